Background: an optimization exercise with open tools, aiming at small area, a short achievable clock period and few clock cycles. Do not read the settings as production practice. At most, simulation tests tie the RTL to the original design; equivalence was not proved. The runs stand in the order in which they began. Some may have run side by side, so a run need not build on the results above it, and the first need not be the original design. Some runs may be left out. An edit can pass the tests and still lose a function that they never use. The RTL of runs 2 and 19 to 21 was laid out without a check of its function.

===== run.sh =====
#!/bin/bash
# synth_recipe.tcl (not shown) runs the flow's synth.tcl, then flattens the netlist and writes it again
# the make line also repeats each setting of config.mk as NAME=value (left out here)
make -C /OpenROAD-flow-scripts/flow DESIGN_CONFIG=/design/flow/config.mk WORK_HOME=/design/flow/orfs CLKGATE_MAP_FILE= SYNTH_SCRIPT=/design/flow/synth_recipe.tcl finish

===== config.mk =====
export PLATFORM = sky130hd
export DESIGN_NAME = fpdivsqrt
export DESIGN_NICKNAME = fpdivsqrt
export VERILOG_FILES = /design/flow/design.v
export SDC_FILE = /design/flow/constraint.sdc
export NUM_CORES = 4
export LEC_CHECK = 0
export CAP_MARGIN = 20
export CORE_MARGIN = 2
export CORE_UTILIZATION = 40
export SLEW_MARGIN = 20

===== constraint.sdc =====
create_clock -name core_clock -period 10.0 [get_ports {clk}]
set_input_delay 2.0000 -clock core_clock [delete_from_list [all_inputs] [get_ports {clk}]]
set_output_delay 2.0000 -clock core_clock [all_outputs]
set_load 0.01 [all_outputs]

===== design.v =====
module fpdivsqrt (
    input  wire        clk,
    input  wire        rst_n,
    input  wire        in_valid,
    output wire        in_ready,
    input  wire        in_op,
    input  wire [1:0]  in_rnd,
    input  wire        in_ftz,
    input  wire        in_canon,
    input  wire [31:0] in_a,
    input  wire [31:0] in_b,
    output reg         out_valid,
    output reg  [31:0] out_result,
    output reg  [5:0]  out_flags
);
    localparam [31:0] DNAN = 32'h7FC0_0000;
    localparam [31:0] MAXF = 32'h7F7F_FFFF;
    localparam [31:0] INF  = 32'h7F80_0000;
    localparam [1:0] S_IDLE = 2'd0, S_PREP = 2'd1, S_ITER = 2'd2, S_ROUND = 2'd3;
    reg [1:0]  state;
    reg [4:0]  count;
    reg        r_op;
    reg [1:0]  r_rnd;
    reg        r_ftz;
    reg        r_canon;
    reg [31:0] r_a, r_b;
    assign in_ready = (state == S_IDLE);
    wire        is_sqrt = r_op;
    wire        sa = r_a[31], sb = r_b[31];
    wire [7:0]  ea_f = r_a[30:23], eb_f = r_b[30:23];
    wire [22:0] fa = r_a[22:0], fb = r_b[22:0];
    wire a_nan  = (ea_f == 8'hFF) && (fa != 0);
    wire b_nan  = !is_sqrt && (eb_f == 8'hFF) && (fb != 0);
    wire a_snan = a_nan && !fa[22];
    wire b_snan = b_nan && !fb[22];
    wire a_inf  = (ea_f == 8'hFF) && (fa == 0);
    wire b_inf  = (eb_f == 8'hFF) && (fb == 0);
    wire a_sub  = (ea_f == 8'h00) && (fa != 0);
    wire b_sub  = !is_sqrt && (eb_f == 8'h00) && (fb != 0);
    wire a_zero = (ea_f == 8'h00) && ((fa == 0) || r_ftz);
    wire b_zero = (eb_f == 8'h00) && ((fb == 0) || r_ftz);
    wire den_in = r_ftz && (a_sub || b_sub);
    wire [23:0] ma = (ea_f == 0) ? {1'b0, fa} : {1'b1, fa};
    wire [23:0] mb = (eb_f == 0) ? {1'b0, fb} : {1'b1, fb};
    reg [4:0] lza, lzb;
    integer i;
    always @(*) begin
        lza = 5'd0;
        lzb = 5'd0;
        for (i = 0; i < 24; i = i + 1) begin
            if (ma[i]) lza = 5'd23 - i[4:0];
            if (mb[i]) lzb = 5'd23 - i[4:0];
        end
    end
    wire [23:0] na = ma << lza;
    wire [23:0] nb = mb << lzb;
    wire signed [10:0] xa = $signed({3'd0, (ea_f == 0) ? 8'd1 : ea_f}) - 11'sd127 - $signed({6'd0, lza});
    wire signed [10:0] xb = $signed({3'd0, (eb_f == 0) ? 8'd1 : eb_f}) - 11'sd127 - $signed({6'd0, lzb});
    wire       q_sign = is_sqrt ? sa : (sa ^ sb);
    reg        sp_sel;
    reg [31:0] sp_res;
    reg        sp_inv, sp_dz;
    always @(*) begin
        sp_sel = 1'b1;
        sp_inv = 1'b0;
        sp_dz  = 1'b0;
        sp_res = 32'd0;
        if (a_nan || b_nan) begin
            sp_res = r_canon ? DNAN : ((a_nan ? r_a : r_b) | 32'h0040_0000);
            sp_inv = a_snan || b_snan;
        end else if (is_sqrt) begin
            if (a_zero)      sp_res = {sa, 31'd0};
            else if (sa)     begin sp_res = DNAN; sp_inv = 1'b1; end
            else if (a_inf)  sp_res = INF;
            else             sp_sel = 1'b0;
        end else begin
            if ((a_inf && b_inf) || (a_zero && b_zero)) begin
                sp_res = DNAN; sp_inv = 1'b1;
            end else if (a_inf)         sp_res = {q_sign, INF[30:0]};
            else if (b_inf || a_zero)   sp_res = {q_sign, 31'd0};
            else if (b_zero) begin
                sp_res = {q_sign, INF[30:0]}; sp_dz = 1'b1;
            end else                    sp_sel = 1'b0;
        end
    end
    reg [26:0]         rem;       
    reg [23:0]         div;       
    reg [49:0]         rad;       
    reg [24:0]         quo;       
    reg signed [10:0]  e_res;     
    reg                k_sign, k_sel, k_inv, k_dz, k_den;
    reg [31:0]         k_res;
    wire [26:0] d_trial = rem - {3'd0, div};
    wire        d_ge    = !d_trial[26];
    wire [26:0] s_rem   = {rem[24:0], rad[49:48]};
    wire [26:0] s_try   = {quo[24:0], 2'b01};
    wire [26:0] s_trial = s_rem - s_try;
    wire        s_ge    = (s_rem >= s_try);
    wire        a_lt_b  = (na < nb);
    wire        xa_odd  = xa[0];
    wire [23:0] n_mant  = quo[24:1];
    wire        n_guard = quo[0];
    wire        n_stk   = (rem != 0);
    wire signed [12:0] e_unb = {{2{e_res[10]}}, e_res};
    function rnd_inc;
        input [1:0] mode;
        input       s, lsb, g, st;
        begin
            case (mode)
                2'd0: rnd_inc = g && (st || lsb);
                2'd1: rnd_inc = 1'b0;
                2'd2: rnd_inc = !s && (g || st);
                default: rnd_inc = s && (g || st);
            endcase
        end
    endfunction
    wire inc24   = rnd_inc(r_rnd, k_sign, n_mant[0], n_guard, n_stk);
    wire carry24 = inc24 && (n_mant == 24'hFF_FFFF);
    wire tiny    = (e_unb < -13'sd126) && !((e_unb == -13'sd127) && carry24);
    wire         is_sub_range = (e_unb < -13'sd126);
    wire signed [12:0] dsh_raw = -13'sd126 - e_unb;
    wire [5:0]   dsh = (dsh_raw > 13'sd26) ? 6'd26 : dsh_raw[5:0];
    wire [51:0]  dext = {n_mant, n_guard, n_stk, 26'd0} >> dsh;
    wire [23:0]  d_mant  = dext[51:28];
    wire         d_guard = dext[27];
    wire         d_stk   = |dext[26:0];
    wire [23:0]  f_mant  = is_sub_range ? d_mant  : n_mant;
    wire         f_guard = is_sub_range ? d_guard : n_guard;
    wire         f_stk   = is_sub_range ? d_stk   : n_stk;
    wire         inexact = f_guard || f_stk;
    wire         inc     = rnd_inc(r_rnd, k_sign, f_mant[0], f_guard, f_stk);
    wire [24:0]  r_mant  = {1'b0, f_mant} + {24'd0, inc};
    wire signed [12:0] e_b = is_sub_range ? {12'd0, r_mant[23]}
                                          : (e_unb + 13'sd127 + {12'd0, r_mant[24]});
    wire [22:0]  frac    = r_mant[24] ? 23'd0 : r_mant[22:0];
    wire         ovf     = !is_sub_range && (e_b >= 13'sd255);
    wire         to_max  = (r_rnd == 2'd1) || (r_rnd == 2'd3 && !k_sign) || (r_rnd == 2'd2 && k_sign);
    reg [31:0] res;
    reg [5:0]  flg;    
    always @(*) begin
        flg = {k_den, 5'b00000};
        if (k_sel) begin
            res = k_res;
            flg[0] = k_inv;
            flg[1] = k_dz;
        end else if (r_ftz && tiny) begin
            res = {k_sign, 31'd0};
            flg[4:3] = 2'b11;
            flg[5] = 1'b1;
        end else if (ovf) begin
            res = to_max ? {k_sign, MAXF[30:0]} : {k_sign, INF[30:0]};
            flg[4] = 1'b1;
            flg[2] = 1'b1;
        end else begin
            res = {k_sign, e_b[7:0], frac};
            flg[4] = inexact;
            flg[3] = tiny && inexact;
        end
    end
    always @(posedge clk) begin
        if (!rst_n) begin
            state     <= S_IDLE;
            out_valid <= 1'b0;
        end else begin
            out_valid <= 1'b0;
            case (state)
                S_IDLE: if (in_valid) state <= S_PREP;
                S_PREP: state <= S_ITER;
                S_ITER: if (count == 5'd24) state <= S_ROUND;
                default: begin
                    state     <= S_IDLE;
                    out_valid <= 1'b1;
                end
            endcase
        end
        case (state)
            S_IDLE: begin
                r_op    <= in_op;
                r_rnd   <= in_rnd;
                r_ftz   <= in_ftz;
                r_canon <= in_canon;
                r_a     <= in_a;
                r_b     <= in_b;
            end
            S_PREP: begin
                count  <= 5'd0;
                quo    <= 25'd0;
                k_sign <= q_sign;
                k_sel  <= sp_sel;
                k_res  <= sp_res;
                k_inv  <= sp_inv;
                k_dz   <= sp_dz;
                k_den  <= den_in;
                div    <= nb;
                if (is_sqrt) begin
                    rem   <= 27'd0;
                    rad   <= xa_odd ? {na, 26'd0} : {1'b0, na, 25'd0};
                    e_res <= (xa_odd ? (xa - 11'sd1) : xa) >>> 1;
                end else begin
                    rem   <= a_lt_b ? {2'b00, na, 1'b0} : {3'b000, na};
                    rad   <= 50'd0;
                    e_res <= xa - xb - (a_lt_b ? 11'sd1 : 11'sd0);
                end
            end
            S_ITER: begin
                count <= count + 5'd1;
                if (!r_op) begin
                    quo <= {quo[23:0], d_ge};
                    rem <= d_ge ? {d_trial[25:0], 1'b0} : {rem[25:0], 1'b0};
                end else begin
                    quo <= {quo[23:0], s_ge};
                    rem <= s_ge ? s_trial : s_rem;
                    rad <= {rad[47:0], 2'b00};
                end
            end
            default: begin
                out_result <= res;
                out_flags  <= flg;
            end
        endcase
    end
endmodule

==> results.tsv, run 1 <==
stage	metric	value	unit
synth	netlist_area	22200	um2
routing	vias_per_cell	6.16	
synth	synth_ff_type	edfxtp_1	
sta	clock_skew	15.8	ps
clock_network	cts_tree	done	
sta	fin_crit_sh	92.4	%
critical_path	critPathMaxFanout	13	
placement	hpwlAfterDp	70.3	mm
global_route	grt_overflow	0	
sta	min_period	9240	ps
cells_and_area	multi_input_area	13200	um2
synth	postSynthAreaPerCell	8.75	um2
clock_network	clk_latency	570	ps
sta	fin_tns_setup	0	ps
critical_path	critical_path_class	flip-flop to flip-flop	
clock_network	ctsHoldBuffers	0	
routing	wl_per_cell	26.3	um
floorplanning	rows	86	
routing	drt_iter0_markers	1927	
critical_path	worst-path-buf-inv	4	
global_route	antenna_found_initial	0	
cells_and_area	area_growth	15.1	%
cells_and_area	mostFrequentLayoutCells	nand2_1, edfxtp_1, nor2_1	
cells_and_area	fillCellCount	5331	
routing	dr.pass1.iters	5	
job	drv_cap	0	
outcome	status	complete, no violations	
min_path	hp-class	flip-flop to flip-flop	
clock_network	ctsResizeCount	0	
floorplanning	die_area	57400	um2
sta	setup_viol	0	
clock_network	ctsLongestPathBuffers	3	
cells_and_area	final_net_count	2830	
cells_and_area	drive_gt1_share	9.04	%
synth	synth_top_cell_by_area	edfxtp_1	
floorplanning	initial_core_util	40.4	%
floorplanning	coreArea	55000	um2
sta	finalHoldViolations	0	
critical_path	required	10290	ps
cells_and_area	final_common_cell	nand2_1	
synth	synth-edff-count	261	
clock_network	cts.sinks	264	
global_route	grt_pass1_vias	20236	
sta	rsz0062_at_grt	false	
critical_path	slowest_stage	o21ai_0	
synth	yosysSeqAreaShare	35.6	%
cells_and_area	diodes	0	
critical_path	crit_family	compound AO/OA/AOI/OAI gates	
critical_path	slowest_delay	630	ps
critical_path	worstSetupStartpointType	flip-flop	
routing	finalWirelength	89.5	mm
routing	route.detailed.drc	0	
critical_path	critPathCaptureType	flip-flop	
synth	syn-num-nets	2734	
synth	async_reset_ff_share	0	%
synth	synth_cell_types	103	
routing	ant_nets	0	
sta	finalMaxSlewViolations	0	
routing	num_vias	20952	
clock_network	clk_pin_slew	60	ps
synth	syn_inst	2536	
placement	gp_congestion	1.02	
clock_network	cts_setup_buffers	0	
floorplanning	die_h	240	um
synth	synth_top_area_share	35.3	%
sta	slew_headroom	26.8	%
synth	ys_warn_count	1	
global_route	grt_pass1_wl	132	mm
synth	ys_seq_elements	264	
sta	fmax	0.108	GHz
critical_path	arrival	9530	ps
floorplanning	fp.dieW	240	um
sta	tightest_slew	1100	ps
clock_network	cts_buffers	35	
global_route	grt_start_max_net_pins	72	
floorplanning	io_pins	112	
clock_network	htreeDepth	2	
placement	io_buffers	111	
cells_and_area	regArea	7900	um2
global_route	track_usage	30.9	%
clock_network	root_buffer	clkbuf_16	
synth	synth_area_leaders	edfxtp_1, ha_1, mux2i_1, nand2_1, a21oi_1	
critical_path	crit_top_cell	a21oi_1	
worst register-to-register path: cells and delay by family (launching register included):
family	cells	cell delay, ps
AOI/OAI and AO/OA	18	3360
and+or+nand+nor	9	1990
adders and majority gates	5	1970
buffers and inverters	4	600
DFF	1	490
muxes	2	400
xor gates and xnor gates	1	120
metrics by stage:
step                setup WS, ps  instance area, um2  hold WS, ps  std cells  utilization [%]
CTS                          907               25500          522       3404             46.5
finish                       762               25500          514       3404             46.5
detailed placement           928               24400          504       3343             44.4
global route                67.7               25500          541       3404             46.5
global placement             879               24400          497       3342             44.4
floorplan                    692               22200          477       2536                -
worst paths after layout:
| path | depth (start not counted) | to | start | slack (ps) |
|---|---|---|---|---|
| worst min register to register | 1 | out_flags[5] | k_den | 510 |
| worst max-delay path | 39 | e_res[10] | r_a[28] | 760 |
| worst max register to register | 39 | e_res[10] | r_a[28] | 760 |
| worst min-delay path | 1 | out_flags[5] | k_den | 510 |
sequential cells by signal (all words and copies together) (netlist names):
register    flops
k_res          32
out_result     32
r_a            32
r_b            32
rem            27
quo            25
rad            25
div            24
e_res          11
out_flags       6
count           5
r_rnd           2
state           2
k_den           1
k_dz            1
k_inv           1
k_sel           1
k_sign          1
out_valid       1
r_canon         1
r_ftz           1
r_op            1
routing by layer:
metal  part of all wire, %  vias to the layer above  GRT usage [%]
li1                      -                     9643              -
met1                    42                    10179           41.0
met2                    46                      947           50.3
met3                   7.2                      183           4.87
met4                   4.2                        0           12.6
met5                     0                        -              0
cell families (layout without fill, tap and decap cells):
family	count (synthesis)	count (layout)	synth area share, %
multiplexers	136	136	6.25
XOR/XNOR	103	103	4.10
AND/OR/NAND/NOR	893	893	19.3
AO/OA/AOI/OAI	703	703	21.9
buffers and inverters	310	430	5.46
adder cells (fa/ha/maj)	127	127	7.42
flip-flops	264	264	35.6
area by class of cell:
cell class	count	area share, %
sequential	264	30.9
clock buffer	40	3.54
multi-input combinational	1962	51.6
tap	748	3.66
inverter	172	2.53
timing repair buffer	197	6.95
clock inverter	21	0.798
synth_stat cells, types with 39 or more instances:
cell type and instances:
a21o_1 44, o21ai_0 124, nor4_1 55, edfxtp_1 261
nand3_1 64, xor2_1 39, nand4_1 40, ha_1 118
a21oi_1 186, clkbuf_1 103, and2_1 49, mux2i_1 116
nor3_1 71, xnor2_1 63, nand2_1 293, inv_1 170
nor2_1 199
Testbench counts, summed over its fixed seeds: cycles 134,400.
Power of run 1 is not shown: the default activity estimate is doubtful for this run.
==> run 2, diff against run 1 <==
==> design.v (replaced) <==
module fpdivsqrt (
    input  wire        clk,
    input  wire        rst_n,
    input  wire        in_valid,
    output wire        in_ready,
    input  wire        in_op,
    input  wire [1:0]  in_rnd,
    input  wire        in_ftz,
    input  wire        in_canon,
    input  wire [31:0] in_a,
    input  wire [31:0] in_b,
    output reg         out_valid,
    output reg  [31:0] out_result,
    output reg  [5:0]  out_flags
);
    localparam [7:0] EMAX = 8'hFF;
    function rnd_inc;
        input [1:0] mode;
        input       s, lsb, g, st;
        begin
            case (mode)
                2'd0: rnd_inc = g && (st || lsb);
                2'd1: rnd_inc = 1'b0;
                2'd2: rnd_inc = !s && (g || st);
                default: rnd_inc = s && (g || st);
            endcase
        end
    endfunction
    reg        rdy;
    reg        i_v, i_op, i_ftz, i_canon;
    reg [1:0]  i_rnd;
    reg [31:0] i_a, i_b;
    assign in_ready = rdy;
    always @(posedge clk) begin
        rdy     <= rst_n;
        i_v     <= rst_n && in_valid && rdy;
        i_op    <= in_op;
        i_rnd   <= in_rnd;
        i_ftz   <= in_ftz;
        i_canon <= in_canon;
        i_a     <= in_a;
        i_b     <= in_b;
    end
    wire        is_sqrt = i_op;
    wire        sa = i_a[31], sb = i_b[31];
    wire [7:0]  ea_f = i_a[30:23], eb_f = i_b[30:23];
    wire [22:0] fa = i_a[22:0], fb = i_b[22:0];
    wire a_nan  = (ea_f == 8'hFF) && (fa != 0);
    wire b_nan  = !is_sqrt && (eb_f == 8'hFF) && (fb != 0);
    wire a_snan = a_nan && !fa[22];
    wire b_snan = b_nan && !fb[22];
    wire a_inf  = (ea_f == 8'hFF) && (fa == 0);
    wire b_inf  = (eb_f == 8'hFF) && (fb == 0);
    wire a_sub  = (ea_f == 8'h00) && (fa != 0);
    wire b_sub  = !is_sqrt && (eb_f == 8'h00) && (fb != 0);
    wire a_zero = (ea_f == 8'h00) && ((fa == 0) || i_ftz);
    wire b_zero = (eb_f == 8'h00) && ((fb == 0) || i_ftz);
    wire den_in = i_ftz && (a_sub || b_sub);
    wire [23:0] ma = (ea_f == 0) ? {1'b0, fa} : {1'b1, fa};
    wire [23:0] mb = (eb_f == 0) ? {1'b0, fb} : {1'b1, fb};
    reg [4:0] lza, lzb;
    integer i;
    always @(*) begin
        lza = 5'd0;
        lzb = 5'd0;
        for (i = 0; i < 24; i = i + 1) begin
            if (ma[i]) lza = 5'd23 - i[4:0];
            if (mb[i]) lzb = 5'd23 - i[4:0];
        end
    end
    wire [23:0] na = ma << lza;
    wire [23:0] nb = mb << lzb;
    wire signed [10:0] xa = $signed({3'd0, (ea_f == 0) ? 8'd1 : ea_f}) - 11'sd127 - $signed({6'd0, lza});
    wire signed [10:0] xb = $signed({3'd0, (eb_f == 0) ? 8'd1 : eb_f}) - 11'sd127 - $signed({6'd0, lzb});
    wire signed [10:0] xq = is_sqrt ? (xa >>> 1) : (xa - xb);
    wire       q_sign = is_sqrt ? sa : (sa ^ sb);
    reg        sp_sel, sp_inv, sp_dz, sp_sgn;
    reg [1:0]  sp_kind;
    reg [21:0] sp_pay;
    always @(*) begin
        sp_sel  = 1'b1;
        sp_inv  = 1'b0;
        sp_dz   = 1'b0;
        sp_kind = 2'd0;
        sp_sgn  = q_sign;
        sp_pay  = 22'd0;
        if (a_nan || b_nan) begin
            sp_kind = 2'd2;
            sp_sgn  = i_canon ? 1'b0 : (a_nan ? sa : sb);
            sp_pay  = i_canon ? 22'd0 : (a_nan ? fa[21:0] : fb[21:0]);
            sp_inv  = a_snan || b_snan;
        end else if (is_sqrt) begin
            if (a_zero)      sp_kind = 2'd0;
            else if (sa)     begin sp_kind = 2'd2; sp_sgn = 1'b0; sp_inv = 1'b1; end
            else if (a_inf)  sp_kind = 2'd1;
            else             sp_sel = 1'b0;
        end else begin
            if ((a_inf && b_inf) || (a_zero && b_zero)) begin
                sp_kind = 2'd2; sp_sgn = 1'b0; sp_inv = 1'b1;
            end else if (a_inf)         sp_kind = 2'd1;
            else if (b_inf || a_zero)   sp_kind = 2'd0;
            else if (b_zero) begin
                sp_kind = 2'd1; sp_dz = 1'b1;
            end else                    sp_sel = 1'b0;
        end
    end
    reg        p_v, p_op, p_ftz, p_sel, p_sgn, p_odd;
    reg [1:0]  p_rnd;
    reg [9:0]  p_e;
    reg [22:0] p_na, p_d;
    always @(posedge clk) begin
        p_v   <= rst_n && i_v;
        p_op  <= i_op;
        p_rnd <= i_rnd;
        p_ftz <= i_ftz;
        p_sel <= sp_sel;
        p_sgn <= sp_sgn;
        p_odd <= xa[0];
        p_e   <= sp_sel ? {5'd0, sp_kind, den_in, sp_dz, sp_inv} : xq[9:0];
        p_na  <= na[22:0];
        p_d   <= sp_sel ? {1'b0, sp_pay} : nb[22:0];
    end
    wire        a_lt_b = (p_na < p_d);
    wire [24:0] s_num  = a_lt_b ? {1'b1, p_na, 1'b0} : {1'b0, 1'b1, p_na};
    wire [24:0] s_diff = s_num - {1'b0, 1'b1, p_d};
    wire [25:0] r_div  = {s_diff[23:0], 2'b00};
    wire [25:0] r_sqrt = p_odd ? {(p_na[22] ? 2'b10 : 2'b01), p_na[21:0], 2'b00}
                               : {2'b00, p_na, 1'b0};
    reg        s0_v, s0_op, s0_ftz, s0_sel, s0_sgn;
    reg [1:0]  s0_rnd;
    reg [9:0]  s0_e;
    reg [22:0] s0_d;
    reg [25:0] s0_r;
    always @(posedge clk) begin
        s0_v   <= rst_n && p_v;
        s0_op  <= p_op;
        s0_rnd <= p_rnd;
        s0_ftz <= p_ftz;
        s0_sel <= p_sel;
        s0_sgn <= p_sgn;
        s0_e   <= (p_op || p_sel) ? p_e : (p_e - {9'd0, a_lt_b});
        s0_d   <= p_d;
        s0_r   <= p_op ? r_sqrt : r_div;
    end
    wire [25:0] f1 = s0_op ? {{1'b1}, 1'b0, 1'b1, 23'd0} : {1'b1, s0_d, 2'b00};
    wire [27:0] t1 = {1'b0, s0_r, 1'b0} - {2'b00, f1};
    wire        b1 = !t1[27];
    wire [25:0] r2 = b1 ? t1[25:0] : {s0_r[24:0], 1'b0};
    wire [25:0] f2 = s0_op ? {{1'b1, b1}, 1'b0, 1'b1, 22'd0} : {1'b1, s0_d, 2'b00};
    wire [27:0] t2 = {1'b0, r2, 1'b0} - {2'b00, f2};
    wire        b2 = !t2[27];
    wire [25:0] r3 = b2 ? t2[25:0] : {r2[24:0], 1'b0};
    reg        s1_v, s1_op, s1_ftz, s1_sel, s1_sgn;
    reg [1:0]  s1_rnd;
    reg [9:0]  s1_e;
    reg [22:0] s1_d;
    reg [1:0] s1_q;
    reg [25:0] s1_r;
    always @(posedge clk) begin
        s1_v   <= rst_n && s0_v;
        s1_op <= s0_op;
        s1_rnd <= s0_rnd;
        s1_ftz <= s0_ftz;
        s1_sel <= s0_sel;
        s1_sgn <= s0_sgn;
        s1_e <= s0_e;
        s1_d <= s0_d;
        s1_q <= {b1, b2};
        s1_r <= r3;
    end
    wire [25:0] f3 = s1_op ? {{1'b1, s1_q}, 1'b0, 1'b1, 21'd0} : {1'b1, s1_d, 2'b00};
    wire [27:0] t3 = {1'b0, s1_r, 1'b0} - {2'b00, f3};
    wire        b3 = !t3[27];
    wire [25:0] r4 = b3 ? t3[25:0] : {s1_r[24:0], 1'b0};
    wire [25:0] f4 = s1_op ? {{1'b1, s1_q, b3}, 1'b0, 1'b1, 20'd0} : {1'b1, s1_d, 2'b00};
    wire [27:0] t4 = {1'b0, r4, 1'b0} - {2'b00, f4};
    wire        b4 = !t4[27];
    wire [25:0] r5 = b4 ? t4[25:0] : {r4[24:0], 1'b0};
    reg        s2_v, s2_op, s2_ftz, s2_sel, s2_sgn;
    reg [1:0]  s2_rnd;
    reg [9:0]  s2_e;
    reg [22:0] s2_d;
    reg [3:0] s2_q;
    reg [25:0] s2_r;
    always @(posedge clk) begin
        s2_v   <= rst_n && s1_v;
        s2_op <= s1_op;
        s2_rnd <= s1_rnd;
        s2_ftz <= s1_ftz;
        s2_sel <= s1_sel;
        s2_sgn <= s1_sgn;
        s2_e <= s1_e;
        s2_d <= s1_d;
        s2_q <= {s1_q, b3, b4};
        s2_r <= r5;
    end
    wire [25:0] f5 = s2_op ? {{1'b1, s2_q}, 1'b0, 1'b1, 19'd0} : {1'b1, s2_d, 2'b00};
    wire [27:0] t5 = {1'b0, s2_r, 1'b0} - {2'b00, f5};
    wire        b5 = !t5[27];
    wire [25:0] r6 = b5 ? t5[25:0] : {s2_r[24:0], 1'b0};
    wire [25:0] f6 = s2_op ? {{1'b1, s2_q, b5}, 1'b0, 1'b1, 18'd0} : {1'b1, s2_d, 2'b00};
    wire [27:0] t6 = {1'b0, r6, 1'b0} - {2'b00, f6};
    wire        b6 = !t6[27];
    wire [25:0] r7 = b6 ? t6[25:0] : {r6[24:0], 1'b0};
    reg        s3_v, s3_op, s3_ftz, s3_sel, s3_sgn;
    reg [1:0]  s3_rnd;
    reg [9:0]  s3_e;
    reg [22:0] s3_d;
    reg [5:0] s3_q;
    reg [25:0] s3_r;
    always @(posedge clk) begin
        s3_v   <= rst_n && s2_v;
        s3_op <= s2_op;
        s3_rnd <= s2_rnd;
        s3_ftz <= s2_ftz;
        s3_sel <= s2_sel;
        s3_sgn <= s2_sgn;
        s3_e <= s2_e;
        s3_d <= s2_d;
        s3_q <= {s2_q, b5, b6};
        s3_r <= r7;
    end
    wire [25:0] f7 = s3_op ? {{1'b1, s3_q}, 1'b0, 1'b1, 17'd0} : {1'b1, s3_d, 2'b00};
    wire [27:0] t7 = {1'b0, s3_r, 1'b0} - {2'b00, f7};
    wire        b7 = !t7[27];
    wire [25:0] r8 = b7 ? t7[25:0] : {s3_r[24:0], 1'b0};
    wire [25:0] f8 = s3_op ? {{1'b1, s3_q, b7}, 1'b0, 1'b1, 16'd0} : {1'b1, s3_d, 2'b00};
    wire [27:0] t8 = {1'b0, r8, 1'b0} - {2'b00, f8};
    wire        b8 = !t8[27];
    wire [25:0] r9 = b8 ? t8[25:0] : {r8[24:0], 1'b0};
    reg        s4_v, s4_op, s4_ftz, s4_sel, s4_sgn;
    reg [1:0]  s4_rnd;
    reg [9:0]  s4_e;
    reg [22:0] s4_d;
    reg [7:0] s4_q;
    reg [25:0] s4_r;
    always @(posedge clk) begin
        s4_v   <= rst_n && s3_v;
        s4_op <= s3_op;
        s4_rnd <= s3_rnd;
        s4_ftz <= s3_ftz;
        s4_sel <= s3_sel;
        s4_sgn <= s3_sgn;
        s4_e <= s3_e;
        s4_d <= s3_d;
        s4_q <= {s3_q, b7, b8};
        s4_r <= r9;
    end
    wire [25:0] f9 = s4_op ? {{1'b1, s4_q}, 1'b0, 1'b1, 15'd0} : {1'b1, s4_d, 2'b00};
    wire [27:0] t9 = {1'b0, s4_r, 1'b0} - {2'b00, f9};
    wire        b9 = !t9[27];
    wire [25:0] r10 = b9 ? t9[25:0] : {s4_r[24:0], 1'b0};
    wire [25:0] f10 = s4_op ? {{1'b1, s4_q, b9}, 1'b0, 1'b1, 14'd0} : {1'b1, s4_d, 2'b00};
    wire [27:0] t10 = {1'b0, r10, 1'b0} - {2'b00, f10};
    wire        b10 = !t10[27];
    wire [25:0] r11 = b10 ? t10[25:0] : {r10[24:0], 1'b0};
    reg        s5_v, s5_op, s5_ftz, s5_sel, s5_sgn;
    reg [1:0]  s5_rnd;
    reg [9:0]  s5_e;
    reg [22:0] s5_d;
    reg [9:0] s5_q;
    reg [25:0] s5_r;
    always @(posedge clk) begin
        s5_v   <= rst_n && s4_v;
        s5_op <= s4_op;
        s5_rnd <= s4_rnd;
        s5_ftz <= s4_ftz;
        s5_sel <= s4_sel;
        s5_sgn <= s4_sgn;
        s5_e <= s4_e;
        s5_d <= s4_d;
        s5_q <= {s4_q, b9, b10};
        s5_r <= r11;
    end
    wire [25:0] f11 = s5_op ? {{1'b1, s5_q}, 1'b0, 1'b1, 13'd0} : {1'b1, s5_d, 2'b00};
    wire [27:0] t11 = {1'b0, s5_r, 1'b0} - {2'b00, f11};
    wire        b11 = !t11[27];
    wire [25:0] r12 = b11 ? t11[25:0] : {s5_r[24:0], 1'b0};
    wire [25:0] f12 = s5_op ? {{1'b1, s5_q, b11}, 1'b0, 1'b1, 12'd0} : {1'b1, s5_d, 2'b00};
    wire [27:0] t12 = {1'b0, r12, 1'b0} - {2'b00, f12};
    wire        b12 = !t12[27];
    wire [25:0] r13 = b12 ? t12[25:0] : {r12[24:0], 1'b0};
    reg        s6_v, s6_op, s6_ftz, s6_sel, s6_sgn;
    reg [1:0]  s6_rnd;
    reg [9:0]  s6_e;
    reg [22:0] s6_d;
    reg [11:0] s6_q;
    reg [25:0] s6_r;
    always @(posedge clk) begin
        s6_v   <= rst_n && s5_v;
        s6_op <= s5_op;
        s6_rnd <= s5_rnd;
        s6_ftz <= s5_ftz;
        s6_sel <= s5_sel;
        s6_sgn <= s5_sgn;
        s6_e <= s5_e;
        s6_d <= s5_d;
        s6_q <= {s5_q, b11, b12};
        s6_r <= r13;
    end
    wire [25:0] f13 = s6_op ? {{1'b1, s6_q}, 1'b0, 1'b1, 11'd0} : {1'b1, s6_d, 2'b00};
    wire [27:0] t13 = {1'b0, s6_r, 1'b0} - {2'b00, f13};
    wire        b13 = !t13[27];
    wire [25:0] r14 = b13 ? t13[25:0] : {s6_r[24:0], 1'b0};
    wire [25:0] f14 = s6_op ? {{1'b1, s6_q, b13}, 1'b0, 1'b1, 10'd0} : {1'b1, s6_d, 2'b00};
    wire [27:0] t14 = {1'b0, r14, 1'b0} - {2'b00, f14};
    wire        b14 = !t14[27];
    wire [25:0] r15 = b14 ? t14[25:0] : {r14[24:0], 1'b0};
    reg        s7_v, s7_op, s7_ftz, s7_sel, s7_sgn;
    reg [1:0]  s7_rnd;
    reg [9:0]  s7_e;
    reg [22:0] s7_d;
    reg [13:0] s7_q;
    reg [25:0] s7_r;
    always @(posedge clk) begin
        s7_v   <= rst_n && s6_v;
        s7_op <= s6_op;
        s7_rnd <= s6_rnd;
        s7_ftz <= s6_ftz;
        s7_sel <= s6_sel;
        s7_sgn <= s6_sgn;
        s7_e <= s6_e;
        s7_d <= s6_d;
        s7_q <= {s6_q, b13, b14};
        s7_r <= r15;
    end
    wire [25:0] f15 = s7_op ? {{1'b1, s7_q}, 1'b0, 1'b1, 9'd0} : {1'b1, s7_d, 2'b00};
    wire [27:0] t15 = {1'b0, s7_r, 1'b0} - {2'b00, f15};
    wire        b15 = !t15[27];
    wire [25:0] r16 = b15 ? t15[25:0] : {s7_r[24:0], 1'b0};
    wire [25:0] f16 = s7_op ? {{1'b1, s7_q, b15}, 1'b0, 1'b1, 8'd0} : {1'b1, s7_d, 2'b00};
    wire [27:0] t16 = {1'b0, r16, 1'b0} - {2'b00, f16};
    wire        b16 = !t16[27];
    wire [25:0] r17 = b16 ? t16[25:0] : {r16[24:0], 1'b0};
    reg        s8_v, s8_op, s8_ftz, s8_sel, s8_sgn;
    reg [1:0]  s8_rnd;
    reg [9:0]  s8_e;
    reg [22:0] s8_d;
    reg [15:0] s8_q;
    reg [25:0] s8_r;
    always @(posedge clk) begin
        s8_v   <= rst_n && s7_v;
        s8_op <= s7_op;
        s8_rnd <= s7_rnd;
        s8_ftz <= s7_ftz;
        s8_sel <= s7_sel;
        s8_sgn <= s7_sgn;
        s8_e <= s7_e;
        s8_d <= s7_d;
        s8_q <= {s7_q, b15, b16};
        s8_r <= r17;
    end
    wire [25:0] f17 = s8_op ? {{1'b1, s8_q}, 1'b0, 1'b1, 7'd0} : {1'b1, s8_d, 2'b00};
    wire [27:0] t17 = {1'b0, s8_r, 1'b0} - {2'b00, f17};
    wire        b17 = !t17[27];
    wire [25:0] r18 = b17 ? t17[25:0] : {s8_r[24:0], 1'b0};
    wire [25:0] f18 = s8_op ? {{1'b1, s8_q, b17}, 1'b0, 1'b1, 6'd0} : {1'b1, s8_d, 2'b00};
    wire [27:0] t18 = {1'b0, r18, 1'b0} - {2'b00, f18};
    wire        b18 = !t18[27];
    wire [25:0] r19 = b18 ? t18[25:0] : {r18[24:0], 1'b0};
    reg        s9_v, s9_op, s9_ftz, s9_sel, s9_sgn;
    reg [1:0]  s9_rnd;
    reg [9:0]  s9_e;
    reg [22:0] s9_d;
    reg [17:0] s9_q;
    reg [25:0] s9_r;
    always @(posedge clk) begin
        s9_v   <= rst_n && s8_v;
        s9_op <= s8_op;
        s9_rnd <= s8_rnd;
        s9_ftz <= s8_ftz;
        s9_sel <= s8_sel;
        s9_sgn <= s8_sgn;
        s9_e <= s8_e;
        s9_d <= s8_d;
        s9_q <= {s8_q, b17, b18};
        s9_r <= r19;
    end
    wire [25:0] f19 = s9_op ? {{1'b1, s9_q}, 1'b0, 1'b1, 5'd0} : {1'b1, s9_d, 2'b00};
    wire [27:0] t19 = {1'b0, s9_r, 1'b0} - {2'b00, f19};
    wire        b19 = !t19[27];
    wire [25:0] r20 = b19 ? t19[25:0] : {s9_r[24:0], 1'b0};
    wire [25:0] f20 = s9_op ? {{1'b1, s9_q, b19}, 1'b0, 1'b1, 4'd0} : {1'b1, s9_d, 2'b00};
    wire [27:0] t20 = {1'b0, r20, 1'b0} - {2'b00, f20};
    wire        b20 = !t20[27];
    wire [25:0] r21 = b20 ? t20[25:0] : {r20[24:0], 1'b0};
    reg        s10_v, s10_op, s10_ftz, s10_sel, s10_sgn;
    reg [1:0]  s10_rnd;
    reg [9:0]  s10_e;
    reg [22:0] s10_d;
    reg [19:0] s10_q;
    reg [25:0] s10_r;
    always @(posedge clk) begin
        s10_v   <= rst_n && s9_v;
        s10_op <= s9_op;
        s10_rnd <= s9_rnd;
        s10_ftz <= s9_ftz;
        s10_sel <= s9_sel;
        s10_sgn <= s9_sgn;
        s10_e <= s9_e;
        s10_d <= s9_d;
        s10_q <= {s9_q, b19, b20};
        s10_r <= r21;
    end
    wire [25:0] f21 = s10_op ? {{1'b1, s10_q}, 1'b0, 1'b1, 3'd0} : {1'b1, s10_d, 2'b00};
    wire [27:0] t21 = {1'b0, s10_r, 1'b0} - {2'b00, f21};
    wire        b21 = !t21[27];
    wire [25:0] r22 = b21 ? t21[25:0] : {s10_r[24:0], 1'b0};
    wire [25:0] f22 = s10_op ? {{1'b1, s10_q, b21}, 1'b0, 1'b1, 2'd0} : {1'b1, s10_d, 2'b00};
    wire [27:0] t22 = {1'b0, r22, 1'b0} - {2'b00, f22};
    wire        b22 = !t22[27];
    wire [25:0] r23 = b22 ? t22[25:0] : {r22[24:0], 1'b0};
    reg        s11_v, s11_op, s11_ftz, s11_sel, s11_sgn;
    reg [1:0]  s11_rnd;
    reg [9:0]  s11_e;
    reg [22:0] s11_d;
    reg [21:0] s11_q;
    reg [25:0] s11_r;
    always @(posedge clk) begin
        s11_v   <= rst_n && s10_v;
        s11_op <= s10_op;
        s11_rnd <= s10_rnd;
        s11_ftz <= s10_ftz;
        s11_sel <= s10_sel;
        s11_sgn <= s10_sgn;
        s11_e <= s10_e;
        s11_d <= s10_d;
        s11_q <= {s10_q, b21, b22};
        s11_r <= r23;
    end
    wire [25:0] f23 = s11_op ? {{1'b1, s11_q}, 1'b0, 1'b1, 1'd0} : {1'b1, s11_d, 2'b00};
    wire [27:0] t23 = {1'b0, s11_r, 1'b0} - {2'b00, f23};
    wire        b23 = !t23[27];
    wire [25:0] r24 = b23 ? t23[25:0] : {s11_r[24:0], 1'b0};
    wire [25:0] f24 = s11_op ? {{1'b1, s11_q, b23}, 1'b0, 1'b1} : {1'b1, s11_d, 2'b00};
    wire [27:0] t24 = {1'b0, r24, 1'b0} - {2'b00, f24};
    wire        b24 = !t24[27];
    wire [25:0] r25 = b24 ? t24[25:0] : {r24[24:0], 1'b0};
    reg        s12_v, s12_op, s12_ftz, s12_sel, s12_sgn;
    reg [1:0]  s12_rnd;
    reg [9:0]  s12_e;
    reg [22:0] s12_d;
    reg [23:0] s12_q;
    reg [25:0] s12_r;
    always @(posedge clk) begin
        s12_v   <= rst_n && s11_v;
        s12_op <= s11_op;
        s12_rnd <= s11_rnd;
        s12_ftz <= s11_ftz;
        s12_sel <= s11_sel;
        s12_sgn <= s11_sgn;
        s12_e <= s11_e;
        s12_d <= s11_d;
        s12_q <= {s11_q, b23, b24};
        s12_r <= r25;
    end
    wire [23:0] n_mant  = {1'b1, s12_q[23:1]};
    wire        n_guard = s12_q[0];
    wire        n_stk   = (s12_r != 26'd0);
    wire signed [12:0] e_unb = {{3{s12_e[9]}}, s12_e};
    wire inc24   = rnd_inc(s12_rnd, s12_sgn, n_mant[0], n_guard, n_stk);
    wire carry24 = inc24 && (n_mant == 24'hFF_FFFF);
    wire tiny    = (e_unb < -13'sd126) && !((e_unb == -13'sd127) && carry24);
    wire         is_sub_range = (e_unb < -13'sd126);
    wire signed [12:0] dsh_raw = -13'sd126 - e_unb;
    wire [5:0]   dsh = (dsh_raw > 13'sd26) ? 6'd26 : dsh_raw[5:0];
    wire [51:0]  dext = {n_mant, n_guard, n_stk, 26'd0} >> dsh;
    wire [23:0]  d_mant  = dext[51:28];
    wire         d_guard = dext[27];
    wire         d_stk   = |dext[26:0];
    wire [12:0]  e_bias  = e_unb + 13'sd127;
    reg        u_v, u_ftz, u_sel, u_sgn, u_tiny, u_sub, u_guard, u_stk;
    reg [1:0]  u_rnd;
    reg [8:0]  u_eb;
    reg [23:0] u_mant;
    always @(posedge clk) begin
        u_v     <= rst_n && s12_v;
        u_ftz   <= s12_ftz;
        u_rnd   <= s12_rnd;
        u_sel   <= s12_sel;
        u_sgn   <= s12_sgn;
        u_tiny  <= tiny;
        u_sub   <= is_sub_range;
        u_guard <= is_sub_range ? d_guard : n_guard;
        u_stk   <= is_sub_range ? d_stk   : n_stk;
        u_mant  <= s12_sel ? {s12_e[4:3], s12_d[21:0]} : (is_sub_range ? d_mant : n_mant);
        u_eb    <= s12_sel ? {6'd0, s12_e[2:0]} : e_bias[8:0];
    end
    wire         inexact = u_guard || u_stk;
    wire         inc     = rnd_inc(u_rnd, u_sgn, u_mant[0], u_guard, u_stk);
    wire [24:0]  r_mant  = {1'b0, u_mant} + {24'd0, inc};
    wire [9:0]   e_b     = u_sub ? {9'd0, r_mant[23]} : ({1'b0, u_eb} + {9'd0, r_mant[24]});
    wire [22:0]  frac    = r_mant[24] ? 23'd0 : r_mant[22:0];
    wire         ovf     = !u_sub && (e_b >= 10'd255);
    wire         to_max  = (u_rnd == 2'd1) || (u_rnd == 2'd3 && !u_sgn) || (u_rnd == 2'd2 && u_sgn);
    reg [31:0] res;
    reg [5:0]  flg;    
    always @(*) begin
        flg = 6'd0;
        if (u_sel) begin
            case (u_mant[23:22])
                2'd0:    res = {u_sgn, 31'd0};
                2'd1:    res = {u_sgn, EMAX, 23'd0};
                default: res = {u_sgn, EMAX, 1'b1, u_mant[21:0]};
            endcase
            flg[5] = u_eb[2];
            flg[1] = u_eb[1];
            flg[0] = u_eb[0];
        end else if (u_ftz && u_tiny) begin
            res = {u_sgn, 31'd0};
            flg[4:3] = 2'b11;
            flg[5] = 1'b1;
        end else if (ovf) begin
            res = to_max ? {u_sgn, 8'hFE, 23'h7F_FFFF} : {u_sgn, EMAX, 23'd0};
            flg[4] = 1'b1;
            flg[2] = 1'b1;
        end else begin
            res = {u_sgn, e_b[7:0], frac};
            flg[4] = inexact;
            flg[3] = u_tiny && inexact;
        end
    end
    always @(posedge clk) begin
        out_valid  <= rst_n && u_v;
        out_result <= res;
        out_flags  <= flg;
    end
endmodule
==> run 2 against run 1 <==
- still clean on timing, DRC and antenna
- wire length up 91%
- register-to-register slack better by 600 ps
- critical path depth fell by 12
- synthesized cell count increased to 2.9 times the previous value
==> results.tsv, run 2 <==
stage	metric	value	unit	change
critical_path	reg2reg_from	s11_op		was r_a[28]
global_route	antenna_found_initial	5		was 0
cells_and_area	area_growth	11.8	%	was 15.1%
clock_network	cts.sinks	1205		was 264
sta	fin_tns_setup	0	ps	unchanged
floorplanning	die_area	172000	um2	was 57,400 um2
sta	clock_skew	39.5	ps	was 15.8 ps
critical_path	required	10670	ps	was 10,290 ps
synth	ys_seq_elements	1205		was 264
job	drv_cap	0		unchanged
cells_and_area	final_common_cell	dfxtp_1		was nand2_1
floorplanning	die_h	415	um	was 240 um
routing	finalWirelength	171	mm	was 89.5 mm
global_route	grt_pass1_wl	273	mm	was 132 mm
cells_and_area	final_util	45.1	%	was 46.5%
synth	synth-edff-count	0		was 261
clock_network	clk_pin_slew	60	ps	about the same
min_path	min-delay-start	s9_e[8]		was k_den
placement	hpwlAfterDp	134	mm	was 70.3 mm
synth	syn-num-nets	8014		was 2,734
clock_network	cts_buffers	131		was 35
routing	ant_nets	0		unchanged
global_route	grt_pass1_vias	51075		was 20,236
synth	synth_area_leaders	dfxtp_1, ha_1, mux2_2, mux2i_1, xnor2_1		was edfxtp_1, ha_1, mux2i_1, nand2_1, a21oi_1
clock_network	cts_setup_buffers	0		unchanged
synth	synth_top_area_share	35.8	%	was 35.3%
critical_path	critPathMaxFanout	31		was 13
min_path	min_path_cells	0		was 1
clock_network	root_buffer	clkbuf_16		unchanged
floorplanning	initial_core_util	40.3	%	was 40.4%
critical_path	slowest_delay	830	ps	was 630 ps
critical_path	slowest_stage	a2111oi_1		was o21ai_0
routing	dr.pass1.iters	8		was 5
floorplanning	io_pins	112		unchanged
synth	postSynthAreaPerCell	9.21	um2	was 8.75 um2
synth	ys_warn_count	1		unchanged
cells_and_area	fillCellCount	15840		was 5,331
routing	vias_per_cell	5.45		was 6.16
sta	tightest_slew	1070	ps	was 1100 ps
placement	placed_area	70800	um2	was 24,400 um2
routing	drt_iter0_markers	3480		was 1,927
sta	fmax	0.116	GHz	was 0.108 GHz
floorplanning	fp.dieW	415	um	was 240 um
sta	min_period	8640	ps	was 9240 ps
synth	syn_inst	7318		was 2,536
synth	synth_cell_types	108		was 103
min_path	holdPathEnd	s10_e[8]		was out_flags[5]
global_route	grt_overflow	0		unchanged
critical_path	rr_endpoint	s12_r[23]		was e_res[10]
outcome	status	complete, no violations		unchanged
sta	finalHoldViolations	0		unchanged
placement	io_buffers	111		unchanged
sta	slew_headroom	28.4	%	was 26.8%
cells_and_area	mostFrequentLayoutCells	dfxtp_1, ha_1, a21oi_1		was nand2_1, edfxtp_1, nor2_1
clock_network	htreeDepth	4		was 2
cells_and_area	fin_area	75400	um2	was 25,500 um2
cells_and_area	regArea	24100	um2	was 7900 um2
floorplanning	rows	150		was 86
critical_path	worst-path-buf-inv	2		was 4
critical_path	critical_path_class	flip-flop to flip-flop		unchanged
cells_and_area	multi_input_area	41600	um2	was 13,200 um2
synth	netlist_area	67400	um2	was 22,200 um2
cells_and_area	top_regs	i_a (32), i_b (32), out_result (32)		
clock_network	ctsHoldBuffers	0		unchanged
synth	synth_top_cell_by_area	dfxtp_1		was edfxtp_1
critical_path	reg2reg_depth	27		was 39
placement	gp_congestion	0.919		was 1.02
synth	async_reset_ff_share	0	%	unchanged
routing	wl_per_cell	17.6	um	was 26.3 um
sta	rsz0062_at_grt	false		unchanged
sta	finalMaxSlewViolations	0		unchanged
cells_and_area	final_net_count	8105		was 2,830
global_route	track_usage	19.3	%	was 30.9%
critical_path	critPathCaptureType	flip-flop		unchanged
routing	num_vias	52937		was 20,952
critical_path	crit_family	compound AO/OA/AOI/OAI gates		unchanged
floorplanning	coreArea	167000	um2	was 55,000 um2
global_route	grt_start_max_net_pins	58		was 72
routing	route.detailed.drc	0		unchanged
cells_and_area	drive_gt1_share	9.56	%	was 9.04%
synth	synth_ff_type	dfxtp_1		was edfxtp_1
synth	synth_most_common_cell	dfxtp_1		was nand2_1
clock_network	cts_tree	done		unchanged
sta	fin_crit_sh	86.4	%	was 92.4%
min_path	hp-class	flip-flop to flip-flop		unchanged
synth	yosysSeqAreaShare	35.8	%	was 35.6%
critical_path	arrival	9300	ps	was 9530 ps
clock_network	clk_latency	780	ps	was 570 ps
critical_path	worstSetupStartpointType	flip-flop		unchanged
critical_path	reg2reg_slack	1360	ps	was 760 ps
synth	yosys-top-cells-count	dfxtp_1, ha_1, a21oi_1, nor2_1, nand2_1		was nand2_1, edfxtp_1, nor2_1, a21oi_1, inv_1
sta	setup_viol	0		unchanged
clock_network	ctsLongestPathBuffers	3		unchanged
clock_network	ctsResizeCount	0		unchanged
-- run 2: cell types whose count changed after synthesis, moves of 141 or more --
cell,previous run,this run
ha_1,118,604
mux2_2,20,314
nand2b_1,11,211
nand2_1,293,488
edfxtp_1,261,0
xor2_1,39,180
a21oi_1,186,562
xnor2_1,63,325
o21ai_0,124,401
mux2i_1,116,300
nor2_1,199,516
dfxtp_1,3,1205
-- run 2: layout make-up --
type                            count  area share [%]
Timing Repair Buffer              161            1.97
Antenna cell                        1         0.00332
Tap cell                         2204            3.66
Inverter                          244            1.22
Clock buffer                      167            4.78
Clock inverter                     64            1.21
Sequential cell                  1205            32.0
Multi-Input combinational cell   5666            55.1
-- run 2: cells by family after synthesis --
| kind of cell | Yosys count | share of synthesized area [%] |
|---|---|---|
| adders and majority gates | 624 | 11.8 |
| xor gates and xnor gates | 505 | 6.56 |
| AOI/OAI and AO/OA | 1926 | 18.5 |
| and+or+nand+nor | 1955 | 14.1 |
| buffers and inverters | 447 | 2.69 |
| muxes | 656 | 10.5 |
| DFF | 1205 | 35.8 |
-- run 2: routing by layer --
| metal | wire length [um] | vias to the layer above | track usage, % | share of wire, % |
|---|---|---|---|---|
| met2 | 78700 | 1162 | 32.1 | 46 |
| met5 | 0 | - | 0 | 0 |
| met3 | 7820 | 259 | 2.51 | 4.6 |
| met1 | 80500 | 24857 | 26.1 | 47 |
| met4 | 3900 | 0 | 5.43 | 2.3 |
| li1 | - | 26659 | - | - |
-- run 2: metrics by stage --
step	worst slack [ps]	hold WS [ps]	std cells
2_1_floorplan	3040	310	7318
3_3_place_gp	1780	310	9480
3_5_place_dp	1570	312	9480
4_1_cts	1550	324	9711
5_1_grt	715	328	9712
6_report	1360	322	9712
-- run 2: how the worst max path moves through the flow --
stage,from,to,cells past startpoint
global placement,s11_op,s12_r[21],27
floorplan,s10_op,s11_r[24],28
global route,s11_op,s12_r[19],28
detailed placement,s11_op,s12_r[20],27
CTS,s11_op,s12_r[20],27
finish,s11_op,s12_r[23],27
Power of run 2 is not shown: default switching activity piles up to over one toggle a cycle in this logic, so the estimate is an artifact.
==> run 3, diff against run 2 <==
==> design.v (replaced) <==
module fpdivsqrt (
    input  wire        clk,
    input  wire        rst_n,
    input  wire        in_valid,
    output wire        in_ready,
    input  wire        in_op,
    input  wire [1:0]  in_rnd,
    input  wire        in_ftz,
    input  wire        in_canon,
    input  wire [31:0] in_a,
    input  wire [31:0] in_b,
    output reg         out_valid,
    output reg  [31:0] out_result,
    output reg  [5:0]  out_flags
);
    function rnd_inc;
        input [1:0] mode;
        input       s, lsb, g, st;
        begin
            case (mode)
                2'd0: rnd_inc = g && (st || lsb);
                2'd1: rnd_inc = 1'b0;
                2'd2: rnd_inc = !s && (g || st);
                default: rnd_inc = s && (g || st);
            endcase
        end
    endfunction
    reg        rdy;
    reg        i_v, i_op, i_ftz, i_canon;
    reg [1:0]  i_rnd;
    reg [31:0] i_a, i_b;
    assign in_ready = rdy;
    always @(posedge clk) begin
        rdy     <= rst_n;
        i_v     <= rst_n && in_valid && rdy;
        i_op    <= in_op;
        i_rnd   <= in_rnd;
        i_ftz   <= in_ftz;
        i_canon <= in_canon;
        i_a     <= in_a;
        i_b     <= in_b;
    end
    wire        is_sqrt = i_op;
    wire        sa = i_a[31], sb = i_b[31];
    wire [7:0]  ea_f = i_a[30:23], eb_f = i_b[30:23];
    wire [22:0] fa = i_a[22:0], fb = i_b[22:0];
    wire a_nan  = (ea_f == 8'hFF) && (fa != 0);
    wire b_nan  = !is_sqrt && (eb_f == 8'hFF) && (fb != 0);
    wire a_snan = a_nan && !fa[22];
    wire b_snan = b_nan && !fb[22];
    wire a_inf  = (ea_f == 8'hFF) && (fa == 0);
    wire b_inf  = (eb_f == 8'hFF) && (fb == 0);
    wire a_sub  = (ea_f == 8'h00) && (fa != 0);
    wire b_sub  = !is_sqrt && (eb_f == 8'h00) && (fb != 0);
    wire a_zero = (ea_f == 8'h00) && ((fa == 0) || i_ftz);
    wire b_zero = (eb_f == 8'h00) && ((fb == 0) || i_ftz);
    wire den_in = i_ftz && (a_sub || b_sub);
    wire [23:0] ma = (ea_f == 0) ? {1'b0, fa} : {1'b1, fa};
    wire [23:0] mb = (eb_f == 0) ? {1'b0, fb} : {1'b1, fb};
    wire [7:0]  ea_e = (ea_f == 0) ? 8'd1 : ea_f;
    wire [7:0]  eb_e = (eb_f == 0) ? 8'd1 : eb_f;
    reg [4:0] lza, lzb;
    integer i;
    always @(*) begin
        lza = 5'd0;
        lzb = 5'd0;
        for (i = 0; i < 24; i = i + 1) begin
            if (ma[i]) lza = 5'd23 - i[4:0];
            if (mb[i]) lzb = 5'd23 - i[4:0];
        end
    end
    wire       q_sign = is_sqrt ? sa : (sa ^ sb);
    reg        sp_sel, sp_inv, sp_dz, sp_sgn, sp_pb, sp_pz;
    reg [1:0]  sp_kind;
    always @(*) begin
        sp_sel  = 1'b1;
        sp_inv  = 1'b0;
        sp_dz   = 1'b0;
        sp_kind = 2'd0;
        sp_sgn  = q_sign;
        sp_pb   = 1'b0;
        sp_pz   = 1'b1;
        if (a_nan || b_nan) begin
            sp_kind = 2'd2;
            sp_sgn  = i_canon ? 1'b0 : (a_nan ? sa : sb);
            sp_pb   = !a_nan;
            sp_pz   = i_canon;
            sp_inv  = a_snan || b_snan;
        end else if (is_sqrt) begin
            if (a_zero)      sp_kind = 2'd0;
            else if (sa)     begin sp_kind = 2'd2; sp_sgn = 1'b0; sp_inv = 1'b1; end
            else if (a_inf)  sp_kind = 2'd1;
            else             sp_sel = 1'b0;
        end else begin
            if ((a_inf && b_inf) || (a_zero && b_zero)) begin
                sp_kind = 2'd2; sp_sgn = 1'b0; sp_inv = 1'b1;
            end else if (a_inf)         sp_kind = 2'd1;
            else if (b_inf || a_zero)   sp_kind = 2'd0;
            else if (b_zero) begin
                sp_kind = 2'd1; sp_dz = 1'b1;
            end else                    sp_sel = 1'b0;
        end
    end
    reg        c_v, c_op, c_ftz, c_sel, c_sgn, c_pb, c_pz, c_den, c_dz, c_inv;
    reg [1:0]  c_rnd, c_kind;
    reg [4:0]  c_lza, c_lzb;
    reg [7:0]  c_ea, c_eb;
    reg [23:0] c_ma, c_mb;
    always @(posedge clk) begin
        c_v    <= rst_n && i_v;
        c_op   <= i_op;
        c_rnd  <= i_rnd;
        c_ftz  <= i_ftz;
        c_sel  <= sp_sel;
        c_sgn  <= sp_sgn;
        c_pb   <= sp_pb;
        c_pz   <= sp_pz;
        c_kind <= sp_kind;
        c_den  <= den_in;
        c_dz   <= sp_dz;
        c_inv  <= sp_inv;
        c_lza  <= lza;
        c_lzb  <= lzb;
        c_ea   <= ea_e;
        c_eb   <= eb_e;
        c_ma   <= ma;
        c_mb   <= mb;
    end
    wire [23:0] na = c_ma << c_lza;
    wire [23:0] nb = c_mb << c_lzb;
    wire signed [10:0] xa = $signed({3'd0, c_ea}) - 11'sd127 - $signed({6'd0, c_lza});
    wire signed [10:0] xd = $signed({3'd0, c_ea}) - $signed({3'd0, c_eb})
                          - $signed({6'd0, c_lza}) + $signed({6'd0, c_lzb});
    wire signed [10:0] xq = c_op ? (xa >>> 1) : xd;
    wire [21:0] pay = c_pz ? 22'd0 : (c_pb ? c_mb[21:0] : c_ma[21:0]);
    reg        p_v, p_op, p_ftz, p_sel, p_sgn, p_odd;
    reg [1:0]  p_rnd;
    reg [9:0]  p_e;
    reg [22:0] p_na, p_d;
    always @(posedge clk) begin
        p_v   <= rst_n && c_v;
        p_op  <= c_op;
        p_rnd <= c_rnd;
        p_ftz <= c_ftz;
        p_sel <= c_sel;
        p_sgn <= c_sgn;
        p_odd <= xa[0];
        p_e   <= c_sel ? {5'd0, c_kind, c_den, c_dz, c_inv} : xq[9:0];
        p_na  <= na[22:0];
        p_d   <= c_sel ? {1'b0, pay} : nb[22:0];
    end
    wire [24:0] s_d1   = {1'b0, 1'b1, p_na} - {1'b0, 1'b1, p_d};    
    wire [24:0] s_d2   = {1'b1, p_na, 1'b0} - {1'b0, 1'b1, p_d};    
    wire        a_lt_b = s_d1[24];
    wire [23:0] s_diff = a_lt_b ? s_d2[23:0] : s_d1[23:0];
    wire [25:0] r_div  = {s_diff, 2'b00};
    wire [25:0] r_sqrt = p_odd ? {(p_na[22] ? 2'b10 : 2'b01), p_na[21:0], 2'b00}
                               : {2'b00, p_na, 1'b0};
    wire [9:0]  p_em1  = p_e - 10'd1;
    reg        s0_v, s0_sq, s0_ftz, s0_sel, s0_sgn;
    reg [1:0]  s0_rnd;
    reg [9:0]  s0_e;
    reg [25:0] s0_fr;
    reg [25:0] s0_r;
    always @(posedge clk) begin
        s0_v   <= rst_n && p_v;
        s0_sq  <= p_op && !p_sel;
        s0_rnd <= p_rnd;
        s0_ftz <= p_ftz;
        s0_sel <= p_sel;
        s0_sgn <= p_sgn;
        s0_e   <= (p_op || p_sel || !a_lt_b) ? p_e : p_em1;
        s0_fr  <= (p_op && !p_sel) ? {1'b1, 25'd0} : {1'b1, p_d, 2'b00};
        s0_r   <= p_op ? r_sqrt : r_div;
    end
    wire [25:0] f1 = s0_fr | {2'd0, s0_sq, 23'd0};
    wire [27:0] t1 = {1'b0, s0_r, 1'b0} - {2'b00, f1};
    wire        b1 = !t1[27];
    wire [25:0] r2 = b1 ? t1[25:0] : {s0_r[24:0], 1'b0};
    wire [25:0] fr2 = s0_fr | {1'd0, s0_sq & b1, 24'd0};
    reg        s1_v, s1_sq, s1_ftz, s1_sel, s1_sgn;
    reg [1:0]  s1_rnd;
    reg [9:0]  s1_e;
    reg [25:0] s1_fr;
    reg [25:0] s1_r;
    reg [0:0] s1_q;
    always @(posedge clk) begin
        s1_v   <= rst_n && s0_v;
        s1_sq <= s0_sq;
        s1_rnd <= s0_rnd;
        s1_ftz <= s0_ftz;
        s1_sel <= s0_sel;
        s1_sgn <= s0_sgn;
        s1_e <= s0_e;
        s1_fr <= fr2;
        s1_r <= r2;
        s1_q <= {b1};
    end
    wire [25:0] f2 = s1_fr | {3'd0, s1_sq, 22'd0};
    wire [27:0] t2 = {1'b0, s1_r, 1'b0} - {2'b00, f2};
    wire        b2 = !t2[27];
    wire [25:0] r3 = b2 ? t2[25:0] : {s1_r[24:0], 1'b0};
    wire [25:0] fr3 = s1_fr | {2'd0, s1_sq & b2, 23'd0};
    reg        s2_v, s2_sq, s2_ftz, s2_sel, s2_sgn;
    reg [1:0]  s2_rnd;
    reg [9:0]  s2_e;
    reg [25:0] s2_fr;
    reg [25:0] s2_r;
    reg [1:0] s2_q;
    always @(posedge clk) begin
        s2_v   <= rst_n && s1_v;
        s2_sq <= s1_sq;
        s2_rnd <= s1_rnd;
        s2_ftz <= s1_ftz;
        s2_sel <= s1_sel;
        s2_sgn <= s1_sgn;
        s2_e <= s1_e;
        s2_fr <= fr3;
        s2_r <= r3;
        s2_q <= {s1_q, b2};
    end
    wire [25:0] f3 = s2_fr | {4'd0, s2_sq, 21'd0};
    wire [27:0] t3 = {1'b0, s2_r, 1'b0} - {2'b00, f3};
    wire        b3 = !t3[27];
    wire [25:0] r4 = b3 ? t3[25:0] : {s2_r[24:0], 1'b0};
    wire [25:0] fr4 = s2_fr | {3'd0, s2_sq & b3, 22'd0};
    reg        s3_v, s3_sq, s3_ftz, s3_sel, s3_sgn;
    reg [1:0]  s3_rnd;
    reg [9:0]  s3_e;
    reg [25:0] s3_fr;
    reg [25:0] s3_r;
    reg [2:0] s3_q;
    always @(posedge clk) begin
        s3_v   <= rst_n && s2_v;
        s3_sq <= s2_sq;
        s3_rnd <= s2_rnd;
        s3_ftz <= s2_ftz;
        s3_sel <= s2_sel;
        s3_sgn <= s2_sgn;
        s3_e <= s2_e;
        s3_fr <= fr4;
        s3_r <= r4;
        s3_q <= {s2_q, b3};
    end
    wire [25:0] f4 = s3_fr | {5'd0, s3_sq, 20'd0};
    wire [27:0] t4 = {1'b0, s3_r, 1'b0} - {2'b00, f4};
    wire        b4 = !t4[27];
    wire [25:0] r5 = b4 ? t4[25:0] : {s3_r[24:0], 1'b0};
    wire [25:0] fr5 = s3_fr | {4'd0, s3_sq & b4, 21'd0};
    reg        s4_v, s4_sq, s4_ftz, s4_sel, s4_sgn;
    reg [1:0]  s4_rnd;
    reg [9:0]  s4_e;
    reg [25:0] s4_fr;
    reg [25:0] s4_r;
    reg [3:0] s4_q;
    always @(posedge clk) begin
        s4_v   <= rst_n && s3_v;
        s4_sq <= s3_sq;
        s4_rnd <= s3_rnd;
        s4_ftz <= s3_ftz;
        s4_sel <= s3_sel;
        s4_sgn <= s3_sgn;
        s4_e <= s3_e;
        s4_fr <= fr5;
        s4_r <= r5;
        s4_q <= {s3_q, b4};
    end
    wire [25:0] f5 = s4_fr | {6'd0, s4_sq, 19'd0};
    wire [27:0] t5 = {1'b0, s4_r, 1'b0} - {2'b00, f5};
    wire        b5 = !t5[27];
    wire [25:0] r6 = b5 ? t5[25:0] : {s4_r[24:0], 1'b0};
    wire [25:0] fr6 = s4_fr | {5'd0, s4_sq & b5, 20'd0};
    reg        s5_v, s5_sq, s5_ftz, s5_sel, s5_sgn;
    reg [1:0]  s5_rnd;
    reg [9:0]  s5_e;
    reg [25:0] s5_fr;
    reg [25:0] s5_r;
    reg [4:0] s5_q;
    always @(posedge clk) begin
        s5_v   <= rst_n && s4_v;
        s5_sq <= s4_sq;
        s5_rnd <= s4_rnd;
        s5_ftz <= s4_ftz;
        s5_sel <= s4_sel;
        s5_sgn <= s4_sgn;
        s5_e <= s4_e;
        s5_fr <= fr6;
        s5_r <= r6;
        s5_q <= {s4_q, b5};
    end
    wire [25:0] f6 = s5_fr | {7'd0, s5_sq, 18'd0};
    wire [27:0] t6 = {1'b0, s5_r, 1'b0} - {2'b00, f6};
    wire        b6 = !t6[27];
    wire [25:0] r7 = b6 ? t6[25:0] : {s5_r[24:0], 1'b0};
    wire [25:0] fr7 = s5_fr | {6'd0, s5_sq & b6, 19'd0};
    reg        s6_v, s6_sq, s6_ftz, s6_sel, s6_sgn;
    reg [1:0]  s6_rnd;
    reg [9:0]  s6_e;
    reg [25:0] s6_fr;
    reg [25:0] s6_r;
    reg [5:0] s6_q;
    always @(posedge clk) begin
        s6_v   <= rst_n && s5_v;
        s6_sq <= s5_sq;
        s6_rnd <= s5_rnd;
        s6_ftz <= s5_ftz;
        s6_sel <= s5_sel;
        s6_sgn <= s5_sgn;
        s6_e <= s5_e;
        s6_fr <= fr7;
        s6_r <= r7;
        s6_q <= {s5_q, b6};
    end
    wire [25:0] f7 = s6_fr | {8'd0, s6_sq, 17'd0};
    wire [27:0] t7 = {1'b0, s6_r, 1'b0} - {2'b00, f7};
    wire        b7 = !t7[27];
    wire [25:0] r8 = b7 ? t7[25:0] : {s6_r[24:0], 1'b0};
    wire [25:0] fr8 = s6_fr | {7'd0, s6_sq & b7, 18'd0};
    reg        s7_v, s7_sq, s7_ftz, s7_sel, s7_sgn;
    reg [1:0]  s7_rnd;
    reg [9:0]  s7_e;
    reg [25:0] s7_fr;
    reg [25:0] s7_r;
    reg [6:0] s7_q;
    always @(posedge clk) begin
        s7_v   <= rst_n && s6_v;
        s7_sq <= s6_sq;
        s7_rnd <= s6_rnd;
        s7_ftz <= s6_ftz;
        s7_sel <= s6_sel;
        s7_sgn <= s6_sgn;
        s7_e <= s6_e;
        s7_fr <= fr8;
        s7_r <= r8;
        s7_q <= {s6_q, b7};
    end
    wire [25:0] f8 = s7_fr | {9'd0, s7_sq, 16'd0};
    wire [27:0] t8 = {1'b0, s7_r, 1'b0} - {2'b00, f8};
    wire        b8 = !t8[27];
    wire [25:0] r9 = b8 ? t8[25:0] : {s7_r[24:0], 1'b0};
    wire [25:0] fr9 = s7_fr | {8'd0, s7_sq & b8, 17'd0};
    reg        s8_v, s8_sq, s8_ftz, s8_sel, s8_sgn;
    reg [1:0]  s8_rnd;
    reg [9:0]  s8_e;
    reg [25:0] s8_fr;
    reg [25:0] s8_r;
    reg [7:0] s8_q;
    always @(posedge clk) begin
        s8_v   <= rst_n && s7_v;
        s8_sq <= s7_sq;
        s8_rnd <= s7_rnd;
        s8_ftz <= s7_ftz;
        s8_sel <= s7_sel;
        s8_sgn <= s7_sgn;
        s8_e <= s7_e;
        s8_fr <= fr9;
        s8_r <= r9;
        s8_q <= {s7_q, b8};
    end
    wire [25:0] f9 = s8_fr | {10'd0, s8_sq, 15'd0};
    wire [27:0] t9 = {1'b0, s8_r, 1'b0} - {2'b00, f9};
    wire        b9 = !t9[27];
    wire [25:0] r10 = b9 ? t9[25:0] : {s8_r[24:0], 1'b0};
    wire [25:0] fr10 = s8_fr | {9'd0, s8_sq & b9, 16'd0};
    reg        s9_v, s9_sq, s9_ftz, s9_sel, s9_sgn;
    reg [1:0]  s9_rnd;
    reg [9:0]  s9_e;
    reg [25:0] s9_fr;
    reg [25:0] s9_r;
    reg [8:0] s9_q;
    always @(posedge clk) begin
        s9_v   <= rst_n && s8_v;
        s9_sq <= s8_sq;
        s9_rnd <= s8_rnd;
        s9_ftz <= s8_ftz;
        s9_sel <= s8_sel;
        s9_sgn <= s8_sgn;
        s9_e <= s8_e;
        s9_fr <= fr10;
        s9_r <= r10;
        s9_q <= {s8_q, b9};
    end
    wire [25:0] f10 = s9_fr | {11'd0, s9_sq, 14'd0};
    wire [27:0] t10 = {1'b0, s9_r, 1'b0} - {2'b00, f10};
    wire        b10 = !t10[27];
    wire [25:0] r11 = b10 ? t10[25:0] : {s9_r[24:0], 1'b0};
    wire [25:0] fr11 = s9_fr | {10'd0, s9_sq & b10, 15'd0};
    reg        s10_v, s10_sq, s10_ftz, s10_sel, s10_sgn;
    reg [1:0]  s10_rnd;
    reg [9:0]  s10_e;
    reg [25:0] s10_fr;
    reg [25:0] s10_r;
    reg [9:0] s10_q;
    always @(posedge clk) begin
        s10_v   <= rst_n && s9_v;
        s10_sq <= s9_sq;
        s10_rnd <= s9_rnd;
        s10_ftz <= s9_ftz;
        s10_sel <= s9_sel;
        s10_sgn <= s9_sgn;
        s10_e <= s9_e;
        s10_fr <= fr11;
        s10_r <= r11;
        s10_q <= {s9_q, b10};
    end
    wire [25:0] f11 = s10_fr | {12'd0, s10_sq, 13'd0};
    wire [27:0] t11 = {1'b0, s10_r, 1'b0} - {2'b00, f11};
    wire        b11 = !t11[27];
    wire [25:0] r12 = b11 ? t11[25:0] : {s10_r[24:0], 1'b0};
    wire [25:0] fr12 = s10_fr | {11'd0, s10_sq & b11, 14'd0};
    reg        s11_v, s11_sq, s11_ftz, s11_sel, s11_sgn;
    reg [1:0]  s11_rnd;
    reg [9:0]  s11_e;
    reg [25:0] s11_fr;
    reg [25:0] s11_r;
    reg [10:0] s11_q;
    always @(posedge clk) begin
        s11_v   <= rst_n && s10_v;
        s11_sq <= s10_sq;
        s11_rnd <= s10_rnd;
        s11_ftz <= s10_ftz;
        s11_sel <= s10_sel;
        s11_sgn <= s10_sgn;
        s11_e <= s10_e;
        s11_fr <= fr12;
        s11_r <= r12;
        s11_q <= {s10_q, b11};
    end
    wire [25:0] f12 = s11_fr | {13'd0, s11_sq, 12'd0};
    wire [27:0] t12 = {1'b0, s11_r, 1'b0} - {2'b00, f12};
    wire        b12 = !t12[27];
    wire [25:0] r13 = b12 ? t12[25:0] : {s11_r[24:0], 1'b0};
    wire [25:0] fr13 = s11_fr | {12'd0, s11_sq & b12, 13'd0};
    reg        s12_v, s12_sq, s12_ftz, s12_sel, s12_sgn;
    reg [1:0]  s12_rnd;
    reg [9:0]  s12_e;
    reg [25:0] s12_fr;
    reg [25:0] s12_r;
    reg [11:0] s12_q;
    always @(posedge clk) begin
        s12_v   <= rst_n && s11_v;
        s12_sq <= s11_sq;
        s12_rnd <= s11_rnd;
        s12_ftz <= s11_ftz;
        s12_sel <= s11_sel;
        s12_sgn <= s11_sgn;
        s12_e <= s11_e;
        s12_fr <= fr13;
        s12_r <= r13;
        s12_q <= {s11_q, b12};
    end
    wire [25:0] f13 = s12_fr | {14'd0, s12_sq, 11'd0};
    wire [27:0] t13 = {1'b0, s12_r, 1'b0} - {2'b00, f13};
    wire        b13 = !t13[27];
    wire [25:0] r14 = b13 ? t13[25:0] : {s12_r[24:0], 1'b0};
    wire [25:0] fr14 = s12_fr | {13'd0, s12_sq & b13, 12'd0};
    reg        s13_v, s13_sq, s13_ftz, s13_sel, s13_sgn;
    reg [1:0]  s13_rnd;
    reg [9:0]  s13_e;
    reg [25:0] s13_fr;
    reg [25:0] s13_r;
    reg [12:0] s13_q;
    always @(posedge clk) begin
        s13_v   <= rst_n && s12_v;
        s13_sq <= s12_sq;
        s13_rnd <= s12_rnd;
        s13_ftz <= s12_ftz;
        s13_sel <= s12_sel;
        s13_sgn <= s12_sgn;
        s13_e <= s12_e;
        s13_fr <= fr14;
        s13_r <= r14;
        s13_q <= {s12_q, b13};
    end
    wire [25:0] f14 = s13_fr | {15'd0, s13_sq, 10'd0};
    wire [27:0] t14 = {1'b0, s13_r, 1'b0} - {2'b00, f14};
    wire        b14 = !t14[27];
    wire [25:0] r15 = b14 ? t14[25:0] : {s13_r[24:0], 1'b0};
    wire [25:0] fr15 = s13_fr | {14'd0, s13_sq & b14, 11'd0};
    reg        s14_v, s14_sq, s14_ftz, s14_sel, s14_sgn;
    reg [1:0]  s14_rnd;
    reg [9:0]  s14_e;
    reg [25:0] s14_fr;
    reg [25:0] s14_r;
    reg [13:0] s14_q;
    always @(posedge clk) begin
        s14_v   <= rst_n && s13_v;
        s14_sq <= s13_sq;
        s14_rnd <= s13_rnd;
        s14_ftz <= s13_ftz;
        s14_sel <= s13_sel;
        s14_sgn <= s13_sgn;
        s14_e <= s13_e;
        s14_fr <= fr15;
        s14_r <= r15;
        s14_q <= {s13_q, b14};
    end
    wire [25:0] f15 = s14_fr | {16'd0, s14_sq, 9'd0};
    wire [27:0] t15 = {1'b0, s14_r, 1'b0} - {2'b00, f15};
    wire        b15 = !t15[27];
    wire [25:0] r16 = b15 ? t15[25:0] : {s14_r[24:0], 1'b0};
    wire [25:0] fr16 = s14_fr | {15'd0, s14_sq & b15, 10'd0};
    reg        s15_v, s15_sq, s15_ftz, s15_sel, s15_sgn;
    reg [1:0]  s15_rnd;
    reg [9:0]  s15_e;
    reg [25:0] s15_fr;
    reg [25:0] s15_r;
    reg [14:0] s15_q;
    always @(posedge clk) begin
        s15_v   <= rst_n && s14_v;
        s15_sq <= s14_sq;
        s15_rnd <= s14_rnd;
        s15_ftz <= s14_ftz;
        s15_sel <= s14_sel;
        s15_sgn <= s14_sgn;
        s15_e <= s14_e;
        s15_fr <= fr16;
        s15_r <= r16;
        s15_q <= {s14_q, b15};
    end
    wire [25:0] f16 = s15_fr | {17'd0, s15_sq, 8'd0};
    wire [27:0] t16 = {1'b0, s15_r, 1'b0} - {2'b00, f16};
    wire        b16 = !t16[27];
    wire [25:0] r17 = b16 ? t16[25:0] : {s15_r[24:0], 1'b0};
    wire [25:0] fr17 = s15_fr | {16'd0, s15_sq & b16, 9'd0};
    reg        s16_v, s16_sq, s16_ftz, s16_sel, s16_sgn;
    reg [1:0]  s16_rnd;
    reg [9:0]  s16_e;
    reg [25:0] s16_fr;
    reg [25:0] s16_r;
    reg [15:0] s16_q;
    always @(posedge clk) begin
        s16_v   <= rst_n && s15_v;
        s16_sq <= s15_sq;
        s16_rnd <= s15_rnd;
        s16_ftz <= s15_ftz;
        s16_sel <= s15_sel;
        s16_sgn <= s15_sgn;
        s16_e <= s15_e;
        s16_fr <= fr17;
        s16_r <= r17;
        s16_q <= {s15_q, b16};
    end
    wire [25:0] f17 = s16_fr | {18'd0, s16_sq, 7'd0};
    wire [27:0] t17 = {1'b0, s16_r, 1'b0} - {2'b00, f17};
    wire        b17 = !t17[27];
    wire [25:0] r18 = b17 ? t17[25:0] : {s16_r[24:0], 1'b0};
    wire [25:0] fr18 = s16_fr | {17'd0, s16_sq & b17, 8'd0};
    reg        s17_v, s17_sq, s17_ftz, s17_sel, s17_sgn;
    reg [1:0]  s17_rnd;
    reg [9:0]  s17_e;
    reg [25:0] s17_fr;
    reg [25:0] s17_r;
    reg [16:0] s17_q;
    always @(posedge clk) begin
        s17_v   <= rst_n && s16_v;
        s17_sq <= s16_sq;
        s17_rnd <= s16_rnd;
        s17_ftz <= s16_ftz;
        s17_sel <= s16_sel;
        s17_sgn <= s16_sgn;
        s17_e <= s16_e;
        s17_fr <= fr18;
        s17_r <= r18;
        s17_q <= {s16_q, b17};
    end
    wire [25:0] f18 = s17_fr | {19'd0, s17_sq, 6'd0};
    wire [27:0] t18 = {1'b0, s17_r, 1'b0} - {2'b00, f18};
    wire        b18 = !t18[27];
    wire [25:0] r19 = b18 ? t18[25:0] : {s17_r[24:0], 1'b0};
    wire [25:0] fr19 = s17_fr | {18'd0, s17_sq & b18, 7'd0};
    reg        s18_v, s18_sq, s18_ftz, s18_sel, s18_sgn;
    reg [1:0]  s18_rnd;
    reg [9:0]  s18_e;
    reg [25:0] s18_fr;
    reg [25:0] s18_r;
    reg [17:0] s18_q;
    always @(posedge clk) begin
        s18_v   <= rst_n && s17_v;
        s18_sq <= s17_sq;
        s18_rnd <= s17_rnd;
        s18_ftz <= s17_ftz;
        s18_sel <= s17_sel;
        s18_sgn <= s17_sgn;
        s18_e <= s17_e;
        s18_fr <= fr19;
        s18_r <= r19;
        s18_q <= {s17_q, b18};
    end
    wire [25:0] f19 = s18_fr | {20'd0, s18_sq, 5'd0};
    wire [27:0] t19 = {1'b0, s18_r, 1'b0} - {2'b00, f19};
    wire        b19 = !t19[27];
    wire [25:0] r20 = b19 ? t19[25:0] : {s18_r[24:0], 1'b0};
    wire [25:0] fr20 = s18_fr | {19'd0, s18_sq & b19, 6'd0};
    reg        s19_v, s19_sq, s19_ftz, s19_sel, s19_sgn;
    reg [1:0]  s19_rnd;
    reg [9:0]  s19_e;
    reg [25:0] s19_fr;
    reg [25:0] s19_r;
    reg [18:0] s19_q;
    always @(posedge clk) begin
        s19_v   <= rst_n && s18_v;
        s19_sq <= s18_sq;
        s19_rnd <= s18_rnd;
        s19_ftz <= s18_ftz;
        s19_sel <= s18_sel;
        s19_sgn <= s18_sgn;
        s19_e <= s18_e;
        s19_fr <= fr20;
        s19_r <= r20;
        s19_q <= {s18_q, b19};
    end
    wire [25:0] f20 = s19_fr | {21'd0, s19_sq, 4'd0};
    wire [27:0] t20 = {1'b0, s19_r, 1'b0} - {2'b00, f20};
    wire        b20 = !t20[27];
    wire [25:0] r21 = b20 ? t20[25:0] : {s19_r[24:0], 1'b0};
    wire [25:0] fr21 = s19_fr | {20'd0, s19_sq & b20, 5'd0};
    reg        s20_v, s20_sq, s20_ftz, s20_sel, s20_sgn;
    reg [1:0]  s20_rnd;
    reg [9:0]  s20_e;
    reg [25:0] s20_fr;
    reg [25:0] s20_r;
    reg [19:0] s20_q;
    always @(posedge clk) begin
        s20_v   <= rst_n && s19_v;
        s20_sq <= s19_sq;
        s20_rnd <= s19_rnd;
        s20_ftz <= s19_ftz;
        s20_sel <= s19_sel;
        s20_sgn <= s19_sgn;
        s20_e <= s19_e;
        s20_fr <= fr21;
        s20_r <= r21;
        s20_q <= {s19_q, b20};
    end
    wire [25:0] f21 = s20_fr | {22'd0, s20_sq, 3'd0};
    wire [27:0] t21 = {1'b0, s20_r, 1'b0} - {2'b00, f21};
    wire        b21 = !t21[27];
    wire [25:0] r22 = b21 ? t21[25:0] : {s20_r[24:0], 1'b0};
    wire [25:0] fr22 = s20_fr | {21'd0, s20_sq & b21, 4'd0};
    reg        s21_v, s21_sq, s21_ftz, s21_sel, s21_sgn;
    reg [1:0]  s21_rnd;
    reg [9:0]  s21_e;
    reg [25:0] s21_fr;
    reg [25:0] s21_r;
    reg [20:0] s21_q;
    always @(posedge clk) begin
        s21_v   <= rst_n && s20_v;
        s21_sq <= s20_sq;
        s21_rnd <= s20_rnd;
        s21_ftz <= s20_ftz;
        s21_sel <= s20_sel;
        s21_sgn <= s20_sgn;
        s21_e <= s20_e;
        s21_fr <= fr22;
        s21_r <= r22;
        s21_q <= {s20_q, b21};
    end
    wire [25:0] f22 = s21_fr | {23'd0, s21_sq, 2'd0};
    wire [27:0] t22 = {1'b0, s21_r, 1'b0} - {2'b00, f22};
    wire        b22 = !t22[27];
    wire [25:0] r23 = b22 ? t22[25:0] : {s21_r[24:0], 1'b0};
    wire [25:0] fr23 = s21_fr | {22'd0, s21_sq & b22, 3'd0};
    reg        s22_v, s22_sq, s22_ftz, s22_sel, s22_sgn;
    reg [1:0]  s22_rnd;
    reg [9:0]  s22_e;
    reg [25:0] s22_fr;
    reg [25:0] s22_r;
    reg [21:0] s22_q;
    always @(posedge clk) begin
        s22_v   <= rst_n && s21_v;
        s22_sq <= s21_sq;
        s22_rnd <= s21_rnd;
        s22_ftz <= s21_ftz;
        s22_sel <= s21_sel;
        s22_sgn <= s21_sgn;
        s22_e <= s21_e;
        s22_fr <= fr23;
        s22_r <= r23;
        s22_q <= {s21_q, b22};
    end
    wire [25:0] f23 = s22_fr | {24'd0, s22_sq, 1'd0};
    wire [27:0] t23 = {1'b0, s22_r, 1'b0} - {2'b00, f23};
    wire        b23 = !t23[27];
    wire [25:0] r24 = b23 ? t23[25:0] : {s22_r[24:0], 1'b0};
    wire [25:0] fr24 = s22_fr | {23'd0, s22_sq & b23, 2'd0};
    reg        s23_v, s23_sq, s23_ftz, s23_sel, s23_sgn;
    reg [1:0]  s23_rnd;
    reg [9:0]  s23_e;
    reg [25:0] s23_fr;
    reg [25:0] s23_r;
    reg [22:0] s23_q;
    always @(posedge clk) begin
        s23_v   <= rst_n && s22_v;
        s23_sq <= s22_sq;
        s23_rnd <= s22_rnd;
        s23_ftz <= s22_ftz;
        s23_sel <= s22_sel;
        s23_sgn <= s22_sgn;
        s23_e <= s22_e;
        s23_fr <= fr24;
        s23_r <= r24;
        s23_q <= {s22_q, b23};
    end
    wire [25:0] f24 = s23_fr | {25'd0, s23_sq};
    wire [27:0] t24 = {1'b0, s23_r, 1'b0} - {2'b00, f24};
    wire        b24 = !t24[27];
    wire [25:0] r25 = b24 ? t24[25:0] : {s23_r[24:0], 1'b0};
    wire [25:0] fr25 = s23_fr | {24'd0, s23_sq & b24, 1'd0};
    reg        s24_v, s24_sq, s24_ftz, s24_sel, s24_sgn;
    reg [1:0]  s24_rnd;
    reg [9:0]  s24_e;
    reg [25:0] s24_fr;
    reg [25:0] s24_r;
    reg [23:0] s24_q;
    always @(posedge clk) begin
        s24_v   <= rst_n && s23_v;
        s24_sq <= s23_sq;
        s24_rnd <= s23_rnd;
        s24_ftz <= s23_ftz;
        s24_sel <= s23_sel;
        s24_sgn <= s23_sgn;
        s24_e <= s23_e;
        s24_fr <= fr25;
        s24_r <= r25;
        s24_q <= {s23_q, b24};
    end
    wire        m_stk   = (s24_r != 26'd0);
    wire signed [12:0] e_unb = {{3{s24_e[9]}}, s24_e};
    wire        m_sub   = (e_unb < -13'sd126);
    wire signed [12:0] dsh_raw = -13'sd126 - e_unb;
    wire [4:0]  m_dsh   = (dsh_raw > 13'sd26) ? 5'd26 : dsh_raw[4:0];
    wire [12:0] e_bias  = e_unb + 13'sd127;
    reg        m_v, m_ftz, m_sel, m_sgn, m_stkr, m_subr, m_m127, m_ones;
    reg [1:0]  m_rnd;
    reg [4:0]  m_dshr;
    reg [8:0]  m_eb;
    reg [23:0] m_q;
    always @(posedge clk) begin
        m_v    <= rst_n && s24_v;
        m_ftz  <= s24_ftz;
        m_rnd  <= s24_rnd;
        m_sel  <= s24_sel;
        m_sgn  <= s24_sgn;
        m_stkr <= m_stk;
        m_subr <= m_sub;
        m_m127 <= (e_unb == -13'sd127);
        m_ones <= (s24_q[23:1] == 23'h7F_FFFF);
        m_dshr <= m_dsh;
        m_eb   <= s24_sel ? {6'd0, s24_e[2:0]} : e_bias[8:0];
        m_q    <= s24_sel ? {s24_e[4:3], s24_fr[23:2]} : s24_q;
    end
    wire [23:0] n_mant  = {1'b1, m_q[23:1]};
    wire        n_guard = m_q[0];
    wire        inc24   = rnd_inc(m_rnd, m_sgn, n_mant[0], n_guard, m_stkr);
    wire        carry24 = inc24 && m_ones;
    wire        tiny    = m_subr && !(m_m127 && carry24);
    wire [51:0] dext    = {n_mant, n_guard, m_stkr, 26'd0} >> m_dshr;
    wire [23:0] d_mant  = dext[51:28];
    wire        d_guard = dext[27];
    wire        d_stk   = |dext[26:0];
    reg        u_v, u_ftz, u_sel, u_sgn, u_tiny, u_sub, u_guard, u_stk, u_ovf0, u_ovf1;
    reg [1:0]  u_rnd;
    reg [7:0]  u_eb;
    reg [23:0] u_mant;
    always @(posedge clk) begin
        u_v     <= rst_n && m_v;
        u_ftz   <= m_ftz;
        u_rnd   <= m_rnd;
        u_sel   <= m_sel;
        u_sgn   <= m_sgn;
        u_tiny  <= tiny;
        u_sub   <= m_subr;
        u_guard <= m_subr ? d_guard : n_guard;
        u_stk   <= m_subr ? d_stk   : m_stkr;
        u_mant  <= m_sel ? m_q : (m_subr ? d_mant : n_mant);
        u_eb    <= m_eb[7:0];
        u_ovf0  <= (m_eb >= 9'd255);
        u_ovf1  <= (m_eb >= 9'd254);
    end
    wire         inexact = u_guard || u_stk;
    wire         inc     = rnd_inc(u_rnd, u_sgn, u_mant[0], u_guard, u_stk);
    wire [24:0]  m_inc   = {1'b0, u_mant} + 25'd1;
    wire [24:0]  r_mant  = inc ? m_inc : {1'b0, u_mant};
    wire         cy      = r_mant[24];
    wire [7:0]   eb_inc  = u_eb + 8'd1;
    wire [7:0]   e_b     = u_sub ? {7'd0, r_mant[23]} : (cy ? eb_inc : u_eb);
    wire [22:0]  frac    = cy ? 23'd0 : r_mant[22:0];
    wire         ovf     = !u_sub && (cy ? u_ovf1 : u_ovf0);
    wire         to_max  = (u_rnd == 2'd1) || (u_rnd == 2'd3 && !u_sgn) || (u_rnd == 2'd2 && u_sgn);
    reg [31:0] res;
    reg [5:0]  flg;    
    always @(*) begin
        flg = 6'd0;
        if (u_sel) begin
            case (u_mant[23:22])
                2'd0:    res = {u_sgn, 31'd0};
                2'd1:    res = {u_sgn, 8'hFF, 23'd0};
                default: res = {u_sgn, 8'hFF, 1'b1, u_mant[21:0]};
            endcase
            flg[5] = u_eb[2];
            flg[1] = u_eb[1];
            flg[0] = u_eb[0];
        end else if (u_ftz && u_tiny) begin
            res = {u_sgn, 31'd0};
            flg[4:3] = 2'b11;
            flg[5] = 1'b1;
        end else if (ovf) begin
            res = to_max ? {u_sgn, 8'hFE, 23'h7F_FFFF} : {u_sgn, 8'hFF, 23'd0};
            flg[4] = 1'b1;
            flg[2] = 1'b1;
        end else begin
            res = {u_sgn, e_b, frac};
            flg[4] = inexact;
            flg[3] = u_tiny && inexact;
        end
    end
    always @(posedge clk) begin
        out_valid  <= rst_n && u_v;
        out_result <= res;
        out_flags  <= flg;
    end
endmodule
==> run 3 against run 2 <==
- first-iteration DRC count is 10% lower
- wire length increased by 9.3%
- critical path depth decreased by 13
- worst setup slack better by 4400 ps
- count of clock-buffer cells in the layout increased by 146
- die area grew 32%
==> results.tsv, run 3 <==
stage	metric	value	unit	change
floorplanning	initial_core_util	40.1	%	was 40.3%
clock_network	clk_latency	890	ps	was 780 ps
synth	syn_inst	8915		was 7,318
placement	gp_congestion	0.869		was 0.919
clock_network	cts_setup_buffers	0		unchanged
sta	fin_tns_setup	0	ps	unchanged
outcome	status	complete, no violations		unchanged
critical_path	required	10750	ps	was 10,670 ps
sta	fmax	0.236	GHz	was 0.116 GHz
cells_and_area	drive_gt1_share	8.59	%	was 9.56%
routing	drt_iter0_markers	3122		was 3,480
cells_and_area	top_regs	i_a (32), i_b (32), out_result (32)		unchanged
synth	synth_top_cell_by_area	dfxtp_1		unchanged
floorplanning	die_h	476	um	was 415 um
routing	vias_per_cell	4.97		was 5.45
synth	synth_area_leaders	dfxtp_1, ha_1, a21oi_1, mux2_2, inv_1		was dfxtp_1, ha_1, mux2_2, mux2i_1, xnor2_1
clock_network	ctsHoldBuffers	0		unchanged
sta	rsz0062_at_grt	false		unchanged
synth	synth_ff_type	dfxtp_1		unchanged
clock_network	ctsResizeCount	0		unchanged
synth	synth_top_area_share	50.6	%	was 35.8%
min_path	hp-class	flip-flop to flip-flop		unchanged
global_route	track_usage	16.3	%	was 19.3%
floorplanning	io_pins	112		unchanged
global_route	grt_pass1_wl	305	mm	was 273 mm
critical_path	arrival	4980	ps	was 9300 ps
synth	async_reset_ff_share	0	%	unchanged
clock_network	ctsLongestPathBuffers	3		unchanged
cells_and_area	area_growth	13.5	%	was 11.8%
global_route	antenna_found_initial	3		was 5
synth	synth_most_common_cell	dfxtp_1		unchanged
floorplanning	fp.dieW	476	um	was 415 um
sta	min_period	4230	ps	was 8640 ps
clock_network	htreeDepth	4		unchanged
synth	postSynthAreaPerCell	9.99	um2	was 9.21 um2
floorplanning	die_area	226000	um2	was 172,000 um2
clock_network	root_buffer	clkbuf_16		unchanged
clock_network	cts.sinks	2253		was 1,205
routing	wl_per_cell	15.2	um	was 17.6 um
synth	ys_seq_elements	2253		was 1,205
sta	setup_viol	0		unchanged
synth	ys_warn_count	1		unchanged
global_route	grt_overflow	0		unchanged
sta	tightest_slew	936	ps	was 1070 ps
sta	fin_crit_sh	42.3	%	was 86.4%
cells_and_area	final_net_count	9796		was 8,105
critical_path	worstSetupStartpointType	flip-flop		unchanged
placement	hpwlAfterDp	141	mm	was 134 mm
synth	syn-num-nets	9628		was 8,014
routing	ant_nets	0		unchanged
sta	finalHoldViolations	0		unchanged
routing	dr.pass1.iters	5		was 8
job	drv_cap	0		unchanged
critical_path	critPathCaptureType	flip-flop		unchanged
sta	slew_headroom	37.5	%	was 28.4%
clock_network	cts_buffers	220		was 131
synth	synth_cell_types	102		was 108
sta	finalMaxSlewViolations	0		unchanged
global_route	grt_start_max_net_pins	54		was 58
sta	clock_skew	91.2	ps	was 39.5 ps
cells_and_area	fillCellCount	20766		was 15,840
routing	num_vias	60842		was 52,937
synth	synth-edff-count	0		unchanged
routing	route.detailed.drc	0		unchanged
floorplanning	coreArea	222000	um2	was 167,000 um2
placement	io_buffers	111		unchanged
global_route	grt_pass1_vias	60514		was 51,075
synth	yosys-top-cells-count	dfxtp_1, inv_1, nor2_1, a21oi_1, ha_1		was dfxtp_1, ha_1, a21oi_1, nor2_1, nand2_1
critical_path	critical_path_class	flip-flop to flip-flop		unchanged
floorplanning	rows	173		was 150
cells_and_area	final_common_cell	dfxtp_1		unchanged
synth	netlist_area	89100	um2	was 67,400 um2
cells_and_area	mostFrequentLayoutCells	dfxtp_1, inv_1, nor2_1		was dfxtp_1, ha_1, a21oi_1
routing	finalWirelength	187	mm	was 171 mm
clock_network	clk_pin_slew	60	ps	about the same
critical_path	critPathMaxFanout	26		was 31
synth	yosysSeqAreaShare	50.6	%	was 35.8%
clock_network	cts_tree	done		unchanged
==> run 3: critical path, stage by stage (launching register included) <==
cell,delay [ps]
dfxtp_1,370
inv_1,60
ha_1,260
nor2b_1,150
o21a_1,140
o21ai_0,120
a211oi_1,430
o21ai_0,330
o311ai_1,560
o211ai_1,170
a21oi_1,280
a21oi_2,90
buf_4,210
inv_1,530
mux2_2,400
==> run 3: kinds of logic (layout without fill, tap and decap cells) <==
group           Yosys count  after routing  synth area share [%]
fa+ha+maj               641            641                  9.27
flops                  2253           2253                  50.6
buf+inv                 949           1305                  4.08
mux                     423            423                  5.50
other cells               0              6                     0
xor+xnor                496            496                  4.88
simple gates           2061           2061                  10.9
compound gates         2092           2092                  14.8
==> run 3: worst paths after layout <==
kind,start,cells past startpoint,slack [ps],to
min,s5_q[2],0,240,s6_q[3]
max,s19_fr[3],14,5770,s20_r[24]
min reg2reg,s5_q[2],0,240,s6_q[3]
max reg2reg,s19_fr[3],14,5770,s20_r[24]
==> run 3: layout make-up <==
| class | instances | area (um2) | area share [%] |
|---|---|---|---|
| antenna | 6 | 15.0 | 0.0149 |
| clock buffer | 313 | 6310 | 6.25 |
| clock inverter | 97 | 1340 | 1.33 |
| inverter | 744 | 2790 | 2.76 |
| multi-input combinational | 5713 | 40400 | 39.9 |
| sequential | 2253 | 45100 | 44.6 |
| tap | 2975 | 3720 | 3.68 |
| timing repair buffer | 151 | 1410 | 1.40 |
==> run 3: routing by layer <==
layer	share of wire, %	global-route usage, %
met2	49	28.6
met5	0	0
met4	2.9	5.43
met3	3.4	2.46
met1	45	20.2
==> run 3: through the flow <==
| stage | util [%] | area [um2] | setup slack, ps | hold WS [ps] | cells |
|---|---|---|---|---|---|
| final | 45.6 | 101000 | 5770 | 239 | 12252 |
| after global routing | 45.6 | 101000 | 5380 | 226 | 12249 |
| after CTS | 45.5 | 101000 | 5720 | 223 | 12246 |
| after detailed placement | 42.1 | 93400 | 5780 | 312 | 11836 |
| after global placement | 42.1 | 93400 | 5840 | 310 | 11836 |
| after floorplan | - | 89100 | 6710 | 310 | 8915 |
Testbench counts for the RTL of run 3, summed over its fixed seeds: cycles 5,040.
Power of run 3 is not shown: the default activity estimate is doubtful for this run.
==> run 4, diff against run 3 <==
--- a/config.mk
+++ b/config.mk
@@ -8,4 +8,4 @@
 export CAP_MARGIN = 20
 export CORE_MARGIN = 2
-export CORE_UTILIZATION = 40
+export CORE_UTILIZATION = 65
 export SLEW_MARGIN = 20
==> run 4 against run 3 <==
- still clean
- fmax is 10% lower
- synthesized area stayed put
- clock skew is 53 ps lower
- die area is 38% lower
- first-iteration DRC count is 11% higher
- critical endpoint unchanged
- largest cell class unchanged
==> results.tsv, run 4 <==
stage	metric	value	unit	change
critical_path	crit_family	compound AO/OA/AOI/OAI gates		unchanged
routing	route.detailed.drc	0		unchanged
critical_path	reg2reg_depth	13		was 14
global_route	track_usage	25.9	%	was 16.3%
critical_path	critPathCaptureType	flip-flop		unchanged
floorplanning	initial_core_util	65.6	%	was 40.1%
floorplanning	fp.dieW	374	um	was 476 um
sta	finalHoldViolations	0		unchanged
clock_network	ctsResizeCount	0		unchanged
outcome	status	complete, no violations		unchanged
synth	syn-num-nets	9628		unchanged
routing	dr_wl_met3	6.51	mm	was 6.37 mm
critical_path	crit_end	s20_r[24]		unchanged
sta	fmax	0.213	GHz	was 0.236 GHz
routing	num_vias	61444		was 60,842
synth	ys_warn_count	1		unchanged
floorplanning	rows	135		was 173
synth	syn_inst	8915		unchanged
synth	synth_top_cell_by_area	dfxtp_1		unchanged
global_route	grt_overflow	0		unchanged
critical_path	rr_endpoint	s20_r[24]		unchanged
critical_path	worst-path-buf-inv	2		was 3
critical_path	path_cells	inv_1, ha_1, nor2b_1, o21a_1, o21ai_0, a211oi_1, o21ai_0, o311ai_1, o211ai_1, a21oi_1, a21oi_2, inv_1, mux2_2		was inv_1, ha_1, nor2b_1, o21a_1, o21ai_0, a211oi_1, o21ai_0, o311ai_1, o211ai_1, a21oi_1, a21oi_2, buf_4, inv_1, mux2_2
floorplanning	io_pins	112		unchanged
sta	clock_skew	38.5	ps	was 91.2 ps
synth	synth.area.mux_share	5.50	%	unchanged
critical_path	slowest_delay	790	ps	was 560 ps
cells_and_area	fillCellCount	9733		was 20,766
sta	slew_headroom	31.1	%	was 37.5%
synth	synth_top_area_share	50.6	%	unchanged
routing	finalWirelength	183	mm	was 187 mm
critical_path	slowest_stage	a21oi_2		was o311ai_1
routing	dr_wl_met2	90.7	mm	was 90.6 mm
sta	fin_tns_setup	0	ps	unchanged
synth	ys_seq_elements	2253		unchanged
critical_path	startpoint	s19_fr[3]		unchanged
synth	postSynthAreaPerCell	9.99	um2	unchanged
clock_network	clk_latency	820	ps	was 890 ps
clock_network	htreeDepth	4		unchanged
routing	wl_met1	79.2	mm	was 84.3 mm
synth	synth_cell_types	102		unchanged
clock_network	clk_pin_slew	60	ps	about the same
job	drv_cap	0		unchanged
cells_and_area	top_regs	i_a (32), i_b (32), out_result (32)		unchanged
critical_path	arrival	5410	ps	was 4980 ps
critical_path	reg2reg_slack	5300	ps	was 5770 ps
floorplanning	die_h	374	um	was 476 um
synth	synth_comb_area_leader	compound AO/OA/AOI/OAI gates		unchanged
routing	dr.pass1.iters	6		was 5
clock_network	cts_tree	done		unchanged
clock_network	cts_buffers	210		was 220
critical_path	critical_path_class	flip-flop to flip-flop		unchanged
placement	gp_congestion	0.905		was 0.869
synth	yosys-top-cells-count	dfxtp_1, inv_1, nor2_1, a21oi_1, ha_1		unchanged
min_path	hp-class	flip-flop to flip-flop		unchanged
synth	synth_ff_type	dfxtp_1		unchanged
critical_path	worstSetupStartpointType	flip-flop		unchanged
synth	async_reset_ff_share	0	%	unchanged
clock_network	ctsLongestPathBuffers	3		unchanged
synth	synth_most_common_cell	dfxtp_1		unchanged
placement	hpwlAfterDp	135	mm	was 141 mm
cells_and_area	diodes	0		was 6
critical_path	critical_path_depth	13		was 14
sta	rsz0062_at_grt	false		unchanged
routing	highest_layer	met4		unchanged
sta	min_period	4700	ps	was 4230 ps
floorplanning	die_area	140000	um2	was 226,000 um2
synth	synth-xor-area-share	4.88	%	unchanged
critical_path	critPathMaxFanout	26		unchanged
global_route	grt_start_max_net_pins	54		unchanged
synth	synth_compound_area_share	14.8	%	unchanged
cells_and_area	mostFrequentLayoutCells	dfxtp_1, inv_1, nor2_1		unchanged
cells_and_area	final_common_cell	dfxtp_1		unchanged
sta	setup_viol	0		unchanged
global_route	grt_pass1_vias	61580		was 60,514
routing	drt_iter0_markers	3460		was 3,122
clock_network	cts_setup_buffers	0		unchanged
synth	synth-edff-count	0		unchanged
critical_path	required	10710	ps	was 10,750 ps
routing	vias_per_cell	5.57		was 4.97
cells_and_area	final_net_count	9785		was 9,796
routing	wl_per_cell	16.6	um	was 15.2 um
global_route	grt_pass1_wl	302	mm	was 305 mm
synth	yosysSeqAreaShare	50.6	%	unchanged
floorplanning	coreArea	136000	um2	was 222,000 um2
placement	io_buffers	111		unchanged
sta	finalMaxSlewViolations	0		unchanged
routing	ant_nets	0		unchanged
clock_network	ctsHoldBuffers	0		unchanged
synth	netlist_area	89100	um2	unchanged
synth	yosys.area_share.adder	9.27	%	unchanged
clock_network	cts.sinks	2253		unchanged
sta	fin_crit_sh	47.0	%	was 42.3%
cells_and_area	area_growth	11.6	%	was 13.5%
global_route	antenna_found_initial	3		unchanged
critical_path	reg2reg_from	s19_fr[3]		unchanged
clock_network	root_buffer	clkbuf_16		unchanged
cells_and_area	drive_gt1_share	8.64	%	was 8.59%
synth	synth_area_leaders	dfxtp_1, ha_1, a21oi_1, mux2_2, inv_1		unchanged
sta	tightest_slew	1030	ps	was 936 ps
synth	synth-simple-area-share	10.9	%	unchanged
==> run 4: cell counts after synthesis <==
No cell type changed its count.
==> run 4: kinds of logic after synthesis <==
kind of cell             after synthesis
AO/OA/AOI/OAI                       2092
XOR/XNOR                             496
adder cells (fa/ha/maj)              641
buffers and inverters                949
flip-flops                          2253
multiplexers                         423
AND/OR/NAND/NOR                     2061
==> run 4: final cells by class <==
type | instances | area, um2 | area share (%)
clock buffer | 282 | 6040 | 6.07
tap | 1781 | 2230 | 2.24
inverter | 744 | 2790 | 2.81
clock inverter | 109 | 1490 | 1.50
sequential | 2253 | 45100 | 45.4
multi-input combinational | 5713 | 40400 | 40.6
timing repair buffer | 150 | 1400 | 1.41
==> run 4: worst min path at each step <==
stage | startpoint | endpoint | slack, ps | depth (start not counted)
after floorplan | i_rnd[0] | c_rnd[0] | 310 | 0
after global placement | i_rnd[1] | c_rnd[1] | 310 | 0
after detailed placement | s17_e[2] | s18_e[2] | 310 | 0
after CTS | s17_q[15] | s18_q[16] | 300 | 0
after global routing | s17_q[16] | s18_q[17] | 310 | 0
final | s17_q[15] | s18_q[16] | 300 | 0
==> run 4: through the flow <==
stage / area (um2) / setup slack [ps] / util (%) / hold slack (ps) / instances
finish: 99400 / 5300 / 73.2 / 299 / 11032
global route: 99400 / 4960 / 73.2 / 309 / 11032
CTS: 99400 / 5330 / 73.2 / 299 / 11032
detailed placement: 91900 / 5340 / 67.7 / 312 / 10641
global placement: 91900 / 5430 / 67.7 / 309 / 10641
floorplan: 89100 / 6710 / - / 310 / 8915
==> run 4: layer usage <==
layer  vias up  GRT usage (%)
met5         -              0
met4         0           9.89
met3       379           3.40
met2      1172           46.1
met1     28909           31.7
li1      30984              -
Power of run 4 is not shown: the default activity estimate is doubtful for this run.
==> run 5, diff against run 4 <==
--- a/config.mk
+++ b/config.mk
@@ -6,6 +6,8 @@
 export NUM_CORES = 4
 export LEC_CHECK = 0
-export CAP_MARGIN = 20
+export CAP_MARGIN = 50
 export CORE_MARGIN = 2
-export CORE_UTILIZATION = 65
-export SLEW_MARGIN = 20
+export CORE_UTILIZATION = 40
+export SETUP_SLACK_MARGIN = 5
+export SLEW_MARGIN = 70
+export TNS_END_PERCENT = 100
==> run 5 against run 4 <==
- still clean
- register-to-register slack improved by 860 ps
- global-route usage shrank 9.5 points
- highest routed layer unchanged
- worst hold slack worse by 63 ps
==> results.tsv, run 5 <==
stage	metric	value	unit	change
placement	io_buffers	111		unchanged
routing	wl_per_cell	15.3	um	was 16.6 um
sta	min_period	3850	ps	was 4700 ps
critical_path	reg2reg_slack	6150	ps	was 5300 ps
critical_path	critPathCaptureType	flip-flop		unchanged
sta	holdWs	236	ps	was 299 ps
global_route	grt_start_max_net_pins	54		unchanged
routing	route.detailed.drc	0		unchanged
critical_path	crit_top_cell	buf_4		
critical_path	path_cells	nor2b_1, ha_1, o211ai_1, o41ai_4, clkdlybuf4s18_2, and2_1, nand4_1, nor4_2, buf_4, mux2i_1, nor2_4, a21oi_1, buf_4, nand2b_2, o21ai_0, a22o_1		was inv_1, ha_1, nor2b_1, o21a_1, o21ai_0, a211oi_1, o21ai_0, o311ai_1, o211ai_1, a21oi_1, a21oi_2, inv_1, mux2_2
synth	ys_seq_elements	2253		unchanged
cells_and_area	mostFrequentLayoutCells	dfxtp_1, inv_1, nor2_1		unchanged
global_route	antenna_found_initial	7		was 3
floorplanning	coreArea	222000	um2	was 136,000 um2
routing	vias_per_cell	4.97		was 5.57
sta	finalHoldViolations	0		unchanged
floorplanning	initial_core_util	40.1	%	was 65.6%
placement	hpwlAfterDp	142	mm	was 135 mm
clock_network	ctsResizeCount	0		unchanged
synth	netlist_area	89100	um2	unchanged
critical_path	slowest_stage	dfxtp_1		was a21oi_2
clock_network	htreeDepth	4		unchanged
global_route	grt_pass1_wl	307	mm	was 302 mm
routing	drt_iter0_markers	2927		was 3,460
critical_path	crit_family	simple AND/OR/NAND/NOR gates		was compound AO/OA/AOI/OAI gates
synth	synth_top_area_share	50.6	%	unchanged
routing	dr.pass1.iters	6		unchanged
synth	synth_most_common_cell	dfxtp_1		unchanged
synth	synth_cell_types	102		unchanged
min_path	hp-class	flip-flop to flip-flop		unchanged
floorplanning	fp.dieW	476	um	was 374 um
critical_path	worstSetupStartpointType	flip-flop		unchanged
placement	dp.cells	11846		was 10,641
sta	fin_tns_setup	0	ps	unchanged
clock_network	root_buffer	clkbuf_16		unchanged
critical_path	critical_path_class	flip-flop to flip-flop		unchanged
global_route	grt_overflow	0		unchanged
clock_network	cts_buffers	221		was 210
floorplanning	die_area	226000	um2	was 140,000 um2
placement	gp_congestion	0.869		was 0.905
cells_and_area	final_cells	12270		was 11,032
sta	fin_crit_sh	38.5	%	was 47.0%
clock_network	clk_pin_slew	70	ps	was 60 ps
sta	fmax	0.260	GHz	was 0.213 GHz
sta	clock_skew	94.1	ps	was 38.5 ps
synth	yosys-top-cells-count	dfxtp_1, inv_1, nor2_1, a21oi_1, ha_1		unchanged
synth	postSynthAreaPerCell	9.99	um2	unchanged
sta	slew_headroom	71.1	%	was 31.1%
cells_and_area	final_net_count	9810		was 9,785
sta	finalMaxSlewViolations	0		unchanged
global_route	grt_pass1_vias	61128		was 61,580
routing	finalWirelength	188	mm	was 183 mm
sta	rsz0062_at_grt	false		unchanged
sta	setup_viol	0		unchanged
clock_network	cts_setup_buffers	0		unchanged
critical_path	critPathMaxFanout	23		was 26
cells_and_area	fin_area	102000	um2	was 99,400 um2
critical_path	slowest_delay	360	ps	was 790 ps
synth	synth_ff_type	dfxtp_1		unchanged
clock_network	ctsHoldBuffers	0		unchanged
clock_network	ctsLongestPathBuffers	3		unchanged
critical_path	required	10760	ps	was 10,710 ps
floorplanning	die_h	476	um	was 374 um
routing	num_vias	61026		was 61,444
outcome	status	complete, no violations		unchanged
synth	async_reset_ff_share	0	%	unchanged
synth	synth_top_cell_by_area	dfxtp_1		unchanged
critical_path	worst-path-buf-inv	3		was 2
placement	placed_area	93800	um2	was 91,900 um2
synth	yosysSeqAreaShare	50.6	%	unchanged
job	drv_cap	0		unchanged
floorplanning	rows	173		was 135
synth	ys_warn_count	1		unchanged
floorplanning	io_pins	112		unchanged
cells_and_area	area_growth	14.8	%	was 11.6%
sta	tightest_slew	428	ps	was 1030 ps
cells_and_area	top_regs	i_a (32), i_b (32), out_result (32)		unchanged
clock_network	clk_latency	910	ps	was 820 ps
cells_and_area	final_common_cell	dfxtp_1		unchanged
clock_network	cts.sinks	2253		unchanged
clock_network	cts_tree	done		unchanged
routing	ant_nets	0		unchanged
global_route	track_usage	16.4	%	was 25.9%
synth	syn-num-nets	9628		unchanged
cells_and_area	drive_gt1_share	9.82	%	was 8.64%
critical_path	arrival	4610	ps	was 5410 ps
synth	synth-edff-count	0		unchanged
synth	syn_inst	8915		unchanged
synth	synth_area_leaders	dfxtp_1, ha_1, a21oi_1, mux2_2, inv_1		unchanged
-- run 5: cell counts after synthesis --
No cell type changed its count.
-- run 5: final timing paths --
check	start	to	cells after the start
hold reg to reg	s2_e[0]	s3_e[0]	0
hold / removal	s2_e[0]	s3_e[0]	0
setup reg to reg	u_rnd[1]	out_result[11]	16
setup / recovery	u_rnd[1]	out_result[11]	16
-- run 5: cell type report --
cell class | instances | area, um2
diodes | 5 | 12.5
clock buffers | 310 | 6440
clock inverters | 106 | 1600
fillers | 20521 | 120000
inverters | 744 | 2800
multi-input cells | 5713 | 40900
flip-flops and latches | 2253 | 45100
well taps | 2975 | 3720
repair buffers | 164 | 1670
-- run 5: metrics by stage --
step,util [%],setup WS [ps]
6_report,46.1,6150
5_1_grt,46.1,5840
4_1_cts,45.9,6030
3_5_place_dp,42.3,6110
3_3_place_gp,42.1,5840
2_1_floorplan,-,6710
-- run 5: cell families (layout without fill, tap and decap cells) --
group	Yosys count	count (layout)	synth area share, %
DFF	2253	2253	50.6
AOI/OAI and AO/OA	2092	2092	14.8
and+or+nand+nor	2061	2061	10.9
buffers and inverters	949	1324	4.08
adders and majority gates	641	641	9.27
xor gates and xnor gates	496	496	4.88
muxes	423	423	5.50
other	0	5	0
-- run 5: worst register-to-register path, stage by stage, from the launching register on --
cell	delay (ps)
dfxtp_1	360
nor2b_1	150
ha_1	280
o211ai_1	130
o41ai_4	110
clkdlybuf4s18_2	330
and2_1	310
nand4_1	180
nor4_2	170
buf_4	230
mux2i_1	340
nor2_4	120
a21oi_1	140
buf_4	280
nand2b_2	210
o21ai_0	200
a22o_1	190
-- run 5: routing by layer --
layer | global-route usage, % | wire, um | vias up | part of all wire, %
met4 | 5.55 | 5060 | 0 | 2.7
met3 | 2.57 | 6270 | 330 | 3.3
li1 | - | - | 31048 | -
met5 | 0 | 0 | - | 0
met2 | 28.7 | 91400 | 955 | 49
met1 | 20.3 | 85300 | 28693 | 45
Power of run 5 is not shown: the default activity estimate is doubtful for this run.
==> run 6, diff against run 5 <==
==> flow/run.sh (new file) <==
#!/bin/bash
set -euo pipefail
bash standard.sh SETUP_SLACK_MARGIN=6.5 > standard.log 2>&1
==> standard.sh (new file) <==
#!/bin/bash
# synth_recipe.tcl (not shown) runs the flow's synth.tcl, then flattens the netlist and writes it again
# the make line also repeats each setting of config.mk as NAME=value (left out here)
make -C /OpenROAD-flow-scripts/flow DESIGN_CONFIG=/design/flow/config.mk WORK_HOME=/design/flow/orfs CLKGATE_MAP_FILE= SYNTH_SCRIPT=/design/flow/synth_recipe.tcl "${@:-finish}"
--- a/config.mk
+++ b/config.mk
@@ -9,5 +9,4 @@
 export CORE_MARGIN = 2
 export CORE_UTILIZATION = 40
-export SETUP_SLACK_MARGIN = 5
 export SLEW_MARGIN = 70
 export TNS_END_PERCENT = 100
removed: run.sh
==> run 6 against run 5 <==
- first-iteration DRC count grew 6.1%
- non-clock buffer count is 47 higher
- synthesized area unchanged
- still clean on timing, DRC and antenna
- via count increased by 0.74%
- global-route usage about the same
- critical path type is now flip-flop to output pin
- cell area rose by 1.3%
- sequential share of layout area shrank 0.53 points
- critical endpoint is now out_result[15]
- die area unchanged
- critical path depth shrank 15
- count of clock-buffer cells in the layout unchanged
- flip-flop and latch count is the same
- utilization grew 0.58 points
==> results.tsv, run 6 <==
stage	metric	value	unit	change
job	drv_cap	0		unchanged
sta	fin_tns_setup	0	ps	unchanged
sta	min_period	3420	ps	was 3850 ps
cells_and_area	drive_gt1_share	11.4	%	was 9.82%
cells_and_area	final_net_count	9860		was 9,810
synth	syn_inst	8915		unchanged
sta	holdWs	238	ps	was 236 ps
global_route	met3_usage	2.56	%	was 2.57%
sta	clock_skew	91.5	ps	was 94.1 ps
critical_path	worst-path-buf-inv	1		was 3
min_path	hp-class	flip-flop to flip-flop		unchanged
sta	slew_headroom	69.6	%	was 71.1%
routing	finalWirelength	193	mm	was 188 mm
critical_path	slowest_delay	310	ps	was 360 ps
critical_path	reg2reg_depth	15		was 16
clock_network	cts.sinks	2253		unchanged
synth	synth-edff-count	0		unchanged
floorplanning	die_h	476	um	unchanged
sta	tightest_slew	444	ps	was 428 ps
cells_and_area	final_common_cell	dfxtp_1		unchanged
sta	rsz0062_at_grt	true		was false
critical_path	critical_path_class	flip-flop to output pin		was flip-flop to flip-flop
sta	finalMaxSlewViolations	0		unchanged
clock_network	ctsHoldBuffers	0		unchanged
clock_network	ctsLongestPathBuffers	3		unchanged
synth	ys_seq_elements	2253		unchanged
placement	placed_area	93800	um2	unchanged
synth	netlist_area	89100	um2	unchanged
sta	finalHoldViolations	0		unchanged
placement	hpwlAfterDp	142	mm	unchanged
synth	synth_top_cell_by_area	dfxtp_1		unchanged
routing	ant_nets	0		unchanged
routing	num_vias	61477		was 61,026
global_route	grt_pass1_wl	308	mm	was 307 mm
floorplanning	die_area	226000	um2	unchanged
cells_and_area	mostFrequentLayoutCells	dfxtp_1, inv_1, nor2_1		unchanged
cells_and_area	fin_area	104000	um2	was 102,000 um2
clock_network	cts_buffers	221		unchanged
synth	synth_area_leaders	dfxtp_1, ha_1, a21oi_1, mux2_2, inv_1		unchanged
critical_path	crit_family	flip-flops		was simple AND/OR/NAND/NOR gates
placement	gp_congestion	0.869		unchanged
global_route	grt_start_max_net_pins	54		unchanged
synth	ys_warn_count	1		unchanged
min_path	min_path_cells	0		unchanged
clock_network	htreeDepth	4		unchanged
synth	synth_top_area_share	50.6	%	unchanged
floorplanning	rows	173		unchanged
routing	dr.pass1.iters	5		was 6
synth	yosysSeqAreaShare	50.6	%	unchanged
clock_network	clk_pin_slew	60	ps	was 70 ps
critical_path	slowest_stage	dfxtp_1		unchanged
sta	fin_crit_sh	34.2	%	was 38.5%
global_route	track_usage	16.4	%	about the same
critical_path	worstSetupStartpointType	flip-flop		unchanged
synth	synth_ff_type	dfxtp_1		unchanged
synth	synth_most_common_cell	dfxtp_1		unchanged
cells_and_area	multi_input_area	41500	um2	was 40,900 um2
global_route	grt_use_met2	28.8	%	was 28.7%
synth	async_reset_ff_share	0	%	unchanged
cells_and_area	fillCellCount	20453		was 20,521
global_route	grt_pass1_vias	61189		was 61,128
routing	vias_per_cell	4.99		was 4.97
floorplanning	io_pins	112		unchanged
synth	syn-num-nets	9628		unchanged
critical_path	critPathMaxFanout	1		was 23
cells_and_area	top_regs	i_a (32), i_b (32), out_result (32)		unchanged
sta	setup_viol	0		unchanged
critical_path	critical_path_depth	1		was 16
clock_network	root_buffer	clkbuf_16		unchanged
global_route	grt-busiest-layer	met2		unchanged
floorplanning	coreArea	222000	um2	unchanged
routing	drt_iter0_markers	3107		was 2,927
floorplanning	fp.dieW	476	um	unchanged
global_route	grt_util_met1	20.4	%	was 20.3%
global_route	grt_overflow	0		unchanged
outcome	status	complete, no violations		unchanged
routing	wl_per_cell	15.6	um	was 15.3 um
global_route	antenna_found_initial	8		was 7
sta	fmax	0.292	GHz	was 0.260 GHz
critical_path	path_cells	dlygate4sd2_1		was nor2b_1, ha_1, o211ai_1, o41ai_4, clkdlybuf4s18_2, and2_1, nand4_1, nor4_2, buf_4, mux2i_1, nor2_4, a21oi_1, buf_4, nand2b_2, o21ai_0, a22o_1
routing	route.detailed.drc	0		unchanged
placement	io_buffers	111		unchanged
synth	yosys-top-cells-count	dfxtp_1, inv_1, nor2_1, a21oi_1, ha_1		unchanged
critical_path	required	8000	ps	was 10,760 ps
synth	synth_cell_types	102		unchanged
critical_path	critPathCaptureType	output pin		was flip-flop
critical_path	arrival	1420	ps	was 4610 ps
clock_network	clk_latency	910	ps	about the same
cells_and_area	regArea	45100	um2	about the same
floorplanning	initial_core_util	40.1	%	unchanged
synth	postSynthAreaPerCell	9.99	um2	unchanged
cells_and_area	area_growth	16.2	%	was 14.8%
clock_network	cts_tree	done		unchanged
-- run 6: metrics by stage --
step,std cells,utilization (%),setup WS (ps)
3_5_place_dp,11846,42.3,6110
6_report,12321,46.7,6580
4_1_cts,12268,46.0,6470
2_1_floorplan,8915,-,6710
5_1_grt,12320,46.7,6480
3_3_place_gp,11836,42.1,5840
-- run 6: kinds of logic after synthesis --
logic type | synth area share, %
flops | 50.6
mux | 5.50
buf+inv | 4.08
simple gates | 10.9
xor+xnor | 4.88
fa+ha+maj | 9.27
compound gates | 14.8
-- run 6: area by class of cell --
| class | instances | share of cell area [%] |
|---|---|---|
| tap | 2975 | 3.60 |
| clock inverter | 106 | 1.55 |
| multi-input combinational | 5716 | 40.1 |
| inverter | 744 | 2.71 |
| antenna | 6 | 0.0145 |
| timing repair buffer | 211 | 2.22 |
| clock buffer | 310 | 6.23 |
| sequential | 2253 | 43.6 |
-- run 6: layer usage --
| metal | wire length (um) | up-vias |
|---|---|---|
| met1 | 86800 | 28994 |
| met5 | 0 | - |
| li1 | - | 31180 |
| met2 | 94100 | 980 |
| met3 | 6630 | 323 |
| met4 | 5240 | 0 |
-- run 6: worst paths after layout --
path	slack, ps	endpoint	startpoint
hold reg to reg	240	s3_e[0]	s2_e[0]
setup reg to reg	6600	s15_r[9]	s14_fr[11]
hold / removal	240	s3_e[0]	s2_e[0]
setup / recovery	6580	out_result[15]	out_result[15]
-- run 6: what timing repair did --
item,CTS,global route
pin swaps,11,51
setup buffers,6,32
resized for setup,123,174
endpoints found under the setup margin,241,398
endpoints found under the hold margin,0,0
gates cloned,0,11
Power of run 6 is not shown: the default activity estimate is doubtful for this run.
==> run 7, diff against run 6 <==
--- a/design.v
+++ b/design.v
@@ -27,18 +27,10 @@
     endfunction
     reg        rdy;
-    reg        i_v, i_op, i_ftz, i_canon;
-    reg [1:0]  i_rnd;
-    reg [31:0] i_a, i_b;
     assign in_ready = rdy;
-    always @(posedge clk) begin
-        rdy     <= rst_n;
-        i_v     <= rst_n && in_valid && rdy;
-        i_op    <= in_op;
-        i_rnd   <= in_rnd;
-        i_ftz   <= in_ftz;
-        i_canon <= in_canon;
-        i_a     <= in_a;
-        i_b     <= in_b;
-    end
+    always @(posedge clk) rdy <= rst_n;
+    wire        i_v = in_valid && rdy;
+    wire        i_op = in_op, i_ftz = in_ftz, i_canon = in_canon;
+    wire [1:0]  i_rnd = in_rnd;
+    wire [31:0] i_a = in_a, i_b = in_b;
     wire        is_sqrt = i_op;
     wire        sa = i_a[31], sb = i_b[31];
@@ -105,5 +97,6 @@
     reg [1:0]  c_rnd, c_kind;
     reg [4:0]  c_lza, c_lzb;
-    reg [7:0]  c_ea, c_eb;
+    reg [7:0]  c_ea;
+    reg [8:0]  c_ed;
     reg [23:0] c_ma, c_mb;
     always @(posedge clk) begin
@@ -123,5 +116,5 @@
         c_lzb  <= lzb;
         c_ea   <= ea_e;
-        c_eb   <= eb_e;
+        c_ed   <= {1'b0, ea_e} - {1'b0, eb_e};
         c_ma   <= ma;
         c_mb   <= mb;
@@ -130,5 +123,5 @@
     wire [23:0] nb = c_mb << c_lzb;
     wire signed [10:0] xa = $signed({3'd0, c_ea}) - 11'sd127 - $signed({6'd0, c_lza});
-    wire signed [10:0] xd = $signed({3'd0, c_ea}) - $signed({3'd0, c_eb})
+    wire signed [10:0] xd = $signed({{2{c_ed[8]}}, c_ed})
                           - $signed({6'd0, c_lza}) + $signed({6'd0, c_lzb});
     wire signed [10:0] xq = c_op ? (xa >>> 1) : xd;
@@ -760,5 +753,5 @@
     wire        d_guard = dext[27];
     wire        d_stk   = |dext[26:0];
-    reg        u_v, u_ftz, u_sel, u_sgn, u_tiny, u_sub, u_guard, u_stk, u_ovf0, u_ovf1;
+    reg        u_v, u_ftz, u_sel, u_sgn, u_tiny, u_sub, u_guard, u_stk, u_ovf0, u_ovf1, u_ones;
     reg [1:0]  u_rnd;
     reg [7:0]  u_eb;
@@ -778,4 +771,5 @@
         u_ovf0  <= (m_eb >= 9'd255);
         u_ovf1  <= (m_eb >= 9'd254);
+        u_ones  <= m_ones && !m_subr;    
     end
     wire         inexact = u_guard || u_stk;
@@ -783,5 +777,5 @@
     wire [24:0]  m_inc   = {1'b0, u_mant} + 25'd1;
     wire [24:0]  r_mant  = inc ? m_inc : {1'b0, u_mant};
-    wire         cy      = r_mant[24];
+    wire         cy      = inc && u_ones;    
     wire [7:0]   eb_inc  = u_eb + 8'd1;
     wire [7:0]   e_b     = u_sub ? {7'd0, r_mant[23]} : (cy ? eb_inc : u_eb);
==> run 7 against run 6 <==
- sequential share of layout area decreased by 0.76 points
- register-to-register slack got worse by 50 ps
- largest cell class unchanged
- fmax decreased by 0.91%
- critical path depth up 11
- first-iteration DRC count grew 7.7%
- synthesized cell count about the same
- clock skew shrank 20 ps
- cell area decreased by 1.3%
==> results.tsv, run 7 <==
stage	metric	value	unit	change
cells_and_area	final_util	46.7	%	about the same
routing	drt_iter0_markers	3345		was 3,107
global_route	grt_pass1_vias	61684		was 61,189
clock_network	cts_tree	done		unchanged
routing	finalWirelength	187	mm	was 193 mm
routing	ant_nets	0		unchanged
floorplanning	coreArea	219000	um2	was 222,000 um2
sta	rsz0062_at_grt	true		unchanged
global_route	grt_start_max_net_pins	55		was 54
cells_and_area	final_cells	12219		was 12,321
synth	synth_most_common_cell	dfxtp_1		unchanged
synth	postSynthAreaPerCell	9.87	um2	was 9.99 um2
sta	fmax	0.290	GHz	was 0.292 GHz
critical_path	reg2reg_slack	6550	ps	was 6600 ps
critical_path	reg2reg_from	s15_sq		was s14_fr[11]
clock_network	htreeDepth	4		unchanged
floorplanning	die_h	473	um	was 476 um
floorplanning	rows	172		was 173
floorplanning	initial_core_util	40.1	%	about the same
sta	finalHoldViolations	0		unchanged
cells_and_area	final_net_count	9870		was 9,860
sta	fin_crit_sh	34.5	%	was 34.2%
cells_and_area	final_common_cell	dfxtp_1		unchanged
global_route	track_usage	16.4	%	about the same
critical_path	crit_top_cell	nor2_1		
sta	tightest_slew	463	ps	was 444 ps
synth	synth_ff_type	dfxtp_1		unchanged
clock_network	cts.sinks	2185		was 2,253
synth	yosysSeqAreaShare	49.7	%	was 50.6%
clock_network	ctsHoldBuffers	0		unchanged
critical_path	arrival	4210	ps	was 1420 ps
clock_network	clk_latency	880	ps	was 910 ps
synth	synth-edff-count	0		unchanged
synth	yosys-top-cells-count	dfxtp_1, inv_1, a21oi_1, nand2_1, ha_1		was dfxtp_1, inv_1, nor2_1, a21oi_1, ha_1
sta	finalMaxSlewViolations	0		unchanged
critical_path	reg2reg_depth	12		was 15
routing	vias_per_cell	5.06		was 4.99
cells_and_area	fillCellCount	20231		was 20,453
critical_path	critical_path_class	flip-flop to flip-flop		was flip-flop to output pin
min_path	holdPathEnd	s2_e[0]		was s3_e[0]
min_path	min-delay-start	s1_e[0]		was s2_e[0]
cells_and_area	largest_reg_flops	32		
routing	num_vias	61787		was 61,477
cells_and_area	area_growth	16.2	%	about the same
routing	route.detailed.drc	0		unchanged
synth	syn_inst	8908		was 8,915
outcome	status	complete, no violations		unchanged
critical_path	slowest_delay	440	ps	was 310 ps
synth	async_reset_ff_share	0	%	unchanged
synth	synth_top_area_share	49.7	%	was 50.6%
global_route	antenna_found_initial	5		was 8
critical_path	rr_endpoint	s16_r[10]		was s15_r[9]
cells_and_area	drive_gt1_share	11.4	%	about the same
critical_path	slowest_stage	a221o_1		was dfxtp_1
global_route	grt_pass1_wl	306	mm	was 308 mm
clock_network	ctsLongestPathBuffers	3		unchanged
synth	syn-num-nets	9621		was 9,628
critical_path	path_cells	nor2_1, ha_1, o21a_1, o21ai_2, nor2_1, o31ai_4, o311ai_2, a221o_1, a31oi_2, a211o_1, buf_12, mux2_2		was dlygate4sd2_1
routing	wl_per_cell	15.3	um	was 15.6 um
routing	dr.pass1.iters	6		was 5
placement	io_buffers	111		unchanged
floorplanning	io_pins	112		unchanged
critical_path	critPathMaxFanout	45		was 1
sta	fin_tns_setup	0	ps	unchanged
synth	synth_cell_types	97		was 102
floorplanning	fp.dieW	473	um	was 476 um
min_path	hp-class	flip-flop to flip-flop		unchanged
sta	min_period	3450	ps	was 3420 ps
synth	netlist_area	88000	um2	was 89,100 um2
placement	hpwlAfterDp	141	mm	was 142 mm
floorplanning	die_area	224000	um2	was 226,000 um2
placement	dp.cells	11757		was 11,846
cells_and_area	mostFrequentLayoutCells	dfxtp_1, inv_1, nand2_1		was dfxtp_1, inv_1, nor2_1
clock_network	cts_buffers	221		unchanged
min_path	min_path_cells	0		unchanged
synth	synth_top_cell_by_area	dfxtp_1		unchanged
job	drv_cap	0		unchanged
critical_path	critPathCaptureType	flip-flop		was output pin
synth	ys_seq_elements	2185		was 2,253
critical_path	required	10750	ps	was 8000 ps
placement	gp_congestion	0.868		was 0.869
sta	setup_viol	0		unchanged
critical_path	worstSetupStartpointType	flip-flop		unchanged
cells_and_area	largest_register	out_result		
sta	slew_headroom	68.3	%	was 69.6%
global_route	grt_overflow	0		unchanged
sta	clock_skew	71.9	ps	was 91.5 ps
clock_network	root_buffer	clkbuf_16		unchanged
synth	ys_warn_count	1		unchanged
clock_network	clk_pin_slew	60	ps	about the same
synth	synth_area_leaders	dfxtp_1, ha_1, a21oi_1, mux2_2, inv_1		unchanged
-- run 7: cell types whose count changed after synthesis, moves of 24 or more --
cell,delta
a31oi_1,+24
a21oi_1,-42
o21a_1,-40
a21o_1,+34
nor2_1,-135
o21ai_0,+82
nand2_1,+114
dfxtp_1,-68
mux2i_1,+35
-- run 7: how the worst max path moves through the flow --
stage | from | endpoint | slack [ps] | depth (start not counted)
after global routing | in_a[1] | c_sgn | 6400 | 11
after CTS | s6_fr[3] | s7_r[10] | 6490 | 15
after detailed placement | in_a[27] | c_ed[8] | 5430 | 14
after floorplan | in_a[27] | c_ed[8] | 6230 | 13
after global placement | in_a[1] | c_sgn | 5300 | 10
final | s15_sq | s16_r[10] | 6550 | 12
-- run 7: what timing repair did --
action                     4_1_cts  5_1_grt
hold endpoints to repair         0        0
setup endpoints to repair      194      189
setup buffers                   12       32
resized for setup              174      120
pin swaps                       16       35
gates cloned                     0        3
-- run 7: cells by family after synthesis --
family,synth area share (%)
xor+xnor,5.06
simple gates,10.8
fa+ha+maj,9.39
buf+inv,4.17
compound gates,15.2
mux,5.64
flops,49.7
-- run 7: routing by layer --
layer  part of all wire [%]  global-route usage [%]
met5                 0.0069                       0
met1                     44                    19.9
met4                    3.4                    6.33
met3                    3.5                    2.55
met2                     49                    29.0
-- run 7: layout make-up --
| type | count | area [um2] | share of cell area [%] |
|---|---|---|---|
| flip-flops and latches | 2185 | 43800 | 42.8 |
| multi-input cells | 5768 | 41700 | 40.8 |
| clock buffers | 308 | 6370 | 6.23 |
| well taps | 2871 | 3590 | 3.51 |
| inverters | 765 | 2890 | 2.83 |
| repair buffers | 216 | 2230 | 2.18 |
| clock inverters | 103 | 1640 | 1.60 |
| diodes | 3 | 7.51 | 0.00735 |
-- run 7: through the flow --
stage	hold WS, ps	setup slack [ps]	cell area (um2)
floorplan	310	6230	88000
finish	267	6550	102000
CTS	258	6490	101000
detailed placement	312	5430	92900
global placement	310	5300	92300
global route	268	6400	102000
-- run 7: worst max-delay path: cells and delay by family (launching register included) --
kind            cells  cell delay (ps)
simple gates        2              220
flops               1              370
mux                 1              350
buf+inv             1              210
compound gates      7             1850
fa+ha+maj           1              310
Testbench counts for the RTL of run 7, summed over its fixed seeds: cycles 5,032.
Power of run 7 is not shown: the default activity estimate is doubtful for this run.
==> run 8, diff against run 7 <==
--- a/config.mk
+++ b/config.mk
@@ -6,4 +6,5 @@
 export NUM_CORES = 4
 export LEC_CHECK = 0
+export ABC_AREA = 1
 export CAP_MARGIN = 50
 export CORE_MARGIN = 2
==> run 8 against run 7 <==
- sequential share of layout area rose by 0.21 points
- highest routed layer is now met4
- count of clock-buffer cells in the layout down 17
- global-route usage grew 2.4 points
- final cell count rose by 12%
- utilization shrank 0.92 points
- cell area is 0.54% lower
==> results.tsv, run 8 <==
stage	metric	value	unit	change
routing	wl_per_cell	15.9	um	was 15.3 um
sta	holdWs	281	ps	was 267 ps
cells_and_area	regArea	43800	um2	about the same
min_path	min-delay-start	s19_q[9]		was s1_e[0]
synth	synth_cell_types	78		was 97
critical_path	rr_endpoint	p_e[8]		was s16_r[10]
routing	finalWirelength	217	mm	was 187 mm
synth	ys_seq_elements	2185		unchanged
cells_and_area	largest_register	out_result		unchanged
cells_and_area	mostFrequentLayoutCells	dfxtp_1, nand2_1, inv_1		was dfxtp_1, inv_1, nand2_1
floorplanning	coreArea	222000	um2	was 219,000 um2
clock_network	ctsLongestPathBuffers	3		unchanged
critical_path	worst-path-buf-inv	3		was 1
global_route	antenna_found_initial	7		was 5
synth	synth_most_common_cell	dfxtp_1		unchanged
global_route	grt_start_max_net_pins	54		was 55
clock_network	cts_buffers	222		was 221
clock_network	cts.sinks	2185		unchanged
floorplanning	rows	173		was 172
critical_path	reg2reg_depth	19		was 12
critical_path	slowest_delay	500	ps	was 440 ps
synth	ys_warn_count	1		unchanged
floorplanning	initial_core_util	40.2	%	was 40.1%
sta	finalHoldViolations	0		unchanged
global_route	grt_overflow	0		unchanged
clock_network	clk_latency	900	ps	was 880 ps
cells_and_area	area_growth	13.7	%	was 16.2%
placement	gp_congestion	0.911		was 0.868
critical_path	critPathMaxFanout	3		was 45
sta	clock_skew	79.8	ps	was 71.9 ps
floorplanning	die_area	227000	um2	was 224,000 um2
cells_and_area	multi_input_area	40100	um2	was 41,700 um2
routing	route.detailed.drc	0		unchanged
min_path	holdPathEnd	s20_q[10]		was s2_e[0]
clock_network	clk_pin_slew	60	ps	about the same
sta	tightest_slew	481	ps	was 463 ps
routing	num_vias	66242		was 61,787
critical_path	crit_family	buffers and inverters		was compound AO/OA/AOI/OAI gates
placement	hpwlAfterDp	172	mm	was 141 mm
critical_path	reg2reg_slack	6780	ps	was 6550 ps
floorplanning	die_h	477	um	was 473 um
clock_network	htreeDepth	4		unchanged
critical_path	critical_path_class	input pin to flip-flop		was flip-flop to flip-flop
min_path	hp-class	flip-flop to flip-flop		unchanged
floorplanning	io_pins	112		unchanged
critical_path	reg2reg_from	c_lzb[3]		was s15_sq
sta	fmax	0.292	GHz	was 0.290 GHz
critical_path	slowest_stage	clkdlybuf4s50_1		was a221o_1
cells_and_area	final_net_count	11193		was 9,870
global_route	track_usage	18.8	%	was 16.4%
routing	vias_per_cell	4.86		was 5.06
critical_path	arrival	4200	ps	was 4210 ps
placement	dp.cells	13228		was 11,757
synth	syn-num-nets	11032		was 9,621
synth	yosysSeqAreaShare	48.9	%	was 49.7%
cells_and_area	fin_area	102000	um2	about the same
cells_and_area	drive_gt1_share	8.60	%	was 11.4%
global_route	grt_pass1_wl	349	mm	was 306 mm
synth	syn_inst	10319		was 8,908
clock_network	cts_tree	done		unchanged
synth	synth_top_area_share	48.9	%	was 49.7%
job	drv_cap	0		unchanged
placement	io_buffers	111		unchanged
critical_path	worstSetupStartpointType	input pin		was flip-flop
synth	postSynthAreaPerCell	8.66	um2	was 9.87 um2
sta	slew_headroom	67.7	%	was 68.3%
global_route	grt_util_met1	23.9	%	was 19.9%
global_route	grt_use_met2	32.8	%	was 29.0%
synth	synth_ff_type	dfxtp_1		unchanged
sta	setup_viol	0		unchanged
sta	min_period	3430	ps	was 3450 ps
global_route	grt_pass1_vias	65824		was 61,684
synth	netlist_area	89400	um2	was 88,000 um2
synth	async_reset_ff_share	0	%	unchanged
placement	placed_area	93600	um2	was 92,900 um2
synth	synth_top_cell_by_area	dfxtp_1		unchanged
cells_and_area	largest_reg_flops	32		unchanged
cells_and_area	final_cells	13644		was 12,219
min_path	min_path_cells	0		unchanged
sta	fin_tns_setup	0	ps	unchanged
sta	rsz0062_at_grt	true		unchanged
floorplanning	fp.dieW	477	um	was 473 um
routing	ant_nets	0		unchanged
synth	yosys-top-cells-count	dfxtp_1, nand2_1, inv_1, o21ai_0, a21oi_1		was dfxtp_1, inv_1, a21oi_1, nand2_1, ha_1
critical_path	required	10770	ps	was 10,750 ps
clock_network	root_buffer	clkbuf_16		unchanged
cells_and_area	final_common_cell	dfxtp_1		unchanged
global_route	met3_usage	2.55	%	about the same
synth	synth-edff-count	0		unchanged
routing	dr.pass1.iters	10		was 6
critical_path	path_cells	clkdlybuf4s50_1, inv_1, nand4_1, nor2_4, inv_1, nand2_1, ha_2, fa_2, o21ai_2, a21oi_1, o21bai_1, nand2_1, nand2_1, a21oi_1		was nor2_1, ha_1, o21a_1, o21ai_2, nor2_1, o31ai_4, o311ai_2, a221o_1, a31oi_2, a211o_1, buf_12, mux2_2
critical_path	critPathCaptureType	flip-flop		unchanged
sta	fin_crit_sh	34.3	%	was 34.5%
sta	finalMaxSlewViolations	0		unchanged
outcome	status	complete, no violations		unchanged
synth	synth_area_leaders	dfxtp_1, ha_1, nand2_1, inv_1, o21ai_0		was dfxtp_1, ha_1, a21oi_1, mux2_2, inv_1
global_route	grt-busiest-layer	met2		unchanged
cells_and_area	fillCellCount	21484		was 20,231
critical_path	crit_top_cell	nand2_1		was nor2_1
routing	drt_iter0_markers	3945		was 3,345
## run 8: worst max-delay path by stage
| stage | from | end | slack [ps] | cells after the start |
|---|---|---|---|---|
| finish | in_b[30] | c_ed[8] | 6570 | 14 |
| global route | in_b[2] | c_lzb[0] | 6470 | 23 |
| CTS | out_result[10] | out_result[10] | 6480 | 1 |
| detailed placement | in_a[29] | c_ed[8] | 5500 | 13 |
| global placement | in_b[24] | c_ed[7] | 5560 | 15 |
| floorplan | in_a[29] | c_ed[8] | 6320 | 12 |
## run 8: area by class of cell
type	count	share of cell area, %
multi-input cells	6673	39.4
diodes	2	0.00492
repair buffers	149	1.36
flip-flops and latches	2185	43.1
well taps	2975	3.66
clock inverters	120	1.68
clock buffers	291	6.11
inverters	1249	4.72
## run 8: worst reg2reg max path: cells and delay by family, from the launching register on
kind | cells | cell delay, ps
flops | 1 | 590
fa+ha+maj | 2 | 950
buf+inv | 5 | 460
compound gates | 4 | 580
simple gates | 8 | 570
## run 8: kinds of logic after synthesis
family / share of synthesized area (%)
AO/OA/AOI/OAI: 14.4
XOR/XNOR: 5.10
adder cells (fa/ha/maj): 9.24
buffers and inverters: 6.72
flip-flops: 48.9
multiplexers: 0.291
AND/OR/NAND/NOR: 15.3
## run 8: per-layer routing
metal / vias up / part of all wire, %
met4: 0 / 3.1
met3: 380 / 3.8
met2: 1185 / 48
met5: - / 0
met1: 30442 / 45
li1: 34235 / -
## run 8: through the flow
step	worst slack (ps)	util [%]
floorplan	6320	-
finish	6570	45.7
global placement	5560	41.9
detailed placement	5500	42.1
CTS	6480	45.7
global route	6470	45.7
## run 8: repair_timing
action,4_1_cts,5_1_grt
resized for setup,103,30
hold buffers,0,0
setup endpoints to repair,41,20
setup buffers,0,1
pin swaps,0,6
Power of run 8 is not shown: the default activity estimate is doubtful for this run.
==> run 9, diff against run 8 <==
--- a/design.v
+++ b/design.v
@@ -154,5 +154,5 @@
     reg [1:0]  s0_rnd;
     reg [9:0]  s0_e;
-    reg [25:0] s0_fr;
+    reg [25:0] s0_nfr;
     reg [25:0] s0_r;
     always @(posedge clk) begin
@@ -164,16 +164,17 @@
         s0_sgn <= p_sgn;
         s0_e   <= (p_op || p_sel || !a_lt_b) ? p_e : p_em1;
-        s0_fr  <= (p_op && !p_sel) ? {1'b1, 25'd0} : {1'b1, p_d, 2'b00};
+        s0_nfr <= (p_op && !p_sel) ? {1'b0, {25{1'b1}}} : {1'b0, ~p_d, 2'b11};
         s0_r   <= p_op ? r_sqrt : r_div;
     end
-    wire [25:0] f1 = s0_fr | {2'd0, s0_sq, 23'd0};
-    wire [27:0] t1 = {1'b0, s0_r, 1'b0} - {2'b00, f1};
+    wire [25:0] nf1 = s0_nfr & ~{2'd0, s0_sq, 23'd0};
+    wire [28:0] t1x = {1'b0, s0_r, 1'b0, 1'b1} + {2'b11, nf1, 1'b1};
+    wire [27:0] t1 = t1x[28:1];
     wire        b1 = !t1[27];
     wire [25:0] r2 = b1 ? t1[25:0] : {s0_r[24:0], 1'b0};
-    wire [25:0] fr2 = s0_fr | {1'd0, s0_sq & b1, 24'd0};
+    wire [25:0] nfr2 = s0_nfr & ~{1'd0, s0_sq & b1, 24'd0};
     reg        s1_v, s1_sq, s1_ftz, s1_sel, s1_sgn;
     reg [1:0]  s1_rnd;
-    reg [9:0]  s1_e;
-    reg [25:0] s1_fr;
+    reg [8:0]  s1_e;
+    reg [25:0] s1_nfr;
     reg [25:0] s1_r;
     reg [0:0] s1_q;
@@ -185,18 +186,19 @@
         s1_sel <= s0_sel;
         s1_sgn <= s0_sgn;
-        s1_e <= s0_e;
-        s1_fr <= fr2;
+        s1_e <= (s0_e[9:8] == 2'b10) ? 9'h100 : (s0_e[9:8] == 2'b01) ? 9'h0FF : s0_e[8:0];
+        s1_nfr <= nfr2;
         s1_r <= r2;
         s1_q <= {b1};
     end
-    wire [25:0] f2 = s1_fr | {3'd0, s1_sq, 22'd0};
-    wire [27:0] t2 = {1'b0, s1_r, 1'b0} - {2'b00, f2};
+    wire [25:0] nf2 = s1_nfr & ~{3'd0, s1_sq, 22'd0};
+    wire [28:0] t2x = {1'b0, s1_r, 1'b0, 1'b1} + {2'b11, nf2, 1'b1};
+    wire [27:0] t2 = t2x[28:1];
     wire        b2 = !t2[27];
     wire [25:0] r3 = b2 ? t2[25:0] : {s1_r[24:0], 1'b0};
-    wire [25:0] fr3 = s1_fr | {2'd0, s1_sq & b2, 23'd0};
+    wire [25:0] nfr3 = s1_nfr & ~{2'd0, s1_sq & b2, 23'd0};
     reg        s2_v, s2_sq, s2_ftz, s2_sel, s2_sgn;
     reg [1:0]  s2_rnd;
-    reg [9:0]  s2_e;
-    reg [25:0] s2_fr;
+    reg [8:0]  s2_e;
+    reg [25:0] s2_nfr;
     reg [25:0] s2_r;
     reg [1:0] s2_q;
@@ -209,17 +211,18 @@
         s2_sgn <= s1_sgn;
         s2_e <= s1_e;
-        s2_fr <= fr3;
+        s2_nfr <= nfr3;
         s2_r <= r3;
         s2_q <= {s1_q, b2};
     end
-    wire [25:0] f3 = s2_fr | {4'd0, s2_sq, 21'd0};
-    wire [27:0] t3 = {1'b0, s2_r, 1'b0} - {2'b00, f3};
+    wire [25:0] nf3 = s2_nfr & ~{4'd0, s2_sq, 21'd0};
+    wire [28:0] t3x = {1'b0, s2_r, 1'b0, 1'b1} + {2'b11, nf3, 1'b1};
+    wire [27:0] t3 = t3x[28:1];
     wire        b3 = !t3[27];
     wire [25:0] r4 = b3 ? t3[25:0] : {s2_r[24:0], 1'b0};
-    wire [25:0] fr4 = s2_fr | {3'd0, s2_sq & b3, 22'd0};
+    wire [25:0] nfr4 = s2_nfr & ~{3'd0, s2_sq & b3, 22'd0};
     reg        s3_v, s3_sq, s3_ftz, s3_sel, s3_sgn;
     reg [1:0]  s3_rnd;
-    reg [9:0]  s3_e;
-    reg [25:0] s3_fr;
+    reg [8:0]  s3_e;
+    reg [25:0] s3_nfr;
     reg [25:0] s3_r;
     reg [2:0] s3_q;
@@ -232,17 +235,18 @@
         s3_sgn <= s2_sgn;
         s3_e <= s2_e;
-        s3_fr <= fr4;
+        s3_nfr <= nfr4;
         s3_r <= r4;
         s3_q <= {s2_q, b3};
     end
-    wire [25:0] f4 = s3_fr | {5'd0, s3_sq, 20'd0};
-    wire [27:0] t4 = {1'b0, s3_r, 1'b0} - {2'b00, f4};
+    wire [25:0] nf4 = s3_nfr & ~{5'd0, s3_sq, 20'd0};
+    wire [28:0] t4x = {1'b0, s3_r, 1'b0, 1'b1} + {2'b11, nf4, 1'b1};
+    wire [27:0] t4 = t4x[28:1];
     wire        b4 = !t4[27];
     wire [25:0] r5 = b4 ? t4[25:0] : {s3_r[24:0], 1'b0};
-    wire [25:0] fr5 = s3_fr | {4'd0, s3_sq & b4, 21'd0};
+    wire [25:0] nfr5 = s3_nfr & ~{4'd0, s3_sq & b4, 21'd0};
     reg        s4_v, s4_sq, s4_ftz, s4_sel, s4_sgn;
     reg [1:0]  s4_rnd;
-    reg [9:0]  s4_e;
-    reg [25:0] s4_fr;
+    reg [8:0]  s4_e;
+    reg [25:0] s4_nfr;
     reg [25:0] s4_r;
     reg [3:0] s4_q;
@@ -255,17 +259,18 @@
         s4_sgn <= s3_sgn;
         s4_e <= s3_e;
-        s4_fr <= fr5;
+        s4_nfr <= nfr5;
         s4_r <= r5;
         s4_q <= {s3_q, b4};
     end
-    wire [25:0] f5 = s4_fr | {6'd0, s4_sq, 19'd0};
-    wire [27:0] t5 = {1'b0, s4_r, 1'b0} - {2'b00, f5};
+    wire [25:0] nf5 = s4_nfr & ~{6'd0, s4_sq, 19'd0};
+    wire [28:0] t5x = {1'b0, s4_r, 1'b0, 1'b1} + {2'b11, nf5, 1'b1};
+    wire [27:0] t5 = t5x[28:1];
     wire        b5 = !t5[27];
     wire [25:0] r6 = b5 ? t5[25:0] : {s4_r[24:0], 1'b0};
-    wire [25:0] fr6 = s4_fr | {5'd0, s4_sq & b5, 20'd0};
+    wire [25:0] nfr6 = s4_nfr & ~{5'd0, s4_sq & b5, 20'd0};
     reg        s5_v, s5_sq, s5_ftz, s5_sel, s5_sgn;
     reg [1:0]  s5_rnd;
-    reg [9:0]  s5_e;
-    reg [25:0] s5_fr;
+    reg [8:0]  s5_e;
+    reg [25:0] s5_nfr;
     reg [25:0] s5_r;
     reg [4:0] s5_q;
@@ -278,17 +283,18 @@
         s5_sgn <= s4_sgn;
         s5_e <= s4_e;
-        s5_fr <= fr6;
+        s5_nfr <= nfr6;
         s5_r <= r6;
         s5_q <= {s4_q, b5};
     end
-    wire [25:0] f6 = s5_fr | {7'd0, s5_sq, 18'd0};
-    wire [27:0] t6 = {1'b0, s5_r, 1'b0} - {2'b00, f6};
+    wire [25:0] nf6 = s5_nfr & ~{7'd0, s5_sq, 18'd0};
+    wire [28:0] t6x = {1'b0, s5_r, 1'b0, 1'b1} + {2'b11, nf6, 1'b1};
+    wire [27:0] t6 = t6x[28:1];
     wire        b6 = !t6[27];
     wire [25:0] r7 = b6 ? t6[25:0] : {s5_r[24:0], 1'b0};
-    wire [25:0] fr7 = s5_fr | {6'd0, s5_sq & b6, 19'd0};
+    wire [25:0] nfr7 = s5_nfr & ~{6'd0, s5_sq & b6, 19'd0};
     reg        s6_v, s6_sq, s6_ftz, s6_sel, s6_sgn;
     reg [1:0]  s6_rnd;
-    reg [9:0]  s6_e;
-    reg [25:0] s6_fr;
+    reg [8:0]  s6_e;
+    reg [25:0] s6_nfr;
     reg [25:0] s6_r;
     reg [5:0] s6_q;
@@ -301,17 +307,18 @@
         s6_sgn <= s5_sgn;
         s6_e <= s5_e;
-        s6_fr <= fr7;
+        s6_nfr <= nfr7;
         s6_r <= r7;
         s6_q <= {s5_q, b6};
     end
-    wire [25:0] f7 = s6_fr | {8'd0, s6_sq, 17'd0};
-    wire [27:0] t7 = {1'b0, s6_r, 1'b0} - {2'b00, f7};
+    wire [25:0] nf7 = s6_nfr & ~{8'd0, s6_sq, 17'd0};
+    wire [28:0] t7x = {1'b0, s6_r, 1'b0, 1'b1} + {2'b11, nf7, 1'b1};
+    wire [27:0] t7 = t7x[28:1];
     wire        b7 = !t7[27];
     wire [25:0] r8 = b7 ? t7[25:0] : {s6_r[24:0], 1'b0};
-    wire [25:0] fr8 = s6_fr | {7'd0, s6_sq & b7, 18'd0};
+    wire [25:0] nfr8 = s6_nfr & ~{7'd0, s6_sq & b7, 18'd0};
     reg        s7_v, s7_sq, s7_ftz, s7_sel, s7_sgn;
     reg [1:0]  s7_rnd;
-    reg [9:0]  s7_e;
-    reg [25:0] s7_fr;
+    reg [8:0]  s7_e;
+    reg [25:0] s7_nfr;
     reg [25:0] s7_r;
     reg [6:0] s7_q;
@@ -324,17 +331,18 @@
         s7_sgn <= s6_sgn;
         s7_e <= s6_e;
-        s7_fr <= fr8;
+        s7_nfr <= nfr8;
         s7_r <= r8;
         s7_q <= {s6_q, b7};
     end
-    wire [25:0] f8 = s7_fr | {9'd0, s7_sq, 16'd0};
-    wire [27:0] t8 = {1'b0, s7_r, 1'b0} - {2'b00, f8};
+    wire [25:0] nf8 = s7_nfr & ~{9'd0, s7_sq, 16'd0};
+    wire [28:0] t8x = {1'b0, s7_r, 1'b0, 1'b1} + {2'b11, nf8, 1'b1};
+    wire [27:0] t8 = t8x[28:1];
     wire        b8 = !t8[27];
     wire [25:0] r9 = b8 ? t8[25:0] : {s7_r[24:0], 1'b0};
-    wire [25:0] fr9 = s7_fr | {8'd0, s7_sq & b8, 17'd0};
+    wire [25:0] nfr9 = s7_nfr & ~{8'd0, s7_sq & b8, 17'd0};
     reg        s8_v, s8_sq, s8_ftz, s8_sel, s8_sgn;
     reg [1:0]  s8_rnd;
-    reg [9:0]  s8_e;
-    reg [25:0] s8_fr;
+    reg [8:0]  s8_e;
+    reg [25:0] s8_nfr;
     reg [25:0] s8_r;
     reg [7:0] s8_q;
@@ -347,17 +355,18 @@
         s8_sgn <= s7_sgn;
         s8_e <= s7_e;
-        s8_fr <= fr9;
+        s8_nfr <= nfr9;
         s8_r <= r9;
         s8_q <= {s7_q, b8};
     end
-    wire [25:0] f9 = s8_fr | {10'd0, s8_sq, 15'd0};
-    wire [27:0] t9 = {1'b0, s8_r, 1'b0} - {2'b00, f9};
+    wire [25:0] nf9 = s8_nfr & ~{10'd0, s8_sq, 15'd0};
+    wire [28:0] t9x = {1'b0, s8_r, 1'b0, 1'b1} + {2'b11, nf9, 1'b1};
+    wire [27:0] t9 = t9x[28:1];
     wire        b9 = !t9[27];
     wire [25:0] r10 = b9 ? t9[25:0] : {s8_r[24:0], 1'b0};
-    wire [25:0] fr10 = s8_fr | {9'd0, s8_sq & b9, 16'd0};
+    wire [25:0] nfr10 = s8_nfr & ~{9'd0, s8_sq & b9, 16'd0};
     reg        s9_v, s9_sq, s9_ftz, s9_sel, s9_sgn;
     reg [1:0]  s9_rnd;
-    reg [9:0]  s9_e;
-    reg [25:0] s9_fr;
+    reg [8:0]  s9_e;
+    reg [25:0] s9_nfr;
     reg [25:0] s9_r;
     reg [8:0] s9_q;
@@ -370,17 +379,18 @@
         s9_sgn <= s8_sgn;
         s9_e <= s8_e;
-        s9_fr <= fr10;
+        s9_nfr <= nfr10;
         s9_r <= r10;
         s9_q <= {s8_q, b9};
     end
-    wire [25:0] f10 = s9_fr | {11'd0, s9_sq, 14'd0};
-    wire [27:0] t10 = {1'b0, s9_r, 1'b0} - {2'b00, f10};
+    wire [25:0] nf10 = s9_nfr & ~{11'd0, s9_sq, 14'd0};
+    wire [28:0] t10x = {1'b0, s9_r, 1'b0, 1'b1} + {2'b11, nf10, 1'b1};
+    wire [27:0] t10 = t10x[28:1];
     wire        b10 = !t10[27];
     wire [25:0] r11 = b10 ? t10[25:0] : {s9_r[24:0], 1'b0};
-    wire [25:0] fr11 = s9_fr | {10'd0, s9_sq & b10, 15'd0};
+    wire [25:0] nfr11 = s9_nfr & ~{10'd0, s9_sq & b10, 15'd0};
     reg        s10_v, s10_sq, s10_ftz, s10_sel, s10_sgn;
     reg [1:0]  s10_rnd;
-    reg [9:0]  s10_e;
-    reg [25:0] s10_fr;
+    reg [8:0]  s10_e;
+    reg [25:0] s10_nfr;
     reg [25:0] s10_r;
     reg [9:0] s10_q;
@@ -393,17 +403,18 @@
         s10_sgn <= s9_sgn;
         s10_e <= s9_e;
-        s10_fr <= fr11;
+        s10_nfr <= nfr11;
         s10_r <= r11;
         s10_q <= {s9_q, b10};
     end
-    wire [25:0] f11 = s10_fr | {12'd0, s10_sq, 13'd0};
-    wire [27:0] t11 = {1'b0, s10_r, 1'b0} - {2'b00, f11};
+    wire [25:0] nf11 = s10_nfr & ~{12'd0, s10_sq, 13'd0};
+    wire [28:0] t11x = {1'b0, s10_r, 1'b0, 1'b1} + {2'b11, nf11, 1'b1};
+    wire [27:0] t11 = t11x[28:1];
     wire        b11 = !t11[27];
     wire [25:0] r12 = b11 ? t11[25:0] : {s10_r[24:0], 1'b0};
-    wire [25:0] fr12 = s10_fr | {11'd0, s10_sq & b11, 14'd0};
+    wire [25:0] nfr12 = s10_nfr & ~{11'd0, s10_sq & b11, 14'd0};
     reg        s11_v, s11_sq, s11_ftz, s11_sel, s11_sgn;
     reg [1:0]  s11_rnd;
-    reg [9:0]  s11_e;
-    reg [25:0] s11_fr;
+    reg [8:0]  s11_e;
+    reg [25:0] s11_nfr;
     reg [25:0] s11_r;
     reg [10:0] s11_q;
@@ -416,17 +427,18 @@
         s11_sgn <= s10_sgn;
         s11_e <= s10_e;
-        s11_fr <= fr12;
+        s11_nfr <= nfr12;
         s11_r <= r12;
         s11_q <= {s10_q, b11};
     end
-    wire [25:0] f12 = s11_fr | {13'd0, s11_sq, 12'd0};
-    wire [27:0] t12 = {1'b0, s11_r, 1'b0} - {2'b00, f12};
+    wire [25:0] nf12 = s11_nfr & ~{13'd0, s11_sq, 12'd0};
+    wire [28:0] t12x = {1'b0, s11_r, 1'b0, 1'b1} + {2'b11, nf12, 1'b1};
+    wire [27:0] t12 = t12x[28:1];
     wire        b12 = !t12[27];
     wire [25:0] r13 = b12 ? t12[25:0] : {s11_r[24:0], 1'b0};
-    wire [25:0] fr13 = s11_fr | {12'd0, s11_sq & b12, 13'd0};
+    wire [25:0] nfr13 = s11_nfr & ~{12'd0, s11_sq & b12, 13'd0};
     reg        s12_v, s12_sq, s12_ftz, s12_sel, s12_sgn;
     reg [1:0]  s12_rnd;
-    reg [9:0]  s12_e;
-    reg [25:0] s12_fr;
+    reg [8:0]  s12_e;
+    reg [25:0] s12_nfr;
     reg [25:0] s12_r;
     reg [11:0] s12_q;
@@ -439,17 +451,18 @@
         s12_sgn <= s11_sgn;
         s12_e <= s11_e;
-        s12_fr <= fr13;
+        s12_nfr <= nfr13;
         s12_r <= r13;
         s12_q <= {s11_q, b12};
     end
-    wire [25:0] f13 = s12_fr | {14'd0, s12_sq, 11'd0};
-    wire [27:0] t13 = {1'b0, s12_r, 1'b0} - {2'b00, f13};
+    wire [25:0] nf13 = s12_nfr & ~{14'd0, s12_sq, 11'd0};
+    wire [28:0] t13x = {1'b0, s12_r, 1'b0, 1'b1} + {2'b11, nf13, 1'b1};
+    wire [27:0] t13 = t13x[28:1];
     wire        b13 = !t13[27];
     wire [25:0] r14 = b13 ? t13[25:0] : {s12_r[24:0], 1'b0};
-    wire [25:0] fr14 = s12_fr | {13'd0, s12_sq & b13, 12'd0};
+    wire [25:0] nfr14 = s12_nfr & ~{13'd0, s12_sq & b13, 12'd0};
     reg        s13_v, s13_sq, s13_ftz, s13_sel, s13_sgn;
     reg [1:0]  s13_rnd;
-    reg [9:0]  s13_e;
-    reg [25:0] s13_fr;
+    reg [8:0]  s13_e;
+    reg [25:0] s13_nfr;
     reg [25:0] s13_r;
     reg [12:0] s13_q;
@@ -462,17 +475,18 @@
         s13_sgn <= s12_sgn;
         s13_e <= s12_e;
-        s13_fr <= fr14;
+        s13_nfr <= nfr14;
         s13_r <= r14;
         s13_q <= {s12_q, b13};
     end
-    wire [25:0] f14 = s13_fr | {15'd0, s13_sq, 10'd0};
-    wire [27:0] t14 = {1'b0, s13_r, 1'b0} - {2'b00, f14};
+    wire [25:0] nf14 = s13_nfr & ~{15'd0, s13_sq, 10'd0};
+    wire [28:0] t14x = {1'b0, s13_r, 1'b0, 1'b1} + {2'b11, nf14, 1'b1};
+    wire [27:0] t14 = t14x[28:1];
     wire        b14 = !t14[27];
     wire [25:0] r15 = b14 ? t14[25:0] : {s13_r[24:0], 1'b0};
-    wire [25:0] fr15 = s13_fr | {14'd0, s13_sq & b14, 11'd0};
+    wire [25:0] nfr15 = s13_nfr & ~{14'd0, s13_sq & b14, 11'd0};
     reg        s14_v, s14_sq, s14_ftz, s14_sel, s14_sgn;
     reg [1:0]  s14_rnd;
-    reg [9:0]  s14_e;
-    reg [25:0] s14_fr;
+    reg [8:0]  s14_e;
+    reg [25:0] s14_nfr;
     reg [25:0] s14_r;
     reg [13:0] s14_q;
@@ -485,17 +499,18 @@
         s14_sgn <= s13_sgn;
         s14_e <= s13_e;
-        s14_fr <= fr15;
+        s14_nfr <= nfr15;
         s14_r <= r15;
         s14_q <= {s13_q, b14};
     end
-    wire [25:0] f15 = s14_fr | {16'd0, s14_sq, 9'd0};
-    wire [27:0] t15 = {1'b0, s14_r, 1'b0} - {2'b00, f15};
+    wire [25:0] nf15 = s14_nfr & ~{16'd0, s14_sq, 9'd0};
+    wire [28:0] t15x = {1'b0, s14_r, 1'b0, 1'b1} + {2'b11, nf15, 1'b1};
+    wire [27:0] t15 = t15x[28:1];
     wire        b15 = !t15[27];
     wire [25:0] r16 = b15 ? t15[25:0] : {s14_r[24:0], 1'b0};
-    wire [25:0] fr16 = s14_fr | {15'd0, s14_sq & b15, 10'd0};
+    wire [25:0] nfr16 = s14_nfr & ~{15'd0, s14_sq & b15, 10'd0};
     reg        s15_v, s15_sq, s15_ftz, s15_sel, s15_sgn;
     reg [1:0]  s15_rnd;
-    reg [9:0]  s15_e;
-    reg [25:0] s15_fr;
+    reg [8:0]  s15_e;
+    reg [25:0] s15_nfr;
     reg [25:0] s15_r;
     reg [14:0] s15_q;
@@ -508,17 +523,18 @@
         s15_sgn <= s14_sgn;
         s15_e <= s14_e;
-        s15_fr <= fr16;
+        s15_nfr <= nfr16;
         s15_r <= r16;
         s15_q <= {s14_q, b15};
     end
-    wire [25:0] f16 = s15_fr | {17'd0, s15_sq, 8'd0};
-    wire [27:0] t16 = {1'b0, s15_r, 1'b0} - {2'b00, f16};
+    wire [25:0] nf16 = s15_nfr & ~{17'd0, s15_sq, 8'd0};
+    wire [28:0] t16x = {1'b0, s15_r, 1'b0, 1'b1} + {2'b11, nf16, 1'b1};
+    wire [27:0] t16 = t16x[28:1];
     wire        b16 = !t16[27];
     wire [25:0] r17 = b16 ? t16[25:0] : {s15_r[24:0], 1'b0};
-    wire [25:0] fr17 = s15_fr | {16'd0, s15_sq & b16, 9'd0};
+    wire [25:0] nfr17 = s15_nfr & ~{16'd0, s15_sq & b16, 9'd0};
     reg        s16_v, s16_sq, s16_ftz, s16_sel, s16_sgn;
     reg [1:0]  s16_rnd;
-    reg [9:0]  s16_e;
-    reg [25:0] s16_fr;
+    reg [8:0]  s16_e;
+    reg [25:0] s16_nfr;
     reg [25:0] s16_r;
     reg [15:0] s16_q;
@@ -531,17 +547,18 @@
         s16_sgn <= s15_sgn;
         s16_e <= s15_e;
-        s16_fr <= fr17;
+        s16_nfr <= nfr17;
         s16_r <= r17;
         s16_q <= {s15_q, b16};
     end
-    wire [25:0] f17 = s16_fr | {18'd0, s16_sq, 7'd0};
-    wire [27:0] t17 = {1'b0, s16_r, 1'b0} - {2'b00, f17};
+    wire [25:0] nf17 = s16_nfr & ~{18'd0, s16_sq, 7'd0};
+    wire [28:0] t17x = {1'b0, s16_r, 1'b0, 1'b1} + {2'b11, nf17, 1'b1};
+    wire [27:0] t17 = t17x[28:1];
     wire        b17 = !t17[27];
     wire [25:0] r18 = b17 ? t17[25:0] : {s16_r[24:0], 1'b0};
-    wire [25:0] fr18 = s16_fr | {17'd0, s16_sq & b17, 8'd0};
+    wire [25:0] nfr18 = s16_nfr & ~{17'd0, s16_sq & b17, 8'd0};
     reg        s17_v, s17_sq, s17_ftz, s17_sel, s17_sgn;
     reg [1:0]  s17_rnd;
-    reg [9:0]  s17_e;
-    reg [25:0] s17_fr;
+    reg [8:0]  s17_e;
+    reg [25:0] s17_nfr;
     reg [25:0] s17_r;
     reg [16:0] s17_q;
@@ -554,17 +571,18 @@
         s17_sgn <= s16_sgn;
         s17_e <= s16_e;
-        s17_fr <= fr18;
+        s17_nfr <= nfr18;
         s17_r <= r18;
         s17_q <= {s16_q, b17};
     end
-    wire [25:0] f18 = s17_fr | {19'd0, s17_sq, 6'd0};
-    wire [27:0] t18 = {1'b0, s17_r, 1'b0} - {2'b00, f18};
+    wire [25:0] nf18 = s17_nfr & ~{19'd0, s17_sq, 6'd0};
+    wire [28:0] t18x = {1'b0, s17_r, 1'b0, 1'b1} + {2'b11, nf18, 1'b1};
+    wire [27:0] t18 = t18x[28:1];
     wire        b18 = !t18[27];
     wire [25:0] r19 = b18 ? t18[25:0] : {s17_r[24:0], 1'b0};
-    wire [25:0] fr19 = s17_fr | {18'd0, s17_sq & b18, 7'd0};
+    wire [25:0] nfr19 = s17_nfr & ~{18'd0, s17_sq & b18, 7'd0};
     reg        s18_v, s18_sq, s18_ftz, s18_sel, s18_sgn;
     reg [1:0]  s18_rnd;
-    reg [9:0]  s18_e;
-    reg [25:0] s18_fr;
+    reg [8:0]  s18_e;
+    reg [25:0] s18_nfr;
     reg [25:0] s18_r;
     reg [17:0] s18_q;
@@ -577,17 +595,18 @@
         s18_sgn <= s17_sgn;
         s18_e <= s17_e;
-        s18_fr <= fr19;
+        s18_nfr <= nfr19;
         s18_r <= r19;
         s18_q <= {s17_q, b18};
     end
-    wire [25:0] f19 = s18_fr | {20'd0, s18_sq, 5'd0};
-    wire [27:0] t19 = {1'b0, s18_r, 1'b0} - {2'b00, f19};
+    wire [25:0] nf19 = s18_nfr & ~{20'd0, s18_sq, 5'd0};
+    wire [28:0] t19x = {1'b0, s18_r, 1'b0, 1'b1} + {2'b11, nf19, 1'b1};
+    wire [27:0] t19 = t19x[28:1];
     wire        b19 = !t19[27];
     wire [25:0] r20 = b19 ? t19[25:0] : {s18_r[24:0], 1'b0};
-    wire [25:0] fr20 = s18_fr | {19'd0, s18_sq & b19, 6'd0};
+    wire [25:0] nfr20 = s18_nfr & ~{19'd0, s18_sq & b19, 6'd0};
     reg        s19_v, s19_sq, s19_ftz, s19_sel, s19_sgn;
     reg [1:0]  s19_rnd;
-    reg [9:0]  s19_e;
-    reg [25:0] s19_fr;
+    reg [8:0]  s19_e;
+    reg [25:0] s19_nfr;
     reg [25:0] s19_r;
     reg [18:0] s19_q;
@@ -600,17 +619,18 @@
         s19_sgn <= s18_sgn;
         s19_e <= s18_e;
-        s19_fr <= fr20;
+        s19_nfr <= nfr20;
         s19_r <= r20;
         s19_q <= {s18_q, b19};
     end
-    wire [25:0] f20 = s19_fr | {21'd0, s19_sq, 4'd0};
-    wire [27:0] t20 = {1'b0, s19_r, 1'b0} - {2'b00, f20};
+    wire [25:0] nf20 = s19_nfr & ~{21'd0, s19_sq, 4'd0};
+    wire [28:0] t20x = {1'b0, s19_r, 1'b0, 1'b1} + {2'b11, nf20, 1'b1};
+    wire [27:0] t20 = t20x[28:1];
     wire        b20 = !t20[27];
     wire [25:0] r21 = b20 ? t20[25:0] : {s19_r[24:0], 1'b0};
-    wire [25:0] fr21 = s19_fr | {20'd0, s19_sq & b20, 5'd0};
+    wire [25:0] nfr21 = s19_nfr & ~{20'd0, s19_sq & b20, 5'd0};
     reg        s20_v, s20_sq, s20_ftz, s20_sel, s20_sgn;
     reg [1:0]  s20_rnd;
-    reg [9:0]  s20_e;
-    reg [25:0] s20_fr;
+    reg [8:0]  s20_e;
+    reg [25:0] s20_nfr;
     reg [25:0] s20_r;
     reg [19:0] s20_q;
@@ -623,17 +643,18 @@
         s20_sgn <= s19_sgn;
         s20_e <= s19_e;
-        s20_fr <= fr21;
+        s20_nfr <= nfr21;
         s20_r <= r21;
         s20_q <= {s19_q, b20};
     end
-    wire [25:0] f21 = s20_fr | {22'd0, s20_sq, 3'd0};
-    wire [27:0] t21 = {1'b0, s20_r, 1'b0} - {2'b00, f21};
+    wire [25:0] nf21 = s20_nfr & ~{22'd0, s20_sq, 3'd0};
+    wire [28:0] t21x = {1'b0, s20_r, 1'b0, 1'b1} + {2'b11, nf21, 1'b1};
+    wire [27:0] t21 = t21x[28:1];
     wire        b21 = !t21[27];
     wire [25:0] r22 = b21 ? t21[25:0] : {s20_r[24:0], 1'b0};
-    wire [25:0] fr22 = s20_fr | {21'd0, s20_sq & b21, 4'd0};
+    wire [25:0] nfr22 = s20_nfr & ~{21'd0, s20_sq & b21, 4'd0};
     reg        s21_v, s21_sq, s21_ftz, s21_sel, s21_sgn;
     reg [1:0]  s21_rnd;
-    reg [9:0]  s21_e;
-    reg [25:0] s21_fr;
+    reg [8:0]  s21_e;
+    reg [25:0] s21_nfr;
     reg [25:0] s21_r;
     reg [20:0] s21_q;
@@ -646,17 +667,18 @@
         s21_sgn <= s20_sgn;
         s21_e <= s20_e;
-        s21_fr <= fr22;
+        s21_nfr <= nfr22;
         s21_r <= r22;
         s21_q <= {s20_q, b21};
     end
-    wire [25:0] f22 = s21_fr | {23'd0, s21_sq, 2'd0};
-    wire [27:0] t22 = {1'b0, s21_r, 1'b0} - {2'b00, f22};
+    wire [25:0] nf22 = s21_nfr & ~{23'd0, s21_sq, 2'd0};
+    wire [28:0] t22x = {1'b0, s21_r, 1'b0, 1'b1} + {2'b11, nf22, 1'b1};
+    wire [27:0] t22 = t22x[28:1];
     wire        b22 = !t22[27];
     wire [25:0] r23 = b22 ? t22[25:0] : {s21_r[24:0], 1'b0};
-    wire [25:0] fr23 = s21_fr | {22'd0, s21_sq & b22, 3'd0};
+    wire [25:0] nfr23 = s21_nfr & ~{22'd0, s21_sq & b22, 3'd0};
     reg        s22_v, s22_sq, s22_ftz, s22_sel, s22_sgn;
     reg [1:0]  s22_rnd;
-    reg [9:0]  s22_e;
-    reg [25:0] s22_fr;
+    reg [8:0]  s22_e;
+    reg [25:0] s22_nfr;
     reg [25:0] s22_r;
     reg [21:0] s22_q;
@@ -669,17 +691,18 @@
         s22_sgn <= s21_sgn;
         s22_e <= s21_e;
-        s22_fr <= fr23;
+        s22_nfr <= nfr23;
         s22_r <= r23;
         s22_q <= {s21_q, b22};
     end
-    wire [25:0] f23 = s22_fr | {24'd0, s22_sq, 1'd0};
-    wire [27:0] t23 = {1'b0, s22_r, 1'b0} - {2'b00, f23};
+    wire [25:0] nf23 = s22_nfr & ~{24'd0, s22_sq, 1'd0};
+    wire [28:0] t23x = {1'b0, s22_r, 1'b0, 1'b1} + {2'b11, nf23, 1'b1};
+    wire [27:0] t23 = t23x[28:1];
     wire        b23 = !t23[27];
     wire [25:0] r24 = b23 ? t23[25:0] : {s22_r[24:0], 1'b0};
-    wire [25:0] fr24 = s22_fr | {23'd0, s22_sq & b23, 2'd0};
+    wire [25:0] nfr24 = s22_nfr & ~{23'd0, s22_sq & b23, 2'd0};
     reg        s23_v, s23_sq, s23_ftz, s23_sel, s23_sgn;
     reg [1:0]  s23_rnd;
-    reg [9:0]  s23_e;
-    reg [25:0] s23_fr;
+    reg [8:0]  s23_e;
+    reg [25:0] s23_nfr;
     reg [25:0] s23_r;
     reg [22:0] s23_q;
@@ -692,18 +715,20 @@
         s23_sgn <= s22_sgn;
         s23_e <= s22_e;
-        s23_fr <= fr24;
+        s23_nfr <= nfr24;
         s23_r <= r24;
         s23_q <= {s22_q, b23};
     end
-    wire [25:0] f24 = s23_fr | {25'd0, s23_sq};
-    wire [27:0] t24 = {1'b0, s23_r, 1'b0} - {2'b00, f24};
+    wire [25:0] nf24 = s23_nfr & ~{25'd0, s23_sq};
+    wire [28:0] t24x = {1'b0, s23_r, 1'b0, 1'b1} + {2'b11, nf24, 1'b1};
+    wire [27:0] t24 = t24x[28:1];
     wire        b24 = !t24[27];
+    wire        stk25 = b24 ? (t24[25:0] != 26'd0) : (s23_r != 26'd0);
     wire [25:0] r25 = b24 ? t24[25:0] : {s23_r[24:0], 1'b0};
-    wire [25:0] fr25 = s23_fr | {24'd0, s23_sq & b24, 1'd0};
+    wire [25:0] nfr25 = s23_nfr & ~{24'd0, s23_sq & b24, 1'd0};
     reg        s24_v, s24_sq, s24_ftz, s24_sel, s24_sgn;
     reg [1:0]  s24_rnd;
-    reg [9:0]  s24_e;
-    reg [25:0] s24_fr;
-    reg [25:0] s24_r;
+    reg [8:0]  s24_e;
+    reg [25:0] s24_nfr;
+    reg        s24_stk;
     reg [23:0] s24_q;
     always @(posedge clk) begin
@@ -715,10 +740,10 @@
         s24_sgn <= s23_sgn;
         s24_e <= s23_e;
-        s24_fr <= fr25;
-        s24_r <= r25;
+        s24_nfr <= nfr25;
+        s24_stk <= stk25;
         s24_q <= {s23_q, b24};
     end
-    wire        m_stk   = (s24_r != 26'd0);
-    wire signed [12:0] e_unb = {{3{s24_e[9]}}, s24_e};
+    wire        m_stk   = s24_stk;
+    wire signed [12:0] e_unb = {{4{s24_e[8]}}, s24_e};
     wire        m_sub   = (e_unb < -13'sd126);
     wire signed [12:0] dsh_raw = -13'sd126 - e_unb;
@@ -742,5 +767,5 @@
         m_dshr <= m_dsh;
         m_eb   <= s24_sel ? {6'd0, s24_e[2:0]} : e_bias[8:0];
-        m_q    <= s24_sel ? {s24_e[4:3], s24_fr[23:2]} : s24_q;
+        m_q    <= s24_sel ? {s24_e[4:3], ~s24_nfr[23:2]} : s24_q;
     end
     wire [23:0] n_mant  = {1'b1, m_q[23:1]};
--- a/config.mk
+++ b/config.mk
@@ -6,5 +6,4 @@
 export NUM_CORES = 4
 export LEC_CHECK = 0
-export ABC_AREA = 1
 export CAP_MARGIN = 50
 export CORE_MARGIN = 2
==> run 9 against run 8 <==
- via count decreased by 11%
- worst hold slack improved by 9.0 ps
- utilization increased by 1.4 points
- fmax increased by 0.39%
- critical path type is now flip-flop to output pin
- largest cell class unchanged
==> results.tsv, run 9 <==
stage	metric	value	unit	change
outcome	status	complete, no violations		unchanged
critical_path	critPathCaptureType	output pin		was flip-flop
sta	rsz0062_at_grt	true		unchanged
global_route	antenna_found_initial	1		was 7
critical_path	critPathMaxFanout	1		was 3
synth	synth_area_leaders	dfxtp_1, ha_1, a21oi_1, o21ai_0, xnor2_1		was dfxtp_1, ha_1, nand2_1, inv_1, o21ai_0
routing	ant_nets	0		unchanged
sta	setup_viol	0		unchanged
cells_and_area	top_regs	out_result (32), s0_r (25), s23_r (25)		
synth	syn-num-nets	9122		was 11,032
min_path	hp-class	flip-flop to flip-flop		unchanged
synth	async_reset_ff_share	0	%	unchanged
routing	wl_per_cell	16.0	um	was 15.9 um
clock_network	ctsLongestPathBuffers	3		unchanged
cells_and_area	multi_input_area	41000	um2	was 40,100 um2
sta	fin_tns_setup	0	ps	unchanged
routing	dr.pass1.iters	5		was 10
min_path	min-delay-start	s15_q[10]		was s19_q[9]
floorplanning	rows	168		was 173
sta	clock_skew	83.3	ps	was 79.8 ps
global_route	grt_start_max_net_pins	47		was 54
cells_and_area	fillCellCount	19392		was 21,484
floorplanning	initial_core_util	40.3	%	was 40.2%
synth	ys_warn_count	1		unchanged
sta	fin_crit_sh	34.2	%	was 34.3%
critical_path	worstSetupStartpointType	flip-flop		was input pin
min_path	min_path_cells	0		unchanged
synth	postSynthAreaPerCell	10.0	um2	was 8.66 um2
cells_and_area	final_net_count	9344		was 11,193
clock_network	clk_latency	870	ps	was 900 ps
sta	tightest_slew	510	ps	was 481 ps
min_path	holdPathEnd	s16_q[11]		was s20_q[10]
floorplanning	fp.dieW	464	um	was 477 um
clock_network	root_buffer	clkbuf_16		unchanged
clock_network	cts.sinks	2137		was 2,185
floorplanning	io_pins	112		unchanged
sta	finalHoldViolations	0		unchanged
floorplanning	coreArea	210000	um2	was 222,000 um2
critical_path	slowest_stage	dfxtp_1		was clkdlybuf4s50_1
routing	vias_per_cell	5.09		was 4.86
global_route	grt_pass1_wl	299	mm	was 349 mm
clock_network	cts_buffers	216		was 222
cells_and_area	drive_gt1_share	10.8	%	was 8.60%
critical_path	reg2reg_slack	6610	ps	was 6780 ps
sta	slew_headroom	66.0	%	was 67.7%
synth	synth_top_cell_by_area	dfxtp_1		unchanged
critical_path	reg2reg_depth	14		was 19
sta	fmax	0.293	GHz	was 0.292 GHz
placement	gp_congestion	0.855		was 0.911
critical_path	crit_family	flip-flops		was buffers and inverters
routing	num_vias	59172		was 66,242
global_route	track_usage	16.6	%	was 18.8%
critical_path	required	8000	ps	was 10,770 ps
cells_and_area	regArea	42800	um2	was 43,800 um2
synth	synth_ff_type	dfxtp_1		unchanged
critical_path	arrival	1420	ps	was 4200 ps
synth	synth-edff-count	0		unchanged
cells_and_area	area_growth	16.9	%	was 13.7%
clock_network	clk_pin_slew	60	ps	about the same
placement	io_buffers	111		unchanged
cells_and_area	mostFrequentLayoutCells	dfxtp_1, nand2_1, a21oi_1		was dfxtp_1, nand2_1, inv_1
critical_path	rr_endpoint	s12_r[5]		was p_e[8]
synth	yosysSeqAreaShare	50.6	%	was 48.9%
synth	ys_seq_elements	2137		was 2,185
critical_path	critical_path_class	flip-flop to output pin		was input pin to flip-flop
placement	hpwlAfterDp	137	mm	was 172 mm
routing	finalWirelength	186	mm	was 217 mm
global_route	grt_overflow	0		unchanged
sta	min_period	3420	ps	was 3430 ps
floorplanning	die_area	215000	um2	was 227,000 um2
routing	drt_iter0_markers	3294		was 3,945
clock_network	cts_tree	done		unchanged
critical_path	path_cells	clkdlybuf4s15_1		was clkdlybuf4s50_1, inv_1, nand4_1, nor2_4, inv_1, nand2_1, ha_2, fa_2, o21ai_2, a21oi_1, o21bai_1, nand2_1, nand2_1, a21oi_1
synth	netlist_area	84500	um2	was 89,400 um2
floorplanning	die_h	464	um	was 477 um
critical_path	slowest_delay	320	ps	was 500 ps
synth	yosys-top-cells-count	dfxtp_1, nand2_1, a21oi_1, ha_1, nor2_1		was dfxtp_1, nand2_1, inv_1, o21ai_0, a21oi_1
cells_and_area	largest_register	out_result		unchanged
routing	route.detailed.drc	0		unchanged
synth	synth_top_area_share	50.6	%	was 48.9%
job	drv_cap	0		unchanged
synth	synth_cell_types	98		was 78
critical_path	reg2reg_from	s11_r[2]		was c_lzb[3]
cells_and_area	largest_reg_flops	32		unchanged
sta	finalMaxSlewViolations	0		unchanged
global_route	grt_pass1_vias	58499		was 65,824
critical_path	worst-path-buf-inv	1		was 3
synth	syn_inst	8409		was 10,319
cells_and_area	final_common_cell	dfxtp_1		unchanged
clock_network	htreeDepth	4		unchanged
synth	synth_most_common_cell	dfxtp_1		unchanged
run 9: cell families after synthesis:
kind of cell	synth area share, %
compound gates	15.9
mux	4.42
xor+xnor	5.22
simple gates	11.4
buf+inv	2.63
flops	50.6
fa+ha+maj	9.87
run 9: stage by stage:
stage          hold WS, ps  std cells  cell area [um2]  setup slack [ps]  utilization [%]
2_1_floorplan          310       8409            84600              6220                -
3_3_place_gp           310      11155            88600              5200             42.2
3_5_place_dp           312      11170            89200              5310             42.5
4_1_cts                285      11590            97400              6330             46.5
5_1_grt                295      11624            98800              6370             47.1
6_report               290      11626            98800              6580             47.1
run 9: how the worst max path moves through the flow:
stage                  start            end  slack [ps]  cells after the start
2_1_floorplan       in_a[27]        c_ed[8]        6220                     13
4_1_cts             s11_r[2]       s12_r[5]        6330                     14
3_3_place_gp         in_b[1]          c_sgn        5200                     11
5_1_grt             s11_r[2]       s12_r[5]        6370                     14
6_report       out_result[3]  out_result[3]        6580                      1
3_5_place_dp         in_a[0]          c_sgn        5310                     11
run 9: final cells by class:
type | count | area share [%]
diodes | 2 | 0.00507
clock buffers | 313 | 6.40
clock inverters | 93 | 1.48
inverters | 354 | 1.37
multi-input cells | 5712 | 41.5
flip-flops and latches | 2137 | 43.3
well taps | 2805 | 3.55
repair buffers | 210 | 2.40
run 9: metal layers:
metal	up-vias	global-route usage [%]	share of wire, %
li1	30000	-	-
met1	27954	21.7	47
met2	956	28.2	47
met3	262	2.49	3.8
met4	0	4.76	2.2
met5	-	0	0
run 9: timing repair:
item / CTS / global route
endpoints found under the setup margin: 272 / 342
resized for setup: 160 / 171
setup buffers: 12 / 21
hold buffers: 0 / 0
gates cloned: 2 / 9
pin swaps: 18 / 57
Testbench counts for the RTL of run 9, summed over its fixed seeds: cycles 5,032.
Power of run 9 is not shown: the default activity estimate is doubtful for this run.
==> run 10, diff against run 9 <==
--- a/design.v
+++ b/design.v
@@ -175,6 +175,6 @@
     reg        s1_v, s1_sq, s1_ftz, s1_sel, s1_sgn;
     reg [1:0]  s1_rnd;
-    reg [8:0]  s1_e;
     reg [25:0] s1_nfr;
+    reg [8:0]  s1_e;
     reg [25:0] s1_r;
     reg [0:0] s1_q;
@@ -199,6 +199,6 @@
     reg        s2_v, s2_sq, s2_ftz, s2_sel, s2_sgn;
     reg [1:0]  s2_rnd;
-    reg [8:0]  s2_e;
     reg [25:0] s2_nfr;
+    reg [8:0]  s2_e;
     reg [25:0] s2_r;
     reg [1:0] s2_q;
@@ -223,6 +223,6 @@
     reg        s3_v, s3_sq, s3_ftz, s3_sel, s3_sgn;
     reg [1:0]  s3_rnd;
-    reg [8:0]  s3_e;
     reg [25:0] s3_nfr;
+    reg [8:0]  s3_e;
     reg [25:0] s3_r;
     reg [2:0] s3_q;
@@ -247,6 +247,6 @@
     reg        s4_v, s4_sq, s4_ftz, s4_sel, s4_sgn;
     reg [1:0]  s4_rnd;
-    reg [8:0]  s4_e;
     reg [25:0] s4_nfr;
+    reg [8:0]  s4_e;
     reg [25:0] s4_r;
     reg [3:0] s4_q;
@@ -271,6 +271,6 @@
     reg        s5_v, s5_sq, s5_ftz, s5_sel, s5_sgn;
     reg [1:0]  s5_rnd;
-    reg [8:0]  s5_e;
     reg [25:0] s5_nfr;
+    reg [8:0]  s5_e;
     reg [25:0] s5_r;
     reg [4:0] s5_q;
@@ -295,6 +295,6 @@
     reg        s6_v, s6_sq, s6_ftz, s6_sel, s6_sgn;
     reg [1:0]  s6_rnd;
-    reg [8:0]  s6_e;
     reg [25:0] s6_nfr;
+    reg [8:0]  s6_e;
     reg [25:0] s6_r;
     reg [5:0] s6_q;
@@ -319,6 +319,6 @@
     reg        s7_v, s7_sq, s7_ftz, s7_sel, s7_sgn;
     reg [1:0]  s7_rnd;
-    reg [8:0]  s7_e;
     reg [25:0] s7_nfr;
+    reg [8:0]  s7_e;
     reg [25:0] s7_r;
     reg [6:0] s7_q;
@@ -343,6 +343,6 @@
     reg        s8_v, s8_sq, s8_ftz, s8_sel, s8_sgn;
     reg [1:0]  s8_rnd;
-    reg [8:0]  s8_e;
     reg [25:0] s8_nfr;
+    reg [8:0]  s8_e;
     reg [25:0] s8_r;
     reg [7:0] s8_q;
@@ -367,6 +367,6 @@
     reg        s9_v, s9_sq, s9_ftz, s9_sel, s9_sgn;
     reg [1:0]  s9_rnd;
-    reg [8:0]  s9_e;
     reg [25:0] s9_nfr;
+    reg [8:0]  s9_e;
     reg [25:0] s9_r;
     reg [8:0] s9_q;
@@ -391,6 +391,6 @@
     reg        s10_v, s10_sq, s10_ftz, s10_sel, s10_sgn;
     reg [1:0]  s10_rnd;
-    reg [8:0]  s10_e;
     reg [25:0] s10_nfr;
+    reg [8:0]  s10_e;
     reg [25:0] s10_r;
     reg [9:0] s10_q;
@@ -415,6 +415,6 @@
     reg        s11_v, s11_sq, s11_ftz, s11_sel, s11_sgn;
     reg [1:0]  s11_rnd;
-    reg [8:0]  s11_e;
     reg [25:0] s11_nfr;
+    reg [8:0]  s11_e;
     reg [25:0] s11_r;
     reg [10:0] s11_q;
@@ -439,6 +439,6 @@
     reg        s12_v, s12_sq, s12_ftz, s12_sel, s12_sgn;
     reg [1:0]  s12_rnd;
-    reg [8:0]  s12_e;
     reg [25:0] s12_nfr;
+    reg [8:0]  s12_e;
     reg [25:0] s12_r;
     reg [11:0] s12_q;
@@ -463,6 +463,6 @@
     reg        s13_v, s13_sq, s13_ftz, s13_sel, s13_sgn;
     reg [1:0]  s13_rnd;
-    reg [8:0]  s13_e;
     reg [25:0] s13_nfr;
+    reg [8:0]  s13_e;
     reg [25:0] s13_r;
     reg [12:0] s13_q;
@@ -487,6 +487,6 @@
     reg        s14_v, s14_sq, s14_ftz, s14_sel, s14_sgn;
     reg [1:0]  s14_rnd;
-    reg [8:0]  s14_e;
     reg [25:0] s14_nfr;
+    reg [8:0]  s14_e;
     reg [25:0] s14_r;
     reg [13:0] s14_q;
@@ -511,6 +511,6 @@
     reg        s15_v, s15_sq, s15_ftz, s15_sel, s15_sgn;
     reg [1:0]  s15_rnd;
-    reg [8:0]  s15_e;
     reg [25:0] s15_nfr;
+    reg [8:0]  s15_e;
     reg [25:0] s15_r;
     reg [14:0] s15_q;
@@ -535,6 +535,6 @@
     reg        s16_v, s16_sq, s16_ftz, s16_sel, s16_sgn;
     reg [1:0]  s16_rnd;
-    reg [8:0]  s16_e;
     reg [25:0] s16_nfr;
+    reg [8:0]  s16_e;
     reg [25:0] s16_r;
     reg [15:0] s16_q;
@@ -559,6 +559,6 @@
     reg        s17_v, s17_sq, s17_ftz, s17_sel, s17_sgn;
     reg [1:0]  s17_rnd;
-    reg [8:0]  s17_e;
     reg [25:0] s17_nfr;
+    reg [8:0]  s17_e;
     reg [25:0] s17_r;
     reg [16:0] s17_q;
@@ -583,6 +583,6 @@
     reg        s18_v, s18_sq, s18_ftz, s18_sel, s18_sgn;
     reg [1:0]  s18_rnd;
-    reg [8:0]  s18_e;
     reg [25:0] s18_nfr;
+    reg [8:0]  s18_e;
     reg [25:0] s18_r;
     reg [17:0] s18_q;
@@ -607,6 +607,6 @@
     reg        s19_v, s19_sq, s19_ftz, s19_sel, s19_sgn;
     reg [1:0]  s19_rnd;
-    reg [8:0]  s19_e;
     reg [25:0] s19_nfr;
+    reg [8:0]  s19_e;
     reg [25:0] s19_r;
     reg [18:0] s19_q;
@@ -631,6 +631,6 @@
     reg        s20_v, s20_sq, s20_ftz, s20_sel, s20_sgn;
     reg [1:0]  s20_rnd;
-    reg [8:0]  s20_e;
     reg [25:0] s20_nfr;
+    reg [8:0]  s20_e;
     reg [25:0] s20_r;
     reg [19:0] s20_q;
@@ -655,6 +655,6 @@
     reg        s21_v, s21_sq, s21_ftz, s21_sel, s21_sgn;
     reg [1:0]  s21_rnd;
-    reg [8:0]  s21_e;
     reg [25:0] s21_nfr;
+    reg [8:0]  s21_e;
     reg [25:0] s21_r;
     reg [20:0] s21_q;
@@ -679,6 +679,6 @@
     reg        s22_v, s22_sq, s22_ftz, s22_sel, s22_sgn;
     reg [1:0]  s22_rnd;
-    reg [8:0]  s22_e;
     reg [25:0] s22_nfr;
+    reg [8:0]  s22_e;
     reg [25:0] s22_r;
     reg [21:0] s22_q;
@@ -703,6 +703,6 @@
     reg        s23_v, s23_sq, s23_ftz, s23_sel, s23_sgn;
     reg [1:0]  s23_rnd;
-    reg [8:0]  s23_e;
     reg [25:0] s23_nfr;
+    reg [8:0]  s23_e;
     reg [25:0] s23_r;
     reg [22:0] s23_q;
@@ -728,6 +728,11 @@
     reg        s24_v, s24_sq, s24_ftz, s24_sel, s24_sgn;
     reg [1:0]  s24_rnd;
-    reg [8:0]  s24_e;
     reg [25:0] s24_nfr;
+    wire signed [12:0] e_unb = {{4{s23_e[8]}}, s23_e};
+    wire signed [12:0] dsh_raw = -13'sd126 - e_unb;
+    wire [12:0] e_bias  = e_unb + 13'sd127;
+    reg        s24_sub, s24_m127;
+    reg [4:0]  s24_dsh;
+    reg [8:0]  s24_eb;
     reg        s24_stk;
     reg [23:0] s24_q;
@@ -739,40 +744,19 @@
         s24_sel <= s23_sel;
         s24_sgn <= s23_sgn;
-        s24_e <= s23_e;
+        s24_sub  <= (e_unb < -13'sd126);
+        s24_m127 <= (e_unb == -13'sd127);
+        s24_dsh  <= (dsh_raw > 13'sd26) ? 5'd26 : dsh_raw[4:0];
+        s24_eb   <= s23_sel ? {4'd0, s23_e[4:0]} : e_bias[8:0];
         s24_nfr <= nfr25;
         s24_stk <= stk25;
         s24_q <= {s23_q, b24};
     end
-    wire        m_stk   = s24_stk;
-    wire signed [12:0] e_unb = {{4{s24_e[8]}}, s24_e};
-    wire        m_sub   = (e_unb < -13'sd126);
-    wire signed [12:0] dsh_raw = -13'sd126 - e_unb;
-    wire [4:0]  m_dsh   = (dsh_raw > 13'sd26) ? 5'd26 : dsh_raw[4:0];
-    wire [12:0] e_bias  = e_unb + 13'sd127;
-    reg        m_v, m_ftz, m_sel, m_sgn, m_stkr, m_subr, m_m127, m_ones;
-    reg [1:0]  m_rnd;
-    reg [4:0]  m_dshr;
-    reg [8:0]  m_eb;
-    reg [23:0] m_q;
-    always @(posedge clk) begin
-        m_v    <= rst_n && s24_v;
-        m_ftz  <= s24_ftz;
-        m_rnd  <= s24_rnd;
-        m_sel  <= s24_sel;
-        m_sgn  <= s24_sgn;
-        m_stkr <= m_stk;
-        m_subr <= m_sub;
-        m_m127 <= (e_unb == -13'sd127);
-        m_ones <= (s24_q[23:1] == 23'h7F_FFFF);
-        m_dshr <= m_dsh;
-        m_eb   <= s24_sel ? {6'd0, s24_e[2:0]} : e_bias[8:0];
-        m_q    <= s24_sel ? {s24_e[4:3], ~s24_nfr[23:2]} : s24_q;
-    end
-    wire [23:0] n_mant  = {1'b1, m_q[23:1]};
-    wire        n_guard = m_q[0];
-    wire        inc24   = rnd_inc(m_rnd, m_sgn, n_mant[0], n_guard, m_stkr);
-    wire        carry24 = inc24 && m_ones;
-    wire        tiny    = m_subr && !(m_m127 && carry24);
-    wire [51:0] dext    = {n_mant, n_guard, m_stkr, 26'd0} >> m_dshr;
+    wire [23:0] n_mant  = {1'b1, s24_q[23:1]};
+    wire        n_guard = s24_q[0];
+    wire        n_ones  = (s24_q[23:1] == 23'h7F_FFFF);
+    wire        inc24   = rnd_inc(s24_rnd, s24_sgn, n_mant[0], n_guard, s24_stk);
+    wire        carry24 = inc24 && n_ones;
+    wire        tiny    = s24_sub && !(s24_m127 && carry24);
+    wire [51:0] dext    = {n_mant, n_guard, s24_stk, 26'd0} >> s24_dsh;
     wire [23:0] d_mant  = dext[51:28];
     wire        d_guard = dext[27];
@@ -783,18 +767,18 @@
     reg [23:0] u_mant;
     always @(posedge clk) begin
-        u_v     <= rst_n && m_v;
-        u_ftz   <= m_ftz;
-        u_rnd   <= m_rnd;
-        u_sel   <= m_sel;
-        u_sgn   <= m_sgn;
+        u_v     <= rst_n && s24_v;
+        u_ftz   <= s24_ftz;
+        u_rnd   <= s24_rnd;
+        u_sel   <= s24_sel;
+        u_sgn   <= s24_sgn;
         u_tiny  <= tiny;
-        u_sub   <= m_subr;
-        u_guard <= m_subr ? d_guard : n_guard;
-        u_stk   <= m_subr ? d_stk   : m_stkr;
-        u_mant  <= m_sel ? m_q : (m_subr ? d_mant : n_mant);
-        u_eb    <= m_eb[7:0];
-        u_ovf0  <= (m_eb >= 9'd255);
-        u_ovf1  <= (m_eb >= 9'd254);
-        u_ones  <= m_ones && !m_subr;    
+        u_sub   <= s24_sub;
+        u_guard <= s24_sub ? d_guard : n_guard;
+        u_stk   <= s24_sub ? d_stk   : s24_stk;
+        u_mant  <= s24_sel ? {s24_eb[4:3], ~s24_nfr[23:2]} : (s24_sub ? d_mant : n_mant);
+        u_eb    <= s24_sel ? {5'd0, s24_eb[2:0]} : s24_eb[7:0];
+        u_ovf0  <= (s24_eb >= 9'd255);
+        u_ovf1  <= (s24_eb >= 9'd254);
+        u_ones  <= n_ones && !s24_sub;    
     end
     wire         inexact = u_guard || u_stk;
--- a/config.mk
+++ b/config.mk
@@ -9,4 +9,6 @@
 export CORE_MARGIN = 2
 export CORE_UTILIZATION = 40
+export CTS_CLUSTER_DIAMETER = 100
+export CTS_CLUSTER_SIZE = 30
 export SLEW_MARGIN = 70
 export TNS_END_PERCENT = 100
==> run 10 against run 9 <==
- wire length grew 0.82%
- utilization is 2.7 points lower
- flip-flop and latch count is 41 lower
- global-route usage increased by 0.37 points
- fmax down 5.3%
- sequential share of layout area up 1.9 points
- worst hold slack better by 26 ps
- final cell count down 2.8%
- critical path type is now input pin to flip-flop
- critical endpoint is now c_sgn
==> results.tsv, run 10 <==
stage	metric	value	unit	change
sta	rsz0062_at_grt	true		unchanged
synth	synth_top_cell_by_area	dfxtp_1		unchanged
routing	wl_per_cell	16.6	um	was 16.0 um
cells_and_area	area_growth	10.6	%	was 16.9%
clock_network	clk_pin_slew	100	ps	was 60 ps
sta	setup_viol	0		unchanged
sta	finalHoldViolations	0		unchanged
cells_and_area	final_common_cell	dfxtp_1		unchanged
clock_network	htreeDepth	3		was 4
routing	num_vias	58281		was 59,172
synth	synth_area_leaders	dfxtp_1, ha_1, a21oi_1, o21ai_0, xnor2_1		unchanged
synth	netlist_area	84000	um2	was 84,500 um2
floorplanning	die_area	214000	um2	was 215,000 um2
routing	finalWirelength	188	mm	was 186 mm
cells_and_area	top_regs	out_result (32), s0_r (25), s23_r (25)		unchanged
synth	synth_ff_type	dfxtp_1		unchanged
sta	fmax	0.277	GHz	was 0.293 GHz
sta	fin_tns_setup	0	ps	unchanged
routing	dr.pass1.iters	5		unchanged
synth	yosysSeqAreaShare	49.9	%	was 50.6%
placement	io_buffers	111		unchanged
clock_network	ctsLongestPathBuffers	3		unchanged
synth	postSynthAreaPerCell	10.1	um2	was 10.0 um2
floorplanning	rows	168		unchanged
synth	ys_seq_elements	2096		was 2,137
critical_path	worstSetupStartpointType	input pin		was flip-flop
routing	drt_iter0_markers	3646		was 3,294
cells_and_area	largest_register	out_result		unchanged
synth	async_reset_ff_share	0	%	unchanged
routing	ant_nets	0		unchanged
cells_and_area	largest_reg_flops	32		unchanged
synth	syn_inst	8353		was 8,409
clock_network	root_buffer	clkbuf_16		unchanged
synth	synth-edff-count	0		unchanged
cells_and_area	final_net_count	9149		was 9,344
global_route	grt_start_max_net_pins	51		was 47
cells_and_area	mostFrequentLayoutCells	dfxtp_1, a21oi_1, ha_1		was dfxtp_1, nand2_1, a21oi_1
outcome	status	complete, no violations		unchanged
sta	fin_crit_sh	36.1	%	was 34.2%
critical_path	critPathCaptureType	flip-flop		was output pin
synth	ys_warn_count	1		unchanged
floorplanning	fp.dieW	462	um	was 464 um
synth	syn-num-nets	9066		was 9,122
synth	synth_cell_types	90		was 98
routing	vias_per_cell	5.16		was 5.09
clock_network	cts_tree	done		unchanged
placement	gp_congestion	0.867		was 0.855
min_path	hp-class	flip-flop to flip-flop		unchanged
floorplanning	initial_core_util	40.2	%	was 40.3%
job	drv_cap	0		unchanged
synth	synth_most_common_cell	dfxtp_1		unchanged
global_route	grt_pass1_vias	56540		was 58,499
critical_path	arrival	4270	ps	was 1420 ps
clock_network	cts.sinks	2096		was 2,137
global_route	grt_overflow	0		unchanged
sta	holdWs	316	ps	was 290 ps
clock_network	clk_latency	790	ps	was 870 ps
synth	synth_top_area_share	49.9	%	was 50.6%
cells_and_area	drive_gt1_share	8.84	%	was 10.8%
global_route	track_usage	16.9	%	was 16.6%
routing	route.detailed.drc	0		unchanged
placement	hpwlAfterDp	143	mm	was 137 mm
floorplanning	coreArea	209000	um2	was 210,000 um2
floorplanning	die_h	462	um	was 464 um
global_route	antenna_found_initial	5		was 1
sta	slew_headroom	68.4	%	was 66.0%
sta	tightest_slew	470	ps	was 510 ps
critical_path	required	10660	ps	was 8000 ps
floorplanning	io_pins	112		unchanged
critical_path	critical_path_class	input pin to flip-flop		was flip-flop to output pin
critical_path	critPathMaxFanout	4		was 1
clock_network	cts_buffers	87		was 216
sta	clock_skew	47.9	ps	was 83.3 ps
synth	yosys-top-cells-count	dfxtp_1, a21oi_1, ha_1, nor2_1, nand2_1		was dfxtp_1, nand2_1, a21oi_1, ha_1, nor2_1
global_route	grt_pass1_wl	298	mm	was 299 mm
sta	min_period	3610	ps	was 3420 ps
sta	finalMaxSlewViolations	0		unchanged
run 10: path summary, 6_finish.rpt:
check / slack, ps / from / cells after the start / endpoint
worst max-delay path: 6390 / in_a[5] / 11 / c_sgn
worst min-delay path: 320 / s1_q / 0 / s2_q[1]
worst max register to register: 6450 / s22_r[2] / 12 / s23_r[21]
worst min register to register: 320 / s1_q / 0 / s2_q[1]
run 10: worst max-delay path: stages:
cell and delay (ps):
clkdlybuf4s50_1 440, nor2_1 220, and3_4 250, and4_2 280, and2_1 190, nand3_1 90
o31a_1 140, o22ai_2 180, nand2b_4 160, o32ai_1 70, a22o_1 240
run 10: repair_timing:
item / CTS / global route
setup buffers: 11 / 18
hold buffers: 0 / 0
cloned: 2 / 6
endpoints found under the hold margin: 0 / 0
gates resized for setup: 92 / 178
pin swaps: 19 / 58
setup endpoints to repair: 208 / 274
run 10: kinds of logic (layout without fill, tap and decap cells):
kind of cell	after synthesis	after routing	share of synthesized area, %
AOI/OAI and AO/OA	2221	2222	16.5
DFF	2096	2096	49.9
and+or+nand+nor	2013	2013	11.3
adders and majority gates	649	649	9.93
buffers and inverters	528	648	2.39
xor gates and xnor gates	494	494	5.15
muxes	352	352	4.78
other	0	18	0
run 10: cell type report:
class                   instances  area (um2)
fillers                     19712      116000
flip-flops and latches       2096       42000
multi-input cells            5730       41300
well taps                    2805        3510
clock buffers                  93        2210
repair buffers                194        2010
inverters                     326        1250
clock inverters                34         523
diodes                         18        45.0
repair inverters                1        8.76
run 10: per-layer routing:
layer | up-vias | GRT usage (%) | routed length [um]
li1 | 29630 | - | -
met1 | 27496 | 22.7 | 88800
met2 | 952 | 28.9 | 87900
met3 | 203 | 1.80 | 6400
met4 | 0 | 4.69 | 4620
met5 | - | 0 | 0
run 10: metrics by stage:
step	std cells	util, %	setup slack [ps]	cell area [um2]
after floorplan	8353	-	6150	84100
after global placement	11100	42.2	5260	88300
after detailed placement	11113	42.5	5260	88800
after CTS	11253	43.9	6260	91800
after global routing	11294	44.4	6330	92900
final	11297	44.4	6390	92900
Testbench counts for the RTL of run 10, summed over its fixed seeds: cycles 5,024.
Power of run 10 is not shown: the default activity estimate is doubtful for this run.
==> run 11, diff against run 10 <==
==> flow/run.sh (replaced) <==
#!/bin/bash
set -euo pipefail
bash standard.sh SETUP_SLACK_MARGIN=6.8 > standard.log 2>&1
==> run 11 against run 10 <==
- synthesized area unchanged
- still clean
- die area is the same
- non-clock buffer count increased by 128
- final cell count rose by 1.1%
- wire length increased by 4.7%
- critical path type unchanged
- clock skew is 7.0 ps lower
- global-route usage grew 0.48 points
- largest cell class is now multi-input gates
- worst setup slack better by 170 ps
- sequential share of layout area shrank 1.2 points
- via count increased by 1.8%
==> results.tsv, run 11 <==
stage	metric	value	unit	change
outcome	status	complete, no violations		unchanged
critical_path	critPathCaptureType	flip-flop		unchanged
global_route	grt_overflow	0		unchanged
global_route	grt_pass1_vias	57532		was 56,540
sta	clock_skew	40.9	ps	was 47.9 ps
global_route	track_usage	17.4	%	was 16.9%
critical_path	arrival	4110	ps	was 4270 ps
synth	postSynthAreaPerCell	10.1	um2	unchanged
clock_network	htreeDepth	3		unchanged
synth	async_reset_ff_share	0	%	unchanged
synth	synth_top_cell_by_area	dfxtp_1		unchanged
sta	tightest_slew	602	ps	was 470 ps
synth	netlist_area	84000	um2	unchanged
synth	synth-edff-count	0		unchanged
clock_network	ctsHoldBuffers	0		unchanged
synth	synth_area_leaders	dfxtp_1, ha_1, a21oi_1, o21ai_0, xnor2_1		unchanged
placement	io_buffers	111		unchanged
synth	syn_inst	8353		unchanged
placement	hpwlAfterDp	143	mm	about the same
synth	yosysSeqAreaShare	49.9	%	unchanged
sta	slew_headroom	59.5	%	was 68.4%
synth	synth_cell_types	90		unchanged
critical_path	critPathMaxFanout	3		was 4
sta	fin_crit_sh	34.4	%	was 36.1%
routing	vias_per_cell	5.19		was 5.16
synth	yosys-top-cells-count	dfxtp_1, a21oi_1, ha_1, nor2_1, nand2_1		unchanged
cells_and_area	mostFrequentLayoutCells	dfxtp_1, a21oi_1, nor2_1		was dfxtp_1, a21oi_1, ha_1
placement	gp_congestion	0.864		was 0.867
sta	finalHoldViolations	0		unchanged
cells_and_area	largest_register	out_result		unchanged
critical_path	slowest_stage	clkdlybuf4s50_1		unchanged
routing	wl_per_cell	17.2	um	was 16.6 um
routing	route.detailed.drc	0		unchanged
synth	synth_ff_type	dfxtp_1		unchanged
job	drv_cap	0		unchanged
routing	dr.pass1.iters	6		was 5
floorplanning	initial_core_util	40.2	%	unchanged
sta	fmax	0.291	GHz	was 0.277 GHz
clock_network	cts.sinks	2096		unchanged
synth	ys_warn_count	1		unchanged
sta	rsz0062_at_grt	true		unchanged
sta	setup_viol	0		unchanged
synth	synth_most_common_cell	dfxtp_1		unchanged
synth	ys_seq_elements	2096		unchanged
routing	num_vias	59339		was 58,281
sta	fin_tns_setup	0	ps	unchanged
floorplanning	die_h	462	um	unchanged
cells_and_area	final_common_cell	dfxtp_1		unchanged
cells_and_area	area_growth	13.7	%	was 10.6%
critical_path	critical_path_class	input pin to flip-flop		unchanged
floorplanning	rows	168		unchanged
critical_path	required	10670	ps	was 10,660 ps
clock_network	cts_buffers	87		unchanged
critical_path	path_cells	clkdlybuf4s50_1, nor2_2, and3_4, and4_4, nor2_1, o31a_1, o22ai_2, nand2b_4, o32ai_2, a22o_1		was clkdlybuf4s50_1, nor2_1, and3_4, and4_2, and2_1, nand3_1, o31a_1, o22ai_2, nand2b_4, o32ai_1, a22o_1
floorplanning	die_area	214000	um2	unchanged
clock_network	ctsLongestPathBuffers	3		unchanged
floorplanning	io_pins	112		unchanged
cells_and_area	fillCellCount	19469		was 19,712
synth	syn-num-nets	9066		unchanged
clock_network	clk_latency	780	ps	was 790 ps
floorplanning	coreArea	209000	um2	unchanged
floorplanning	fp.dieW	462	um	unchanged
critical_path	worstSetupStartpointType	input pin		unchanged
sta	min_period	3440	ps	was 3610 ps
clock_network	cts_tree	done		unchanged
clock_network	root_buffer	clkbuf_16		unchanged
sta	finalMaxSlewViolations	0		unchanged
min_path	hp-class	flip-flop to flip-flop		unchanged
cells_and_area	largest_reg_flops	32		unchanged
global_route	grt_start_max_net_pins	51		unchanged
clock_network	clk_pin_slew	110	ps	was 100 ps
critical_path	slowest_delay	460	ps	was 440 ps
global_route	antenna_found_initial	8		was 5
synth	synth_top_area_share	49.9	%	unchanged
cells_and_area	drive_gt1_share	13.5	%	was 8.84%
cells_and_area	top_regs	out_result (32), s0_r (25), s23_r (25)		unchanged
global_route	grt_pass1_wl	306	mm	was 298 mm
routing	drt_iter0_markers	3847		was 3,646
routing	ant_nets	0		unchanged
routing	finalWirelength	197	mm	was 188 mm
cells_and_area	final_net_count	9278		was 9,149
## run 11: cell counts after synthesis
No cell type changed its count.
## run 11: cell families (layout without fill, tap and decap cells)
group | count (synthesis) | after routing | share of synthesized area [%]
adder cells (fa/ha/maj) | 649 | 649 | 9.93
XOR/XNOR | 494 | 494 | 5.15
other | 0 | 23 | 0
multiplexers | 352 | 352 | 4.78
AND/OR/NAND/NOR | 2013 | 2013 | 11.3
AO/OA/AOI/OAI | 2221 | 2223 | 16.5
flip-flops | 2096 | 2096 | 49.9
buffers and inverters | 528 | 771 | 2.39
## run 11: final timing paths
kind / to / slack (ps) / start / cells past startpoint
worst max-delay path: c_sgn / 6560 / in_a[5] / 10
worst min register to register: s19_q[15] / 310 / s18_q[14] / 0
worst min-delay path: s19_q[15] / 310 / s18_q[14] / 0
worst max register to register: s23_r[21] / 6630 / s22_r[7] / 12
## run 11: critical path: cells and delay by family
family | cells | cell delay [ps]
and+or+nand+nor | 5 | 880
AOI/OAI and AO/OA | 4 | 780
buffers and inverters | 1 | 460
## run 11: final cells by class
| type | count | area, um2 | share of cell area (%) |
|---|---|---|---|
| clock buffers | 91 | 2190 | 2.29 |
| flip-flops and latches | 2096 | 42100 | 44.1 |
| inverters | 326 | 1270 | 1.33 |
| diodes | 23 | 57.6 | 0.0602 |
| multi-input cells | 5731 | 42700 | 44.6 |
| well taps | 2805 | 3510 | 3.67 |
| repair inverters | 1 | 11.3 | 0.0118 |
| repair buffers | 322 | 3230 | 3.38 |
| clock inverters | 31 | 517 | 0.541 |
## run 11: what timing repair did
action | in CTS | in global routing
endpoints found under the setup margin | 516 | 510
endpoints found under the hold margin | 0 | 0
setup buffers | 60 | 84
pin swaps | 91 | 170
cloned | 7 | 18
resized for setup | 560 | 354
## run 11: per-stage QoR
step | setup slack [ps] | hold WS, ps | std cells | util (%) | cell area [um2]
after floorplan | 6150 | 310 | 8353 | - | 84200
after global placement | 5190 | 309 | 11100 | 42.2 | 88300
after detailed placement | 5260 | 312 | 11111 | 42.5 | 88900
after CTS | 6620 | 316 | 11300 | 44.5 | 93100
after global routing | 6510 | 316 | 11423 | 45.7 | 95500
final | 6560 | 311 | 11426 | 45.7 | 95500
## run 11: routing by layer
layer  vias up  wire length, um  global-route usage (%)
met5         -                0                       0
met4         0             4780                    5.17
met3       230             6800                    1.70
met2      1017            92200                    29.6
met1     28175            92800                    23.4
li1      29917                -                       -
Power of run 11 is not shown: the default activity estimate is doubtful for this run.
==> run 12, diff against run 11 <==
--- a/design.v
+++ b/design.v
@@ -62,6 +62,6 @@
         end
     end
-    wire       q_sign = is_sqrt ? sa : (sa ^ sb);
-    reg        sp_sel, sp_inv, sp_dz, sp_sgn, sp_pb, sp_pz;
+    reg        sp_sel, sp_inv, sp_dz, sp_pb, sp_pz;
+    reg [1:0]  sp_ss;
     reg [1:0]  sp_kind;
     always @(*) begin
@@ -70,10 +70,10 @@
         sp_dz   = 1'b0;
         sp_kind = 2'd0;
-        sp_sgn  = q_sign;
+        sp_ss   = is_sqrt ? 2'd1 : 2'd3;
         sp_pb   = 1'b0;
         sp_pz   = 1'b1;
         if (a_nan || b_nan) begin
             sp_kind = 2'd2;
-            sp_sgn  = i_canon ? 1'b0 : (a_nan ? sa : sb);
+            sp_ss   = i_canon ? 2'd0 : (a_nan ? 2'd1 : 2'd2);
             sp_pb   = !a_nan;
             sp_pz   = i_canon;
@@ -81,10 +81,10 @@
         end else if (is_sqrt) begin
             if (a_zero)      sp_kind = 2'd0;
-            else if (sa)     begin sp_kind = 2'd2; sp_sgn = 1'b0; sp_inv = 1'b1; end
+            else if (sa)     begin sp_kind = 2'd2; sp_ss = 2'd0; sp_inv = 1'b1; end
             else if (a_inf)  sp_kind = 2'd1;
             else             sp_sel = 1'b0;
         end else begin
             if ((a_inf && b_inf) || (a_zero && b_zero)) begin
-                sp_kind = 2'd2; sp_sgn = 1'b0; sp_inv = 1'b1;
+                sp_kind = 2'd2; sp_ss = 2'd0; sp_inv = 1'b1;
             end else if (a_inf)         sp_kind = 2'd1;
             else if (b_inf || a_zero)   sp_kind = 2'd0;
@@ -94,5 +94,6 @@
         end
     end
-    reg        c_v, c_op, c_ftz, c_sel, c_sgn, c_pb, c_pz, c_den, c_dz, c_inv;
+    reg        c_v, c_op, c_ftz, c_sel, c_sa, c_sb, c_pb, c_pz, c_den, c_dz, c_inv;
+    reg [1:0]  c_ss;
     reg [1:0]  c_rnd, c_kind;
     reg [4:0]  c_lza, c_lzb;
@@ -106,5 +107,7 @@
         c_ftz  <= i_ftz;
         c_sel  <= sp_sel;
-        c_sgn  <= sp_sgn;
+        c_ss   <= sp_ss;
+        c_sa   <= sa;
+        c_sb   <= sb;
         c_pb   <= sp_pb;
         c_pz   <= sp_pz;
@@ -137,5 +140,5 @@
         p_ftz <= c_ftz;
         p_sel <= c_sel;
-        p_sgn <= c_sgn;
+        p_sgn <= (c_ss[0] & c_sa) ^ (c_ss[1] & c_sb);
         p_odd <= xa[0];
         p_e   <= c_sel ? {5'd0, c_kind, c_den, c_dz, c_inv} : xq[9:0];
==> flow/run.sh (replaced) <==
#!/bin/bash
set -euo pipefail
bash standard.sh SETUP_SLACK_MARGIN=6.5 > standard.log 2>&1
==> run 12 against run 11 <==
- synthesized cell count is 0.75% lower
- utilization shrank 1.1 points
- worst setup slack worse by 15 ps
- flip-flop and latch count is 3 higher
- worst hold slack better by 5.8 ps
- final cell count fell by 1.5%
- sequential share of layout area increased by 0.93 points
- fmax is 0.42% lower
- synthesized area rose by 0.46%
- non-clock buffer count down 95
- count of clock-buffer cells in the layout up 3
- critical path depth rose by 1
==> results.tsv, run 12 <==
stage	metric	value	unit	change
sta	tightest_slew	461	ps	was 602 ps
routing	wl_per_cell	16.7	um	was 17.2 um
clock_network	clk_latency	780	ps	about the same
cells_and_area	largest_register	out_result		unchanged
cells_and_area	final_common_cell	dfxtp_1		unchanged
global_route	grt_pass1_wl	298	mm	was 306 mm
floorplanning	die_h	463	um	was 462 um
routing	ant_nets	0		unchanged
routing	drt_iter0_markers	3030		was 3,847
placement	io_buffers	111		unchanged
cells_and_area	mostFrequentLayoutCells	dfxtp_1, a21oi_1, ha_1		was dfxtp_1, a21oi_1, nor2_1
synth	synth_cell_types	97		was 90
clock_network	ctsLongestPathBuffers	3		unchanged
placement	hpwlAfterDp	142	mm	was 143 mm
global_route	grt_start_max_net_pins	52		was 51
critical_path	worstSetupStartpointType	flip-flop		was input pin
critical_path	required	10630	ps	was 10,670 ps
floorplanning	initial_core_util	40.3	%	was 40.2%
routing	finalWirelength	188	mm	was 197 mm
clock_network	cts_buffers	87		unchanged
floorplanning	die_area	215000	um2	was 214,000 um2
placement	dp.cells	11066		was 11,111
synth	synth_most_common_cell	dfxtp_1		unchanged
routing	num_vias	58089		was 59,339
critical_path	arrival	4080	ps	was 4110 ps
job	drv_cap	0		unchanged
clock_network	cts.sinks	2099		was 2,096
sta	fin_crit_sh	34.5	%	was 34.4%
sta	fin_tns_setup	0	ps	unchanged
critical_path	critPathCaptureType	flip-flop		unchanged
outcome	status	complete, no violations		unchanged
global_route	track_usage	16.7	%	was 17.4%
routing	vias_per_cell	5.16		was 5.19
synth	synth_ff_type	dfxtp_1		unchanged
routing	route.detailed.drc	0		unchanged
sta	fmax	0.289	GHz	was 0.291 GHz
synth	async_reset_ff_share	0	%	unchanged
cells_and_area	drive_gt1_share	9.71	%	was 13.5%
sta	finalHoldViolations	0		unchanged
synth	synth_area_leaders	dfxtp_1, ha_1, a21oi_1, mux2_2, xnor2_1		was dfxtp_1, ha_1, a21oi_1, o21ai_0, xnor2_1
cells_and_area	top_regs	out_result (32), s0_r (25), s23_r (25)		unchanged
critical_path	critical_path_class	flip-flop to flip-flop		was input pin to flip-flop
global_route	grt_pass1_vias	57092		was 57,532
synth	ys_seq_elements	2099		was 2,096
clock_network	root_buffer	clkbuf_16		unchanged
synth	synth-edff-count	0		unchanged
cells_and_area	area_growth	10.8	%	was 13.7%
sta	clock_skew	43.4	ps	was 40.9 ps
cells_and_area	final_cells	11259		was 11,426
clock_network	htreeDepth	3		unchanged
synth	syn-num-nets	9003		was 9,066
placement	gp_congestion	0.868		was 0.864
synth	ys_warn_count	1		unchanged
synth	synth_top_cell_by_area	dfxtp_1		unchanged
cells_and_area	fillCellCount	19829		was 19,469
sta	setup_viol	0		unchanged
cells_and_area	largest_reg_flops	32		unchanged
routing	dr.pass1.iters	8		was 6
synth	netlist_area	84400	um2	was 84,000 um2
synth	yosysSeqAreaShare	49.8	%	was 49.9%
clock_network	clk_pin_slew	100	ps	was 110 ps
sta	finalMaxSlewViolations	0		unchanged
global_route	antenna_found_initial	7		was 8
floorplanning	io_pins	112		unchanged
floorplanning	fp.dieW	463	um	was 462 um
floorplanning	coreArea	210000	um2	was 209,000 um2
synth	synth_top_area_share	49.8	%	was 49.9%
cells_and_area	final_net_count	9132		was 9,278
floorplanning	rows	168		unchanged
global_route	grt_overflow	0		unchanged
synth	syn_inst	8290		was 8,353
min_path	hp-class	flip-flop to flip-flop		unchanged
sta	slew_headroom	69.0	%	was 59.5%
synth	yosys-top-cells-count	dfxtp_1, a21oi_1, ha_1, nor2_1, nand2_1		unchanged
critical_path	critPathMaxFanout	3		unchanged
synth	postSynthAreaPerCell	10.2	um2	was 10.1 um2
sta	min_period	3450	ps	was 3440 ps
clock_network	cts_tree	done		unchanged
sta	rsz0062_at_grt	true		unchanged
[run 12: path summary, 6_finish.rpt]
kind                 start  slack, ps       end  depth (start not counted)
setup / recovery    s23_sq       6550   s24_stk                         11
hold / removal    s22_e[0]        320  s23_e[0]                          0
setup reg to reg    s23_sq       6550   s24_stk                         11
hold reg to reg   s22_e[0]        320  s23_e[0]                          0
[run 12: routing by layer]
metal / up-vias / track usage, % / wire [um]
li1: 29431 / - / -
met4: 0 / 3.93 / 3320
met1: 27578 / 21.7 / 86100
met3: 185 / 1.78 / 6290
met5: - / 0 / 0
met2: 895 / 29.7 / 92000
[run 12: cell type report]
type                       count  area [um2]  area share [%]
clock inverter                27         415           0.444
multi-input combinational   5693       41800            44.7
inverter                     311        1190            1.27
clock buffer                  94        2280            2.44
timing repair buffer         227        2190            2.34
sequential                  2099       42100            45.0
tap                         2805        3510            3.75
antenna                        3        7.51         0.00803
[run 12: per-stage QoR]
stage / utilization (%) / worst slack [ps] / cell area (um2) / hold WS (ps)
after floorplan: - / 6210 / 84500 / 310
after global placement: 42.3 / 5300 / 88600 / 310
after detailed placement: 42.7 / 5380 / 89400 / 312
after CTS: 44.1 / 6500 / 92400 / 315
after global routing: 44.6 / 6440 / 93500 / 314
final: 44.6 / 6550 / 93500 / 317
[run 12: logic make-up (layout without fill, tap and decap cells)]
| family | after synthesis | after routing | share of synthesized area, % |
|---|---|---|---|
| DFF | 2099 | 2099 | 49.8 |
| AOI/OAI and AO/OA | 2094 | 2097 | 15.7 |
| and+or+nand+nor | 1989 | 1989 | 11.1 |
| adders and majority gates | 649 | 649 | 9.88 |
| xor gates and xnor gates | 512 | 512 | 5.31 |
| buffers and inverters | 501 | 659 | 2.30 |
| muxes | 446 | 446 | 5.93 |
| other | 0 | 3 | 0 |
[run 12: repair_timing]
item / in CTS / in global routing
setup buffers: 12 / 50
cloned: 2 / 4
endpoints found under the setup margin: 176 / 233
gates resized for setup: 86 / 113
pin swaps: 16 / 56
hold buffers: 0 / 0
[run 12: worst max-delay path, cell delays in order, from the launching register on]
cell	delay, ps
dfxtp_4	380
inv_1	60
fa_2	410
xnor2_2	240
o311ai_2	170
a2111oi_4	300
o2111ai_1	150
a211o_1	270
or4_1	510
or4_4	460
a2111oi_4	220
a41oi_1	150
Testbench counts for the RTL of run 12, summed over its fixed seeds: cycles 5,024.
Power of run 12 is not shown: the default activity estimate is doubtful for this run.
==> run 13, diff against run 12 <==
==> design.v: back to that of run 9 <==
==> run 13 against run 12 <==
- sequential share of layout area increased by 0.57 points
- register-to-register slack improved by 60 ps
- count of clock-buffer cells in the layout increased by 1
- critical path type is now input pin to flip-flop
- critical endpoint is now c_sgn
- highest routed layer is now met5
==> results.tsv, run 13 <==
stage	metric	value	unit	change
synth	synth_area_leaders	dfxtp_1, ha_1, a21oi_1, o21ai_0, xnor2_1		was dfxtp_1, ha_1, a21oi_1, mux2_2, xnor2_1
clock_network	clk_latency	780	ps	about the same
cells_and_area	mostFrequentLayoutCells	dfxtp_1, nand2_1, a21oi_1		was dfxtp_1, a21oi_1, ha_1
critical_path	critical_path_class	input pin to flip-flop		was flip-flop to flip-flop
min_path	hp-class	flip-flop to flip-flop		unchanged
cells_and_area	largest_reg_flops	32		unchanged
synth	ys_warn_count	1		unchanged
clock_network	cts_tree	done		unchanged
clock_network	htreeDepth	3		unchanged
floorplanning	die_h	464	um	was 463 um
cells_and_area	fin_area	94000	um2	was 93,500 um2
floorplanning	fp.dieW	464	um	was 463 um
sta	tightest_slew	495	ps	was 461 ps
critical_path	slowest_delay	510	ps	about the same
global_route	track_usage	16.3	%	was 16.7%
synth	yosysSeqAreaShare	50.6	%	was 49.8%
synth	syn_inst	8409		was 8,290
sta	finalMaxSlewViolations	0		unchanged
sta	rsz0062_at_grt	false		was true
global_route	grt_start_max_net_pins	47		was 52
global_route	antenna_found_initial	1		was 7
critical_path	worstSetupStartpointType	input pin		was flip-flop
synth	netlist_area	84500	um2	was 84,400 um2
global_route	grt_pass1_wl	293	mm	was 298 mm
routing	dr.pass1.iters	5		was 8
floorplanning	coreArea	210000	um2	about the same
clock_network	clk_pin_slew	110	ps	was 100 ps
cells_and_area	largest_register	out_result		unchanged
synth	ys_seq_elements	2137		was 2,099
global_route	grt_overflow	0		unchanged
cells_and_area	final_net_count	9239		was 9,132
job	drv_cap	0		unchanged
cells_and_area	top_regs	out_result (32), s0_r (25), s23_r (25)		unchanged
sta	slew_headroom	66.9	%	was 69.0%
synth	synth_ff_type	dfxtp_1		unchanged
critical_path	critPathMaxFanout	4		was 3
routing	num_vias	58311		was 58,089
routing	wl_per_cell	16.2	um	was 16.7 um
routing	finalWirelength	184	mm	was 188 mm
floorplanning	initial_core_util	40.3	%	about the same
placement	gp_congestion	0.855		was 0.868
routing	vias_per_cell	5.13		was 5.16
cells_and_area	drive_gt1_share	8.60	%	was 9.71%
synth	synth_cell_types	98		was 97
synth	async_reset_ff_share	0	%	unchanged
sta	fin_tns_setup	0	ps	unchanged
critical_path	crit_top_cell	nand2_1		was a2111oi_4
cells_and_area	final_common_cell	dfxtp_1		unchanged
outcome	status	complete, no violations		unchanged
global_route	grt_pass1_vias	57021		was 57,092
critical_path	slowest_stage	clkdlybuf4s50_1		was or4_1
synth	yosys-top-cells-count	dfxtp_1, nand2_1, a21oi_1, ha_1, nor2_1		was dfxtp_1, a21oi_1, ha_1, nor2_1, nand2_1
synth	postSynthAreaPerCell	10.0	um2	was 10.2 um2
critical_path	path_cells	clkdlybuf4s50_1, nor4_4, nand2_1, nor4_4, nor2_1, nor2_2, nand2_1, nand2_1, o21ai_0, a21oi_1, o22ai_1		was inv_1, fa_2, xnor2_2, o311ai_2, a2111oi_4, o2111ai_1, a211o_1, or4_1, or4_4, a2111oi_4, a41oi_1
floorplanning	die_area	215000	um2	about the same
floorplanning	rows	168		unchanged
placement	io_buffers	111		unchanged
synth	synth_top_cell_by_area	dfxtp_1		unchanged
critical_path	critPathCaptureType	flip-flop		unchanged
sta	fin_crit_sh	33.9	%	was 34.5%
routing	ant_nets	0		unchanged
floorplanning	io_pins	112		unchanged
critical_path	arrival	4040	ps	was 4080 ps
synth	synth_most_common_cell	dfxtp_1		unchanged
placement	placed_area	89200	um2	was 89,400 um2
synth	syn-num-nets	9122		was 9,003
sta	setup_viol	0		unchanged
cells_and_area	area_growth	11.3	%	was 10.8%
clock_network	ctsHoldBuffers	0		unchanged
clock_network	root_buffer	clkbuf_16		unchanged
sta	clock_skew	47.6	ps	was 43.4 ps
clock_network	cts.sinks	2137		was 2,099
placement	hpwlAfterDp	137	mm	was 142 mm
synth	synth-edff-count	0		unchanged
routing	drt_iter0_markers	3319		was 3,030
sta	finalHoldViolations	0		unchanged
clock_network	ctsLongestPathBuffers	3		unchanged
synth	synth_top_area_share	50.6	%	was 49.8%
sta	min_period	3390	ps	was 3450 ps
critical_path	required	10650	ps	was 10,630 ps
routing	route.detailed.drc	0		unchanged
clock_network	cts_buffers	88		was 87
sta	fmax	0.295	GHz	was 0.289 GHz
-- run 13: changes by cell type in the layout (fill, tap and decap cells not counted), moves of 19 or more --
| cell | change |
|---|---|
| dfxtp_1 | +38 |
| nand3_1 | -20 |
| and3_1 | -22 |
| o21ai_0 | +64 |
| o21ai_1 | +27 |
| inv_1 | +40 |
| o21a_1 | -21 |
| a21o_1 | -19 |
| nand2_1 | +114 |
| nor2_1 | -23 |
| mux2_2 | -105 |
-- run 13: kinds of logic (layout without fill, tap and decap cells) --
| kind of cell | count (synthesis) | count (layout) | share of synthesized area [%] |
|---|---|---|---|
| AOI/OAI and AO/OA | 2168 | 2169 | 15.9 |
| DFF | 2137 | 2137 | 50.6 |
| and+or+nand+nor | 2065 | 2065 | 11.4 |
| adders and majority gates | 649 | 649 | 9.87 |
| buffers and inverters | 561 | 711 | 2.63 |
| xor gates and xnor gates | 503 | 503 | 5.22 |
| muxes | 326 | 326 | 4.42 |
| other | 0 | 1 | 0 |
-- run 13: cell type report --
class	count	area, um2
multi-input combinational	5712	41000
fill	19869	116000
inverter	354	1360
sequential	2137	42800
antenna	1	2.50
clock buffer	95	2290
timing repair buffer	233	2590
clock inverter	29	378
tap	2805	3510
-- run 13: per-layer routing --
metal / GRT usage, % / share of wire, % / vias to the layer above
li1: - / - / 29633
met1: 21.8 / 48 / 27659
met2: 27.9 / 47 / 794
met3: 1.87 / 3.0 / 223
met4: 3.99 / 2.1 / 2
met5: 0 / 0.0071 / -
-- run 13: timing repair --
| action | in CTS | in global routing |
|---|---|---|
| pin swaps | 22 | 71 |
| resized for setup | 123 | 189 |
| setup endpoints to repair | 285 | 341 |
| setup buffers | 15 | 37 |
| cloned | 4 | 11 |
-- run 13: final timing paths --
path                                from   endpoint  slack, ps  cells after the start
worst max-delay path            in_a[19]      c_sgn       6610                     11
worst min-delay path            s18_e[7]   s19_e[7]        300                      0
worst max register to register    s20_sq  s21_r[19]       6610                     15
worst min register to register  s18_e[7]   s19_e[7]        300                      0
-- run 13: worst max-delay path, delay by kind of cell --
family	cells	cell delay, ps
buffers and inverters	1	510
AOI/OAI and AO/OA	3	330
and+or+nand+nor	7	1190
-- run 13: per-stage QoR --
stage	util, %	setup WS (ps)	instances	hold WS, ps
after floorplan	-	6220	8409	310
after global placement	42.2	5200	11155	310
after detailed placement	42.5	5310	11170	312
after CTS	44.1	6320	11313	309
after global routing	44.8	6450	11365	321
final	44.8	6610	11366	302
Testbench counts for the RTL of run 13, summed over its fixed seeds: cycles 5,032.
Power of run 13 is not shown: the default activity estimate is doubtful for this run.
==> run 14, diff against run 13 <==
==> design.v: back to that of run 12 <==
--- a/config.mk
+++ b/config.mk
@@ -11,4 +11,5 @@
 export CTS_CLUSTER_DIAMETER = 100
 export CTS_CLUSTER_SIZE = 30
+export PLACE_DENSITY = 0.75
 export SLEW_MARGIN = 70
 export TNS_END_PERCENT = 100
==> run 14 against run 13 <==
- cell area down 0.70%
- global-route usage up 0.51 points
- worst setup slack worse by 55 ps
- critical path depth down 2
- synthesized cell count down 1.4%
- first-iteration DRC count up 14%
- flip-flop and latch count down 38
- clock skew up 6.1 ps
- fmax down 1.6%
- wire length up 2.4%
- critical endpoint is now c_ss[1]
- largest cell class unchanged
==> results.tsv, run 14 <==
stage	metric	value	unit	change
sta	slew_headroom	67.9	%	was 66.9%
floorplanning	io_pins	112		unchanged
synth	synth_cell_types	97		was 98
synth	synth_top_cell_by_area	dfxtp_1		unchanged
critical_path	arrival	4080	ps	was 4040 ps
synth	synth_compound_area_share	15.7	%	was 15.9%
routing	ant_nets	0		unchanged
sta	fin_tns_setup	0	ps	unchanged
clock_network	clk_latency	770	ps	was 780 ps
critical_path	critPathMaxFanout	4		unchanged
global_route	grt_start_max_net_pins	52		was 47
cells_and_area	drive_gt1_share	9.89	%	was 8.60%
placement	gp_congestion	0.918		was 0.855
synth	postSynthAreaPerCell	10.2	um2	was 10.0 um2
clock_network	cts.sinks	2099		was 2,137
synth	synth_top_area_share	49.8	%	was 50.6%
synth	synth-xor-area-share	5.31	%	was 5.22%
clock_network	htreeDepth	3		unchanged
clock_network	ctsHoldBuffers	0		unchanged
synth	syn-num-nets	9003		was 9,122
sta	finalMaxSlewViolations	0		unchanged
critical_path	worstSetupStartpointType	input pin		unchanged
global_route	grt-busiest-layer	met2		unchanged
global_route	grt_overflow	0		unchanged
placement	hpwlAfterDp	144	mm	was 137 mm
cells_and_area	final_common_cell	dfxtp_1		unchanged
routing	drt_iter0_markers	3785		was 3,319
cells_and_area	diodes	0		was 1
routing	vias_per_cell	5.25		was 5.13
clock_network	cts_tree	done		unchanged
synth	async_reset_ff_share	0	%	unchanged
synth	synth_ff_type	dfxtp_1		unchanged
critical_path	rr_endpoint	s7_r[14]		was s21_r[19]
cells_and_area	largest_register	out_result		unchanged
global_route	grt_util_met1	19.6	%	was 21.8%
sta	fmax	0.290	GHz	was 0.295 GHz
routing	num_vias	58997		was 58,311
synth	ys_seq_elements	2099		was 2,137
cells_and_area	final_util	44.5	%	was 44.8%
min_path	holdPathEnd	s19_sgn		was s19_e[7]
cells_and_area	largest_reg_flops	32		unchanged
sta	clock_skew	53.7	ps	was 47.6 ps
clock_network	cts_buffers	84		was 88
critical_path	startpoint	in_b[12]		was in_a[19]
sta	rsz0062_at_grt	true		was false
synth	yosysSeqAreaShare	49.8	%	was 50.6%
floorplanning	rows	168		unchanged
cells_and_area	area_growth	10.6	%	was 11.3%
routing	wl_per_cell	16.8	um	was 16.2 um
sta	fin_crit_sh	34.5	%	was 33.9%
placement	io_buffers	111		unchanged
synth	synth_area_leaders	dfxtp_1, ha_1, a21oi_1, mux2_2, xnor2_1		was dfxtp_1, ha_1, a21oi_1, o21ai_0, xnor2_1
routing	dr.pass1.iters	5		unchanged
routing	route.detailed.drc	0		unchanged
synth	syn_inst	8290		was 8,409
routing	finalWirelength	189	mm	was 184 mm
global_route	grt_pass1_wl	301	mm	was 293 mm
critical_path	critPathCaptureType	flip-flop		unchanged
cells_and_area	mostFrequentLayoutCells	dfxtp_1, a21oi_1, nor2_1		was dfxtp_1, nand2_1, a21oi_1
synth	yosys-top-cells-count	dfxtp_1, a21oi_1, ha_1, nor2_1, nand2_1		was dfxtp_1, nand2_1, a21oi_1, ha_1, nor2_1
sta	tightest_slew	475	ps	was 495 ps
cells_and_area	fillCellCount	19364		was 19,869
synth	ys_warn_count	1		unchanged
global_route	met3_usage	2.15	%	was 1.87%
synth	synth_comb_area_leader	compound AO/OA/AOI/OAI gates		unchanged
critical_path	reg2reg_slack	6580	ps	was 6610 ps
min_path	min-delay-start	s18_sgn		was s18_e[7]
min_path	hp-class	flip-flop to flip-flop		unchanged
clock_network	root_buffer	clkbuf_16		unchanged
floorplanning	coreArea	210000	um2	about the same
synth	netlist_area	84400	um2	was 84,500 um2
global_route	antenna_found_initial	3		was 1
synth	synth-simple-area-share	11.1	%	was 11.4%
floorplanning	die_h	463	um	was 464 um
cells_and_area	top_regs	out_result (32), s0_r (25), s23_r (25)		unchanged
job	drv_cap	0		unchanged
clock_network	ctsLongestPathBuffers	3		unchanged
floorplanning	initial_core_util	40.3	%	about the same
min_path	min_path_cells	0		unchanged
synth	synth-edff-count	0		unchanged
sta	min_period	3450	ps	was 3390 ps
global_route	track_usage	16.8	%	was 16.3%
clock_network	clk_pin_slew	110	ps	about the same
sta	finalHoldViolations	0		unchanged
critical_path	critical_path_class	input pin to flip-flop		unchanged
global_route	grt_use_met2	30.6	%	was 27.9%
synth	yosys.area_share.adder	9.88	%	was 9.87%
critical_path	required	10640	ps	was 10,650 ps
global_route	grt_pass1_vias	59138		was 57,021
sta	setup_viol	0		unchanged
synth	synth.area.mux_share	5.93	%	was 4.42%
floorplanning	die_area	215000	um2	about the same
synth	synth_most_common_cell	dfxtp_1		unchanged
floorplanning	fp.dieW	463	um	was 464 um
critical_path	reg2reg_from	s6_nfr[3]		was s20_sq
critical_path	reg2reg_depth	12		was 15
cells_and_area	final_net_count	9122		was 9,239
outcome	status	complete, no violations		unchanged
[run 14: cell count changes after synthesis, sizes merged, moves of 20 or more]
| cell | delta |
|---|---|
| and3 | +22 |
| o21ai | -105 |
| nand2b | -21 |
| o21a | +20 |
| inv | -41 |
| mux2 | +118 |
| buf | -24 |
| dfxtp | -38 |
| nand2 | -113 |
[run 14: cell type report]
cell class,instances,area (um2),area share (%)
multi-input cells,5693,42000,45.0
repair buffers,220,2080,2.23
clock buffers,85,2110,2.26
clock inverters,15,322,0.345
well taps,2805,3510,3.76
flip-flops and latches,2099,42100,45.1
inverters,311,1190,1.28
[run 14: worst max path at each step]
| stage | endpoint | slack [ps] |
|---|---|---|
| after detailed placement | c_ed[8] | 5380 |
| after global routing | s7_r[8] | 6450 |
| final | c_ss[1] | 6550 |
| after CTS | s0_e[8] | 6500 |
| after floorplan | c_ed[8] | 6210 |
| after global placement | c_ed[8] | 5320 |
[run 14: critical path, stage by stage]
cell and delay, ps:
clkdlybuf4s50_1 520, nor4_4 380, nand2_1 180, nor3_4 240
nor2_1 80, nor2_2 160, a221o_1 260, mux2i_1 110
and2_1 160
[run 14: routing by layer]
layer / vias to the layer above / part of all wire [%]
li1: 29386 / -
met5: - / 0.012
met3: 425 / 3.6
met4: 4 / 4.7
met1: 27906 / 42
met2: 1276 / 49
[run 14: cells by family (layout without fill, tap and decap cells)]
group / Yosys count / in the layout
compound gates: 2094 / 2097
xor+xnor: 512 / 512
flops: 2099 / 2099
mux: 446 / 446
simple gates: 1989 / 1989
fa+ha+maj: 649 / 649
buf+inv: 501 / 631
[run 14: per-stage QoR]
step | hold WS (ps) | std cells | cell area (um2) | worst slack, ps
6_report | 323 | 11228 | 93300 | 6550
5_1_grt | 324 | 11228 | 93300 | 6450
4_1_cts | 324 | 11176 | 92100 | 6500
3_5_place_dp | 312 | 11062 | 89400 | 5380
3_3_place_gp | 310 | 11044 | 88600 | 5320
2_1_floorplan | 310 | 8290 | 84500 | 6210
[run 14: repair_timing]
| item | in CTS | in global routing |
|---|---|---|
| gates cloned | 1 | 5 |
| resized for setup | 99 | 127 |
| pin swaps | 19 | 51 |
| setup endpoints to repair | 176 | 255 |
| setup buffers | 13 | 44 |
Testbench counts for the RTL of run 14, summed over its fixed seeds: cycles 5,024.
Power of run 14 is not shown: the default activity estimate is doubtful for this run.
==> run 15, diff against run 14 <==
==> flow/run.sh (replaced) <==
#!/bin/bash
set -euo pipefail
bash standard.sh SETUP_SLACK_MARGIN=6.9 "BUFFER_PORTS_ARGS=-buffer_cell sky130_fd_sc_hd__buf_4" > standard.log 2>&1
--- a/config.mk
+++ b/config.mk
@@ -11,5 +11,4 @@
 export CTS_CLUSTER_DIAMETER = 100
 export CTS_CLUSTER_SIZE = 30
-export PLACE_DENSITY = 0.75
 export SLEW_MARGIN = 70
 export TNS_END_PERCENT = 100
==> run 15 against run 14 <==
- still clean on timing, DRC and antenna
- sequential share of layout area shrank 2.8 points
- first-iteration DRC count shrank 4.5%
- via count grew 2.0%
- global-route usage grew 1.1 points
- critical path depth grew 12
- flip-flop and latch count is the same
- critical endpoint is now c_ea[0]
==> results.tsv, run 15 <==
stage	metric	value	unit	change
synth	synth_area_leaders	dfxtp_1, ha_1, a21oi_1, mux2_2, xnor2_1		unchanged
clock_network	clk_latency	810	ps	was 770 ps
outcome	status	complete, no violations		unchanged
synth	yosys-top-cells-count	dfxtp_1, a21oi_1, ha_1, nor2_1, nand2_1		unchanged
cells_and_area	top_regs	out_result (32), s0_r (25), s23_r (25)		unchanged
routing	finalWirelength	204	mm	was 189 mm
sta	fmax	0.280	GHz	was 0.290 GHz
critical_path	critPathMaxFanout	3		was 4
global_route	grt_overflow	0		unchanged
synth	ys_seq_elements	2099		unchanged
global_route	antenna_found_initial	4		was 3
clock_network	cts_buffers	91		was 84
routing	route.detailed.drc	0		unchanged
clock_network	root_buffer	clkbuf_16		unchanged
routing	dr.pass1.iters	5		unchanged
synth	postSynthAreaPerCell	10.2	um2	unchanged
floorplanning	io_pins	112		unchanged
global_route	grt_pass1_wl	317	mm	was 301 mm
clock_network	htreeDepth	3		unchanged
synth	synth_top_area_share	49.8	%	unchanged
sta	fin_crit_sh	35.7	%	was 34.5%
critical_path	worst-path-buf-inv	18		was 1
critical_path	critical_path_class	input pin to flip-flop		unchanged
global_route	grt_pass1_vias	58517		was 59,138
critical_path	slowest_delay	130	ps	was 520 ps
sta	min_period	3570	ps	was 3450 ps
clock_network	cts.sinks	2099		unchanged
synth	synth.area.mux_share	5.93	%	unchanged
routing	drt_iter0_markers	3613		was 3,785
clock_network	clk_pin_slew	110	ps	about the same
sta	tightest_slew	711	ps	was 475 ps
critical_path	crit_top_cell	buf_4		
cells_and_area	area_growth	18.5	%	was 10.6%
synth	async_reset_ff_share	0	%	unchanged
routing	wl_per_cell	17.7	um	was 16.8 um
critical_path	critPathCaptureType	flip-flop		unchanged
sta	rsz0062_at_grt	true		unchanged
cells_and_area	largest_register	out_result		unchanged
cells_and_area	final_net_count	9382		was 9,122
synth	synth_ff_type	dfxtp_1		unchanged
synth	synth_top_cell_by_area	dfxtp_1		unchanged
routing	num_vias	60201		was 58,997
cells_and_area	largest_reg_flops	32		unchanged
synth	syn_inst	8290		unchanged
synth	synth-simple-area-share	11.1	%	unchanged
global_route	grt_start_max_net_pins	52		unchanged
sta	setup_viol	0		unchanged
sta	finalMaxSlewViolations	0		unchanged
placement	hpwlAfterDp	142	mm	was 144 mm
synth	synth-xor-area-share	5.31	%	unchanged
synth	synth_cell_types	97		unchanged
synth	synth-edff-count	0		unchanged
min_path	hp-class	flip-flop to flip-flop		unchanged
synth	synth_comb_area_leader	compound AO/OA/AOI/OAI gates		unchanged
clock_network	cts_tree	done		unchanged
sta	slew_headroom	52.3	%	was 67.9%
sta	clock_skew	58.7	ps	was 53.7 ps
job	drv_cap	0		unchanged
floorplanning	initial_core_util	40.3	%	unchanged
synth	yosysSeqAreaShare	49.8	%	unchanged
global_route	track_usage	17.9	%	was 16.8%
clock_network	ctsLongestPathBuffers	3		unchanged
critical_path	path_cells	buf_8, nor4_4, buf_6, nand2_4, nand2b_4, buf_6, buf_6, buf_6, buf_4, buf_6, buf_6, buf_4, buf_4, buf_6, buf_6, buf_4, buf_4, buf_4, buf_4, buf_4, buf_4		was clkdlybuf4s50_1, nor4_4, nand2_1, nor3_4, nor2_1, nor2_2, a221o_1, mux2i_1, and2_1
floorplanning	die_area	215000	um2	unchanged
critical_path	slowest_stage	buf_6		was clkdlybuf4s50_1
sta	fin_tns_setup	0	ps	unchanged
floorplanning	die_h	463	um	unchanged
cells_and_area	mostFrequentLayoutCells	dfxtp_1, a21oi_1, nor2_1		unchanged
critical_path	required	10710	ps	was 10,640 ps
synth	syn-num-nets	9003		unchanged
floorplanning	fp.dieW	463	um	unchanged
synth	netlist_area	84400	um2	unchanged
routing	ant_nets	0		unchanged
synth	synth_most_common_cell	dfxtp_1		unchanged
routing	vias_per_cell	5.22		was 5.25
synth	yosys.area_share.adder	9.88	%	unchanged
critical_path	worstSetupStartpointType	input pin		unchanged
placement	gp_congestion	0.868		was 0.918
critical_path	crit_family	buffers and inverters		was simple AND/OR/NAND/NOR gates
placement	io_buffers	111		unchanged
cells_and_area	final_util	47.7	%	was 44.5%
cells_and_area	final_common_cell	dfxtp_1		unchanged
cells_and_area	drive_gt1_share	19.8	%	was 9.89%
critical_path	arrival	4280	ps	was 4080 ps
synth	synth_compound_area_share	15.7	%	unchanged
synth	ys_warn_count	1		unchanged
floorplanning	rows	168		unchanged
floorplanning	coreArea	210000	um2	unchanged
sta	finalHoldViolations	0		unchanged
## run 15: cell count changes in the layout (fill, tap and decap cells not counted), sizes merged, moves of 8 or more
cell	before	now
clkbuf	95	107
inv	312	324
a21o	225	234
dlygate4sd2	44	0
diode	0	10
buf	103	444
clkinv	13	21
clkdlybuf4s50	45	1
clkinvlp	0	8
dlymetal6s2s	14	0
## run 15: layout make-up
cell class	instances	area, um2
clock inverters	40	658
repair buffers	459	5030
fillers	19211	110000
repair inverters	3	47.5
inverters	311	1260
well taps	2805	3510
multi-input cells	5704	44900
clock buffers	96	2320
flip-flops and latches	2099	42300
diodes	10	25.0
## run 15: what timing repair did
item	4_1_cts	5_1_grt
resized for setup	576	525
cloned	38	15
pin swaps	206	237
setup buffers	152	108
endpoints found under the setup margin	610	584
hold buffers	0	0
## run 15: cell families after synthesis
| kind of cell | after synthesis |
|---|---|
| flip-flops | 2099 |
| AO/OA/AOI/OAI | 2094 |
| buffers and inverters | 501 |
| multiplexers | 446 |
| XOR/XNOR | 512 |
| adder cells (fa/ha/maj) | 649 |
| AND/OR/NAND/NOR | 1989 |
## run 15: path summary, 6_finish.rpt
| path | endpoint | startpoint | slack, ps | cells after the start |
|---|---|---|---|---|
| worst max register to register | s24_stk | s23_nfr[2] | 6620 | 10 |
| worst min-delay path | s19_q[8] | s18_q[7] | 320 | 0 |
| worst max-delay path | c_ea[0] | in_a[27] | 6430 | 21 |
| worst min register to register | s19_q[8] | s18_q[7] | 320 | 0 |
## run 15: metrics by stage
step	hold slack, ps	instance area, um2	std cells	setup slack (ps)
6_report	317	100000	11527	6430
5_1_grt	330	100000	11526	6470
4_1_cts	317	96600	11393	6560
3_5_place_dp	312	89400	11067	5450
3_3_place_gp	309	88500	11048	5320
2_1_floorplan	310	84700	8290	6210
## run 15: layer usage
layer	vias up	part of all wire [%]	track usage, %
met4	0	2.2	4.25
met3	218	3.8	2.13
met5	-	0	0
li1	30018	-	-
met1	28895	48	25.1
met2	1070	46	29.3
Power of run 15 is not shown: the default activity estimate is doubtful for this run.
==> run 16, diff against run 15 <==
==> flow/run.sh (replaced) <==
#!/bin/bash
set -euo pipefail
bash standard.sh SETUP_SLACK_MARGIN=6.6 "BUFFER_PORTS_ARGS=-buffer_cell sky130_fd_sc_hd__buf_4" > standard.log 2>&1
--- a/config.mk
+++ b/config.mk
@@ -6,9 +6,9 @@
 export NUM_CORES = 4
 export LEC_CHECK = 0
-export CAP_MARGIN = 50
+export CAP_MARGIN = 20
 export CORE_MARGIN = 2
 export CORE_UTILIZATION = 40
 export CTS_CLUSTER_DIAMETER = 100
 export CTS_CLUSTER_SIZE = 30
-export SLEW_MARGIN = 70
+export SLEW_MARGIN = 20
 export TNS_END_PERCENT = 100
==> run 16 against run 15 <==
- synthesized cell count is the same
- fmax grew 4.2%
- worst hold slack gained 4.8 ps
- cell area shrank 6.9%
- wire length shrank 5.8%
- utilization shrank 3.3 points
- worst setup slack gained 140 ps
- flip-flop and latch count is the same
- non-clock buffer count shrank 250
- critical path type is now flip-flop to flip-flop
- highest routed layer unchanged
==> results.tsv, run 16 <==
stage	metric	value	unit	change
outcome	status	complete, no violations		unchanged
routing	finalWirelength	192	mm	was 204 mm
critical_path	required	10630	ps	was 10,710 ps
critical_path	startpoint	s23_sq		was in_a[27]
sta	setup_viol	0		unchanged
critical_path	critPathCaptureType	flip-flop		unchanged
synth	synth_most_common_cell	dfxtp_1		unchanged
routing	ant_nets	0		unchanged
critical_path	reg2reg_depth	11		was 10
cells_and_area	top_regs	out_result (32), s0_r (25), s23_r (25)		unchanged
clock_network	clk_latency	770	ps	was 810 ps
floorplanning	rows	168		unchanged
critical_path	reg2reg_from	s23_sq		was s23_nfr[2]
cells_and_area	final_util	44.4	%	was 47.7%
synth	ys_warn_count	1		unchanged
clock_network	cts_tree	done		unchanged
synth	ys_seq_elements	2099		unchanged
synth	yosys-top-cells-count	dfxtp_1, a21oi_1, ha_1, nor2_1, nand2_1		unchanged
placement	io_buffers	111		unchanged
cells_and_area	largest_reg_flops	32		unchanged
critical_path	slowest_delay	530	ps	was 130 ps
routing	num_vias	58663		was 60,201
critical_path	crit_end	s24_stk		was c_ea[0]
clock_network	root_buffer	clkbuf_16		unchanged
clock_network	cts_buffers	86		was 91
sta	slew_headroom	15.9	%	was 52.3%
global_route	antenna_found_initial	5		was 4
cells_and_area	multi_input_area	42000	um2	was 44,900 um2
clock_network	ctsLongestPathBuffers	3		unchanged
global_route	grt_start_max_net_pins	52		unchanged
placement	gp_congestion	0.862		was 0.868
critical_path	crit_top_cell	a2111oi_4		was buf_4
cells_and_area	fin_area	93100	um2	was 100,000 um2
global_route	grt_overflow	0		unchanged
sta	finalHoldViolations	0		unchanged
sta	tightest_slew	1260	ps	was 711 ps
cells_and_area	largest_register	out_result		unchanged
placement	placed_area	88400	um2	was 89,400 um2
critical_path	crit_family	compound AO/OA/AOI/OAI gates		was buffers and inverters
cells_and_area	fillCellCount	19842		was 19,211
routing	route.detailed.drc	0		unchanged
sta	rsz0062_at_grt	true		unchanged
synth	async_reset_ff_share	0	%	unchanged
routing	vias_per_cell	5.21		was 5.22
floorplanning	fp.dieW	463	um	unchanged
sta	finalMaxSlewViolations	0		unchanged
sta	fmax	0.292	GHz	was 0.280 GHz
floorplanning	die_h	463	um	unchanged
critical_path	critical_path_depth	11		was 21
critical_path	worst-path-buf-inv	1		was 18
cells_and_area	final_net_count	9138		was 9,382
clock_network	cts.sinks	2099		unchanged
floorplanning	coreArea	210000	um2	unchanged
critical_path	slowest_stage	or4_4		was buf_6
routing	drt_iter0_markers	3734		was 3,613
critical_path	rr_endpoint	s24_stk		unchanged
sta	min_period	3420	ps	was 3570 ps
synth	synth-edff-count	0		unchanged
critical_path	arrival	4050	ps	was 4280 ps
cells_and_area	regArea	42000	um2	was 42,300 um2
global_route	track_usage	16.9	%	was 17.9%
clock_network	htreeDepth	3		unchanged
synth	syn_inst	8290		unchanged
cells_and_area	final_common_cell	dfxtp_1		unchanged
job	drv_cap	0		unchanged
sta	fin_crit_sh	34.2	%	was 35.7%
placement	hpwlAfterDp	140	mm	was 142 mm
clock_network	clk_pin_slew	110	ps	about the same
floorplanning	die_area	215000	um2	unchanged
critical_path	critPathMaxFanout	2		was 3
routing	dr.pass1.iters	6		was 5
critical_path	path_cells	inv_2, fa_1, a211oi_2, o2111ai_2, a2111oi_4, o2111ai_1, a211o_1, or4_1, or4_4, a2111oi_4, a41oi_2		was buf_8, nor4_4, buf_6, nand2_4, nand2b_4, buf_6, buf_6, buf_6, buf_4, buf_6, buf_6, buf_4, buf_4, buf_6, buf_6, buf_4, buf_4, buf_4, buf_4, buf_4, buf_4
cells_and_area	area_growth	10.3	%	was 18.5%
min_path	hp-class	flip-flop to flip-flop		unchanged
synth	postSynthAreaPerCell	10.2	um2	unchanged
clock_network	ctsHoldBuffers	0		unchanged
synth	synth_top_cell_by_area	dfxtp_1		unchanged
synth	syn-num-nets	9003		unchanged
synth	yosysSeqAreaShare	49.8	%	unchanged
synth	synth_cell_types	97		unchanged
critical_path	reg2reg_slack	6580	ps	was 6620 ps
cells_and_area	drive_gt1_share	10.7	%	was 19.8%
synth	synth_area_leaders	dfxtp_1, ha_1, a21oi_1, mux2_2, xnor2_1		unchanged
critical_path	worstSetupStartpointType	flip-flop		was input pin
synth	synth_top_area_share	49.8	%	unchanged
floorplanning	initial_core_util	40.3	%	unchanged
global_route	grt_pass1_wl	301	mm	was 317 mm
floorplanning	io_pins	112		unchanged
critical_path	critical_path_class	flip-flop to flip-flop		was input pin to flip-flop
cells_and_area	mostFrequentLayoutCells	dfxtp_1, a21oi_1, ha_1		was dfxtp_1, a21oi_1, nor2_1
sta	clock_skew	36.6	ps	was 58.7 ps
sta	fin_tns_setup	0	ps	unchanged
synth	netlist_area	84400	um2	unchanged
global_route	grt_pass1_vias	57067		was 58,517
synth	synth_ff_type	dfxtp_1		unchanged
routing	wl_per_cell	17.0	um	was 17.7 um
[run 16: cell counts after synthesis]
Identical to the previous run, type by type.
[run 16: repair_timing]
action,4_1_cts,5_1_grt
setup endpoints to repair,469,587
gates cloned,14,17
pin swaps,32,68
gates resized for setup,108,149
setup buffers,25,43
[run 16: layout make-up]
class | count | share of cell area, %
Tap cell | 2805 | 3.77
Antenna cell | 5 | 0.0134
Multi-Input combinational cell | 5716 | 45.1
Timing Repair Buffer | 209 | 1.86
Inverter | 311 | 1.28
Clock inverter | 26 | 0.478
Sequential cell | 2099 | 45.2
Timing Repair inverter | 2 | 0.0161
Clock buffer | 90 | 2.35
[run 16: worst min-delay path by stage]
stage	from	to	slack, ps	cells past startpoint
floorplan	c_ftz	p_ftz	310	0
global placement	s6_e[8]	s7_e[8]	310	0
detailed placement	s9_e[7]	s10_e[7]	310	0
CTS	s0_sel	s1_sel	320	0
global route	s0_sel	s1_sel	330	0
finish	s0_sel	s1_sel	320	0
[run 16: logic make-up (layout without fill, tap and decap cells)]
logic type | after synthesis | count (layout) | share of synthesized area (%)
xor gates and xnor gates | 512 | 512 | 5.31
muxes | 446 | 446 | 5.93
adders and majority gates | 649 | 649 | 9.88
DFF | 2099 | 2099 | 49.8
AOI/OAI and AO/OA | 2094 | 2120 | 15.7
and+or+nand+nor | 1989 | 1989 | 11.1
buffers and inverters | 501 | 638 | 2.30
other | 0 | 5 | 0
[run 16: routing by layer]
metal	vias to the layer above	part of all wire, %	GRT usage (%)
met5	-	0	0
met4	0	1.9	4.01
met3	217	4.2	1.87
met2	997	48	29.3
met1	27932	46	22.5
li1	29517	-	-
[run 16: stage by stage]
stage | setup WS (ps) | hold WS [ps] | instances
floorplan | 6210 | 310 | 8290
global placement | 5790 | 310 | 11043
detailed placement | 5780 | 312 | 11043
CTS | 6560 | 317 | 11198
global route | 6480 | 326 | 11260
finish | 6580 | 322 | 11263
Power of run 16 is not shown: the default activity estimate is doubtful for this run.
==> run 17, diff against run 16 <==
--- a/config.mk
+++ b/config.mk
@@ -6,9 +6,9 @@
 export NUM_CORES = 4
 export LEC_CHECK = 0
-export CAP_MARGIN = 20
+export CAP_MARGIN = 50
 export CORE_MARGIN = 2
 export CORE_UTILIZATION = 40
 export CTS_CLUSTER_DIAMETER = 100
 export CTS_CLUSTER_SIZE = 30
-export SLEW_MARGIN = 20
+export SLEW_MARGIN = 70
 export TNS_END_PERCENT = 100
==> run 17 against run 16 <==
- cell area rose by 0.83%
- wire length fell by 1.7%
- critical path depth rose by 3
- synthesized cell count did not move
- count of clock-buffer cells in the layout rose by 5
- worst setup slack improved by 43 ps
- fmax rose by 1.3%
- non-clock buffer count rose by 23
- synthesized area did not move
- sequential share of layout area fell by 0.34 points
- die area did not move
- register-to-register slack improved by 70 ps
- largest cell class is now multi-input gates
- highest routed layer unchanged
==> results.tsv, run 17 <==
stage	metric	value	unit	change
outcome	status	complete, no violations		unchanged
placement	hpwlAfterDp	140	mm	about the same
floorplanning	coreArea	210000	um2	unchanged
synth	synth-edff-count	0		unchanged
synth	syn_inst	8290		unchanged
floorplanning	io_pins	112		unchanged
cells_and_area	drive_gt1_share	12.0	%	was 10.7%
cells_and_area	mostFrequentLayoutCells	dfxtp_1, a21oi_1, nor2_1, ha_1, nand2_1		was dfxtp_1, a21oi_1, ha_1
clock_network	ctsHoldBuffers	0		unchanged
sta	finalMaxSlewViolations	0		unchanged
synth	synth_most_common_cell	dfxtp_1		unchanged
min_path	min-delay-start	s14_q[10]		was s0_sel
floorplanning	die_h	463	um	unchanged
global_route	track_usage	16.7	%	was 16.9%
floorplanning	fp.dieW	463	um	unchanged
min_path	hp-class	flip-flop to flip-flop		unchanged
sta	fin_tns_setup	0	ps	unchanged
sta	fmax	0.296	GHz	was 0.292 GHz
sta	rsz0062_at_grt	true		unchanged
critical_path	worstSetupStartpointType	input pin		was flip-flop
critical_path	reg2reg_slack	6650	ps	was 6580 ps
synth	synth_top_cell_by_area	dfxtp_1		unchanged
cells_and_area	largest_register	out_result		unchanged
sta	finalHoldViolations	0		unchanged
cells_and_area	largest_reg_flops	32		unchanged
critical_path	reg2reg_from	s10_r[7]		was s23_sq
placement	place_ws	5750	ps	was 5780 ps
clock_network	cts_buffers	88		was 86
synth	syn-num-nets	9003		unchanged
sta	fin_ws	6620	ps	was 6580 ps
critical_path	reg2reg_depth	10		was 11
floorplanning	die_area	215000	um2	unchanged
critical_path	critPathMaxFanout	4		was 2
cells_and_area	area_growth	11.2	%	was 10.3%
routing	num_vias	58281		was 58,663
placement	gp_congestion	0.862		unchanged
critical_path	critical_path_class	input pin to flip-flop		was flip-flop to flip-flop
routing	route.detailed.drc	0		unchanged
cells_and_area	fin_area	93900	um2	was 93,100 um2
clock_network	clk_pin_slew	100	ps	was 110 ps
floorplanning	initial_core_util	40.3	%	unchanged
synth	yosys-top-cells-count	dfxtp_1, a21oi_1, ha_1, nor2_1, nand2_1		unchanged
floorplanning	rows	168		unchanged
synth	synth_area_leaders	dfxtp_1, ha_1, a21oi_1, mux2_2, xnor2_1		unchanged
routing	drt_iter0_markers	3267		was 3,734
sta	fin_crit_sh	33.8	%	was 34.2%
sta	clock_skew	53.6	ps	was 36.6 ps
critical_path	required	10650	ps	was 10,630 ps
job	drv_cap	0		unchanged
synth	async_reset_ff_share	0	%	unchanged
sta	tightest_slew	496	ps	was 1260 ps
synth	synth_top_area_share	49.8	%	unchanged
global_route	antenna_found_initial	4		was 5
sta	slew_headroom	66.6	%	was 15.9%
global_route	grt_overflow	0		unchanged
global_route	grt_start_max_net_pins	52		unchanged
clock_network	root_buffer	clkbuf_16		unchanged
critical_path	startpoint	in_a[29]		was s23_sq
synth	postSynthAreaPerCell	10.2	um2	unchanged
global_route	grt_pass1_wl	298	mm	was 301 mm
global_route	grt_pass1_vias	57015		was 57,067
sta	setup_viol	0		unchanged
routing	finalWirelength	189	mm	was 192 mm
cells_and_area	final_cells	11276		was 11,263
clock_network	htreeDepth	3		unchanged
routing	vias_per_cell	5.17		was 5.21
clock_network	cts_tree	done		unchanged
critical_path	crit_end	c_ed[8]		was s24_stk
placement	placed_area	89100	um2	was 88,400 um2
clock_network	cts.sinks	2099		unchanged
synth	synth_cell_types	97		unchanged
synth	ys_seq_elements	2099		unchanged
cells_and_area	final_common_cell	dfxtp_1		unchanged
clock_network	clk_latency	770	ps	about the same
synth	synth_ff_type	dfxtp_1		unchanged
critical_path	critPathCaptureType	flip-flop		unchanged
critical_path	rr_endpoint	s11_r[16]		was s24_stk
routing	wl_per_cell	16.7	um	was 17.0 um
placement	io_buffers	111		unchanged
synth	netlist_area	84400	um2	unchanged
routing	dr.pass1.iters	7		was 6
sta	min_period	3380	ps	was 3420 ps
cells_and_area	top_regs	out_result (32), s0_r (25), s23_r (25)		unchanged
placement	dp.cells	11062		was 11,043
synth	ys_warn_count	1		unchanged
synth	yosysSeqAreaShare	49.8	%	unchanged
clock_network	ctsLongestPathBuffers	3		unchanged
critical_path	arrival	4030	ps	was 4050 ps
cells_and_area	final_net_count	9145		was 9,138
routing	ant_nets	0		unchanged
==> run 17: cell types whose count changed in the layout (fill, tap and decap cells not counted), sizes merged, moves of 2 or more <==
cell      change
inv           +4
clkinv        +6
bufinv        -3
clkinvlp      -4
o21ba        -11
clkbuf       +10
a21oi         -6
diode         -2
buf          +17
==> run 17: timing repair <==
action / in CTS / in global routing
setup buffers: 14 / 51
cloned: 5 / 12
gates resized for setup: 69 / 138
pin swaps: 29 / 70
setup endpoints to repair: 225 / 306
==> run 17: logic make-up (layout without fill, tap and decap cells) <==
kind of cell | count (synthesis) | after routing | share of synthesized area (%)
buf+inv | 501 | 669 | 2.30
xor+xnor | 512 | 512 | 5.31
flops | 2099 | 2099 | 49.8
compound gates | 2094 | 2104 | 15.7
simple gates | 1989 | 1989 | 11.1
fa+ha+maj | 649 | 649 | 9.88
mux | 446 | 446 | 5.93
other cells | 0 | 3 | 0
==> run 17: how the worst min path moves through the flow <==
stage | depth (start not counted) | endpoint | slack, ps
floorplan | 0 | p_ftz | 310
global placement | 0 | s7_e[8] | 310
detailed placement | 0 | s11_q[3] | 310
CTS | 0 | s15_q[11] | 300
global route | 0 | s15_q[11] | 320
finish | 0 | s15_q[11] | 300
==> run 17: layout make-up <==
| class | count | area, um2 |
|---|---|---|
| Multi-Input combinational cell | 5700 | 42300 |
| Sequential cell | 2099 | 42100 |
| Timing Repair Buffer | 232 | 2100 |
| Inverter | 311 | 1200 |
| Clock buffer | 95 | 2280 |
| Fill cell | 19808 | 116000 |
| Clock inverter | 31 | 430 |
| Tap cell | 2805 | 3510 |
| Antenna cell | 3 | 7.51 |
==> run 17: critical path: stages <==
cell,delay [ps]
buf_8,110
nor4_4,320
nand2_2,90
nand2b_1,100
inv_1,50
ha_2,200
fa_2,370
nor2b_2,130
o21ai_1,80
nand2b_1,100
a21o_1,130
a21o_1,160
a21o_1,140
a21oi_2,50
==> run 17: metrics by stage <==
step	hold slack (ps)	utilization, %
after floorplan	310	-
after global placement	310	42.2
after detailed placement	312	42.5
after CTS	304	44.1
after global routing	324	44.8
final	296	44.8
==> run 17: layer usage <==
metal | part of all wire [%] | global-route usage, % | vias up
li1 | - | - | 29508
met1 | 46 | 21.9 | 27615
met2 | 48 | 29.2 | 912
met3 | 3.4 | 2.02 | 246
met4 | 2.1 | 3.81 | 0
met5 | 0 | 0 | -
Power of run 17 is not shown: the default activity estimate is doubtful for this run.
==> run 18, diff against run 17 <==
--- a/config.mk
+++ b/config.mk
@@ -8,5 +8,5 @@
 export CAP_MARGIN = 50
 export CORE_MARGIN = 2
-export CORE_UTILIZATION = 40
+export CORE_UTILIZATION = 55
 export CTS_CLUSTER_DIAMETER = 100
 export CTS_CLUSTER_SIZE = 30
==> run 18 against run 17 <==
- critical path type is now flip-flop to flip-flop
- critical path depth is 4 lower
- worst setup slack lost 59 ps
- synthesized cell count unchanged
- worst hold slack improved by 28 ps
- non-clock buffer count grew 6
- synthesized area stayed put
- count of clock-buffer cells in the layout decreased by 13
- largest cell class unchanged
- still clean
- register-to-register slack worse by 90 ps
- cell area down 1.5%
- critical endpoint is now s24_stk
- first-iteration DRC count is 5.4% higher
==> results.tsv, run 18 <==
stage	metric	value	unit	change
outcome	status	complete, no violations		unchanged
critical_path	required	10580	ps	was 10,650 ps
clock_network	clk_latency	760	ps	was 770 ps
floorplanning	coreArea	152000	um2	was 210,000 um2
job	drv_cap	0		unchanged
synth	syn_inst	8290		unchanged
critical_path	crit_top_cell	a2111oi_4		was a21o_1
global_route	track_usage	22.8	%	was 16.7%
global_route	grt_pass1_vias	55568		was 57,015
sta	clock_skew	33.0	ps	was 53.6 ps
global_route	grt_start_max_net_pins	52		unchanged
critical_path	reg2reg_depth	10		unchanged
clock_network	cts.sinks	2099		unchanged
synth	synth-edff-count	0		unchanged
critical_path	crit_family	compound AO/OA/AOI/OAI gates		was simple AND/OR/NAND/NOR gates
routing	route.detailed.drc	0		unchanged
clock_network	cts_tree	done		unchanged
placement	hpwlAfterDp	138	mm	was 140 mm
critical_path	worstSetupStartpointType	flip-flop		was input pin
sta	slew_headroom	69.9	%	was 66.6%
cells_and_area	fillCellCount	12817		was 19,808
synth	async_reset_ff_share	0	%	unchanged
critical_path	rr_endpoint	s24_stk		was s11_r[16]
synth	yosys-top-cells-count	dfxtp_1, a21oi_1, ha_1, nor2_1, nand2_1		unchanged
cells_and_area	final_net_count	9141		was 9,145
synth	postSynthAreaPerCell	10.2	um2	unchanged
floorplanning	initial_core_util	55.5	%	was 40.3%
sta	fin_crit_sh	34.4	%	was 33.8%
synth	ys_warn_count	1		unchanged
cells_and_area	mostFrequentLayoutCells	dfxtp_1, a21oi_1, nor2_1		was dfxtp_1, a21oi_1, nor2_1, ha_1, nand2_1
min_path	min-delay-start	s19_sgn		was s14_q[10]
cells_and_area	regArea	42100	um2	about the same
critical_path	arrival	4020	ps	was 4030 ps
min_path	min_path_cells	0		unchanged
critical_path	reg2reg_slack	6560	ps	was 6650 ps
placement	gp_congestion	0.891		was 0.862
critical_path	worst-path-buf-inv	0		was 2
routing	vias_per_cell	5.53		was 5.17
synth	synth_top_area_share	49.8	%	unchanged
critical_path	slowest_stage	or4_1		was fa_2
clock_network	root_buffer	clkbuf_16		unchanged
synth	synth_cell_types	97		unchanged
cells_and_area	largest_reg_flops	32		unchanged
synth	synth_most_common_cell	dfxtp_1		unchanged
sta	tightest_slew	445	ps	was 496 ps
cells_and_area	multi_input_area	42200	um2	was 42,300 um2
global_route	antenna_found_initial	7		was 4
cells_and_area	top_regs	out_result (32), s0_r (25), s23_r (25)		unchanged
global_route	grt_overflow	0		unchanged
placement	io_buffers	111		unchanged
floorplanning	io_pins	112		unchanged
sta	fmax	0.291	GHz	was 0.296 GHz
routing	num_vias	57949		was 58,281
sta	min_period	3440	ps	was 3380 ps
synth	synth_top_cell_by_area	dfxtp_1		unchanged
synth	netlist_area	84400	um2	unchanged
routing	wl_met1	90.4	mm	was 87.4 mm
global_route	grt_pass1_wl	293	mm	was 298 mm
floorplanning	fp.dieW	396	um	was 463 um
routing	dr_wl_met3	7.65	mm	was 6.32 mm
synth	synth_area_leaders	dfxtp_1, ha_1, a21oi_1, mux2_2, xnor2_1		unchanged
floorplanning	die_area	157000	um2	was 215,000 um2
synth	yosysSeqAreaShare	49.8	%	unchanged
routing	highest_layer	met4		unchanged
clock_network	cts_buffers	81		was 88
cells_and_area	drive_gt1_share	11.7	%	was 12.0%
sta	fin_tns_setup	0	ps	unchanged
synth	synth_ff_type	dfxtp_1		unchanged
routing	drt_iter0_markers	3442		was 3,267
clock_network	ctsLongestPathBuffers	3		unchanged
sta	finalMaxSlewViolations	0		unchanged
routing	dr.pass1.iters	6		was 7
cells_and_area	area_growth	9.54	%	was 11.2%
min_path	hp-class	flip-flop to flip-flop		unchanged
routing	ant_nets	0		unchanged
critical_path	path_cells	fa_2, a211oi_2, o2111ai_2, a2111oi_4, o2111ai_1, a211o_1, or4_1, or4_4, a2111oi_4, a41oi_2		was buf_8, nor4_4, nand2_2, nand2b_1, inv_1, ha_2, fa_2, nor2b_2, o21ai_1, nand2b_1, a21o_1, a21o_1, a21o_1, a21oi_2
synth	ys_seq_elements	2099		unchanged
floorplanning	rows	143		was 168
sta	rsz0062_at_grt	true		unchanged
routing	finalWirelength	185	mm	was 189 mm
critical_path	reg2reg_from	s23_nfr[2]		was s10_r[7]
critical_path	critPathCaptureType	flip-flop		unchanged
critical_path	critical_path_class	flip-flop to flip-flop		was input pin to flip-flop
routing	wl_per_cell	17.6	um	was 16.7 um
sta	setup_viol	0		unchanged
floorplanning	die_h	396	um	was 463 um
clock_network	htreeDepth	3		unchanged
routing	dr_wl_met2	83.0	mm	was 91.1 mm
critical_path	critPathMaxFanout	3		was 4
critical_path	slowest_delay	510	ps	was 370 ps
min_path	holdPathEnd	s20_sgn		was s15_q[11]
synth	syn-num-nets	9003		unchanged
clock_network	clk_pin_slew	110	ps	was 100 ps
cells_and_area	largest_register	out_result		unchanged
sta	finalHoldViolations	0		unchanged
cells_and_area	final_common_cell	dfxtp_1		unchanged
==> run 18: area by class of cell <==
class	count	share of cell area (%)
antenna	3	0.00812
clock buffer	82	2.21
clock inverter	15	0.306
inverter	311	1.29
multi-input combinational	5697	45.7
sequential	2099	45.5
tap	2030	2.75
timing repair buffer	238	2.25
==> run 18: repair_timing <==
action / in CTS / in global routing
pin swaps: 27 / 74
setup endpoints to repair: 265 / 341
cloned: 5 / 9
resized for setup: 79 / 124
setup buffers: 15 / 53
hold buffers: 0 / 0
==> run 18: through the flow <==
step / setup slack [ps] / std cells / instance area (um2) / hold slack (ps) / util [%]
3_3_place_gp: 5810 / 10270 / 87400 / 310 / 57.5
4_1_cts: 6580 / 10409 / 91100 / 329 / 59.9
5_1_grt: 6420 / 10472 / 92400 / 333 / 60.8
3_5_place_dp: 5820 / 10292 / 88200 / 312 / 58.0
6_report: 6560 / 10475 / 92400 / 325 / 60.8
2_1_floorplan: 6210 / 8290 / 84500 / 310 / -
==> run 18: how the worst max path moves through the flow <==
stage / slack (ps) / to / cells past startpoint / startpoint
6_report: 6560 / s24_stk / 10 / s23_nfr[2]
4_1_cts: 6580 / s24_stk / 10 / s23_r[1]
3_3_place_gp: 5810 / p_e[9] / 14 / c_lzb[1]
3_5_place_dp: 5820 / c_ed[8] / 14 / in_a[27]
5_1_grt: 6420 / s24_stk / 10 / s23_nfr[2]
2_1_floorplan: 6210 / c_ed[8] / 13 / in_a[23]
==> run 18: kinds of logic after synthesis <==
| group | Yosys count | synth area share [%] |
|---|---|---|
| AOI/OAI and AO/OA | 2094 | 15.7 |
| xor gates and xnor gates | 512 | 5.31 |
| adders and majority gates | 649 | 9.88 |
| buffers and inverters | 501 | 2.30 |
| DFF | 2099 | 49.8 |
| muxes | 446 | 5.93 |
| and+or+nand+nor | 1989 | 11.1 |
==> run 18: per-layer routing <==
layer,global-route usage [%],vias up
met5,0,-
met4,5.11,0
met3,3.03,205
met2,36.7,915
met1,32.4,27370
li1,-,29459
==> run 18: worst reg2reg max path, stage by stage (launching register included) <==
cell and delay (ps):
dfxtp_2 370, fa_2 500, a211oi_2 210, o2111ai_2 180, a2111oi_4 220, o2111ai_1 150, a211o_1 290, or4_1 510
or4_4 450, a2111oi_4 220, a41oi_2 220
Power of run 18 is not shown: the default activity estimate is doubtful for this run.
==> run 19, diff against run 18 <==
--- a/design.v
+++ b/design.v
@@ -722,47 +722,23 @@
         s23_q <= {s22_q, b23};
     end
-    wire [25:0] nf24 = s23_nfr & ~{25'd0, s23_sq};
-    wire [28:0] t24x = {1'b0, s23_r, 1'b0, 1'b1} + {2'b11, nf24, 1'b1};
-    wire [27:0] t24 = t24x[28:1];
-    wire        b24 = !t24[27];
-    wire        stk25 = b24 ? (t24[25:0] != 26'd0) : (s23_r != 26'd0);
-    wire [25:0] r25 = b24 ? t24[25:0] : {s23_r[24:0], 1'b0};
-    wire [25:0] nfr25 = s23_nfr & ~{24'd0, s23_sq & b24, 1'd0};
-    reg        s24_v, s24_sq, s24_ftz, s24_sel, s24_sgn;
-    reg [1:0]  s24_rnd;
-    reg [25:0] s24_nfr;
+    wire [25:0] nf24    = s23_nfr & ~{25'd0, s23_sq};
+    wire [28:0] t24x    = {1'b0, s23_r, 1'b0, 1'b1} + {2'b11, nf24, 1'b1};
+    wire        g24     = !t24x[28];     
+    wire        stk     = g24 ? ({s23_r, 1'b0} != {1'b0, ~nf24}) : (s23_r != 26'd0);
     wire signed [12:0] e_unb = {{4{s23_e[8]}}, s23_e};
+    wire        m_sub   = (e_unb < -13'sd126);
+    wire        m_m127  = (e_unb == -13'sd127);
     wire signed [12:0] dsh_raw = -13'sd126 - e_unb;
+    wire [4:0]  m_dsh   = (dsh_raw > 13'sd26) ? 5'd26 : dsh_raw[4:0];
     wire [12:0] e_bias  = e_unb + 13'sd127;
-    reg        s24_sub, s24_m127;
-    reg [4:0]  s24_dsh;
-    reg [8:0]  s24_eb;
-    reg        s24_stk;
-    reg [23:0] s24_q;
-    always @(posedge clk) begin
-        s24_v   <= rst_n && s23_v;
-        s24_sq <= s23_sq;
-        s24_rnd <= s23_rnd;
-        s24_ftz <= s23_ftz;
-        s24_sel <= s23_sel;
-        s24_sgn <= s23_sgn;
-        s24_sub  <= (e_unb < -13'sd126);
-        s24_m127 <= (e_unb == -13'sd127);
-        s24_dsh  <= (dsh_raw > 13'sd26) ? 5'd26 : dsh_raw[4:0];
-        s24_eb   <= s23_sel ? {4'd0, s23_e[4:0]} : e_bias[8:0];
-        s24_nfr <= nfr25;
-        s24_stk <= stk25;
-        s24_q <= {s23_q, b24};
-    end
-    wire [23:0] n_mant  = {1'b1, s24_q[23:1]};
-    wire        n_guard = s24_q[0];
-    wire        n_ones  = (s24_q[23:1] == 23'h7F_FFFF);
-    wire        inc24   = rnd_inc(s24_rnd, s24_sgn, n_mant[0], n_guard, s24_stk);
+    wire [23:0] n_mant  = {1'b1, s23_q};
+    wire        n_ones  = (s23_q == 23'h7F_FFFF);
+    wire        inc24   = rnd_inc(s23_rnd, s23_sgn, n_mant[0], g24, stk);
     wire        carry24 = inc24 && n_ones;
-    wire        tiny    = s24_sub && !(s24_m127 && carry24);
-    wire [51:0] dext    = {n_mant, n_guard, s24_stk, 26'd0} >> s24_dsh;
-    wire [23:0] d_mant  = dext[51:28];
-    wire        d_guard = dext[27];
-    wire        d_stk   = |dext[26:0];
+    wire        tiny    = m_sub && !(m_m127 && carry24);
+    wire [51:0] dm      = {n_mant, 28'd0} >> m_dsh;
+    wire [23:0] d_mant  = dm[51:28];
+    wire        d_guard = (m_dsh == 5'd0) ? g24 : dm[27];
+    wire        d_stk   = (dm[26:0] != 27'd0) || stk || ((m_dsh != 5'd0) && g24);
     reg        u_v, u_ftz, u_sel, u_sgn, u_tiny, u_sub, u_guard, u_stk, u_ovf0, u_ovf1, u_ones;
     reg [1:0]  u_rnd;
@@ -770,18 +746,18 @@
     reg [23:0] u_mant;
     always @(posedge clk) begin
-        u_v     <= rst_n && s24_v;
-        u_ftz   <= s24_ftz;
-        u_rnd   <= s24_rnd;
-        u_sel   <= s24_sel;
-        u_sgn   <= s24_sgn;
+        u_v     <= rst_n && s23_v;
+        u_ftz   <= s23_ftz;
+        u_rnd   <= s23_rnd;
+        u_sel   <= s23_sel;
+        u_sgn   <= s23_sgn;
         u_tiny  <= tiny;
-        u_sub   <= s24_sub;
-        u_guard <= s24_sub ? d_guard : n_guard;
-        u_stk   <= s24_sub ? d_stk   : s24_stk;
-        u_mant  <= s24_sel ? {s24_eb[4:3], ~s24_nfr[23:2]} : (s24_sub ? d_mant : n_mant);
-        u_eb    <= s24_sel ? {5'd0, s24_eb[2:0]} : s24_eb[7:0];
-        u_ovf0  <= (s24_eb >= 9'd255);
-        u_ovf1  <= (s24_eb >= 9'd254);
-        u_ones  <= n_ones && !s24_sub;    
+        u_sub   <= m_sub;
+        u_guard <= m_sub ? d_guard : g24;
+        u_stk   <= m_sub ? d_stk   : stk;
+        u_mant  <= s23_sel ? {s23_e[4:3], ~s23_nfr[23:2]} : (m_sub ? d_mant : n_mant);
+        u_eb    <= s23_sel ? {5'd0, s23_e[2:0]} : e_bias[7:0];
+        u_ovf0  <= (e_bias[8:0] >= 9'd255);
+        u_ovf1  <= (e_bias[8:0] >= 9'd254);
+        u_ones  <= n_ones && !m_sub;    
     end
     wire         inexact = u_guard || u_stk;
--- a/config.mk
+++ b/config.mk
@@ -8,5 +8,5 @@
 export CAP_MARGIN = 50
 export CORE_MARGIN = 2
-export CORE_UTILIZATION = 55
+export CORE_UTILIZATION = 40
 export CTS_CLUSTER_DIAMETER = 100
 export CTS_CLUSTER_SIZE = 30
==> run 19 against run 18 <==
- register-to-register slack worse by 270 ps
- synthesized area is 3.5% lower
- count of clock-buffer cells in the layout is 5 higher
- still clean on timing, DRC and antenna
- first-iteration DRC count is 18% lower
==> results.tsv, run 19 <==
stage	metric	value	unit	change
outcome	status	complete, no violations		unchanged
global_route	grt_start_max_net_pins	46		was 52
sta	clock_skew	59.2	ps	was 33.0 ps
synth	synth_comb_area_leader	compound AO/OA/AOI/OAI gates		unchanged
sta	fin_tns_setup	0	ps	unchanged
floorplanning	die_h	455	um	was 396 um
global_route	grt-busiest-layer	met2		unchanged
sta	setup_viol	0		unchanged
global_route	track_usage	17.4	%	was 22.8%
critical_path	worstSetupStartpointType	flip-flop		unchanged
synth	yosys-top-cells-count	dfxtp_1, a21oi_1, nor2_1, ha_1, nand2_1		was dfxtp_1, a21oi_1, ha_1, nor2_1, nand2_1
sta	slew_headroom	66.0	%	was 69.9%
critical_path	crit_end	u_stk		was s24_stk
floorplanning	rows	165		was 143
global_route	grt_pass1_vias	56803		was 55,568
routing	vias_per_cell	5.21		was 5.53
sta	finalHoldViolations	0		unchanged
synth	syn_inst	8029		was 8,290
critical_path	critPathMaxFanout	10		was 3
synth	yosysSeqAreaShare	49.9	%	was 49.8%
synth	postSynthAreaPerCell	10.1	um2	was 10.2 um2
placement	gp_congestion	0.846		was 0.891
critical_path	startpoint	s23_e[0]		was s23_nfr[2]
floorplanning	fp.dieW	455	um	was 396 um
min_path	hp-class	flip-flop to flip-flop		unchanged
synth	synth_top_cell_by_area	dfxtp_1		unchanged
routing	num_vias	57547		was 57,949
sta	fin_ws	6290	ps	was 6560 ps
clock_network	cts_buffers	82		was 81
routing	wl_per_cell	17.3	um	was 17.6 um
cells_and_area	final_util	46.8	%	was 60.8%
routing	finalWirelength	191	mm	was 185 mm
routing	ant_nets	0		unchanged
sta	holdWs	315	ps	was 325 ps
routing	drt_iter0_markers	2816		was 3,442
global_route	grt_use_met2	30.4	%	was 36.7%
synth	synth-simple-area-share	11.7	%	was 11.1%
sta	fin_crit_sh	37.1	%	was 34.4%
synth	ys_seq_elements	2030		was 2,099
floorplanning	coreArea	202000	um2	was 152,000 um2
cells_and_area	area_growth	16.3	%	was 9.54%
global_route	grt_util_met1	23.1	%	was 32.4%
critical_path	reg2reg_from	s23_e[0]		was s23_nfr[2]
synth	synth_compound_area_share	15.4	%	was 15.7%
global_route	grt_pass1_wl	298	mm	was 293 mm
synth	synth_top_area_share	49.9	%	was 49.8%
synth	synth.area.mux_share	5.07	%	was 5.93%
synth	synth_cell_types	96		was 97
synth	yosys.area_share.adder	10.2	%	was 9.88%
cells_and_area	mostFrequentLayoutCells	dfxtp_1, ha_1, nor2_1		was dfxtp_1, a21oi_1, nor2_1
critical_path	rr_endpoint	u_stk		was s24_stk
floorplanning	io_pins	112		unchanged
synth	synth_ff_type	dfxtp_1		unchanged
critical_path	arrival	4370	ps	was 4020 ps
floorplanning	initial_core_util	40.3	%	was 55.5%
synth	ys_warn_count	1		unchanged
sta	rsz0062_at_grt	true		unchanged
cells_and_area	drive_gt1_share	17.0	%	was 11.7%
critical_path	critical_path_class	flip-flop to flip-flop		unchanged
routing	route.detailed.drc	0		unchanged
placement	hpwlAfterDp	135	mm	was 138 mm
synth	synth_most_common_cell	dfxtp_1		unchanged
clock_network	cts.sinks	2030		was 2,099
cells_and_area	final_common_cell	dfxtp_1		unchanged
synth	synth-xor-area-share	5.33	%	was 5.31%
clock_network	htreeDepth	3		unchanged
synth	syn-num-nets	8742		was 9,003
cells_and_area	largest_register	out_result		unchanged
synth	synth-edff-count	0		unchanged
global_route	grt_overflow	0		unchanged
critical_path	required	10660	ps	was 10,580 ps
cells_and_area	top_regs	out_result (32), s0_r (25), s23_r (25)		unchanged
placement	place_ws	5090	ps	was 5820 ps
cells_and_area	final_net_count	9057		was 9,141
critical_path	reg2reg_depth	16		was 10
global_route	met3_usage	1.97	%	was 3.03%
clock_network	cts_tree	done		unchanged
clock_network	clk_pin_slew	120	ps	was 110 ps
global_route	antenna_found_initial	2		was 7
sta	finalMaxSlewViolations	0		unchanged
sta	min_period	3710	ps	was 3440 ps
placement	io_buffers	111		unchanged
synth	netlist_area	81500	um2	was 84,400 um2
sta	tightest_slew	506	ps	was 445 ps
clock_network	clk_latency	790	ps	was 760 ps
routing	dr.pass1.iters	7		was 6
floorplanning	die_area	207000	um2	was 157,000 um2
clock_network	root_buffer	clkbuf_16		unchanged
job	drv_cap	0		unchanged
clock_network	ctsHoldBuffers	0		unchanged
synth	synth_area_leaders	dfxtp_1, ha_1, a21oi_1, mux2_2, xnor2_1		unchanged
synth	async_reset_ff_share	0	%	unchanged
critical_path	critPathCaptureType	flip-flop		unchanged
critical_path	reg2reg_slack	6290	ps	was 6560 ps
clock_network	ctsLongestPathBuffers	3		unchanged
sta	fmax	0.270	GHz	was 0.291 GHz
cells_and_area	largest_reg_flops	32		unchanged
[run 19: worst min-delay path by stage]
stage                     startpoint         to  cells after the start
after floorplan                c_ftz      p_ftz                      0
after global placement     s21_q[14]  s22_q[15]                      0
after detailed placement   s22_q[17]  s23_q[18]                      0
after CTS                     s4_ftz     s5_ftz                      0
after global routing         s9_q[2]   s10_q[3]                      0
final                      s22_q[17]  s23_q[18]                      0
[run 19: logic make-up (layout without fill, tap and decap cells)]
| kind of cell | after synthesis | in the layout |
|---|---|---|
| flip-flops | 2030 | 2030 |
| AND/OR/NAND/NOR | 2009 | 2010 |
| AO/OA/AOI/OAI | 1984 | 1985 |
| adder cells (fa/ha/maj) | 649 | 649 |
| XOR/XNOR | 495 | 495 |
| buffers and inverters | 490 | 829 |
| multiplexers | 372 | 372 |
| other | 0 | 3 |
[run 19: area by class of cell]
type / count / area [um2]
multi-input cells: 5511 / 42400
fillers: 18572 / 108000
inverters: 284 / 1110
diodes: 3 / 7.51
repair buffers: 435 / 4670
clock inverters: 23 / 375
clock buffers: 87 / 2080
well taps: 2672 / 3340
flip-flops and latches: 2030 / 40700
[run 19: per-stage QoR]
stage	instance area, um2	cells
3_3_place_gp	85300	10644
5_1_grt	94700	11042
2_1_floorplan	81700	8029
3_5_place_dp	86300	10671
6_report	94700	11045
4_1_cts	91900	10917
[run 19: what timing repair did]
item,4_1_cts,5_1_grt
setup buffers,112,99
resized for setup,373,414
gates cloned,24,22
endpoints found under the setup margin,393,444
pin swaps,128,203
[run 19: critical path, cell delays in order (launching register included)]
cell	delay, ps
dfxtp_4	370
buf_12	140
ha_4	140
buf_6	140
a31oi_1	90
or3_4	410
a311oi_4	370
buf_12	170
buf_12	130
nor2_4	50
buf_4	160
a311oi_2	390
o21ai_2	140
mux2_4	310
nor4_4	310
a41oi_2	150
a2bb2oi_1	150
[run 19: per-layer routing]
metal,part of all wire [%],wire [um]
met2,48,91600
met5,0,0
met4,2.2,4170
met3,2.8,5420
met1,47,89500
Power of run 19 is not shown: the default activity estimate is doubtful for this run.
==> run 20, diff against run 19 <==
--- a/design.v
+++ b/design.v
@@ -707,5 +707,10 @@
     reg [1:0]  s23_rnd;
     reg [25:0] s23_nfr;
-    reg [8:0]  s23_e;
+    wire signed [12:0] e_unb = {{4{s22_e[8]}}, s22_e};
+    wire signed [12:0] dsh_raw = -13'sd126 - e_unb;
+    wire [12:0] e_bias  = e_unb + 13'sd127;
+    reg        s23_sub, s23_m127;
+    reg [4:0]  s23_dsh;
+    reg [8:0]  s23_eb;
     reg [25:0] s23_r;
     reg [22:0] s23_q;
@@ -717,5 +722,8 @@
         s23_sel <= s22_sel;
         s23_sgn <= s22_sgn;
-        s23_e <= s22_e;
+        s23_sub  <= (e_unb < -13'sd126);
+        s23_m127 <= (e_unb == -13'sd127);
+        s23_dsh  <= (dsh_raw > 13'sd26) ? 5'd26 : dsh_raw[4:0];
+        s23_eb   <= s22_sel ? {4'd0, s22_e[4:0]} : e_bias[8:0];
         s23_nfr <= nfr24;
         s23_r <= r24;
@@ -726,10 +734,7 @@
     wire        g24     = !t24x[28];     
     wire        stk     = g24 ? ({s23_r, 1'b0} != {1'b0, ~nf24}) : (s23_r != 26'd0);
-    wire signed [12:0] e_unb = {{4{s23_e[8]}}, s23_e};
-    wire        m_sub   = (e_unb < -13'sd126);
-    wire        m_m127  = (e_unb == -13'sd127);
-    wire signed [12:0] dsh_raw = -13'sd126 - e_unb;
-    wire [4:0]  m_dsh   = (dsh_raw > 13'sd26) ? 5'd26 : dsh_raw[4:0];
-    wire [12:0] e_bias  = e_unb + 13'sd127;
+    wire        m_sub   = s23_sub;
+    wire        m_m127  = s23_m127;
+    wire [4:0]  m_dsh   = s23_dsh;
     wire [23:0] n_mant  = {1'b1, s23_q};
     wire        n_ones  = (s23_q == 23'h7F_FFFF);
@@ -755,8 +760,8 @@
         u_guard <= m_sub ? d_guard : g24;
         u_stk   <= m_sub ? d_stk   : stk;
-        u_mant  <= s23_sel ? {s23_e[4:3], ~s23_nfr[23:2]} : (m_sub ? d_mant : n_mant);
-        u_eb    <= s23_sel ? {5'd0, s23_e[2:0]} : e_bias[7:0];
-        u_ovf0  <= (e_bias[8:0] >= 9'd255);
-        u_ovf1  <= (e_bias[8:0] >= 9'd254);
+        u_mant  <= s23_sel ? {s23_eb[4:3], ~s23_nfr[23:2]} : (m_sub ? d_mant : n_mant);
+        u_eb    <= s23_sel ? {5'd0, s23_eb[2:0]} : s23_eb[7:0];
+        u_ovf0  <= (s23_eb >= 9'd255);
+        u_ovf1  <= (s23_eb >= 9'd254);
         u_ones  <= n_ones && !m_sub;    
     end
==> run 20 against run 19 <==
- worst hold slack better by 9.6 ps
- largest cell class unchanged
- via count is 1.9% lower
- register-to-register slack better by 380 ps
- first-iteration DRC count is 24% higher
- synthesized area is 1.3% higher
- count of clock-buffer cells in the layout is 3 higher
- fmax is 7.6% higher
- synthesized cell count is 0.16% lower
- highest routed layer is now met5
- critical path type is now input pin to flip-flop
- flip-flop and latch count is 7 higher
==> results.tsv, run 20 <==
stage	metric	value	unit	change
outcome	status	complete, no violations		unchanged
synth	ys_seq_elements	2037		was 2,030
clock_network	clk_latency	790	ps	about the same
cells_and_area	final_net_count	8908		was 9,057
job	drv_cap	0		unchanged
floorplanning	die_h	458	um	was 455 um
sta	fin_tns_setup	0	ps	unchanged
critical_path	reg2reg_from	s8_r[2]		was s23_e[0]
critical_path	reg2reg_depth	12		was 16
global_route	antenna_found_initial	4		was 2
synth	yosys-top-cells-count	dfxtp_1, ha_1, a21oi_1, nand2_1, nor2_1		was dfxtp_1, a21oi_1, nor2_1, ha_1, nand2_1
routing	num_vias	56444		was 57,547
critical_path	worstSetupStartpointType	input pin		was flip-flop
routing	route.detailed.drc	0		unchanged
cells_and_area	largest_reg_flops	32		unchanged
critical_path	critical_path_class	input pin to flip-flop		was flip-flop to flip-flop
cells_and_area	mostFrequentLayoutCells	dfxtp_1, ha_1, a21oi_1		was dfxtp_1, ha_1, nor2_1
placement	io_buffers	111		unchanged
sta	min_period	3440	ps	was 3710 ps
synth	async_reset_ff_share	0	%	unchanged
critical_path	rr_endpoint	s9_r[6]		was u_stk
critical_path	required	10690	ps	was 10,660 ps
synth	yosysSeqAreaShare	49.4	%	was 49.9%
clock_network	root_buffer	clkbuf_16		unchanged
synth	syn-num-nets	8728		was 8,742
floorplanning	io_pins	112		unchanged
synth	syn_inst	8016		was 8,029
global_route	grt_start_max_net_pins	52		was 46
critical_path	arrival	4130	ps	was 4370 ps
min_path	min_path_cells	0		unchanged
clock_network	cts_buffers	87		was 82
routing	finalWirelength	181	mm	was 191 mm
cells_and_area	final_util	45.0	%	was 46.8%
critical_path	reg2reg_slack	6670	ps	was 6290 ps
floorplanning	initial_core_util	40.3	%	about the same
min_path	holdPathEnd	s21_q[10]		was s23_q[18]
sta	fmax	0.290	GHz	was 0.270 GHz
sta	fin_crit_sh	34.4	%	was 37.1%
synth	synth_top_cell_by_area	dfxtp_1		unchanged
min_path	hp-class	flip-flop to flip-flop		unchanged
synth	netlist_area	82500	um2	was 81,500 um2
sta	finalMaxSlewViolations	0		unchanged
sta	tightest_slew	485	ps	was 506 ps
synth	ys_warn_count	1		unchanged
clock_network	ctsLongestPathBuffers	3		unchanged
synth	synth_area_leaders	dfxtp_1, ha_1, mux2_2, a21oi_1, xnor2_1		was dfxtp_1, ha_1, a21oi_1, mux2_2, xnor2_1
floorplanning	coreArea	205000	um2	was 202,000 um2
synth	synth_most_common_cell	dfxtp_1		unchanged
global_route	grt_pass1_wl	288	mm	was 298 mm
cells_and_area	final_common_cell	dfxtp_1		unchanged
placement	hpwlAfterDp	136	mm	was 135 mm
floorplanning	die_area	210000	um2	was 207,000 um2
cells_and_area	largest_register	out_result		unchanged
global_route	track_usage	16.5	%	was 17.4%
sta	slew_headroom	67.4	%	was 66.0%
clock_network	htreeDepth	3		unchanged
synth	postSynthAreaPerCell	10.3	um2	was 10.1 um2
routing	vias_per_cell	5.17		was 5.21
synth	synth_cell_types	99		was 96
cells_and_area	top_regs	out_result (32), s0_r (25), s23_r (25)		unchanged
sta	finalHoldViolations	0		unchanged
sta	setup_viol	0		unchanged
placement	gp_congestion	0.876		was 0.846
global_route	grt_overflow	0		unchanged
sta	clock_skew	86.3	ps	was 59.2 ps
routing	ant_nets	0		unchanged
clock_network	ctsHoldBuffers	0		unchanged
synth	synth_ff_type	dfxtp_1		unchanged
cells_and_area	area_growth	11.6	%	was 16.3%
clock_network	cts.sinks	2037		was 2,030
synth	synth_top_area_share	49.4	%	was 49.9%
floorplanning	rows	166		was 165
critical_path	critPathCaptureType	flip-flop		unchanged
min_path	min-delay-start	s20_q[9]		was s22_q[17]
routing	wl_per_cell	16.6	um	was 17.3 um
clock_network	cts_tree	done		unchanged
floorplanning	fp.dieW	458	um	was 455 um
synth	synth-edff-count	0		unchanged
routing	dr.pass1.iters	6		was 7
clock_network	clk_pin_slew	110	ps	was 120 ps
routing	drt_iter0_markers	3503		was 2,816
global_route	grt_pass1_vias	55239		was 56,803
critical_path	critPathMaxFanout	4		was 10
cells_and_area	drive_gt1_share	12.6	%	was 17.0%
sta	rsz0062_at_grt	true		unchanged
-- run 20: changes by cell type after synthesis, moves of 33 or more --
cell     delta
mux2_2     +71
a21o_1     +53
o21ai_0    -47
xnor2_1    +41
xor2_1     -33
nor2_1    -113
-- run 20: worst max-delay path by stage --
stage / from / end / slack (ps) / cells after the start
2_1_floorplan: in_a[27] / c_ed[8] / 6220 / 13
3_3_place_gp: in_a[27] / c_ed[8] / 5390 / 14
3_5_place_dp: in_a[27] / c_ed[8] / 5490 / 15
4_1_cts: in_a[30] / c_ea[0] / 6580 / 20
5_1_grt: in_a[27] / c_ed[8] / 6470 / 16
6_report: in_a[27] / c_ed[8] / 6560 / 16
-- run 20: layer usage --
metal / wire length (um) / vias up / track usage [%]
met3: 7240 / 201 / 2.14
met2: 83400 / 935 / 27.6
met4: 3910 / 4 / 4.48
met5: 23 / - / 0
li1: - / 28678 / -
met1: 86500 / 26626 / 22.4
-- run 20: final cells by class --
cell class                 instances  area (um2)
fill                           19181      113000
multi-input combinational       5497       41300
sequential                      2037       40800
tap                             2688        3360
timing repair buffer             275        2640
clock buffer                      90        2200
inverter                         298        1140
clock inverter                    34         602
antenna                            1        2.50
-- run 20: stage by stage --
| stage | hold slack [ps] | instances | instance area [um2] | worst slack (ps) |
|---|---|---|---|---|
| after CTS | 324 | 10840 | 90400 | 6580 |
| after global placement | 310 | 10659 | 86300 | 5390 |
| after global routing | 327 | 10920 | 92100 | 6470 |
| after detailed placement | 312 | 10678 | 86900 | 5490 |
| after floorplan | 310 | 8016 | 82600 | 6220 |
| final | 325 | 10920 | 92100 | 6560 |
-- run 20: timing repair --
action / 4_1_cts / 5_1_grt
endpoints found under the setup margin: 224 / 347
cloned: 3 / 13
hold endpoints to repair: 0 / 0
gates resized for setup: 70 / 187
setup buffers: 35 / 64
pin swaps: 25 / 75
-- run 20: critical path, stage by stage --
cell	delay (ps)
buf_8	100
nor4_4	270
buf_4	200
nand2_4	70
nand2b_4	110
inv_4	40
ha_4	160
fa_2	340
nor2b_1	120
o21ai_1	70
nand2b_1	90
buf_6	120
a21o_1	110
a21o_1	140
a21o_1	120
a21oi_1	50
-- run 20: kinds of logic (layout without fill, tap and decap cells) --
kind of cell / Yosys count / in the layout / synth area share, %
multiplexers: 484 / 484 / 6.69
buffers and inverters: 485 / 697 / 2.33
AO/OA/AOI/OAI: 1938 / 1940 / 14.9
flip-flops: 2037 / 2037 / 49.4
XOR/XNOR: 502 / 502 / 5.33
adder cells (fa/ha/maj): 648 / 648 / 10.1
AND/OR/NAND/NOR: 1922 / 1923 / 11.2
other: 0 / 1 / 0
Power of run 20 is not shown: the default activity estimate is doubtful for this run.
==> run 21, diff against run 20 <==
--- a/design.v
+++ b/design.v
@@ -48,18 +48,19 @@
     wire b_zero = (eb_f == 8'h00) && ((fb == 0) || i_ftz);
     wire den_in = i_ftz && (a_sub || b_sub);
-    wire [23:0] ma = (ea_f == 0) ? {1'b0, fa} : {1'b1, fa};
-    wire [23:0] mb = (eb_f == 0) ? {1'b0, fb} : {1'b1, fb};
-    wire [7:0]  ea_e = (ea_f == 0) ? 8'd1 : ea_f;
-    wire [7:0]  eb_e = (eb_f == 0) ? 8'd1 : eb_f;
-    reg [4:0] lza, lzb;
+    wire        a_ez = (ea_f == 8'h00), b_ez = (eb_f == 8'h00);
+    wire [23:0] ma = a_ez ? {fa, 1'b0} : {1'b1, fa};
+    wire [23:0] mb = b_ez ? {fb, 1'b0} : {1'b1, fb};
+    reg [4:0] lfa, lfb;
     integer i;
     always @(*) begin
-        lza = 5'd0;
-        lzb = 5'd0;
-        for (i = 0; i < 24; i = i + 1) begin
-            if (ma[i]) lza = 5'd23 - i[4:0];
-            if (mb[i]) lzb = 5'd23 - i[4:0];
+        lfa = 5'd0;
+        lfb = 5'd0;
+        for (i = 0; i < 23; i = i + 1) begin
+            if (fa[i]) lfa = 5'd22 - i[4:0];
+            if (fb[i]) lfb = 5'd22 - i[4:0];
         end
     end
+    wire [4:0]  lza = a_ez ? lfa : 5'd0;
+    wire [4:0]  lzb = b_ez ? lfb : 5'd0;
     reg        sp_sel, sp_inv, sp_dz, sp_pb, sp_pz;
     reg [1:0]  sp_ss;
@@ -118,6 +119,6 @@
         c_lza  <= lza;
         c_lzb  <= lzb;
-        c_ea   <= ea_e;
-        c_ed   <= {1'b0, ea_e} - {1'b0, eb_e};
+        c_ea   <= ea_f;
+        c_ed   <= {1'b0, ea_f} - {1'b0, eb_f};
         c_ma   <= ma;
         c_mb   <= mb;
==> run 21 against run 20 <==
- critical path depth down 4
- sequential share of layout area up 0.13 points
- count of clock-buffer cells in the layout up 4
- cell area down 0.34%
- die area up 0.31%
- utilization down 0.24 points
- synthesized area up 0.32%
- synthesized cell count up 1.7%
==> results.tsv, run 21 <==
stage	metric	value	unit	change
outcome	status	complete, no violations		unchanged
sta	holdWs	300	ps	was 325 ps
placement	hpwlAfterDp	138	mm	was 136 mm
synth	yosysSeqAreaShare	49.3	%	was 49.4%
synth	postSynthAreaPerCell	10.2	um2	was 10.3 um2
cells_and_area	regArea	40800	um2	about the same
placement	placed_area	87100	um2	was 86,900 um2
synth	yosys-top-cells-count	dfxtp_1, a21oi_1, ha_1, nor2_1, nand2_1		was dfxtp_1, ha_1, a21oi_1, nand2_1, nor2_1
clock_network	clk_latency	790	ps	about the same
routing	dr_wl_met3	6.11	mm	was 7.24 mm
critical_path	path_cells	ha_1, o21a_1, or2_0, nor2b_1, a221o_1, a2111oi_4, nor3_2, a41oi_2, a211o_4, buf_12, inv_2, mux2_1		was buf_8, nor4_4, buf_4, nand2_4, nand2b_4, inv_4, ha_4, fa_2, nor2b_1, o21ai_1, nand2b_1, buf_6, a21o_1, a21o_1, a21o_1, a21oi_1
clock_network	clk_pin_slew	110	ps	about the same
floorplanning	coreArea	205000	um2	about the same
synth	ys_warn_count	1		unchanged
critical_path	worstSetupStartpointType	flip-flop		was input pin
floorplanning	rows	166		unchanged
routing	drt_iter0_markers	3344		was 3,503
cells_and_area	fillCellCount	19271		was 19,181
critical_path	reg2reg_slack	6670	ps	about the same
synth	synth-edff-count	0		unchanged
clock_network	cts_tree	done		unchanged
min_path	hp-class	flip-flop to flip-flop		unchanged
cells_and_area	mostFrequentLayoutCells	dfxtp_1, a21oi_1, ha_1		was dfxtp_1, ha_1, a21oi_1
sta	fmax	0.300	GHz	was 0.290 GHz
synth	syn_inst	8153		was 8,016
clock_network	root_buffer	clkbuf_16		unchanged
routing	ant_nets	0		unchanged
sta	rsz0062_at_grt	true		unchanged
job	drv_cap	0		unchanged
routing	dr_wl_met2	83.8	mm	was 83.4 mm
floorplanning	io_pins	112		unchanged
routing	highest_layer	met4		was met5
cells_and_area	final_net_count	8986		was 8,908
synth	synth_area_leaders	dfxtp_1, ha_1, a21oi_1, mux2_2, xnor2_1		was dfxtp_1, ha_1, mux2_2, a21oi_1, xnor2_1
cells_and_area	top_regs	out_result (32), s0_r (25), s23_r (25)		unchanged
global_route	track_usage	16.7	%	was 16.5%
synth	async_reset_ff_share	0	%	unchanged
global_route	grt_start_max_net_pins	51		was 52
critical_path	crit_family	compound AO/OA/AOI/OAI gates		was simple AND/OR/NAND/NOR gates
critical_path	worst-path-buf-inv	2		was 4
synth	netlist_area	82800	um2	was 82,500 um2
sta	fin_crit_sh	33.3	%	was 34.4%
critical_path	arrival	4000	ps	was 4130 ps
routing	wl_met1	89.3	mm	was 86.5 mm
global_route	grt_pass1_vias	55067		was 55,239
routing	route.detailed.drc	0		unchanged
sta	finalMaxSlewViolations	0		unchanged
cells_and_area	final_util	44.7	%	was 45.0%
sta	tightest_slew	498	ps	was 485 ps
sta	finalHoldViolations	0		unchanged
placement	io_buffers	111		unchanged
sta	fin_tns_setup	0	ps	unchanged
sta	min_period	3330	ps	was 3440 ps
routing	wl_per_cell	16.7	um	was 16.6 um
cells_and_area	largest_reg_flops	32		unchanged
routing	finalWirelength	184	mm	was 181 mm
clock_network	cts_buffers	89		was 87
synth	synth_ff_type	dfxtp_1		unchanged
critical_path	slowest_stage	a221o_1		was fa_2
critical_path	critical_path_class	flip-flop to flip-flop		was input pin to flip-flop
critical_path	slowest_delay	420	ps	was 340 ps
sta	clock_skew	54.5	ps	was 86.3 ps
cells_and_area	final_common_cell	dfxtp_1		unchanged
global_route	grt_pass1_wl	291	mm	was 288 mm
placement	gp_congestion	0.870		was 0.876
clock_network	ctsLongestPathBuffers	3		unchanged
synth	synth_cell_types	102		was 99
floorplanning	initial_core_util	40.3	%	about the same
sta	setup_viol	0		unchanged
global_route	antenna_found_initial	8		was 4
synth	synth_top_cell_by_area	dfxtp_1		unchanged
critical_path	required	10660	ps	was 10,690 ps
global_route	grt_overflow	0		unchanged
routing	num_vias	56935		was 56,444
critical_path	critPathMaxFanout	22		was 4
floorplanning	die_h	459	um	was 458 um
sta	slew_headroom	66.5	%	was 67.4%
routing	vias_per_cell	5.16		was 5.17
routing	dr.pass1.iters	7		was 6
clock_network	htreeDepth	3		unchanged
synth	synth_top_area_share	49.3	%	was 49.4%
synth	syn-num-nets	8865		was 8,728
synth	ys_seq_elements	2037		unchanged
cells_and_area	fin_area	91800	um2	was 92,100 um2
clock_network	ctsHoldBuffers	0		unchanged
critical_path	critPathCaptureType	flip-flop		unchanged
cells_and_area	drive_gt1_share	11.5	%	was 12.6%
cells_and_area	area_growth	10.9	%	was 11.6%
synth	synth_most_common_cell	dfxtp_1		unchanged
clock_network	cts.sinks	2037		unchanged
cells_and_area	largest_register	out_result		unchanged
cells_and_area	multi_input_area	41400	um2	was 41,300 um2
floorplanning	fp.dieW	459	um	was 458 um
floorplanning	die_area	211000	um2	was 210,000 um2
## run 21: metrics by stage
stage,instances,setup WS (ps)
CTS,10959,6600
detailed placement,10814,5830
global placement,10796,5630
global route,11038,6530
finish,11040,6670
floorplan,8153,6260
## run 21: final timing paths
kind / cells past startpoint / to / startpoint
setup / recovery: 12 / s11_r[18] / s10_r[5]
hold / removal: 0 / s12_q[9] / s11_q[8]
setup reg to reg: 12 / s11_r[18] / s10_r[5]
hold reg to reg: 0 / s12_q[9] / s11_q[8]
## run 21: kinds of logic after synthesis
kind of cell / after synthesis / share of synthesized area, %
AOI/OAI and AO/OA: 2062 / 15.6
xor gates and xnor gates: 494 / 5.23
adders and majority gates: 649 / 10.1
buffers and inverters: 514 / 2.45
DFF: 2037 / 49.3
muxes: 456 / 6.21
and+or+nand+nor: 1941 / 11.1
## run 21: worst reg2reg max path, stage by stage, from the launching register on
cell and delay, ps:
dfxtp_1 350, ha_1 340, o21a_1 200, or2_0 220
nor2b_1 140, a221o_1 420, a2111oi_4 340, nor3_2 130
a41oi_2 320, a211o_4 220, buf_12 160, inv_2 80
mux2_1 300
## run 21: routing by layer
metal | global-route usage [%] | up-vias
met5 | 0 | -
met4 | 5.14 | 0
met3 | 1.85 | 215
met2 | 27.7 | 899
met1 | 22.7 | 26726
li1 | - | 29095
## run 21: cell type report
type	count	share of cell area (%)
diodes	37	0.101
clock buffers	94	2.47
clock inverters	38	0.720
inverters	325	1.36
multi-input cells	5605	45.1
flip-flops and latches	2037	44.5
well taps	2688	3.67
repair buffers	216	2.11
## run 21: timing repair
action | CTS | global route
gates resized for setup | 76 | 115
pin swaps | 17 | 44
gates cloned | 2 | 7
endpoints found under the setup margin | 175 | 310
setup buffers | 11 | 35
Power of run 21 is not shown: the default activity estimate is doubtful for this run.
==> run 22, diff against run 21 <==
--- a/design.v
+++ b/design.v
@@ -63,39 +63,7 @@
     wire [4:0]  lza = a_ez ? lfa : 5'd0;
     wire [4:0]  lzb = b_ez ? lfb : 5'd0;
-    reg        sp_sel, sp_inv, sp_dz, sp_pb, sp_pz;
-    reg [1:0]  sp_ss;
-    reg [1:0]  sp_kind;
-    always @(*) begin
-        sp_sel  = 1'b1;
-        sp_inv  = 1'b0;
-        sp_dz   = 1'b0;
-        sp_kind = 2'd0;
-        sp_ss   = is_sqrt ? 2'd1 : 2'd3;
-        sp_pb   = 1'b0;
-        sp_pz   = 1'b1;
-        if (a_nan || b_nan) begin
-            sp_kind = 2'd2;
-            sp_ss   = i_canon ? 2'd0 : (a_nan ? 2'd1 : 2'd2);
-            sp_pb   = !a_nan;
-            sp_pz   = i_canon;
-            sp_inv  = a_snan || b_snan;
-        end else if (is_sqrt) begin
-            if (a_zero)      sp_kind = 2'd0;
-            else if (sa)     begin sp_kind = 2'd2; sp_ss = 2'd0; sp_inv = 1'b1; end
-            else if (a_inf)  sp_kind = 2'd1;
-            else             sp_sel = 1'b0;
-        end else begin
-            if ((a_inf && b_inf) || (a_zero && b_zero)) begin
-                sp_kind = 2'd2; sp_ss = 2'd0; sp_inv = 1'b1;
-            end else if (a_inf)         sp_kind = 2'd1;
-            else if (b_inf || a_zero)   sp_kind = 2'd0;
-            else if (b_zero) begin
-                sp_kind = 2'd1; sp_dz = 1'b1;
-            end else                    sp_sel = 1'b0;
-        end
-    end
-    reg        c_v, c_op, c_ftz, c_sel, c_sa, c_sb, c_pb, c_pz, c_den, c_dz, c_inv;
-    reg [1:0]  c_ss;
-    reg [1:0]  c_rnd, c_kind;
+    reg        c_v, c_op, c_ftz, c_canon, c_sa, c_sb, c_den;
+    reg        c_anan, c_bnan, c_asnan, c_bsnan, c_ainf, c_binf, c_azero, c_bzero;
+    reg [1:0]  c_rnd;
     reg [4:0]  c_lza, c_lzb;
     reg [7:0]  c_ea;
@@ -107,14 +75,16 @@
         c_rnd  <= i_rnd;
         c_ftz  <= i_ftz;
-        c_sel  <= sp_sel;
-        c_ss   <= sp_ss;
+        c_canon <= i_canon;
         c_sa   <= sa;
         c_sb   <= sb;
-        c_pb   <= sp_pb;
-        c_pz   <= sp_pz;
-        c_kind <= sp_kind;
         c_den  <= den_in;
-        c_dz   <= sp_dz;
-        c_inv  <= sp_inv;
+        c_anan <= a_nan;
+        c_bnan <= b_nan;
+        c_asnan <= a_snan;
+        c_bsnan <= b_snan;
+        c_ainf <= a_inf;
+        c_binf <= b_inf;
+        c_azero <= a_zero;
+        c_bzero <= b_zero;
         c_lza  <= lza;
         c_lzb  <= lzb;
@@ -130,5 +100,37 @@
                           - $signed({6'd0, c_lza}) + $signed({6'd0, c_lzb});
     wire signed [10:0] xq = c_op ? (xa >>> 1) : xd;
-    wire [21:0] pay = c_pz ? 22'd0 : (c_pb ? c_mb[21:0] : c_ma[21:0]);
+    reg        sp_sel, sp_inv, sp_dz, sp_pb, sp_pz;
+    reg [1:0]  sp_ss;
+    reg [1:0]  sp_kind;
+    always @(*) begin
+        sp_sel  = 1'b1;
+        sp_inv  = 1'b0;
+        sp_dz   = 1'b0;
+        sp_kind = 2'd0;
+        sp_ss   = c_op ? 2'd1 : 2'd3;
+        sp_pb   = 1'b0;
+        sp_pz   = 1'b1;
+        if (c_anan || c_bnan) begin
+            sp_kind = 2'd2;
+            sp_ss   = c_canon ? 2'd0 : (c_anan ? 2'd1 : 2'd2);
+            sp_pb   = !c_anan;
+            sp_pz   = c_canon;
+            sp_inv  = c_asnan || c_bsnan;
+        end else if (c_op) begin
+            if (c_azero)      sp_kind = 2'd0;
+            else if (c_sa)     begin sp_kind = 2'd2; sp_ss = 2'd0; sp_inv = 1'b1; end
+            else if (c_ainf)  sp_kind = 2'd1;
+            else             sp_sel = 1'b0;
+        end else begin
+            if ((c_ainf && c_binf) || (c_azero && c_bzero)) begin
+                sp_kind = 2'd2; sp_ss = 2'd0; sp_inv = 1'b1;
+            end else if (c_ainf)         sp_kind = 2'd1;
+            else if (c_binf || c_azero)   sp_kind = 2'd0;
+            else if (c_bzero) begin
+                sp_kind = 2'd1; sp_dz = 1'b1;
+            end else                    sp_sel = 1'b0;
+        end
+    end
+    wire [21:0] pay = sp_pz ? 22'd0 : (sp_pb ? c_mb[21:0] : c_ma[21:0]);
     reg        p_v, p_op, p_ftz, p_sel, p_sgn, p_odd;
     reg [1:0]  p_rnd;
@@ -140,10 +142,10 @@
         p_rnd <= c_rnd;
         p_ftz <= c_ftz;
-        p_sel <= c_sel;
-        p_sgn <= (c_ss[0] & c_sa) ^ (c_ss[1] & c_sb);
+        p_sel <= sp_sel;
+        p_sgn <= (sp_ss[0] & c_sa) ^ (sp_ss[1] & c_sb);
         p_odd <= xa[0];
-        p_e   <= c_sel ? {5'd0, c_kind, c_den, c_dz, c_inv} : xq[9:0];
+        p_e   <= sp_sel ? {5'd0, sp_kind, c_den, sp_dz, sp_inv} : xq[9:0];
         p_na  <= na[22:0];
-        p_d   <= c_sel ? {1'b0, pay} : nb[22:0];
+        p_d   <= sp_sel ? {1'b0, pay} : nb[22:0];
     end
     wire [24:0] s_d1   = {1'b0, 1'b1, p_na} - {1'b0, 1'b1, p_d};    
==> run 22 against run 21 <==
- global-route usage down 0.36 points
- critical path depth up 1
- clock skew up 9.3 ps
- via count up 0.69%
- still clean
- non-clock buffer count down 32
==> results.tsv, run 22 <==
stage	metric	value	unit	change
outcome	status	complete, no violations		unchanged
cells_and_area	drive_gt1_share	10.4	%	was 11.5%
sta	setup_viol	0		unchanged
sta	fin_crit_sh	32.8	%	was 33.3%
cells_and_area	top_regs	out_result (32), s0_r (25), s23_r (25)		unchanged
clock_network	cts.sinks	2037		unchanged
sta	rsz0062_at_grt	false		was true
critical_path	path_cells	inv_1, ha_1, fa_1, nand2b_4, a21oi_2, o211ai_1, a21oi_2, nor2_2, o31a_4, buf_6, nor4b_1, a21o_1, o31a_1		was ha_1, o21a_1, or2_0, nor2b_1, a221o_1, a2111oi_4, nor3_2, a41oi_2, a211o_4, buf_12, inv_2, mux2_1
min_path	hp-class	flip-flop to flip-flop		unchanged
critical_path	critPathMaxFanout	11		was 22
synth	yosys-top-cells-count	dfxtp_1, a21oi_1, ha_1, nor2_1, nand2_1		unchanged
clock_network	cts_tree	done		unchanged
synth	syn_inst	8137		was 8,153
sta	tightest_slew	475	ps	was 498 ps
floorplanning	rows	167		was 166
sta	fmax	0.305	GHz	was 0.300 GHz
synth	ys_warn_count	1		unchanged
synth	ys_seq_elements	2037		unchanged
synth	yosysSeqAreaShare	49.0	%	was 49.3%
critical_path	arrival	3970	ps	was 4000 ps
placement	io_buffers	111		unchanged
critical_path	rr_endpoint	s0_r[18]		was s11_r[18]
cells_and_area	regArea	40800	um2	about the same
cells_and_area	largest_reg_flops	32		unchanged
cells_and_area	multi_input_area	41500	um2	was 41,400 um2
floorplanning	initial_core_util	40.2	%	was 40.3%
synth	synth_top_cell_by_area	dfxtp_1		unchanged
critical_path	critPathCaptureType	flip-flop		unchanged
floorplanning	die_area	212000	um2	was 211,000 um2
critical_path	reg2reg_depth	13		was 12
clock_network	clk_pin_slew	110	ps	about the same
routing	ant_nets	0		unchanged
routing	num_vias	57326		was 56,935
sta	fin_tns_setup	0	ps	unchanged
clock_network	root_buffer	clkbuf_16		unchanged
critical_path	crit_top_cell	a21oi_2		
sta	clock_skew	63.8	ps	was 54.5 ps
global_route	grt_overflow	0		unchanged
critical_path	required	10690	ps	was 10,660 ps
critical_path	reg2reg_from	p_na[0]		was s10_r[5]
critical_path	startpoint	p_na[0]		was s10_r[5]
critical_path	critical_path_class	flip-flop to flip-flop		unchanged
critical_path	reg2reg_slack	6720	ps	was 6670 ps
routing	wl_per_cell	16.1	um	was 16.7 um
placement	hpwlAfterDp	137	mm	was 138 mm
clock_network	htreeDepth	3		unchanged
min_path	min_path_cells	0		unchanged
synth	syn-num-nets	8849		was 8,865
synth	postSynthAreaPerCell	10.2	um2	about the same
global_route	antenna_found_initial	4		was 8
cells_and_area	mostFrequentLayoutCells	dfxtp_1, a21oi_1, ha_1		unchanged
cells_and_area	largest_register	out_result		unchanged
global_route	grt_pass1_wl	288	mm	was 291 mm
cells_and_area	final_common_cell	dfxtp_1		unchanged
placement	gp_congestion	0.867		was 0.870
global_route	grt_start_max_net_pins	51		unchanged
sta	min_period	3280	ps	was 3330 ps
floorplanning	io_pins	112		unchanged
sta	slew_headroom	68.3	%	was 66.5%
cells_and_area	final_net_count	8936		was 8,986
synth	synth_top_area_share	49.0	%	was 49.3%
routing	dr_wl_met3	6.45	mm	was 6.11 mm
routing	route.detailed.drc	0		unchanged
cells_and_area	fillCellCount	19474		was 19,271
synth	netlist_area	83200	um2	was 82,800 um2
global_route	grt_pass1_vias	56325		was 55,067
routing	dr_wl_met2	84.3	mm	was 83.8 mm
routing	drt_iter0_markers	3290		was 3,344
critical_path	worstSetupStartpointType	flip-flop		unchanged
cells_and_area	area_growth	9.34	%	was 10.9%
synth	async_reset_ff_share	0	%	unchanged
global_route	track_usage	16.3	%	was 16.7%
critical_path	slowest_stage	fa_1		was a221o_1
routing	highest_layer	met5		was met4
routing	finalWirelength	178	mm	was 184 mm
synth	synth_cell_types	100		was 102
routing	dr.pass1.iters	5		was 7
routing	wl_met1	83.5	mm	was 89.3 mm
sta	finalHoldViolations	0		unchanged
clock_network	clk_latency	780	ps	was 790 ps
synth	synth_most_common_cell	dfxtp_1		unchanged
synth	synth_ff_type	dfxtp_1		unchanged
job	drv_cap	0		unchanged
floorplanning	coreArea	207000	um2	was 205,000 um2
synth	synth_area_leaders	dfxtp_1, ha_1, mux2_2, a21oi_1, xnor2_1		was dfxtp_1, ha_1, a21oi_1, mux2_2, xnor2_1
sta	finalMaxSlewViolations	0		unchanged
min_path	min-delay-start	s14_q[0]		was s11_q[8]
floorplanning	die_h	460	um	was 459 um
clock_network	cts_buffers	82		was 89
critical_path	slowest_delay	400	ps	was 420 ps
routing	vias_per_cell	5.19		was 5.16
clock_network	ctsLongestPathBuffers	3		unchanged
critical_path	crit_end	s0_r[18]		was s11_r[18]
synth	synth-edff-count	0		unchanged
floorplanning	fp.dieW	460	um	was 459 um
==> run 22: changes by cell type after synthesis, sizes merged, moves of 22 or more <==
| cell | delta |
|---|---|
| a21oi | -27 |
| nand3 | +22 |
| a22oi | +24 |
| nor3 | -32 |
| mux2 | +49 |
| a31oi | +32 |
| o21ai | -52 |
==> run 22: stage by stage <==
step / worst slack, ps / area [um2] / util, % / cells / hold WS (ps)
after CTS: 6580 / 90300 / 43.6 / 11015 / 283
final: 6720 / 91000 / 44.0 / 11036 / 291
after detailed placement: 6020 / 87700 / 42.4 / 10906 / 312
after global routing: 6590 / 91000 / 44.0 / 11035 / 295
after global placement: 5570 / 87100 / 42.1 / 10888 / 310
after floorplan: 6480 / 83300 / - / 8137 / 310
==> run 22: critical path: cells and delay by family, from the launching register on <==
family / cells / cell delay (ps)
AO/OA/AOI/OAI: 6 / 1370
adder cells (fa/ha/maj): 2 / 620
AND/OR/NAND/NOR: 3 / 600
flip-flops: 1 / 360
buffers and inverters: 2 / 250
==> run 22: worst min path at each step <==
| stage | slack, ps | to |
|---|---|---|
| 2_1_floorplan | 310 | p_ftz |
| 3_3_place_gp | 310 | s15_q[8] |
| 3_5_place_dp | 310 | p_rnd[1] |
| 4_1_cts | 280 | s8_q[4] |
| 5_1_grt | 300 | s1_sel |
| 6_report | 290 | s15_q[1] |
==> run 22: kinds of logic after synthesis <==
| family | share of synthesized area (%) |
|---|---|
| compound gates | 16.0 |
| fa+ha+maj | 10.0 |
| buf+inv | 2.36 |
| simple gates | 10.7 |
| mux | 6.77 |
| xor+xnor | 5.20 |
| flops | 49.0 |
==> run 22: layer usage <==
metal / global-route usage, % / vias to the layer above
met5: 0 / -
met4: 3.79 / 2
met3: 2.19 / 218
met2: 28.0 / 898
met1: 21.7 / 27169
li1: - / 29039
==> run 22: area by class of cell <==
cell class                 instances  area share [%]
tap                             2788            3.83
clock inverter                    21           0.489
multi-input combinational       5613            45.6
antenna                            2         0.00550
inverter                         306            1.28
timing repair buffer             184            1.71
clock buffer                      85            2.28
sequential                      2037            44.8
==> run 22: repair_timing <==
| action | in CTS | in global routing |
|---|---|---|
| endpoints found under the setup margin | 43 | 162 |
| cloned | 0 | 1 |
| pin swaps | 6 | 8 |
| setup buffers | 3 | 7 |
| hold buffers | 0 | 0 |
| resized for setup | 12 | 38 |
Testbench counts for the RTL of run 22, summed over its fixed seeds: cycles 5,016.
Power of run 22 is not shown: the default activity estimate is doubtful for this run.
==> run 23, diff against run 22 <==
--- a/design.v
+++ b/design.v
@@ -179,5 +179,5 @@
     wire [25:0] r2 = b1 ? t1[25:0] : {s0_r[24:0], 1'b0};
     wire [25:0] nfr2 = s0_nfr & ~{1'd0, s0_sq & b1, 24'd0};
-    reg        s1_v, s1_sq, s1_ftz, s1_sel, s1_sgn;
+    reg        s1_v, s1_sq, s1_ftz, s1_sgn;
     reg [1:0]  s1_rnd;
     reg [25:0] s1_nfr;
@@ -190,7 +190,6 @@
         s1_rnd <= s0_rnd;
         s1_ftz <= s0_ftz;
-        s1_sel <= s0_sel;
         s1_sgn <= s0_sgn;
-        s1_e <= (s0_e[9:8] == 2'b10) ? 9'h100 : (s0_e[9:8] == 2'b01) ? 9'h0FF : s0_e[8:0];
+        s1_e <= s0_sel ? {4'b1000, s0_e[4:0]} : ($signed(s0_e) < -10'sd224) ? 9'h120 : ($signed(s0_e) > 10'sd255) ? 9'h0FF : s0_e[8:0];
         s1_nfr <= nfr2;
         s1_r <= r2;
@@ -203,5 +202,5 @@
     wire [25:0] r3 = b2 ? t2[25:0] : {s1_r[24:0], 1'b0};
     wire [25:0] nfr3 = s1_nfr & ~{2'd0, s1_sq & b2, 23'd0};
-    reg        s2_v, s2_sq, s2_ftz, s2_sel, s2_sgn;
+    reg        s2_v, s2_sq, s2_ftz, s2_sgn;
     reg [1:0]  s2_rnd;
     reg [25:0] s2_nfr;
@@ -214,5 +213,4 @@
         s2_rnd <= s1_rnd;
         s2_ftz <= s1_ftz;
-        s2_sel <= s1_sel;
         s2_sgn <= s1_sgn;
         s2_e <= s1_e;
@@ -227,5 +225,5 @@
     wire [25:0] r4 = b3 ? t3[25:0] : {s2_r[24:0], 1'b0};
     wire [25:0] nfr4 = s2_nfr & ~{3'd0, s2_sq & b3, 22'd0};
-    reg        s3_v, s3_sq, s3_ftz, s3_sel, s3_sgn;
+    reg        s3_v, s3_sq, s3_ftz, s3_sgn;
     reg [1:0]  s3_rnd;
     reg [25:0] s3_nfr;
@@ -238,5 +236,4 @@
         s3_rnd <= s2_rnd;
         s3_ftz <= s2_ftz;
-        s3_sel <= s2_sel;
         s3_sgn <= s2_sgn;
         s3_e <= s2_e;
@@ -251,5 +248,5 @@
     wire [25:0] r5 = b4 ? t4[25:0] : {s3_r[24:0], 1'b0};
     wire [25:0] nfr5 = s3_nfr & ~{4'd0, s3_sq & b4, 21'd0};
-    reg        s4_v, s4_sq, s4_ftz, s4_sel, s4_sgn;
+    reg        s4_v, s4_sq, s4_ftz, s4_sgn;
     reg [1:0]  s4_rnd;
     reg [25:0] s4_nfr;
@@ -262,5 +259,4 @@
         s4_rnd <= s3_rnd;
         s4_ftz <= s3_ftz;
-        s4_sel <= s3_sel;
         s4_sgn <= s3_sgn;
         s4_e <= s3_e;
@@ -275,5 +271,5 @@
     wire [25:0] r6 = b5 ? t5[25:0] : {s4_r[24:0], 1'b0};
     wire [25:0] nfr6 = s4_nfr & ~{5'd0, s4_sq & b5, 20'd0};
-    reg        s5_v, s5_sq, s5_ftz, s5_sel, s5_sgn;
+    reg        s5_v, s5_sq, s5_ftz, s5_sgn;
     reg [1:0]  s5_rnd;
     reg [25:0] s5_nfr;
@@ -286,5 +282,4 @@
         s5_rnd <= s4_rnd;
         s5_ftz <= s4_ftz;
-        s5_sel <= s4_sel;
         s5_sgn <= s4_sgn;
         s5_e <= s4_e;
@@ -299,5 +294,5 @@
     wire [25:0] r7 = b6 ? t6[25:0] : {s5_r[24:0], 1'b0};
     wire [25:0] nfr7 = s5_nfr & ~{6'd0, s5_sq & b6, 19'd0};
-    reg        s6_v, s6_sq, s6_ftz, s6_sel, s6_sgn;
+    reg        s6_v, s6_sq, s6_ftz, s6_sgn;
     reg [1:0]  s6_rnd;
     reg [25:0] s6_nfr;
@@ -310,5 +305,4 @@
         s6_rnd <= s5_rnd;
         s6_ftz <= s5_ftz;
-        s6_sel <= s5_sel;
         s6_sgn <= s5_sgn;
         s6_e <= s5_e;
@@ -323,5 +317,5 @@
     wire [25:0] r8 = b7 ? t7[25:0] : {s6_r[24:0], 1'b0};
     wire [25:0] nfr8 = s6_nfr & ~{7'd0, s6_sq & b7, 18'd0};
-    reg        s7_v, s7_sq, s7_ftz, s7_sel, s7_sgn;
+    reg        s7_v, s7_sq, s7_ftz, s7_sgn;
     reg [1:0]  s7_rnd;
     reg [25:0] s7_nfr;
@@ -334,5 +328,4 @@
         s7_rnd <= s6_rnd;
         s7_ftz <= s6_ftz;
-        s7_sel <= s6_sel;
         s7_sgn <= s6_sgn;
         s7_e <= s6_e;
@@ -347,5 +340,5 @@
     wire [25:0] r9 = b8 ? t8[25:0] : {s7_r[24:0], 1'b0};
     wire [25:0] nfr9 = s7_nfr & ~{8'd0, s7_sq & b8, 17'd0};
-    reg        s8_v, s8_sq, s8_ftz, s8_sel, s8_sgn;
+    reg        s8_v, s8_sq, s8_ftz, s8_sgn;
     reg [1:0]  s8_rnd;
     reg [25:0] s8_nfr;
@@ -358,5 +351,4 @@
         s8_rnd <= s7_rnd;
         s8_ftz <= s7_ftz;
-        s8_sel <= s7_sel;
         s8_sgn <= s7_sgn;
         s8_e <= s7_e;
@@ -371,5 +363,5 @@
     wire [25:0] r10 = b9 ? t9[25:0] : {s8_r[24:0], 1'b0};
     wire [25:0] nfr10 = s8_nfr & ~{9'd0, s8_sq & b9, 16'd0};
-    reg        s9_v, s9_sq, s9_ftz, s9_sel, s9_sgn;
+    reg        s9_v, s9_sq, s9_ftz, s9_sgn;
     reg [1:0]  s9_rnd;
     reg [25:0] s9_nfr;
@@ -382,5 +374,4 @@
         s9_rnd <= s8_rnd;
         s9_ftz <= s8_ftz;
-        s9_sel <= s8_sel;
         s9_sgn <= s8_sgn;
         s9_e <= s8_e;
@@ -395,5 +386,5 @@
     wire [25:0] r11 = b10 ? t10[25:0] : {s9_r[24:0], 1'b0};
     wire [25:0] nfr11 = s9_nfr & ~{10'd0, s9_sq & b10, 15'd0};
-    reg        s10_v, s10_sq, s10_ftz, s10_sel, s10_sgn;
+    reg        s10_v, s10_sq, s10_ftz, s10_sgn;
     reg [1:0]  s10_rnd;
     reg [25:0] s10_nfr;
@@ -406,5 +397,4 @@
         s10_rnd <= s9_rnd;
         s10_ftz <= s9_ftz;
-        s10_sel <= s9_sel;
         s10_sgn <= s9_sgn;
         s10_e <= s9_e;
@@ -419,5 +409,5 @@
     wire [25:0] r12 = b11 ? t11[25:0] : {s10_r[24:0], 1'b0};
     wire [25:0] nfr12 = s10_nfr & ~{11'd0, s10_sq & b11, 14'd0};
-    reg        s11_v, s11_sq, s11_ftz, s11_sel, s11_sgn;
+    reg        s11_v, s11_sq, s11_ftz, s11_sgn;
     reg [1:0]  s11_rnd;
     reg [25:0] s11_nfr;
@@ -430,5 +420,4 @@
         s11_rnd <= s10_rnd;
         s11_ftz <= s10_ftz;
-        s11_sel <= s10_sel;
         s11_sgn <= s10_sgn;
         s11_e <= s10_e;
@@ -443,5 +432,5 @@
     wire [25:0] r13 = b12 ? t12[25:0] : {s11_r[24:0], 1'b0};
     wire [25:0] nfr13 = s11_nfr & ~{12'd0, s11_sq & b12, 13'd0};
-    reg        s12_v, s12_sq, s12_ftz, s12_sel, s12_sgn;
+    reg        s12_v, s12_sq, s12_ftz, s12_sgn;
     reg [1:0]  s12_rnd;
     reg [25:0] s12_nfr;
@@ -454,5 +443,4 @@
         s12_rnd <= s11_rnd;
         s12_ftz <= s11_ftz;
-        s12_sel <= s11_sel;
         s12_sgn <= s11_sgn;
         s12_e <= s11_e;
@@ -467,5 +455,5 @@
     wire [25:0] r14 = b13 ? t13[25:0] : {s12_r[24:0], 1'b0};
     wire [25:0] nfr14 = s12_nfr & ~{13'd0, s12_sq & b13, 12'd0};
-    reg        s13_v, s13_sq, s13_ftz, s13_sel, s13_sgn;
+    reg        s13_v, s13_sq, s13_ftz, s13_sgn;
     reg [1:0]  s13_rnd;
     reg [25:0] s13_nfr;
@@ -478,5 +466,4 @@
         s13_rnd <= s12_rnd;
         s13_ftz <= s12_ftz;
-        s13_sel <= s12_sel;
         s13_sgn <= s12_sgn;
         s13_e <= s12_e;
@@ -491,5 +478,5 @@
     wire [25:0] r15 = b14 ? t14[25:0] : {s13_r[24:0], 1'b0};
     wire [25:0] nfr15 = s13_nfr & ~{14'd0, s13_sq & b14, 11'd0};
-    reg        s14_v, s14_sq, s14_ftz, s14_sel, s14_sgn;
+    reg        s14_v, s14_sq, s14_ftz, s14_sgn;
     reg [1:0]  s14_rnd;
     reg [25:0] s14_nfr;
@@ -502,5 +489,4 @@
         s14_rnd <= s13_rnd;
         s14_ftz <= s13_ftz;
-        s14_sel <= s13_sel;
         s14_sgn <= s13_sgn;
         s14_e <= s13_e;
@@ -515,5 +501,5 @@
     wire [25:0] r16 = b15 ? t15[25:0] : {s14_r[24:0], 1'b0};
     wire [25:0] nfr16 = s14_nfr & ~{15'd0, s14_sq & b15, 10'd0};
-    reg        s15_v, s15_sq, s15_ftz, s15_sel, s15_sgn;
+    reg        s15_v, s15_sq, s15_ftz, s15_sgn;
     reg [1:0]  s15_rnd;
     reg [25:0] s15_nfr;
@@ -526,5 +512,4 @@
         s15_rnd <= s14_rnd;
         s15_ftz <= s14_ftz;
-        s15_sel <= s14_sel;
         s15_sgn <= s14_sgn;
         s15_e <= s14_e;
@@ -539,5 +524,5 @@
     wire [25:0] r17 = b16 ? t16[25:0] : {s15_r[24:0], 1'b0};
     wire [25:0] nfr17 = s15_nfr & ~{16'd0, s15_sq & b16, 9'd0};
-    reg        s16_v, s16_sq, s16_ftz, s16_sel, s16_sgn;
+    reg        s16_v, s16_sq, s16_ftz, s16_sgn;
     reg [1:0]  s16_rnd;
     reg [25:0] s16_nfr;
@@ -550,5 +535,4 @@
         s16_rnd <= s15_rnd;
         s16_ftz <= s15_ftz;
-        s16_sel <= s15_sel;
         s16_sgn <= s15_sgn;
         s16_e <= s15_e;
@@ -563,5 +547,5 @@
     wire [25:0] r18 = b17 ? t17[25:0] : {s16_r[24:0], 1'b0};
     wire [25:0] nfr18 = s16_nfr & ~{17'd0, s16_sq & b17, 8'd0};
-    reg        s17_v, s17_sq, s17_ftz, s17_sel, s17_sgn;
+    reg        s17_v, s17_sq, s17_ftz, s17_sgn;
     reg [1:0]  s17_rnd;
     reg [25:0] s17_nfr;
@@ -574,5 +558,4 @@
         s17_rnd <= s16_rnd;
         s17_ftz <= s16_ftz;
-        s17_sel <= s16_sel;
         s17_sgn <= s16_sgn;
         s17_e <= s16_e;
@@ -587,5 +570,5 @@
     wire [25:0] r19 = b18 ? t18[25:0] : {s17_r[24:0], 1'b0};
     wire [25:0] nfr19 = s17_nfr & ~{18'd0, s17_sq & b18, 7'd0};
-    reg        s18_v, s18_sq, s18_ftz, s18_sel, s18_sgn;
+    reg        s18_v, s18_sq, s18_ftz, s18_sgn;
     reg [1:0]  s18_rnd;
     reg [25:0] s18_nfr;
@@ -598,5 +581,4 @@
         s18_rnd <= s17_rnd;
         s18_ftz <= s17_ftz;
-        s18_sel <= s17_sel;
         s18_sgn <= s17_sgn;
         s18_e <= s17_e;
@@ -611,5 +593,5 @@
     wire [25:0] r20 = b19 ? t19[25:0] : {s18_r[24:0], 1'b0};
     wire [25:0] nfr20 = s18_nfr & ~{19'd0, s18_sq & b19, 6'd0};
-    reg        s19_v, s19_sq, s19_ftz, s19_sel, s19_sgn;
+    reg        s19_v, s19_sq, s19_ftz, s19_sgn;
     reg [1:0]  s19_rnd;
     reg [25:0] s19_nfr;
@@ -622,5 +604,4 @@
         s19_rnd <= s18_rnd;
         s19_ftz <= s18_ftz;
-        s19_sel <= s18_sel;
         s19_sgn <= s18_sgn;
         s19_e <= s18_e;
@@ -635,5 +616,5 @@
     wire [25:0] r21 = b20 ? t20[25:0] : {s19_r[24:0], 1'b0};
     wire [25:0] nfr21 = s19_nfr & ~{20'd0, s19_sq & b20, 5'd0};
-    reg        s20_v, s20_sq, s20_ftz, s20_sel, s20_sgn;
+    reg        s20_v, s20_sq, s20_ftz, s20_sgn;
     reg [1:0]  s20_rnd;
     reg [25:0] s20_nfr;
@@ -646,5 +627,4 @@
         s20_rnd <= s19_rnd;
         s20_ftz <= s19_ftz;
-        s20_sel <= s19_sel;
         s20_sgn <= s19_sgn;
         s20_e <= s19_e;
@@ -659,5 +639,5 @@
     wire [25:0] r22 = b21 ? t21[25:0] : {s20_r[24:0], 1'b0};
     wire [25:0] nfr22 = s20_nfr & ~{21'd0, s20_sq & b21, 4'd0};
-    reg        s21_v, s21_sq, s21_ftz, s21_sel, s21_sgn;
+    reg        s21_v, s21_sq, s21_ftz, s21_sgn;
     reg [1:0]  s21_rnd;
     reg [25:0] s21_nfr;
@@ -670,5 +650,4 @@
         s21_rnd <= s20_rnd;
         s21_ftz <= s20_ftz;
-        s21_sel <= s20_sel;
         s21_sgn <= s20_sgn;
         s21_e <= s20_e;
@@ -683,5 +662,5 @@
     wire [25:0] r23 = b22 ? t22[25:0] : {s21_r[24:0], 1'b0};
     wire [25:0] nfr23 = s21_nfr & ~{22'd0, s21_sq & b22, 3'd0};
-    reg        s22_v, s22_sq, s22_ftz, s22_sel, s22_sgn;
+    reg        s22_v, s22_sq, s22_ftz, s22_sgn;
     reg [1:0]  s22_rnd;
     reg [25:0] s22_nfr;
@@ -694,5 +673,4 @@
         s22_rnd <= s21_rnd;
         s22_ftz <= s21_ftz;
-        s22_sel <= s21_sel;
         s22_sgn <= s21_sgn;
         s22_e <= s21_e;
@@ -707,5 +685,6 @@
     wire [25:0] r24 = b23 ? t23[25:0] : {s22_r[24:0], 1'b0};
     wire [25:0] nfr24 = s22_nfr & ~{23'd0, s22_sq & b23, 2'd0};
-    reg        s23_v, s23_sq, s23_ftz, s23_sel, s23_sgn;
+    reg        s23_v, s23_sq, s23_ftz, s23_sgn;
+    reg        s23_sel;
     reg [1:0]  s23_rnd;
     reg [25:0] s23_nfr;
@@ -720,13 +699,13 @@
     always @(posedge clk) begin
         s23_v   <= rst_n && s22_v;
+        s23_sel <= (s22_e[8:5] == 4'b1000);
         s23_sq <= s22_sq;
         s23_rnd <= s22_rnd;
         s23_ftz <= s22_ftz;
-        s23_sel <= s22_sel;
         s23_sgn <= s22_sgn;
         s23_sub  <= (e_unb < -13'sd126);
         s23_m127 <= (e_unb == -13'sd127);
         s23_dsh  <= (dsh_raw > 13'sd26) ? 5'd26 : dsh_raw[4:0];
-        s23_eb   <= s22_sel ? {4'd0, s22_e[4:0]} : e_bias[8:0];
+        s23_eb   <= (s22_e[8:5] == 4'b1000) ? {4'd0, s22_e[4:0]} : e_bias[8:0];
         s23_nfr <= nfr24;
         s23_r <= r24;
==> run 23 against run 22 <==
- still clean
- worst hold slack better by 32 ps
- cell area decreased by 0.52%
- count of clock-buffer cells in the layout up 12
- non-clock buffer count up 31
- synthesized cell count increased by 0.63%
- global-route usage increased by 0.70 points
==> results.tsv, run 23 <==
stage	metric	value	unit	change
outcome	status	complete, no violations		unchanged
synth	async_reset_ff_share	0	%	unchanged
critical_path	worstSetupStartpointType	flip-flop		unchanged
routing	route.detailed.drc	0		unchanged
floorplanning	fp.dieW	458	um	was 460 um
critical_path	worst-path-buf-inv	1		was 2
routing	vias_per_cell	5.25		was 5.19
critical_path	critical_path_depth	1		was 13
sta	finalMaxSlewViolations	0		unchanged
critical_path	crit_end	out_flags[4]		was s0_r[18]
synth	netlist_area	82400	um2	was 83,200 um2
synth	synth_top_area_share	49.0	%	about the same
synth	synth_top_cell_by_area	dfxtp_1		unchanged
cells_and_area	area_growth	9.95	%	was 9.34%
sta	finalHoldViolations	0		unchanged
clock_network	ctsLongestPathBuffers	3		unchanged
global_route	antenna_found_initial	9		was 4
global_route	grt_start_max_net_pins	46		was 51
critical_path	startpoint	out_flags[4]		was p_na[0]
sta	holdWs	323	ps	was 291 ps
clock_network	clk_pin_slew	110	ps	about the same
sta	fmax	0.303	GHz	was 0.305 GHz
routing	dr_wl_met3	6.25	mm	was 6.45 mm
synth	synth_most_common_cell	dfxtp_1		unchanged
global_route	track_usage	17.0	%	was 16.3%
min_path	hp-class	flip-flop to flip-flop		unchanged
floorplanning	io_pins	112		unchanged
synth	syn-num-nets	8900		was 8,849
synth	ys_warn_count	1		unchanged
routing	wl_per_cell	16.9	um	was 16.1 um
critical_path	arrival	1300	ps	was 3970 ps
clock_network	htreeDepth	3		unchanged
cells_and_area	largest_register	out_result		unchanged
cells_and_area	drive_gt1_share	9.80	%	was 10.4%
critical_path	slowest_delay	420	ps	was 400 ps
synth	synth_ff_type	dfxtp_1		unchanged
critical_path	rr_endpoint	s8_r[6]		was s0_r[18]
routing	ant_nets	0		unchanged
routing	finalWirelength	186	mm	was 178 mm
cells_and_area	final_net_count	9007		was 8,936
cells_and_area	mostFrequentLayoutCells	dfxtp_1, a21oi_1, ha_1		unchanged
sta	clock_skew	34.2	ps	was 63.8 ps
placement	hpwlAfterDp	142	mm	was 137 mm
clock_network	cts_buffers	88		was 82
clock_network	cts_tree	done		unchanged
global_route	grt_overflow	0		unchanged
sta	fin_crit_sh	33.0	%	was 32.8%
synth	synth_cell_types	102		was 100
global_route	grt_pass1_vias	55376		was 56,325
routing	wl_met1	86.1	mm	was 83.5 mm
critical_path	path_cells	buf_4		was inv_1, ha_1, fa_1, nand2b_4, a21oi_2, o211ai_1, a21oi_2, nor2_2, o31a_4, buf_6, nor4b_1, a21o_1, o31a_1
synth	syn_inst	8188		was 8,137
critical_path	critPathCaptureType	output pin		was flip-flop
cells_and_area	top_regs	out_result (32), s0_r (25), s23_r (25)		unchanged
placement	io_buffers	111		unchanged
critical_path	required	8000	ps	was 10,690 ps
synth	postSynthAreaPerCell	10.1	um2	was 10.2 um2
floorplanning	coreArea	205000	um2	was 207,000 um2
clock_network	clk_latency	760	ps	was 780 ps
routing	num_vias	57876		was 57,326
sta	fin_tns_setup	0	ps	unchanged
critical_path	reg2reg_from	s7_nfr[3]		was p_na[0]
sta	slew_headroom	68.0	%	was 68.3%
synth	yosys-top-cells-count	dfxtp_1, a21oi_1, ha_1, nand2_1, o21ai_0		was dfxtp_1, a21oi_1, ha_1, nor2_1, nand2_1
clock_network	cts.sinks	2015		was 2,037
critical_path	critPathMaxFanout	1		was 11
routing	highest_layer	met5		unchanged
min_path	min-delay-start	s18_ftz		was s14_q[0]
global_route	grt_pass1_wl	293	mm	was 288 mm
routing	drt_iter0_markers	3607		was 3,290
placement	gp_congestion	0.882		was 0.867
clock_network	root_buffer	clkbuf_16		unchanged
synth	yosysSeqAreaShare	49.0	%	about the same
sta	tightest_slew	475	ps	about the same
critical_path	reg2reg_slack	6710	ps	was 6720 ps
critical_path	critical_path_class	flip-flop to output pin		was flip-flop to flip-flop
sta	setup_viol	0		unchanged
critical_path	reg2reg_depth	12		was 13
synth	synth-edff-count	0		unchanged
sta	rsz0062_at_grt	true		was false
synth	synth_area_leaders	dfxtp_1, ha_1, a21oi_1, o21ai_0, xnor2_1		was dfxtp_1, ha_1, mux2_2, a21oi_1, xnor2_1
routing	dr.pass1.iters	6		was 5
routing	dr_wl_met2	89.3	mm	was 84.3 mm
critical_path	crit_family	flip-flops		was compound AO/OA/AOI/OAI gates
floorplanning	initial_core_util	40.3	%	was 40.2%
sta	min_period	3300	ps	was 3280 ps
floorplanning	die_area	210000	um2	was 212,000 um2
floorplanning	die_h	458	um	was 460 um
critical_path	slowest_stage	dfxtp_1		was fa_1
floorplanning	rows	166		was 167
synth	ys_seq_elements	2015		was 2,037
cells_and_area	largest_reg_flops	32		unchanged
job	drv_cap	0		unchanged
cells_and_area	final_common_cell	dfxtp_1		unchanged
run 23: changes by cell type in the layout (fill, tap and decap cells not counted), moves of 16 or more:
cell	change
o21ai_0	+140
mux2_2	-117
nand2_1	+107
a21o_1	+27
dfxtp_1	-27
xor2_1	+23
buf_4	+22
nor2_1	-22
nand3_1	-20
xnor2_1	-18
mux2i_1	-17
o211ai_1	+16
run 23: layout make-up:
class | count | area, um2
flip-flops and latches | 2015 | 40400
diodes | 2 | 5.00
clock buffers | 97 | 2330
clock inverters | 36 | 512
inverters | 292 | 1110
well taps | 2688 | 3360
fillers | 19239 | 114000
multi-input cells | 5683 | 41000
repair buffers | 215 | 1850
run 23: metal layers:
metal  up-vias  global-route usage, %
li1      29182                      -
met1     27438                   22.3
met2      1003                   29.7
met3       251                   2.00
met4         2                   4.27
met5         -                      0
run 23: through the flow:
| stage | utilization, % | std cells | setup slack, ps | cell area (um2) |
|---|---|---|---|---|
| final | 44.3 | 11028 | 6700 | 90500 |
| after global routing | 44.3 | 11028 | 6510 | 90500 |
| after CTS | 43.8 | 10987 | 6570 | 89600 |
| after detailed placement | 42.3 | 10844 | 6180 | 86600 |
| after global placement | 42.0 | 10818 | 5740 | 86000 |
| after floorplan | - | 8188 | 6570 | 82400 |
run 23: worst min path at each step:
| stage | cells past startpoint | to |
|---|---|---|
| 2_1_floorplan | 0 | p_ftz |
| 3_3_place_gp | 0 | s8_e[4] |
| 3_5_place_dp | 0 | s19_rnd[0] |
| 4_1_cts | 0 | s1_sgn |
| 5_1_grt | 0 | s12_q[3] |
| 6_report | 0 | s19_ftz |
run 23: what timing repair did:
item                                    in CTS  in global routing
endpoints found under the setup margin     103                177
pin swaps                                    9                 27
gates resized for setup                     26                 86
hold buffers                                 0                  0
gates cloned                                 0                  5
setup buffers                               10                 29
run 23: logic make-up after synthesis:
kind of cell    count (synthesis)  synth area share [%]
buf+inv                       490                  2.37
mux                           361                  5.09
compound gates               2228                  17.1
fa+ha+maj                     640                  10.0
xor+xnor                      499                  5.31
simple gates                 1955                  11.2
flops                        2015                  49.0
Testbench counts for the RTL of run 23, summed over its fixed seeds: cycles 5,016.
Power of run 23 is not shown: the default activity estimate is doubtful for this run.

-- afterwards: timing with drivers on the ports --
The results above use ideal ports. As a check the final layouts listed here were re-extracted and re-timed, cells and wires unchanged. Step 1: set_driving_cell puts a clkbuf_16 on clk and a buf_2 on each other input, an assumption about the parent block. Step 2 moves the port delays by t, midway between the first and last clock arrival at a register: inputs arrive t later, outputs are due t later. That takes back most of the time a late clock gives input paths. Slacks: ideal / step 1 / step 2; pairs: ideal / step 1.
| run | shift t [ns] | setup WS [ns] | worst register clock-pin slew, ns | worst slew at a driven data input, ns |
|---|---|---|---|---|
| run 1 | 0.619 | 0.762 / 0.762 / 0.762 | 0.06 / 0.06 | 0.06 |
| run 2 | 0.838 | 1.362 / 1.362 / 1.362 | 0.07 / 0.07 | 0.08 |
| run 3 | 0.923 | 5.767 / 5.767 / 5.767 | 0.07 / 0.07 | 0.04 |
| run 4 | 0.880 | 5.297 / 5.297 / 5.297 | 0.07 / 0.07 | 0.04 |
| run 5 | 0.944 | 6.152 / 6.152 / 6.152 | 0.07 / 0.07 | 0.04 |
| run 6 | 0.944 | 6.578 / 6.494 / 6.600 | 0.07 / 0.07 | 0.04 |
| run 7 | 0.927 | 6.547 / 6.517 / 5.695 | 0.07 / 0.07 | 0.05 |
| run 8 | 0.942 | 6.571 / 6.517 / 5.678 | 0.07 / 0.07 | 0.06 |
| run 9 | 0.917 | 6.584 / 6.497 / 5.780 | 0.07 / 0.07 | 0.05 |
| run 10 | 0.849 | 6.392 / 6.448 / 5.605 | 0.12 / 0.12 | 0.07 |
| run 11 | 0.839 | 6.560 / 6.622 / 5.782 | 0.12 / 0.12 | 0.06 |
| run 12 | 0.837 | 6.545 / 6.531 / 5.823 | 0.11 / 0.11 | 0.05 |
| run 13 | 0.837 | 6.607 / 6.535 / 5.835 | 0.12 / 0.12 | 0.05 |
| run 14 | 0.833 | 6.552 / 6.509 / 5.788 | 0.12 / 0.12 | 0.06 |
| run 15 | 0.868 | 6.433 / 6.471 / 5.603 | 0.11 / 0.11 | 0.08 |
| run 16 | 0.847 | 6.576 / 6.576 / 5.906 | 0.12 / 0.12 | 0.05 |
| run 17 | 0.820 | 6.619 / 6.649 / 5.845 | 0.11 / 0.11 | 0.05 |
| run 18 | 0.821 | 6.560 / 6.560 / 5.911 | 0.12 / 0.12 | 0.05 |
| run 19 | 0.840 | 6.294 / 6.294 / 5.899 | 0.12 / 0.12 | 0.08 |
| run 20 | 0.829 | 6.556 / 6.598 / 5.769 | 0.12 / 0.12 | 0.09 |
| run 21 | 0.852 | 6.668 / 6.662 / 5.898 | 0.12 / 0.12 | 0.09 |
| run 22 | 0.839 | 6.722 / 6.644 / 6.146 | 0.12 / 0.12 | 0.06 |
| run 23 | 0.822 | 6.698 / 6.610 / 6.188 | 0.11 / 0.11 | 0.04 |
After both steps setup and hold are still met in every run listed. The setup slack of run 8, which loses most, moves by -0.054 ns with the drivers and by -0.893 ns with both steps.
